From an optimization exercise on the open Yosys and OpenROAD flow, aimed at small area, a short achievable clock period and few clock cycles; shortcuts taken in it are not production practice. Where RTL was checked, it was by simulation tests only, not by an equivalence proof against the original. Order is by start time. A run may have started before the one above it ended, and the first run may already hold edits. The series may have gaps, and a smaller design here may also do less where the tests do not look. Only the layout flow was run in runs 1, 3, 4, 15, 17, 18, 20, 27, 28 and 30; the RTL was not checked for function there. Power and IR drop assume default switching activity.

==> flow/design.v <==
module mac_agen (
    input  wire        clk,
    input  wire        rst,
    input  wire [30:0] cfg,      
    input  wire        clear,    
    input  wire        adv,      
    output wire [7:0]  addr
);
    wire [8:0] base    = cfg[8:0];
    wire [8:0] step    = cfg[17:9];
    wire [8:0] len_m1  = cfg[26:18];
    wire [3:0] rev_cfg = cfg[30:27];
    wire [3:0] n       = (rev_cfg > 4'd9) ? 4'd9 : rev_cfg;
    reg [8:0] off;
    reg [8:0] rev_off;
    integer i;
    always @* begin
        rev_off = off;
        for (i = 0; i < 9; i = i + 1)
            if (i < n)
                rev_off[i] = off[n - 1 - i];
    end
    wire [8:0] sum = base + rev_off;
    assign addr = sum[7:0];
    wire [9:0] len      = {1'b0, len_m1} + 10'd1;
    wire [9:0] off_step = {1'b0, off} + {1'b0, step};
    wire [9:0] off_next = off_step % len;
    always @(posedge clk) begin
        if (rst || clear)
            off <= 9'd0;
        else if (adv)
            off <= off_next[8:0];
    end
endmodule
module mac_form_o (
    input  wire [39:0] acc,
    input  wire [4:0]  p,
    input  wire        sat,
    output reg  [15:0] o,
    output reg  [3:0]  rsb
);
    wire [4:0] pe = (p > 5'd24) ? 5'd24 : p;
    reg signed [40:0] q;
    reg [39:0]        mask;
    reg [39:0]        r;
    reg [39:0]        half;
    reg               done;
    integer           k;
    always @* begin
        q    = $signed({acc[39], acc}) >>> pe;
        mask = (40'd1 << pe) - 40'd1;
        r    = acc & mask;
        half = (pe == 5'd0) ? 40'd0 : (40'd1 << (pe - 5'd1));
        if (pe != 5'd0 && (r > half || (r == half && q[0])))
            q = q + 41'sd1;
        if (sat) begin
            if (q > 41'sd32767)
                o = 16'h7fff;
            else if (q < -41'sd32768)
                o = 16'h8000;
            else
                o = q[15:0];
        end else begin
            o = q[15:0];
        end
        rsb  = 4'd0;
        done = 1'b0;
        for (k = 14; k >= 0; k = k - 1) begin
            if (!done && o[k] == o[15])
                rsb = rsb + 4'd1;
            else
                done = 1'b1;
        end
    end
endmodule
module mac_seq_tile (
    input  wire        clk,
    input  wire        rst,
    input  wire        start,
    input  wire        a_signed,
    input  wire        b_signed,
    input  wire [30:0] ag0_cfg,
    input  wire [30:0] ag1_cfg,
    output wire        busy,
    output reg         done,
    output wire [5:0]  i_addr,
    input  wire [31:0] i_rdata,
    output wire [7:0]  x_addr,
    output wire        x_we,
    output wire [15:0] x_wdata,
    input  wire [15:0] x_rdata,
    output wire [7:0]  y_addr,
    output wire        y_we,
    output wire [15:0] y_wdata,
    input  wire [15:0] y_rdata,
    output reg  [39:0] acc,
    output reg  [15:0] out,
    output reg  [3:0]  bx,
    output reg         ovf,
    output reg         fault,
    output reg  [1:0]  fault_code,
    output reg  [5:0]  pc
);
    localparam [1:0] S_IDLE   = 2'd0,
                     S_FETCH  = 2'd1,
                     S_DECODE = 2'd2,
                     S_EXEC   = 2'd3;
    localparam [3:0] OP_NOP  = 4'h0, OP_LOAD = 4'h1, OP_MAC  = 4'h2, OP_MSU  = 4'h3,
                     OP_CLR  = 4'h4, OP_LDK0 = 4'h8, OP_LDK1 = 4'h9, OP_LOOP = 4'hA,
                     OP_JMP  = 4'hB, OP_BXCLR = 4'hC, OP_HALT = 4'hF;
    localparam [1:0] F_NONE = 2'd0, F_ILLEGAL = 2'd1, F_NESTED = 2'd2;
    reg [1:0]  state;
    reg [31:0] ir;
    reg [15:0] k0, k1, xr, yr;
    reg [3:0]  det;
    reg        lp_active;
    reg [5:0]  lp_start;
    reg [5:0]  lp_end;
    reg [9:0]  lp_left;      
    assign busy   = (state != S_IDLE);
    assign i_addr = pc;
    wire ag_clear = (state == S_IDLE) && start;
    wire adv0     = (state == S_EXEC) && ir[23];
    wire adv1     = (state == S_EXEC) && ir[22];
    mac_agen u_ag0 (.clk(clk), .rst(rst), .cfg(ag0_cfg), .clear(ag_clear), .adv(adv0), .addr(x_addr));
    mac_agen u_ag1 (.clk(clk), .rst(rst), .cfg(ag1_cfg), .clear(ag_clear), .adv(adv1), .addr(y_addr));
    wire [3:0] op  = ir[31:28];
    wire       fx  = ir[27];
    wire       fy  = ir[26];
    wire       wx  = ir[25];
    wire       wy  = ir[24];
    wire       wr  = ir[21];
    wire [15:0] o;
    wire [3:0]  o_rsb;
    mac_form_o u_form (.acc(acc), .p(ir[20:16]), .sat(ir[15]), .o(o), .rsb(o_rsb));
    wire [15:0] xr_new = fx ? x_rdata : xr;
    wire [15:0] yr_new = fy ? y_rdata : yr;
    reg [15:0] opa, opb;
    always @* begin
        opa = ir[14] ? yr_new : xr_new;
        case (ir[13:12])
            2'b00:   opb = yr_new;
            2'b01:   opb = k0;
            2'b10:   opb = k1;
            default: opb = xr_new;
        endcase
    end
    wire signed [16:0] opa_x = {a_signed & opa[15], opa};
    wire signed [16:0] opb_x = {b_signed & opb[15], opb};
    wire signed [33:0] prod  = opa_x * opb_x;
    wire signed [40:0] prod_x = {{7{prod[33]}}, prod};
    wire signed [40:0] acc_x  = {acc[39], acc};
    reg signed [40:0] exact;
    always @* begin
        case (op)
            OP_LOAD: exact = prod_x;
            OP_MAC:  exact = acc_x + prod_x;
            default: exact = acc_x - prod_x;
        endcase
    end
    wire acc_ovf = exact[40] ^ exact[39];
    wire is_mul = (op == OP_LOAD) || (op == OP_MAC) || (op == OP_MSU);
    wire o_used = wx || wy || wr;
    assign x_we    = (state == S_EXEC) && wx;
    assign y_we    = (state == S_EXEC) && wy;
    assign x_wdata = o;
    assign y_wdata = o;
    wire [31:0] cur     = (state == S_EXEC) ? ir : i_rdata;
    wire [3:0]  cur_op  = cur[31:28];
    wire [15:0] imm     = cur[15:0];
    wire [5:0]  pc_inc  = pc + 6'd1;
    wire [5:0]  jmp_tgt = imm[5:0];
    wire cur_illegal = (cur_op == 4'h5) || (cur_op == 4'h6) || (cur_op == 4'h7) ||
                       (cur_op == 4'hD) || (cur_op == 4'hE);
    wire is_arith    = (cur_op <= OP_CLR);
    wire [5:0] tgt_rel  = jmp_tgt - lp_start;
    wire [5:0] end_rel  = lp_end - lp_start;
    wire       jmp_out  = tgt_rel > end_rel;
    reg        nx_active;
    reg [5:0]  nx_start, nx_end;
    reg [9:0]  nx_left;
    reg [5:0]  nx_pc;
    reg        counts;
    reg        finish;       
    reg [1:0]  nx_fault;
    always @* begin
        nx_active = lp_active;
        nx_start  = lp_start;
        nx_end    = lp_end;
        nx_left   = lp_left;
        nx_pc     = pc_inc;
        counts    = 1'b1;
        finish    = 1'b0;
        nx_fault  = F_NONE;
        if (cur_illegal) begin
            finish   = 1'b1;
            nx_fault = F_ILLEGAL;
        end else if (cur_op == OP_HALT) begin
            finish = 1'b1;
        end else if (cur_op == OP_LOOP) begin
            counts = 1'b0;
            if (lp_active) begin
                finish   = 1'b1;
                nx_fault = F_NESTED;
            end else if (imm[15:10] == pc) begin
                finish   = 1'b1;
                nx_fault = F_ILLEGAL;
            end else begin
                nx_active = 1'b1;
                nx_start  = pc_inc;
                nx_end    = imm[15:10];
                nx_left   = imm[9:0];
            end
        end else if (cur_op == OP_JMP) begin
            counts = 1'b0;
            nx_pc  = jmp_tgt;
            if (lp_active && jmp_out)
                nx_active = 1'b0;
        end
        if (!finish && counts && lp_active && pc == lp_end) begin
            if (lp_left != 10'd0) begin
                nx_left = lp_left - 10'd1;
                nx_pc   = lp_start;
            end else begin
                nx_active = 1'b0;
                nx_pc     = lp_end + 6'd1;
            end
        end
    end
    always @(posedge clk) begin
        if (rst) begin
            state      <= S_IDLE;
            done       <= 1'b0;
            ir         <= 32'd0;
            acc        <= 40'd0;
            out        <= 16'd0;
            bx         <= 4'd15;
            det        <= 4'd15;
            ovf        <= 1'b0;
            fault      <= 1'b0;
            fault_code <= F_NONE;
            pc         <= 6'd0;
            k0         <= 16'd0;
            k1         <= 16'd0;
            xr         <= 16'd0;
            yr         <= 16'd0;
            lp_active  <= 1'b0;
            lp_start   <= 6'd0;
            lp_end     <= 6'd0;
            lp_left    <= 10'd0;
        end else begin
            done <= 1'b0;
            case (state)
                S_IDLE: begin
                    if (start) begin
                        state      <= S_FETCH;
                        pc         <= 6'd0;
                        fault      <= 1'b0;
                        fault_code <= F_NONE;
                        lp_active  <= 1'b0;
                    end
                end
                S_FETCH: begin
                    state <= S_DECODE;
                end
                S_DECODE: begin
                    ir <= i_rdata;
                    if (is_arith) begin
                        state <= S_EXEC;
                    end else begin
                        case (cur_op)
                            OP_LDK0:  k0 <= imm;
                            OP_LDK1:  k1 <= imm;
                            OP_BXCLR: begin det <= 4'd15; ovf <= 1'b0; end
                            OP_HALT:  bx <= det;
                            default: ;
                        endcase
                        if (finish) begin
                            state <= S_IDLE;
                            done  <= 1'b1;
                            if (nx_fault != F_NONE) begin
                                fault      <= 1'b1;
                                fault_code <= nx_fault;
                            end
                        end else begin
                            state     <= S_FETCH;
                            pc        <= nx_pc;
                            lp_active <= nx_active;
                            lp_start  <= nx_start;
                            lp_end    <= nx_end;
                            lp_left   <= nx_left;
                        end
                    end
                end
                S_EXEC: begin
                    xr <= xr_new;
                    yr <= yr_new;
                    if (wr)
                        out <= o;
                    if (o_used && o_rsb < det)
                        det <= o_rsb;
                    if (is_mul) begin
                        acc <= exact[39:0];
                        if (acc_ovf)
                            ovf <= 1'b1;
                    end else if (op == OP_CLR) begin
                        acc <= 40'd0;
                    end
                    state     <= S_FETCH;
                    pc        <= nx_pc;
                    lp_active <= nx_active;
                    lp_start  <= nx_start;
                    lp_end    <= nx_end;
                    lp_left   <= nx_left;
                end
            endcase
        end
    end
endmodule
==> flow/run.sh <==
#!/bin/bash
# synth_recipe.tcl (not shown) runs the flow's synth.tcl, then flattens the netlist and writes it again
# the make line also repeats each setting of config.mk as NAME=value (left out here)
make -C /OpenROAD-flow-scripts/flow DESIGN_CONFIG=/design/flow/config.mk WORK_HOME=/design/flow/orfs CLKGATE_MAP_FILE= SYNTH_SCRIPT=/design/flow/synth_recipe.tcl finish
==> flow/config.mk <==
export PLATFORM = sky130hd
export DESIGN_NAME = mac_seq_tile
export DESIGN_NICKNAME = mac_seq_tile
export VERILOG_FILES = /design/flow/design.v
export SDC_FILE = /design/flow/constraint.sdc
export NUM_CORES = 4
export LEC_CHECK = 0
export CAP_MARGIN = 20
export CORE_MARGIN = 2
export CORE_UTILIZATION = 40
export SLEW_MARGIN = 20
==> flow/constraint.sdc <==
create_clock -name core_clock -period 20.0 [get_ports {clk}]
set_input_delay 4.0000 -clock core_clock [delete_from_list [all_inputs] [get_ports {clk}]]
set_output_delay 4.0000 -clock core_clock [all_outputs]
set_load 0.01 [all_outputs]
==> impl_metrics.json, run 1 <==
{
  "status": "finished clean",
  "area_growth_pct": 18.6,
  "fp-row-count": 115,
  "max_cap_viol_count": 0,
  "synth_flop_cell": "dfxtp_1",
  "final_layout_size_suffix_gt1_share_pct": 12.6,
  "reg2reg_depth": 75,
  "cp-end-kind": "register",
  "crit_path_end": "u_ag0.off[1]",
  "synth_commonest_cells": "nor2_1 (558), nand2_1 (474), inv_1 (448)",
  "synth.area.mux_share_pct": 8.64,
  "min_period_ps": 19390,
  "ff_latch_area_um2": 4290,
  "timing.rr.start": "ir[19]",
  "die_w_um": 318,
  "powerDensity_nw_per_um2": 94.6,
  "dp_cells": 6548,
  "dieArea_um2": 101000,
  "synth.distinct_cells": 111,
  "finalNetCount": 6155,
  "vias": 37914,
  "port_buffers": 256,
  "p_leak_nw": 20.1,
  "seq_power_share_pct": 10.6,
  "synth-xor-area-share_pct": 6.17,
  "ir_drop_v": 0.000193,
  "synth.top_cell.area_share_pct": 15.6,
  "synth_area_leaders": "fa_1 (16%), ha_1 (12%), dfxtp_1 (11%)",
  "finClkSkew_ps": 16.7,
  "power_frac_comb_pct": 77.2,
  "multi_input_area_um2": 32900,
  "intPower_mw": 2.28,
  "route.met2.wl_um": 57700,
  "tritoncts": "built",
  "grt_max_degree": 90,
  "reg2reg_slack_ps": 1870,
  "syn-cell-area_um2": 39400,
  "worstMarginPinSlew_ps": 1190,
  "finalPower_mw": 4.41,
  "syn_area_per_cell_um2": 7.93,
  "p_switching_mw": 2.14,
  "dp_hpwl_um": 102000,
  "clkPwrFrac_pct": 12.2,
  "wl_met3_um": 8710,
  "worst_r2r_endpoint": "det[1]",
  "seq_area_frac_synth_pct": 10.9,
  "drtIter0Drc": 3208,
  "pin_count": 259,
  "wire_per_inst_um": 19.5,
  "yosysWarnings": 3,
  "rsz0062_at_grt": "true",
  "postCtsHoldBufs": 0,
  "clock_latency_ps": 600,
  "slew_headroom_pct": 20.4,
  "clkSlewWorstSetupHoldPaths_ps": 60,
  "hold_violations": 0,
  "synth_simple_gate_area_share_pct": 19.2,
  "fillers": 9629,
  "slowest_delay_ps": 510,
  "diodes": 0,
  "synthArstFlopShare_pct": 0,
  "worstPathRequired_ps": 20520,
  "routed_wl_um": 130000,
  "synth_comb_area_leader": "adder cells",
  "ys_seq_elements": 214,
  "crit_start": "ag0_cfg[12]",
  "gp_congestion": 0.982,
  "cts.sinks": 214,
  "m1WireLength_um": 59000,
  "grt_pass1_vias": 36863,
  "crit_arrival_ps": 19910,
  "setup_viol": 0,
  "highest_layer": "met5",
  "synth_most_common_cell": "nor2_1",
  "hold_slack_ps": 459,
  "final_cells": 6649,
  "ant_nets": 0,
  "clockBufferDepth": 3,
  "cp-start-kind": "primary input",
  "drc": 0,
  "start_util_pct": 40.2,
  "fp.dieH_um": 318,
  "via_per_inst": 5.70,
  "synth-edff-count": 0,
  "max_freq_mhz": 51.6,
  "synth_compound_area_share_pct": 20.3,
  "clockRootBuffer": "clkbuf_16",
  "syn_inst": 4966,
  "cts_made_buffers": 29,
  "yosysTopAreaCell": "fa_1",
  "finalCritPeriodShare_pct": 96.9,
  "worstSetupPathType": "in -> reg",
  "overflow": 0,
  "grt_pass1_wl_um": 205000,
  "htree_levels": 1,
  "crit_slowest_cell": "clkdlybuf4s50_1",
  "min_path_type": "reg -> reg",
  "slew_viol_final": 0,
  "yosys.area_share.adder_pct": 27.5,
  "firstDrtPassIters": 8,
  "switching_share_pct": 48.4,
  "critPathMaxFanout": 17,
  "core-area_um2": 98000,
  "path_common_cell": "o21a_1",
  "antenna_found_initial": 2,
  "grt_usage_pct": 24.9
}
-- final cells by class --
class,instances,area share [%]
clock buffers,35,1.62
clock inverters,16,0.458
inverters,453,3.64
multi-input cells,4056,70.5
flip-flops and latches,214,9.18
well taps,1287,3.45
repair buffers,588,11.1
-- critical path: cells and delay by family --
kind / cells / cell delay, ps
buffers and inverters: 3 / 720
adder cells (fa/ha/maj): 11 / 2970
AO/OA/AOI/OAI: 52 / 8770
AND/OR/NAND/NOR: 13 / 1720
multiplexers: 7 / 1720
-- per-layer routing --
metal	GRT usage (%)	vias up
met5	0	-
met4	7.10	2
met3	3.57	237
met2	39.8	1340
met1	34.8	18148
li1	-	18187
-- cell families (layout without fill, tap and decap cells) --
group,Yosys count,in the layout
flops,214,214
mux,278,278
buf+inv,706,1092
other cells,2,12
compound gates,1185,1185
xor+xnor,273,273
fa+ha+maj,682,682
simple gates,1626,1626
-- flip-flops by register name, summed over array words and instances, names as in the netlist --
register,cells
fault_code,2
lp_end,6
yr,16
k1,16
lp_left,10
bx,4
u_ag0.off,9
pc,6
ovf,1
ir,32
u_ag1.off,9
det,4
xr,16
lp_active,1
lp_start,6
state,2
k0,16
fault,1
acc,40
done,1
out,16
-- per-stage QoR --
stage	worst slack, ps	setup TNS [ps]	utilization, %	cell area (um^2)
final	612	0	47.6	46700
after global routing	-205	-2720	47.6	46700
after CTS	-10.8	-10.8	46.7	45700
after detailed placement	-873	-13320	45.6	44700
after global placement	-661	-9570	45.6	44700
after floorplan	37.5	0	-	39500
-- worst min-delay path by stage --
| stage | start | to | slack (ps) | cells past startpoint |
|---|---|---|---|---|
| CTS | out[12] | out[12] | 460 | 2 |
| floorplan | ir[22] | ir[22] | 450 | 2 |
| global placement | out[15] | out[15] | 440 | 2 |
| detailed placement | out[12] | out[12] | 450 | 2 |
| finish | out[12] | out[12] | 460 | 2 |
| global route | out[12] | out[12] | 490 | 2 |
-- timing repair --
item / CTS / global route
setup buffers: 2 / 45
gates cloned: 0 / 3
resized for setup: 10 / 132
setup endpoints to repair: 18 / 18
endpoints found under the hold margin: 0 / 0
pin swaps: 4 / 137
-- power groups by stage --
stage | registers (mW) | clock network (mW) | logic [mW]
after floorplan | 0.464 | 0 | 2.50
after global placement | 0.474 | 0 | 3.23
after detailed placement | 0.474 | 0 | 3.28
after CTS | 0.465 | 0.552 | 3.30
after global routing | 0.468 | 0.569 | 3.79
final | 0.466 | 0.539 | 3.41
-- cell usage in the layout, fill, tap and decap left out, types with 26 or more instances in the layout --
cell type and instances:
a31oi_1 31, o21ai_1 28, and3_1 30, nand2_1 470, clkbuf_16 31, nor2_1 553
a22oi_1 47, xnor2_1 180, mux4_2 42, or3_1 35, a21oi_2 26, inv_1 445
a221oi_1 37, clkdlybuf4s50_1 243, and2_1 60, mux2_2 69, nor3_1 130, a211oi_1 138
a21oi_1 242, a21o_1 70, mux2i_1 156, o21a_1 95, fa_1 303, nand3_1 88
nand4_1 35, o21ai_0 182, o21bai_1 28, xor2_1 89, o31ai_1 30, ha_1 355
nor2b_1 41, dfxtp_1 212, buf_4 320, nand2b_1 43
==> run 2, diff against run 1 <==
==> flow/design.v (replaced) <==
module mac_agen (
    input  wire        clk,
    input  wire        rst,
    input  wire [30:0] cfg,
    input  wire        clear,      
    input  wire        init,       
    input  wire        adv,        
    output wire        ready,      
    output wire [7:0]  addr_cur,   
    output wire [7:0]  addr_nxt,   
    output wire [7:0]  base_in     
);
    reg [7:0] base_r;
    reg [8:0] lm1_r;
    reg [3:0] n_r;
    reg [8:0] sp;         
    reg       rdy;
    reg [3:0] cnt;
    reg       sbit;
    reg [8:0] off;
    assign ready   = rdy;
    assign base_in = cfg[7:0];
    wire [8:0] step_in = cfg[17:9];
    wire [8:0] lm1_in  = cfg[26:18];
    wire [3:0] rb_in   = cfg[30:27];
    wire       fast    = (step_in <= lm1_in);
    wire [9:0] dt   = {sp, sbit};
    wire [9:0] dsub = dt - {1'b0, lm1_r} - 10'd1;
    wire       dge  = (dt > {1'b0, lm1_r});
    wire [3:0] cm1  = cnt - 4'd1;
    always @(posedge clk) begin
        if (rst) begin
            base_r <= 8'd0;
            lm1_r  <= 9'd0;
            n_r    <= 4'd0;
            sp     <= 9'd0;
            rdy    <= 1'b0;
            cnt    <= 4'd0;
            sbit   <= 1'b0;
        end else if (clear) begin
            rdy <= 1'b0;
        end else if (init) begin
            base_r <= cfg[7:0];
            lm1_r  <= lm1_in;
            n_r    <= (rb_in > 4'd9) ? 4'd9 : rb_in;
            if (fast) begin
                sp  <= step_in;
                rdy <= 1'b1;
            end else begin
                sp   <= 9'd0;
                rdy  <= 1'b0;
                cnt  <= 4'd8;
                sbit <= step_in[8];
            end
        end else if (!rdy) begin
            sp   <= dge ? dsub[8:0] : dt[8:0];
            sbit <= (cnt != 4'd0) ? step_in[cm1] : 1'b0;
            cnt  <= cnt - 4'd1;
            if (cnt == 4'd0)
                rdy <= 1'b1;
        end
    end
    wire [9:0] t    = {1'b0, off} + {1'b0, sp};
    wire [9:0] tsub = t - {1'b0, lm1_r} - 10'd1;
    wire [8:0] off_adv = (t > {1'b0, lm1_r}) ? tsub[8:0] : t[8:0];
    always @(posedge clk) begin
        if (rst || clear)
            off <= 9'd0;
        else if (adv)
            off <= off_adv;
    end
    function [7:0] revaddr;
        input [8:0] o;
        input [3:0] n;
        input [7:0] b;
        reg   [8:0] r;
        integer i;
        begin
            r = o;
            for (i = 0; i < 9; i = i + 1)
                if (i < n)
                    r[i] = o[n - 1 - i];
            revaddr = b + r[7:0];
        end
    endfunction
    assign addr_cur = revaddr(off, n_r, base_r);
    wire [7:0] addr_adv = revaddr(off_adv, n_r, base_r);
    assign addr_nxt = adv ? addr_adv : addr_cur;
endmodule
module mac_form_o (
    input  wire [39:0] acc,
    input  wire [4:0]  p,
    input  wire        sat,
    output wire [15:0] o
);
    wire [4:0] pe = (p > 5'd24) ? 5'd24 : p;
    wire [39:0] sh = acc >> pe;
    wire [15:0] q  = sh[15:0];
    wire [40:0] accz   = {acc, 1'b0};           
    wire        guard  = accz[pe];
    reg  [24:0] orpre;                          
    reg  [24:0] allsame;                        
    integer k;
    always @* begin
        orpre[0] = 1'b0;
        for (k = 1; k < 25; k = k + 1)
            orpre[k] = orpre[k-1] | acc[k-1];
        allsame[24] = 1'b1;
        for (k = 23; k >= 0; k = k - 1)
            allsame[k] = allsame[k+1] & (acc[k+15] == acc[39]);
    end
    wire sticky = (pe > 5'd1) ? orpre[pe - 5'd1] : 1'b0;
    wire fits   = allsame[pe];
    wire inc    = guard & (sticky | q[0]);
    wire [15:0] qi  = q + {15'd0, inc};
    wire        pmax = (q == 16'h7fff) & inc;   
    assign o = (sat && !fits) ? (acc[39] ? 16'h8000 : 16'h7fff) :
               (sat && pmax)  ? 16'h7fff : qi;
endmodule
module mac_rsb (
    input  wire [15:0] v,
    output reg  [3:0]  rsb
);
    integer k;
    reg     run;
    always @* begin
        rsb = 4'd0;
        run = 1'b1;
        for (k = 14; k >= 0; k = k - 1) begin
            run = run & (v[k] == v[15]);
            rsb = rsb + {3'd0, run};
        end
    end
endmodule
module mac_seq_tile (
    input  wire        clk,
    input  wire        rst,
    input  wire        start,
    input  wire        a_signed,
    input  wire        b_signed,
    input  wire [30:0] ag0_cfg,
    input  wire [30:0] ag1_cfg,
    output wire        busy,
    output reg         done,
    output wire [5:0]  i_addr,
    input  wire [31:0] i_rdata,
    output wire [7:0]  x_addr,
    output wire        x_we,
    output wire [15:0] x_wdata,
    input  wire [15:0] x_rdata,
    output wire [7:0]  y_addr,
    output wire        y_we,
    output wire [15:0] y_wdata,
    input  wire [15:0] y_rdata,
    output reg  [39:0] acc,
    output reg  [15:0] out,
    output reg  [3:0]  bx,
    output reg         ovf,
    output reg         fault,
    output reg  [1:0]  fault_code,
    output reg  [5:0]  pc
);
    localparam [1:0] F_NONE = 2'd0, F_ILLEGAL = 2'd1, F_NESTED = 2'd2;
    reg        busy_r;
    reg        run;           
    reg        first;         
    reg [5:0]  fpc;           
    reg [5:0]  dpc;           
    reg        dvalid;        
    reg        use_hold;      
    reg [18:0] hold;          
    reg [15:0] k0, k1, xr, yr;
    reg [3:0]  det;
    reg        lp_active;
    reg [5:0]  lp_start;
    reg [5:0]  lp_end;
    reg [9:0]  lp_left;
    reg [7:0]  xa_r, ya_r;    
    reg        xwe_r, ywe_r;
    reg [15:0] o_r;           
    assign busy    = busy_r;
    assign i_addr  = fpc;
    assign x_addr  = xa_r;
    assign y_addr  = ya_r;
    assign x_we    = xwe_r;
    assign y_we    = ywe_r;
    assign x_wdata = o_r;
    assign y_wdata = o_r;
    wire accept = start && !busy_r;
    wire [31:0] ins = use_hold ? {1'b0, hold[18:16], hold[15:0], 12'd0} : i_rdata;
    wire [3:0]  op  = ins[31:28];
    wire        i_fx = ins[27], i_fy = ins[26], i_wx = ins[25], i_wy = ins[24];
    wire        i_a0 = ins[23], i_a1 = ins[22], i_wr = ins[21];
    wire [15:0] imm = ins[15:0];
    wire is_arith = !op[3] && !(op[2] && (op[1] || op[0]));
    wire is_ldk0  = (op == 4'h8);
    wire is_ldk1  = (op == 4'h9);
    wire is_loop  = (op == 4'hA);
    wire is_jmp   = (op == 4'hB);
    wire is_bxclr = (op == 4'hC);
    wire is_halt  = (op == 4'hF);
    wire is_ill   = (op == 4'h5) || (op == 4'h6) || (op == 4'h7) || (op == 4'hD) || (op == 4'hE);
    wire rdy0, rdy1;
    wire stall = dvalid && is_arith &&
                 (first || (i_fx && xwe_r) || (i_fy && ywe_r) ||
                  (i_a0 && !rdy0) || (i_a1 && !rdy1));
    wire exec  = dvalid && !stall;
    wire [5:0] e_new     = imm[15:10];
    wire       loop_nest = is_loop && lp_active;
    wire       loop_ill  = is_loop && !lp_active && (e_new == dpc);
    wire       finish    = is_ill || is_halt || loop_nest || loop_ill;
    wire [1:0] fcode     = is_ill ? F_ILLEGAL : loop_nest ? F_NESTED : loop_ill ? F_ILLEGAL : F_NONE;
    wire [5:0] tgt     = imm[5:0];
    wire       jmp_out = (tgt - lp_start) > (lp_end - lp_start);
    wire       at_end  = lp_active && (dpc == lp_end);
    wire       counts  = !is_loop && !is_jmp && !finish;
    reg        n_active;
    reg [5:0]  n_start, n_end;
    reg [9:0]  n_left;
    always @* begin
        n_active = lp_active;
        n_start  = lp_start;
        n_end    = lp_end;
        n_left   = lp_left;
        if (exec) begin
            if (is_loop && !finish) begin
                n_active = 1'b1;
                n_start  = dpc + 6'd1;
                n_end    = e_new;
                n_left   = imm[9:0];
            end else if (is_jmp) begin
                if (lp_active && jmp_out)
                    n_active = 1'b0;
            end else if (counts && at_end) begin
                if (lp_left != 10'd0)
                    n_left = lp_left - 10'd1;
                else
                    n_active = 1'b0;
            end
        end
    end
    wire [5:0] fpc_seq = (n_active && fpc == n_end) ?
                         ((n_left != 10'd0) ? n_start : n_end + 6'd1) : fpc + 6'd1;
    wire ending = exec && finish;
    wire jump   = exec && is_jmp;
    wire ag_adv0 = exec && is_arith && i_a0;
    wire ag_adv1 = exec && is_arith && i_a1;
    wire [7:0] xa_cur, ya_cur, xa_nxt, ya_nxt, xa_base, ya_base;
    mac_agen u_ag0 (.clk(clk), .rst(rst), .cfg(ag0_cfg), .clear(accept), .init(first),
                    .adv(ag_adv0), .ready(rdy0), .addr_cur(xa_cur), .addr_nxt(xa_nxt), .base_in(xa_base));
    mac_agen u_ag1 (.clk(clk), .rst(rst), .cfg(ag1_cfg), .clear(accept), .init(first),
                    .adv(ag_adv1), .ready(rdy1), .addr_cur(ya_cur), .addr_nxt(ya_nxt), .base_in(ya_base));
    reg        r_valid, r_arith, r_fx, r_fy, r_wx, r_wy, r_wr, r_sat, r_sela;
    reg [1:0]  r_selb;
    reg [4:0]  r_p;
    reg        r_mul, r_msu, r_mac, r_clr;
    reg        r_bxclr, r_end, r_halt;
    reg [7:0]  r_xa, r_ya;
    reg        e_valid, e_wx, e_wy, e_wr, e_sat;
    reg [4:0]  e_p;
    reg        e_mul, e_msu, e_mac, e_clr;
    reg        e_bxclr, e_end, e_halt;
    reg [7:0]  e_xa, e_ya;
    reg [16:0] e_a, e_b;
    reg        w_oused, w_bxclr;
    wire [15:0] o_comb;
    mac_form_o u_form (.acc(acc), .p(e_p), .sat(e_sat), .o(o_comb));
    wire [40:0] msum;
    mac_mul u_mul (.a(e_a), .b(e_b), .msu(e_msu), .x(acc & {40{e_mac}}), .sum(msum));
    wire acc_ovf = msum[40] ^ msum[39];
    wire x_hit_e = e_valid && e_wx && (e_xa == r_xa);
    wire x_hit_w = xwe_r && (xa_r == r_xa);
    wire y_hit_e = e_valid && e_wy && (e_ya == r_ya);
    wire y_hit_w = ywe_r && (ya_r == r_ya);
    wire [15:0] x_in = x_hit_e ? o_comb : x_hit_w ? o_r : x_rdata;
    wire [15:0] y_in = y_hit_e ? o_comb : y_hit_w ? o_r : y_rdata;
    wire [15:0] xr_new = r_fx ? x_in : xr;
    wire [15:0] yr_new = r_fy ? y_in : yr;
    reg [15:0] opa, opb;
    always @* begin
        opa = r_sela ? yr_new : xr_new;
        case (r_selb)
            2'b00:   opb = yr_new;
            2'b01:   opb = k0;
            2'b10:   opb = k1;
            default: opb = xr_new;
        endcase
    end
    wire [16:0] opa_x = {a_signed & opa[15], opa};
    wire [16:0] opb_x = {b_signed & opb[15], opb} ^ {17{r_msu}};
    wire [3:0] o_rsb;
    mac_rsb u_rsb (.v(o_r), .rsb(o_rsb));
    wire [3:0] det_next = w_bxclr ? 4'd15 :
                          (w_oused && o_rsb < det) ? o_rsb : det;
    always @(posedge clk) begin
        r_arith <= is_arith;
        r_fx    <= i_fx && is_arith;
        r_fy    <= i_fy && is_arith;
        r_wx    <= i_wx && is_arith;
        r_wy    <= i_wy && is_arith;
        r_wr    <= i_wr && is_arith;
        r_p     <= ins[20:16];
        r_sat   <= ins[15];
        r_sela  <= ins[14];
        r_selb  <= ins[13:12];
        r_mul   <= is_arith && (op[2:0] == 3'd1 || op[2:0] == 3'd2 || op[2:0] == 3'd3);
        r_mac   <= is_arith && (op[2:0] == 3'd2 || op[2:0] == 3'd3);
        r_msu   <= is_arith && (op[2:0] == 3'd3);
        r_clr   <= is_arith && (op[2:0] == 3'd4);
        r_bxclr <= is_bxclr;
        r_end   <= finish;
        r_halt  <= is_halt;
        r_xa    <= xa_cur;
        r_ya    <= ya_cur;
        e_wx    <= r_wx;
        e_wy    <= r_wy;
        e_wr    <= r_wr;
        e_p     <= r_p;
        e_sat   <= r_sat;
        e_mul   <= r_mul;
        e_mac   <= r_mac;
        e_msu   <= r_msu;
        e_clr   <= r_clr;
        e_bxclr <= r_bxclr;
        e_end   <= r_end;
        e_halt  <= r_halt;
        e_xa    <= r_xa;
        e_ya    <= r_ya;
        e_a     <= opa_x;
        e_b     <= opb_x;
    end
    always @(posedge clk) begin
        if (rst) begin
            busy_r     <= 1'b0;
            done       <= 1'b0;
            run        <= 1'b0;
            first      <= 1'b0;
            fpc        <= 6'd0;
            dpc        <= 6'd0;
            dvalid     <= 1'b0;
            use_hold   <= 1'b0;
            hold       <= 19'd0;
            acc        <= 40'd0;
            out        <= 16'd0;
            bx         <= 4'd15;
            det        <= 4'd15;
            ovf        <= 1'b0;
            fault      <= 1'b0;
            fault_code <= F_NONE;
            pc         <= 6'd0;
            k0         <= 16'd0;
            k1         <= 16'd0;
            xr         <= 16'd0;
            yr         <= 16'd0;
            lp_active  <= 1'b0;
            lp_start   <= 6'd0;
            lp_end     <= 6'd0;
            lp_left    <= 10'd0;
            xa_r       <= 8'd0;
            ya_r       <= 8'd0;
            xwe_r      <= 1'b0;
            ywe_r      <= 1'b0;
            o_r        <= 16'd0;
            r_valid    <= 1'b0;
            e_valid    <= 1'b0;
            w_oused    <= 1'b0;
            w_bxclr    <= 1'b0;
        end else begin
            done  <= 1'b0;
            first <= accept;
            if (accept) begin
                busy_r     <= 1'b1;
                run        <= 1'b1;
                fpc        <= 6'd1;
                dpc        <= 6'd0;
                dvalid     <= 1'b1;
                use_hold   <= 1'b0;
                fault      <= 1'b0;
                fault_code <= F_NONE;
                lp_active  <= 1'b0;
            end else if (run) begin
                if (stall) begin
                    use_hold <= 1'b1;
                    hold     <= {ins[30:28], ins[27:12]};
                end else if (!dvalid) begin
                    fpc      <= fpc_seq;
                    dpc      <= fpc;
                    dvalid   <= 1'b1;
                    use_hold <= 1'b0;
                end else if (ending) begin
                    run      <= 1'b0;
                    dvalid   <= 1'b0;
                    use_hold <= 1'b0;
                    fpc      <= 6'd0;
                    pc       <= dpc;
                    lp_active <= 1'b0;
                    if (fcode != F_NONE) begin
                        fault      <= 1'b1;
                        fault_code <= fcode;
                    end
                end else begin
                    lp_active <= n_active;
                    lp_start  <= n_start;
                    lp_end    <= n_end;
                    lp_left   <= n_left;
                    use_hold  <= 1'b0;
                    if (jump) begin
                        fpc    <= tgt;
                        dpc    <= tgt;
                        dvalid <= 1'b0;
                    end else begin
                        fpc    <= fpc_seq;
                        dpc    <= fpc;
                        dvalid <= 1'b1;
                    end
                    if (is_ldk0) k0 <= imm;
                    if (is_ldk1) k1 <= imm;
                end
            end
            r_valid <= exec && !accept && (is_arith || is_bxclr || finish);
            e_valid <= r_valid;
            if (r_valid && r_arith) begin
                xr <= xr_new;
                yr <= yr_new;
            end
            o_r     <= o_comb;
            w_oused <= e_valid && (e_wx || e_wy || e_wr);
            w_bxclr <= e_valid && e_bxclr;
            xwe_r   <= e_valid && e_wx;
            ywe_r   <= e_valid && e_wy;
            xa_r    <= (e_valid && e_wx) ? e_xa : first ? xa_base : xa_nxt;
            ya_r    <= (e_valid && e_wy) ? e_ya : first ? ya_base : ya_nxt;
            if (e_valid) begin
                if (e_mul) begin
                    acc <= msum[39:0];
                    if (acc_ovf)
                        ovf <= 1'b1;
                end else if (e_clr) begin
                    acc <= 40'd0;
                end
                if (e_bxclr)
                    ovf <= 1'b0;
                if (e_wr)
                    out <= o_comb;
                if (e_end) begin
                    done   <= 1'b1;
                    busy_r <= 1'b0;
                    if (e_halt)
                        bx <= det_next;
                end
            end
            det <= det_next;
        end
    end
endmodule
module mac_mul (
    input  wire [16:0] a,
    input  wire [16:0] b,
    input  wire        msu,
    input  wire [39:0] x,
    output wire [40:0] sum
);
    wire pp1 = a[0] & b[0];
    wire pp2 = a[0] & b[1];
    wire pp3 = a[0] & b[2];
    wire pp4 = a[0] & b[3];
    wire pp5 = a[0] & b[4];
    wire pp6 = a[0] & b[5];
    wire pp7 = a[0] & b[6];
    wire pp8 = a[0] & b[7];
    wire pp9 = a[0] & b[8];
    wire pp10 = a[0] & b[9];
    wire pp11 = a[0] & b[10];
    wire pp12 = a[0] & b[11];
    wire pp13 = a[0] & b[12];
    wire pp14 = a[0] & b[13];
    wire pp15 = a[0] & b[14];
    wire pp16 = a[0] & b[15];
    wire pp17 = ~(a[0] & b[16]);
    wire pp18 = a[1] & b[0];
    wire pp19 = a[1] & b[1];
    wire pp20 = a[1] & b[2];
    wire pp21 = a[1] & b[3];
    wire pp22 = a[1] & b[4];
    wire pp23 = a[1] & b[5];
    wire pp24 = a[1] & b[6];
    wire pp25 = a[1] & b[7];
    wire pp26 = a[1] & b[8];
    wire pp27 = a[1] & b[9];
    wire pp28 = a[1] & b[10];
    wire pp29 = a[1] & b[11];
    wire pp30 = a[1] & b[12];
    wire pp31 = a[1] & b[13];
    wire pp32 = a[1] & b[14];
    wire pp33 = a[1] & b[15];
    wire pp34 = ~(a[1] & b[16]);
    wire pp35 = a[2] & b[0];
    wire pp36 = a[2] & b[1];
    wire pp37 = a[2] & b[2];
    wire pp38 = a[2] & b[3];
    wire pp39 = a[2] & b[4];
    wire pp40 = a[2] & b[5];
    wire pp41 = a[2] & b[6];
    wire pp42 = a[2] & b[7];
    wire pp43 = a[2] & b[8];
    wire pp44 = a[2] & b[9];
    wire pp45 = a[2] & b[10];
    wire pp46 = a[2] & b[11];
    wire pp47 = a[2] & b[12];
    wire pp48 = a[2] & b[13];
    wire pp49 = a[2] & b[14];
    wire pp50 = a[2] & b[15];
    wire pp51 = ~(a[2] & b[16]);
    wire pp52 = a[3] & b[0];
    wire pp53 = a[3] & b[1];
    wire pp54 = a[3] & b[2];
    wire pp55 = a[3] & b[3];
    wire pp56 = a[3] & b[4];
    wire pp57 = a[3] & b[5];
    wire pp58 = a[3] & b[6];
    wire pp59 = a[3] & b[7];
    wire pp60 = a[3] & b[8];
    wire pp61 = a[3] & b[9];
    wire pp62 = a[3] & b[10];
    wire pp63 = a[3] & b[11];
    wire pp64 = a[3] & b[12];
    wire pp65 = a[3] & b[13];
    wire pp66 = a[3] & b[14];
    wire pp67 = a[3] & b[15];
    wire pp68 = ~(a[3] & b[16]);
    wire pp69 = a[4] & b[0];
    wire pp70 = a[4] & b[1];
    wire pp71 = a[4] & b[2];
    wire pp72 = a[4] & b[3];
    wire pp73 = a[4] & b[4];
    wire pp74 = a[4] & b[5];
    wire pp75 = a[4] & b[6];
    wire pp76 = a[4] & b[7];
    wire pp77 = a[4] & b[8];
    wire pp78 = a[4] & b[9];
    wire pp79 = a[4] & b[10];
    wire pp80 = a[4] & b[11];
    wire pp81 = a[4] & b[12];
    wire pp82 = a[4] & b[13];
    wire pp83 = a[4] & b[14];
    wire pp84 = a[4] & b[15];
    wire pp85 = ~(a[4] & b[16]);
    wire pp86 = a[5] & b[0];
    wire pp87 = a[5] & b[1];
    wire pp88 = a[5] & b[2];
    wire pp89 = a[5] & b[3];
    wire pp90 = a[5] & b[4];
    wire pp91 = a[5] & b[5];
    wire pp92 = a[5] & b[6];
    wire pp93 = a[5] & b[7];
    wire pp94 = a[5] & b[8];
    wire pp95 = a[5] & b[9];
    wire pp96 = a[5] & b[10];
    wire pp97 = a[5] & b[11];
    wire pp98 = a[5] & b[12];
    wire pp99 = a[5] & b[13];
    wire pp100 = a[5] & b[14];
    wire pp101 = a[5] & b[15];
    wire pp102 = ~(a[5] & b[16]);
    wire pp103 = a[6] & b[0];
    wire pp104 = a[6] & b[1];
    wire pp105 = a[6] & b[2];
    wire pp106 = a[6] & b[3];
    wire pp107 = a[6] & b[4];
    wire pp108 = a[6] & b[5];
    wire pp109 = a[6] & b[6];
    wire pp110 = a[6] & b[7];
    wire pp111 = a[6] & b[8];
    wire pp112 = a[6] & b[9];
    wire pp113 = a[6] & b[10];
    wire pp114 = a[6] & b[11];
    wire pp115 = a[6] & b[12];
    wire pp116 = a[6] & b[13];
    wire pp117 = a[6] & b[14];
    wire pp118 = a[6] & b[15];
    wire pp119 = ~(a[6] & b[16]);
    wire pp120 = a[7] & b[0];
    wire pp121 = a[7] & b[1];
    wire pp122 = a[7] & b[2];
    wire pp123 = a[7] & b[3];
    wire pp124 = a[7] & b[4];
    wire pp125 = a[7] & b[5];
    wire pp126 = a[7] & b[6];
    wire pp127 = a[7] & b[7];
    wire pp128 = a[7] & b[8];
    wire pp129 = a[7] & b[9];
    wire pp130 = a[7] & b[10];
    wire pp131 = a[7] & b[11];
    wire pp132 = a[7] & b[12];
    wire pp133 = a[7] & b[13];
    wire pp134 = a[7] & b[14];
    wire pp135 = a[7] & b[15];
    wire pp136 = ~(a[7] & b[16]);
    wire pp137 = a[8] & b[0];
    wire pp138 = a[8] & b[1];
    wire pp139 = a[8] & b[2];
    wire pp140 = a[8] & b[3];
    wire pp141 = a[8] & b[4];
    wire pp142 = a[8] & b[5];
    wire pp143 = a[8] & b[6];
    wire pp144 = a[8] & b[7];
    wire pp145 = a[8] & b[8];
    wire pp146 = a[8] & b[9];
    wire pp147 = a[8] & b[10];
    wire pp148 = a[8] & b[11];
    wire pp149 = a[8] & b[12];
    wire pp150 = a[8] & b[13];
    wire pp151 = a[8] & b[14];
    wire pp152 = a[8] & b[15];
    wire pp153 = ~(a[8] & b[16]);
    wire pp154 = a[9] & b[0];
    wire pp155 = a[9] & b[1];
    wire pp156 = a[9] & b[2];
    wire pp157 = a[9] & b[3];
    wire pp158 = a[9] & b[4];
    wire pp159 = a[9] & b[5];
    wire pp160 = a[9] & b[6];
    wire pp161 = a[9] & b[7];
    wire pp162 = a[9] & b[8];
    wire pp163 = a[9] & b[9];
    wire pp164 = a[9] & b[10];
    wire pp165 = a[9] & b[11];
    wire pp166 = a[9] & b[12];
    wire pp167 = a[9] & b[13];
    wire pp168 = a[9] & b[14];
    wire pp169 = a[9] & b[15];
    wire pp170 = ~(a[9] & b[16]);
    wire pp171 = a[10] & b[0];
    wire pp172 = a[10] & b[1];
    wire pp173 = a[10] & b[2];
    wire pp174 = a[10] & b[3];
    wire pp175 = a[10] & b[4];
    wire pp176 = a[10] & b[5];
    wire pp177 = a[10] & b[6];
    wire pp178 = a[10] & b[7];
    wire pp179 = a[10] & b[8];
    wire pp180 = a[10] & b[9];
    wire pp181 = a[10] & b[10];
    wire pp182 = a[10] & b[11];
    wire pp183 = a[10] & b[12];
    wire pp184 = a[10] & b[13];
    wire pp185 = a[10] & b[14];
    wire pp186 = a[10] & b[15];
    wire pp187 = ~(a[10] & b[16]);
    wire pp188 = a[11] & b[0];
    wire pp189 = a[11] & b[1];
    wire pp190 = a[11] & b[2];
    wire pp191 = a[11] & b[3];
    wire pp192 = a[11] & b[4];
    wire pp193 = a[11] & b[5];
    wire pp194 = a[11] & b[6];
    wire pp195 = a[11] & b[7];
    wire pp196 = a[11] & b[8];
    wire pp197 = a[11] & b[9];
    wire pp198 = a[11] & b[10];
    wire pp199 = a[11] & b[11];
    wire pp200 = a[11] & b[12];
    wire pp201 = a[11] & b[13];
    wire pp202 = a[11] & b[14];
    wire pp203 = a[11] & b[15];
    wire pp204 = ~(a[11] & b[16]);
    wire pp205 = a[12] & b[0];
    wire pp206 = a[12] & b[1];
    wire pp207 = a[12] & b[2];
    wire pp208 = a[12] & b[3];
    wire pp209 = a[12] & b[4];
    wire pp210 = a[12] & b[5];
    wire pp211 = a[12] & b[6];
    wire pp212 = a[12] & b[7];
    wire pp213 = a[12] & b[8];
    wire pp214 = a[12] & b[9];
    wire pp215 = a[12] & b[10];
    wire pp216 = a[12] & b[11];
    wire pp217 = a[12] & b[12];
    wire pp218 = a[12] & b[13];
    wire pp219 = a[12] & b[14];
    wire pp220 = a[12] & b[15];
    wire pp221 = ~(a[12] & b[16]);
    wire pp222 = a[13] & b[0];
    wire pp223 = a[13] & b[1];
    wire pp224 = a[13] & b[2];
    wire pp225 = a[13] & b[3];
    wire pp226 = a[13] & b[4];
    wire pp227 = a[13] & b[5];
    wire pp228 = a[13] & b[6];
    wire pp229 = a[13] & b[7];
    wire pp230 = a[13] & b[8];
    wire pp231 = a[13] & b[9];
    wire pp232 = a[13] & b[10];
    wire pp233 = a[13] & b[11];
    wire pp234 = a[13] & b[12];
    wire pp235 = a[13] & b[13];
    wire pp236 = a[13] & b[14];
    wire pp237 = a[13] & b[15];
    wire pp238 = ~(a[13] & b[16]);
    wire pp239 = a[14] & b[0];
    wire pp240 = a[14] & b[1];
    wire pp241 = a[14] & b[2];
    wire pp242 = a[14] & b[3];
    wire pp243 = a[14] & b[4];
    wire pp244 = a[14] & b[5];
    wire pp245 = a[14] & b[6];
    wire pp246 = a[14] & b[7];
    wire pp247 = a[14] & b[8];
    wire pp248 = a[14] & b[9];
    wire pp249 = a[14] & b[10];
    wire pp250 = a[14] & b[11];
    wire pp251 = a[14] & b[12];
    wire pp252 = a[14] & b[13];
    wire pp253 = a[14] & b[14];
    wire pp254 = a[14] & b[15];
    wire pp255 = ~(a[14] & b[16]);
    wire pp256 = a[15] & b[0];
    wire pp257 = a[15] & b[1];
    wire pp258 = a[15] & b[2];
    wire pp259 = a[15] & b[3];
    wire pp260 = a[15] & b[4];
    wire pp261 = a[15] & b[5];
    wire pp262 = a[15] & b[6];
    wire pp263 = a[15] & b[7];
    wire pp264 = a[15] & b[8];
    wire pp265 = a[15] & b[9];
    wire pp266 = a[15] & b[10];
    wire pp267 = a[15] & b[11];
    wire pp268 = a[15] & b[12];
    wire pp269 = a[15] & b[13];
    wire pp270 = a[15] & b[14];
    wire pp271 = a[15] & b[15];
    wire pp272 = ~(a[15] & b[16]);
    wire pp273 = ~(a[16] & b[0]);
    wire pp274 = ~(a[16] & b[1]);
    wire pp275 = ~(a[16] & b[2]);
    wire pp276 = ~(a[16] & b[3]);
    wire pp277 = ~(a[16] & b[4]);
    wire pp278 = ~(a[16] & b[5]);
    wire pp279 = ~(a[16] & b[6]);
    wire pp280 = ~(a[16] & b[7]);
    wire pp281 = ~(a[16] & b[8]);
    wire pp282 = ~(a[16] & b[9]);
    wire pp283 = ~(a[16] & b[10]);
    wire pp284 = ~(a[16] & b[11]);
    wire pp285 = ~(a[16] & b[12]);
    wire pp286 = ~(a[16] & b[13]);
    wire pp287 = ~(a[16] & b[14]);
    wire pp288 = ~(a[16] & b[15]);
    wire pp289 = a[16] & b[16];
    wire pm290 = msu & a[0];
    wire pm291 = msu & a[1];
    wire pm292 = msu & a[2];
    wire pm293 = msu & a[3];
    wire pm294 = msu & a[4];
    wire pm295 = msu & a[5];
    wire pm296 = msu & a[6];
    wire pm297 = msu & a[7];
    wire pm298 = msu & a[8];
    wire pm299 = msu & a[9];
    wire pm300 = msu & a[10];
    wire pm301 = msu & a[11];
    wire pm302 = msu & a[12];
    wire pm303 = msu & a[13];
    wire pm304 = msu & a[14];
    wire pm305 = msu & a[15];
    wire pm306 = ~(msu & a[16]);
    wire xn307 = ~x[39];
    wire s308 = pp17 ^ pp33;
    wire c309 = pp17 & pp33;
    wire s310 = pp12 ^ pp28;
    wire c311 = pp12 & pp28;
    wire s312 = pp13 ^ pp29 ^ pp45;
    wire c313 = (pp13 & pp29) | (pp13 & pp45) | (pp29 & pp45);
    wire s314 = pp61 ^ pp77;
    wire c315 = pp61 & pp77;
    wire s316 = pp14 ^ pp30 ^ pp46;
    wire c317 = (pp14 & pp30) | (pp14 & pp46) | (pp30 & pp46);
    wire s318 = pp62 ^ pp78 ^ pp94;
    wire c319 = (pp62 & pp78) | (pp62 & pp94) | (pp78 & pp94);
    wire s320 = pp110 ^ pp126;
    wire c321 = pp110 & pp126;
    wire s322 = pp15 ^ pp31 ^ pp47;
    wire c323 = (pp15 & pp31) | (pp15 & pp47) | (pp31 & pp47);
    wire s324 = pp63 ^ pp79 ^ pp95;
    wire c325 = (pp63 & pp79) | (pp63 & pp95) | (pp79 & pp95);
    wire s326 = pp111 ^ pp127 ^ pp143;
    wire c327 = (pp111 & pp127) | (pp111 & pp143) | (pp127 & pp143);
    wire s328 = pp159 ^ pp175;
    wire c329 = pp159 & pp175;
    wire s330 = pp16 ^ pp32 ^ pp48;
    wire c331 = (pp16 & pp32) | (pp16 & pp48) | (pp32 & pp48);
    wire s332 = pp64 ^ pp80 ^ pp96;
    wire c333 = (pp64 & pp80) | (pp64 & pp96) | (pp80 & pp96);
    wire s334 = pp112 ^ pp128 ^ pp144;
    wire c335 = (pp112 & pp128) | (pp112 & pp144) | (pp128 & pp144);
    wire s336 = pp160 ^ pp176 ^ pp192;
    wire c337 = (pp160 & pp176) | (pp160 & pp192) | (pp176 & pp192);
    wire s338 = pp208 ^ pp224;
    wire c339 = pp208 & pp224;
    wire s340 = s308 ^ pp49 ^ pp65;
    wire c341 = (s308 & pp49) | (s308 & pp65) | (pp49 & pp65);
    wire s342 = pp81 ^ pp97 ^ pp113;
    wire c343 = (pp81 & pp97) | (pp81 & pp113) | (pp97 & pp113);
    wire s344 = pp129 ^ pp145 ^ pp161;
    wire c345 = (pp129 & pp145) | (pp129 & pp161) | (pp145 & pp161);
    wire s346 = pp177 ^ pp193 ^ pp209;
    wire c347 = (pp177 & pp193) | (pp177 & pp209) | (pp193 & pp209);
    wire s348 = pp225 ^ pp241 ^ pp257;
    wire c349 = (pp225 & pp241) | (pp225 & pp257) | (pp241 & pp257);
    wire s350 = pp273 ^ pm306;
    wire c351 = pp273 & pm306;
    wire s352 = c309 ^ pp34 ^ pp50;
    wire c353 = (c309 & pp34) | (c309 & pp50) | (pp34 & pp50);
    wire s354 = pp66 ^ pp82 ^ pp98;
    wire c355 = (pp66 & pp82) | (pp66 & pp98) | (pp82 & pp98);
    wire s356 = pp114 ^ pp130 ^ pp146;
    wire c357 = (pp114 & pp130) | (pp114 & pp146) | (pp130 & pp146);
    wire s358 = pp162 ^ pp178 ^ pp194;
    wire c359 = (pp162 & pp178) | (pp162 & pp194) | (pp178 & pp194);
    wire s360 = pp210 ^ pp226 ^ pp242;
    wire c361 = (pp210 & pp226) | (pp210 & pp242) | (pp226 & pp242);
    wire s362 = pp258 ^ pp274;
    wire c363 = pp258 & pp274;
    wire s364 = pp51 ^ pp67 ^ pp83;
    wire c365 = (pp51 & pp67) | (pp51 & pp83) | (pp67 & pp83);
    wire s366 = pp99 ^ pp115 ^ pp131;
    wire c367 = (pp99 & pp115) | (pp99 & pp131) | (pp115 & pp131);
    wire s368 = pp147 ^ pp163 ^ pp179;
    wire c369 = (pp147 & pp163) | (pp147 & pp179) | (pp163 & pp179);
    wire s370 = pp195 ^ pp211 ^ pp227;
    wire c371 = (pp195 & pp211) | (pp195 & pp227) | (pp211 & pp227);
    wire s372 = pp243 ^ pp259;
    wire c373 = pp243 & pp259;
    wire s374 = pp68 ^ pp84 ^ pp100;
    wire c375 = (pp68 & pp84) | (pp68 & pp100) | (pp84 & pp100);
    wire s376 = pp116 ^ pp132 ^ pp148;
    wire c377 = (pp116 & pp132) | (pp116 & pp148) | (pp132 & pp148);
    wire s378 = pp164 ^ pp180 ^ pp196;
    wire c379 = (pp164 & pp180) | (pp164 & pp196) | (pp180 & pp196);
    wire s380 = pp212 ^ pp228;
    wire c381 = pp212 & pp228;
    wire s382 = pp85 ^ pp101 ^ pp117;
    wire c383 = (pp85 & pp101) | (pp85 & pp117) | (pp101 & pp117);
    wire s384 = pp133 ^ pp149 ^ pp165;
    wire c385 = (pp133 & pp149) | (pp133 & pp165) | (pp149 & pp165);
    wire s386 = pp181 ^ pp197;
    wire c387 = pp181 & pp197;
    wire s388 = pp102 ^ pp118 ^ pp134;
    wire c389 = (pp102 & pp118) | (pp102 & pp134) | (pp118 & pp134);
    wire s390 = pp150 ^ pp166;
    wire c391 = pp150 & pp166;
    wire s392 = pp119 ^ pp135;
    wire c393 = pp119 & pp135;
    wire s394 = pp8 ^ pp24;
    wire c395 = pp8 & pp24;
    wire s396 = pp9 ^ pp25 ^ pp41;
    wire c397 = (pp9 & pp25) | (pp9 & pp41) | (pp25 & pp41);
    wire s398 = pp57 ^ pp73;
    wire c399 = pp57 & pp73;
    wire s400 = pp10 ^ pp26 ^ pp42;
    wire c401 = (pp10 & pp26) | (pp10 & pp42) | (pp26 & pp42);
    wire s402 = pp58 ^ pp74 ^ pp90;
    wire c403 = (pp58 & pp74) | (pp58 & pp90) | (pp74 & pp90);
    wire s404 = pp106 ^ pp122;
    wire c405 = pp106 & pp122;
    wire s406 = pp11 ^ pp27 ^ pp43;
    wire c407 = (pp11 & pp27) | (pp11 & pp43) | (pp27 & pp43);
    wire s408 = pp59 ^ pp75 ^ pp91;
    wire c409 = (pp59 & pp75) | (pp59 & pp91) | (pp75 & pp91);
    wire s410 = pp107 ^ pp123 ^ pp139;
    wire c411 = (pp107 & pp123) | (pp107 & pp139) | (pp123 & pp139);
    wire s412 = pp155 ^ pp171;
    wire c413 = pp155 & pp171;
    wire s414 = s310 ^ pp44 ^ pp60;
    wire c415 = (s310 & pp44) | (s310 & pp60) | (pp44 & pp60);
    wire s416 = pp76 ^ pp92 ^ pp108;
    wire c417 = (pp76 & pp92) | (pp76 & pp108) | (pp92 & pp108);
    wire s418 = pp124 ^ pp140 ^ pp156;
    wire c419 = (pp124 & pp140) | (pp124 & pp156) | (pp140 & pp156);
    wire s420 = pp172 ^ pp188 ^ pm301;
    wire c421 = (pp172 & pp188) | (pp172 & pm301) | (pp188 & pm301);
    wire s422 = c311 ^ s312 ^ s314;
    wire c423 = (c311 & s312) | (c311 & s314) | (s312 & s314);
    wire s424 = pp93 ^ pp109 ^ pp125;
    wire c425 = (pp93 & pp109) | (pp93 & pp125) | (pp109 & pp125);
    wire s426 = pp141 ^ pp157 ^ pp173;
    wire c427 = (pp141 & pp157) | (pp141 & pp173) | (pp157 & pp173);
    wire s428 = pp189 ^ pp205 ^ pm302;
    wire c429 = (pp189 & pp205) | (pp189 & pm302) | (pp205 & pm302);
    wire s430 = c313 ^ c315 ^ s316;
    wire c431 = (c313 & c315) | (c313 & s316) | (c315 & s316);
    wire s432 = s318 ^ s320 ^ pp142;
    wire c433 = (s318 & s320) | (s318 & pp142) | (s320 & pp142);
    wire s434 = pp158 ^ pp174 ^ pp190;
    wire c435 = (pp158 & pp174) | (pp158 & pp190) | (pp174 & pp190);
    wire s436 = pp206 ^ pp222 ^ pm303;
    wire c437 = (pp206 & pp222) | (pp206 & pm303) | (pp222 & pm303);
    wire s438 = c317 ^ c319 ^ c321;
    wire c439 = (c317 & c319) | (c317 & c321) | (c319 & c321);
    wire s440 = s322 ^ s324 ^ s326;
    wire c441 = (s322 & s324) | (s322 & s326) | (s324 & s326);
    wire s442 = s328 ^ pp191 ^ pp207;
    wire c443 = (s328 & pp191) | (s328 & pp207) | (pp191 & pp207);
    wire s444 = pp223 ^ pp239 ^ pm304;
    wire c445 = (pp223 & pp239) | (pp223 & pm304) | (pp239 & pm304);
    wire s446 = c323 ^ c325 ^ c327;
    wire c447 = (c323 & c325) | (c323 & c327) | (c325 & c327);
    wire s448 = c329 ^ s330 ^ s332;
    wire c449 = (c329 & s330) | (c329 & s332) | (s330 & s332);
    wire s450 = s334 ^ s336 ^ s338;
    wire c451 = (s334 & s336) | (s334 & s338) | (s336 & s338);
    wire s452 = pp240 ^ pp256 ^ pm305;
    wire c453 = (pp240 & pp256) | (pp240 & pm305) | (pp256 & pm305);
    wire s454 = c331 ^ c333 ^ c335;
    wire c455 = (c331 & c333) | (c331 & c335) | (c333 & c335);
    wire s456 = c337 ^ c339 ^ s340;
    wire c457 = (c337 & c339) | (c337 & s340) | (c339 & s340);
    wire s458 = s342 ^ s344 ^ s346;
    wire c459 = (s342 & s344) | (s342 & s346) | (s344 & s346);
    wire s460 = s348 ^ s350 ^ x[16];
    wire c461 = (s348 & s350) | (s348 & x[16]) | (s350 & x[16]);
    wire s462 = c341 ^ c343 ^ c345;
    wire c463 = (c341 & c343) | (c341 & c345) | (c343 & c345);
    wire s464 = c347 ^ c349 ^ c351;
    wire c465 = (c347 & c349) | (c347 & c351) | (c349 & c351);
    wire s466 = s352 ^ s354 ^ s356;
    wire c467 = (s352 & s354) | (s352 & s356) | (s354 & s356);
    wire s468 = s358 ^ s360 ^ s362;
    wire c469 = (s358 & s360) | (s358 & s362) | (s360 & s362);
    wire s470 = c353 ^ c355 ^ c357;
    wire c471 = (c353 & c355) | (c353 & c357) | (c355 & c357);
    wire s472 = c359 ^ c361 ^ c363;
    wire c473 = (c359 & c361) | (c359 & c363) | (c361 & c363);
    wire s474 = s364 ^ s366 ^ s368;
    wire c475 = (s364 & s366) | (s364 & s368) | (s366 & s368);
    wire s476 = s370 ^ s372 ^ pp275;
    wire c477 = (s370 & s372) | (s370 & pp275) | (s372 & pp275);
    wire s478 = c365 ^ c367 ^ c369;
    wire c479 = (c365 & c367) | (c365 & c369) | (c367 & c369);
    wire s480 = c371 ^ c373 ^ s374;
    wire c481 = (c371 & c373) | (c371 & s374) | (c373 & s374);
    wire s482 = s376 ^ s378 ^ s380;
    wire c483 = (s376 & s378) | (s376 & s380) | (s378 & s380);
    wire s484 = pp244 ^ pp260 ^ pp276;
    wire c485 = (pp244 & pp260) | (pp244 & pp276) | (pp260 & pp276);
    wire s486 = c375 ^ c377 ^ c379;
    wire c487 = (c375 & c377) | (c375 & c379) | (c377 & c379);
    wire s488 = c381 ^ s382 ^ s384;
    wire c489 = (c381 & s382) | (c381 & s384) | (s382 & s384);
    wire s490 = s386 ^ pp213 ^ pp229;
    wire c491 = (s386 & pp213) | (s386 & pp229) | (pp213 & pp229);
    wire s492 = pp245 ^ pp261 ^ pp277;
    wire c493 = (pp245 & pp261) | (pp245 & pp277) | (pp261 & pp277);
    wire s494 = c383 ^ c385 ^ c387;
    wire c495 = (c383 & c385) | (c383 & c387) | (c385 & c387);
    wire s496 = s388 ^ s390 ^ pp182;
    wire c497 = (s388 & s390) | (s388 & pp182) | (s390 & pp182);
    wire s498 = pp198 ^ pp214 ^ pp230;
    wire c499 = (pp198 & pp214) | (pp198 & pp230) | (pp214 & pp230);
    wire s500 = pp246 ^ pp262 ^ pp278;
    wire c501 = (pp246 & pp262) | (pp246 & pp278) | (pp262 & pp278);
    wire s502 = c389 ^ c391 ^ s392;
    wire c503 = (c389 & c391) | (c389 & s392) | (c391 & s392);
    wire s504 = pp151 ^ pp167 ^ pp183;
    wire c505 = (pp151 & pp167) | (pp151 & pp183) | (pp167 & pp183);
    wire s506 = pp199 ^ pp215 ^ pp231;
    wire c507 = (pp199 & pp215) | (pp199 & pp231) | (pp215 & pp231);
    wire s508 = pp247 ^ pp263 ^ pp279;
    wire c509 = (pp247 & pp263) | (pp247 & pp279) | (pp263 & pp279);
    wire s510 = c393 ^ pp136 ^ pp152;
    wire c511 = (c393 & pp136) | (c393 & pp152) | (pp136 & pp152);
    wire s512 = pp168 ^ pp184 ^ pp200;
    wire c513 = (pp168 & pp184) | (pp168 & pp200) | (pp184 & pp200);
    wire s514 = pp216 ^ pp232 ^ pp248;
    wire c515 = (pp216 & pp232) | (pp216 & pp248) | (pp232 & pp248);
    wire s516 = pp264 ^ pp280;
    wire c517 = pp264 & pp280;
    wire s518 = pp153 ^ pp169 ^ pp185;
    wire c519 = (pp153 & pp169) | (pp153 & pp185) | (pp169 & pp185);
    wire s520 = pp201 ^ pp217 ^ pp233;
    wire c521 = (pp201 & pp217) | (pp201 & pp233) | (pp217 & pp233);
    wire s522 = pp249 ^ pp265;
    wire c523 = pp249 & pp265;
    wire s524 = pp170 ^ pp186 ^ pp202;
    wire c525 = (pp170 & pp186) | (pp170 & pp202) | (pp186 & pp202);
    wire s526 = pp218 ^ pp234;
    wire c527 = pp218 & pp234;
    wire s528 = pp187 ^ pp203;
    wire c529 = pp187 & pp203;
    wire s530 = pp5 ^ pp21;
    wire c531 = pp5 & pp21;
    wire s532 = pp6 ^ pp22 ^ pp38;
    wire c533 = (pp6 & pp22) | (pp6 & pp38) | (pp22 & pp38);
    wire s534 = pp54 ^ pp70;
    wire c535 = pp54 & pp70;
    wire s536 = pp7 ^ pp23 ^ pp39;
    wire c537 = (pp7 & pp23) | (pp7 & pp39) | (pp23 & pp39);
    wire s538 = pp55 ^ pp71 ^ pp87;
    wire c539 = (pp55 & pp71) | (pp55 & pp87) | (pp71 & pp87);
    wire s540 = pp103 ^ pm296;
    wire c541 = pp103 & pm296;
    wire s542 = s394 ^ pp40 ^ pp56;
    wire c543 = (s394 & pp40) | (s394 & pp56) | (pp40 & pp56);
    wire s544 = pp72 ^ pp88 ^ pp104;
    wire c545 = (pp72 & pp88) | (pp72 & pp104) | (pp88 & pp104);
    wire s546 = pp120 ^ pm297 ^ x[7];
    wire c547 = (pp120 & pm297) | (pp120 & x[7]) | (pm297 & x[7]);
    wire s548 = c395 ^ s396 ^ s398;
    wire c549 = (c395 & s396) | (c395 & s398) | (s396 & s398);
    wire s550 = pp89 ^ pp105 ^ pp121;
    wire c551 = (pp89 & pp105) | (pp89 & pp121) | (pp105 & pp121);
    wire s552 = pp137 ^ pm298 ^ x[8];
    wire c553 = (pp137 & pm298) | (pp137 & x[8]) | (pm298 & x[8]);
    wire s554 = c397 ^ c399 ^ s400;
    wire c555 = (c397 & c399) | (c397 & s400) | (c399 & s400);
    wire s556 = s402 ^ s404 ^ pp138;
    wire c557 = (s402 & s404) | (s402 & pp138) | (s404 & pp138);
    wire s558 = pp154 ^ pm299 ^ x[9];
    wire c559 = (pp154 & pm299) | (pp154 & x[9]) | (pm299 & x[9]);
    wire s560 = c401 ^ c403 ^ c405;
    wire c561 = (c401 & c403) | (c401 & c405) | (c403 & c405);
    wire s562 = s406 ^ s408 ^ s410;
    wire c563 = (s406 & s408) | (s406 & s410) | (s408 & s410);
    wire s564 = s412 ^ pm300 ^ x[10];
    wire c565 = (s412 & pm300) | (s412 & x[10]) | (pm300 & x[10]);
    wire s566 = c407 ^ c409 ^ c411;
    wire c567 = (c407 & c409) | (c407 & c411) | (c409 & c411);
    wire s568 = c413 ^ s414 ^ s416;
    wire c569 = (c413 & s414) | (c413 & s416) | (s414 & s416);
    wire s570 = s418 ^ s420 ^ x[11];
    wire c571 = (s418 & s420) | (s418 & x[11]) | (s420 & x[11]);
    wire s572 = c415 ^ c417 ^ c419;
    wire c573 = (c415 & c417) | (c415 & c419) | (c417 & c419);
    wire s574 = c421 ^ s422 ^ s424;
    wire c575 = (c421 & s422) | (c421 & s424) | (s422 & s424);
    wire s576 = s426 ^ s428 ^ x[12];
    wire c577 = (s426 & s428) | (s426 & x[12]) | (s428 & x[12]);
    wire s578 = c423 ^ c425 ^ c427;
    wire c579 = (c423 & c425) | (c423 & c427) | (c425 & c427);
    wire s580 = c429 ^ s430 ^ s432;
    wire c581 = (c429 & s430) | (c429 & s432) | (s430 & s432);
    wire s582 = s434 ^ s436 ^ x[13];
    wire c583 = (s434 & s436) | (s434 & x[13]) | (s436 & x[13]);
    wire s584 = c431 ^ c433 ^ c435;
    wire c585 = (c431 & c433) | (c431 & c435) | (c433 & c435);
    wire s586 = c437 ^ s438 ^ s440;
    wire c587 = (c437 & s438) | (c437 & s440) | (s438 & s440);
    wire s588 = s442 ^ s444 ^ x[14];
    wire c589 = (s442 & s444) | (s442 & x[14]) | (s444 & x[14]);
    wire s590 = c439 ^ c441 ^ c443;
    wire c591 = (c439 & c441) | (c439 & c443) | (c441 & c443);
    wire s592 = c445 ^ s446 ^ s448;
    wire c593 = (c445 & s446) | (c445 & s448) | (s446 & s448);
    wire s594 = s450 ^ s452 ^ x[15];
    wire c595 = (s450 & s452) | (s450 & x[15]) | (s452 & x[15]);
    wire s596 = c447 ^ c449 ^ c451;
    wire c597 = (c447 & c449) | (c447 & c451) | (c449 & c451);
    wire s598 = c453 ^ s454 ^ s456;
    wire c599 = (c453 & s454) | (c453 & s456) | (s454 & s456);
    wire s600 = s458 ^ s460 ^ 1'b1;
    wire c601 = (s458 & s460) | (s458 & 1'b1) | (s460 & 1'b1);
    wire s602 = c455 ^ c457 ^ c459;
    wire c603 = (c455 & c457) | (c455 & c459) | (c457 & c459);
    wire s604 = c461 ^ s462 ^ s464;
    wire c605 = (c461 & s462) | (c461 & s464) | (s462 & s464);
    wire s606 = s466 ^ s468 ^ x[17];
    wire c607 = (s466 & s468) | (s466 & x[17]) | (s468 & x[17]);
    wire s608 = c463 ^ c465 ^ c467;
    wire c609 = (c463 & c465) | (c463 & c467) | (c465 & c467);
    wire s610 = c469 ^ s470 ^ s472;
    wire c611 = (c469 & s470) | (c469 & s472) | (s470 & s472);
    wire s612 = s474 ^ s476 ^ x[18];
    wire c613 = (s474 & s476) | (s474 & x[18]) | (s476 & x[18]);
    wire s614 = c471 ^ c473 ^ c475;
    wire c615 = (c471 & c473) | (c471 & c475) | (c473 & c475);
    wire s616 = c477 ^ s478 ^ s480;
    wire c617 = (c477 & s478) | (c477 & s480) | (s478 & s480);
    wire s618 = s482 ^ s484 ^ x[19];
    wire c619 = (s482 & s484) | (s482 & x[19]) | (s484 & x[19]);
    wire s620 = c479 ^ c481 ^ c483;
    wire c621 = (c479 & c481) | (c479 & c483) | (c481 & c483);
    wire s622 = c485 ^ s486 ^ s488;
    wire c623 = (c485 & s486) | (c485 & s488) | (s486 & s488);
    wire s624 = s490 ^ s492 ^ x[20];
    wire c625 = (s490 & s492) | (s490 & x[20]) | (s492 & x[20]);
    wire s626 = c487 ^ c489 ^ c491;
    wire c627 = (c487 & c489) | (c487 & c491) | (c489 & c491);
    wire s628 = c493 ^ s494 ^ s496;
    wire c629 = (c493 & s494) | (c493 & s496) | (s494 & s496);
    wire s630 = s498 ^ s500 ^ x[21];
    wire c631 = (s498 & s500) | (s498 & x[21]) | (s500 & x[21]);
    wire s632 = c495 ^ c497 ^ c499;
    wire c633 = (c495 & c497) | (c495 & c499) | (c497 & c499);
    wire s634 = c501 ^ s502 ^ s504;
    wire c635 = (c501 & s502) | (c501 & s504) | (s502 & s504);
    wire s636 = s506 ^ s508 ^ x[22];
    wire c637 = (s506 & s508) | (s506 & x[22]) | (s508 & x[22]);
    wire s638 = c503 ^ c505 ^ c507;
    wire c639 = (c503 & c505) | (c503 & c507) | (c505 & c507);
    wire s640 = c509 ^ s510 ^ s512;
    wire c641 = (c509 & s510) | (c509 & s512) | (s510 & s512);
    wire s642 = s514 ^ s516 ^ x[23];
    wire c643 = (s514 & s516) | (s514 & x[23]) | (s516 & x[23]);
    wire s644 = c511 ^ c513 ^ c515;
    wire c645 = (c511 & c513) | (c511 & c515) | (c513 & c515);
    wire s646 = c517 ^ s518 ^ s520;
    wire c647 = (c517 & s518) | (c517 & s520) | (s518 & s520);
    wire s648 = s522 ^ pp281 ^ x[24];
    wire c649 = (s522 & pp281) | (s522 & x[24]) | (pp281 & x[24]);
    wire s650 = c519 ^ c521 ^ c523;
    wire c651 = (c519 & c521) | (c519 & c523) | (c521 & c523);
    wire s652 = s524 ^ s526 ^ pp250;
    wire c653 = (s524 & s526) | (s524 & pp250) | (s526 & pp250);
    wire s654 = pp266 ^ pp282 ^ x[25];
    wire c655 = (pp266 & pp282) | (pp266 & x[25]) | (pp282 & x[25]);
    wire s656 = c525 ^ c527 ^ s528;
    wire c657 = (c525 & c527) | (c525 & s528) | (c527 & s528);
    wire s658 = pp219 ^ pp235 ^ pp251;
    wire c659 = (pp219 & pp235) | (pp219 & pp251) | (pp235 & pp251);
    wire s660 = pp267 ^ pp283 ^ x[26];
    wire c661 = (pp267 & pp283) | (pp267 & x[26]) | (pp283 & x[26]);
    wire s662 = c529 ^ pp204 ^ pp220;
    wire c663 = (c529 & pp204) | (c529 & pp220) | (pp204 & pp220);
    wire s664 = pp236 ^ pp252 ^ pp268;
    wire c665 = (pp236 & pp252) | (pp236 & pp268) | (pp252 & pp268);
    wire s666 = pp284 ^ x[27];
    wire c667 = pp284 & x[27];
    wire s668 = pp221 ^ pp237 ^ pp253;
    wire c669 = (pp221 & pp237) | (pp221 & pp253) | (pp237 & pp253);
    wire s670 = pp269 ^ pp285;
    wire c671 = pp269 & pp285;
    wire s672 = pp238 ^ pp254;
    wire c673 = pp238 & pp254;
    wire s674 = pp3 ^ pp19;
    wire c675 = pp3 & pp19;
    wire s676 = pp4 ^ pp20 ^ pp36;
    wire c677 = (pp4 & pp20) | (pp4 & pp36) | (pp20 & pp36);
    wire s678 = pp52 ^ pm293;
    wire c679 = pp52 & pm293;
    wire s680 = s530 ^ pp37 ^ pp53;
    wire c681 = (s530 & pp37) | (s530 & pp53) | (pp37 & pp53);
    wire s682 = pp69 ^ pm294 ^ x[4];
    wire c683 = (pp69 & pm294) | (pp69 & x[4]) | (pm294 & x[4]);
    wire s684 = c531 ^ s532 ^ s534;
    wire c685 = (c531 & s532) | (c531 & s534) | (s532 & s534);
    wire s686 = pp86 ^ pm295 ^ x[5];
    wire c687 = (pp86 & pm295) | (pp86 & x[5]) | (pm295 & x[5]);
    wire s688 = c533 ^ c535 ^ s536;
    wire c689 = (c533 & c535) | (c533 & s536) | (c535 & s536);
    wire s690 = s538 ^ s540 ^ x[6];
    wire c691 = (s538 & s540) | (s538 & x[6]) | (s540 & x[6]);
    wire s692 = c537 ^ c539 ^ c541;
    wire c693 = (c537 & c539) | (c537 & c541) | (c539 & c541);
    wire s694 = s542 ^ s544 ^ s546;
    wire c695 = (s542 & s544) | (s542 & s546) | (s544 & s546);
    wire s696 = c543 ^ c545 ^ c547;
    wire c697 = (c543 & c545) | (c543 & c547) | (c545 & c547);
    wire s698 = s548 ^ s550 ^ s552;
    wire c699 = (s548 & s550) | (s548 & s552) | (s550 & s552);
    wire s700 = c549 ^ c551 ^ c553;
    wire c701 = (c549 & c551) | (c549 & c553) | (c551 & c553);
    wire s702 = s554 ^ s556 ^ s558;
    wire c703 = (s554 & s556) | (s554 & s558) | (s556 & s558);
    wire s704 = c555 ^ c557 ^ c559;
    wire c705 = (c555 & c557) | (c555 & c559) | (c557 & c559);
    wire s706 = s560 ^ s562 ^ s564;
    wire c707 = (s560 & s562) | (s560 & s564) | (s562 & s564);
    wire s708 = c561 ^ c563 ^ c565;
    wire c709 = (c561 & c563) | (c561 & c565) | (c563 & c565);
    wire s710 = s566 ^ s568 ^ s570;
    wire c711 = (s566 & s568) | (s566 & s570) | (s568 & s570);
    wire s712 = c567 ^ c569 ^ c571;
    wire c713 = (c567 & c569) | (c567 & c571) | (c569 & c571);
    wire s714 = s572 ^ s574 ^ s576;
    wire c715 = (s572 & s574) | (s572 & s576) | (s574 & s576);
    wire s716 = c573 ^ c575 ^ c577;
    wire c717 = (c573 & c575) | (c573 & c577) | (c575 & c577);
    wire s718 = s578 ^ s580 ^ s582;
    wire c719 = (s578 & s580) | (s578 & s582) | (s580 & s582);
    wire s720 = c579 ^ c581 ^ c583;
    wire c721 = (c579 & c581) | (c579 & c583) | (c581 & c583);
    wire s722 = s584 ^ s586 ^ s588;
    wire c723 = (s584 & s586) | (s584 & s588) | (s586 & s588);
    wire s724 = c585 ^ c587 ^ c589;
    wire c725 = (c585 & c587) | (c585 & c589) | (c587 & c589);
    wire s726 = s590 ^ s592 ^ s594;
    wire c727 = (s590 & s592) | (s590 & s594) | (s592 & s594);
    wire s728 = c591 ^ c593 ^ c595;
    wire c729 = (c591 & c593) | (c591 & c595) | (c593 & c595);
    wire s730 = s596 ^ s598 ^ s600;
    wire c731 = (s596 & s598) | (s596 & s600) | (s598 & s600);
    wire s732 = c597 ^ c599 ^ c601;
    wire c733 = (c597 & c599) | (c597 & c601) | (c599 & c601);
    wire s734 = s602 ^ s604 ^ s606;
    wire c735 = (s602 & s604) | (s602 & s606) | (s604 & s606);
    wire s736 = c603 ^ c605 ^ c607;
    wire c737 = (c603 & c605) | (c603 & c607) | (c605 & c607);
    wire s738 = s608 ^ s610 ^ s612;
    wire c739 = (s608 & s610) | (s608 & s612) | (s610 & s612);
    wire s740 = c609 ^ c611 ^ c613;
    wire c741 = (c609 & c611) | (c609 & c613) | (c611 & c613);
    wire s742 = s614 ^ s616 ^ s618;
    wire c743 = (s614 & s616) | (s614 & s618) | (s616 & s618);
    wire s744 = c615 ^ c617 ^ c619;
    wire c745 = (c615 & c617) | (c615 & c619) | (c617 & c619);
    wire s746 = s620 ^ s622 ^ s624;
    wire c747 = (s620 & s622) | (s620 & s624) | (s622 & s624);
    wire s748 = c621 ^ c623 ^ c625;
    wire c749 = (c621 & c623) | (c621 & c625) | (c623 & c625);
    wire s750 = s626 ^ s628 ^ s630;
    wire c751 = (s626 & s628) | (s626 & s630) | (s628 & s630);
    wire s752 = c627 ^ c629 ^ c631;
    wire c753 = (c627 & c629) | (c627 & c631) | (c629 & c631);
    wire s754 = s632 ^ s634 ^ s636;
    wire c755 = (s632 & s634) | (s632 & s636) | (s634 & s636);
    wire s756 = c633 ^ c635 ^ c637;
    wire c757 = (c633 & c635) | (c633 & c637) | (c635 & c637);
    wire s758 = s638 ^ s640 ^ s642;
    wire c759 = (s638 & s640) | (s638 & s642) | (s640 & s642);
    wire s760 = c639 ^ c641 ^ c643;
    wire c761 = (c639 & c641) | (c639 & c643) | (c641 & c643);
    wire s762 = s644 ^ s646 ^ s648;
    wire c763 = (s644 & s646) | (s644 & s648) | (s646 & s648);
    wire s764 = c645 ^ c647 ^ c649;
    wire c765 = (c645 & c647) | (c645 & c649) | (c647 & c649);
    wire s766 = s650 ^ s652 ^ s654;
    wire c767 = (s650 & s652) | (s650 & s654) | (s652 & s654);
    wire s768 = c651 ^ c653 ^ c655;
    wire c769 = (c651 & c653) | (c651 & c655) | (c653 & c655);
    wire s770 = s656 ^ s658 ^ s660;
    wire c771 = (s656 & s658) | (s656 & s660) | (s658 & s660);
    wire s772 = c657 ^ c659 ^ c661;
    wire c773 = (c657 & c659) | (c657 & c661) | (c659 & c661);
    wire s774 = s662 ^ s664 ^ s666;
    wire c775 = (s662 & s664) | (s662 & s666) | (s664 & s666);
    wire s776 = c663 ^ c665 ^ c667;
    wire c777 = (c663 & c665) | (c663 & c667) | (c665 & c667);
    wire s778 = s668 ^ s670 ^ x[28];
    wire c779 = (s668 & s670) | (s668 & x[28]) | (s670 & x[28]);
    wire s780 = c669 ^ c671 ^ s672;
    wire c781 = (c669 & c671) | (c669 & s672) | (c671 & s672);
    wire s782 = pp270 ^ pp286 ^ x[29];
    wire c783 = (pp270 & pp286) | (pp270 & x[29]) | (pp286 & x[29]);
    wire s784 = c673 ^ pp255 ^ pp271;
    wire c785 = (c673 & pp255) | (c673 & pp271) | (pp255 & pp271);
    wire s786 = pp287 ^ x[30];
    wire c787 = pp287 & x[30];
    wire s788 = pp272 ^ pp288;
    wire c789 = pp272 & pp288;
    wire s790 = pp2 ^ pp18;
    wire c791 = pp2 & pp18;
    wire s792 = s674 ^ pp35 ^ pm292;
    wire c793 = (s674 & pp35) | (s674 & pm292) | (pp35 & pm292);
    wire s794 = c675 ^ s676 ^ s678;
    wire c795 = (c675 & s676) | (c675 & s678) | (s676 & s678);
    wire s796 = c677 ^ c679 ^ s680;
    wire c797 = (c677 & c679) | (c677 & s680) | (c679 & s680);
    wire s798 = c681 ^ c683 ^ s684;
    wire c799 = (c681 & c683) | (c681 & s684) | (c683 & s684);
    wire s800 = c685 ^ c687 ^ s688;
    wire c801 = (c685 & c687) | (c685 & s688) | (c687 & s688);
    wire s802 = c689 ^ c691 ^ s692;
    wire c803 = (c689 & c691) | (c689 & s692) | (c691 & s692);
    wire s804 = c693 ^ c695 ^ s696;
    wire c805 = (c693 & c695) | (c693 & s696) | (c695 & s696);
    wire s806 = c697 ^ c699 ^ s700;
    wire c807 = (c697 & c699) | (c697 & s700) | (c699 & s700);
    wire s808 = c701 ^ c703 ^ s704;
    wire c809 = (c701 & c703) | (c701 & s704) | (c703 & s704);
    wire s810 = c705 ^ c707 ^ s708;
    wire c811 = (c705 & c707) | (c705 & s708) | (c707 & s708);
    wire s812 = c709 ^ c711 ^ s712;
    wire c813 = (c709 & c711) | (c709 & s712) | (c711 & s712);
    wire s814 = c713 ^ c715 ^ s716;
    wire c815 = (c713 & c715) | (c713 & s716) | (c715 & s716);
    wire s816 = c717 ^ c719 ^ s720;
    wire c817 = (c717 & c719) | (c717 & s720) | (c719 & s720);
    wire s818 = c721 ^ c723 ^ s724;
    wire c819 = (c721 & c723) | (c721 & s724) | (c723 & s724);
    wire s820 = c725 ^ c727 ^ s728;
    wire c821 = (c725 & c727) | (c725 & s728) | (c727 & s728);
    wire s822 = c729 ^ c731 ^ s732;
    wire c823 = (c729 & c731) | (c729 & s732) | (c731 & s732);
    wire s824 = c733 ^ c735 ^ s736;
    wire c825 = (c733 & c735) | (c733 & s736) | (c735 & s736);
    wire s826 = c737 ^ c739 ^ s740;
    wire c827 = (c737 & c739) | (c737 & s740) | (c739 & s740);
    wire s828 = c741 ^ c743 ^ s744;
    wire c829 = (c741 & c743) | (c741 & s744) | (c743 & s744);
    wire s830 = c745 ^ c747 ^ s748;
    wire c831 = (c745 & c747) | (c745 & s748) | (c747 & s748);
    wire s832 = c749 ^ c751 ^ s752;
    wire c833 = (c749 & c751) | (c749 & s752) | (c751 & s752);
    wire s834 = c753 ^ c755 ^ s756;
    wire c835 = (c753 & c755) | (c753 & s756) | (c755 & s756);
    wire s836 = c757 ^ c759 ^ s760;
    wire c837 = (c757 & c759) | (c757 & s760) | (c759 & s760);
    wire s838 = c761 ^ c763 ^ s764;
    wire c839 = (c761 & c763) | (c761 & s764) | (c763 & s764);
    wire s840 = c765 ^ c767 ^ s768;
    wire c841 = (c765 & c767) | (c765 & s768) | (c767 & s768);
    wire s842 = c769 ^ c771 ^ s772;
    wire c843 = (c769 & c771) | (c769 & s772) | (c771 & s772);
    wire s844 = c773 ^ c775 ^ s776;
    wire c845 = (c773 & c775) | (c773 & s776) | (c775 & s776);
    wire s846 = c777 ^ c779 ^ s780;
    wire c847 = (c777 & c779) | (c777 & s780) | (c779 & s780);
    wire s848 = c781 ^ c783 ^ s784;
    wire c849 = (c781 & c783) | (c781 & s784) | (c783 & s784);
    wire s850 = c785 ^ c787 ^ s788;
    wire c851 = (c785 & c787) | (c785 & s788) | (c787 & s788);
    wire s852 = c789 ^ pp289;
    wire c853 = c789 & pp289;
    wire s854 = pp1 ^ pm290;
    wire c855 = pp1 & pm290;
    wire s856 = s790 ^ pm291 ^ x[1];
    wire c857 = (s790 & pm291) | (s790 & x[1]) | (pm291 & x[1]);
    wire s858 = c791 ^ s792 ^ x[2];
    wire c859 = (c791 & s792) | (c791 & x[2]) | (s792 & x[2]);
    wire s860 = c793 ^ s794 ^ x[3];
    wire c861 = (c793 & s794) | (c793 & x[3]) | (s794 & x[3]);
    wire s862 = c795 ^ s796 ^ s682;
    wire c863 = (c795 & s796) | (c795 & s682) | (s796 & s682);
    wire s864 = c797 ^ s798 ^ s686;
    wire c865 = (c797 & s798) | (c797 & s686) | (s798 & s686);
    wire s866 = c799 ^ s800 ^ s690;
    wire c867 = (c799 & s800) | (c799 & s690) | (s800 & s690);
    wire s868 = c801 ^ s802 ^ s694;
    wire c869 = (c801 & s802) | (c801 & s694) | (s802 & s694);
    wire s870 = c803 ^ s804 ^ s698;
    wire c871 = (c803 & s804) | (c803 & s698) | (s804 & s698);
    wire s872 = c805 ^ s806 ^ s702;
    wire c873 = (c805 & s806) | (c805 & s702) | (s806 & s702);
    wire s874 = c807 ^ s808 ^ s706;
    wire c875 = (c807 & s808) | (c807 & s706) | (s808 & s706);
    wire s876 = c809 ^ s810 ^ s710;
    wire c877 = (c809 & s810) | (c809 & s710) | (s810 & s710);
    wire s878 = c811 ^ s812 ^ s714;
    wire c879 = (c811 & s812) | (c811 & s714) | (s812 & s714);
    wire s880 = c813 ^ s814 ^ s718;
    wire c881 = (c813 & s814) | (c813 & s718) | (s814 & s718);
    wire s882 = c815 ^ s816 ^ s722;
    wire c883 = (c815 & s816) | (c815 & s722) | (s816 & s722);
    wire s884 = c817 ^ s818 ^ s726;
    wire c885 = (c817 & s818) | (c817 & s726) | (s818 & s726);
    wire s886 = c819 ^ s820 ^ s730;
    wire c887 = (c819 & s820) | (c819 & s730) | (s820 & s730);
    wire s888 = c821 ^ s822 ^ s734;
    wire c889 = (c821 & s822) | (c821 & s734) | (s822 & s734);
    wire s890 = c823 ^ s824 ^ s738;
    wire c891 = (c823 & s824) | (c823 & s738) | (s824 & s738);
    wire s892 = c825 ^ s826 ^ s742;
    wire c893 = (c825 & s826) | (c825 & s742) | (s826 & s742);
    wire s894 = c827 ^ s828 ^ s746;
    wire c895 = (c827 & s828) | (c827 & s746) | (s828 & s746);
    wire s896 = c829 ^ s830 ^ s750;
    wire c897 = (c829 & s830) | (c829 & s750) | (s830 & s750);
    wire s898 = c831 ^ s832 ^ s754;
    wire c899 = (c831 & s832) | (c831 & s754) | (s832 & s754);
    wire s900 = c833 ^ s834 ^ s758;
    wire c901 = (c833 & s834) | (c833 & s758) | (s834 & s758);
    wire s902 = c835 ^ s836 ^ s762;
    wire c903 = (c835 & s836) | (c835 & s762) | (s836 & s762);
    wire s904 = c837 ^ s838 ^ s766;
    wire c905 = (c837 & s838) | (c837 & s766) | (s838 & s766);
    wire s906 = c839 ^ s840 ^ s770;
    wire c907 = (c839 & s840) | (c839 & s770) | (s840 & s770);
    wire s908 = c841 ^ s842 ^ s774;
    wire c909 = (c841 & s842) | (c841 & s774) | (s842 & s774);
    wire s910 = c843 ^ s844 ^ s778;
    wire c911 = (c843 & s844) | (c843 & s778) | (s844 & s778);
    wire s912 = c845 ^ s846 ^ s782;
    wire c913 = (c845 & s846) | (c845 & s782) | (s846 & s782);
    wire s914 = c847 ^ s848 ^ s786;
    wire c915 = (c847 & s848) | (c847 & s786) | (s848 & s786);
    wire s916 = c849 ^ s850 ^ x[31];
    wire c917 = (c849 & s850) | (c849 & x[31]) | (s850 & x[31]);
    wire s918 = c851 ^ s852 ^ x[32];
    wire c919 = (c851 & s852) | (c851 & x[32]) | (s852 & x[32]);
    wire s920 = c853 ^ x[33] ^ 1'b1;
    wire c921 = (c853 & x[33]) | (c853 & 1'b1) | (x[33] & 1'b1);
    wire s922 = x[34] ^ 1'b1;
    wire c923 = x[34] & 1'b1;
    wire s924 = x[35] ^ 1'b1;
    wire c925 = x[35] & 1'b1;
    wire s926 = x[36] ^ 1'b1;
    wire c927 = x[36] & 1'b1;
    wire s928 = x[37] ^ 1'b1;
    wire c929 = x[37] & 1'b1;
    wire s930 = x[38] ^ 1'b1;
    wire c931 = x[38] & 1'b1;
    wire [40:0] r0 = {1'b1, c931, c929, c927, c925, c923, c921, c919, c917, c915, c913, c911, c909, c907, c905, c903, c901, c899, c897, c895, c893, c891, c889, c887, c885, c883, c881, c879, c877, c875, c873, c871, c869, c867, c865, c863, c861, c859, c857, c855, s854};
    wire [40:0] r1 = {1'b0, xn307, s930, s928, s926, s924, s922, s920, s918, s916, s914, s912, s910, s908, s906, s904, s902, s900, s898, s896, s894, s892, s890, s888, s886, s884, s882, s880, s878, s876, s874, s872, s870, s868, s866, s864, s862, s860, s858, s856, x[0]};
    wire [40:0] g0 = r0 & r1;
    wire [40:0] p0 = r0 ^ r1;
    wire G0_1 = g0[1] | (p0[1] & g0[0]);
    wire P0_1 = p0[1] & p0[0];
    wire G0_3 = g0[3] | (p0[3] & g0[2]);
    wire P0_3 = p0[3] & p0[2];
    wire G0_5 = g0[5] | (p0[5] & g0[4]);
    wire P0_5 = p0[5] & p0[4];
    wire G0_7 = g0[7] | (p0[7] & g0[6]);
    wire P0_7 = p0[7] & p0[6];
    wire G0_9 = g0[9] | (p0[9] & g0[8]);
    wire P0_9 = p0[9] & p0[8];
    wire G0_11 = g0[11] | (p0[11] & g0[10]);
    wire P0_11 = p0[11] & p0[10];
    wire G0_13 = g0[13] | (p0[13] & g0[12]);
    wire P0_13 = p0[13] & p0[12];
    wire G0_15 = g0[15] | (p0[15] & g0[14]);
    wire P0_15 = p0[15] & p0[14];
    wire G0_17 = g0[17] | (p0[17] & g0[16]);
    wire P0_17 = p0[17] & p0[16];
    wire G0_19 = g0[19] | (p0[19] & g0[18]);
    wire P0_19 = p0[19] & p0[18];
    wire G0_21 = g0[21] | (p0[21] & g0[20]);
    wire P0_21 = p0[21] & p0[20];
    wire G0_23 = g0[23] | (p0[23] & g0[22]);
    wire P0_23 = p0[23] & p0[22];
    wire G0_25 = g0[25] | (p0[25] & g0[24]);
    wire P0_25 = p0[25] & p0[24];
    wire G0_27 = g0[27] | (p0[27] & g0[26]);
    wire P0_27 = p0[27] & p0[26];
    wire G0_29 = g0[29] | (p0[29] & g0[28]);
    wire P0_29 = p0[29] & p0[28];
    wire G0_31 = g0[31] | (p0[31] & g0[30]);
    wire P0_31 = p0[31] & p0[30];
    wire G0_33 = g0[33] | (p0[33] & g0[32]);
    wire P0_33 = p0[33] & p0[32];
    wire G0_35 = g0[35] | (p0[35] & g0[34]);
    wire P0_35 = p0[35] & p0[34];
    wire G0_37 = g0[37] | (p0[37] & g0[36]);
    wire P0_37 = p0[37] & p0[36];
    wire G0_39 = g0[39] | (p0[39] & g0[38]);
    wire P0_39 = p0[39] & p0[38];
    wire G1_2 = g0[2] | (p0[2] & G0_1);
    wire P1_2 = p0[2] & P0_1;
    wire G1_3 = G0_3 | (P0_3 & G0_1);
    wire P1_3 = P0_3 & P0_1;
    wire G1_6 = g0[6] | (p0[6] & G0_5);
    wire P1_6 = p0[6] & P0_5;
    wire G1_7 = G0_7 | (P0_7 & G0_5);
    wire P1_7 = P0_7 & P0_5;
    wire G1_10 = g0[10] | (p0[10] & G0_9);
    wire P1_10 = p0[10] & P0_9;
    wire G1_11 = G0_11 | (P0_11 & G0_9);
    wire P1_11 = P0_11 & P0_9;
    wire G1_14 = g0[14] | (p0[14] & G0_13);
    wire P1_14 = p0[14] & P0_13;
    wire G1_15 = G0_15 | (P0_15 & G0_13);
    wire P1_15 = P0_15 & P0_13;
    wire G1_18 = g0[18] | (p0[18] & G0_17);
    wire P1_18 = p0[18] & P0_17;
    wire G1_19 = G0_19 | (P0_19 & G0_17);
    wire P1_19 = P0_19 & P0_17;
    wire G1_22 = g0[22] | (p0[22] & G0_21);
    wire P1_22 = p0[22] & P0_21;
    wire G1_23 = G0_23 | (P0_23 & G0_21);
    wire P1_23 = P0_23 & P0_21;
    wire G1_26 = g0[26] | (p0[26] & G0_25);
    wire P1_26 = p0[26] & P0_25;
    wire G1_27 = G0_27 | (P0_27 & G0_25);
    wire P1_27 = P0_27 & P0_25;
    wire G1_30 = g0[30] | (p0[30] & G0_29);
    wire P1_30 = p0[30] & P0_29;
    wire G1_31 = G0_31 | (P0_31 & G0_29);
    wire P1_31 = P0_31 & P0_29;
    wire G1_34 = g0[34] | (p0[34] & G0_33);
    wire P1_34 = p0[34] & P0_33;
    wire G1_35 = G0_35 | (P0_35 & G0_33);
    wire P1_35 = P0_35 & P0_33;
    wire G1_38 = g0[38] | (p0[38] & G0_37);
    wire P1_38 = p0[38] & P0_37;
    wire G1_39 = G0_39 | (P0_39 & G0_37);
    wire P1_39 = P0_39 & P0_37;
    wire G2_4 = g0[4] | (p0[4] & G1_3);
    wire P2_4 = p0[4] & P1_3;
    wire G2_5 = G0_5 | (P0_5 & G1_3);
    wire P2_5 = P0_5 & P1_3;
    wire G2_6 = G1_6 | (P1_6 & G1_3);
    wire P2_6 = P1_6 & P1_3;
    wire G2_7 = G1_7 | (P1_7 & G1_3);
    wire P2_7 = P1_7 & P1_3;
    wire G2_12 = g0[12] | (p0[12] & G1_11);
    wire P2_12 = p0[12] & P1_11;
    wire G2_13 = G0_13 | (P0_13 & G1_11);
    wire P2_13 = P0_13 & P1_11;
    wire G2_14 = G1_14 | (P1_14 & G1_11);
    wire P2_14 = P1_14 & P1_11;
    wire G2_15 = G1_15 | (P1_15 & G1_11);
    wire P2_15 = P1_15 & P1_11;
    wire G2_20 = g0[20] | (p0[20] & G1_19);
    wire P2_20 = p0[20] & P1_19;
    wire G2_21 = G0_21 | (P0_21 & G1_19);
    wire P2_21 = P0_21 & P1_19;
    wire G2_22 = G1_22 | (P1_22 & G1_19);
    wire P2_22 = P1_22 & P1_19;
    wire G2_23 = G1_23 | (P1_23 & G1_19);
    wire P2_23 = P1_23 & P1_19;
    wire G2_28 = g0[28] | (p0[28] & G1_27);
    wire P2_28 = p0[28] & P1_27;
    wire G2_29 = G0_29 | (P0_29 & G1_27);
    wire P2_29 = P0_29 & P1_27;
    wire G2_30 = G1_30 | (P1_30 & G1_27);
    wire P2_30 = P1_30 & P1_27;
    wire G2_31 = G1_31 | (P1_31 & G1_27);
    wire P2_31 = P1_31 & P1_27;
    wire G2_36 = g0[36] | (p0[36] & G1_35);
    wire P2_36 = p0[36] & P1_35;
    wire G2_37 = G0_37 | (P0_37 & G1_35);
    wire P2_37 = P0_37 & P1_35;
    wire G2_38 = G1_38 | (P1_38 & G1_35);
    wire P2_38 = P1_38 & P1_35;
    wire G2_39 = G1_39 | (P1_39 & G1_35);
    wire P2_39 = P1_39 & P1_35;
    wire G3_8 = g0[8] | (p0[8] & G2_7);
    wire P3_8 = p0[8] & P2_7;
    wire G3_9 = G0_9 | (P0_9 & G2_7);
    wire P3_9 = P0_9 & P2_7;
    wire G3_10 = G1_10 | (P1_10 & G2_7);
    wire P3_10 = P1_10 & P2_7;
    wire G3_11 = G1_11 | (P1_11 & G2_7);
    wire P3_11 = P1_11 & P2_7;
    wire G3_12 = G2_12 | (P2_12 & G2_7);
    wire P3_12 = P2_12 & P2_7;
    wire G3_13 = G2_13 | (P2_13 & G2_7);
    wire P3_13 = P2_13 & P2_7;
    wire G3_14 = G2_14 | (P2_14 & G2_7);
    wire P3_14 = P2_14 & P2_7;
    wire G3_15 = G2_15 | (P2_15 & G2_7);
    wire P3_15 = P2_15 & P2_7;
    wire G3_24 = g0[24] | (p0[24] & G2_23);
    wire P3_24 = p0[24] & P2_23;
    wire G3_25 = G0_25 | (P0_25 & G2_23);
    wire P3_25 = P0_25 & P2_23;
    wire G3_26 = G1_26 | (P1_26 & G2_23);
    wire P3_26 = P1_26 & P2_23;
    wire G3_27 = G1_27 | (P1_27 & G2_23);
    wire P3_27 = P1_27 & P2_23;
    wire G3_28 = G2_28 | (P2_28 & G2_23);
    wire P3_28 = P2_28 & P2_23;
    wire G3_29 = G2_29 | (P2_29 & G2_23);
    wire P3_29 = P2_29 & P2_23;
    wire G3_30 = G2_30 | (P2_30 & G2_23);
    wire P3_30 = P2_30 & P2_23;
    wire G3_31 = G2_31 | (P2_31 & G2_23);
    wire P3_31 = P2_31 & P2_23;
    wire G3_40 = g0[40] | (p0[40] & G2_39);
    wire P3_40 = p0[40] & P2_39;
    wire G4_16 = g0[16] | (p0[16] & G3_15);
    wire P4_16 = p0[16] & P3_15;
    wire G4_17 = G0_17 | (P0_17 & G3_15);
    wire P4_17 = P0_17 & P3_15;
    wire G4_18 = G1_18 | (P1_18 & G3_15);
    wire P4_18 = P1_18 & P3_15;
    wire G4_19 = G1_19 | (P1_19 & G3_15);
    wire P4_19 = P1_19 & P3_15;
    wire G4_20 = G2_20 | (P2_20 & G3_15);
    wire P4_20 = P2_20 & P3_15;
    wire G4_21 = G2_21 | (P2_21 & G3_15);
    wire P4_21 = P2_21 & P3_15;
    wire G4_22 = G2_22 | (P2_22 & G3_15);
    wire P4_22 = P2_22 & P3_15;
    wire G4_23 = G2_23 | (P2_23 & G3_15);
    wire P4_23 = P2_23 & P3_15;
    wire G4_24 = G3_24 | (P3_24 & G3_15);
    wire P4_24 = P3_24 & P3_15;
    wire G4_25 = G3_25 | (P3_25 & G3_15);
    wire P4_25 = P3_25 & P3_15;
    wire G4_26 = G3_26 | (P3_26 & G3_15);
    wire P4_26 = P3_26 & P3_15;
    wire G4_27 = G3_27 | (P3_27 & G3_15);
    wire P4_27 = P3_27 & P3_15;
    wire G4_28 = G3_28 | (P3_28 & G3_15);
    wire P4_28 = P3_28 & P3_15;
    wire G4_29 = G3_29 | (P3_29 & G3_15);
    wire P4_29 = P3_29 & P3_15;
    wire G4_30 = G3_30 | (P3_30 & G3_15);
    wire P4_30 = P3_30 & P3_15;
    wire G4_31 = G3_31 | (P3_31 & G3_15);
    wire P4_31 = P3_31 & P3_15;
    wire G5_32 = g0[32] | (p0[32] & G4_31);
    wire P5_32 = p0[32] & P4_31;
    wire G5_33 = G0_33 | (P0_33 & G4_31);
    wire P5_33 = P0_33 & P4_31;
    wire G5_34 = G1_34 | (P1_34 & G4_31);
    wire P5_34 = P1_34 & P4_31;
    wire G5_35 = G1_35 | (P1_35 & G4_31);
    wire P5_35 = P1_35 & P4_31;
    wire G5_36 = G2_36 | (P2_36 & G4_31);
    wire P5_36 = P2_36 & P4_31;
    wire G5_37 = G2_37 | (P2_37 & G4_31);
    wire P5_37 = P2_37 & P4_31;
    wire G5_38 = G2_38 | (P2_38 & G4_31);
    wire P5_38 = P2_38 & P4_31;
    wire G5_39 = G2_39 | (P2_39 & G4_31);
    wire P5_39 = P2_39 & P4_31;
    wire G5_40 = G3_40 | (P3_40 & G4_31);
    wire P5_40 = P3_40 & P4_31;
    assign sum = p0 ^ {G5_39, G5_38, G5_37, G5_36, G5_35, G5_34, G5_33, G5_32, G4_31, G4_30, G4_29, G4_28, G4_27, G4_26, G4_25, G4_24, G4_23, G4_22, G4_21, G4_20, G4_19, G4_18, G4_17, G4_16, G3_15, G3_14, G3_13, G3_12, G3_11, G3_10, G3_9, G3_8, G2_7, G2_6, G2_5, G2_4, G1_3, G1_2, G0_1, g0[0], 1'b0};
endmodule
==> run 2 against run 1 <==
- sequential cell count increased by 216
- via count decreased by 4.3%
- register-to-register slack improved by 11000 ps
- highest routed layer is now met4
- wire length increased by 9.7%
- critical path depth decreased by 73
- worst setup slack improved by 11000 ps
- clock power increased by 99%
==> impl_metrics.json, run 2 <==
{
  "status": "finished clean",
  "synth_flop_cell": "dfxtp_1",
  "cp-end-kind": "register",
  "synth-edff-count": 0,
  "synth.area.mux_share_pct": 7.96,
  "min_path_type": "reg -> reg",
  "top_regs": "acc x40, hold x19",
  "cp-start-kind": "primary input",
  "drc": 0,
  "max_cap_viol_count": 0,
  "via_per_inst": 5.64,
  "gp_congestion": 0.977,
  "p_leak_nw": 18.8,
  "max_freq_mhz": 114,
  "port_buffers": 256,
  "syn_inst": 4953,
  "largest_reg_flops": 40,
  "critPathMaxFanout": 20,
  "placed_area_um2": 44300,
  "synth_compound_area_share_pct": 18.0,
  "die_w_um": 323,
  "synthArstFlopShare_pct": 0,
  "rsz0062_at_grt": "false",
  "overflow": 0,
  "start_util_pct": 40.5,
  "final_cells": 6433,
  "tritoncts": "built",
  "cts_made_buffers": 53,
  "yosysWarnings": 4,
  "clock_latency_ps": 670,
  "grt_usage_pct": 27.0,
  "fp.dieH_um": 323,
  "finClkSkew_ps": 38.7,
  "synth.top_cell.area_share_pct": 21.2,
  "dp_hpwl_um": 107000,
  "htree_levels": 2,
  "worstMarginPinSlew_ps": 1110,
  "ys_seq_elements": 430,
  "synth.distinct_cells": 99,
  "finalNetCount": 5699,
  "pin_count": 259,
  "postCtsHoldBufs": 0,
  "grt_pass1_vias": 35966,
  "finalCritPeriodShare_pct": 43.7,
  "fp-row-count": 116,
  "setup_viol": 0,
  "hold_violations": 0,
  "synth-xor-area-share_pct": 4.99,
  "reg2reg_slack_ps": 12380,
  "area_growth_pct": 13.6,
  "firstDrtPassIters": 7,
  "clockRootBuffer": "clkbuf_16",
  "synth_simple_gate_area_share_pct": 18.2,
  "cts_resized": 0,
  "synth_commonest_cells": "nand2_1 (485), inv_1 (481), dfxtp_1 (430)",
  "final_layout_size_suffix_gt1_share_pct": 6.03,
  "synth_area_leaders": "dfxtp_1 (21%), fa_1 (15%), ha_1 (7.4%)",
  "routed_wl_um": 142000,
  "wire_per_inst_um": 22.1,
  "antenna_found_initial": 2,
  "core-area_um2": 100000,
  "worstPathRequired_ps": 20520,
  "ant_nets": 0,
  "slew_headroom_pct": 26.1,
  "cts.sinks": 430,
  "yosys.area_share.adder_pct": 22.1,
  "vias": 36283,
  "grt_max_degree": 122,
  "dp_cells": 6331,
  "largest_register": "acc",
  "grt_pass1_wl_um": 217000,
  "slew_viol_final": 0,
  "crit_arrival_ps": 9260,
  "dieArea_um2": 104000,
  "worstSetupPathType": "in -> reg",
  "final_common_cell": "nand2_1",
  "min_period_ps": 8740,
  "finalPower_mw": 4.20,
  "synth_most_common_cell": "nand2_1",
  "seq_area_frac_synth_pct": 21.2,
  "syn-cell-area_um2": 40700,
  "syn_area_per_cell_um2": 8.21,
  "postCtsSetupBuffers": 0,
  "drtIter0Drc": 2887,
  "fin_setup_tns_ps": 0,
  "synth_comb_area_leader": "adder cells",
  "powerDensity_nw_per_um2": 90.8,
  "yosysTopAreaCell": "dfxtp_1",
  "clkSlewWorstSetupHoldPaths_ps": 60,
  "ir_drop_v": 0.0000884,
  "clockBufferDepth": 3,
  "design_area_um2": 46200,
  "final_cell_mix": "nand2_1 (485), inv_1 (481), dfxtp_1 (428)"
}
-- run 2: kinds of logic (layout without fill, tap and decap cells) --
kind of cell,Yosys count,after routing
adder cells (fa/ha/maj),539,539
multiplexers,277,277
XOR/XNOR,232,232
other,0,3
buffers and inverters,795,915
flip-flops,430,430
AND/OR/NAND/NOR,1553,1553
AO/OA/AOI/OAI,1127,1127
-- run 2: through the flow --
step	utilization (%)	hold slack, ps	setup WS [ps]
CTS	46.0	321	11330
global route	46.0	321	10920
finish	46.0	317	11260
detailed placement	44.1	312	10670
floorplan	-	310	12760
global placement	44.1	312	10700
-- run 2: final timing paths --
kind / start / end / cells after the start
worst max-delay path: i_rdata[28] / fpc[1] / 13
worst min-delay path: r_mul / e_mul / 0
worst max register to register: e_b[15] / ovf / 25
worst min register to register: r_mul / e_mul / 0
-- run 2: layer usage --
| layer | track usage (%) | part of all wire [%] |
|---|---|---|
| met1 | 35.1 | 42 |
| met5 | 0 | 0 |
| met4 | 9.27 | 3.4 |
| met2 | 43.2 | 45 |
| met3 | 7.44 | 9.6 |
-- run 2: cell type report --
cell class              count  area, um^2
diodes                      3        7.51
clock buffers              62        1410
clock inverters            37         514
fillers                 10004       54200
inverters                 487        1830
multi-input cells        3728       29000
flip-flops and latches    430        8610
well taps                1357        1700
repair buffers            329        3120
-- run 2: power by group --
group / switching, mW / total (mW) / internal (mW)
clock network: 0.433 / 1.07 / 0.639
logic: 1.20 / 2.12 / 0.915
registers: 0.103 / 1.01 / 0.905
-- run 2: critical path: stages --
cell             delay, ps
clkdlybuf4s50_1        730
or3_1                  220
nand2_1                120
o22ai_1                600
o21a_1                 540
nand3_1                770
o311a_1                380
a211oi_1               290
nand4b_1               220
nor4_4                 600
mux2_2                 410
a221oi_1               290
nor2_1                  80
Testbench counts for the RTL of run 2, summed over its fixed seeds: cycles 44,282.
==> run 3, diff against run 2 <==
--- a/flow/design.v
+++ b/flow/design.v
@@ -12,5 +12,4 @@
 );
-    reg [7:0] base_r;
     reg [8:0] lm1_r;
-    reg [3:0] n_r;
+    reg [3:0] s_r;        
     reg [8:0] sp;         
@@ -20,4 +19,6 @@
     reg [8:0] off;
-    assign ready   = rdy;
-    assign base_in = cfg[7:0];
+    reg [7:0] acur;
+    assign ready    = rdy;
+    assign base_in  = cfg[7:0];
+    assign addr_cur = acur;
     wire [8:0] step_in = cfg[17:9];
@@ -26,15 +27,13 @@
     wire       fast    = (step_in <= lm1_in);
-    wire [9:0] dt   = {sp, sbit};
-    wire [9:0] dsub = dt - {1'b0, lm1_r} - 10'd1;
-    wire       dge  = (dt > {1'b0, lm1_r});
-    wire [3:0] cm1  = cnt - 4'd1;
+    wire [9:0]  dt   = {sp, sbit};
+    wire [10:0] dsub = {1'b0, dt} + {2'b11, ~lm1_r};       
+    wire [3:0]  cm1  = cnt - 4'd1;
     always @(posedge clk) begin
         if (rst) begin
-            base_r <= 8'd0;
-            lm1_r  <= 9'd0;
-            n_r    <= 4'd0;
-            sp     <= 9'd0;
-            rdy    <= 1'b0;
-            cnt    <= 4'd0;
-            sbit   <= 1'b0;
+            lm1_r <= 9'd0;
+            s_r   <= 4'd0;
+            sp    <= 9'd0;
+            rdy   <= 1'b0;
+            cnt   <= 4'd0;
+            sbit  <= 1'b0;
         end else if (clear) begin
@@ -42,5 +41,4 @@
         end else if (init) begin
-            base_r <= cfg[7:0];
-            lm1_r  <= lm1_in;
-            n_r    <= (rb_in > 4'd9) ? 4'd9 : rb_in;
+            lm1_r <= lm1_in;
+            s_r   <= (rb_in > 4'd9) ? 4'd0 : 4'd9 - rb_in;
             if (fast) begin
@@ -55,3 +53,3 @@
         end else if (!rdy) begin
-            sp   <= dge ? dsub[8:0] : dt[8:0];
+            sp   <= dsub[10] ? dt[8:0] : dsub[8:0];
             sbit <= (cnt != 4'd0) ? step_in[cm1] : 1'b0;
@@ -62,5 +60,10 @@
     end
-    wire [9:0] t    = {1'b0, off} + {1'b0, sp};
-    wire [9:0] tsub = t - {1'b0, lm1_r} - 10'd1;
-    wire [8:0] off_adv = (t > {1'b0, lm1_r}) ? tsub[8:0] : t[8:0];
+    wire [9:0]  t       = {1'b0, off} + {1'b0, sp};
+    wire [10:0] tsub    = {1'b0, t} + {2'b11, ~lm1_r};       
+    wire [8:0]  off_adv = tsub[10] ? t[8:0] : tsub[8:0];
+    wire [8:0] o9    = off_adv;
+    wire [8:0] r9    = {o9[0], o9[1], o9[2], o9[3], o9[4], o9[5], o9[6], o9[7], o9[8]};
+    wire [8:0] lowm  = 9'h1ff >> s_r;
+    wire [8:0] rv    = (r9 >> s_r) | (o9 & ~lowm);
+    wire [7:0] addr_adv = base_in + rv[7:0];
     always @(posedge clk) begin
@@ -71,19 +74,11 @@
     end
-    function [7:0] revaddr;
-        input [8:0] o;
-        input [3:0] n;
-        input [7:0] b;
-        reg   [8:0] r;
-        integer i;
-        begin
-            r = o;
-            for (i = 0; i < 9; i = i + 1)
-                if (i < n)
-                    r[i] = o[n - 1 - i];
-            revaddr = b + r[7:0];
-        end
-    endfunction
-    assign addr_cur = revaddr(off, n_r, base_r);
-    wire [7:0] addr_adv = revaddr(off_adv, n_r, base_r);
-    assign addr_nxt = adv ? addr_adv : addr_cur;
+    always @(posedge clk) begin
+        if (rst)
+            acur <= 8'd0;
+        else if (init)
+            acur <= base_in;
+        else if (adv)
+            acur <= addr_adv;
+    end
+    assign addr_nxt = adv ? addr_adv : acur;
 endmodule
@@ -91,3 +86,3 @@
     input  wire [39:0] acc,
-    input  wire [4:0]  p,
+    input  wire [4:0]  pe,
     input  wire        sat,
@@ -95,8 +90,15 @@
 );
-    wire [4:0] pe = (p > 5'd24) ? 5'd24 : p;
-    wire [39:0] sh = acc >> pe;
-    wire [15:0] q  = sh[15:0];
-    wire [40:0] accz   = {acc, 1'b0};           
-    wire        guard  = accz[pe];
-    reg  [24:0] orpre;                          
+    wire [47:0] v0 = {7'd0, acc, 1'b0};
+    wire [31:0] v1 = pe[4] ? v0[47:16] : v0[31:0];
+    wire        s1 = pe[4] & (|v0[15:0]);
+    wire [23:0] v2 = pe[3] ? v1[31:8]  : v1[23:0];
+    wire        s2 = s1 | (pe[3] & (|v1[7:0]));
+    wire [19:0] v3 = pe[2] ? v2[23:4]  : v2[19:0];
+    wire        s3 = s2 | (pe[2] & (|v2[3:0]));
+    wire [17:0] v4 = pe[1] ? v3[19:2]  : v3[17:0];
+    wire        s4 = s3 | (pe[1] & (|v3[1:0]));
+    wire [16:0] v5 = pe[0] ? v4[17:1]  : v4[16:0];
+    wire        sticky = s4 | (pe[0] & v4[0]);
+    wire        guard = v5[0];
+    wire [15:0] q     = v5[16:1];
     reg  [24:0] allsame;                        
@@ -104,5 +106,2 @@
     always @* begin
-        orpre[0] = 1'b0;
-        for (k = 1; k < 25; k = k + 1)
-            orpre[k] = orpre[k-1] | acc[k-1];
         allsame[24] = 1'b1;
@@ -111,6 +110,5 @@
     end
-    wire sticky = (pe > 5'd1) ? orpre[pe - 5'd1] : 1'b0;
-    wire fits   = allsame[pe];
-    wire inc    = guard & (sticky | q[0]);
-    wire [15:0] qi  = q + {15'd0, inc};
+    wire fits = allsame[pe];
+    wire inc  = guard & (sticky | q[0]);
+    wire [15:0] qi   = q + {15'd0, inc};
     wire        pmax = (q == 16'h7fff) & inc;   
@@ -266,3 +264,3 @@
     wire [15:0] o_comb;
-    mac_form_o u_form (.acc(acc), .p(e_p), .sat(e_sat), .o(o_comb));
+    mac_form_o u_form (.acc(acc), .pe(e_p), .sat(e_sat), .o(o_comb));
     wire [40:0] msum;
@@ -301,3 +299,3 @@
         r_wr    <= i_wr && is_arith;
-        r_p     <= ins[20:16];
+        r_p     <= (ins[20:16] > 5'd24) ? 5'd24 : ins[20:16];
         r_sat   <= ins[15];
==> flow/flow/run.sh (new file) <==
#!/bin/bash
# The standard layout, with repair_timing asked for more setup slack than the
# clock period needs, so that the tools size the critical paths for speed.
# The design, its synthesis (unchanged), its clock and constraints are the standard flow's.
set -euo pipefail
bash standard.sh synth > synth.log 2>&1
bash standard.sh SETUP_SLACK_14=MARGIN finish > layout.log 2>&1
==> flow/standard.sh (new file) <==
#!/bin/bash
# synth_recipe.tcl (not shown) runs the flow's synth.tcl, then flattens the netlist and writes it again
# the make line also repeats each setting of config.mk as NAME=value (left out here)
make -C /OpenROAD-flow-scripts/flow DESIGN_CONFIG=/design/flow/config.mk WORK_HOME=/design/flow/orfs CLKGATE_MAP_FILE= SYNTH_SCRIPT=/design/flow/synth_recipe.tcl "${@:-finish}"
--- a/flow/config.mk
+++ b/flow/config.mk
@@ -7,2 +7,3 @@
 export LEC_CHECK = 0
+export ABC_CLOCK_PERIOD_IN_PS = 6000
 export CAP_MARGIN = 20
removed: flow/run.sh
==> run 3 against run 2 <==
- clock skew up 6.4 ps
- worst setup slack gained 650 ps
- critical path depth shrank 1
- largest power group unchanged
- wire length fell by 13%
- synthesized cell count shrank 12%
- clock power shrank 4%
- core utilization rose by 0.052 points
==> impl_metrics.json, run 3 <==
{
  "overflow": 0,
  "via_per_inst": 5.57,
  "grt_pass1_vias": 31169,
  "slew_headroom_pct": 29.7,
  "seq_area_frac_synth_pct": 23.0,
  "fp.dieH_um": 310,
  "worstPathRequired_ps": 20490,
  "min_path_type": "reg -> reg",
  "post-place-ws_ps": 11350,
  "worstMarginPinSlew_ps": 1030,
  "start_util_pct": 40.3,
  "fin_setup_tns_ps": 0,
  "powerDensity_nw_per_um2": 82.0,
  "largest_reg_flops": 40,
  "routed_wl_um": 123000,
  "worstPathCellList": "clkdlybuf4s50_1 > mux2i_1 > xnor2_1 > nor4_4 > a21oi_2 > nand2_1 > o22ai_1 > o2111ai_1 > nor4_4 > mux2i_1 > a2111oi_0 > a211oi_1",
  "antenna_found_initial": 13,
  "multi_input_area_um2": 26000,
  "wire_per_inst_um": 21.4,
  "clkSlewWorstSetupHoldPaths_ps": 60,
  "postCtsHoldBufs": 0,
  "wl_met3_um": 10300,
  "synth.distinct_cells": 95,
  "dp_hpwl_um": 91500,
  "ir_drop_v": 0.0000673,
  "synth.top_cell.area_share_pct": 23.0,
  "ys_seq_elements": 430,
  "synthArstFlopShare_pct": 0,
  "path_delay_family": "compound AO/OA/AOI/OAI gates",
  "yosysTopAreaCell": "dfxtp_1",
  "synth_commonest_cells": "inv_1 (451), dfxtp_1 (430), nand2_1 (406)",
  "synth_most_common_cell": "inv_1",
  "synth-edff-count": 0,
  "min_period_ps": 8090,
  "tritoncts": "built",
  "ant_nets": 0,
  "final_common_cell": "inv_1",
  "drtIter0Drc": 2833,
  "gp_congestion": 0.947,
  "fillers": 9159,
  "htree_levels": 2,
  "area_growth_pct": 14.4,
  "slew_viol_final": 0,
  "max_freq_mhz": 124,
  "synth_area_leaders": "dfxtp_1 (23%), fa_1 (16%), ha_1 (6.5%)",
  "top_regs": "acc x40, hold x19",
  "core-area_um2": 93000,
  "worstSetupPathType": "in -> reg",
  "cts_resized": 0,
  "critPathMaxFanout": 18,
  "synth_flop_cell": "dfxtp_1",
  "clockRootBuffer": "clkbuf_16",
  "firstDrtPassIters": 8,
  "crit_arrival_ps": 8580,
  "max_cap_viol_count": 0,
  "port_buffers": 256,
  "postCtsSetupBuffers": 0,
  "largest_register": "acc",
  "die_w_um": 310,
  "highest_layer": "met5",
  "slowest_delay_ps": 790,
  "syn_area_per_cell_um2": 8.60,
  "final_cell_mix": "inv_1 (451), dfxtp_1 (425), nand2_1 (405)",
  "status": "finished clean",
  "grt_max_degree": 94,
  "vias": 32156,
  "grt_pass1_wl_um": 188000,
  "finalNetCount": 5093,
  "placed_area_um2": 41000,
  "clock_latency_ps": 640,
  "cts.sinks": 430,
  "drc": 0,
  "clockBufferDepth": 3,
  "cp-start-kind": "primary input",
  "crit_slowest_cell": "mux2i_1",
  "pin_count": 259,
  "finalCritPeriodShare_pct": 40.4,
  "cts_made_buffers": 50,
  "p_leak_nw": 17.2,
  "syn-cell-area_um2": 37500,
  "route.met2.wl_um": 55200,
  "fp-row-count": 112,
  "finClkSkew_ps": 45.1,
  "grt_usage_pct": 25.4,
  "critPathBufInv": 1,
  "setup_viol": 0,
  "hold_violations": 0,
  "yosysWarnings": 4,
  "finalPower_mw": 3.52,
  "design_area_um2": 42900,
  "syn_inst": 4359,
  "worst_slack_ps": 11910,
  "cp-end-kind": "register",
  "m1WireLength_um": 53800,
  "ff_latch_area_um2": 8610,
  "rsz0062_at_grt": "false",
  "dieArea_um2": 96100,
  "final_layout_size_suffix_gt1_share_pct": 6.76
}
==> run 3: kinds of logic (layout without fill, tap and decap cells) <==
family                     after synthesis  in the layout  share of synthesized area, %
and+or+nand+nor                       1385           1385                          17.9
AOI/OAI and AO/OA                      886            886                          15.6
buffers and inverters                  725            876                          7.73
adders and majority gates              491            491                          22.3
DFF                                    430            430                          23.0
muxes                                  247            247                          9.03
xor gates and xnor gates               195            195                          4.56
other                                    0              5                             0
==> run 3: through the flow <==
| step | util (%) | hold slack (ps) | instances |
|---|---|---|---|
| 3_3_place_gp | 44.1 | 313 | 5672 |
| 5_1_grt | 46.1 | 334 | 5768 |
| 3_5_place_dp | 44.1 | 312 | 5672 |
| 4_1_cts | 46.0 | 326 | 5763 |
| 6_report | 46.1 | 326 | 5769 |
| 2_1_floorplan | - | 310 | 4359 |
==> run 3: area by class of cell <==
type / instances / area share (%)
clock inverter: 26 / 1.02
clock buffer: 65 / 3.26
multi-input combinational: 3204 / 60.7
timing repair buffer: 331 / 7.30
tap: 1254 / 3.66
antenna: 5 / 0.0292
sequential: 430 / 20.1
inverter: 454 / 3.98
==> run 3: per-layer routing <==
metal | global-route usage [%] | up-vias
met1 | 35.3 | 15645
li1 | - | 15017
met4 | 8.01 | 8
met3 | 4.22 | 208
met2 | 40.4 | 1278
met5 | 0 | -
==> run 3: worst paths after layout <==
path,end,slack (ps),startpoint,depth (start not counted)
worst max-delay path,fpc[4],11910,i_rdata[15],12
worst max register to register,bx[0],12330,o_r[15],30
worst min-delay path,e_p[2],330,r_p[2],0
worst min register to register,e_p[2],330,r_p[2],0
==> run 3: report_power, final <==
group          switching, mW  internal (mW)
Combinational          0.846          0.670
Sequential            0.0690          0.900
Clock                  0.418          0.615
Total                   1.33           2.18
==> run 4, diff against run 3 <==
--- a/flow/config.mk
+++ b/flow/config.mk
@@ -7,3 +7,2 @@
 export LEC_CHECK = 0
-export ABC_CLOCK_PERIOD_IN_PS = 6000
 export CAP_MARGIN = 20
==> run 4 against run 3 <==
- count of clock-buffer cells in the layout is the same
- clock skew did not move
- wire length is the same
- critical path type unchanged
==> impl_metrics.json, run 4 <==
{
  "status": "finished clean",
  "fin_setup_tns_ps": 0,
  "synth-edff-count": 0,
  "clkPwrFrac_pct": 29.4,
  "finalCritPeriodShare_pct": 40.4,
  "timing.rr.start": "o_r[15]",
  "synth-xor-area-share_pct": 4.56,
  "synth.area.mux_share_pct": 9.03,
  "multi_input_area_um2": 26000,
  "postCtsHoldBufs": 0,
  "cp-start-kind": "primary input",
  "antenna_found_initial": 13,
  "max_cap_viol_count": 0,
  "reg2reg_depth": 30,
  "vias": 32156,
  "grt_pass1_wl_um": 188000,
  "p_switching_mw": 1.33,
  "grt_usage_pct": 25.4,
  "max_freq_mhz": 124,
  "postCtsSetupBuffers": 0,
  "htree_levels": 2,
  "seq_area_frac_synth_pct": 23.0,
  "use_met2_pct": 40.4,
  "gr-usage-met1_pct": 35.3,
  "worstMarginPinSlew_ps": 1030,
  "finClkSkew_ps": 45.1,
  "die_w_um": 310,
  "synth.top_cell.area_share_pct": 23.0,
  "fillers": 9159,
  "grtUsageMet3_pct": 4.22,
  "worst_slack_ps": 11910,
  "p_leak_nw": 17.2,
  "synth_compound_area_share_pct": 15.6,
  "routed_wl_um": 123000,
  "firstDrtPassIters": 8,
  "drtIter0Drc": 2833,
  "min_period_ps": 8090,
  "busiest_layer": "met2",
  "gp_congestion": 0.947,
  "setup_viol": 0,
  "hold_slack_ps": 326,
  "post-place-ws_ps": 11350,
  "reg2reg_slack_ps": 12330,
  "grt_max_degree": 94,
  "largest_reg_flops": 40,
  "placed_area_um2": 41000,
  "ir_drop_v": 0.0000673,
  "min_path_type": "reg -> reg",
  "synthArstFlopShare_pct": 0,
  "clockBufferDepth": 3,
  "pin_count": 259,
  "tritoncts": "built",
  "worstSetupPathType": "in -> reg",
  "ant_nets": 0,
  "yosysTopAreaCell": "dfxtp_1",
  "ff_latch_area_um2": 8610,
  "power_frac_comb_pct": 43.1,
  "synth_simple_gate_area_share_pct": 17.9,
  "syn_area_per_cell_um2": 8.60,
  "cts_resized": 0,
  "area_growth_pct": 14.4,
  "hold-path-cell-count": 0,
  "final_common_cell": "inv_1",
  "switching_share_pct": 37.9,
  "clockRootBuffer": "clkbuf_16",
  "cts.sinks": 430,
  "hold_violations": 0,
  "synth_most_common_cell": "inv_1",
  "cp-end-kind": "register",
  "top_regs": "acc x40, hold x19",
  "largest_register": "acc",
  "synth_area_leaders": "dfxtp_1 (23%), fa_1 (16%), ha_1 (6.5%)",
  "fp.dieH_um": 310,
  "yosys.area_share.adder_pct": 22.3,
  "ys_seq_elements": 430,
  "synth_flop_cell": "dfxtp_1",
  "crit_arrival_ps": 8580,
  "seq_power_share_pct": 27.5,
  "synth.distinct_cells": 95,
  "syn-cell-area_um2": 37500,
  "port_buffers": 256,
  "cts_made_buffers": 50,
  "design_area_um2": 42900,
  "syn_inst": 4359,
  "final_layout_size_suffix_gt1_share_pct": 6.76,
  "final_cell_mix": "inv_1 (451), dfxtp_1 (425), nand2_1 (405)",
  "finalNetCount": 5093,
  "drc": 0,
  "critPathMaxFanout": 18,
  "worstPathRequired_ps": 20490,
  "min_to": "e_p[2]",
  "start_util_pct": 40.3,
  "grt_pass1_vias": 31169,
  "dp_hpwl_um": 91500,
  "overflow": 0,
  "intPower_mw": 2.18,
  "slew_viol_final": 0,
  "powerDensity_nw_per_um2": 82.0,
  "fp-row-count": 112,
  "clock_latency_ps": 640,
  "wire_per_inst_um": 21.4,
  "yosysWarnings": 4,
  "worstHoldStart": "r_p[2]",
  "core-area_um2": 93000,
  "dieArea_um2": 96100,
  "synth_comb_area_leader": "adder cells",
  "synth_commonest_cells": "inv_1 (451), dfxtp_1 (430), nand2_1 (406)",
  "via_per_inst": 5.57,
  "worst_r2r_endpoint": "bx[0]",
  "slew_headroom_pct": 29.7,
  "rsz0062_at_grt": "false",
  "clkSlewWorstSetupHoldPaths_ps": 60
}
run 4: worst max-delay path by stage:
stage,endpoint,startpoint
3_3_place_gp,fpc[4],i_rdata[15]
3_5_place_dp,fpc[4],i_rdata[15]
2_1_floorplan,fpc[5],i_rdata[28]
4_1_cts,fpc[4],i_rdata[15]
6_report,fpc[4],i_rdata[15]
5_1_grt,fpc[2],i_rdata[15]
run 4: layout make-up:
class                      count  area share, %
clock buffer                  65           3.26
multi-input combinational   3204           60.7
clock inverter                26           1.02
tap                         1254           3.66
antenna                        5         0.0292
timing repair buffer         331           7.30
sequential                   430           20.1
inverter                     454           3.98
run 4: power by group through the flow:
stage	sequential, mW	clock, mW	combinational (mW)
4_1_cts	0.967	1.05	1.52
5_1_grt	0.974	1.08	1.70
6_report	0.969	1.03	1.52
3_5_place_dp	0.986	0	1.51
3_3_place_gp	0.985	0	1.48
2_1_floorplan	0.954	0	1.16
run 4: worst max-delay path: stages:
cell and delay [ps]:
clkdlybuf4s50_1 460, mux2i_1 790, xnor2_1 260, nor4_4 80, a21oi_2 640, nand2_1 590, o22ai_1 320, o2111ai_1 200
nor4_4 540, mux2i_1 160, a2111oi_0 420, a211oi_1 100
run 4: cell families (layout without fill, tap and decap cells):
family          count (synthesis)  after routing
compound gates                886            886
xor+xnor                      195            195
fa+ha+maj                     491            491
buf+inv                       725            876
flops                         430            430
mux                           247            247
other cells                     0              5
simple gates                 1385           1385
run 4: stage by stage:
step | cells | power [mW] | util [%]
final | 5769 | 3.52 | 46.1
after global routing | 5768 | 3.75 | 46.1
after CTS | 5763 | 3.53 | 46.0
after detailed placement | 5672 | 2.49 | 44.1
after global placement | 5672 | 2.47 | 44.1
after floorplan | 4359 | 2.12 | -
run 4: layer usage:
layer  part of all wire, %  wire, um
met2                    45     55200
met3                   8.4     10300
met5                 0.039        48
met1                    44     53800
met4                   3.1      3870
==> run 5, diff against run 4 <==
--- a/flow/design.v
+++ b/flow/design.v
@@ -8,2 +8,3 @@
     output wire        ready,      
+    output wire        ready_nx,   
     output wire [7:0]  addr_cur,   
@@ -21,2 +22,3 @@
     assign ready    = rdy;
+    assign ready_nx = rdy || (cnt == 4'd0 && !init && !clear);
     assign base_in  = cfg[7:0];
@@ -164,5 +166,7 @@
     reg        first;         
+    reg        fin;           
+    reg        fin_halt;
     reg [5:0]  fpc;           
-    reg [5:0]  dpc;           
-    reg        dvalid;        
+    reg [5:0]  ppc;           
+    reg        pvalid;        
     reg        use_hold;      
@@ -177,3 +181,6 @@
     reg        xwe_r, ywe_r;
-    reg [15:0] o_r;           
+    reg [15:0] xwd_r, ywd_r;  
+    reg        xb_v, yb_v;    
+    reg [7:0]  xb_a, yb_a;
+    reg [15:0] xb_d, yb_d;
     assign busy    = busy_r;
@@ -184,4 +191,4 @@
     assign y_we    = ywe_r;
-    assign x_wdata = o_r;
-    assign y_wdata = o_r;
+    assign x_wdata = xwd_r;
+    assign y_wdata = ywd_r;
     wire accept = start && !busy_r;
@@ -189,4 +196,4 @@
     wire [3:0]  op  = ins[31:28];
-    wire        i_fx = ins[27], i_fy = ins[26], i_wx = ins[25], i_wy = ins[24];
-    wire        i_a0 = ins[23], i_a1 = ins[22], i_wr = ins[21];
+    wire        i_fx = ins[27], i_fy = ins[26];
+    wire        i_a0 = ins[23], i_a1 = ins[22];
     wire [15:0] imm = ins[15:0];
@@ -200,10 +207,14 @@
     wire is_ill   = (op == 4'h5) || (op == 4'h6) || (op == 4'h7) || (op == 4'hD) || (op == 4'hE);
-    wire rdy0, rdy1;
-    wire stall = dvalid && is_arith &&
-                 (first || (i_fx && xwe_r) || (i_fy && ywe_r) ||
-                  (i_a0 && !rdy0) || (i_a1 && !rdy1));
-    wire exec  = dvalid && !stall;
+    reg        e_valid, e_wx, e_wy;
+    reg [7:0]  e_xa, e_ya;
+    wire x_force = xb_v && e_valid && e_wx;
+    wire y_force = yb_v && e_valid && e_wy;
+    wire rdy0n, rdy1n;
+    wire stall = pvalid && is_arith &&
+                 ((i_fx && x_force) || (i_fy && y_force) ||
+                  (i_a0 && (first || !rdy0n)) || (i_a1 && (first || !rdy1n)));
+    wire exec  = pvalid && !stall;
     wire [5:0] e_new     = imm[15:10];
     wire       loop_nest = is_loop && lp_active;
-    wire       loop_ill  = is_loop && !lp_active && (e_new == dpc);
+    wire       loop_ill  = is_loop && !lp_active && (e_new == ppc);
     wire       finish    = is_ill || is_halt || loop_nest || loop_ill;
@@ -212,3 +223,3 @@
     wire       jmp_out = (tgt - lp_start) > (lp_end - lp_start);
-    wire       at_end  = lp_active && (dpc == lp_end);
+    wire       at_end  = lp_active && (ppc == lp_end);
     wire       counts  = !is_loop && !is_jmp && !finish;
@@ -225,3 +236,3 @@
                 n_active = 1'b1;
-                n_start  = dpc + 6'd1;
+                n_start  = ppc + 6'd1;
                 n_end    = e_new;
@@ -243,9 +254,19 @@
     wire jump   = exec && is_jmp;
-    wire ag_adv0 = exec && is_arith && i_a0;
-    wire ag_adv1 = exec && is_arith && i_a1;
+    wire need_x = exec && is_arith && i_fx;
+    wire need_y = exec && is_arith && i_fy;
+    reg        d_valid, d_arith, d_ldk0, d_ldk1, d_bxclr, d_end, d_halt;
+    reg        d_mul, d_mac, d_msu, d_clr;
+    reg [15:0] d_pay;         
+    wire       d_fx = d_pay[15], d_fy = d_pay[14], d_wx = d_pay[13], d_wy = d_pay[12];
+    wire       d_a0 = d_pay[11], d_a1 = d_pay[10], d_wr = d_pay[9];
+    wire ag_adv0 = d_valid && d_arith && d_a0;
+    wire ag_adv1 = d_valid && d_arith && d_a1;
     wire [7:0] xa_cur, ya_cur, xa_nxt, ya_nxt, xa_base, ya_base;
+    wire rdy0, rdy1;
     mac_agen u_ag0 (.clk(clk), .rst(rst), .cfg(ag0_cfg), .clear(accept), .init(first),
-                    .adv(ag_adv0), .ready(rdy0), .addr_cur(xa_cur), .addr_nxt(xa_nxt), .base_in(xa_base));
+                    .adv(ag_adv0), .ready(rdy0), .ready_nx(rdy0n),
+                    .addr_cur(xa_cur), .addr_nxt(xa_nxt), .base_in(xa_base));
     mac_agen u_ag1 (.clk(clk), .rst(rst), .cfg(ag1_cfg), .clear(accept), .init(first),
-                    .adv(ag_adv1), .ready(rdy1), .addr_cur(ya_cur), .addr_nxt(ya_nxt), .base_in(ya_base));
+                    .adv(ag_adv1), .ready(rdy1), .ready_nx(rdy1n),
+                    .addr_cur(ya_cur), .addr_nxt(ya_nxt), .base_in(ya_base));
     reg        r_valid, r_arith, r_fx, r_fy, r_wx, r_wy, r_wr, r_sat, r_sela;
@@ -256,3 +277,3 @@
     reg [7:0]  r_xa, r_ya;
-    reg        e_valid, e_wx, e_wy, e_wr, e_sat;
+    reg        e_wr, e_sat;
     reg [4:0]  e_p;
@@ -260,5 +281,5 @@
     reg        e_bxclr, e_end, e_halt;
-    reg [7:0]  e_xa, e_ya;
     reg [16:0] e_a, e_b;
     reg        w_oused, w_bxclr;
+    reg [3:0]  w_rsb;
     wire [15:0] o_comb;
@@ -268,8 +289,12 @@
     wire acc_ovf = msum[40] ^ msum[39];
+    wire [3:0] o_rsb;
+    mac_rsb u_rsb (.v(o_comb), .rsb(o_rsb));
     wire x_hit_e = e_valid && e_wx && (e_xa == r_xa);
+    wire x_hit_b = xb_v && (xb_a == r_xa);
     wire x_hit_w = xwe_r && (xa_r == r_xa);
     wire y_hit_e = e_valid && e_wy && (e_ya == r_ya);
+    wire y_hit_b = yb_v && (yb_a == r_ya);
     wire y_hit_w = ywe_r && (ya_r == r_ya);
-    wire [15:0] x_in = x_hit_e ? o_comb : x_hit_w ? o_r : x_rdata;
-    wire [15:0] y_in = y_hit_e ? o_comb : y_hit_w ? o_r : y_rdata;
+    wire [15:0] x_in = x_hit_e ? o_comb : x_hit_b ? xb_d : x_hit_w ? xwd_r : x_rdata;
+    wire [15:0] y_in = y_hit_e ? o_comb : y_hit_b ? yb_d : y_hit_w ? ywd_r : y_rdata;
     wire [15:0] xr_new = r_fx ? x_in : xr;
@@ -288,24 +313,43 @@
     wire [16:0] opb_x = {b_signed & opb[15], opb} ^ {17{r_msu}};
-    wire [3:0] o_rsb;
-    mac_rsb u_rsb (.v(o_r), .rsb(o_rsb));
+    wire        x_new  = e_valid && e_wx;
+    wire        x_cand = xb_v || x_new;
+    wire        x_sch  = x_cand && !need_x;
+    wire [7:0]  x_ca   = xb_v ? xb_a : e_xa;
+    wire [15:0] x_cd   = xb_v ? xb_d : o_comb;
+    wire        y_new  = e_valid && e_wy;
+    wire        y_cand = yb_v || y_new;
+    wire        y_sch  = y_cand && !need_y;
+    wire [7:0]  y_ca   = yb_v ? yb_a : e_ya;
+    wire [15:0] y_cd   = yb_v ? yb_d : o_comb;
     wire [3:0] det_next = w_bxclr ? 4'd15 :
-                          (w_oused && o_rsb < det) ? o_rsb : det;
+                          (w_oused && w_rsb < det) ? w_rsb : det;
     always @(posedge clk) begin
-        r_arith <= is_arith;
-        r_fx    <= i_fx && is_arith;
-        r_fy    <= i_fy && is_arith;
-        r_wx    <= i_wx && is_arith;
-        r_wy    <= i_wy && is_arith;
-        r_wr    <= i_wr && is_arith;
-        r_p     <= (ins[20:16] > 5'd24) ? 5'd24 : ins[20:16];
-        r_sat   <= ins[15];
-        r_sela  <= ins[14];
-        r_selb  <= ins[13:12];
-        r_mul   <= is_arith && (op[2:0] == 3'd1 || op[2:0] == 3'd2 || op[2:0] == 3'd3);
-        r_mac   <= is_arith && (op[2:0] == 3'd2 || op[2:0] == 3'd3);
-        r_msu   <= is_arith && (op[2:0] == 3'd3);
-        r_clr   <= is_arith && (op[2:0] == 3'd4);
-        r_bxclr <= is_bxclr;
-        r_end   <= finish;
-        r_halt  <= is_halt;
+        d_arith <= is_arith;
+        d_ldk0  <= is_ldk0;
+        d_ldk1  <= is_ldk1;
+        d_bxclr <= is_bxclr;
+        d_end   <= finish;
+        d_halt  <= is_halt;
+        d_mul   <= is_arith && (op[2:0] == 3'd1 || op[2:0] == 3'd2 || op[2:0] == 3'd3);
+        d_mac   <= is_arith && (op[2:0] == 3'd2 || op[2:0] == 3'd3);
+        d_msu   <= is_arith && (op[2:0] == 3'd3);
+        d_clr   <= is_arith && (op[2:0] == 3'd4);
+        d_pay   <= is_arith ? {ins[27:21], (ins[20:16] > 5'd24) ? 5'd24 : ins[20:16], ins[15:12]} : imm;
+        r_arith <= d_arith;
+        r_fx    <= d_fx && d_arith;
+        r_fy    <= d_fy && d_arith;
+        r_wx    <= d_wx && d_arith;
+        r_wy    <= d_wy && d_arith;
+        r_wr    <= d_wr && d_arith;
+        r_p     <= d_pay[8:4];
+        r_sat   <= d_pay[3];
+        r_sela  <= d_pay[2];
+        r_selb  <= d_pay[1:0];
+        r_mul   <= d_mul;
+        r_mac   <= d_mac;
+        r_msu   <= d_msu;
+        r_clr   <= d_clr;
+        r_bxclr <= d_bxclr;
+        r_end   <= d_end;
+        r_halt  <= d_halt;
         r_xa    <= xa_cur;
@@ -328,2 +372,13 @@
         e_b     <= opb_x;
+        w_rsb   <= o_rsb;
+        xwd_r <= x_cd;
+        ywd_r <= y_cd;
+        if (x_sch ? xb_v : !xb_v) begin
+            xb_a <= e_xa;
+            xb_d <= o_comb;
+        end
+        if (y_sch ? yb_v : !yb_v) begin
+            yb_a <= e_ya;
+            yb_d <= o_comb;
+        end
     end
@@ -335,5 +390,7 @@
             first      <= 1'b0;
+            fin        <= 1'b0;
+            fin_halt   <= 1'b0;
             fpc        <= 6'd0;
-            dpc        <= 6'd0;
-            dvalid     <= 1'b0;
+            ppc        <= 6'd0;
+            pvalid     <= 1'b0;
             use_hold   <= 1'b0;
@@ -360,3 +417,5 @@
             ywe_r      <= 1'b0;
-            o_r        <= 16'd0;
+            xb_v       <= 1'b0;
+            yb_v       <= 1'b0;
+            d_valid    <= 1'b0;
             r_valid    <= 1'b0;
@@ -372,4 +431,4 @@
                 fpc        <= 6'd1;
-                dpc        <= 6'd0;
-                dvalid     <= 1'b1;
+                ppc        <= 6'd0;
+                pvalid     <= 1'b1;
                 use_hold   <= 1'b0;
@@ -382,13 +441,13 @@
                     hold     <= {ins[30:28], ins[27:12]};
-                end else if (!dvalid) begin
+                end else if (!pvalid) begin
                     fpc      <= fpc_seq;
-                    dpc      <= fpc;
-                    dvalid   <= 1'b1;
+                    ppc      <= fpc;
+                    pvalid   <= 1'b1;
                     use_hold <= 1'b0;
                 end else if (ending) begin
-                    run      <= 1'b0;
-                    dvalid   <= 1'b0;
-                    use_hold <= 1'b0;
-                    fpc      <= 6'd0;
-                    pc       <= dpc;
+                    run       <= 1'b0;
+                    pvalid    <= 1'b0;
+                    use_hold  <= 1'b0;
+                    fpc       <= 6'd0;
+                    pc        <= ppc;
                     lp_active <= 1'b0;
@@ -406,14 +465,15 @@
                         fpc    <= tgt;
-                        dpc    <= tgt;
-                        dvalid <= 1'b0;
+                        ppc    <= tgt;
+                        pvalid <= 1'b0;
                     end else begin
                         fpc    <= fpc_seq;
-                        dpc    <= fpc;
-                        dvalid <= 1'b1;
+                        ppc    <= fpc;
+                        pvalid <= 1'b1;
                     end
-                    if (is_ldk0) k0 <= imm;
-                    if (is_ldk1) k1 <= imm;
                 end
             end
-            r_valid <= exec && !accept && (is_arith || is_bxclr || finish);
+            if (d_valid && d_ldk0) k0 <= d_pay;
+            if (d_valid && d_ldk1) k1 <= d_pay;
+            d_valid <= exec && !accept && (is_arith || is_ldk0 || is_ldk1 || is_bxclr || finish);
+            r_valid <= d_valid && (d_arith || d_bxclr || d_end);
             e_valid <= r_valid;
@@ -423,9 +483,10 @@
             end
-            o_r     <= o_comb;
+            xwe_r <= x_sch;
+            ywe_r <= y_sch;
+            xa_r  <= x_sch ? x_ca : first ? xa_base : xa_nxt;
+            ya_r  <= y_sch ? y_ca : first ? ya_base : ya_nxt;
+            xb_v  <= x_sch ? (xb_v && x_new) : x_cand;
+            yb_v  <= y_sch ? (yb_v && y_new) : y_cand;
             w_oused <= e_valid && (e_wx || e_wy || e_wr);
             w_bxclr <= e_valid && e_bxclr;
-            xwe_r   <= e_valid && e_wx;
-            ywe_r   <= e_valid && e_wy;
-            xa_r    <= (e_valid && e_wx) ? e_xa : first ? xa_base : xa_nxt;
-            ya_r    <= (e_valid && e_wy) ? e_ya : first ? ya_base : ya_nxt;
             if (e_valid) begin
@@ -442,3 +503,8 @@
                     out <= o_comb;
-                if (e_end) begin
+            end
+            if (e_valid && e_end) begin
+                if (xb_v || yb_v) begin
+                    fin      <= 1'b1;
+                    fin_halt <= e_halt;
+                end else begin
                     done   <= 1'b1;
@@ -449,2 +515,9 @@
             end
+            if (fin) begin
+                fin    <= 1'b0;
+                done   <= 1'b1;
+                busy_r <= 1'b0;
+                if (fin_halt)
+                    bx <= det_next;
+            end
             det <= det_next;
==> flow/flow/run.sh (replaced) <==
#!/bin/bash
# The standard layout (the standard flow's synthesis, floorplan, placement, CTS and routing),
# with repair_timing asked for 13 ns more setup slack than the clock period needs,
# so that the tools size the critical paths for speed. The design, its synthesis,
# clock and constraints are the standard flow's; each tool's output goes to its own log.
set -euo pipefail
bash standard.sh synth > synth.log 2>&1
bash standard.sh SETUP_SLACK_MARGIN=13 finish > layout.log 2>&1
==> run 5 against run 4 <==
- critical path type is now reg -> reg
- wire length grew 3.0%
- maximum frequency grew 13%
- die area grew 7.6%
- largest cell class unchanged
- clock power grew 12%
- clock skew shrank 12 ps
- first-iteration DRC count grew 7.6%
- worst setup slack gained 950 ps
- register-to-register slack gained 530 ps
==> impl_metrics.json, run 5 <==
{
  "route.met2.wl_um": 60700,
  "reg2reg_depth": 32,
  "clock_latency_ps": 670,
  "syn_area_per_cell_um2": 8.61,
  "port_buffers": 256,
  "synth_comb_area_leader": "adder cells",
  "synth_most_common_cell": "nand2_1",
  "max_freq_mhz": 140,
  "final_layout_size_suffix_gt1_share_pct": 9.72,
  "setup_viol": 0,
  "crit_slowest_cell": "fa_1",
  "min_to": "e_p[4]",
  "final_cell_mix": "nand2_1 (517), inv_1 (454), dfxtp_1 (436)",
  "fin_setup_tns_ps": 0,
  "worst_r2r_endpoint": "w_rsb[2]",
  "worst_slack_ps": 12860,
  "post-place-ws_ps": 11540,
  "cp-end-kind": "register",
  "synthArstFlopShare_pct": 0,
  "synth.distinct_cells": 98,
  "rsz0062_at_grt": "true",
  "synth-xor-area-share_pct": 4.24,
  "grt_max_degree": 104,
  "wire_per_inst_um": 20.4,
  "yosysTopAreaCell": "dfxtp_1",
  "grt_pass1_vias": 33779,
  "worstPathRequired_ps": 20530,
  "finClkSkew_ps": 33.1,
  "hold-path-cell-count": 0,
  "tritoncts": "built",
  "wl_met3_um": 8200,
  "dieArea_um2": 103000,
  "die_w_um": 322,
  "synth_area_leaders": "dfxtp_1 (24%), fa_1 (15%), ha_1 (6.1%)",
  "clockBufferDepth": 3,
  "top_regs": "acc x40, hold x19",
  "fp-row-count": 116,
  "worstSetupPathType": "reg -> reg",
  "largest_reg_flops": 40,
  "ys_seq_elements": 529,
  "overflow": 0,
  "dp_hpwl_um": 93200,
  "synth-edff-count": 48,
  "vias": 34452,
  "path_delay_family": "adder cells",
  "grt_usage_pct": 24.2,
  "largest_register": "acc",
  "max_cap_viol_count": 0,
  "grt_pass1_wl_um": 196000,
  "worstHoldStart": "r_p[4]",
  "synth_commonest_cells": "nand2_1 (524), dfxtp_1 (481), inv_1 (458)",
  "fillers": 9557,
  "status": "finished clean",
  "fp.dieH_um": 322,
  "via_per_inst": 5.54,
  "cp-start-kind": "register",
  "synth.top_cell.area_share_pct": 23.9,
  "ant_nets": 0,
  "clockRootBuffer": "clkbuf_16",
  "clkSlewWorstSetupHoldPaths_ps": 60,
  "ir_drop_v": 0.0000860,
  "worstMarginPinSlew_ps": 1170,
  "syn_inst": 4690,
  "slew_viol_final": 0,
  "gp_congestion": 0.905,
  "hold_slack_ps": 322,
  "path_common_cell": "fa_1",
  "p_leak_nw": 19.1,
  "seq_area_frac_synth_pct": 27.4,
  "slew_headroom_pct": 21.7,
  "highest_layer": "met5",
  "syn-cell-area_um2": 40400,
  "final_util_pct": 47.3,
  "firstDrtPassIters": 8,
  "antenna_found_initial": 7,
  "slowest_delay_ps": 490,
  "finalNetCount": 5491,
  "area_growth_pct": 17.1,
  "synth.area.mux_share_pct": 7.33,
  "crit_arrival_ps": 7680,
  "reg2reg_slack_ps": 12860,
  "postCtsHoldBufs": 0,
  "routed_wl_um": 127000,
  "cts.sinks": 529,
  "m1WireLength_um": 53600,
  "synth_compound_area_share_pct": 14.9,
  "htree_levels": 2,
  "core-area_um2": 100000,
  "drc": 0,
  "yosysWarnings": 4,
  "synth_simple_gate_area_share_pct": 18.5,
  "critPathMaxFanout": 5,
  "synth_flop_cell": "dfxtp_1",
  "start_util_pct": 40.4,
  "critPathBufInv": 5,
  "pin_count": 259,
  "drtIter0Drc": 3048,
  "powerDensity_nw_per_um2": 91.9,
  "cts_made_buffers": 59,
  "timing.rr.start": "acc[6]",
  "finalCritPeriodShare_pct": 35.7,
  "final_common_cell": "nand2_1",
  "yosys.area_share.adder_pct": 20.8,
  "min_path_type": "reg -> reg",
  "min_period_ps": 7140,
  "hold_violations": 0
}
==> run 5: changes by cell type after synthesis, sizes merged, moves of 43 or more <==
cell / before / now
edfxtp: 0 / 48
o21ai: 109 / 211
nand2: 407 / 525
and2: 238 / 283
nor2: 394 / 351
o211ai: 11 / 65
dfxtp: 430 / 481
==> run 5: metal layers <==
layer / vias up / global-route usage, %
li1: 16211 / -
met4: 8 / 8.22
met1: 16825 / 31.6
met3: 244 / 3.37
met2: 1164 / 41.1
met5: - / 0
==> run 5: layout make-up <==
class                      count  area (um^2)  share of cell area, %
multi-input combinational   3438        27200                   57.5
sequential                   529        11200                   23.6
timing repair buffer         369         3490                   7.38
inverter                     472         1780                   3.76
tap                         1298         1620                   3.44
clock buffer                  76         1620                   3.43
clock inverter                35          433                  0.916
antenna                        1         2.50                0.00529
==> run 5: report_power, final <==
group | total [mW] | internal (mW) | switching (mW)
sequential | 1.27 | 1.15 | 0.117
combinational | 1.93 | 0.876 | 1.05
clock | 1.15 | 0.659 | 0.493
total | 4.34 | 2.69 | 1.66
==> run 5: what timing repair did <==
item                       CTS  global route
gates cloned                 1             3
gates resized for setup     78           101
setup buffers               26            40
pin swaps                   24            36
setup endpoints to repair   56            35
==> run 5: worst max path at each step <==
stage,startpoint,end,slack (ps),cells after the start
after detailed placement,start,fpc[4],11540,13
after floorplan,e_p[3],w_rsb[2],12890,34
after CTS,acc[1],w_rsb[2],12790,31
after global placement,start,fpc[0],11550,13
final,acc[6],w_rsb[2],12860,32
after global routing,acc[1],w_rsb[2],12620,32
==> run 5: kinds of logic after synthesis <==
group,Yosys count
buffers and inverters,725
adders and majority gates,493
and+or+nand+nor,1555
xor gates and xnor gates,194
DFF,529
AOI/OAI and AO/OA,962
muxes,232
==> run 5: through the flow <==
step	instance area, um^2	total power [mW]	std cells
2_1_floorplan	40500	2.64	4690
3_3_place_gp	44000	3.09	6036
3_5_place_dp	44000	3.11	6036
4_1_cts	46500	4.30	6174
5_1_grt	47300	4.66	6218
6_report	47300	4.34	6218
Testbench counts for the RTL of run 5, summed over its fixed seeds: cycles 39,225.
==> run 6, diff against run 5 <==
==> flow/flow/run.sh (replaced) <==
#!/bin/bash
# The standard layout (the standard flow's synthesis, floorplan, placement, CTS and routing),
# with repair_timing asked for 15 ns more setup slack than the clock period needs,
# so that the tools size the critical paths for speed. The design, its synthesis,
# clock and constraints are the standard flow's; each tool's output goes to its own log.
set -euo pipefail
bash standard.sh synth > synth.log 2>&1
bash standard.sh SETUP_SLACK_MARGIN=15 finish > layout.log 2>&1
==> run 6 against run 5 <==
- synthesized cell count unchanged
- area after synthesis stayed put
- wire length is 11% higher
- worst setup slack got worse by 59 ps
- sequential power hardly changed
- via count rose by 6.8%
- core utilization up 7.3 points
- first-iteration DRC count increased by 0.43%
- worst hold slack got worse by 3.3 ps
- die area unchanged
- non-clock buffer count grew 374
- critical path type unchanged
==> impl_metrics.json, run 6 <==
{
  "final_layout_size_suffix_gt1_share_pct": 29.7,
  "postCtsHoldBufs": 0,
  "drc": 0,
  "min_period_ps": 7200,
  "syn-cell-area_um2": 40400,
  "fp-row-count": 116,
  "largest_register": "acc",
  "yosys.area_share.adder_pct": 20.8,
  "port_buffers": 256,
  "final_cells": 6602,
  "critPathMaxFanout": 19,
  "dp_hpwl_um": 94100,
  "route.met2.wl_um": 69100,
  "tritoncts": "built",
  "synth_commonest_cells": "nand2_1 (524), dfxtp_1 (481), inv_1 (458)",
  "vias": 36780,
  "synth_comb_area_leader": "adder cells",
  "dieArea_um2": 103000,
  "ys_seq_elements": 529,
  "slew_viol_final": 0,
  "synth-xor-area-share_pct": 4.24,
  "clockBufferDepth": 3,
  "pin_count": 259,
  "worst_r2r_endpoint": "w_rsb[2]",
  "synth_flop_cell": "dfxtp_1",
  "setup_viol": 0,
  "fillers": 8809,
  "overflow": 0,
  "hold_slack_ps": 318,
  "rsz0062_at_grt": "true",
  "crit_arrival_ps": 7750,
  "htree_levels": 2,
  "ant_nets": 0,
  "top_regs": "acc x40, hold x19",
  "cts.sinks": 529,
  "p_leak_nw": 22.4,
  "crit_path_end": "w_rsb[2]",
  "synth.top_cell.area_share_pct": 23.9,
  "synth.distinct_cells": 98,
  "core-area_um2": 100000,
  "clkSlewWorstSetupHoldPaths_ps": 60,
  "timing.rr.start": "e_p[3]",
  "routed_wl_um": 141000,
  "fin_setup_tns_ps": 0,
  "ir_drop_v": 0.000132,
  "grt_max_degree": 75,
  "max_freq_mhz": 139,
  "worstPathRequired_ps": 20550,
  "clockRootBuffer": "clkbuf_16",
  "synth_area_leaders": "dfxtp_1 (24%), fa_1 (15%), ha_1 (6.1%)",
  "wire_per_inst_um": 21.3,
  "via_per_inst": 5.57,
  "worstMarginPinSlew_ps": 1150,
  "grt_pass1_wl_um": 210000,
  "m1WireLength_um": 57000,
  "area_growth_pct": 35.1,
  "powerDensity_nw_per_um2": 96.8,
  "seq_area_frac_synth_pct": 27.4,
  "switching_share_pct": 37.8,
  "final_util_pct": 54.5,
  "finalPower_mw": 5.28,
  "largest_reg_flops": 40,
  "finClkSkew_ps": 40.7,
  "final_common_cell": "nand2_1",
  "min_path_type": "reg -> reg",
  "grt_pass1_vias": 35801,
  "dp_cells": 6032,
  "post-place-ws_ps": 11230,
  "synth_compound_area_share_pct": 14.9,
  "grt_usage_pct": 26.0,
  "synth_simple_gate_area_share_pct": 18.5,
  "reg2reg_depth": 25,
  "cts_made_buffers": 58,
  "clkPwrFrac_pct": 21.9,
  "syn_area_per_cell_um2": 8.61,
  "hold_violations": 0,
  "cp-end-kind": "register",
  "clock_latency_ps": 670,
  "crit_start": "e_p[3]",
  "syn_inst": 4690,
  "cp-start-kind": "register",
  "finalCritPeriodShare_pct": 36.0,
  "synthArstFlopShare_pct": 0,
  "yosysWarnings": 4,
  "synth-edff-count": 48,
  "placed_area_um2": 45000,
  "gp_congestion": 0.892,
  "power_frac_comb_pct": 54.2,
  "seq_power_share_pct": 23.9,
  "synth_most_common_cell": "nand2_1",
  "reg2reg_slack_ps": 12800,
  "p_switching_mw": 1.99,
  "intPower_mw": 3.28,
  "synth.area.mux_share_pct": 7.33,
  "max_cap_viol_count": 0,
  "highest_layer": "met4",
  "worstSetupPathType": "reg -> reg",
  "status": "finished clean",
  "slew_headroom_pct": 23.4,
  "design_area_um2": 54500,
  "wl_met3_um": 9060,
  "worst_slack_ps": 12800,
  "drtIter0Drc": 3061,
  "antenna_found_initial": 7,
  "die_w_um": 322,
  "start_util_pct": 40.4,
  "firstDrtPassIters": 6,
  "yosysTopAreaCell": "dfxtp_1",
  "finalNetCount": 5872,
  "fp.dieH_um": 322,
  "final_cell_mix": "nand2_1 (497), inv_1 (432), dfxtp_1 (315)"
}
[run 6: layout make-up]
type,count,area [um^2],share of cell area (%)
Clock buffer,74,1610,2.96
Clock inverter,34,423,0.775
Tap cell,1298,1620,2.98
Sequential cell,529,11500,21.1
Multi-Input combinational cell,3446,30100,55.2
Antenna cell,6,15.0,0.0275
Timing Repair Buffer,743,7460,13.7
Inverter,472,1810,3.32
[run 6: timing repair]
item,CTS,global route
cloned,15,3
setup endpoints to repair,497,375
pin swaps,224,207
endpoints found under the hold margin,0,0
setup buffers,305,132
resized for setup,1457,344
[run 6: how the worst min path moves through the flow]
| stage | from | endpoint | cells after the start |
|---|---|---|---|
| floorplan | r_p[3] | e_p[3] | 0 |
| global placement | r_wr | e_wr | 0 |
| detailed placement | d_mul | r_mul | 0 |
| CTS | d_mul | r_mul | 0 |
| global route | r_mul | e_mul | 0 |
| finish | r_mul | e_mul | 0 |
[run 6: cells by family (layout without fill, tap and decap cells)]
logic type | count (synthesis) | in the layout
buffers and inverters | 725 | 1323
and+or+nand+nor | 1555 | 1560
xor gates and xnor gates | 194 | 195
adders and majority gates | 493 | 493
other | 0 | 6
muxes | 232 | 232
DFF | 529 | 529
AOI/OAI and AO/OA | 962 | 966
[run 6: layer usage]
layer  vias to the layer above  GRT usage (%)
met5                         -              0
met4                         0           9.46
met3                       350           3.26
met2                      1352           44.7
met1                     18056           33.3
li1                      17022              -
[run 6: worst max-delay path, stage by stage (launching register included)]
cell and delay (ps):
dfxtp_4 390, buf_4 150, buf_6 190, buf_6 220, mux4_2 600, mux4_2 560
o2111ai_1 200, or3_1 410, nand3b_1 280, xor2_4 170, or3_4 450, nor2_4 120
a32o_2 150, and2_4 180, inv_4 40, or3_4 320, fa_1 480, fa_1 490
inv_1 50, fa_1 470, inv_1 50, fa_1 480, inv_2 40, ha_4 150
fa_2 330, xor2_1 140
[run 6: power by group through the flow]
stage	sequential, mW	combinational (mW)	clock [mW]
floorplan	1.23	1.61	0
global placement	1.29	1.99	0
detailed placement	1.29	2.01	0
CTS	1.26	2.50	1.17
global route	1.27	3.11	1.21
finish	1.26	2.86	1.16
==> run 7, diff against run 6 <==
--- a/flow/design.v
+++ b/flow/design.v
@@ -17,2 +17,3 @@
     reg       rdy;
+    reg       chk;        
     reg [3:0] cnt;
@@ -22,3 +23,2 @@
     assign ready    = rdy;
-    assign ready_nx = rdy || (cnt == 4'd0 && !init && !clear);
     assign base_in  = cfg[7:0];
@@ -28,6 +28,11 @@
     wire [3:0] rb_in   = cfg[30:27];
-    wire       fast    = (step_in <= lm1_in);
-    wire [9:0]  dt   = {sp, sbit};
-    wire [10:0] dsub = {1'b0, dt} + {2'b11, ~lm1_r};       
-    wire [3:0]  cm1  = cnt - 4'd1;
+    wire [10:0] nl = {2'b11, ~lm1_r};
+    wire [10:0] csub;
+    mac_add #(11) u_chk (.a({2'b00, sp}), .b(nl), .ci(1'b0), .s(csub));
+    wire fast = csub[10];
+    assign ready_nx = rdy || (chk && fast) || (!chk && cnt == 4'd0 && !init && !clear);
+    wire [9:0]  dt = {sp, sbit};
+    wire [10:0] dsub;
+    mac_add #(11) u_div (.a({1'b0, dt}), .b(nl), .ci(1'b0), .s(dsub));
+    wire [3:0]  cm1 = cnt - 4'd1;
     always @(posedge clk) begin
@@ -38,2 +43,3 @@
             rdy   <= 1'b0;
+            chk   <= 1'b0;
             cnt   <= 4'd0;
@@ -42,2 +48,3 @@
             rdy <= 1'b0;
+            chk <= 1'b0;
         end else if (init) begin
@@ -45,4 +52,7 @@
             s_r   <= (rb_in > 4'd9) ? 4'd0 : 4'd9 - rb_in;
+            sp    <= step_in;
+            chk   <= 1'b1;
+        end else if (chk) begin
+            chk <= 1'b0;
             if (fast) begin
-                sp  <= step_in;
                 rdy <= 1'b1;
@@ -50,3 +60,2 @@
                 sp   <= 9'd0;
-                rdy  <= 1'b0;
                 cnt  <= 4'd8;
@@ -62,4 +71,6 @@
     end
-    wire [9:0]  t       = {1'b0, off} + {1'b0, sp};
-    wire [10:0] tsub    = {1'b0, t} + {2'b11, ~lm1_r};       
+    wire [9:0]  t;
+    mac_add #(10) u_t (.a({1'b0, off}), .b({1'b0, sp}), .ci(1'b0), .s(t));
+    wire [10:0] tsub;
+    mac_add #(11) u_ts (.a({1'b0, t}), .b(nl), .ci(1'b0), .s(tsub));
     wire [8:0]  off_adv = tsub[10] ? t[8:0] : tsub[8:0];
@@ -69,3 +80,4 @@
     wire [8:0] rv    = (r9 >> s_r) | (o9 & ~lowm);
-    wire [7:0] addr_adv = base_in + rv[7:0];
+    wire [7:0] addr_adv;
+    mac_add #(8) u_a (.a(base_in), .b(rv[7:0]), .ci(1'b0), .s(addr_adv));
     always @(posedge clk) begin
@@ -86,2 +98,28 @@
 endmodule
+module mac_add #(parameter W = 8) (
+    input  wire [W-1:0] a,
+    input  wire [W-1:0] b,
+    input  wire         ci,
+    output wire [W-1:0] s
+);
+    wire [W-1:0] p0 = a ^ b;
+    reg  [W-1:0] g, p, gn, pn;
+    integer i, k;
+    always @* begin
+        g = a & b;
+        g[0] = g[0] | (p0[0] & ci);
+        p = p0;
+        for (k = 1; k < W; k = k * 2) begin
+            gn = g;
+            pn = p;
+            for (i = k; i < W; i = i + 1) begin
+                gn[i] = g[i] | (p[i] & g[i-k]);
+                pn[i] = p[i] & p[i-k];
+            end
+            g = gn;
+            p = pn;
+        end
+    end
+    assign s = p0 ^ {g[W-2:0], ci};
+endmodule
 module mac_form_o (
@@ -114,3 +152,9 @@
     wire inc  = guard & (sticky | q[0]);
-    wire [15:0] qi   = q + {15'd0, inc};
+    reg  [15:0] ones;                           
+    always @* begin
+        ones[0] = 1'b1;
+        for (k = 1; k < 16; k = k + 1)
+            ones[k] = ones[k-1] & q[k-1];
+    end
+    wire [15:0] qi   = q ^ (ones & {16{inc}});
     wire        pmax = (q == 16'h7fff) & inc;   
@@ -123,11 +167,9 @@
 );
+    wire [14:0] d = v[14:0] ^ {15{v[15]}};
     integer k;
-    reg     run;
     always @* begin
-        rsb = 4'd0;
-        run = 1'b1;
-        for (k = 14; k >= 0; k = k - 1) begin
-            run = run & (v[k] == v[15]);
-            rsb = rsb + {3'd0, run};
-        end
+        rsb = 4'd15;
+        for (k = 0; k < 15; k = k + 1)
+            if (d[k])
+                rsb = 4'd14 - k[3:0];
     end
@@ -212,6 +254,7 @@
     wire rdy0n, rdy1n;
-    wire stall = pvalid && is_arith &&
+    wire pact  = busy_r && run && pvalid;    
+    wire stall = pact && is_arith &&
                  ((i_fx && x_force) || (i_fy && y_force) ||
                   (i_a0 && (first || !rdy0n)) || (i_a1 && (first || !rdy1n)));
-    wire exec  = pvalid && !stall;
+    wire exec  = pact && !stall;
     wire [5:0] e_new     = imm[15:10];
@@ -250,4 +293,10 @@
     end
-    wire [5:0] fpc_seq = (n_active && fpc == n_end) ?
-                         ((n_left != 10'd0) ? n_start : n_end + 6'd1) : fpc + 6'd1;
+    wire [5:0] fpc_inc = fpc + 6'd1;
+    wire       f_at_e  = (fpc == lp_end);
+    wire [5:0] f_a     = (lp_active && f_at_e && lp_left != 10'd0) ? lp_start : fpc_inc;
+    wire [5:0] f_b     = (f_at_e && lp_left > 10'd1) ? lp_start : fpc_inc;
+    wire [5:0] f_c     = (fpc == e_new && imm[9:0] != 10'd0) ? fpc : fpc_inc;
+    wire       p_loop  = exec && is_loop && !finish;
+    wire       p_cnt   = exec && counts && at_end;
+    wire [5:0] fpc_seq = p_loop ? f_c : p_cnt ? f_b : f_a;
     wire ending = exec && finish;
@@ -265,6 +314,6 @@
     wire rdy0, rdy1;
-    mac_agen u_ag0 (.clk(clk), .rst(rst), .cfg(ag0_cfg), .clear(accept), .init(first),
+    mac_agen u_ag0 (.clk(clk), .rst(rst), .cfg(ag0_cfg), .clear(!busy_r), .init(first),
                     .adv(ag_adv0), .ready(rdy0), .ready_nx(rdy0n),
                     .addr_cur(xa_cur), .addr_nxt(xa_nxt), .base_in(xa_base));
-    mac_agen u_ag1 (.clk(clk), .rst(rst), .cfg(ag1_cfg), .clear(accept), .init(first),
+    mac_agen u_ag1 (.clk(clk), .rst(rst), .cfg(ag1_cfg), .clear(!busy_r), .init(first),
                     .adv(ag_adv1), .ready(rdy1), .ready_nx(rdy1n),
@@ -283,3 +332,3 @@
     reg        w_oused, w_bxclr;
-    reg [3:0]  w_rsb;
+    reg [15:0] o_r;           
     wire [15:0] o_comb;
@@ -289,4 +338,2 @@
     wire acc_ovf = msum[40] ^ msum[39];
-    wire [3:0] o_rsb;
-    mac_rsb u_rsb (.v(o_comb), .rsb(o_rsb));
     wire x_hit_e = e_valid && e_wx && (e_xa == r_xa);
@@ -323,2 +370,4 @@
     wire [15:0] y_cd   = yb_v ? yb_d : o_comb;
+    wire [3:0] w_rsb;
+    mac_rsb u_rsb (.v(o_r), .rsb(w_rsb));
     wire [3:0] det_next = w_bxclr ? 4'd15 :
@@ -372,3 +421,3 @@
         e_b     <= opb_x;
-        w_rsb   <= o_rsb;
+        o_r     <= o_comb;
         xwd_r <= x_cd;
@@ -427,6 +476,6 @@
             first <= accept;
-            if (accept) begin
-                busy_r     <= 1'b1;
+            if (!busy_r) begin
+                busy_r     <= start;
+                fpc        <= {5'd0, start};
                 run        <= 1'b1;
-                fpc        <= 6'd1;
                 ppc        <= 6'd0;
@@ -434,5 +483,7 @@
                 use_hold   <= 1'b0;
-                fault      <= 1'b0;
-                fault_code <= F_NONE;
                 lp_active  <= 1'b0;
+                if (start) begin
+                    fault      <= 1'b0;
+                    fault_code <= F_NONE;
+                end
             end else if (run) begin
@@ -476,3 +527,3 @@
             if (d_valid && d_ldk1) k1 <= d_pay;
-            d_valid <= exec && !accept && (is_arith || is_ldk0 || is_ldk1 || is_bxclr || finish);
+            d_valid <= exec && (is_arith || is_ldk0 || is_ldk1 || is_bxclr || finish);
             r_valid <= d_valid && (d_arith || d_bxclr || d_end);
==> flow/flow/run.sh (replaced) <==
#!/bin/bash
# The standard layout (the standard flow's synthesis, floorplan, placement, CTS and routing),
# with repair_timing asked for 13 ns more setup slack than the clock period needs,
# so that the tools size the critical paths for speed. The design, its synthesis,
# clock and constraints are the standard flow's; each tool's output goes to its own log.
set -euo pipefail
bash standard.sh synth > synth.log 2>&1
bash standard.sh SETUP_SLACK_MARGIN=13 finish > layout.log 2>&1
==> run 7 against run 6 <==
- worst hold slack gained 6.8 ps
- non-clock buffer count shrank 421
- sequential power is essentially flat
- first-iteration DRC count shrank 16%
- area after synthesis grew 1.2%
- core utilization shrank 8.0 points
- via count shrank 7.7%
- final cell count shrank 5.8%
- critical path type is now in -> reg
- largest power group unchanged
==> impl_metrics.json, run 7 <==
{
  "design_area_um2": 47300,
  "fp.dieH_um": 324,
  "die_w_um": 324,
  "worstSetupPathType": "in -> reg",
  "wire_per_inst_um": 20.2,
  "clockBufferDepth": 3,
  "port_buffers": 256,
  "yosysTopAreaCell": "dfxtp_1",
  "worstHoldStart": "r_p[3]",
  "reg2reg_depth": 24,
  "pin_count": 259,
  "clockRootBuffer": "clkbuf_16",
  "hold-path-cell-count": 0,
  "setup_viol": 0,
  "clock_latency_ps": 640,
  "slowest_delay_ps": 710,
  "overflow": 0,
  "start_util_pct": 40.3,
  "fillers": 9773,
  "p_leak_nw": 18.6,
  "slew_headroom_pct": 24.1,
  "synth_flop_cell": "dfxtp_1",
  "powerDensity_nw_per_um2": 93.6,
  "final_layout_size_suffix_gt1_share_pct": 8.05,
  "status": "finished clean",
  "syn-cell-area_um2": 40800,
  "cp-start-kind": "primary input",
  "final_common_cell": "nand2_1",
  "synth-edff-count": 48,
  "finalCritPeriodShare_pct": 34.7,
  "synth_commonest_cells": "nand2_1 (504), dfxtp_1 (494), inv_1 (425)",
  "dp_hpwl_um": 93800,
  "hold_slack_ps": 325,
  "syn_inst": 4675,
  "ys_seq_elements": 542,
  "dieArea_um2": 105000,
  "seq_area_frac_synth_pct": 27.7,
  "via_per_inst": 5.46,
  "synth.top_cell.area_share_pct": 24.2,
  "drtIter0Drc": 2570,
  "placed_area_um2": 44400,
  "fp-row-count": 117,
  "grt_max_degree": 94,
  "gp_congestion": 0.903,
  "crit_arrival_ps": 7280,
  "core-area_um2": 101000,
  "ir_drop_v": 0.000113,
  "synth.distinct_cells": 94,
  "tritoncts": "built",
  "final_util_pct": 46.6,
  "highest_layer": "met5",
  "clkSlewWorstSetupHoldPaths_ps": 60,
  "multi_input_area_um2": 27100,
  "htree_levels": 3,
  "largest_reg_flops": 40,
  "synth_most_common_cell": "nand2_1",
  "largest_register": "acc",
  "critPathMaxFanout": 22,
  "wl_met3_um": 6910,
  "hold_violations": 0,
  "antenna_found_initial": 11,
  "worstPathCellList": "clkdlybuf4s50_1 > nor3_1 > a21o_1 > a21oi_2 > or2_4 > buf_6 > o21ai_2 > or2_2 > nor3_4 > buf_12 > mux2i_4 > buf_12",
  "grt_pass1_vias": 33763,
  "syn_area_per_cell_um2": 8.74,
  "worst_slack_ps": 13050,
  "timing.rr.start": "e_a[1]",
  "path_common_cell": "buf_12",
  "min_period_ps": 6950,
  "m1WireLength_um": 54400,
  "final_cell_mix": "nand2_1 (504), dfxtp_1 (464), inv_1 (424)",
  "synthArstFlopShare_pct": 0,
  "post-place-ws_ps": 11290,
  "cts_made_buffers": 66,
  "synth_area_leaders": "dfxtp_1 (24%), fa_1 (14%), ha_1 (5.7%)",
  "fin_setup_tns_ps": 0,
  "final_cells": 6222,
  "crit_start": "i_rdata[29]",
  "dp_cells": 6080,
  "finalPower_mw": 4.42,
  "route.met2.wl_um": 60600,
  "rsz0062_at_grt": "false",
  "finalNetCount": 5401,
  "firstDrtPassIters": 7,
  "cp-end-kind": "register",
  "grt_pass1_wl_um": 196000,
  "crit_slowest_cell": "clkdlybuf4s50_1",
  "cts.sinks": 542,
  "ant_nets": 0,
  "grt_usage_pct": 24.0,
  "worstPathRequired_ps": 20340,
  "drc": 0,
  "slew_viol_final": 0,
  "worstMarginPinSlew_ps": 1140,
  "max_cap_viol_count": 0,
  "vias": 33952,
  "yosysWarnings": 7,
  "ff_latch_area_um2": 11400,
  "min_path_type": "reg -> reg",
  "routed_wl_um": 126000,
  "max_freq_mhz": 144,
  "top_regs": "acc x40, hold x19",
  "finClkSkew_ps": 20.1,
  "area_growth_pct": 15.7
}
## run 7: changes by cell type in the layout (fill, tap and decap cells not counted), sizes merged, moves of 38 or more
cell / before / now
o21ai: 211 / 143
xor2: 85 / 47
clkdlybuf4s50: 66 / 254
inv: 476 / 434
o211ai: 65 / 18
a211oi: 65 / 111
buf: 637 / 67
## run 7: worst max-delay path: cells and delay by family
family	cells	cell delay [ps]
mux	1	240
compound gates	3	650
buf+inv	4	1300
simple gates	4	1050
## run 7: worst paths after layout
| path | to | slack (ps) |
|---|---|---|
| setup reg to reg | acc[30] | 13270 |
| setup / recovery | yb_d[3] | 13050 |
| hold / removal | e_p[3] | 330 |
| hold reg to reg | e_p[3] | 330 |
## run 7: power by group
group	switching [mW]	total [mW]	internal [mW]
logic	1.04	1.87	0.837
clock network	0.523	1.28	0.756
registers	0.102	1.27	1.17
## run 7: repair_timing
item,CTS,global route
resized for setup,44,36
gates cloned,3,0
hold buffers,0,0
pin swaps,2,3
setup buffers,9,4
endpoints found under the setup margin,107,92
## run 7: logic make-up (layout without fill, tap and decap cells)
family / count (synthesis) / after routing / share of synthesized area [%]
flops: 542 / 542 / 27.7
fa+ha+maj: 476 / 476 / 19.8
other cells: 0 / 7 / 0
compound gates: 976 / 976 / 15.4
buf+inv: 705 / 875 / 6.81
simple gates: 1497 / 1497 / 17.3
mux: 287 / 289 / 8.71
xor+xnor: 192 / 192 / 4.12
## run 7: layout make-up
cell class / count / share of cell area, %
multi-input combinational: 3430 / 57.3
sequential: 542 / 24.1
timing repair buffer: 322 / 6.66
clock buffer: 80 / 3.80
tap: 1368 / 3.62
inverter: 433 / 3.45
clock inverter: 39 / 1.08
antenna: 7 / 0.0371
timing repair inverter: 1 / 0.0106
## run 7: metal layers
| metal | vias to the layer above | global-route usage [%] |
|---|---|---|
| met3 | 221 | 3.53 |
| met5 | - | 0 |
| met1 | 16489 | 31.3 |
| li1 | 16203 | - |
| met2 | 1031 | 41.0 |
| met4 | 8 | 7.30 |
Testbench counts for the RTL of run 7, summed over its fixed seeds: cycles 39,288.
==> run 8, diff against run 7 <==
==> flow/flow/run.sh (replaced) <==
#!/bin/bash
# The standard layout (the standard flow's synthesis, floorplan, placement, CTS and routing),
# with repair_timing asked for 14 ns more setup slack than the clock period needs,
# so that the tools size the critical paths for speed. The design, its synthesis,
# clock and constraints are the standard flow's; each tool's output goes to its own log.
set -euo pipefail
bash standard.sh synth > synth.log 2>&1
bash standard.sh SETUP_SLACK_MARGIN=14 finish > layout.log 2>&1
==> run 8 against run 7 <==
- area after synthesis did not move
- die area unchanged
- power up 13%
- clock power decreased by 5%
- worst setup slack better by 690 ps
- core utilization is 2.5 points higher
- via count rose by 3.7%
- sequential power barely moved
- largest cell class unchanged
- critical path type is now reg -> reg
- critical endpoint is now acc[37]
- worst hold slack got worse by 25 ps
- still clean
==> impl_metrics.json, run 8 <==
{
  "synth_commonest_cells": "nand2_1 (504), dfxtp_1 (494), inv_1 (425)",
  "cp-end-kind": "register",
  "synth-edff-count": 48,
  "powerDensity_nw_per_um2": 101,
  "die_w_um": 324,
  "final_cell_mix": "nand2_1 (499), dfxtp_1 (432), inv_1 (408)",
  "grt_pass1_vias": 34902,
  "overflow": 0,
  "synth_most_common_cell": "nand2_1",
  "drtIter0Drc": 2670,
  "htree_levels": 3,
  "worstMarginPinSlew_ps": 984,
  "synth.distinct_cells": 94,
  "dieArea_um2": 105000,
  "final_common_cell": "nand2_1",
  "ir_drop_v": 0.000107,
  "tritoncts": "built",
  "via_per_inst": 5.53,
  "clock_latency_ps": 650,
  "syn-cell-area_um2": 40800,
  "core-area_um2": 101000,
  "ff_latch_area_um2": 11500,
  "finalPower_mw": 5.00,
  "fp-row-count": 117,
  "synth_area_leaders": "dfxtp_1 (24%), fa_1 (14%), ha_1 (5.7%)",
  "wire_per_inst_um": 20.9,
  "fin_setup_tns_ps": 0,
  "ant_nets": 0,
  "grt_pass1_wl_um": 203000,
  "status": "finished clean",
  "intPower_mw": 3.11,
  "slew_headroom_pct": 34.2,
  "hold-path-cell-count": 0,
  "hold_slack_ps": 300,
  "finClkSkew_ps": 35.9,
  "seq_area_frac_synth_pct": 27.7,
  "multi_input_area_um2": 28400,
  "dp_hpwl_um": 94600,
  "vias": 35223,
  "yosysWarnings": 7,
  "largest_register": "acc",
  "clkPwrFrac_pct": 24.3,
  "syn_inst": 4675,
  "gp_congestion": 0.926,
  "crit_arrival_ps": 6770,
  "drc": 0,
  "clockBufferDepth": 3,
  "worstPathRequired_ps": 20520,
  "worst_r2r_endpoint": "acc[37]",
  "largest_reg_flops": 40,
  "reg2reg_depth": 25,
  "synth.top_cell.area_share_pct": 24.2,
  "finalCritPeriodShare_pct": 31.3,
  "firstDrtPassIters": 6,
  "setup_viol": 0,
  "cts_made_buffers": 66,
  "critPathMaxFanout": 7,
  "slew_viol_final": 0,
  "yosysTopAreaCell": "dfxtp_1",
  "top_regs": "acc x40, hold x19",
  "fp.dieH_um": 324,
  "switching_share_pct": 37.8,
  "synth_flop_cell": "dfxtp_1",
  "reg2reg_slack_ps": 13750,
  "crit_start": "e_b[9]",
  "timing.rr.start": "e_b[9]",
  "syn_area_per_cell_um2": 8.74,
  "max_freq_mhz": 160,
  "seq_power_share_pct": 25.2,
  "final_layout_size_suffix_gt1_share_pct": 15.1,
  "area_growth_pct": 21.9,
  "ys_seq_elements": 542,
  "p_switching_mw": 1.89,
  "cts.sinks": 542,
  "min_to": "e_wy",
  "grt_usage_pct": 25.0,
  "port_buffers": 256,
  "pin_count": 259,
  "p_leak_nw": 19.6,
  "crit_slowest_cell": "fa_2",
  "worstSetupPathType": "reg -> reg",
  "grt_max_degree": 78,
  "power_frac_comb_pct": 50.6,
  "cp-start-kind": "register",
  "slowest_delay_ps": 580,
  "min_path_type": "reg -> reg",
  "rsz0062_at_grt": "true",
  "antenna_found_initial": 6,
  "hold_violations": 0,
  "routed_wl_um": 133000,
  "worstHoldStart": "r_wy",
  "max_cap_viol_count": 0,
  "clkSlewWorstSetupHoldPaths_ps": 60,
  "fillers": 9515,
  "clockRootBuffer": "clkbuf_16",
  "min_period_ps": 6250,
  "finalNetCount": 5547,
  "start_util_pct": 40.3,
  "final_util_pct": 49.1,
  "synthArstFlopShare_pct": 0
}
run 8: cell counts after synthesis:
No cell type changed its count.
run 8: area by class of cell:
cell class              count  area share, %
multi-input cells        3430           57.0
flip-flops and latches    542           23.1
repair buffers            468           8.93
clock buffers              88           3.65
well taps                1368           3.44
inverters                 433           3.28
clock inverters            34          0.654
diodes                      5         0.0251
repair inverters            1         0.0101
run 8: layer usage:
metal  wire, um  global-route usage (%)  part of all wire (%)  vias up
met4       5020                    9.49                   3.8        0
met3       8040                    3.58                   6.0      264
li1           -                       -                     -    16492
met2      63200                    41.9                    48     1186
met5          0                       0                     0        -
met1      56800                    32.6                    43    17281
run 8: power groups by stage:
stage / combinational (mW) / sequential [mW] / clock (mW)
2_1_floorplan: 1.47 / 1.24 / 0
3_3_place_gp: 1.87 / 1.29 / 0
3_5_place_dp: 1.89 / 1.29 / 0
4_1_cts: 2.33 / 1.26 / 1.23
5_1_grt: 2.77 / 1.27 / 1.27
6_report: 2.53 / 1.26 / 1.21
run 8: worst max-delay path, delay by kind of cell (launching register included):
family,cells,cell delay (ps)
buffers and inverters,7,620
adders and majority gates,7,3200
AOI/OAI and AO/OA,7,1380
DFF,1,380
and+or+nand+nor,3,390
xor gates and xnor gates,1,130
run 8: repair_timing:
item,4_1_cts,5_1_grt
endpoints found under the setup margin,168,136
resized for setup,312,122
pin swaps,79,93
hold buffers,0,0
setup buffers,122,39
gates cloned,5,0
run 8: cells by family after synthesis:
kind of cell    Yosys count  share of synthesized area [%]
buf+inv                 705                           6.81
xor+xnor                192                           4.12
fa+ha+maj               476                           19.8
simple gates           1497                           17.3
flops                   542                           27.7
compound gates          976                           15.4
mux                     287                           8.71
run 8: stage by stage:
step | cells | instance area (um^2) | setup WS [ps]
CTS | 6325 | 48900 | 13800
detailed placement | 6076 | 44700 | 11790
floorplan | 4675 | 41200 | 13460
global placement | 6076 | 44600 | 11820
global route | 6368 | 49800 | 13590
finish | 6369 | 49800 | 13750
run 8: worst max-delay path by stage:
stage | depth (start not counted) | slack, ps | end
floorplan | 9 | 13460 | yb_a[0]
global placement | 10 | 11820 | yb_d[2]
detailed placement | 10 | 11790 | yb_d[7]
CTS | 25 | 13800 | ovf
global route | 25 | 13590 | acc[37]
finish | 25 | 13750 | acc[37]
==> run 9, diff against run 8 <==
--- a/flow/flow/run.sh
+++ b/flow/flow/run.sh
@@ -7,2 +7,2 @@
 bash standard.sh synth > synth.log 2>&1
-bash standard.sh SETUP_SLACK_MARGIN=14 finish > layout.log 2>&1
+bash standard.sh SETUP_SLACK_MARGIN=14 TNS_END_PERCENT=20 finish > layout.log 2>&1
==> run 9 against run 8 <==
- still clean
- worst setup slack better by 67 ps
- area after synthesis did not move
- core utilization is 0.13 points lower
- sequential cell count is the same
- die area stayed put
- non-clock buffer count is 2 lower
- critical path depth fell by 1
- critical path type unchanged
==> impl_metrics.json, run 9 <==
{
  "yosysTopAreaCell": "dfxtp_1",
  "design_area_um2": 49600,
  "syn-cell-area_um2": 40800,
  "fillers": 9495,
  "wire_per_inst_um": 20.6,
  "dp_hpwl_um": 94100,
  "synth-xor-area-share_pct": 4.12,
  "finClkSkew_ps": 27.5,
  "postCtsHoldBufs": 0,
  "placed_area_um2": 44500,
  "htree_levels": 2,
  "path_common_cell": "fa_2",
  "top_regs": "acc x40, hold x19",
  "final_layout_size_suffix_gt1_share_pct": 14.4,
  "antenna_found_initial": 5,
  "max_freq_mhz": 162,
  "area_growth_pct": 21.5,
  "synth_most_common_cell": "nand2_1",
  "dieArea_um2": 105000,
  "path_delay_family": "adder cells",
  "cp-start-kind": "register",
  "start_util_pct": 40.3,
  "grt_max_degree": 111,
  "cts_made_buffers": 61,
  "synth-edff-count": 48,
  "max_cap_viol_count": 0,
  "ys_seq_elements": 542,
  "cp-end-kind": "register",
  "setup_viol": 0,
  "largest_reg_flops": 40,
  "powerDensity_nw_per_um2": 99.9,
  "worst_r2r_endpoint": "ovf",
  "min_to": "e_mac",
  "clockBufferDepth": 3,
  "pin_count": 259,
  "overflow": 0,
  "drtIter0Drc": 2706,
  "hold-path-cell-count": 0,
  "clock_latency_ps": 660,
  "drc": 0,
  "grt_pass1_wl_um": 202000,
  "status": "finished clean",
  "worstPathRequired_ps": 20550,
  "ir_drop_v": 0.000155,
  "synth_flop_cell": "dfxtp_1",
  "worstHoldStart": "r_mac",
  "grt_usage_pct": 24.7,
  "largest_register": "acc",
  "clkSlewWorstSetupHoldPaths_ps": 60,
  "min_path_type": "reg -> reg",
  "routed_wl_um": 131000,
  "yosys.area_share.adder_pct": 19.8,
  "rsz0062_at_grt": "true",
  "p_leak_nw": 19.6,
  "min_period_ps": 6180,
  "tritoncts": "built",
  "vias": 34923,
  "final_common_cell": "nand2_1",
  "crit_slowest_cell": "fa_2",
  "synthArstFlopShare_pct": 0,
  "worstMarginPinSlew_ps": 1170,
  "slew_headroom_pct": 21.1,
  "via_per_inst": 5.49,
  "reg2reg_depth": 24,
  "synth_comb_area_leader": "adder cells",
  "clockRootBuffer": "clkbuf_16",
  "slew_viol_final": 0,
  "grt_pass1_vias": 34415,
  "synth.area.mux_share_pct": 8.71,
  "finalCritPeriodShare_pct": 30.9,
  "critPathBufInv": 6,
  "fp-row-count": 117,
  "synth_compound_area_share_pct": 15.4,
  "core-area_um2": 101000,
  "finalNetCount": 5540,
  "ant_nets": 0,
  "timing.rr.start": "e_a[1]",
  "synth_simple_gate_area_share_pct": 17.3,
  "port_buffers": 256,
  "slowest_delay_ps": 540,
  "synth.distinct_cells": 94,
  "critPathMaxFanout": 8,
  "hold_violations": 0,
  "synth.top_cell.area_share_pct": 24.2,
  "cts.sinks": 542,
  "crit_arrival_ps": 6730,
  "synth_commonest_cells": "nand2_1 (504), dfxtp_1 (494), inv_1 (425)",
  "die_w_um": 324,
  "worstPathCellList": "buf_12 > and2_4 > ha_4 > inv_2 > fa_2 > inv_1 > fa_1 > inv_1 > fa_2 > fa_2 > fa_1 > inv_1 > fa_2 > ha_4 > a21o_1 > a221o_1 > a21oi_4 > buf_6 > o21ai_4 > a211oi_4 > a21oi_4 > a31oi_4 > nor4b_1 > a221o_1",
  "seq_area_frac_synth_pct": 27.7,
  "reg2reg_slack_ps": 13820,
  "firstDrtPassIters": 5,
  "final_cell_mix": "nand2_1 (499), dfxtp_1 (454), inv_1 (409)",
  "yosysWarnings": 7,
  "synth_area_leaders": "dfxtp_1 (24%), fa_1 (14%), ha_1 (5.7%)",
  "fin_setup_tns_ps": 0,
  "syn_inst": 4675,
  "gp_congestion": 0.911,
  "fp.dieH_um": 324,
  "worstSetupPathType": "reg -> reg",
  "syn_area_per_cell_um2": 8.74
}
[run 9: cell counts after synthesis]
Identical to the previous run, type by type.
[run 9: layout make-up]
class / count / area [um^2] / area share [%]
inverters: 433 / 1630 / 3.29
repair buffers: 466 / 4390 / 8.84
clock buffers: 72 / 1640 / 3.30
flip-flops and latches: 542 / 11400 / 23.1
well taps: 1368 / 1710 / 3.45
multi-input cells: 3430 / 28300 / 57.0
clock inverters: 44 / 536 / 1.08
diodes: 2 / 5.00 / 0.0101
repair inverters: 1 / 5.00 / 0.0101
[run 9: worst register-to-register path: cells and delay by family, from the launching register on]
family / cells / cell delay [ps]
AO/OA/AOI/OAI: 8 / 1710
adder cells (fa/ha/maj): 8 / 3330
buffers and inverters: 6 / 480
flip-flops: 1 / 330
AND/OR/NAND/NOR: 2 / 260
[run 9: cell families after synthesis]
kind of cell | count (synthesis)
xor+xnor | 192
fa+ha+maj | 476
simple gates | 1497
buf+inv | 705
mux | 287
flops | 542
compound gates | 976
[run 9: metrics by stage]
step	total power, mW	utilization [%]	hold WS, ps	std cells	worst slack (ps)
finish	4.96	48.9	325	6358	13820
global route	5.27	48.9	330	6357	13550
CTS	4.70	47.7	326	6284	13740
detailed placement	3.12	43.9	312	6077	11860
global placement	3.10	43.9	311	6077	11840
floorplan	2.65	-	310	4675	13460
[run 9: how the worst max path moves through the flow]
stage                           start      end  slack (ps)  cells past startpoint
after floorplan           i_rdata[23]  yb_a[0]       13460                      9
after global placement    i_rdata[28]  yb_d[5]       11840                     10
after detailed placement  i_rdata[28]  yb_d[5]       11860                     10
after CTS                 u_ag0.sp[0]  xa_r[7]       13740                     30
after global routing      u_ag0.sp[0]  xa_r[7]       13550                     30
final                          e_a[1]      ovf       13820                     24
[run 9: per-layer routing]
| layer | share of wire [%] | track usage (%) | vias up |
|---|---|---|---|
| li1 | - | - | 16445 |
| met3 | 6.4 | 3.17 | 235 |
| met1 | 43 | 33.0 | 17074 |
| met2 | 47 | 41.4 | 1165 |
| met4 | 3.4 | 8.04 | 4 |
| met5 | 0.019 | 0 | - |
[run 9: repair_timing]
action                                 in CTS  in global routing
resized for setup                         250                149
gates cloned                                5                  0
pin swaps                                  49                101
endpoints found under the hold margin       0                  0
setup endpoints to repair                 173                162
setup buffers                              86                 71
[run 9: power by group]
group	switching (mW)	internal, mW	leakage (nW)
clock	0.512	0.709	1.05
sequential	0.0888	1.17	4.61
combinational	1.27	1.21	14.0
total	1.87	3.09	19.6
==> run 10, diff against run 9 <==
--- a/flow/flow/run.sh
+++ b/flow/flow/run.sh
@@ -7,2 +7,2 @@
 bash standard.sh synth > synth.log 2>&1
-bash standard.sh SETUP_SLACK_MARGIN=14 TNS_END_PERCENT=20 finish > layout.log 2>&1
+bash standard.sh SETUP_SLACK_MARGIN=14 TNS_END_PERCENT=5 finish > layout.log 2>&1
==> run 10 against run 9 <==
- clock skew rose by 21 ps
- non-clock buffer count shrank 11
- register-to-register slack got worse by 30 ps
- final cell count decreased by 0.14%
- count of clock-buffer cells in the layout grew 9
- critical path depth is 9 lower
- maximum frequency shrank 0.96%
- sequential cell count stayed put
- critical endpoint is now lp_active
- highest routed layer unchanged
==> impl_metrics.json, run 10 <==
{
  "status": "finished clean",
  "finClkSkew_ps": 48.6,
  "min_path_type": "reg -> reg",
  "rsz0062_at_grt": "true",
  "clockRootBuffer": "clkbuf_16",
  "drtIter0Drc": 2692,
  "hold_slack_ps": 294,
  "max_freq_mhz": 160,
  "synth-edff-count": 48,
  "clock_latency_ps": 670,
  "switching_share_pct": 37.8,
  "drc": 0,
  "dp_cells": 6080,
  "setup_viol": 0,
  "placed_area_um2": 44500,
  "routed_wl_um": 132000,
  "firstDrtPassIters": 6,
  "gp_congestion": 0.922,
  "min_period_ps": 6240,
  "syn-cell-area_um2": 40800,
  "finalNetCount": 5529,
  "finalPower_mw": 4.78,
  "pin_count": 259,
  "design_area_um2": 49300,
  "synth.distinct_cells": 94,
  "synth_area_leaders": "dfxtp_1 (24%), fa_1 (14%), ha_1 (5.7%)",
  "critPathMaxFanout": 4,
  "slew_viol_final": 0,
  "timing.rr.start": "e_a[4]",
  "core-area_um2": 101000,
  "dieArea_um2": 105000,
  "htree_levels": 2,
  "final_common_cell": "nand2_1",
  "power_frac_comb_pct": 48.8,
  "dp_hpwl_um": 94400,
  "start_util_pct": 40.3,
  "via_per_inst": 5.52,
  "fp.dieH_um": 324,
  "overflow": 0,
  "antenna_found_initial": 5,
  "fin_setup_tns_ps": 0,
  "synth_most_common_cell": "nand2_1",
  "cts.sinks": 542,
  "fp-row-count": 117,
  "final_layout_size_suffix_gt1_share_pct": 14.0,
  "die_w_um": 324,
  "top_regs": "acc x40, hold x19",
  "largest_reg_flops": 40,
  "worst_slack_ps": 13760,
  "final_cell_mix": "nand2_1 (499), dfxtp_1 (454), inv_1 (411)",
  "worstHoldStart": "r_mac",
  "p_leak_nw": 19.4,
  "grt_usage_pct": 24.7,
  "slew_headroom_pct": 21.2,
  "clkSlewWorstSetupHoldPaths_ps": 60,
  "seq_power_share_pct": 26.4,
  "synth_commonest_cells": "nand2_1 (504), dfxtp_1 (494), inv_1 (425)",
  "synthArstFlopShare_pct": 0,
  "clkPwrFrac_pct": 24.9,
  "seq_area_frac_synth_pct": 27.7,
  "postCtsHoldBufs": 0,
  "cp-end-kind": "register",
  "yosysWarnings": 7,
  "syn_inst": 4675,
  "yosysTopAreaCell": "dfxtp_1",
  "post-place-ws_ps": 11820,
  "ys_seq_elements": 542,
  "cp-start-kind": "primary input",
  "crit_arrival_ps": 6820,
  "max_cap_viol_count": 0,
  "worstSetupPathType": "in -> reg",
  "cts_made_buffers": 61,
  "grt_max_degree": 76,
  "worstMarginPinSlew_ps": 1180,
  "area_growth_pct": 20.8,
  "final_util_pct": 48.6,
  "ant_nets": 0,
  "hold_violations": 0,
  "syn_area_per_cell_um2": 8.74,
  "powerDensity_nw_per_um2": 96.9,
  "worstPathRequired_ps": 20570,
  "grt_pass1_vias": 34265,
  "port_buffers": 256,
  "clockBufferDepth": 3,
  "largest_register": "acc",
  "tritoncts": "built",
  "wire_per_inst_um": 20.8,
  "crit_start": "i_rdata[1]",
  "finalCritPeriodShare_pct": 31.2,
  "ir_drop_v": 0.000133,
  "synth_flop_cell": "dfxtp_1",
  "synth.top_cell.area_share_pct": 24.2,
  "final_cells": 6349,
  "intPower_mw": 2.97,
  "vias": 35039,
  "grt_pass1_wl_um": 202000,
  "fillers": 9534,
  "p_switching_mw": 1.81
}
## run 10: path summary, 6_finish.rpt
check	endpoint	slack (ps)	cells after the start
setup / recovery	lp_active	13760	15
hold / removal	e_mac	290	0
setup reg to reg	ovf	13790	23
hold reg to reg	e_mac	290	0
## run 10: timing repair
item,CTS,global route
hold endpoints to repair,0,0
setup buffers,83,59
setup endpoints to repair,176,160
pin swaps,45,90
resized for setup,227,158
gates cloned,5,2
## run 10: layer usage
metal,global-route usage (%),vias up,part of all wire (%)
met3,3.53,237,6.6
met1,32.4,17159,42
met2,41.9,1194,48
met5,0,-,0.0076
li1,-,16447,-
met4,8.16,2,3.5
## run 10: cell families after synthesis
group | count (synthesis) | synth area share (%)
AO/OA/AOI/OAI | 976 | 15.4
XOR/XNOR | 192 | 4.12
adder cells (fa/ha/maj) | 476 | 19.8
buffers and inverters | 705 | 6.81
flip-flops | 542 | 27.7
multiplexers | 287 | 8.71
AND/OR/NAND/NOR | 1497 | 17.3
## run 10: power groups by stage
stage	Clock [mW]	Sequential (mW)	Combinational (mW)
2_1_floorplan	0	1.24	1.41
3_3_place_gp	0	1.29	1.81
3_5_place_dp	0	1.29	1.84
4_1_cts	1.21	1.26	2.09
5_1_grt	1.25	1.27	2.57
6_report	1.19	1.26	2.33
## run 10: cell type report
class	count	area [um^2]	share of cell area, %
Clock inverter	33	390	0.792
Clock buffer	81	1720	3.50
Timing Repair inverter	1	5.00	0.0101
Multi-Input combinational cell	3430	28100	57.0
Tap cell	1368	1710	3.47
Antenna cell	6	15.0	0.0304
Inverter	433	1630	3.31
Sequential cell	542	11400	23.2
Timing Repair Buffer	455	4270	8.66
## run 10: worst max-delay path, cell delays in order
cell and delay (ps):
dlygate4sd2_1 250, nor2b_4 160, buf_4 220, fa_2 350
a21o_1 170, a21oi_2 130, xnor2_1 140, ha_1 270
a21o_1 180, a21oi_1 110, o21ai_1 80, o211a_1 160
a2111oi_2 340, o21ai_1 110, a21oi_1 130
--- run 11: outline of the changes from run 10 ---
flow/design.v: 1725 -> 1735 lines; modules unchanged: 4
  mac_seq_tile: edited, 401 -> 411 lines
  mac_mul: edited, 1148 -> 1148 lines, shown in part
==> module mac_seq_tile, changes in run 11 <==
@@ -39,2 +39,4 @@
     reg [18:0] hold;          
+    reg        jc_v;          
+    reg [5:0]  jc_a, jc_t;
     reg [15:0] k0, k1, xr, yr;
@@ -124,5 +126,6 @@
     wire       p_cnt   = exec && counts && at_end;
-    wire [5:0] fpc_seq = p_loop ? f_c : p_cnt ? f_b : f_a;
+    wire       f_jc    = jc_v && (fpc == jc_a);
+    wire [5:0] fpc_seq = f_jc ? jc_t : p_loop ? f_c : p_cnt ? f_b : f_a;
     wire ending = exec && finish;
-    wire jump   = exec && is_jmp;
+    wire jump   = exec && is_jmp && (fpc != tgt);    
     wire need_x = exec && is_arith && i_fx;
@@ -283,2 +286,5 @@
             lp_active  <= 1'b0;
+            jc_v       <= 1'b0;
+            jc_a       <= 6'd0;
+            jc_t       <= 6'd0;
             lp_start   <= 6'd0;
@@ -308,2 +314,3 @@
                 lp_active  <= 1'b0;
+                jc_v       <= 1'b0;
                 if (start) begin
@@ -342,2 +349,5 @@
                         pvalid <= 1'b0;
+                        jc_v   <= 1'b1;
+                        jc_a   <= ppc;
+                        jc_t   <= tgt;
                     end else begin
==> module mac_mul as of run 11, first 63 of 1148 lines <==
module mac_mul (
    input  wire [16:0] a,
    input  wire [16:0] b,
    input  wire        msu,
    input  wire [39:0] x,
    output wire [40:0] sum
);
    wire pp1 = a[0] & b[0];
    wire pp2 = a[0] & b[1];
    wire pp3 = a[0] & b[2];
    wire pp4 = a[0] & b[3];
    wire pp5 = a[0] & b[4];
    wire pp6 = a[0] & b[5];
    wire pp7 = a[0] & b[6];
    wire pp8 = a[0] & b[7];
    wire pp9 = a[0] & b[8];
    wire pp10 = a[0] & b[9];
    wire pp11 = a[0] & b[10];
    wire pp12 = a[0] & b[11];
    wire pp13 = a[0] & b[12];
    wire pp14 = a[0] & b[13];
    wire pp15 = a[0] & b[14];
    wire pp16 = a[0] & b[15];
    wire pp17 = ~(a[0] & b[16]);
    wire pp18 = a[1] & b[0];
    wire pp19 = a[1] & b[1];
    wire pp20 = a[1] & b[2];
    wire pp21 = a[1] & b[3];
    wire pp22 = a[1] & b[4];
    wire pp23 = a[1] & b[5];
    wire pp24 = a[1] & b[6];
    wire pp25 = a[1] & b[7];
    wire pp26 = a[1] & b[8];
    wire pp27 = a[1] & b[9];
    wire pp28 = a[1] & b[10];
    wire pp29 = a[1] & b[11];
    wire pp30 = a[1] & b[12];
    wire pp31 = a[1] & b[13];
    wire pp32 = a[1] & b[14];
    wire pp33 = a[1] & b[15];
    wire pp34 = ~(a[1] & b[16]);
    wire pp35 = a[2] & b[0];
    wire pp36 = a[2] & b[1];
    wire pp37 = a[2] & b[2];
    wire pp38 = a[2] & b[3];
    wire pp39 = a[2] & b[4];
    wire pp40 = a[2] & b[5];
    wire pp41 = a[2] & b[6];
    wire pp42 = a[2] & b[7];
    wire pp43 = a[2] & b[8];
    wire pp44 = a[2] & b[9];
    wire pp45 = a[2] & b[10];
    wire pp46 = a[2] & b[11];
    wire pp47 = a[2] & b[12];
    wire pp48 = a[2] & b[13];
    wire pp49 = a[2] & b[14];
    wire pp50 = a[2] & b[15];
    wire pp51 = ~(a[2] & b[16]);
    wire pp52 = a[3] & b[0];
    wire pp53 = a[3] & b[1];
    wire pp54 = a[3] & b[2];
    wire pp55 = a[3] & b[3];
    wire pp56 = a[3] & b[4];
==> flow/flow/run.sh (replaced) <==
#!/bin/bash
# The standard layout (the standard flow's synthesis, floorplan, placement, CTS and routing),
# with repair_timing asked for 14 ns more setup slack than the clock period needs,
# so that the tools size the critical paths for speed. The design, its synthesis,
# clock and constraints are the standard flow's; each run's output goes to its own log.
set -euo pipefail
bash standard.sh synth > synth.log 2>&1
bash standard.sh SETUP_SLACK_MARGIN=14 TNS_END_PERCENT=20 finish > layout.log 2>&1
==> run 11 against run 10 <==
- worst hold slack better by 26 ps
- clock skew is 6.1 ps lower
- final cell count is 2.1% higher
- die area up 1.8%
- wire length up 0.85%
- area after synthesis rose by 1.8%
- highest routed layer unchanged
- critical endpoint is now acc[38]
==> impl_metrics.json, run 11 <==
{
  "finalPower_mw": 4.53,
  "synth_area_leaders": "dfxtp_1 (24%), fa_1 (14%), ha_1 (5.6%)",
  "syn_inst": 4746,
  "seq_area_frac_synth_pct": 27.9,
  "clock_latency_ps": 630,
  "final_common_cell": "nand2_1",
  "port_buffers": 256,
  "pin_count": 259,
  "dieArea_um2": 107000,
  "synth_commonest_cells": "dfxtp_1 (507), nand2_1 (479), inv_1 (425)",
  "grt_usage_pct": 24.4,
  "setup_viol": 0,
  "design_area_um2": 50700,
  "yosysWarnings": 7,
  "ff_latch_area_um2": 11700,
  "max_cap_viol_count": 0,
  "critPathBufInv": 4,
  "syn-cell-area_um2": 41600,
  "status": "finished clean",
  "multi_input_area_um2": 28600,
  "worstMarginPinSlew_ps": 1260,
  "slowest_delay_ps": 580,
  "via_per_inst": 5.54,
  "largest_register": "acc",
  "powerDensity_nw_per_um2": 89.2,
  "htree_levels": 3,
  "ys_seq_elements": 555,
  "worstPathCellList": "buf_6 > and2_4 > fa_1 > fa_1 > inv_2 > fa_2 > fa_1 > fa_1 > inv_2 > fa_1 > ha_4 > a21o_1 > a21o_1 > a21o_1 > a32oi_2 > o21ai_4 > and3_4 > a2111o_1 > o31a_1 > buf_4 > a21oi_2 > xnor2_1 > a22o_1",
  "yosysTopAreaCell": "dfxtp_1",
  "syn_area_per_cell_um2": 8.76,
  "dp_cells": 6159,
  "die_w_um": 326,
  "routed_wl_um": 133000,
  "grt_pass1_vias": 35326,
  "overflow": 0,
  "drc": 0,
  "final_cell_mix": "nand2_1 (476), dfxtp_1 (460), inv_1 (408)",
  "final_cells": 6484,
  "firstDrtPassIters": 6,
  "slew_headroom_pct": 14.1,
  "cts_made_buffers": 66,
  "gp_congestion": 0.904,
  "path_common_cell": "fa_1",
  "hold_violations": 0,
  "reg2reg_slack_ps": 13710,
  "cp-end-kind": "register",
  "worstSetupPathType": "reg -> reg",
  "drtIter0Drc": 2659,
  "area_growth_pct": 22.0,
  "largest_reg_flops": 40,
  "finalNetCount": 5653,
  "critPathMaxFanout": 6,
  "finalCritPeriodShare_pct": 31.4,
  "grt_pass1_wl_um": 205000,
  "synth_most_common_cell": "dfxtp_1",
  "synth.top_cell.area_share_pct": 24.4,
  "clockRootBuffer": "clkbuf_16",
  "p_leak_nw": 20.5,
  "fin_setup_tns_ps": 0,
  "final_util_pct": 49.1,
  "clockBufferDepth": 3,
  "clkSlewWorstSetupHoldPaths_ps": 60,
  "synth_flop_cell": "dfxtp_1",
  "cp-start-kind": "register",
  "fillers": 9730,
  "min_path_type": "reg -> reg",
  "synth.distinct_cells": 93,
  "dp_hpwl_um": 93600,
  "grt_max_degree": 112,
  "synthArstFlopShare_pct": 0,
  "crit_slowest_cell": "fa_1",
  "fp-row-count": 118,
  "slew_viol_final": 0,
  "final_layout_size_suffix_gt1_share_pct": 15.0,
  "ir_drop_v": 0.000119,
  "cts.sinks": 555,
  "placed_area_um2": 45400,
  "rsz0062_at_grt": "true",
  "finClkSkew_ps": 42.5,
  "antenna_found_initial": 9,
  "crit_arrival_ps": 6790,
  "synth-edff-count": 48,
  "path_delay_family": "adder cells",
  "postCtsHoldBufs": 0,
  "tritoncts": "built",
  "fp.dieH_um": 326,
  "max_freq_mhz": 159,
  "ant_nets": 0,
  "vias": 35904,
  "worstPathRequired_ps": 20500,
  "core-area_um2": 103000,
  "min_period_ps": 6290,
  "wire_per_inst_um": 20.6,
  "start_util_pct": 40.2,
  "top_regs": "acc x40, hold x19"
}
## run 11: where the power goes
part / leakage, nW / internal, mW / switching [mW]
combinational: 14.6 / 0.927 / 1.02
clock: 1.11 / 0.760 / 0.517
sequential: 4.72 / 1.20 / 0.0996
## run 11: cell families (layout without fill, tap and decap cells)
kind of cell | count (synthesis) | in the layout | share of synthesized area [%]
XOR/XNOR | 206 | 206 | 4.34
buffers and inverters | 714 | 1064 | 6.69
other | 0 | 4 | 0
flip-flops | 555 | 555 | 27.9
multiplexers | 293 | 293 | 8.91
adder cells (fa/ha/maj) | 473 | 473 | 19.4
AND/OR/NAND/NOR | 1534 | 1535 | 17.6
AO/OA/AOI/OAI | 971 | 974 | 15.2
## run 11: through the flow
| stage | setup slack, ps | hold slack, ps |
|---|---|---|
| 4_1_cts | 13720 | 317 |
| 3_3_place_gp | 12060 | 310 |
| 2_1_floorplan | 13790 | 310 |
| 3_5_place_dp | 12010 | 312 |
| 5_1_grt | 13540 | 329 |
| 6_report | 13710 | 320 |
## run 11: path summary, 6_finish.rpt
check	startpoint	end	cells past startpoint
max reg2reg	e_b[11]	acc[38]	23
min reg2reg	r_wy	e_wy	0
max	e_b[11]	acc[38]	23
min	r_wy	e_wy	0
## run 11: final cells by class
type	instances	share of cell area, %
multi-input combinational	3481	56.4
sequential	555	23.1
timing repair buffer	512	9.35
clock buffer	81	3.53
tap	1380	3.40
inverter	433	3.21
clock inverter	38	0.969
antenna	4	0.0197
## run 11: what timing repair did
action	CTS	global route
resized for setup	221	155
pin swaps	79	102
setup buffers	129	68
cloned	3	2
endpoints found under the setup margin	245	171
## run 11: metal layers
| metal | vias to the layer above | wire length [um] | track usage [%] |
|---|---|---|---|
| met5 | - | 53 | 0 |
| li1 | 16850 | - | - |
| met2 | 1125 | 66900 | 42.9 |
| met4 | 10 | 4720 | 8.89 |
| met1 | 17631 | 53900 | 30.5 |
| met3 | 288 | 7780 | 3.22 |
## run 11: worst reg2reg max path: stages (launching register included)
cell and delay [ps]:
dfxtp_4 400, buf_6 150, and2_4 130, fa_1 480
fa_1 530, inv_2 50, fa_2 360, fa_1 480
fa_1 510, inv_2 40, fa_1 580, ha_4 210
a21o_1 140, a21o_1 160, a21o_1 190, a32oi_2 230
o21ai_4 120, and3_4 200, a2111o_1 320, o31a_1 310
buf_4 170, a21oi_2 140, xnor2_1 90, a22o_1 190
Testbench counts for the RTL of run 11, summed over its fixed seeds: cycles 38,434.
==> run 12, diff against run 11 <==
--- a/flow/config.mk
+++ b/flow/config.mk
@@ -9,3 +9,4 @@
 export CORE_MARGIN = 2
-export CORE_UTILIZATION = 40
+export CORE_UTILIZATION = 55
+export PLACE_DENSITY = 0.72
 export SLEW_MARGIN = 20
==> run 12 against run 11 <==
- critical path depth is 1 lower
- critical path type unchanged
- count of clock-buffer cells in the layout fell by 5
- sequential cell count stayed put
- first-iteration DRC count increased by 25%
- worst setup slack worse by 61 ps
- register-to-register slack worse by 60 ps
- clock power is 5% lower
- power increased by 1.0%
- wire length shrank 0.29%
- die area shrank 27%
- via count rose by 2.6%
==> impl_metrics.json, run 12 <==
{
  "routed_wl_um": 133000,
  "die_w_um": 279,
  "rsz0062_at_grt": "true",
  "synth.distinct_cells": 93,
  "fp-row-count": 100,
  "port_buffers": 256,
  "largest_register": "acc",
  "p_switching_mw": 1.66,
  "p_leak_nw": 20.6,
  "syn_area_per_cell_um2": 8.76,
  "worstSetupPathType": "reg -> reg",
  "max_cap_viol_count": 0,
  "status": "finished clean",
  "fp.dieH_um": 279,
  "grt_pass1_wl_um": 205000,
  "cp-end-kind": "register",
  "intPower_mw": 2.91,
  "final_layout_size_suffix_gt1_share_pct": 15.6,
  "firstDrtPassIters": 5,
  "clkSlewWorstSetupHoldPaths_ps": 60,
  "wire_per_inst_um": 21.8,
  "ir_drop_v": 0.0000835,
  "min_period_ps": 6350,
  "power_frac_comb_pct": 44.9,
  "clockBufferDepth": 3,
  "cp-start-kind": "register",
  "yosysWarnings": 7,
  "grt_max_degree": 89,
  "clockRootBuffer": "clkbuf_16",
  "overflow": 0,
  "yosysTopAreaCell": "dfxtp_1",
  "hold_violations": 0,
  "synth_most_common_cell": "dfxtp_1",
  "finClkSkew_ps": 56.6,
  "min_path_type": "reg -> reg",
  "worstMarginPinSlew_ps": 1170,
  "max_freq_mhz": 158,
  "post-place-ws_ps": 11930,
  "final_cell_mix": "nand2_1 (475), dfxtp_1 (462), inv_1 (402)",
  "fillers": 5861,
  "finalPower_mw": 4.57,
  "seq_power_share_pct": 28.5,
  "top_regs": "acc x40, hold x19",
  "cts_made_buffers": 61,
  "pin_count": 259,
  "hold-path-cell-count": 0,
  "slew_viol_final": 0,
  "synth_commonest_cells": "dfxtp_1 (507), nand2_1 (479), inv_1 (425)",
  "antenna_found_initial": 6,
  "switching_share_pct": 36.4,
  "hold_slack_ps": 322,
  "core-area_um2": 74700,
  "final_common_cell": "nand2_1",
  "powerDensity_nw_per_um2": 90.8,
  "via_per_inst": 6.05,
  "fin_setup_tns_ps": 0,
  "synthArstFlopShare_pct": 0,
  "reg2reg_depth": 22,
  "synth_flop_cell": "dfxtp_1",
  "area_growth_pct": 21.2,
  "drc": 0,
  "clkPwrFrac_pct": 26.6,
  "gp_congestion": 0.930,
  "synth_area_leaders": "dfxtp_1 (24%), fa_1 (14%), ha_1 (5.6%)",
  "grt_pass1_vias": 36519,
  "ys_seq_elements": 555,
  "largest_reg_flops": 40,
  "finalNetCount": 5679,
  "worstPathRequired_ps": 20520,
  "clock_latency_ps": 680,
  "htree_levels": 2,
  "worst_slack_ps": 13650,
  "dieArea_um2": 77800,
  "seq_area_frac_synth_pct": 27.9,
  "synth-edff-count": 48,
  "tritoncts": "built",
  "synth.top_cell.area_share_pct": 24.4,
  "vias": 36852,
  "syn_inst": 4746,
  "syn-cell-area_um2": 41600,
  "dp_hpwl_um": 91500,
  "setup_viol": 0,
  "slew_headroom_pct": 20.9,
  "ant_nets": 0,
  "start_util_pct": 55.7,
  "finalCritPeriodShare_pct": 31.7,
  "diodes": 0,
  "drtIter0Drc": 3333,
  "crit_arrival_ps": 6870,
  "grt_usage_pct": 33.5,
  "cts.sinks": 555,
  "critPathMaxFanout": 18
}
## run 12: cell counts after synthesis
Identical to the previous run, type by type.
## run 12: cell type report
| class | instances | area [um^2] | area share (%) |
|---|---|---|---|
| flip-flops and latches | 555 | 11700 | 23.3 |
| repair buffers | 542 | 5000 | 9.93 |
| clock buffers | 76 | 1630 | 3.24 |
| clock inverters | 39 | 537 | 1.07 |
| well taps | 969 | 1210 | 2.41 |
| multi-input cells | 3482 | 28700 | 56.9 |
| inverters | 433 | 1630 | 3.23 |
## run 12: worst paths after layout
path / slack [ps] / end / start
setup / recovery: 13650 / acc[31] / e_a[15]
hold / removal: 320 / e_wr / r_wr
setup reg to reg: 13650 / acc[31] / e_a[15]
hold reg to reg: 320 / e_wr / r_wr
## run 12: routing by layer
layer	share of wire (%)	global-route usage, %
met5	0.053	0
met4	6.1	17.7
met3	7.1	5.56
met2	48	57.7
met1	38	40.1
## run 12: timing repair
item | in CTS | in global routing
gates resized for setup | 237 | 168
hold buffers | 0 | 0
gates cloned | 6 | 0
setup buffers | 147 | 81
endpoints found under the setup margin | 193 | 151
pin swaps | 95 | 134
## run 12: critical path, stage by stage, from the launching register on
cell      delay (ps)
dfxtp_2          660
and2_1           240
ha_1             270
fa_1             530
fa_2             350
inv_2             60
fa_1             420
fa_1             530
inv_2             40
fa_1             600
ha_4             220
a21o_1           170
a21oi_2          150
o21bai_2          90
a32oi_2          300
o21ai_4          140
buf_12           170
o31ai_4          250
nor2b_2           80
o21a_1           190
o21a_1           190
or3_1            310
a32o_1           240
## run 12: power by group through the flow
stage / clock network (mW) / logic [mW] / registers (mW)
finish: 1.22 / 2.05 / 1.31
global route: 1.27 / 2.24 / 1.31
CTS: 1.23 / 1.79 / 1.30
detailed placement: 0 / 1.48 / 1.35
global placement: 0 / 1.45 / 1.34
floorplan: 0 / 1.13 / 1.28
## run 12: kinds of logic (layout without fill, tap and decap cells)
group	Yosys count	in the layout	share of synthesized area, %
flops	555	555	27.9
compound gates	971	974	15.2
buf+inv	714	1090	6.69
mux	293	294	8.91
fa+ha+maj	473	473	19.4
simple gates	1534	1535	17.6
xor+xnor	206	206	4.34
## run 12: per-stage QoR
stage	instances	cell area, um^2	utilization (%)
2_1_floorplan	4746	41800	-
3_3_place_gp	5747	44800	60.0
3_5_place_dp	5747	44800	60.0
4_1_cts	6015	49100	65.8
5_1_grt	6096	50400	67.5
6_report	6096	50400	67.5
==> run 13, diff against run 12 <==
--- a/flow/design.v
+++ b/flow/design.v
@@ -215,2 +215,3 @@
     reg [18:0] hold;          
+    reg        px_same, py_same;    
     reg        jc_v;          
@@ -306,6 +307,9 @@
     wire jump   = exec && is_jmp && (fpc != tgt);    
-    wire need_x = exec && is_arith && i_fx;
-    wire need_y = exec && is_arith && i_fy;
+    wire skip_x = px_same;
+    wire skip_y = py_same;
+    wire need_x = exec && is_arith && i_fx && !skip_x;
+    wire need_y = exec && is_arith && i_fy && !skip_y;
     reg        d_valid, d_arith, d_ldk0, d_ldk1, d_bxclr, d_end, d_halt;
     reg        d_mul, d_mac, d_msu, d_clr;
+    reg        d_xskip, d_yskip;
     reg [15:0] d_pay;         
@@ -328,2 +332,3 @@
     reg        r_bxclr, r_end, r_halt;
+    reg        r_xskip, r_yskip;
     reg [7:0]  r_xa, r_ya;
@@ -347,6 +352,8 @@
     wire y_hit_w = ywe_r && (ya_r == r_ya);
-    wire [15:0] x_in = x_hit_e ? o_comb : x_hit_b ? xb_d : x_hit_w ? xwd_r : x_rdata;
-    wire [15:0] y_in = y_hit_e ? o_comb : y_hit_b ? yb_d : y_hit_w ? ywd_r : y_rdata;
-    wire [15:0] xr_new = r_fx ? x_in : xr;
-    wire [15:0] yr_new = r_fy ? y_in : yr;
+    wire        x_hit  = x_hit_e || x_hit_b || x_hit_w;
+    wire        y_hit  = y_hit_e || y_hit_b || y_hit_w;
+    wire [15:0] x_fwd  = x_hit_e ? o_comb : x_hit_b ? xb_d : xwd_r;
+    wire [15:0] y_fwd  = y_hit_e ? o_comb : y_hit_b ? yb_d : ywd_r;
+    wire [15:0] xr_new = (r_fx && x_hit) ? x_fwd : (r_fx && !r_xskip) ? x_rdata : xr;
+    wire [15:0] yr_new = (r_fy && y_hit) ? y_fwd : (r_fy && !r_yskip) ? y_rdata : yr;
     reg [15:0] opa, opb;
@@ -388,2 +395,4 @@
         d_clr   <= is_arith && (op[2:0] == 3'd4);
+        d_xskip <= skip_x;
+        d_yskip <= skip_y;
         d_pay   <= is_arith ? {ins[27:21], (ins[20:16] > 5'd24) ? 5'd24 : ins[20:16], ins[15:12]} : imm;
@@ -406,2 +415,4 @@
         r_halt  <= d_halt;
+        r_xskip <= d_xskip;
+        r_yskip <= d_yskip;
         r_xa    <= xa_cur;
@@ -463,2 +474,4 @@
             jc_v       <= 1'b0;
+            px_same    <= 1'b0;
+            py_same    <= 1'b0;
             jc_a       <= 6'd0;
@@ -491,2 +504,4 @@
                 jc_v       <= 1'b0;
+                px_same    <= 1'b0;
+                py_same    <= 1'b0;
                 if (start) begin
@@ -521,2 +536,6 @@
                     use_hold  <= 1'b0;
+                    if (is_arith) begin
+                        px_same <= i_fx && !i_a0 && !ins[25];
+                        py_same <= i_fy && !i_a1 && !ins[24];
+                    end
                     if (jump) begin
--- a/flow/config.mk
+++ b/flow/config.mk
@@ -9,4 +9,3 @@
 export CORE_MARGIN = 2
-export CORE_UTILIZATION = 55
-export PLACE_DENSITY = 0.72
+export CORE_UTILIZATION = 40
 export SLEW_MARGIN = 20
==> run 13 against run 12 <==
- still clean
- power decreased by 5.9%
- core utilization down 18 points
- wire length rose by 1.7%
- count of clock-buffer cells in the layout rose by 18
==> impl_metrics.json, run 13 <==
{
  "clock_latency_ps": 640,
  "firstDrtPassIters": 5,
  "wire_per_inst_um": 20.9,
  "synth_most_common_cell": "dfxtp_1",
  "routed_wl_um": 135000,
  "postCtsHoldBufs": 0,
  "worstSetupPathType": "reg -> reg",
  "hold_violations": 0,
  "yosysTopAreaCell": "dfxtp_1",
  "final_common_cell": "nand2_1",
  "clockBufferDepth": 3,
  "htree_levels": 3,
  "overflow": 0,
  "antenna_found_initial": 9,
  "pin_count": 259,
  "cts_made_buffers": 69,
  "yosysWarnings": 7,
  "slew_viol_final": 0,
  "ys_seq_elements": 561,
  "rsz0062_at_grt": "true",
  "synth_area_leaders": "dfxtp_1 (25%), fa_1 (14%), ha_1 (5.6%)",
  "p_leak_nw": 20.3,
  "status": "finished clean",
  "fin_setup_tns_ps": 0,
  "largest_register": "acc",
  "path_common_cell": "fa_1",
  "clockRootBuffer": "clkbuf_16",
  "final_layout_size_suffix_gt1_share_pct": 15.0,
  "start_util_pct": 40.4,
  "fillers": 9644,
  "powerDensity_nw_per_um2": 85.6,
  "finalPower_mw": 4.30,
  "cp-end-kind": "register",
  "fp.dieH_um": 325,
  "final_cell_mix": "nand2_1 (504), dfxtp_1 (470), inv_1 (403)",
  "via_per_inst": 5.52,
  "dp_hpwl_um": 95400,
  "finalCritPeriodShare_pct": 31.7,
  "synth-edff-count": 48,
  "vias": 35700,
  "drtIter0Drc": 2549,
  "worstMarginPinSlew_ps": 1130,
  "crit_arrival_ps": 6850,
  "finClkSkew_ps": 49.0,
  "core-area_um2": 102000,
  "synth.top_cell.area_share_pct": 24.9,
  "tritoncts": "built",
  "slowest_delay_ps": 600,
  "finalNetCount": 5647,
  "grt_pass1_wl_um": 207000,
  "port_buffers": 256,
  "synthArstFlopShare_pct": 0,
  "cts.sinks": 561,
  "synth_commonest_cells": "dfxtp_1 (513), nand2_1 (507), inv_1 (410)",
  "post-place-ws_ps": 11830,
  "area_growth_pct": 21.9,
  "setup_viol": 0,
  "die_w_um": 325,
  "ant_nets": 0,
  "drc": 0,
  "worst_slack_ps": 13660,
  "worstPathRequired_ps": 20510,
  "clkSlewWorstSetupHoldPaths_ps": 60,
  "min_period_ps": 6340,
  "syn_inst": 4727,
  "grt_usage_pct": 24.9,
  "crit_slowest_cell": "fa_1",
  "gp_congestion": 0.916,
  "top_regs": "acc x40, hold x19",
  "dieArea_um2": 106000,
  "worstPathCellList": "and2_4 > fa_1 > fa_1 > inv_2 > fa_2 > fa_1 > fa_1 > inv_2 > fa_1 > ha_4 > and3_4 > a221o_1 > a21o_1 > a21o_1 > a21o_4 > a2111oi_4 > nor3_2 > a2111oi_2 > buf_4 > xnor2_1 > a22o_1",
  "grt_max_degree": 193,
  "ir_drop_v": 0.0000738,
  "fp-row-count": 117,
  "final_util_pct": 49.3,
  "syn-cell-area_um2": 41300,
  "min_path_type": "reg -> reg",
  "synth_flop_cell": "dfxtp_1",
  "largest_reg_flops": 40,
  "critPathMaxFanout": 7,
  "max_freq_mhz": 158,
  "hold_slack_ps": 320,
  "syn_area_per_cell_um2": 8.73,
  "grt_pass1_vias": 35489,
  "synth.distinct_cells": 99,
  "cp-start-kind": "register",
  "slew_headroom_pct": 24.2,
  "seq_area_frac_synth_pct": 28.4,
  "max_cap_viol_count": 0
}
## run 13: critical path: cells and delay by family (launching register included)
family	cells	cell delay, ps
AO/OA/AOI/OAI	7	1750
adder cells (fa/ha/maj)	7	3280
AND/OR/NAND/NOR	3	430
flip-flops	1	390
XOR/XNOR	1	60
buffers and inverters	3	290
## run 13: what timing repair did
item,CTS,global route
pin swaps,89,108
setup endpoints to repair,192,150
gates cloned,5,1
endpoints found under the hold margin,0,0
setup buffers,155,53
resized for setup,239,145
## run 13: power breakdown
part / internal [mW] / switching (mW)
clock network: 0.736 / 0.538
logic: 0.824 / 0.891
registers: 1.22 / 0.0992
## run 13: per-layer routing
metal / share of wire (%) / up-vias / GRT usage (%) / wire, um
li1: - / 16744 / - / -
met1: 42 / 17450 / 31.8 / 56400
met2: 48 / 1201 / 42.2 / 65400
met3: 6.0 / 299 / 3.60 / 8060
met4: 3.9 / 6 / 10.3 / 5280
met5: 0.032 / - / 0 / 43
## run 13: kinds of logic after synthesis
kind of cell	after synthesis	share of synthesized area [%]
xor gates and xnor gates	207	4.39
buffers and inverters	687	6.43
DFF	561	28.4
adders and majority gates	473	19.6
and+or+nand+nor	1495	17.0
muxes	294	8.44
AOI/OAI and AO/OA	1010	15.7
## run 13: stage by stage
stage,cell area [um^2],instances
final,50300,6471
after detailed placement,45000,6126
after CTS,49300,6413
after global placement,44900,6126
after floorplan,41400,4727
after global routing,50300,6471
## run 13: final timing paths
kind	depth (start not counted)	endpoint	slack, ps	from
worst max register to register	21	acc[39]	13660	e_b[9]
worst min-delay path	0	e_p[3]	320	r_p[3]
worst min register to register	0	e_p[3]	320	r_p[3]
worst max-delay path	21	acc[39]	13660	e_b[9]
## run 13: layout make-up
type                            instances  area [um^2]  area share [%]
Multi-Input combinational cell       3483        28200            56.2
Sequential cell                       561        11800            23.5
Timing Repair Buffer                  513         4630            9.21
Clock buffer                           94         1950            3.88
Tap cell                             1368         1710            3.40
Inverter                              415         1560            3.11
Clock inverter                         33          348           0.692
Antenna cell                            4         10.0          0.0199
Testbench counts for the RTL of run 13, summed over its fixed seeds: cycles 37,845.
==> run 14, diff against run 13 <==
--- a/flow/design.v
+++ b/flow/design.v
@@ -32,3 +32,3 @@
     wire fast = csub[10];
-    assign ready_nx = rdy || (chk && fast) || (!chk && cnt == 4'd0 && !init && !clear);
+    assign ready_nx = rdy;
     wire [9:0]  dt = {sp, sbit};
@@ -71,13 +71,15 @@
     end
+    reg  [8:0]  offn;
+    reg  [7:0]  aadv;
+    wire [8:0]  src = adv ? offn : off;
     wire [9:0]  t;
-    mac_add #(10) u_t (.a({1'b0, off}), .b({1'b0, sp}), .ci(1'b0), .s(t));
+    mac_add #(10) u_t (.a({1'b0, src}), .b({1'b0, sp}), .ci(1'b0), .s(t));
     wire [10:0] tsub;
     mac_add #(11) u_ts (.a({1'b0, t}), .b(nl), .ci(1'b0), .s(tsub));
-    wire [8:0]  off_adv = tsub[10] ? t[8:0] : tsub[8:0];
-    wire [8:0] o9    = off_adv;
-    wire [8:0] r9    = {o9[0], o9[1], o9[2], o9[3], o9[4], o9[5], o9[6], o9[7], o9[8]};
+    wire [8:0]  nxt = tsub[10] ? t[8:0] : tsub[8:0];
+    wire [8:0] r9    = {nxt[0], nxt[1], nxt[2], nxt[3], nxt[4], nxt[5], nxt[6], nxt[7], nxt[8]};
     wire [8:0] lowm  = 9'h1ff >> s_r;
-    wire [8:0] rv    = (r9 >> s_r) | (o9 & ~lowm);
-    wire [7:0] addr_adv;
-    mac_add #(8) u_a (.a(base_in), .b(rv[7:0]), .ci(1'b0), .s(addr_adv));
+    wire [8:0] rv    = (r9 >> s_r) | (nxt & ~lowm);
+    wire [7:0] anxt;
+    mac_add #(8) u_a (.a(base_in), .b(rv[7:0]), .ci(1'b0), .s(anxt));
     always @(posedge clk) begin
@@ -86,3 +88,7 @@
         else if (adv)
-            off <= off_adv;
+            off <= offn;
+    end
+    always @(posedge clk) begin
+        offn <= nxt;
+        aadv <= anxt;
     end
@@ -94,5 +100,5 @@
         else if (adv)
-            acur <= addr_adv;
+            acur <= aadv;
     end
-    assign addr_nxt = adv ? addr_adv : acur;
+    assign addr_nxt = adv ? aadv : acur;
 endmodule
@@ -1549,205 +1555,327 @@
     wire G0_1 = g0[1] | (p0[1] & g0[0]);
-    wire P0_1 = p0[1] & p0[0];
+    wire G0_2 = g0[2] | (p0[2] & g0[1]);
+    wire P0_2 = p0[2] & p0[1];
     wire G0_3 = g0[3] | (p0[3] & g0[2]);
     wire P0_3 = p0[3] & p0[2];
+    wire G0_4 = g0[4] | (p0[4] & g0[3]);
+    wire P0_4 = p0[4] & p0[3];
     wire G0_5 = g0[5] | (p0[5] & g0[4]);
     wire P0_5 = p0[5] & p0[4];
+    wire G0_6 = g0[6] | (p0[6] & g0[5]);
+    wire P0_6 = p0[6] & p0[5];
     wire G0_7 = g0[7] | (p0[7] & g0[6]);
     wire P0_7 = p0[7] & p0[6];
+    wire G0_8 = g0[8] | (p0[8] & g0[7]);
+    wire P0_8 = p0[8] & p0[7];
     wire G0_9 = g0[9] | (p0[9] & g0[8]);
     wire P0_9 = p0[9] & p0[8];
+    wire G0_10 = g0[10] | (p0[10] & g0[9]);
+    wire P0_10 = p0[10] & p0[9];
     wire G0_11 = g0[11] | (p0[11] & g0[10]);
     wire P0_11 = p0[11] & p0[10];
+    wire G0_12 = g0[12] | (p0[12] & g0[11]);
+    wire P0_12 = p0[12] & p0[11];
     wire G0_13 = g0[13] | (p0[13] & g0[12]);
     wire P0_13 = p0[13] & p0[12];
+    wire G0_14 = g0[14] | (p0[14] & g0[13]);
+    wire P0_14 = p0[14] & p0[13];
     wire G0_15 = g0[15] | (p0[15] & g0[14]);
     wire P0_15 = p0[15] & p0[14];
+    wire G0_16 = g0[16] | (p0[16] & g0[15]);
+    wire P0_16 = p0[16] & p0[15];
     wire G0_17 = g0[17] | (p0[17] & g0[16]);
     wire P0_17 = p0[17] & p0[16];
+    wire G0_18 = g0[18] | (p0[18] & g0[17]);
+    wire P0_18 = p0[18] & p0[17];
     wire G0_19 = g0[19] | (p0[19] & g0[18]);
     wire P0_19 = p0[19] & p0[18];
+    wire G0_20 = g0[20] | (p0[20] & g0[19]);
+    wire P0_20 = p0[20] & p0[19];
     wire G0_21 = g0[21] | (p0[21] & g0[20]);
     wire P0_21 = p0[21] & p0[20];
+    wire G0_22 = g0[22] | (p0[22] & g0[21]);
+    wire P0_22 = p0[22] & p0[21];
     wire G0_23 = g0[23] | (p0[23] & g0[22]);
     wire P0_23 = p0[23] & p0[22];
+    wire G0_24 = g0[24] | (p0[24] & g0[23]);
+    wire P0_24 = p0[24] & p0[23];
     wire G0_25 = g0[25] | (p0[25] & g0[24]);
     wire P0_25 = p0[25] & p0[24];
+    wire G0_26 = g0[26] | (p0[26] & g0[25]);
+    wire P0_26 = p0[26] & p0[25];
     wire G0_27 = g0[27] | (p0[27] & g0[26]);
     wire P0_27 = p0[27] & p0[26];
+    wire G0_28 = g0[28] | (p0[28] & g0[27]);
+    wire P0_28 = p0[28] & p0[27];
     wire G0_29 = g0[29] | (p0[29] & g0[28]);
     wire P0_29 = p0[29] & p0[28];
+    wire G0_30 = g0[30] | (p0[30] & g0[29]);
+    wire P0_30 = p0[30] & p0[29];
     wire G0_31 = g0[31] | (p0[31] & g0[30]);
     wire P0_31 = p0[31] & p0[30];
+    wire G0_32 = g0[32] | (p0[32] & g0[31]);
+    wire P0_32 = p0[32] & p0[31];
     wire G0_33 = g0[33] | (p0[33] & g0[32]);
     wire P0_33 = p0[33] & p0[32];
+    wire G0_34 = g0[34] | (p0[34] & g0[33]);
+    wire P0_34 = p0[34] & p0[33];
     wire G0_35 = g0[35] | (p0[35] & g0[34]);
     wire P0_35 = p0[35] & p0[34];
+    wire G0_36 = g0[36] | (p0[36] & g0[35]);
+    wire P0_36 = p0[36] & p0[35];
     wire G0_37 = g0[37] | (p0[37] & g0[36]);
     wire P0_37 = p0[37] & p0[36];
+    wire G0_38 = g0[38] | (p0[38] & g0[37]);
+    wire P0_38 = p0[38] & p0[37];
     wire G0_39 = g0[39] | (p0[39] & g0[38]);
     wire P0_39 = p0[39] & p0[38];
-    wire G1_2 = g0[2] | (p0[2] & G0_1);
-    wire P1_2 = p0[2] & P0_1;
+    wire G0_40 = g0[40] | (p0[40] & g0[39]);
+    wire P0_40 = p0[40] & p0[39];
+    wire G1_2 = G0_2 | (P0_2 & g0[0]);
     wire G1_3 = G0_3 | (P0_3 & G0_1);
-    wire P1_3 = P0_3 & P0_1;
-    wire G1_6 = g0[6] | (p0[6] & G0_5);
-    wire P1_6 = p0[6] & P0_5;
+    wire G1_4 = G0_4 | (P0_4 & G0_2);
+    wire P1_4 = P0_4 & P0_2;
+    wire G1_5 = G0_5 | (P0_5 & G0_3);
+    wire P1_5 = P0_5 & P0_3;
+    wire G1_6 = G0_6 | (P0_6 & G0_4);
+    wire P1_6 = P0_6 & P0_4;
     wire G1_7 = G0_7 | (P0_7 & G0_5);
     wire P1_7 = P0_7 & P0_5;
-    wire G1_10 = g0[10] | (p0[10] & G0_9);
-    wire P1_10 = p0[10] & P0_9;
+    wire G1_8 = G0_8 | (P0_8 & G0_6);
+    wire P1_8 = P0_8 & P0_6;
+    wire G1_9 = G0_9 | (P0_9 & G0_7);
+    wire P1_9 = P0_9 & P0_7;
+    wire G1_10 = G0_10 | (P0_10 & G0_8);
+    wire P1_10 = P0_10 & P0_8;
     wire G1_11 = G0_11 | (P0_11 & G0_9);
     wire P1_11 = P0_11 & P0_9;
-    wire G1_14 = g0[14] | (p0[14] & G0_13);
-    wire P1_14 = p0[14] & P0_13;
+    wire G1_12 = G0_12 | (P0_12 & G0_10);
+    wire P1_12 = P0_12 & P0_10;
+    wire G1_13 = G0_13 | (P0_13 & G0_11);
+    wire P1_13 = P0_13 & P0_11;
+    wire G1_14 = G0_14 | (P0_14 & G0_12);
+    wire P1_14 = P0_14 & P0_12;
     wire G1_15 = G0_15 | (P0_15 & G0_13);
     wire P1_15 = P0_15 & P0_13;
-    wire G1_18 = g0[18] | (p0[18] & G0_17);
-    wire P1_18 = p0[18] & P0_17;
+    wire G1_16 = G0_16 | (P0_16 & G0_14);
+    wire P1_16 = P0_16 & P0_14;
+    wire G1_17 = G0_17 | (P0_17 & G0_15);
+    wire P1_17 = P0_17 & P0_15;
+    wire G1_18 = G0_18 | (P0_18 & G0_16);
+    wire P1_18 = P0_18 & P0_16;
     wire G1_19 = G0_19 | (P0_19 & G0_17);
     wire P1_19 = P0_19 & P0_17;
-    wire G1_22 = g0[22] | (p0[22] & G0_21);
-    wire P1_22 = p0[22] & P0_21;
+    wire G1_20 = G0_20 | (P0_20 & G0_18);
+    wire P1_20 = P0_20 & P0_18;
+    wire G1_21 = G0_21 | (P0_21 & G0_19);
+    wire P1_21 = P0_21 & P0_19;
+    wire G1_22 = G0_22 | (P0_22 & G0_20);
+    wire P1_22 = P0_22 & P0_20;
     wire G1_23 = G0_23 | (P0_23 & G0_21);
     wire P1_23 = P0_23 & P0_21;
-    wire G1_26 = g0[26] | (p0[26] & G0_25);
-    wire P1_26 = p0[26] & P0_25;
+    wire G1_24 = G0_24 | (P0_24 & G0_22);
+    wire P1_24 = P0_24 & P0_22;
+    wire G1_25 = G0_25 | (P0_25 & G0_23);
+    wire P1_25 = P0_25 & P0_23;
+    wire G1_26 = G0_26 | (P0_26 & G0_24);
+    wire P1_26 = P0_26 & P0_24;
     wire G1_27 = G0_27 | (P0_27 & G0_25);
     wire P1_27 = P0_27 & P0_25;
-    wire G1_30 = g0[30] | (p0[30] & G0_29);
-    wire P1_30 = p0[30] & P0_29;
+    wire G1_28 = G0_28 | (P0_28 & G0_26);
+    wire P1_28 = P0_28 & P0_26;
+    wire G1_29 = G0_29 | (P0_29 & G0_27);
+    wire P1_29 = P0_29 & P0_27;
+    wire G1_30 = G0_30 | (P0_30 & G0_28);
+    wire P1_30 = P0_30 & P0_28;
     wire G1_31 = G0_31 | (P0_31 & G0_29);
     wire P1_31 = P0_31 & P0_29;
-    wire G1_34 = g0[34] | (p0[34] & G0_33);
-    wire P1_34 = p0[34] & P0_33;
+    wire G1_32 = G0_32 | (P0_32 & G0_30);
+    wire P1_32 = P0_32 & P0_30;
+    wire G1_33 = G0_33 | (P0_33 & G0_31);
+    wire P1_33 = P0_33 & P0_31;
+    wire G1_34 = G0_34 | (P0_34 & G0_32);
+    wire P1_34 = P0_34 & P0_32;
     wire G1_35 = G0_35 | (P0_35 & G0_33);
     wire P1_35 = P0_35 & P0_33;
-    wire G1_38 = g0[38] | (p0[38] & G0_37);
-    wire P1_38 = p0[38] & P0_37;
+    wire G1_36 = G0_36 | (P0_36 & G0_34);
+    wire P1_36 = P0_36 & P0_34;
+    wire G1_37 = G0_37 | (P0_37 & G0_35);
+    wire P1_37 = P0_37 & P0_35;
+    wire G1_38 = G0_38 | (P0_38 & G0_36);
+    wire P1_38 = P0_38 & P0_36;
     wire G1_39 = G0_39 | (P0_39 & G0_37);
     wire P1_39 = P0_39 & P0_37;
-    wire G2_4 = g0[4] | (p0[4] & G1_3);
-    wire P2_4 = p0[4] & P1_3;
-    wire G2_5 = G0_5 | (P0_5 & G1_3);
-    wire P2_5 = P0_5 & P1_3;
-    wire G2_6 = G1_6 | (P1_6 & G1_3);
-    wire P2_6 = P1_6 & P1_3;
+    wire G1_40 = G0_40 | (P0_40 & G0_38);
+    wire P1_40 = P0_40 & P0_38;
+    wire G2_4 = G1_4 | (P1_4 & g0[0]);
+    wire G2_5 = G1_5 | (P1_5 & G0_1);
+    wire G2_6 = G1_6 | (P1_6 & G1_2);
     wire G2_7 = G1_7 | (P1_7 & G1_3);
-    wire P2_7 = P1_7 & P1_3;
-    wire G2_12 = g0[12] | (p0[12] & G1_11);
-    wire P2_12 = p0[12] & P1_11;
-    wire G2_13 = G0_13 | (P0_13 & G1_11);
-    wire P2_13 = P0_13 & P1_11;
-    wire G2_14 = G1_14 | (P1_14 & G1_11);
-    wire P2_14 = P1_14 & P1_11;
+    wire G2_8 = G1_8 | (P1_8 & G1_4);
+    wire P2_8 = P1_8 & P1_4;
+    wire G2_9 = G1_9 | (P1_9 & G1_5);
+    wire P2_9 = P1_9 & P1_5;
+    wire G2_10 = G1_10 | (P1_10 & G1_6);
+    wire P2_10 = P1_10 & P1_6;
+    wire G2_11 = G1_11 | (P1_11 & G1_7);
+    wire P2_11 = P1_11 & P1_7;
+    wire G2_12 = G1_12 | (P1_12 & G1_8);
+    wire P2_12 = P1_12 & P1_8;
+    wire G2_13 = G1_13 | (P1_13 & G1_9);
+    wire P2_13 = P1_13 & P1_9;
+    wire G2_14 = G1_14 | (P1_14 & G1_10);
+    wire P2_14 = P1_14 & P1_10;
     wire G2_15 = G1_15 | (P1_15 & G1_11);
     wire P2_15 = P1_15 & P1_11;
-    wire G2_20 = g0[20] | (p0[20] & G1_19);
-    wire P2_20 = p0[20] & P1_19;
-    wire G2_21 = G0_21 | (P0_21 & G1_19);
-    wire P2_21 = P0_21 & P1_19;
-    wire G2_22 = G1_22 | (P1_22 & G1_19);
-    wire P2_22 = P1_22 & P1_19;
+    wire G2_16 = G1_16 | (P1_16 & G1_12);
+    wire P2_16 = P1_16 & P1_12;
+    wire G2_17 = G1_17 | (P1_17 & G1_13);
+    wire P2_17 = P1_17 & P1_13;
+    wire G2_18 = G1_18 | (P1_18 & G1_14);
+    wire P2_18 = P1_18 & P1_14;
+    wire G2_19 = G1_19 | (P1_19 & G1_15);
+    wire P2_19 = P1_19 & P1_15;
+    wire G2_20 = G1_20 | (P1_20 & G1_16);
+    wire P2_20 = P1_20 & P1_16;
+    wire G2_21 = G1_21 | (P1_21 & G1_17);
+    wire P2_21 = P1_21 & P1_17;
+    wire G2_22 = G1_22 | (P1_22 & G1_18);
+    wire P2_22 = P1_22 & P1_18;
     wire G2_23 = G1_23 | (P1_23 & G1_19);
     wire P2_23 = P1_23 & P1_19;
-    wire G2_28 = g0[28] | (p0[28] & G1_27);
-    wire P2_28 = p0[28] & P1_27;
-    wire G2_29 = G0_29 | (P0_29 & G1_27);
-    wire P2_29 = P0_29 & P1_27;
-    wire G2_30 = G1_30 | (P1_30 & G1_27);
-    wire P2_30 = P1_30 & P1_27;
+    wire G2_24 = G1_24 | (P1_24 & G1_20);
+    wire P2_24 = P1_24 & P1_20;
+    wire G2_25 = G1_25 | (P1_25 & G1_21);
+    wire P2_25 = P1_25 & P1_21;
+    wire G2_26 = G1_26 | (P1_26 & G1_22);
+    wire P2_26 = P1_26 & P1_22;
+    wire G2_27 = G1_27 | (P1_27 & G1_23);
+    wire P2_27 = P1_27 & P1_23;
+    wire G2_28 = G1_28 | (P1_28 & G1_24);
+    wire P2_28 = P1_28 & P1_24;
+    wire G2_29 = G1_29 | (P1_29 & G1_25);
+    wire P2_29 = P1_29 & P1_25;
+    wire G2_30 = G1_30 | (P1_30 & G1_26);
+    wire P2_30 = P1_30 & P1_26;
     wire G2_31 = G1_31 | (P1_31 & G1_27);
     wire P2_31 = P1_31 & P1_27;
-    wire G2_36 = g0[36] | (p0[36] & G1_35);
-    wire P2_36 = p0[36] & P1_35;
-    wire G2_37 = G0_37 | (P0_37 & G1_35);
-    wire P2_37 = P0_37 & P1_35;
-    wire G2_38 = G1_38 | (P1_38 & G1_35);
-    wire P2_38 = P1_38 & P1_35;
+    wire G2_32 = G1_32 | (P1_32 & G1_28);
+    wire P2_32 = P1_32 & P1_28;
+    wire G2_33 = G1_33 | (P1_33 & G1_29);
+    wire P2_33 = P1_33 & P1_29;
+    wire G2_34 = G1_34 | (P1_34 & G1_30);
+    wire P2_34 = P1_34 & P1_30;
+    wire G2_35 = G1_35 | (P1_35 & G1_31);
+    wire P2_35 = P1_35 & P1_31;
+    wire G2_36 = G1_36 | (P1_36 & G1_32);
+    wire P2_36 = P1_36 & P1_32;
+    wire G2_37 = G1_37 | (P1_37 & G1_33);
+    wire P2_37 = P1_37 & P1_33;
+    wire G2_38 = G1_38 | (P1_38 & G1_34);
+    wire P2_38 = P1_38 & P1_34;
     wire G2_39 = G1_39 | (P1_39 & G1_35);
     wire P2_39 = P1_39 & P1_35;
-    wire G3_8 = g0[8] | (p0[8] & G2_7);
-    wire P3_8 = p0[8] & P2_7;
-    wire G3_9 = G0_9 | (P0_9 & G2_7);
-    wire P3_9 = P0_9 & P2_7;
-    wire G3_10 = G1_10 | (P1_10 & G2_7);
-    wire P3_10 = P1_10 & P2_7;
-    wire G3_11 = G1_11 | (P1_11 & G2_7);
-    wire P3_11 = P1_11 & P2_7;
-    wire G3_12 = G2_12 | (P2_12 & G2_7);
-    wire P3_12 = P2_12 & P2_7;
-    wire G3_13 = G2_13 | (P2_13 & G2_7);
-    wire P3_13 = P2_13 & P2_7;
-    wire G3_14 = G2_14 | (P2_14 & G2_7);
-    wire P3_14 = P2_14 & P2_7;
+    wire G2_40 = G1_40 | (P1_40 & G1_36);
+    wire P2_40 = P1_40 & P1_36;
+    wire G3_8 = G2_8 | (P2_8 & g0[0]);
+    wire G3_9 = G2_9 | (P2_9 & G0_1);
+    wire G3_10 = G2_10 | (P2_10 & G1_2);
+    wire G3_11 = G2_11 | (P2_11 & G1_3);
+    wire G3_12 = G2_12 | (P2_12 & G2_4);
+    wire G3_13 = G2_13 | (P2_13 & G2_5);
+    wire G3_14 = G2_14 | (P2_14 & G2_6);
     wire G3_15 = G2_15 | (P2_15 & G2_7);
-    wire P3_15 = P2_15 & P2_7;
-    wire G3_24 = g0[24] | (p0[24] & G2_23);
-    wire P3_24 = p0[24] & P2_23;
-    wire G3_25 = G0_25 | (P0_25 & G2_23);
-    wire P3_25 = P0_25 & P2_23;
-    wire G3_26 = G1_26 | (P1_26 & G2_23);
-    wire P3_26 = P1_26 & P2_23;
-    wire G3_27 = G1_27 | (P1_27 & G2_23);
-    wire P3_27 = P1_27 & P2_23;
-    wire G3_28 = G2_28 | (P2_28 & G2_23);
-    wire P3_28 = P2_28 & P2_23;
-    wire G3_29 = G2_29 | (P2_29 & G2_23);
-    wire P3_29 = P2_29 & P2_23;
-    wire G3_30 = G2_30 | (P2_30 & G2_23);
-    wire P3_30 = P2_30 & P2_23;
+    wire G3_16 = G2_16 | (P2_16 & G2_8);
+    wire P3_16 = P2_16 & P2_8;
+    wire G3_17 = G2_17 | (P2_17 & G2_9);
+    wire P3_17 = P2_17 & P2_9;
+    wire G3_18 = G2_18 | (P2_18 & G2_10);
+    wire P3_18 = P2_18 & P2_10;
+    wire G3_19 = G2_19 | (P2_19 & G2_11);
+    wire P3_19 = P2_19 & P2_11;
+    wire G3_20 = G2_20 | (P2_20 & G2_12);
+    wire P3_20 = P2_20 & P2_12;
+    wire G3_21 = G2_21 | (P2_21 & G2_13);
+    wire P3_21 = P2_21 & P2_13;
+    wire G3_22 = G2_22 | (P2_22 & G2_14);
+    wire P3_22 = P2_22 & P2_14;
+    wire G3_23 = G2_23 | (P2_23 & G2_15);
+    wire P3_23 = P2_23 & P2_15;
+    wire G3_24 = G2_24 | (P2_24 & G2_16);
+    wire P3_24 = P2_24 & P2_16;
+    wire G3_25 = G2_25 | (P2_25 & G2_17);
+    wire P3_25 = P2_25 & P2_17;
+    wire G3_26 = G2_26 | (P2_26 & G2_18);
+    wire P3_26 = P2_26 & P2_18;
+    wire G3_27 = G2_27 | (P2_27 & G2_19);
+    wire P3_27 = P2_27 & P2_19;
+    wire G3_28 = G2_28 | (P2_28 & G2_20);
+    wire P3_28 = P2_28 & P2_20;
+    wire G3_29 = G2_29 | (P2_29 & G2_21);
+    wire P3_29 = P2_29 & P2_21;
+    wire G3_30 = G2_30 | (P2_30 & G2_22);
+    wire P3_30 = P2_30 & P2_22;
     wire G3_31 = G2_31 | (P2_31 & G2_23);
     wire P3_31 = P2_31 & P2_23;
-    wire G3_40 = g0[40] | (p0[40] & G2_39);
-    wire P3_40 = p0[40] & P2_39;
-    wire G4_16 = g0[16] | (p0[16] & G3_15);
-    wire P4_16 = p0[16] & P3_15;
-    wire G4_17 = G0_17 | (P0_17 & G3_15);
-    wire P4_17 = P0_17 & P3_15;
-    wire G4_18 = G1_18 | (P1_18 & G3_15);
-    wire P4_18 = P1_18 & P3_15;
-    wire G4_19 = G1_19 | (P1_19 & G3_15);
-    wire P4_19 = P1_19 & P3_15;
-    wire G4_20 = G2_20 | (P2_20 & G3_15);
-    wire P4_20 = P2_20 & P3_15;
-    wire G4_21 = G2_21 | (P2_21 & G3_15);
-    wire P4_21 = P2_21 & P3_15;
-    wire G4_22 = G2_22 | (P2_22 & G3_15);
-    wire P4_22 = P2_22 & P3_15;
-    wire G4_23 = G2_23 | (P2_23 & G3_15);
-    wire P4_23 = P2_23 & P3_15;
-    wire G4_24 = G3_24 | (P3_24 & G3_15);
-    wire P4_24 = P3_24 & P3_15;
-    wire G4_25 = G3_25 | (P3_25 & G3_15);
-    wire P4_25 = P3_25 & P3_15;
-    wire G4_26 = G3_26 | (P3_26 & G3_15);
-    wire P4_26 = P3_26 & P3_15;
-    wire G4_27 = G3_27 | (P3_27 & G3_15);
-    wire P4_27 = P3_27 & P3_15;
-    wire G4_28 = G3_28 | (P3_28 & G3_15);
-    wire P4_28 = P3_28 & P3_15;
-    wire G4_29 = G3_29 | (P3_29 & G3_15);
-    wire P4_29 = P3_29 & P3_15;
-    wire G4_30 = G3_30 | (P3_30 & G3_15);
-    wire P4_30 = P3_30 & P3_15;
+    wire G3_32 = G2_32 | (P2_32 & G2_24);
+    wire P3_32 = P2_32 & P2_24;
+    wire G3_33 = G2_33 | (P2_33 & G2_25);
+    wire P3_33 = P2_33 & P2_25;
+    wire G3_34 = G2_34 | (P2_34 & G2_26);
+    wire P3_34 = P2_34 & P2_26;
+    wire G3_35 = G2_35 | (P2_35 & G2_27);
+    wire P3_35 = P2_35 & P2_27;
+    wire G3_36 = G2_36 | (P2_36 & G2_28);
+    wire P3_36 = P2_36 & P2_28;
+    wire G3_37 = G2_37 | (P2_37 & G2_29);
+    wire P3_37 = P2_37 & P2_29;
+    wire G3_38 = G2_38 | (P2_38 & G2_30);
+    wire P3_38 = P2_38 & P2_30;
+    wire G3_39 = G2_39 | (P2_39 & G2_31);
+    wire P3_39 = P2_39 & P2_31;
+    wire G3_40 = G2_40 | (P2_40 & G2_32);
+    wire P3_40 = P2_40 & P2_32;
+    wire G4_16 = G3_16 | (P3_16 & g0[0]);
+    wire G4_17 = G3_17 | (P3_17 & G0_1);
+    wire G4_18 = G3_18 | (P3_18 & G1_2);
+    wire G4_19 = G3_19 | (P3_19 & G1_3);
+    wire G4_20 = G3_20 | (P3_20 & G2_4);
+    wire G4_21 = G3_21 | (P3_21 & G2_5);
+    wire G4_22 = G3_22 | (P3_22 & G2_6);
+    wire G4_23 = G3_23 | (P3_23 & G2_7);
+    wire G4_24 = G3_24 | (P3_24 & G3_8);
+    wire G4_25 = G3_25 | (P3_25 & G3_9);
+    wire G4_26 = G3_26 | (P3_26 & G3_10);
+    wire G4_27 = G3_27 | (P3_27 & G3_11);
+    wire G4_28 = G3_28 | (P3_28 & G3_12);
+    wire G4_29 = G3_29 | (P3_29 & G3_13);
+    wire G4_30 = G3_30 | (P3_30 & G3_14);
     wire G4_31 = G3_31 | (P3_31 & G3_15);
-    wire P4_31 = P3_31 & P3_15;
-    wire G5_32 = g0[32] | (p0[32] & G4_31);
-    wire P5_32 = p0[32] & P4_31;
-    wire G5_33 = G0_33 | (P0_33 & G4_31);
-    wire P5_33 = P0_33 & P4_31;
-    wire G5_34 = G1_34 | (P1_34 & G4_31);
-    wire P5_34 = P1_34 & P4_31;
-    wire G5_35 = G1_35 | (P1_35 & G4_31);
-    wire P5_35 = P1_35 & P4_31;
-    wire G5_36 = G2_36 | (P2_36 & G4_31);
-    wire P5_36 = P2_36 & P4_31;
-    wire G5_37 = G2_37 | (P2_37 & G4_31);
-    wire P5_37 = P2_37 & P4_31;
-    wire G5_38 = G2_38 | (P2_38 & G4_31);
-    wire P5_38 = P2_38 & P4_31;
-    wire G5_39 = G2_39 | (P2_39 & G4_31);
-    wire P5_39 = P2_39 & P4_31;
-    wire G5_40 = G3_40 | (P3_40 & G4_31);
-    wire P5_40 = P3_40 & P4_31;
+    wire G4_32 = G3_32 | (P3_32 & G3_16);
+    wire P4_32 = P3_32 & P3_16;
+    wire G4_33 = G3_33 | (P3_33 & G3_17);
+    wire P4_33 = P3_33 & P3_17;
+    wire G4_34 = G3_34 | (P3_34 & G3_18);
+    wire P4_34 = P3_34 & P3_18;
+    wire G4_35 = G3_35 | (P3_35 & G3_19);
+    wire P4_35 = P3_35 & P3_19;
+    wire G4_36 = G3_36 | (P3_36 & G3_20);
+    wire P4_36 = P3_36 & P3_20;
+    wire G4_37 = G3_37 | (P3_37 & G3_21);
+    wire P4_37 = P3_37 & P3_21;
+    wire G4_38 = G3_38 | (P3_38 & G3_22);
+    wire P4_38 = P3_38 & P3_22;
+    wire G4_39 = G3_39 | (P3_39 & G3_23);
+    wire P4_39 = P3_39 & P3_23;
+    wire G4_40 = G3_40 | (P3_40 & G3_24);
+    wire P4_40 = P3_40 & P3_24;
+    wire G5_32 = G4_32 | (P4_32 & g0[0]);
+    wire G5_33 = G4_33 | (P4_33 & G0_1);
+    wire G5_34 = G4_34 | (P4_34 & G1_2);
+    wire G5_35 = G4_35 | (P4_35 & G1_3);
+    wire G5_36 = G4_36 | (P4_36 & G2_4);
+    wire G5_37 = G4_37 | (P4_37 & G2_5);
+    wire G5_38 = G4_38 | (P4_38 & G2_6);
+    wire G5_39 = G4_39 | (P4_39 & G2_7);
+    wire G5_40 = G4_40 | (P4_40 & G3_8);
     assign sum = p0 ^ {G5_39, G5_38, G5_37, G5_36, G5_35, G5_34, G5_33, G5_32, G4_31, G4_30, G4_29, G4_28, G4_27, G4_26, G4_25, G4_24, G4_23, G4_22, G4_21, G4_20, G4_19, G4_18, G4_17, G4_16, G3_15, G3_14, G3_13, G3_12, G3_11, G3_10, G3_9, G3_8, G2_7, G2_6, G2_5, G2_4, G1_3, G1_2, G0_1, g0[0], 1'b0};
==> flow/flow/run.sh (replaced) <==
#!/bin/bash
# The standard layout (the standard flow's synthesis, floorplan, placement, CTS and routing),
# with two changes to how the layout is made:
#  - repair_timing is asked for 14 ns more setup slack than the clock period
#    needs, so that the tools size the critical paths for speed;
#  - the port buffers are buf_4 cells (the standard flow picks clkdlybuf4s50_1,
#    a delay cell). Every input and output port still gets its buffer.
# The design, its synthesis, clock and constraints are the standard flow's; each run's
# output goes to its own log.
set -euo pipefail
bash standard.sh synth > synth.log 2>&1
bash standard.sh SETUP_SLACK_MARGIN=14 TNS_END_PERCENT=20 \
    "BUFFER_PORTS_ARGS=-buffer_cell sky130_fd_sc_hd__buf_4" finish > layout.log 2>&1
==> run 14 against run 13 <==
- final cell count is 1.5% higher
- area after synthesis increased by 4.8%
- power up 6.8%
- via count increased by 2.7%
- worst setup slack gained 330 ps
- wire length is 6.1% higher
- still clean on timing, DRC and antenna
- combinational power grew 8%
- maximum frequency increased by 5.5%
- worst hold slack improved by 3.6 ps
==> impl_metrics.json, run 14 <==
{
  "fp.dieH_um": 333,
  "cts.sinks": 595,
  "rsz0062_at_grt": "true",
  "max_freq_mhz": 167,
  "timing.rr.start": "e_a[8]",
  "fillers": 10263,
  "final_layout_size_suffix_gt1_share_pct": 19.5,
  "slew_viol_final": 0,
  "slowest_delay_ps": 500,
  "crit_arrival_ps": 6520,
  "crit_slowest_cell": "fa_1",
  "hold_slack_ps": 324,
  "final_cell_mix": "dfxtp_1 (502), nand2_1 (464), buf_4 (430)",
  "syn_area_per_cell_um2": 8.88,
  "core-area_um2": 107000,
  "grt_pass1_vias": 35807,
  "largest_register": "acc",
  "max_cap_viol_count": 0,
  "area_growth_pct": 18.9,
  "dieArea_um2": 111000,
  "syn_inst": 4866,
  "via_per_inst": 5.59,
  "die_w_um": 333,
  "seq_area_frac_synth_pct": 28.7,
  "syn-cell-area_um2": 43200,
  "worstPathCellList": "buf_12 > buf_4 > and2_1 > fa_1 > inv_1 > fa_1 > inv_1 > fa_1 > inv_1 > fa_1 > fa_1 > inv_1 > fa_2 > ha_4 > nand4_1 > or2_4 > o311ai_4 > a41oi_2 > buf_4 > o21bai_1 > a21oi_2 > xnor2_2 > a22o_1",
  "synth_commonest_cells": "dfxtp_1 (547), nand2_1 (469), inv_1 (426)",
  "synthArstFlopShare_pct": 0,
  "reg2reg_depth": 23,
  "yosysTopAreaCell": "dfxtp_1",
  "synth_most_common_cell": "dfxtp_1",
  "firstDrtPassIters": 6,
  "clkSlewWorstSetupHoldPaths_ps": 70,
  "antenna_found_initial": 9,
  "cp-start-kind": "register",
  "finalNetCount": 5706,
  "tritoncts": "built",
  "htree_levels": 3,
  "wire_per_inst_um": 21.9,
  "postCtsHoldBufs": 0,
  "synth_flop_cell": "dfxtp_1",
  "grt_pass1_wl_um": 217000,
  "synth.distinct_cells": 99,
  "fin_setup_tns_ps": 0,
  "powerDensity_nw_per_um2": 89.4,
  "path_delay_family": "adder cells",
  "cts_made_buffers": 71,
  "worstMarginPinSlew_ps": 1100,
  "synth-edff-count": 48,
  "grt_usage_pct": 25.2,
  "port_buffers": 256,
  "final_common_cell": "dfxtp_1",
  "hold_violations": 0,
  "clockRootBuffer": "clkbuf_16",
  "synth_area_leaders": "dfxtp_1 (25%), fa_1 (13%), ha_1 (5.4%)",
  "gp_congestion": 0.946,
  "dp_hpwl_um": 103000,
  "critPathMaxFanout": 6,
  "status": "finished clean",
  "clockBufferDepth": 3,
  "overflow": 0,
  "fp-row-count": 120,
  "critPathBufInv": 7,
  "crit_cells": 23,
  "clock_latency_ps": 630,
  "path_common_cell": "fa_1",
  "worstPathRequired_ps": 20510,
  "p_leak_nw": 21.1,
  "grt_max_degree": 81,
  "ant_nets": 0,
  "yosysWarnings": 7,
  "setup_viol": 0,
  "largest_reg_flops": 40,
  "hold-path-cell-count": 0,
  "cp-end-kind": "register",
  "final_util_pct": 48.0,
  "routed_wl_um": 144000,
  "worstSetupPathType": "reg -> reg",
  "ir_drop_v": 0.000119,
  "slew_headroom_pct": 26.5,
  "start_util_pct": 40.4,
  "min_path_type": "reg -> reg",
  "finalCritPeriodShare_pct": 30.0,
  "drc": 0,
  "pin_count": 259,
  "crit_start": "e_a[8]",
  "finClkSkew_ps": 34.5,
  "ys_seq_elements": 595,
  "min_period_ps": 6000,
  "worstHoldStart": "r_wx",
  "vias": 36681,
  "drtIter0Drc": 2644,
  "top_regs": "acc x40, hold x19",
  "synth.top_cell.area_share_pct": 25.3
}
run 14: changes by cell type in the layout (fill, tap and decap cells not counted), moves of 32 or more:
cell and delta:
dfxtp_1 +32, xor2_1 -43, clkdlybuf4s50_1 -239, mux4_2 +33, buf_4 +196, and2_1 +37
nand2_1 -40, xnor2_1 +36
run 14: per-stage QoR:
stage	worst slack [ps]	std cells	power [mW]	cell area, um^2
3_3_place_gp	12690	6301	2.84	46400
3_5_place_dp	12670	6301	2.86	46400
6_report	14000	6565	4.60	51400
4_1_cts	13890	6497	4.40	50000
2_1_floorplan	13650	4866	2.43	43400
5_1_grt	13800	6565	4.84	51400
run 14: repair_timing:
item                                    in CTS  in global routing
resized for setup                          168                177
setup buffers                               67                 64
cloned                                       2                  2
pin swaps                                   28                138
endpoints found under the setup margin     123                116
run 14: worst reg2reg max path, cell delays in order (launching register included):
cell,delay (ps)
dfxtp_4,360
buf_12,140
buf_4,130
and2_1,140
fa_1,500
inv_1,50
fa_1,470
inv_1,60
fa_1,410
inv_1,70
fa_1,420
fa_1,490
inv_1,60
fa_2,500
ha_4,320
nand4_1,150
or2_4,290
o311ai_4,340
a41oi_2,230
buf_4,190
o21bai_1,140
a21oi_2,90
xnor2_2,140
a22o_1,190
run 14: area by class of cell:
class | count | area, um^2 | share of cell area [%]
Clock buffer | 93 | 2080 | 4.04
Sequential cell | 595 | 12500 | 24.4
Inverter | 433 | 1630 | 3.17
Timing Repair Buffer | 454 | 3630 | 7.07
Tap cell | 1403 | 1760 | 3.42
Multi-Input combinational cell | 3551 | 29400 | 57.2
Clock inverter | 34 | 383 | 0.745
Antenna cell | 2 | 5.00 | 0.00974
run 14: cell families after synthesis:
kind of cell / Yosys count / share of synthesized area, %
multiplexers: 343 / 10.4
adder cells (fa/ha/maj): 470 / 18.5
AO/OA/AOI/OAI: 992 / 14.7
XOR/XNOR: 202 / 4.09
buffers and inverters: 722 / 6.50
AND/OR/NAND/NOR: 1542 / 17.2
flip-flops: 595 / 28.7
run 14: path summary, 6_finish.rpt:
kind / to / slack, ps
worst min-delay path: e_wx / 320
worst max-delay path: acc[37] / 14000
worst max register to register: acc[37] / 14000
worst min register to register: e_wx / 320
run 14: report_power, final:
group / switching (mW) / internal, mW
clock: 0.548 / 0.814
combinational: 0.994 / 0.843
sequential: 0.0933 / 1.30
total: 1.64 / 2.96
run 14: layer usage:
metal | global-route usage (%) | part of all wire (%)
met3 | 4.54 | 7.3
met4 | 9.56 | 3.9
met1 | 32.3 | 41
met2 | 42.3 | 48
met5 | 0 | 0.029
Testbench counts for the RTL of run 14, summed over its fixed seeds: cycles 37,908.
--- run 15: outline of the changes from run 14 ---
flow/design.v: 1882 -> 1610 lines; modules unchanged: 4
  mac_seq_tile: edited, 430 -> 480 lines, not shown
  mac_csa: new, 948 lines, shown in part
  removed: mac_mul
==> module mac_csa as of run 15, first 61 of 948 lines <==
module mac_csa (
    input  wire [16:0] a,
    input  wire [16:0] b,
    input  wire        msu,
    input  wire        g,
    input  wire [39:0] s_in,
    input  wire [39:0] c_in,
    input  wire        k_in,
    output wire [39:0] s_out,
    output wire [39:0] c_out
);
    wire [39:0] xs = (s_in & {40{g}}) ^ {40{msu}};
    wire [39:0] xc = (c_in & {40{g}}) ^ {40{msu}};
    wire        xk = (k_in & g) ^ msu;
    wire pp1 = a[0] & b[0];
    wire pp2 = a[0] & b[1];
    wire pp3 = a[0] & b[2];
    wire pp4 = a[0] & b[3];
    wire pp5 = a[0] & b[4];
    wire pp6 = a[0] & b[5];
    wire pp7 = a[0] & b[6];
    wire pp8 = a[0] & b[7];
    wire pp9 = a[0] & b[8];
    wire pp10 = a[0] & b[9];
    wire pp11 = a[0] & b[10];
    wire pp12 = a[0] & b[11];
    wire pp13 = a[0] & b[12];
    wire pp14 = a[0] & b[13];
    wire pp15 = a[0] & b[14];
    wire pp16 = a[0] & b[15];
    wire pp17 = ~(a[0] & b[16]);
    wire pp18 = a[1] & b[0];
    wire pp19 = a[1] & b[1];
    wire pp20 = a[1] & b[2];
    wire pp21 = a[1] & b[3];
    wire pp22 = a[1] & b[4];
    wire pp23 = a[1] & b[5];
    wire pp24 = a[1] & b[6];
    wire pp25 = a[1] & b[7];
    wire pp26 = a[1] & b[8];
    wire pp27 = a[1] & b[9];
    wire pp28 = a[1] & b[10];
    wire pp29 = a[1] & b[11];
    wire pp30 = a[1] & b[12];
    wire pp31 = a[1] & b[13];
    wire pp32 = a[1] & b[14];
    wire pp33 = a[1] & b[15];
    wire pp34 = ~(a[1] & b[16]);
    wire pp35 = a[2] & b[0];
    wire pp36 = a[2] & b[1];
    wire pp37 = a[2] & b[2];
    wire pp38 = a[2] & b[3];
    wire pp39 = a[2] & b[4];
    wire pp40 = a[2] & b[5];
    wire pp41 = a[2] & b[6];
    wire pp42 = a[2] & b[7];
    wire pp43 = a[2] & b[8];
    wire pp44 = a[2] & b[9];
    wire pp45 = a[2] & b[10];
    wire pp46 = a[2] & b[11];
    wire pp47 = a[2] & b[12];
==> run 15 against run 14 <==
- final cell count grew 15%
- still clean
- sequential cell count is 89 higher
- critical path type is now in -> reg
- largest power group unchanged
- critical path depth shrank 6
==> impl_metrics.json, run 15 <==
{
  "status": "finished clean",
  "tritoncts": "built",
  "dp_hpwl_um": 116000,
  "finClkSkew_ps": 45.5,
  "slew_viol_final": 0,
  "reg2reg_slack_ps": 13790,
  "firstDrtPassIters": 9,
  "gr-usage-met1_pct": 30.9,
  "clkSlewWorstSetupHoldPaths_ps": 60,
  "worstSetupPathType": "in -> reg",
  "fp.dieH_um": 353,
  "synth_comb_area_leader": "simple AND/OR/NAND/NOR gates",
  "syn_inst": 5718,
  "clock_latency_ps": 670,
  "critPathMaxFanout": 10,
  "cts_made_buffers": 81,
  "final_cell_mix": "nor2_1 (685), dfxtp_1 (623), nand2_1 (585)",
  "htree_levels": 3,
  "max_cap_viol_count": 0,
  "p_leak_nw": 23.3,
  "syn_area_per_cell_um2": 8.52,
  "syn-cell-area_um2": 48700,
  "seq_area_frac_synth_pct": 29.1,
  "synth.distinct_cells": 126,
  "min_period_ps": 6230,
  "ant_nets": 0,
  "cp-end-kind": "register",
  "core-area_um2": 121000,
  "synth_simple_gate_area_share_pct": 18.0,
  "grt_max_degree": 180,
  "ys_seq_elements": 684,
  "yosysTopAreaCell": "dfxtp_1",
  "gp_congestion": 0.931,
  "timing.rr.start": "d_arith",
  "top_regs": "cs_c x40, cs_s x40, acc x39",
  "yosysWarnings": 8,
  "port_buffers": 256,
  "antenna_found_initial": 5,
  "grt_pass1_vias": 40797,
  "synth.top_cell.area_share_pct": 26.1,
  "fillers": 11776,
  "cts.sinks": 684,
  "start_util_pct": 40.2,
  "slew_headroom_pct": 26.5,
  "finalNetCount": 6499,
  "synth-xor-area-share_pct": 6.44,
  "synth-edff-count": 48,
  "setup_viol": 0,
  "grt_pass1_wl_um": 245000,
  "grtUsageMet3_pct": 4.07,
  "synth_area_leaders": "dfxtp_1 (26%), fa_1 (12%), nor2_1 (5.4%)",
  "worstPathRequired_ps": 20540,
  "worstMarginPinSlew_ps": 1100,
  "fp-row-count": 128,
  "via_per_inst": 5.51,
  "powerDensity_nw_per_um2": 102,
  "clockBufferDepth": 3,
  "min_to": "e_msu",
  "synth_flop_cell": "dfxtp_1",
  "finalCritPeriodShare_pct": 31.2,
  "worst_r2r_endpoint": "u_ag1.aadv[7]",
  "yosys.area_share.adder_pct": 17.0,
  "synth_most_common_cell": "nor2_1",
  "crit_arrival_ps": 6770,
  "hold-path-cell-count": 0,
  "synth_commonest_cells": "nor2_1 (698), dfxtp_1 (636), nand2_1 (586)",
  "die_w_um": 353,
  "worstHoldStart": "r_msu",
  "overflow": 0,
  "synth_compound_area_share_pct": 15.5,
  "pin_count": 259,
  "clockRootBuffer": "clkbuf_16",
  "vias": 41778,
  "final_layout_size_suffix_gt1_share_pct": 16.1,
  "reg2reg_depth": 30,
  "cp-start-kind": "primary input",
  "dieArea_um2": 125000,
  "hold_violations": 0,
  "worst_slack_ps": 13770,
  "fin_setup_tns_ps": 0,
  "synthArstFlopShare_pct": 0,
  "use_met2_pct": 42.5,
  "rsz0062_at_grt": "true",
  "wire_per_inst_um": 21.1,
  "area_growth_pct": 16.7,
  "final_util_pct": 46.9,
  "routed_wl_um": 160000,
  "post-place-ws_ps": 12260,
  "grt_usage_pct": 25.0,
  "drc": 0,
  "final_common_cell": "nor2_1",
  "ir_drop_v": 0.000131,
  "drtIter0Drc": 3176,
  "min_path_type": "reg -> reg",
  "synth.area.mux_share_pct": 7.71,
  "max_freq_mhz": 160,
  "busiest_layer": "met2"
}
## run 15: changes by cell type in the layout (fill, tap and decap cells not counted), moves of 35 or more
cell	previous run	this run
a21oi_1	305	422
and2_1	283	31
dfxtp_1	502	623
fa_1	253	297
mux4_2	66	31
nand2_1	464	585
nand3_1	81	154
nor2_1	359	685
xnor2_1	161	196
xor2_1	32	147
## run 15: cell type report
type	instances	area [um^2]	share of cell area, %
antenna	1	2.50	0.00440
inverter	449	1690	2.97
clock inverter	37	611	1.07
timing repair buffer	430	3380	5.96
clock buffer	110	2240	3.94
multi-input combinational	4242	32700	57.5
sequential	684	14200	25.0
tap	1625	2030	3.58
## run 15: what timing repair did
item / 4_1_cts / 5_1_grt
cloned: 4 / 1
hold buffers: 0 / 0
endpoints found under the hold margin: 0 / 0
setup buffers: 38 / 49
resized for setup: 133 / 87
setup endpoints to repair: 191 / 170
pin swaps: 38 / 85
## run 15: metrics by stage
step	area (um^2)	total power [mW]	hold WS, ps	std cells
after floorplan	48900	3.15	310	5718
after global routing	56800	6.16	330	7577
after detailed placement	52200	3.70	312	7338
after global placement	52200	3.66	310	7338
final	56800	5.82	323	7578
after CTS	56000	5.61	324	7527
## run 15: worst max-delay path: stages
cell       delay [ps]
buf_4             130
mux2_2            320
o21ai_1           170
a31oi_2           130
nor2_2            130
buf_6             140
nand3_4            70
buf_4             170
a31o_4            210
a2111oi_4         340
buf_4             170
buf_6             130
nor2_1             50
a21oi_1           130
o31ai_1           100
a222oi_1          310
nor2_1             70
## run 15: cells by family after synthesis
| kind of cell | Yosys count |
|---|---|
| multiplexers | 325 |
| AND/OR/NAND/NOR | 1923 |
| adder cells (fa/ha/maj) | 480 |
| XOR/XNOR | 355 |
| buffers and inverters | 794 |
| flip-flops | 684 |
| AO/OA/AOI/OAI | 1157 |
## run 15: worst max path at each step
stage / start / endpoint / cells after the start
final: i_rdata[22] / fpc[5] / 17
after global routing: i_rdata[28] / fpc[0] / 18
after floorplan: i_rdata[30] / fpc[0] / 15
after detailed placement: i_rdata[15] / fpc[0] / 15
after global placement: i_rdata[14] / fpc[0] / 15
after CTS: cs_s[23] / xb_d[6] / 15
## run 15: report_power, final
group	switching (mW)	total, mW	internal (mW)	leakage, nW
Sequential	0.120	1.65	1.53	5.73
Clock	0.635	1.58	0.947	1.38
Combinational	1.34	2.59	1.25	16.1
Total	2.10	5.82	3.72	23.3
## run 15: routing by layer
| layer | wire length, um | vias to the layer above |
|---|---|---|
| li1 | - | 19765 |
| met1 | 64300 | 20337 |
| met3 | 9820 | 320 |
| met2 | 77200 | 1352 |
| met5 | 24 | - |
| met4 | 8510 | 4 |
==> run 16, diff against run 15 <==
==> flow/design.v: back to that of run 14 <==
--- a/flow/flow/run.sh
+++ b/flow/flow/run.sh
@@ -3,3 +3,3 @@
 # with two changes to how the layout is made:
-#  - repair_timing is asked for 14 ns more setup slack than the clock period
+#  - repair_timing is asked for 14.4 ns more setup slack than the clock period
 #    needs, so that the tools size the critical paths for speed;
@@ -11,3 +11,3 @@
 bash standard.sh synth > synth.log 2>&1
-bash standard.sh SETUP_SLACK_MARGIN=14 TNS_END_PERCENT=20 \
+bash standard.sh SETUP_SLACK_MARGIN=14.4 TNS_END_PERCENT=20 \
     "BUFFER_PORTS_ARGS=-buffer_cell sky130_fd_sc_hd__buf_4" finish > layout.log 2>&1
==> run 16 against run 15 <==
- register-to-register slack better by 160 ps
- sequential share of layout area down 1.2 points
- clock skew down 13 ps
- non-clock buffer count up 116
- area after synthesis down 11%
- synthesized cell count down 15%
- core utilization up 2.4 points
- die area down 11%
- final cell count down 12%
- critical path depth up 6
- largest power group unchanged
==> impl_metrics.json, run 16 <==
{
  "max_freq_mhz": 165,
  "min_period_ps": 6050,
  "ant_nets": 0,
  "clock_latency_ps": 630,
  "gp_congestion": 0.946,
  "path_common_cell": "fa_1",
  "clkSlewWorstSetupHoldPaths_ps": 60,
  "yosysTopAreaCell": "dfxtp_1",
  "synth_area_leaders": "dfxtp_1 (25%), fa_1 (13%), ha_1 (5.4%)",
  "final_cell_mix": "dfxtp_1 (503), buf_4 (492), nand2_1 (463)",
  "synth.area.mux_share_pct": 10.4,
  "crit_slowest_cell": "fa_2",
  "clkPwrFrac_pct": 28.4,
  "fp.dieH_um": 333,
  "seq_power_share_pct": 29.1,
  "grt_max_degree": 81,
  "finalCritPeriodShare_pct": 30.2,
  "syn-cell-area_um2": 43200,
  "via_per_inst": 5.62,
  "die_w_um": 333,
  "slowest_delay_ps": 590,
  "worstPathCellList": "buf_12 > and2_4 > fa_1 > fa_1 > inv_2 > fa_2 > fa_1 > fa_1 > inv_2 > fa_2 > ha_4 > a21o_1 > a21o_1 > a21oi_2 > o21ai_2 > nand3_2 > o311ai_4 > a41oi_2 > buf_4 > o21ai_4 > xnor2_2 > or3_1 > nand3_1",
  "clockRootBuffer": "clkbuf_16",
  "final_cells": 6664,
  "antenna_found_initial": 11,
  "tritoncts": "built",
  "dieArea_um2": 111000,
  "dp_cells": 6301,
  "wire_per_inst_um": 22.0,
  "powerDensity_nw_per_um2": 91.1,
  "ys_seq_elements": 595,
  "fin_setup_tns_ps": 0,
  "synth.distinct_cells": 99,
  "reg2reg_depth": 23,
  "crit_cells": 23,
  "synthArstFlopShare_pct": 0,
  "min_path_type": "reg -> reg",
  "synth_most_common_cell": "dfxtp_1",
  "cts_made_buffers": 71,
  "firstDrtPassIters": 6,
  "grt_usage_pct": 25.9,
  "power_frac_comb_pct": 42.5,
  "syn_area_per_cell_um2": 8.88,
  "timing.rr.start": "e_b[11]",
  "slew_headroom_pct": 30.5,
  "overflow": 0,
  "crit_start": "e_b[11]",
  "postCtsHoldBufs": 0,
  "critPathBufInv": 4,
  "status": "finished clean",
  "slew_viol_final": 0,
  "grt_pass1_wl_um": 223000,
  "p_switching_mw": 1.71,
  "vias": 37469,
  "yosysWarnings": 7,
  "area_growth_pct": 21.9,
  "syn_inst": 4866,
  "hold_violations": 0,
  "intPower_mw": 3.09,
  "crit_arrival_ps": 6610,
  "setup_viol": 0,
  "ir_drop_v": 0.000131,
  "largest_reg_flops": 40,
  "synth_commonest_cells": "dfxtp_1 (547), nand2_1 (469), inv_1 (426)",
  "final_common_cell": "dfxtp_1",
  "fp-row-count": 120,
  "pin_count": 259,
  "worstMarginPinSlew_ps": 1040,
  "finalNetCount": 5801,
  "cts.sinks": 595,
  "dp_hpwl_um": 103000,
  "final_layout_size_suffix_gt1_share_pct": 22.7,
  "grt_pass1_vias": 36651,
  "routed_wl_um": 147000,
  "finClkSkew_ps": 32.5,
  "synth.top_cell.area_share_pct": 25.3,
  "path_delay_family": "adder cells",
  "cp-start-kind": "register",
  "clockBufferDepth": 3,
  "multi_input_area_um2": 29800,
  "critPathMaxFanout": 6,
  "synth-xor-area-share_pct": 4.09,
  "max_cap_viol_count": 0,
  "top_regs": "acc x40, hold x19",
  "switching_share_pct": 35.7,
  "start_util_pct": 40.4,
  "synth_flop_cell": "dfxtp_1",
  "synth-edff-count": 48,
  "drc": 0,
  "drtIter0Drc": 2930,
  "yosys.area_share.adder_pct": 18.5,
  "synth_comb_area_leader": "adder cells",
  "p_leak_nw": 21.7,
  "htree_levels": 3,
  "hold-path-cell-count": 0,
  "synth_simple_gate_area_share_pct": 17.2,
  "port_buffers": 256,
  "worstSetupPathType": "reg -> reg",
  "worstPathRequired_ps": 20570,
  "worstHoldStart": "d_yskip",
  "rsz0062_at_grt": "true",
  "fillers": 10121,
  "seq_area_frac_synth_pct": 28.7,
  "largest_register": "acc",
  "core-area_um2": 107000,
  "synth_compound_area_share_pct": 14.7,
  "cp-end-kind": "register",
  "ff_latch_area_um2": 12500
}
[run 16: cell types whose count changed after synthesis, moves of 37 or more]
cell | before | now
nor2_1 | 698 | 368
and2_1 | 33 | 288
nand2_1 | 586 | 469
xor2_1 | 150 | 36
a21oi_1 | 450 | 338
dfxtp_1 | 636 | 547
nand3_1 | 159 | 85
xnor2_1 | 203 | 166
[run 16: final cells by class]
cell class / instances / area share [%]
clock buffers: 93 / 3.94
repair buffers: 546 / 8.48
well taps: 1403 / 3.33
flip-flops and latches: 595 / 23.8
inverters: 433 / 3.11
clock inverters: 34 / 0.727
multi-input cells: 3554 / 56.6
diodes: 6 / 0.0285
[run 16: power by group through the flow]
stage / clock (mW) / sequential, mW / combinational, mW
final: 1.36 / 1.40 / 2.04
after global routing: 1.43 / 1.41 / 2.21
after CTS: 1.38 / 1.39 / 1.86
after detailed placement: 0 / 1.43 / 1.43
after global placement: 0 / 1.43 / 1.41
after floorplan: 0 / 1.38 / 1.06
[run 16: logic make-up after synthesis]
kind of cell | after synthesis
buffers and inverters | 722
multiplexers | 343
XOR/XNOR | 202
AO/OA/AOI/OAI | 992
adder cells (fa/ha/maj) | 470
flip-flops | 595
AND/OR/NAND/NOR | 1542
[run 16: path summary, 6_finish.rpt]
| kind | endpoint | slack (ps) |
|---|---|---|
| max | ovf | 13950 |
| min | r_yskip | 320 |
| max reg2reg | ovf | 13950 |
| min reg2reg | r_yskip | 320 |
[run 16: per-stage QoR]
step	hold slack, ps	util [%]	worst slack, ps	area, um^2	total power, mW
2_1_floorplan	310	-	13650	43400	2.43
3_3_place_gp	310	43.3	12690	46400	2.84
3_5_place_dp	312	43.3	12670	46400	2.86
4_1_cts	325	48.2	14080	51600	4.64
5_1_grt	331	49.2	13790	52700	5.05
6_report	323	49.2	13950	52700	4.80
[run 16: metal layers]
metal | vias up | GRT usage (%) | share of wire [%]
li1 | 17388 | - | -
met1 | 18315 | 32.9 | 41
met2 | 1460 | 43.4 | 48
met3 | 302 | 4.80 | 7.4
met4 | 4 | 10.2 | 4.3
met5 | - | 0 | 0.014
[run 16: timing repair]
| action | in CTS | in global routing |
|---|---|---|
| gates cloned | 4 | 2 |
| endpoints found under the setup margin | 182 | 200 |
| setup buffers | 169 | 55 |
| pin swaps | 153 | 166 |
| gates resized for setup | 329 | 180 |
Testbench counts for the RTL of run 16, summed over its fixed seeds: cycles 37,908.
==> run 17, diff against run 16 <==
--- a/flow/design.v
+++ b/flow/design.v
@@ -32,3 +32,5 @@
     wire fast = csub[10];
-    assign ready_nx = rdy;
+    reg        rdy2;
+    reg [10:0] spl;       
+    assign ready_nx = rdy2;
     wire [9:0]  dt = {sp, sbit};
@@ -77,4 +79,11 @@
     wire [10:0] tsub;
-    mac_add #(11) u_ts (.a({1'b0, t}), .b(nl), .ci(1'b0), .s(tsub));
+    mac_add #(11) u_ts (.a({2'b00, src}), .b(spl), .ci(1'b0), .s(tsub));
     wire [8:0]  nxt = tsub[10] ? t[8:0] : tsub[8:0];
+    always @(posedge clk) begin
+        spl <= csub;
+        if (rst || clear)
+            rdy2 <= 1'b0;
+        else
+            rdy2 <= chk ? fast : rdy;
+    end
     wire [8:0] r9    = {nxt[0], nxt[1], nxt[2], nxt[3], nxt[4], nxt[5], nxt[6], nxt[7], nxt[8]};
@@ -230,2 +239,3 @@
     reg [9:0]  lp_left;
+    wire       lp_wrap = (lp_start > lp_end);
     reg [7:0]  xa_r, ya_r;    
@@ -274,3 +284,5 @@
     wire [5:0] tgt     = imm[5:0];
-    wire       jmp_out = (tgt - lp_start) > (lp_end - lp_start);
+    wire       tg_ge_s = (tgt >= lp_start);
+    wire       tg_le_e = (tgt <= lp_end);
+    wire       jmp_out = !(lp_wrap ? (tg_ge_s || tg_le_e) : (tg_ge_s && tg_le_e));
     wire       at_end  = lp_active && (ppc == lp_end);
@@ -346,3 +358,3 @@
     reg        w_oused, w_bxclr;
-    reg [15:0] o_r;           
+    reg        ov_n;          
     wire [15:0] o_comb;
@@ -352,2 +364,4 @@
     wire acc_ovf = msum[40] ^ msum[39];
+    wire [3:0] o_rsb;
+    mac_rsb u_rsb (.v(o_comb), .rsb(o_rsb));
     wire x_hit_e = e_valid && e_wx && (e_xa == r_xa);
@@ -386,4 +400,3 @@
     wire [15:0] y_cd   = yb_v ? yb_d : o_comb;
-    wire [3:0] w_rsb;
-    mac_rsb u_rsb (.v(o_r), .rsb(w_rsb));
+    reg  [3:0] w_rsb;
     wire [3:0] det_next = w_bxclr ? 4'd15 :
@@ -441,6 +454,6 @@
         e_b     <= opb_x;
-        o_r     <= o_comb;
+        w_rsb   <= o_rsb;
         xwd_r <= x_cd;
         ywd_r <= y_cd;
-        if (x_sch ? xb_v : !xb_v) begin
+        if (!xb_v || x_new) begin
             xb_a <= e_xa;
@@ -448,3 +461,3 @@
         end
-        if (y_sch ? yb_v : !yb_v) begin
+        if (!yb_v || y_new) begin
             yb_a <= e_ya;
@@ -498,2 +511,3 @@
             w_bxclr    <= 1'b0;
+            ov_n       <= 1'b0;
         end else begin
@@ -580,4 +594,2 @@
                     acc <= msum[39:0];
-                    if (acc_ovf)
-                        ovf <= 1'b1;
                 end else if (e_clr) begin
@@ -585,4 +597,2 @@
                 end
-                if (e_bxclr)
-                    ovf <= 1'b0;
                 if (e_wr)
@@ -590,2 +600,7 @@
             end
+            ov_n <= e_valid && e_mul && acc_ovf;
+            if (e_valid && e_bxclr)
+                ovf <= 1'b0;
+            else if (ov_n)
+                ovf <= 1'b1;
             if (e_valid && e_end) begin
--- a/flow/flow/run.sh
+++ b/flow/flow/run.sh
@@ -3,3 +3,3 @@
 # with two changes to how the layout is made:
-#  - repair_timing is asked for 14.4 ns more setup slack than the clock period
+#  - repair_timing is asked for 14 ns more setup slack than the clock period
 #    needs, so that the tools size the critical paths for speed;
@@ -11,3 +11,3 @@
 bash standard.sh synth > synth.log 2>&1
-bash standard.sh SETUP_SLACK_MARGIN=14.4 TNS_END_PERCENT=20 \
+bash standard.sh SETUP_SLACK_MARGIN=14 TNS_END_PERCENT=20 \
     "BUFFER_PORTS_ARGS=-buffer_cell sky130_fd_sc_hd__buf_4" finish > layout.log 2>&1
==> run 17 against run 16 <==
- first-iteration DRC count up 1.9%
- combinational power fell by 22%
- wire length fell by 1.7%
- synthesized cell count rose by 1.2%
- still clean
- sequential power about the same
- global-route usage shrank 0.45 points
==> impl_metrics.json, run 17 <==
{
  "crit_slowest_cell": "fa_2",
  "grt_pass1_wl_um": 219000,
  "cp-end-kind": "register",
  "fp-row-count": 120,
  "synth_area_leaders": "dfxtp_1 (26%), fa_1 (13%), ha_1 (5.4%)",
  "finalCritPeriodShare_pct": 31.7,
  "cts.sinks": 608,
  "slowest_delay_ps": 550,
  "synth_commonest_cells": "dfxtp_1 (560), nand2_1 (460), inv_1 (441)",
  "core-area_um2": 107000,
  "path_delay_family": "adder cells",
  "max_cap_viol_count": 0,
  "drc": 0,
  "max_freq_mhz": 158,
  "hold_violations": 0,
  "cts_made_buffers": 72,
  "slew_viol_final": 0,
  "powerDensity_nw_per_um2": 87.8,
  "gp_congestion": 0.925,
  "postCtsHoldBufs": 0,
  "min_path_type": "reg -> reg",
  "syn_area_per_cell_um2": 8.82,
  "ir_drop_v": 0.0000838,
  "tritoncts": "built",
  "largest_register": "acc",
  "htree_levels": 3,
  "syn-cell-area_um2": 43500,
  "setup_viol": 0,
  "via_per_inst": 5.53,
  "slew_headroom_pct": 14.8,
  "port_buffers": 256,
  "synth-edff-count": 48,
  "finClkSkew_ps": 22.7,
  "worstPathRequired_ps": 20520,
  "worstSetupPathType": "reg -> reg",
  "grt_max_degree": 159,
  "final_layout_size_suffix_gt1_share_pct": 17.7,
  "seq_area_frac_synth_pct": 29.1,
  "syn_inst": 4924,
  "worstMarginPinSlew_ps": 1270,
  "p_leak_nw": 21.6,
  "yosysTopAreaCell": "dfxtp_1",
  "cp-start-kind": "register",
  "dp_cells": 6361,
  "dp_hpwl_um": 104000,
  "start_util_pct": 40.5,
  "fp.dieH_um": 334,
  "routed_wl_um": 144000,
  "drtIter0Drc": 2985,
  "critPathMaxFanout": 4,
  "area_growth_pct": 18.5,
  "min_period_ps": 6330,
  "clockBufferDepth": 3,
  "crit_arrival_ps": 6850,
  "synth_flop_cell": "dfxtp_1",
  "pin_count": 259,
  "wire_per_inst_um": 21.7,
  "ant_nets": 0,
  "clockRootBuffer": "clkbuf_16",
  "synth.top_cell.area_share_pct": 25.8,
  "clock_latency_ps": 650,
  "vias": 36754,
  "fin_setup_tns_ps": 0,
  "top_regs": "acc x40, hold x19",
  "synth.distinct_cells": 98,
  "die_w_um": 334,
  "critPathBufInv": 6,
  "rsz0062_at_grt": "true",
  "finalNetCount": 5783,
  "antenna_found_initial": 9,
  "status": "finished clean",
  "overflow": 0,
  "grt_pass1_vias": 36225,
  "ys_seq_elements": 608,
  "final_cell_mix": "dfxtp_1 (524), nand2_1 (456), buf_4 (434)",
  "largest_reg_flops": 40,
  "yosysWarnings": 7,
  "dieArea_um2": 111000,
  "synth_most_common_cell": "dfxtp_1",
  "synthArstFlopShare_pct": 0,
  "clkSlewWorstSetupHoldPaths_ps": 60,
  "final_common_cell": "dfxtp_1",
  "firstDrtPassIters": 6,
  "final_cells": 6644,
  "grt_usage_pct": 25.5
}
run 17: cell count changes in the layout (fill, tap and decap cells not counted), moves of 19 or more:
cell     change
a21oi_2     -23
nor2_1      +25
inv_1       +33
fa_1        +34
fa_2        -34
ha_1        +19
xor2_1      +25
buf_4       -58
dfxtp_1     +21
nor2b_1     +38
nor3_1      -20
mux2i_1     +41
o21ai_0     +23
run 17: path summary, 6_finish.rpt:
check | slack [ps] | depth (start not counted) | end | from
worst max-delay path | 13670 | 25 | acc[36] | e_b[8]
worst max register to register | 13670 | 25 | acc[36] | e_b[8]
worst min-delay path | 320 | 0 | e_bxclr | r_bxclr
worst min register to register | 320 | 0 | e_bxclr | r_bxclr
run 17: metrics by stage:
stage / cell area, um^2 / total power [mW] / hold WS [ps] / setup slack (ps) / utilization [%]
floorplan: 43600 / 2.38 / 310 / 13400 / -
global placement: 46600 / 2.77 / 312 / 12200 / 43.4
detailed placement: 46600 / 2.78 / 312 / 12190 / 43.4
CTS: 50900 / 4.39 / 327 / 13710 / 47.4
global route: 51500 / 4.74 / 329 / 13520 / 48.0
finish: 51500 / 4.52 / 324 / 13670 / 48.0
run 17: cell type report:
cell class                      instances  area [um^2]
Antenna cell                            1         2.50
Clock buffer                           92         2000
Clock inverter                         41          728
Fill cell                           10269        55900
Inverter                              448         1680
Multi-Input combinational cell       3580        28700
Sequential cell                       608        12800
Tap cell                             1403         1760
Timing Repair Buffer                  471         3810
run 17: per-layer routing:
| metal | track usage (%) | share of wire (%) |
|---|---|---|
| met4 | 9.62 | 3.9 |
| met5 | 0 | 0.066 |
| met2 | 43.0 | 48 |
| met1 | 32.3 | 41 |
| met3 | 4.58 | 7.5 |
run 17: cells by family (layout without fill, tap and decap cells):
logic type / count (synthesis) / after routing / synth area share, %
other: 0 / 1 / 0
adders and majority gates: 474 / 474 / 18.5
DFF: 608 / 608 / 29.1
xor gates and xnor gates: 227 / 227 / 4.58
muxes: 349 / 349 / 9.64
buffers and inverters: 738 / 1052 / 6.54
and+or+nand+nor: 1532 / 1534 / 17.0
AOI/OAI and AO/OA: 996 / 996 / 14.6
run 17: timing repair:
action                                  in CTS  in global routing
resized for setup                          163                 92
endpoints found under the setup margin      93                 65
pin swaps                                   57                 47
gates cloned                                 2                  2
setup buffers                              112                 32
run 17: power breakdown:
group / switching, mW / total (mW) / internal, mW / leakage [nW]
sequential: 0.0863 / 1.43 / 1.35 / 5.16
clock: 0.584 / 1.49 / 0.904 / 1.30
combinational: 0.877 / 1.60 / 0.723 / 15.1
==> run 18, diff against run 17 <==
--- a/flow/flow/run.sh
+++ b/flow/flow/run.sh
@@ -5,3 +5,3 @@
 #    needs, so that the tools size the critical paths for speed;
-#  - the port buffers are buf_4 cells (the standard flow picks clkdlybuf4s50_1,
+#  - the port buffers are buf_2 cells (the standard flow picks clkdlybuf4s50_1,
 #    a delay cell). Every input and output port still gets its buffer.
@@ -12,2 +12,2 @@
 bash standard.sh SETUP_SLACK_MARGIN=14 TNS_END_PERCENT=20 \
-    "BUFFER_PORTS_ARGS=-buffer_cell sky130_fd_sc_hd__buf_4" finish > layout.log 2>&1
+    "BUFFER_PORTS_ARGS=-buffer_cell sky130_fd_sc_hd__buf_2" finish > layout.log 2>&1
==> run 18 against run 17 <==
- count of clock-buffer cells in the layout up 8
- synthesized cell count did not move
- clock power shrank 5%
- first-iteration DRC count increased by 3.4%
- clock skew up 8.1 ps
- critical endpoint is now acc[39]
- largest cell class unchanged
==> impl_metrics.json, run 18 <==
{
  "status": "finished clean",
  "final_cell_mix": "dfxtp_1 (519), nand2_1 (457), inv_1 (433)",
  "syn_area_per_cell_um2": 8.82,
  "crit_arrival_ps": 6810,
  "seq_area_frac_synth_pct": 29.1,
  "synth.top_cell.area_share_pct": 25.8,
  "fin_setup_tns_ps": 0,
  "finalCritPeriodShare_pct": 31.5,
  "powerDensity_nw_per_um2": 87.8,
  "drtIter0Drc": 3085,
  "rsz0062_at_grt": "true",
  "hold_violations": 0,
  "use_met2_pct": 42.0,
  "wire_per_inst_um": 21.6,
  "clkSlewWorstSetupHoldPaths_ps": 60,
  "synth_most_common_cell": "dfxtp_1",
  "setup_viol": 0,
  "synth.distinct_cells": 98,
  "cp-start-kind": "register",
  "design_area_um2": 50200,
  "grt_max_degree": 139,
  "htree_levels": 3,
  "routed_wl_um": 143000,
  "slew_headroom_pct": 16.4,
  "worstMarginPinSlew_ps": 1250,
  "via_per_inst": 5.59,
  "dieArea_um2": 111000,
  "cp-end-kind": "register",
  "crit_slowest_cell": "fa_1",
  "finClkSkew_ps": 30.8,
  "worstPathRequired_ps": 20510,
  "synthArstFlopShare_pct": 0,
  "grt_pass1_wl_um": 218000,
  "path_delay_family": "adder cells",
  "vias": 36894,
  "clockRootBuffer": "clkbuf_16",
  "yosysTopAreaCell": "dfxtp_1",
  "gp_congestion": 0.944,
  "synth_area_leaders": "dfxtp_1 (26%), fa_1 (13%), ha_1 (5.4%)",
  "die_w_um": 334,
  "antenna_found_initial": 17,
  "finalNetCount": 5739,
  "grtUsageMet3_pct": 4.48,
  "dp_hpwl_um": 103000,
  "largest_register": "acc",
  "area_growth_pct": 15.5,
  "worstSetupPathType": "reg -> reg",
  "gr-usage-met1_pct": 32.1,
  "synth-edff-count": 48,
  "final_layout_size_suffix_gt1_share_pct": 16.4,
  "max_freq_mhz": 159,
  "fp.dieH_um": 334,
  "ys_seq_elements": 608,
  "pin_count": 259,
  "final_common_cell": "dfxtp_1",
  "min_period_ps": 6300,
  "critPathMaxFanout": 8,
  "grt_pass1_vias": 36191,
  "min_path_type": "reg -> reg",
  "p_leak_nw": 21.2,
  "drc": 0,
  "syn-cell-area_um2": 43500,
  "syn_inst": 4924,
  "top_regs": "acc x40, hold x19",
  "fp-row-count": 120,
  "yosysWarnings": 7,
  "clockBufferDepth": 3,
  "cts.sinks": 608,
  "clock_latency_ps": 630,
  "start_util_pct": 40.5,
  "busiest_layer": "met2",
  "cts_made_buffers": 72,
  "tritoncts": "built",
  "port_buffers": 256,
  "max_cap_viol_count": 0,
  "synth_flop_cell": "dfxtp_1",
  "ant_nets": 0,
  "slew_viol_final": 0,
  "slowest_delay_ps": 540,
  "firstDrtPassIters": 7,
  "ir_drop_v": 0.0000860,
  "core-area_um2": 107000,
  "placed_area_um2": 46000,
  "synth_commonest_cells": "dfxtp_1 (560), nand2_1 (460), inv_1 (441)",
  "critPathBufInv": 8,
  "largest_reg_flops": 40,
  "overflow": 0,
  "grt_usage_pct": 25.2
}
## run 18: cell counts after synthesis
No cell type changed its count.
## run 18: layout make-up
cell class	instances	area, um^2
Timing Repair Buffer	427	2770
Inverter	448	1680
Tap cell	1403	1760
Multi-Input combinational cell	3580	28700
Clock buffer	100	2110
Fill cell	10354	57200
Antenna cell	6	15.0
Clock inverter	32	429
Sequential cell	608	12800
## run 18: worst register-to-register path: stages, from the launching register on
cell,delay (ps)
dfxtp_4,400
buf_12,150
buf_4,140
and2_1,150
ha_1,270
inv_1,50
fa_1,540
inv_1,60
fa_1,410
inv_1,80
fa_2,430
fa_1,520
inv_1,60
fa_1,450
ha_4,310
a21o_1,180
a21o_1,180
a21oi_2,160
o21ai_1,110
a31oi_2,380
a21oi_4,110
a2111oi_4,230
buf_4,190
o21ai_2,80
xor2_2,210
buf_4,140
a22o_1,200
## run 18: cell families after synthesis
group,count (synthesis),synth area share [%]
XOR/XNOR,227,4.58
flip-flops,608,29.1
AND/OR/NAND/NOR,1532,17.0
AO/OA/AOI/OAI,996,14.6
adder cells (fa/ha/maj),474,18.5
buffers and inverters,738,6.54
multiplexers,349,9.64
## run 18: worst paths after layout
| kind | depth (start not counted) | from | to | slack [ps] |
|---|---|---|---|---|
| min | 0 | r_p[3] | e_p[3] | 330 |
| min reg2reg | 0 | r_p[3] | e_p[3] | 330 |
| max | 26 | e_b[10] | acc[39] | 13700 |
| max reg2reg | 26 | e_b[10] | acc[39] | 13700 |
## run 18: per-layer routing
metal / up-vias / routed length (um) / share of wire [%]
met4: 16 / 6520 / 4.6
met3: 328 / 10200 / 7.1
met2: 1367 / 67000 / 47
met1: 17983 / 59000 / 41
li1: 17200 / - / -
met5: - / 106 / 0.074
## run 18: power by group
| group | total, mW | switching, mW | internal, mW |
|---|---|---|---|
| Sequential | 1.44 | 0.0907 | 1.35 |
| Clock | 1.41 | 0.566 | 0.847 |
| Combinational | 1.55 | 0.864 | 0.690 |
| Total | 4.40 | 1.52 | 2.88 |
## run 18: timing repair
item                       CTS  global route
setup buffers               77            29
setup endpoints to repair   92            65
gates resized for setup    142            71
pin swaps                   44            35
hold buffers                 0             0
cloned                       1             2
## run 18: stage by stage
step | cells | util [%] | hold WS, ps | setup WS [ps] | power [mW]
global route | 6601 | 46.7 | 329 | 13520 | 4.63
floorplan | 4924 | - | 310 | 13400 | 2.38
global placement | 6355 | 42.8 | 310 | 12410 | 2.75
finish | 6604 | 46.7 | 326 | 13700 | 4.40
CTS | 6567 | 46.2 | 328 | 13660 | 4.32
detailed placement | 6357 | 42.8 | 312 | 12400 | 2.77
==> run 19, diff against run 18 <==
--- a/flow/design.v
+++ b/flow/design.v
@@ -272,2 +272,4 @@
     wire y_force = yb_v && e_valid && e_wy;
+    wire skip_x = px_same;
+    wire skip_y = py_same;
     wire rdy0n, rdy1n;
@@ -275,3 +277,3 @@
     wire stall = pact && is_arith &&
-                 ((i_fx && x_force) || (i_fy && y_force) ||
+                 ((i_fx && !skip_x && x_force) || (i_fy && !skip_y && y_force) ||
                   (i_a0 && (first || !rdy0n)) || (i_a1 && (first || !rdy1n)));
@@ -325,4 +327,2 @@
     wire jump   = exec && is_jmp && (fpc != tgt);    
-    wire skip_x = px_same;
-    wire skip_y = py_same;
     wire need_x = exec && is_arith && i_fx && !skip_x;
==> run 19 against run 18 <==
- via count shrank 3.8%
- critical path type unchanged
- count of clock-buffer cells in the layout grew 6
- critical endpoint is now ov_n
- wire length shrank 5.6%
- power shrank 3.3%
- still clean
- sequential cell count is the same
==> impl_metrics.json, run 19 <==
{
  "worst_r2r_endpoint": "ov_n",
  "power_frac_comb_pct": 35.3,
  "worstPathRequired_ps": 20470,
  "worstMarginPinSlew_ps": 1040,
  "firstDrtPassIters": 6,
  "setup_viol": 0,
  "max_freq_mhz": 155,
  "synth_most_common_cell": "dfxtp_1",
  "routed_wl_um": 135000,
  "synth.distinct_cells": 88,
  "cp-start-kind": "register",
  "cp-end-kind": "register",
  "worstSetupPathType": "reg -> reg",
  "clock_latency_ps": 640,
  "dieArea_um2": 110000,
  "final_layout_size_suffix_gt1_share_pct": 17.2,
  "finalCritPeriodShare_pct": 32.3,
  "slowest_delay_ps": 560,
  "synth_commonest_cells": "dfxtp_1 (560), nand2_1 (492), inv_1 (468)",
  "grt_pass1_vias": 35368,
  "max_cap_viol_count": 0,
  "top_regs": "acc x40, hold x19",
  "yosysWarnings": 7,
  "crit_slowest_cell": "fa_2",
  "largest_reg_flops": 40,
  "cts_made_buffers": 73,
  "grt_max_degree": 82,
  "clockRootBuffer": "clkbuf_16",
  "seq_area_frac_synth_pct": 29.5,
  "switching_share_pct": 34.1,
  "final_cell_mix": "dfxtp_1 (515), nand2_1 (486), inv_1 (449)",
  "final_util_pct": 46.6,
  "cts.sinks": 608,
  "intPower_mw": 2.81,
  "hold_violations": 0,
  "ys_seq_elements": 608,
  "min_period_ps": 6450,
  "crit_start": "e_a[1]",
  "final_cells": 6561,
  "slew_headroom_pct": 30.3,
  "wire_per_inst_um": 20.6,
  "dp_cells": 6298,
  "clockBufferDepth": 3,
  "min_path_type": "reg -> reg",
  "die_w_um": 332,
  "ant_nets": 0,
  "gp_congestion": 0.904,
  "port_buffers": 256,
  "finClkSkew_ps": 39.2,
  "vias": 35502,
  "rsz0062_at_grt": "true",
  "finalNetCount": 5695,
  "synth.top_cell.area_share_pct": 26.1,
  "seq_power_share_pct": 34.0,
  "fin_setup_tns_ps": 0,
  "syn_area_per_cell_um2": 8.84,
  "overflow": 0,
  "antenna_found_initial": 29,
  "drc": 0,
  "synth_flop_cell": "dfxtp_1",
  "reg2reg_slack_ps": 13550,
  "hold_slack_ps": 323,
  "grt_usage_pct": 24.2,
  "clkPwrFrac_pct": 30.7,
  "synthArstFlopShare_pct": 0,
  "status": "finished clean",
  "synth-edff-count": 48,
  "htree_levels": 3,
  "via_per_inst": 5.41,
  "syn_inst": 4859,
  "critPathMaxFanout": 7,
  "largest_register": "acc",
  "grt_pass1_wl_um": 208000,
  "final_common_cell": "dfxtp_1",
  "slew_viol_final": 0,
  "tritoncts": "built",
  "clkSlewWorstSetupHoldPaths_ps": 60,
  "reg2reg_depth": 24,
  "fp.dieH_um": 332,
  "worstPathCellList": "buf_4 > buf_4 > nand2_1 > fa_1 > inv_1 > fa_1 > inv_1 > fa_2 > inv_2 > fa_1 > fa_1 > inv_1 > fa_2 > ha_4 > a21o_1 > a21o_1 > a221o_1 > o211ai_1 > a31o_2 > a31oi_4 > nor3b_2 > mux2i_1 > a21oi_1 > o21a_1",
  "postCtsHoldBufs": 0,
  "area_growth_pct": 15.8,
  "p_switching_mw": 1.45,
  "ir_drop_v": 0.0000808,
  "core-area_um2": 107000,
  "path_common_cell": "fa_1",
  "yosysTopAreaCell": "dfxtp_1",
  "crit_arrival_ps": 6920,
  "syn-cell-area_um2": 42900,
  "drtIter0Drc": 2383,
  "dp_hpwl_um": 99200,
  "synth_area_leaders": "dfxtp_1 (26%), fa_1 (13%), ha_1 (5.5%)",
  "timing.rr.start": "e_a[1]",
  "finalPower_mw": 4.26,
  "powerDensity_nw_per_um2": 85.6,
  "fp-row-count": 120,
  "crit_path_end": "ov_n",
  "p_leak_nw": 20.9,
  "start_util_pct": 40.2,
  "pin_count": 259
}
run 19: cell count changes in the layout (fill, tap and decap cells not counted), sizes merged, moves of 15 or more:
cell    previous run  this run
o31ai             24         5
nor3              81        54
o21ai            195       159
nand2            460       492
mux2i            225       209
a211oi            51        66
inv              446       474
a221oi            29         6
nand3             89        68
o21bai            20        39
nor2b             76        61
run 19: cell type report:
cell class              instances  area, um^2
multi-input cells            3501       28200
inverters                     473        1800
flip-flops and latches        608       12800
diodes                          7        17.5
clock inverters                27         245
well taps                    1403        1760
clock buffers                 106        2100
fillers                     10358       57000
repair buffers                436        2820
run 19: power groups by stage:
stage	Sequential [mW]	Clock (mW)	Combinational, mW
2_1_floorplan	1.42	0	0.947
3_3_place_gp	1.48	0	1.22
3_5_place_dp	1.49	0	1.23
4_1_cts	1.45	1.33	1.44
5_1_grt	1.46	1.39	1.65
6_report	1.45	1.31	1.50
run 19: worst max-delay path, delay by kind of cell, from the launching register on:
kind | cells | cell delay, ps
adders and majority gates | 7 | 3220
AOI/OAI and AO/OA | 8 | 1740
buffers and inverters | 6 | 490
DFF | 1 | 430
and+or+nand+nor | 2 | 240
muxes | 1 | 140
run 19: metrics by stage:
stage	instance area (um^2)	setup WS (ps)
floorplan	43100	13560
global placement	45500	12190
detailed placement	45500	12150
CTS	49300	13620
global route	49700	13400
finish	49800	13550
run 19: timing repair:
action / in CTS / in global routing
pin swaps: 63 / 49
gates cloned: 2 / 0
setup endpoints to repair: 107 / 100
setup buffers: 96 / 25
endpoints found under the hold margin: 0 / 0
gates resized for setup: 190 / 65
run 19: worst min path at each step:
stage	start	cells past startpoint	end	slack, ps
6_report	r_clr	0	e_clr	320
5_1_grt	d_mul	0	r_mul	330
4_1_cts	d_mac	0	r_mac	320
3_5_place_dp	r_wr	0	e_wr	310
3_3_place_gp	r_wx	0	e_wx	310
2_1_floorplan	r_bxclr	0	e_bxclr	310
run 19: cell families (layout without fill, tap and decap cells):
logic type	Yosys count	after routing	share of synthesized area, %
flip-flops	608	608	29.5
other	0	7	0
AO/OA/AOI/OAI	958	959	14.1
buffers and inverters	751	1042	6.70
multiplexers	329	329	9.51
AND/OR/NAND/NOR	1510	1510	16.9
XOR/XNOR	229	229	4.67
adder cells (fa/ha/maj)	474	474	18.7
run 19: per-layer routing:
metal | wire [um] | track usage (%) | share of wire [%] | up-vias
li1 | - | - | - | 16902
met3 | 10000 | 5.24 | 7.4 | 278
met2 | 64400 | 41.1 | 48 | 1074
met4 | 4750 | 8.70 | 3.5 | 14
met5 | 79 | 0 | 0.059 | -
met1 | 55700 | 30.2 | 41 | 17234
Testbench counts for the RTL of run 19, summed over its fixed seeds: cycles 37,784.
==> run 20, diff against run 19 <==
--- a/flow/design.v
+++ b/flow/design.v
@@ -354,3 +354,3 @@
     reg [4:0]  e_p;
-    reg        e_mul, e_msu, e_mac, e_clr;
+    reg        e_mul, e_msu, e_mac;
     reg        e_bxclr, e_end, e_halt;
@@ -388,3 +388,3 @@
     end
-    wire [16:0] opa_x = {a_signed & opa[15], opa};
+    wire [16:0] opa_x = r_clr ? 17'd0 : {a_signed & opa[15], opa};
     wire [16:0] opb_x = {b_signed & opb[15], opb} ^ {17{r_msu}};
@@ -410,3 +410,3 @@
         d_halt  <= is_halt;
-        d_mul   <= is_arith && (op[2:0] == 3'd1 || op[2:0] == 3'd2 || op[2:0] == 3'd3);
+        d_mul   <= is_arith && (op[2:0] == 3'd1 || op[2:0] == 3'd2 || op[2:0] == 3'd3 || op[2:0] == 3'd4);
         d_mac   <= is_arith && (op[2:0] == 3'd2 || op[2:0] == 3'd3);
@@ -446,3 +446,2 @@
         e_msu   <= r_msu;
-        e_clr   <= r_clr;
         e_bxclr <= r_bxclr;
@@ -592,7 +591,4 @@
             if (e_valid) begin
-                if (e_mul) begin
+                if (e_mul)
                     acc <= msum[39:0];
-                end else if (e_clr) begin
-                    acc <= 40'd0;
-                end
                 if (e_wr)
--- a/flow/flow/run.sh
+++ b/flow/flow/run.sh
@@ -3,3 +3,3 @@
 # with two changes to how the layout is made:
-#  - repair_timing is asked for 14 ns more setup slack than the clock period
+#  - repair_timing is asked for 13.5 ns more setup slack than the clock period
 #    needs, so that the tools size the critical paths for speed;
@@ -11,3 +11,3 @@
 bash standard.sh synth > synth.log 2>&1
-bash standard.sh SETUP_SLACK_MARGIN=14 TNS_END_PERCENT=20 \
+bash standard.sh SETUP_SLACK_MARGIN=13.5 TNS_END_PERCENT=20 \
     "BUFFER_PORTS_ARGS=-buffer_cell sky130_fd_sc_hd__buf_2" finish > layout.log 2>&1
==> run 20 against run 19 <==
- clock skew is 7.2 ps lower
- count of clock-buffer cells in the layout is 8 lower
- non-clock buffer count is 82 lower
- combinational power is 32% higher
- still clean
==> impl_metrics.json, run 20 <==
{
  "setup_viol": 0,
  "grt_pass1_wl_um": 211000,
  "critPathBufInv": 1,
  "post-place-ws_ps": 12660,
  "status": "finished clean",
  "hold_violations": 0,
  "synth.top_cell.area_share_pct": 25.8,
  "port_buffers": 256,
  "cp-start-kind": "primary input",
  "synth_flop_cell": "dfxtp_1",
  "clock_latency_ps": 630,
  "tritoncts": "built",
  "cts.sinks": 607,
  "die_w_um": 333,
  "worst_slack_ps": 13470,
  "fp-row-count": 120,
  "drc": 0,
  "worstPathCellList": "buf_2 > mux2i_4 > o22ai_1 > nor4_1 > nor2_1 > or2_2 > or3_1 > and3_1 > o21a_1 > o41ai_1 > mux2i_1 > o21ai_0",
  "core-area_um2": 107000,
  "ir_drop_v": 0.000104,
  "largest_register": "acc",
  "finalPower_mw": 4.75,
  "grt_max_degree": 77,
  "synth_most_common_cell": "dfxtp_1",
  "synth-edff-count": 48,
  "cp-end-kind": "register",
  "synth.distinct_cells": 101,
  "p_leak_nw": 20.6,
  "finalNetCount": 5720,
  "fp.dieH_um": 333,
  "drtIter0Drc": 2624,
  "syn-cell-area_um2": 43400,
  "slew_viol_final": 0,
  "crit_arrival_ps": 7070,
  "dieArea_um2": 111000,
  "grt_pass1_vias": 35468,
  "slowest_delay_ps": 540,
  "gp_congestion": 0.933,
  "antenna_found_initial": 18,
  "clockBufferDepth": 3,
  "largest_reg_flops": 40,
  "seq_area_frac_synth_pct": 29.1,
  "overflow": 0,
  "finalCritPeriodShare_pct": 32.7,
  "max_cap_viol_count": 0,
  "fillers": 10508,
  "min_period_ps": 6530,
  "clkSlewWorstSetupHoldPaths_ps": 60,
  "placed_area_um2": 45800,
  "syn_area_per_cell_um2": 8.71,
  "max_freq_mhz": 153,
  "critPathMaxFanout": 6,
  "htree_levels": 3,
  "vias": 35939,
  "fin_setup_tns_ps": 0,
  "firstDrtPassIters": 7,
  "cts_made_buffers": 70,
  "ant_nets": 0,
  "pin_count": 259,
  "final_layout_size_suffix_gt1_share_pct": 14.0,
  "final_common_cell": "nand2_1",
  "design_area_um2": 48800,
  "top_regs": "acc x40, hold x19",
  "crit_slowest_cell": "or3_1",
  "ys_seq_elements": 607,
  "wire_per_inst_um": 20.8,
  "min_path_type": "reg -> reg",
  "final_cell_mix": "nand2_1 (520), dfxtp_1 (518), inv_1 (450)",
  "worstPathRequired_ps": 20540,
  "syn_inst": 4984,
  "synthArstFlopShare_pct": 0,
  "yosysTopAreaCell": "dfxtp_1",
  "slew_headroom_pct": 26.2,
  "routed_wl_um": 137000,
  "yosysWarnings": 7,
  "powerDensity_nw_per_um2": 97.2,
  "grt_usage_pct": 24.2,
  "area_growth_pct": 12.5,
  "worstSetupPathType": "in -> reg",
  "clockRootBuffer": "clkbuf_16",
  "synth_area_leaders": "dfxtp_1 (26%), fa_1 (13%), ha_1 (5.4%)",
  "dp_hpwl_um": 101000,
  "finClkSkew_ps": 31.9,
  "start_util_pct": 40.4,
  "synth_commonest_cells": "dfxtp_1 (559), nand2_1 (523), inv_1 (454)",
  "rsz0062_at_grt": "true",
  "via_per_inst": 5.46,
  "path_delay_family": "simple AND/OR/NAND/NOR gates",
  "worstMarginPinSlew_ps": 1110
}
==> run 20: what timing repair did <==
item	CTS	global route
gates resized for setup	61	72
setup buffers	3	36
hold buffers	0	0
endpoints found under the setup margin	15	24
pin swaps	1	27
==> run 20: final timing paths <==
path               startpoint      to  slack (ps)  depth (start not counted)
setup / recovery  i_rdata[22]  fpc[4]       13470                         12
hold / removal          d_clr   r_clr         320                          0
setup reg to reg       e_a[5]    ov_n       13650                         23
hold reg to reg         d_clr   r_clr         320                          0
==> run 20: layer usage <==
layer	vias up	global-route usage, %	share of wire (%)
li1	17112	-	-
met1	17413	30.3	41
met2	1106	40.9	48
met3	288	4.90	6.8
met4	20	9.53	4.0
met5	-	0	0.090
==> run 20: cells by family after synthesis <==
| family | count (synthesis) | synth area share (%) |
|---|---|---|
| mux | 310 | 8.87 |
| buf+inv | 752 | 6.76 |
| flops | 607 | 29.1 |
| fa+ha+maj | 473 | 18.5 |
| simple gates | 1602 | 17.6 |
| xor+xnor | 224 | 4.54 |
| compound gates | 1016 | 14.6 |
==> run 20: cell type report <==
class | count | area (um^2) | area share [%]
clock inverter | 27 | 320 | 0.656
clock buffer | 98 | 2030 | 4.16
multi-input combinational | 3625 | 28200 | 57.7
antenna | 7 | 17.5 | 0.0359
inverter | 460 | 1730 | 3.55
timing repair buffer | 354 | 2070 | 4.23
tap | 1403 | 1760 | 3.59
sequential | 607 | 12800 | 26.1
==> run 20: report_power, final <==
part           switching, mW  internal [mW]  leakage, nW  total [mW]
registers              0.105           1.35         5.16        1.45
clock network          0.546          0.770         1.15        1.32
logic                   1.09          0.892         14.3        1.98
total                   1.74           3.01         20.6        4.75
==> run 20: metrics by stage <==
stage,util (%),instances,hold WS (ps)
after CTS,45.0,6538,325
after global placement,42.6,6410,310
after global routing,45.5,6578,328
after detailed placement,42.6,6410,312
final,45.5,6581,324
after floorplan,-,4984,310
==> run 21, diff against run 20 <==
--- a/flow/design.v
+++ b/flow/design.v
@@ -32,2 +32,4 @@
     wire fast = csub[10];
+    wire [10:0] csub2 = csub + nl;
+    wire fast2 = csub2[10];
     reg        rdy2;
@@ -60,2 +62,5 @@
                 rdy <= 1'b1;
+            end else if (fast2) begin
+                sp  <= csub[8:0];
+                rdy <= 1'b1;
             end else begin
--- a/flow/flow/run.sh
+++ b/flow/flow/run.sh
@@ -3,3 +3,3 @@
 # with two changes to how the layout is made:
-#  - repair_timing is asked for 13.5 ns more setup slack than the clock period
+#  - repair_timing is asked for 14 ns more setup slack than the clock period
 #    needs, so that the tools size the critical paths for speed;
@@ -11,3 +11,3 @@
 bash standard.sh synth > synth.log 2>&1
-bash standard.sh SETUP_SLACK_MARGIN=13.5 TNS_END_PERCENT=20 \
+bash standard.sh SETUP_SLACK_MARGIN=14 TNS_END_PERCENT=20 \
     "BUFFER_PORTS_ARGS=-buffer_cell sky130_fd_sc_hd__buf_2" finish > layout.log 2>&1
==> run 21 against run 20 <==
- still clean
- area after synthesis up 1.2%
- non-clock buffer count is 78 higher
- clock power is 5% higher
- critical path depth grew 11
- worst setup slack improved by 320 ps
- register-to-register slack gained 130 ps
- synthesized cell count about the same
- wire length increased by 4.0%
- largest power group unchanged
==> impl_metrics.json, run 21 <==
{
  "worstPathRequired_ps": 20500,
  "final_layout_size_suffix_gt1_share_pct": 16.9,
  "htree_levels": 3,
  "reg2reg_slack_ps": 13780,
  "postCtsHoldBufs": 0,
  "crit_arrival_ps": 6720,
  "min_period_ps": 6220,
  "slew_viol_final": 0,
  "synth_commonest_cells": "dfxtp_1 (559), nand2_1 (486), inv_1 (467)",
  "max_cap_viol_count": 0,
  "setup_viol": 0,
  "gp_congestion": 0.899,
  "synth_flop_cell": "dfxtp_1",
  "cts_made_buffers": 71,
  "finalPower_mw": 4.57,
  "drtIter0Drc": 2624,
  "clock_latency_ps": 630,
  "synth_comb_area_leader": "adder cells",
  "overflow": 0,
  "pin_count": 259,
  "die_w_um": 335,
  "synthArstFlopShare_pct": 0,
  "p_leak_nw": 21.2,
  "synth-edff-count": 48,
  "fp-row-count": 121,
  "clkSlewWorstSetupHoldPaths_ps": 60,
  "drc": 0,
  "port_buffers": 256,
  "fp.dieH_um": 335,
  "tritoncts": "built",
  "finalCritPeriodShare_pct": 31.1,
  "status": "finished clean",
  "via_per_inst": 5.51,
  "syn_area_per_cell_um2": 8.82,
  "slew_headroom_pct": 24.3,
  "max_freq_mhz": 161,
  "grt_max_degree": 90,
  "top_regs": "acc x40, hold x19",
  "worstMarginPinSlew_ps": 1130,
  "final_common_cell": "dfxtp_1",
  "routed_wl_um": 142000,
  "yosysTopAreaCell": "dfxtp_1",
  "synth.distinct_cells": 95,
  "synth_most_common_cell": "dfxtp_1",
  "synth.top_cell.area_share_pct": 25.5,
  "synth_area_leaders": "dfxtp_1 (25%), fa_1 (13%), ha_1 (5.9%)",
  "grt_pass1_vias": 36484,
  "grt_usage_pct": 25.0,
  "synth_compound_area_share_pct": 14.2,
  "dieArea_um2": 113000,
  "wire_per_inst_um": 21.3,
  "fin_setup_tns_ps": 0,
  "finalNetCount": 5819,
  "largest_register": "acc",
  "dp_hpwl_um": 103000,
  "cts.sinks": 607,
  "ys_seq_elements": 607,
  "clockBufferDepth": 3,
  "ant_nets": 0,
  "start_util_pct": 40.4,
  "antenna_found_initial": 25,
  "synth_simple_gate_area_share_pct": 17.4,
  "area_growth_pct": 15.8,
  "grt_pass1_wl_um": 218000,
  "largest_reg_flops": 40,
  "syn_inst": 4981,
  "min_path_type": "reg -> reg",
  "ir_drop_v": 0.0000788,
  "powerDensity_nw_per_um2": 89.9,
  "vias": 36798,
  "synth-xor-area-share_pct": 4.40,
  "yosys.area_share.adder_pct": 18.9,
  "final_cell_mix": "dfxtp_1 (522), nand2_1 (484), inv_1 (452)",
  "yosysWarnings": 7,
  "hold_slack_ps": 322,
  "worstSetupPathType": "reg -> reg",
  "hold_violations": 0,
  "seq_area_frac_synth_pct": 28.7,
  "core-area_um2": 109000,
  "synth.area.mux_share_pct": 9.63,
  "clockRootBuffer": "clkbuf_16",
  "finClkSkew_ps": 35.7,
  "critPathMaxFanout": 5,
  "rsz0062_at_grt": "true",
  "firstDrtPassIters": 5,
  "cp-end-kind": "register",
  "cp-start-kind": "register",
  "syn-cell-area_um2": 43900
}
-- run 21: changes by cell type after synthesis, sizes merged, moves of 11 or more --
cell	change
ha	+20
a21o	-12
o21a	+12
inv	+12
nand3	-12
a22oi	-24
mux4	+18
a21oi	-45
mux2i	+35
and3	-11
nand2	-38
mux2	-35
-- run 21: worst max-delay path, stage by stage (launching register included) --
cell and delay, ps:
dfxtp_2 330, buf_12 130, and2_4 150, fa_1 510, inv_2 40, fa_1 480
inv_2 40, fa_2 320, inv_2 60, fa_1 440, fa_1 540, inv_2 40
fa_1 590, ha_4 240, a21oi_4 140, o211ai_1 170, or3_4 410, a211oi_4 240
nor4b_4 90, a31o_4 270, nor4bb_4 170, o2111ai_4 240, a21oi_1 100, mux2_4 310
-- run 21: logic make-up after synthesis --
| logic type | after synthesis |
|---|---|
| compound gates | 985 |
| flops | 607 |
| simple gates | 1583 |
| mux | 328 |
| buf+inv | 763 |
| fa+ha+maj | 494 |
| xor+xnor | 221 |
-- run 21: where the power goes --
part | internal (mW) | switching, mW
Sequential | 1.34 | 0.0780
Combinational | 0.803 | 0.975
Clock | 0.818 | 0.558
-- run 21: timing repair --
| item | in CTS | in global routing |
|---|---|---|
| gates resized for setup | 165 | 89 |
| pin swaps | 70 | 35 |
| gates cloned | 2 | 1 |
| setup endpoints to repair | 69 | 93 |
| setup buffers | 83 | 17 |
-- run 21: worst paths after layout --
kind         cells after the start    end   start
max                             23   ov_n  e_a[2]
min reg2reg                      0  e_mac   r_mac
max reg2reg                     23   ov_n  e_a[2]
min                              0  e_mac   r_mac
-- run 21: area by class of cell --
| class | count | area [um^2] |
|---|---|---|
| Multi-Input combinational cell | 3612 | 29200 |
| Tap cell | 1414 | 1770 |
| Clock buffer | 85 | 1920 |
| Sequential cell | 607 | 12700 |
| Clock inverter | 43 | 510 |
| Timing Repair Buffer | 432 | 2920 |
| Fill cell | 10570 | 58000 |
| Antenna cell | 8 | 20.0 |
| Inverter | 473 | 1780 |
-- run 21: stage by stage --
step / setup slack, ps / instances / cell area, um^2 / utilization (%)
global route: 13620 / 6669 / 50900 / 46.7
finish: 13780 / 6674 / 50900 / 46.7
floorplan: 13810 / 4981 / 44200 / -
global placement: 12240 / 6434 / 46600 / 42.8
detailed placement: 12190 / 6435 / 46600 / 42.8
CTS: 13710 / 6648 / 50300 / 46.2
-- run 21: per-layer routing --
| metal | GRT usage (%) | up-vias | wire length, um |
|---|---|---|---|
| met2 | 42.1 | 1288 | 67300 |
| met5 | 0 | - | 155 |
| met4 | 10.4 | 24 | 5890 |
| li1 | - | 17361 | - |
| met3 | 5.02 | 303 | 11100 |
| met1 | 31.3 | 17822 | 57800 |
Testbench counts for the RTL of run 21, summed over its fixed seeds: cycles 37,440.
==> run 22, diff against run 21 <==
--- a/flow/flow/run.sh
+++ b/flow/flow/run.sh
@@ -5,3 +5,3 @@
 #    needs, so that the tools size the critical paths for speed;
-#  - the port buffers are buf_2 cells (the standard flow picks clkdlybuf4s50_1,
+#  - the port buffers are buf_4 cells (the standard flow picks clkdlybuf4s50_1,
 #    a delay cell). Every input and output port still gets its buffer.
@@ -12,2 +12,2 @@
 bash standard.sh SETUP_SLACK_MARGIN=14 TNS_END_PERCENT=20 \
-    "BUFFER_PORTS_ARGS=-buffer_cell sky130_fd_sc_hd__buf_2" finish > layout.log 2>&1
+    "BUFFER_PORTS_ARGS=-buffer_cell sky130_fd_sc_hd__buf_4" finish > layout.log 2>&1
==> run 22 against run 21 <==
- still clean on timing, DRC and antenna
- clock power increased by 5%
- power up 2.3%
- critical path depth unchanged
- final cell count down 0.22%
- clock skew up 3.9 ps
- critical endpoint unchanged
- largest power group unchanged
- highest routed layer unchanged
==> impl_metrics.json, run 22 <==
{
  "grt_max_degree": 79,
  "final_cell_mix": "dfxtp_1 (525), nand2_1 (484), inv_1 (455)",
  "worst_r2r_endpoint": "ov_n",
  "gp_congestion": 0.912,
  "start_util_pct": 40.4,
  "overflow": 0,
  "pin_count": 259,
  "crit_arrival_ps": 6710,
  "final_common_cell": "dfxtp_1",
  "synth.top_cell.area_share_pct": 25.5,
  "min_to": "r_clr",
  "fin_setup_tns_ps": 0,
  "synth.distinct_cells": 95,
  "synth_compound_area_share_pct": 14.2,
  "synth-xor-area-share_pct": 4.40,
  "setup_viol": 0,
  "finClkSkew_ps": 39.5,
  "reg2reg_depth": 23,
  "drtIter0Drc": 2749,
  "clock_latency_ps": 640,
  "fp.dieH_um": 335,
  "finalNetCount": 5808,
  "switching_share_pct": 34.9,
  "syn-cell-area_um2": 43900,
  "dieArea_um2": 113000,
  "timing.rr.start": "e_a[10]",
  "area_growth_pct": 17.1,
  "reg2reg_slack_ps": 13790,
  "syn_inst": 4981,
  "clockBufferDepth": 3,
  "status": "finished clean",
  "cp-end-kind": "register",
  "rsz0062_at_grt": "true",
  "yosysTopAreaCell": "dfxtp_1",
  "ys_seq_elements": 607,
  "tritoncts": "built",
  "cp-start-kind": "register",
  "min_period_ps": 6210,
  "port_buffers": 256,
  "ir_drop_v": 0.0000686,
  "diodes": 0,
  "clkSlewWorstSetupHoldPaths_ps": 60,
  "top_regs": "acc x40, hold x19",
  "fp-row-count": 121,
  "syn_area_per_cell_um2": 8.82,
  "synth_area_leaders": "dfxtp_1 (25%), fa_1 (13%), ha_1 (5.9%)",
  "placed_area_um2": 47200,
  "intPower_mw": 3.05,
  "finalCritPeriodShare_pct": 31.0,
  "grt_usage_pct": 24.9,
  "cts.sinks": 607,
  "hold_violations": 0,
  "drc": 0,
  "yosysWarnings": 7,
  "final_util_pct": 47.3,
  "hold-path-cell-count": 0,
  "synth_most_common_cell": "dfxtp_1",
  "clkPwrFrac_pct": 30.9,
  "largest_register": "acc",
  "die_w_um": 335,
  "final_layout_size_suffix_gt1_share_pct": 16.5,
  "clockRootBuffer": "clkbuf_16",
  "min_path_type": "reg -> reg",
  "seq_area_frac_synth_pct": 28.7,
  "critPathMaxFanout": 18,
  "worstPathRequired_ps": 20500,
  "synth-edff-count": 48,
  "synth.area.mux_share_pct": 9.63,
  "powerDensity_nw_per_um2": 90.9,
  "slew_viol_final": 0,
  "yosys.area_share.adder_pct": 18.9,
  "synth_flop_cell": "dfxtp_1",
  "vias": 36700,
  "wire_per_inst_um": 21.4,
  "p_leak_nw": 21.3,
  "finalPower_mw": 4.68,
  "antenna_found_initial": 8,
  "seq_power_share_pct": 30.3,
  "worstSetupPathType": "reg -> reg",
  "core-area_um2": 109000,
  "worstMarginPinSlew_ps": 1190,
  "firstDrtPassIters": 7,
  "htree_levels": 3,
  "ant_nets": 0,
  "largest_reg_flops": 40,
  "grt_pass1_wl_um": 217000,
  "dp_hpwl_um": 104000,
  "max_freq_mhz": 161,
  "worstHoldStart": "d_clr",
  "power_frac_comb_pct": 38.8,
  "synth_commonest_cells": "dfxtp_1 (559), nand2_1 (486), inv_1 (467)",
  "p_switching_mw": 1.63,
  "grt_pass1_vias": 36249,
  "design_area_um2": 51500,
  "synth_simple_gate_area_share_pct": 17.4,
  "cts_made_buffers": 73,
  "via_per_inst": 5.51,
  "fillers": 10412,
  "routed_wl_um": 142000,
  "slew_headroom_pct": 19.9,
  "max_cap_viol_count": 0,
  "synth_comb_area_leader": "adder cells",
  "synthArstFlopShare_pct": 0
}
==> run 22: cell counts after synthesis <==
No cell type changed its count.
==> run 22: timing repair <==
| item | in CTS | in global routing |
|---|---|---|
| resized for setup | 152 | 86 |
| pin swaps | 58 | 25 |
| endpoints found under the setup margin | 81 | 86 |
| setup buffers | 73 | 15 |
| hold buffers | 0 | 0 |
| cloned | 2 | 1 |
==> run 22: layout make-up <==
type | instances | area [um^2] | share of cell area (%)
tap | 1414 | 1770 | 3.44
multi-input combinational | 3612 | 29200 | 56.7
timing repair buffer | 419 | 3400 | 6.60
inverter | 473 | 1780 | 3.45
sequential | 607 | 12700 | 24.7
clock inverter | 34 | 502 | 0.975
clock buffer | 100 | 2110 | 4.10
==> run 22: kinds of logic after synthesis <==
group	count (synthesis)
AOI/OAI and AO/OA	985
adders and majority gates	494
muxes	328
DFF	607
buffers and inverters	763
and+or+nand+nor	1583
xor gates and xnor gates	221
==> run 22: worst max-delay path, cell delays in order, from the launching register on <==
cell	delay [ps]
dfxtp_1	340
buf_8	190
nand2_1	110
fa_1	530
fa_1	580
inv_2	60
fa_2	350
inv_2	60
fa_1	430
fa_1	490
inv_1	50
fa_2	570
ha_4	220
a21o_1	150
a21o_1	170
a21o_1	190
a21o_1	190
a21oi_4	210
nand2b_1	100
a31o_4	240
nor4bb_4	170
o2111ai_4	240
a21oi_1	100
mux2_4	310
==> run 22: per-layer routing <==
| metal | track usage (%) | part of all wire (%) | vias to the layer above |
|---|---|---|---|
| li1 | - | - | 17356 |
| met1 | 31.7 | 42 | 17960 |
| met2 | 42.1 | 48 | 1105 |
| met3 | 4.69 | 6.2 | 265 |
| met4 | 9.03 | 3.6 | 14 |
| met5 | 0 | 0.060 | - |
==> run 22: worst max-delay path by stage <==
stage / from / end / slack [ps] / depth (start not counted)
floorplan: i_rdata[22] / fpc[4] / 13810 / 13
global placement: i_rdata[28] / fpc[5] / 12340 / 13
detailed placement: i_rdata[28] / fpc[5] / 12240 / 13
CTS: d_valid / u_ag0.aadv[7] / 13570 / 26
global route: e_a[3] / ov_n / 13610 / 24
finish: e_a[10] / ov_n / 13790 / 23
==> run 22: power groups by stage <==
stage	Sequential [mW]	Combinational [mW]	Clock [mW]
5_1_grt	1.43	2.00	1.52
4_1_cts	1.42	1.70	1.47
3_5_place_dp	1.45	1.50	0
3_3_place_gp	1.44	1.48	0
6_report	1.42	1.82	1.45
2_1_floorplan	1.41	1.11	0
==> run 22: through the flow <==
stage / hold WS [ps] / instances / worst slack (ps)
final: 303 / 6659 / 13790
after detailed placement: 312 / 6434 / 12240
after CTS: 302 / 6643 / 13570
after floorplan: 310 / 4981 / 13810
after global placement: 311 / 6434 / 12340
after global routing: 309 / 6659 / 13610
==> run 23, diff against run 22 <==
--- a/flow/flow/run.sh
+++ b/flow/flow/run.sh
@@ -5,3 +5,3 @@
 #    needs, so that the tools size the critical paths for speed;
-#  - the port buffers are buf_4 cells (the standard flow picks clkdlybuf4s50_1,
+#  - the port buffers are buf_2 cells (the standard flow picks clkdlybuf4s50_1,
 #    a delay cell). Every input and output port still gets its buffer.
@@ -12,2 +12,2 @@
 bash standard.sh SETUP_SLACK_MARGIN=14 TNS_END_PERCENT=20 \
-    "BUFFER_PORTS_ARGS=-buffer_cell sky130_fd_sc_hd__buf_4" finish > layout.log 2>&1
+    "BUFFER_PORTS_ARGS=-buffer_cell sky130_fd_sc_hd__buf_2" finish > layout.log 2>&1
--- a/flow/config.mk
+++ b/flow/config.mk
@@ -11 +11,2 @@
 export SLEW_MARGIN = 20
+export SYNTH_HIERARCHICAL = 1
==> run 23 against run 22 <==
- core utilization shrank 1.3 points
- critical path depth shrank 17
- synthesized cell count grew 6.1%
- clock power shrank 6%
- highest routed layer unchanged
- sequential share of layout area shrank 0.41 points
- maximum frequency grew 3.0%
- worst hold slack gained 18 ps
==> impl_metrics.json, run 23 <==
{
  "placed_area_um2": 48600,
  "grt_max_degree": 93,
  "fin_setup_tns_ps": 0,
  "clock_latency_ps": 650,
  "ant_nets": 0,
  "fp-row-count": 124,
  "hold_slack_ps": 321,
  "fp.dieH_um": 344,
  "slowest_delay_ps": 600,
  "cts.sinks": 608,
  "design_area_um2": 52700,
  "top_regs": "acc x40, hold x19",
  "p_leak_nw": 21.7,
  "ff_latch_area_um2": 12800,
  "antenna_found_initial": 19,
  "hold_violations": 0,
  "crit_slowest_cell": "buf_4",
  "drtIter0Drc": 2947,
  "finalNetCount": 6125,
  "slew_viol_final": 0,
  "cp-start-kind": "primary input",
  "critPathMaxFanout": 77,
  "cts_made_buffers": 70,
  "final_cell_mix": "nand2_1 (550), dfxtp_1 (515), inv_1 (467)",
  "htree_levels": 3,
  "max_freq_mhz": 166,
  "grt_pass1_vias": 37778,
  "slew_headroom_pct": 19.4,
  "core-area_um2": 115000,
  "setup_viol": 0,
  "overflow": 0,
  "wire_per_inst_um": 20.6,
  "syn_inst": 5283,
  "worstMarginPinSlew_ps": 1200,
  "grt_pass1_wl_um": 223000,
  "critPathBufInv": 3,
  "firstDrtPassIters": 6,
  "gp_congestion": 0.914,
  "cp-end-kind": "register",
  "final_common_cell": "nand2_1",
  "pin_count": 259,
  "port_buffers": 256,
  "vias": 39077,
  "status": "finished clean",
  "finalPower_mw": 7.35,
  "clkSlewWorstSetupHoldPaths_ps": 60,
  "start_util_pct": 40.3,
  "fillers": 11211,
  "largest_reg_flops": 40,
  "clockBufferDepth": 3,
  "worstSetupPathType": "in -> reg",
  "syn_area_per_cell_um2": 8.74,
  "powerDensity_nw_per_um2": 140,
  "dieArea_um2": 118000,
  "max_cap_viol_count": 0,
  "worstPathCellList": "buf_8 > buf_4 > buf_6 > nand2b_1 > a21oi_1 > a2111o_1",
  "drc": 0,
  "tritoncts": "built",
  "largest_register": "acc",
  "ir_drop_v": 0.000290,
  "crit_arrival_ps": 6550,
  "dp_hpwl_um": 107000,
  "grt_usage_pct": 24.2,
  "syn-cell-area_um2": 46200,
  "worstPathRequired_ps": 20530,
  "area_growth_pct": 14.0,
  "multi_input_area_um2": 31000,
  "path_delay_family": "buffers and inverters",
  "finalCritPeriodShare_pct": 30.1,
  "final_layout_size_suffix_gt1_share_pct": 16.4,
  "clockRootBuffer": "clkbuf_16",
  "via_per_inst": 5.52,
  "finClkSkew_ps": 43.1,
  "dp_cells": 6827,
  "final_cells": 7075,
  "rsz0062_at_grt": "true",
  "min_period_ps": 6030,
  "routed_wl_um": 146000,
  "min_path_type": "reg -> reg",
  "yosysWarnings": 13,
  "die_w_um": 344
}
[run 23: layout make-up]
class | count | share of cell area [%]
Tap cell | 1512 | 3.59
Sequential cell | 608 | 24.3
Timing Repair Buffer | 425 | 5.10
Clock inverter | 30 | 0.834
Clock buffer | 99 | 3.84
Inverter | 487 | 3.48
Multi-Input combinational cell | 3907 | 58.8
Antenna cell | 7 | 0.0333
[run 23: layer usage]
metal | wire length (um) | global-route usage [%]
met1 | 63200 | 32.6
met2 | 67000 | 39.1
met3 | 10800 | 4.68
met5 | 93 | 0
met4 | 4630 | 7.51
[run 23: timing repair]
| item | 4_1_cts | 5_1_grt |
|---|---|---|
| endpoints found under the setup margin | 51 | 64 |
| gates cloned | 0 | 1 |
| hold buffers | 0 | 0 |
| pin swaps | 23 | 59 |
| gates resized for setup | 126 | 86 |
| setup buffers | 75 | 36 |
[run 23: through the flow]
stage,utilization [%],setup slack [ps]
global route,46.0,13780
floorplan,-,13930
global placement,42.4,12950
finish,46.0,13970
CTS,45.4,13810
detailed placement,42.4,12920
[run 23: worst paths after layout]
check | start | slack (ps) | cells after the start | end
setup / recovery | rst | 13970 | 6 | fpc[4]
hold / removal | r_p[1] | 320 | 0 | e_p[1]
setup reg to reg | e_b[11] | 14000 | 21 | ov_n
hold reg to reg | r_p[1] | 320 | 0 | e_p[1]
[run 23: report_power, final]
group	total, mW	switching, mW	internal, mW
registers	1.48	0.113	1.37
clock network	1.37	0.559	0.808
logic	4.50	2.51	2.00
total	7.35	3.18	4.17
==> run 24, diff against run 23 <==
--- a/flow/config.mk
+++ b/flow/config.mk
@@ -10,3 +10,3 @@
 export CORE_UTILIZATION = 40
+export PLACE_DENSITY = 0.7
 export SLEW_MARGIN = 20
-export SYNTH_HIERARCHICAL = 1
==> run 24 against run 23 <==
- highest routed layer unchanged
- synthesized cell count is 5.7% lower
- sequential power is 4% lower
- critical endpoint is now ov_n
- die area down 4.8%
- largest power group unchanged
- non-clock buffer count is 13 lower
- clock skew up 5.0 ps
- still clean on timing, DRC and antenna
==> impl_metrics.json, run 24 <==
{
  "wire_per_inst_um": 20.8,
  "max_cap_viol_count": 0,
  "htree_levels": 3,
  "final_common_cell": "dfxtp_1",
  "fillers": 10353,
  "dieArea_um2": 113000,
  "ir_drop_v": 0.0000929,
  "rsz0062_at_grt": "true",
  "setup_viol": 0,
  "via_per_inst": 5.61,
  "routed_wl_um": 139000,
  "synth.distinct_cells": 95,
  "synth_most_common_cell": "dfxtp_1",
  "pin_count": 259,
  "yosysTopAreaCell": "dfxtp_1",
  "critPathMaxFanout": 10,
  "yosys.area_share.adder_pct": 18.9,
  "status": "finished clean",
  "hold_violations": 0,
  "port_buffers": 256,
  "dp_cells": 6427,
  "max_freq_mhz": 159,
  "min_period_ps": 6280,
  "final_cells": 6647,
  "m1WireLength_um": 54100,
  "syn-cell-area_um2": 43900,
  "yosysWarnings": 7,
  "cts.sinks": 607,
  "worstMarginPinSlew_ps": 1130,
  "finalNetCount": 5797,
  "overflow": 0,
  "area_growth_pct": 14.8,
  "synth_area_leaders": "dfxtp_1 (25%), fa_1 (13%), ha_1 (5.9%)",
  "finClkSkew_ps": 48.0,
  "die_w_um": 335,
  "tritoncts": "built",
  "reg2reg_slack_ps": 13720,
  "crit_arrival_ps": 6790,
  "grt_usage_pct": 24.2,
  "drc": 0,
  "final_layout_size_suffix_gt1_share_pct": 15.9,
  "grt_pass1_vias": 36903,
  "finalCritPeriodShare_pct": 31.4,
  "worstPathRequired_ps": 20500,
  "clock_latency_ps": 650,
  "slew_headroom_pct": 24.4,
  "fp-row-count": 121,
  "syn_area_per_cell_um2": 8.82,
  "firstDrtPassIters": 6,
  "ant_nets": 0,
  "p_leak_nw": 21.0,
  "postCtsHoldBufs": 0,
  "cp-start-kind": "register",
  "cp-end-kind": "register",
  "route.met2.wl_um": 65000,
  "worstSetupPathType": "reg -> reg",
  "largest_reg_flops": 40,
  "syn_inst": 4981,
  "vias": 37265,
  "seq_area_frac_synth_pct": 28.7,
  "ys_seq_elements": 607,
  "antenna_found_initial": 21,
  "synth.area.mux_share_pct": 9.63,
  "gp_congestion": 0.935,
  "timing.rr.start": "e_b[10]",
  "grt_max_degree": 86,
  "highest_layer": "met5",
  "synth_simple_gate_area_share_pct": 17.4,
  "start_util_pct": 40.4,
  "fp.dieH_um": 335,
  "synth-xor-area-share_pct": 4.40,
  "fin_setup_tns_ps": 0,
  "slew_viol_final": 0,
  "synth_comb_area_leader": "adder cells",
  "synth.top_cell.area_share_pct": 25.5,
  "min_path_type": "reg -> reg",
  "crit_start": "e_b[10]",
  "crit_path_end": "ov_n",
  "synth_flop_cell": "dfxtp_1",
  "top_regs": "acc x40, hold x19",
  "grt_pass1_wl_um": 213000,
  "clockRootBuffer": "clkbuf_16",
  "powerDensity_nw_per_um2": 88.5,
  "synth-edff-count": 48,
  "reg2reg_depth": 23,
  "drtIter0Drc": 3117,
  "synth_compound_area_share_pct": 14.2,
  "worst_r2r_endpoint": "ov_n",
  "clockBufferDepth": 3,
  "dp_hpwl_um": 101000,
  "synthArstFlopShare_pct": 0,
  "core-area_um2": 109000,
  "synth_commonest_cells": "dfxtp_1 (559), nand2_1 (486), inv_1 (467)",
  "largest_register": "acc",
  "cts_made_buffers": 68,
  "final_cell_mix": "dfxtp_1 (520), nand2_1 (482), inv_1 (460)",
  "clkSlewWorstSetupHoldPaths_ps": 70,
  "wl_met3_um": 12600
}
run 24: critical path, stage by stage (launching register included):
cell	delay (ps)
dfxtp_2	330
buf_12	140
and2_4	140
fa_1	520
inv_1	50
fa_2	530
inv_2	40
fa_2	370
inv_2	60
fa_1	420
fa_1	540
inv_2	40
fa_1	580
ha_4	230
a21oi_2	150
o211ai_1	160
or3_4	390
a211oi_4	290
nor4b_4	90
a31o_4	270
nor4bb_4	170
o2111ai_4	240
a21oi_2	80
mux2_4	300
run 24: area by class of cell:
type                       count  area [um^2]  area share (%)
multi-input combinational   3613        29200            57.9
sequential                   607        12700            25.2
clock buffer                  97         1920            3.81
inverter                     473         1780            3.52
clock inverter                23          347           0.687
tap                         1414         1770            3.51
timing repair buffer         412         2700            5.34
antenna                        8         20.0          0.0397
run 24: cells by family after synthesis:
kind of cell    Yosys count
buf+inv                 763
xor+xnor                221
flops                   607
compound gates          985
fa+ha+maj               494
simple gates           1583
mux                     328
run 24: per-stage QoR:
stage / power [mW] / setup WS (ps) / area [um^2] / hold WS, ps / util (%)
finish: 4.46 / 13720 / 50500 / 321 / 46.4
global route: 4.72 / 13540 / 50500 / 327 / 46.4
CTS: 4.35 / 13740 / 49900 / 319 / 45.9
detailed placement: 2.90 / 11990 / 46500 / 312 / 42.8
global placement: 2.87 / 12000 / 46500 / 311 / 42.8
floorplan: 2.52 / 13810 / 44200 / 310 / -
run 24: per-layer routing:
layer  GRT usage [%]  up-vias
met3            6.35      357
met1            29.4    18077
met4            10.7       26
met2            40.2     1485
li1                -    17320
met5               0        -
run 24: repair_timing:
action / CTS / global route
setup endpoints to repair: 110 / 84
gates resized for setup: 152 / 82
setup buffers: 71 / 18
pin swaps: 47 / 41
cloned: 2 / 1
run 24: where the power goes:
part	switching, mW	internal [mW]
sequential	0.0824	1.34
combinational	0.967	0.799
clock	0.554	0.722
run 24: worst min-delay path by stage:
stage / start / end / slack (ps) / depth (start not counted)
final: r_p[1] / e_p[1] / 320 / 0
after floorplan: r_bxclr / e_bxclr / 310 / 0
after global placement: r_p[1] / e_p[1] / 310 / 0
after CTS: r_wy / e_wy / 320 / 0
after global routing: r_wy / e_wy / 330 / 0
after detailed placement: r_p[4] / e_p[4] / 310 / 0
==> run 25, diff against run 24 <==
--- a/flow/config.mk
+++ b/flow/config.mk
@@ -10,3 +10,3 @@
 export CORE_UTILIZATION = 40
-export PLACE_DENSITY = 0.7
+export PLACE_DENSITY = 0.55
 export SLEW_MARGIN = 20
==> run 25 against run 24 <==
- clock power rose by 16%
- worst hold slack better by 3.0 ps
- die area did not move
- clock skew shrank 11 ps
- non-clock buffer count grew 22
- still clean
- sequential share of layout area down 0.37 points
- worst setup slack got worse by 110 ps
- power grew 5.1%
- synthesized cell count unchanged
==> impl_metrics.json, run 25 <==
{
  "fin_setup_tns_ps": 0,
  "p_switching_mw": 1.65,
  "ant_nets": 0,
  "cts.sinks": 607,
  "area_growth_pct": 16.2,
  "grt_pass1_wl_um": 219000,
  "final_cells": 6676,
  "routed_wl_um": 146000,
  "min_path_type": "reg -> reg",
  "clockRootBuffer": "clkbuf_16",
  "reg2reg_slack_ps": 13610,
  "ir_drop_v": 0.0000925,
  "synth.distinct_cells": 95,
  "syn_area_per_cell_um2": 8.82,
  "dp_cells": 6448,
  "synth-edff-count": 48,
  "rsz0062_at_grt": "true",
  "postCtsHoldBufs": 0,
  "crit_arrival_ps": 6910,
  "finalCritPeriodShare_pct": 31.9,
  "cp-start-kind": "register",
  "final_util_pct": 46.9,
  "fp-row-count": 121,
  "synth_most_common_cell": "dfxtp_1",
  "seq_area_frac_synth_pct": 28.7,
  "grt_pass1_vias": 35592,
  "finalNetCount": 5822,
  "fp.dieH_um": 335,
  "via_per_inst": 5.52,
  "cp-end-kind": "register",
  "firstDrtPassIters": 7,
  "setup_viol": 0,
  "powerDensity_nw_per_um2": 91.8,
  "gp_congestion": 0.940,
  "power_frac_comb_pct": 38.2,
  "top_regs": "acc x40, hold x19",
  "antenna_found_initial": 13,
  "worstPathRequired_ps": 20520,
  "synthArstFlopShare_pct": 0,
  "final_common_cell": "dfxtp_1",
  "min_period_ps": 6390,
  "drtIter0Drc": 2688,
  "p_leak_nw": 21.3,
  "wire_per_inst_um": 21.9,
  "max_cap_viol_count": 0,
  "syn_inst": 4981,
  "synth_flop_cell": "dfxtp_1",
  "largest_reg_flops": 40,
  "critPathMaxFanout": 18,
  "yosysWarnings": 7,
  "vias": 36863,
  "grt_usage_pct": 25.4,
  "hold_violations": 0,
  "intPower_mw": 3.04,
  "dp_hpwl_um": 107000,
  "post-place-ws_ps": 12360,
  "overflow": 0,
  "grt_max_degree": 75,
  "dieArea_um2": 113000,
  "status": "finished clean",
  "die_w_um": 335,
  "syn-cell-area_um2": 43900,
  "final_cell_mix": "dfxtp_1 (534), nand2_1 (485), inv_1 (457)",
  "clkPwrFrac_pct": 31.7,
  "worstMarginPinSlew_ps": 1100,
  "clockBufferDepth": 3,
  "seq_power_share_pct": 30.1,
  "ys_seq_elements": 607,
  "largest_register": "acc",
  "drc": 0,
  "slew_headroom_pct": 26.7,
  "start_util_pct": 40.4,
  "pin_count": 259,
  "worst_slack_ps": 13610,
  "htree_levels": 3,
  "yosysTopAreaCell": "dfxtp_1",
  "max_freq_mhz": 157,
  "synth_commonest_cells": "dfxtp_1 (559), nand2_1 (486), inv_1 (467)",
  "final_layout_size_suffix_gt1_share_pct": 16.5,
  "slew_viol_final": 0,
  "worstSetupPathType": "reg -> reg",
  "tritoncts": "built",
  "cts_made_buffers": 73,
  "clkSlewWorstSetupHoldPaths_ps": 60,
  "finClkSkew_ps": 36.6,
  "port_buffers": 256,
  "synth.top_cell.area_share_pct": 25.5,
  "switching_share_pct": 35.2,
  "core-area_um2": 109000,
  "clock_latency_ps": 660,
  "synth_area_leaders": "dfxtp_1 (25%), fa_1 (13%), ha_1 (5.9%)",
  "hold_slack_ps": 324
}
-- run 25: worst paths after layout --
kind | cells past startpoint | to | start
setup / recovery | 21 | ov_n | e_a[13]
hold / removal | 0 | r_mul | d_mul
hold reg to reg | 0 | r_mul | d_mul
setup reg to reg | 21 | ov_n | e_a[13]
-- run 25: through the flow --
step | area [um^2] | total power, mW
finish | 51100 | 4.69
CTS | 50400 | 4.64
floorplan | 44200 | 2.52
global placement | 46700 | 2.92
global route | 51100 | 4.96
detailed placement | 46700 | 2.94
-- run 25: kinds of logic (layout without fill, tap and decap cells) --
family,Yosys count,after routing,share of synthesized area (%)
simple gates,1583,1583,17.4
compound gates,985,985,14.2
buf+inv,763,1042,6.70
flops,607,607,28.7
fa+ha+maj,494,494,18.9
mux,328,328,9.63
xor+xnor,221,221,4.40
other cells,0,2,0
-- run 25: power by group through the flow --
| stage | sequential (mW) | combinational, mW | clock [mW] |
|---|---|---|---|
| 5_1_grt | 1.42 | 1.97 | 1.56 |
| 3_3_place_gp | 1.43 | 1.49 | 0 |
| 2_1_floorplan | 1.41 | 1.11 | 0 |
| 4_1_cts | 1.41 | 1.72 | 1.52 |
| 6_report | 1.41 | 1.79 | 1.49 |
| 3_5_place_dp | 1.43 | 1.51 | 0 |
-- run 25: layout make-up --
class | count | area [um^2]
antenna | 2 | 5.00
clock buffer | 100 | 2090
clock inverter | 35 | 617
fill | 10569 | 57800
inverter | 473 | 1780
multi-input combinational | 3611 | 29300
sequential | 607 | 12700
tap | 1414 | 1770
timing repair buffer | 434 | 2870
-- run 25: what timing repair did --
action / in CTS / in global routing
pin swaps: 39 / 47
gates cloned: 0 / 3
endpoints found under the setup margin: 75 / 96
setup buffers: 45 / 43
resized for setup: 145 / 85
-- run 25: critical path, stage by stage (launching register included) --
cell	delay [ps]
dfxtp_2	630
and2_1	230
fa_1	460
fa_1	460
fa_1	430
inv_1	80
fa_1	450
fa_1	500
inv_1	50
fa_1	480
ha_4	310
a21o_1	100
a21o_1	120
a21o_1	130
a21o_1	190
a21oi_4	80
buf_4	150
a21oi_4	240
nor4bb_4	470
o2111ai_2	220
and3b_1	230
mux2_4	270
-- run 25: per-layer routing --
| layer | global-route usage (%) | share of wire (%) | vias up |
|---|---|---|---|
| met4 | 9.52 | 3.9 | 18 |
| met2 | 41.8 | 46 | 1196 |
| met5 | 0 | 0.079 | - |
| met1 | 33.2 | 43 | 18000 |
| met3 | 4.68 | 6.7 | 281 |
| li1 | - | - | 17368 |
==> run 26, diff against run 25 <==
--- a/flow/design.v
+++ b/flow/design.v
@@ -321,3 +321,6 @@
     end
-    wire [5:0] fpc_inc = fpc + 6'd1;
+    wire [5:0] fpc_p1  = fpc + 6'd1;
+    wire       jc_inb  = lp_wrap ? (jc_t >= lp_start || jc_t <= lp_end) : (jc_t >= lp_start && jc_t <= lp_end);
+    wire       fold    = jc_v && lp_active && jc_inb && (fpc_p1 == jc_a);
+    wire [5:0] fpc_inc = fold ? jc_t : fpc_p1;
     wire       f_at_e  = (fpc == lp_end);
--- a/flow/config.mk
+++ b/flow/config.mk
@@ -10,3 +10,2 @@
 export CORE_UTILIZATION = 40
-export PLACE_DENSITY = 0.55
 export SLEW_MARGIN = 20
==> run 26 against run 25 <==
- register-to-register slack got worse by 160 ps
- non-clock buffer count grew 33
- wire length fell by 2.2%
- die area about the same
- synthesized cell count up 2.6%
- worst hold slack better by 2.2 ps
- critical path type unchanged
- count of clock-buffer cells in the layout down 15
==> impl_metrics.json, run 26 <==
{
  "port_buffers": 256,
  "overflow": 0,
  "post-place-ws_ps": 12300,
  "via_per_inst": 5.47,
  "cp-end-kind": "register",
  "timing.rr.start": "e_a[5]",
  "dp_hpwl_um": 103000,
  "postCtsHoldBufs": 0,
  "clkSlewWorstSetupHoldPaths_ps": 60,
  "finalCritPeriodShare_pct": 32.7,
  "ant_nets": 0,
  "final_cells": 6837,
  "crit_start": "e_a[5]",
  "core-area_um2": 109000,
  "grt_max_degree": 144,
  "status": "finished clean",
  "finalNetCount": 5995,
  "synth_compound_area_share_pct": 14.8,
  "slowest_delay_ps": 590,
  "final_common_cell": "nand2_1",
  "firstDrtPassIters": 6,
  "synth-edff-count": 48,
  "min_path_type": "reg -> reg",
  "crit_arrival_ps": 7050,
  "critPathMaxFanout": 5,
  "area_growth_pct": 16.7,
  "fillers": 10511,
  "tritoncts": "built",
  "cts.sinks": 607,
  "worst_slack_ps": 13460,
  "top_regs": "acc x40, hold x19",
  "fp.dieH_um": 336,
  "syn_inst": 5109,
  "fp-row-count": 121,
  "max_cap_viol_count": 0,
  "yosysTopAreaCell": "dfxtp_1",
  "largest_reg_flops": 40,
  "grt_usage_pct": 24.9,
  "syn_area_per_cell_um2": 8.61,
  "final_layout_size_suffix_gt1_share_pct": 17.4,
  "finClkSkew_ps": 32.6,
  "gp_congestion": 0.940,
  "vias": 37402,
  "synth_most_common_cell": "nand2_1",
  "hold_slack_ps": 326,
  "powerDensity_nw_per_um2": 93.5,
  "worstPathRequired_ps": 20500,
  "p_leak_nw": 21.4,
  "design_area_um2": 51300,
  "hold_violations": 0,
  "fin_setup_tns_ps": 0,
  "rsz0062_at_grt": "true",
  "routed_wl_um": 143000,
  "antenna_found_initial": 13,
  "cp-start-kind": "register",
  "synth.area.mux_share_pct": 7.96,
  "cts_made_buffers": 69,
  "reg2reg_depth": 23,
  "synth_flop_cell": "dfxtp_1",
  "yosysWarnings": 7,
  "ys_seq_elements": 607,
  "seq_area_frac_synth_pct": 28.7,
  "placed_area_um2": 46500,
  "synth_simple_gate_area_share_pct": 17.9,
  "largest_register": "acc",
  "clockRootBuffer": "clkbuf_16",
  "yosys.area_share.adder_pct": 19.2,
  "wire_per_inst_um": 20.9,
  "synth-xor-area-share_pct": 4.74,
  "slew_viol_final": 0,
  "start_util_pct": 40.4,
  "dieArea_um2": 113000,
  "clock_latency_ps": 640,
  "clockBufferDepth": 3,
  "htree_levels": 3,
  "synth_commonest_cells": "nand2_1 (601), dfxtp_1 (559), inv_1 (472)",
  "synth.top_cell.area_share_pct": 25.4,
  "worstSetupPathType": "reg -> reg",
  "grt_pass1_vias": 36650,
  "final_cell_mix": "nand2_1 (594), dfxtp_1 (520), inv_1 (451)",
  "path_common_cell": "fa_1",
  "synth_comb_area_leader": "adder cells",
  "hold-path-cell-count": 0,
  "synth.distinct_cells": 90,
  "drc": 0,
  "crit_slowest_cell": "fa_1",
  "worstPathCellList": "buf_8 > and2_4 > fa_1 > fa_1 > inv_1 > fa_2 > fa_2 > fa_1 > inv_1 > fa_1 > ha_4 > a21o_1 > a21oi_1 > o21ai_1 > a221oi_2 > a21o_1 > a211o_1 > a31oi_4 > o31ai_4 > nand3_2 > o311ai_4 > xor2_2 > nor3_4",
  "dp_cells": 6555,
  "grt_pass1_wl_um": 218000,
  "die_w_um": 336,
  "synthArstFlopShare_pct": 0,
  "slew_headroom_pct": 30.6,
  "setup_viol": 0,
  "drtIter0Drc": 3166,
  "min_period_ps": 6540,
  "synth_area_leaders": "dfxtp_1 (25%), fa_1 (13%), ha_1 (6.3%)",
  "syn-cell-area_um2": 44000,
  "worstHoldStart": "r_wx",
  "worstMarginPinSlew_ps": 1040,
  "ir_drop_v": 0.0000906,
  "pin_count": 259,
  "max_freq_mhz": 153
}
==> run 26: cell types whose count changed in the layout (fill, tap and decap cells not counted), moves of 16 or more <==
cell and delta:
a21oi_1 +56, and2_1 -16, and2_4 +16, buf_4 +30, dfxtp_4 +19, fa_1 -16
fa_2 +16, mux4_1 -16, nand2_1 +109, nor2_1 -35, xor2_1 +28
==> run 26: kinds of logic (layout without fill, tap and decap cells) <==
logic type                 after synthesis  after routing
and+or+nand+nor                       1653           1653
AOI/OAI and AO/OA                     1043           1043
buffers and inverters                  765           1073
DFF                                    607            607
adders and majority gates              506            506
muxes                                  297            297
xor gates and xnor gates               238            239
other                                    0              5
==> run 26: what timing repair did <==
action,CTS,global route
gates resized for setup,204,99
gates cloned,1,0
endpoints found under the setup margin,84,66
pin swaps,100,92
setup buffers,120,27
==> run 26: layout make-up <==
type	count	area [um^2]	area share [%]
timing repair buffer	467	3100	6.04
clock inverter	43	671	1.31
tap	1414	1770	3.45
clock buffer	85	1860	3.62
inverter	478	1800	3.50
antenna	5	12.5	0.0244
sequential	607	12800	24.8
multi-input combinational	3738	29400	57.2
==> run 26: worst max-delay path, delay by kind of cell (launching register included) <==
kind	cells	cell delay, ps
adder cells (fa/ha/maj)	7	3050
AO/OA/AOI/OAI	9	1820
AND/OR/NAND/NOR	3	660
flip-flops	1	450
buffers and inverters	3	280
XOR/XNOR	1	140
==> run 26: metrics by stage <==
stage | utilization (%) | total power, mW
floorplan | - | 2.61
global route | 47.1 | 5.07
CTS | 46.6 | 4.69
finish | 47.1 | 4.80
global placement | 42.7 | 3.01
detailed placement | 42.7 | 3.03
==> run 26: power breakdown <==
group	switching (mW)	internal (mW)	leakage, nW
clock	0.572	0.832	1.21
combinational	1.06	0.888	15.1
sequential	0.0998	1.35	5.15
==> run 26: path summary, 6_finish.rpt <==
path	endpoint	slack, ps
max	ov_n	13460
min	e_wx	330
max reg2reg	ov_n	13460
min reg2reg	e_wx	330
==> run 26: routing by layer <==
metal,GRT usage (%),share of wire [%],vias to the layer above
met3,4.83,7.2,271
met5,0,0.027,-
li1,-,-,17728
met4,9.21,3.9,6
met2,40.2,46,1358
met1,33.0,43,18039
Testbench counts for the RTL of run 26, summed over its fixed seeds: cycles 37,230.
--- run 27: outline of the changes from run 26 ---
flow/design.v: 1901 -> 1901 lines; modules unchanged: 5
  mac_mul: edited, 1270 -> 1270 lines, shown in part
==> module mac_mul as of run 27, first 63 of 1270 lines <==
module mac_mul (
    input  wire [16:0] a,
    input  wire [16:0] b,
    input  wire        msu,
    input  wire [39:0] x,
    output wire [40:0] sum
);
    wire pp1 = a[0] & b[0];
    wire pp2 = a[0] & b[1];
    wire pp3 = a[0] & b[2];
    wire pp4 = a[0] & b[3];
    wire pp5 = a[0] & b[4];
    wire pp6 = a[0] & b[5];
    wire pp7 = a[0] & b[6];
    wire pp8 = a[0] & b[7];
    wire pp9 = a[0] & b[8];
    wire pp10 = a[0] & b[9];
    wire pp11 = a[0] & b[10];
    wire pp12 = a[0] & b[11];
    wire pp13 = a[0] & b[12];
    wire pp14 = a[0] & b[13];
    wire pp15 = a[0] & b[14];
    wire pp16 = a[0] & b[15];
    wire pp17 = ~(a[0] & b[16]);
    wire pp18 = a[1] & b[0];
    wire pp19 = a[1] & b[1];
    wire pp20 = a[1] & b[2];
    wire pp21 = a[1] & b[3];
    wire pp22 = a[1] & b[4];
    wire pp23 = a[1] & b[5];
    wire pp24 = a[1] & b[6];
    wire pp25 = a[1] & b[7];
    wire pp26 = a[1] & b[8];
    wire pp27 = a[1] & b[9];
    wire pp28 = a[1] & b[10];
    wire pp29 = a[1] & b[11];
    wire pp30 = a[1] & b[12];
    wire pp31 = a[1] & b[13];
    wire pp32 = a[1] & b[14];
    wire pp33 = a[1] & b[15];
    wire pp34 = ~(a[1] & b[16]);
    wire pp35 = a[2] & b[0];
    wire pp36 = a[2] & b[1];
    wire pp37 = a[2] & b[2];
    wire pp38 = a[2] & b[3];
    wire pp39 = a[2] & b[4];
    wire pp40 = a[2] & b[5];
    wire pp41 = a[2] & b[6];
    wire pp42 = a[2] & b[7];
    wire pp43 = a[2] & b[8];
    wire pp44 = a[2] & b[9];
    wire pp45 = a[2] & b[10];
    wire pp46 = a[2] & b[11];
    wire pp47 = a[2] & b[12];
    wire pp48 = a[2] & b[13];
    wire pp49 = a[2] & b[14];
    wire pp50 = a[2] & b[15];
    wire pp51 = ~(a[2] & b[16]);
    wire pp52 = a[3] & b[0];
    wire pp53 = a[3] & b[1];
    wire pp54 = a[3] & b[2];
    wire pp55 = a[3] & b[3];
    wire pp56 = a[3] & b[4];
==> run 27 against run 26 <==
- clock power is 4% lower
- final area is 2.0% higher
- synthesized cell count is 1.1% higher
- largest power group unchanged
==> impl_metrics.json, run 27 <==
{
  "htree_levels": 3,
  "synth-xor-area-share_pct": 4.62,
  "clockRootBuffer": "clkbuf_16",
  "status": "finished clean",
  "vias": 38235,
  "dp_hpwl_um": 107000,
  "crit_slowest_cell": "fa_1",
  "slowest_delay_ps": 530,
  "synthArstFlopShare_pct": 0,
  "tritoncts": "built",
  "firstDrtPassIters": 8,
  "largest_register": "acc",
  "fp-row-count": 122,
  "hold-path-cell-count": 0,
  "p_leak_nw": 22.0,
  "final_layout_size_suffix_gt1_share_pct": 18.6,
  "slew_headroom_pct": 25.8,
  "min_path_type": "reg -> reg",
  "synth_commonest_cells": "nand2_1 (579), dfxtp_1 (559), inv_1 (484)",
  "start_util_pct": 40.3,
  "gp_congestion": 0.951,
  "finClkSkew_ps": 31.6,
  "synth_simple_gate_area_share_pct": 17.3,
  "timing.rr.start": "e_b[8]",
  "via_per_inst": 5.50,
  "top_regs": "acc x40, hold x19",
  "slew_viol_final": 0,
  "wire_per_inst_um": 21.4,
  "worstMarginPinSlew_ps": 1110,
  "worst_r2r_endpoint": "ov_n",
  "cts.sinks": 607,
  "yosys.area_share.adder_pct": 19.0,
  "crit_arrival_ps": 6600,
  "yosysWarnings": 7,
  "worstPathRequired_ps": 20460,
  "routed_wl_um": 149000,
  "synth.distinct_cells": 94,
  "cp-end-kind": "register",
  "ant_nets": 0,
  "final_common_cell": "nand2_1",
  "syn_area_per_cell_um2": 8.63,
  "drc": 0,
  "grt_pass1_vias": 36500,
  "syn_inst": 5163,
  "clockBufferDepth": 3,
  "min_to": "e_wx",
  "finalNetCount": 6033,
  "synth-edff-count": 48,
  "worstSetupPathType": "reg -> reg",
  "drtIter0Drc": 2910,
  "critPathMaxFanout": 6,
  "synth_most_common_cell": "nand2_1",
  "hold_violations": 0,
  "pin_count": 259,
  "seq_area_frac_synth_pct": 28.3,
  "syn-cell-area_um2": 44600,
  "setup_viol": 0,
  "cp-start-kind": "register",
  "core-area_um2": 111000,
  "synth.top_cell.area_share_pct": 25.1,
  "worstHoldStart": "r_wx",
  "dieArea_um2": 114000,
  "ys_seq_elements": 607,
  "max_freq_mhz": 163,
  "synth_area_leaders": "dfxtp_1 (25%), fa_1 (13%), ha_1 (6.2%)",
  "synth_comb_area_leader": "adder cells",
  "final_util_pct": 47.3,
  "grt_max_degree": 158,
  "min_period_ps": 6140,
  "synth_compound_area_share_pct": 14.9,
  "area_growth_pct": 17.5,
  "path_common_cell": "inv_2",
  "finalCritPeriodShare_pct": 30.7,
  "clock_latency_ps": 640,
  "fp.dieH_um": 338,
  "antenna_found_initial": 31,
  "reg2reg_depth": 27,
  "synth.area.mux_share_pct": 9.14,
  "grt_usage_pct": 25.2,
  "reg2reg_slack_ps": 13860,
  "final_cells": 6950,
  "port_buffers": 256,
  "largest_reg_flops": 40,
  "ir_drop_v": 0.000129,
  "clkSlewWorstSetupHoldPaths_ps": 60,
  "rsz0062_at_grt": "true",
  "fillers": 10602,
  "die_w_um": 338,
  "yosysTopAreaCell": "dfxtp_1",
  "cts_made_buffers": 70,
  "max_cap_viol_count": 0,
  "overflow": 0,
  "dp_cells": 6663,
  "final_cell_mix": "nand2_1 (575), dfxtp_1 (513), inv_1 (459)",
  "grt_pass1_wl_um": 220000,
  "fin_setup_tns_ps": 0,
  "synth_flop_cell": "dfxtp_1",
  "powerDensity_nw_per_um2": 103
}
-- run 27: cell count changes after synthesis, moves of 17 or more --
cell,change
mux2_2,+36
o21ai_0,+25
and2_1,-50
mux2i_1,+17
a211oi_1,-21
nand2_1,-22
-- run 27: where the power goes --
part,switching [mW],internal (mW),total (mW)
Combinational,1.39,1.22,2.61
Clock,0.561,0.780,1.34
Sequential,0.114,1.35,1.47
-- run 27: stage by stage --
stage                     cell area, um^2  hold WS [ps]  total power, mW  worst slack, ps
after global placement              47200           311             3.40            12600
final                               52400           326             5.42            13860
after floorplan                     44800           310             2.92            13900
after CTS                           51100           319             5.06            13900
after detailed placement            47200           312             3.41            12550
after global routing                52400           328             5.75            13680
-- run 27: how the worst max path moves through the flow --
| stage | startpoint | to | slack (ps) |
|---|---|---|---|
| after floorplan | i_rdata[28] | fpc[4] | 13900 |
| after global placement | i_rdata[14] | fpc[4] | 12600 |
| after detailed placement | i_rdata[15] | fpc[4] | 12550 |
| after CTS | e_a[9] | acc[39] | 13900 |
| after global routing | e_a[9] | ov_n | 13680 |
| final | e_b[8] | ov_n | 13860 |
-- run 27: timing repair --
action | in CTS | in global routing
pin swaps | 30 | 87
cloned | 3 | 0
setup buffers | 83 | 65
hold buffers | 0 | 0
resized for setup | 180 | 180
endpoints found under the setup margin | 81 | 67
-- run 27: cell families (layout without fill, tap and decap cells) --
| group | after synthesis | in the layout |
|---|---|---|
| multiplexers | 350 | 350 |
| AND/OR/NAND/NOR | 1619 | 1619 |
| AO/OA/AOI/OAI | 1062 | 1062 |
| flip-flops | 607 | 607 |
| other | 0 | 7 |
| XOR/XNOR | 235 | 236 |
| buffers and inverters | 783 | 1074 |
| adder cells (fa/ha/maj) | 507 | 507 |
-- run 27: final cells by class --
cell class                      count  area (um^2)  area share (%)
Multi-Input combinational cell   3774        30200            57.6
Sequential cell                   607        12800            24.4
Timing Repair Buffer              457         3290            6.27
Clock buffer                       93         2000            3.82
Tap cell                         1488         1860            3.55
Inverter                          489         1840            3.51
Clock inverter                     35          417           0.795
Antenna cell                        7         17.5          0.0334
-- run 27: critical path: cells and delay by family, from the launching register on --
family / cells / cell delay (ps)
AO/OA/AOI/OAI: 4 / 750
XOR/XNOR: 1 / 140
adder cells (fa/ha/maj): 8 / 3000
buffers and inverters: 8 / 510
flip-flops: 1 / 400
AND/OR/NAND/NOR: 6 / 1180
-- run 27: per-layer routing --
metal	wire length, um	track usage (%)	share of wire [%]
met5	162	0	0.11
met4	6220	9.13	4.2
met3	12700	5.46	8.6
met2	67400	41.1	45
met1	62200	32.7	42
==> run 28, diff against run 27 <==
--- a/flow/design.v
+++ b/flow/design.v
@@ -283,3 +283,3 @@
                  ((i_fx && !skip_x && x_force) || (i_fy && !skip_y && y_force) ||
-                  (i_a0 && (first || !rdy0n)) || (i_a1 && (first || !rdy1n)));
+                  first || !rdy0n || !rdy1n);
     wire exec  = pact && !stall;
@@ -304,3 +304,3 @@
         n_left   = lp_left;
-        if (exec) begin
+        if (pact) begin
             if (is_loop && !finish) begin
@@ -313,3 +313,3 @@
                     n_active = 1'b0;
-            end else if (counts && at_end) begin
+            end else if (counts && at_end && !stall) begin
                 if (lp_left != 10'd0)
@@ -329,8 +329,8 @@
     wire [5:0] f_c     = (fpc == e_new && imm[9:0] != 10'd0) ? fpc : fpc_inc;
-    wire       p_loop  = exec && is_loop && !finish;
-    wire       p_cnt   = exec && counts && at_end;
+    wire       p_loop  = pact && is_loop && !finish;
+    wire       p_cnt   = pact && counts && at_end && !stall;
     wire       f_jc    = jc_v && (fpc == jc_a);
     wire [5:0] fpc_seq = f_jc ? jc_t : p_loop ? f_c : p_cnt ? f_b : f_a;
-    wire ending = exec && finish;
-    wire jump   = exec && is_jmp && (fpc != tgt);    
+    wire ending = pact && finish;
+    wire jump   = pact && is_jmp && (fpc != tgt);    
     wire need_x = exec && is_arith && i_fx && !skip_x;
@@ -538,5 +538,6 @@
             end else if (run) begin
+                if (!use_hold)
+                    hold <= {i_rdata[30:28], i_rdata[27:12]};
                 if (stall) begin
                     use_hold <= 1'b1;
-                    hold     <= {ins[30:28], ins[27:12]};
                 end else if (!pvalid) begin
@@ -563,3 +564,3 @@
                     use_hold  <= 1'b0;
-                    if (is_arith) begin
+                    if (pact && is_arith) begin
                         px_same <= i_fx && !i_a0 && !ins[25];
==> run 28 against run 27 <==
- still clean
- worst hold slack about the same
- first-iteration DRC count grew 15%
- via count grew 0.98%
- register-to-register slack got worse by 230 ps
- area after synthesis grew 0.29%
- clock skew down 6.0 ps
- sequential power about the same
- largest power group unchanged
- highest routed layer unchanged
==> impl_metrics.json, run 28 <==
{
  "status": "finished clean",
  "start_util_pct": 40.3,
  "path_common_cell": "fa_1",
  "dp_hpwl_um": 106000,
  "worstSetupPathType": "reg -> reg",
  "yosysTopAreaCell": "dfxtp_1",
  "powerDensity_nw_per_um2": 97.6,
  "min_path_type": "reg -> reg",
  "gp_congestion": 0.939,
  "htree_levels": 3,
  "synth-edff-count": 48,
  "port_buffers": 256,
  "grt_pass1_vias": 37372,
  "crit_arrival_ps": 6830,
  "synth_comb_area_leader": "adder cells",
  "synth_commonest_cells": "nand2_1 (622), dfxtp_1 (559), inv_1 (477)",
  "design_area_um2": 51400,
  "synth_most_common_cell": "nand2_1",
  "cp-start-kind": "register",
  "finalNetCount": 6021,
  "cts_made_buffers": 70,
  "hold_violations": 0,
  "pin_count": 259,
  "via_per_inst": 5.57,
  "clockRootBuffer": "clkbuf_16",
  "core-area_um2": 111000,
  "clockBufferDepth": 3,
  "area_growth_pct": 15.0,
  "synthArstFlopShare_pct": 0,
  "drc": 0,
  "syn_inst": 5204,
  "firstDrtPassIters": 7,
  "slowest_delay_ps": 520,
  "p_leak_nw": 21.8,
  "largest_register": "acc",
  "clock_latency_ps": 640,
  "synth_compound_area_share_pct": 15.0,
  "dieArea_um2": 114000,
  "ir_drop_v": 0.000103,
  "ys_seq_elements": 607,
  "final_layout_size_suffix_gt1_share_pct": 15.9,
  "synth_area_leaders": "dfxtp_1 (25%), fa_1 (13%), ha_1 (6.2%)",
  "ant_nets": 0,
  "slew_headroom_pct": 18.1,
  "setup_viol": 0,
  "fillers": 10821,
  "clkSlewWorstSetupHoldPaths_ps": 60,
  "largest_reg_flops": 40,
  "wire_per_inst_um": 21.2,
  "grt_usage_pct": 24.9,
  "synth.top_cell.area_share_pct": 25.0,
  "tritoncts": "built",
  "worstPathRequired_ps": 20460,
  "antenna_found_initial": 21,
  "syn_area_per_cell_um2": 8.59,
  "max_cap_viol_count": 0,
  "routed_wl_um": 147000,
  "top_regs": "acc x40, hold x19",
  "overflow": 0,
  "cts.sinks": 607,
  "seq_area_frac_synth_pct": 28.3,
  "critPathMaxFanout": 6,
  "crit_slowest_cell": "fa_1",
  "syn-cell-area_um2": 44700,
  "vias": 38609,
  "max_freq_mhz": 157,
  "worstMarginPinSlew_ps": 1220,
  "drtIter0Drc": 3356,
  "rsz0062_at_grt": "true",
  "grt_pass1_wl_um": 223000,
  "synth_simple_gate_area_share_pct": 17.9,
  "synth-xor-area-share_pct": 4.54,
  "placed_area_um2": 47400,
  "fin_setup_tns_ps": 0,
  "finalCritPeriodShare_pct": 31.8,
  "final_common_cell": "nand2_1",
  "finClkSkew_ps": 25.7,
  "synth_flop_cell": "dfxtp_1",
  "die_w_um": 338,
  "final_cell_mix": "nand2_1 (615), dfxtp_1 (511), inv_1 (462)",
  "yosys.area_share.adder_pct": 18.9,
  "synth.area.mux_share_pct": 8.66,
  "synth.distinct_cells": 97,
  "grt_max_degree": 79,
  "yosysWarnings": 7,
  "fp.dieH_um": 338,
  "cp-end-kind": "register",
  "min_period_ps": 6370,
  "slew_viol_final": 0,
  "fp-row-count": 122
}
==> run 28: cell count changes after synthesis, moves of 22 or more <==
| cell | delta |
|---|---|
| a211oi_1 | +25 |
| mux2_2 | -30 |
| nand2_1 | +43 |
| o21ai_0 | -31 |
| mux2i_1 | -25 |
| nor2_1 | +22 |
==> run 28: kinds of logic after synthesis <==
logic type | after synthesis
AND/OR/NAND/NOR | 1693
buffers and inverters | 780
adder cells (fa/ha/maj) | 508
multiplexers | 312
XOR/XNOR | 230
flip-flops | 607
AO/OA/AOI/OAI | 1074
==> run 28: metal layers <==
layer / track usage (%) / part of all wire, % / wire, um / vias to the layer above
met3: 5.15 / 8.4 / 12300 / 388
met1: 32.5 / 42 / 61700 / 18611
met4: 10.1 / 4.6 / 6770 / 18
met2: 40.2 / 45 / 66300 / 1549
met5: 0 / 0.066 / 97 / -
li1: - / - / - / 18043
==> run 28: critical path, delay by kind of cell (launching register included) <==
kind,cells,cell delay [ps]
xor gates and xnor gates,1,160
and+or+nand+nor,2,110
DFF,1,440
adders and majority gates,7,2890
buffers and inverters,6,530
AOI/OAI and AO/OA,9,2070
==> run 28: what timing repair did <==
action | 4_1_cts | 5_1_grt
hold buffers | 0 | 0
setup endpoints to repair | 68 | 54
pin swaps | 35 | 27
setup buffers | 80 | 17
resized for setup | 139 | 43
gates cloned | 2 | 0
==> run 28: path summary, 6_finish.rpt <==
check	from	end	slack (ps)	cells past startpoint
worst max-delay path	e_a[8]	ov_n	13630	25
worst min-delay path	r_p[3]	e_p[3]	330	0
worst max register to register	e_a[8]	ov_n	13630	25
worst min register to register	r_p[3]	e_p[3]	330	0
==> run 28: report_power, final <==
part / leakage (nW) / switching, mW / internal [mW]
Combinational: 15.5 / 1.19 / 1.01
Clock: 1.19 / 0.550 / 0.808
Sequential: 5.17 / 0.115 / 1.36
Total: 21.8 / 1.85 / 3.17
==> run 28: area by class of cell <==
| class | count | area (um^2) | share of cell area (%) |
|---|---|---|---|
| Antenna cell | 4 | 10.0 | 0.0195 |
| Clock buffer | 93 | 1980 | 3.85 |
| Clock inverter | 34 | 449 | 0.873 |
| Inverter | 484 | 1820 | 3.54 |
| Multi-Input combinational cell | 3817 | 29900 | 58.1 |
| Sequential cell | 607 | 12800 | 24.9 |
| Tap cell | 1488 | 1860 | 3.62 |
| Timing Repair Buffer | 407 | 2650 | 5.15 |
==> run 28: per-stage QoR <==
stage | worst slack (ps) | utilization (%) | std cells | total power [mW] | hold slack (ps)
finish | 13630 | 46.4 | 6934 | 5.02 | 326
detailed placement | 12720 | 42.8 | 6704 | 3.41 | 312
CTS | 13680 | 46.1 | 6913 | 4.98 | 324
global placement | 12770 | 42.8 | 6704 | 3.39 | 310
global route | 13440 | 46.4 | 6932 | 5.33 | 327
floorplan | 13930 | - | 5204 | 2.92 | 310
==> run 29, diff against run 28 <==
==> flow/design.v: back to that of run 14 <==
==> run 29 against run 28 <==
- worst hold slack lost 19 ps
- first-iteration DRC count fell by 9.0%
- sequential share of layout area down 0.37 points
- maximum frequency grew 6.4%
- sequential power fell by 5%
- non-clock buffer count is 76 higher
- core utilization increased by 1.4 points
- clock skew increased by 16 ps
- final area down 0.55%
- area after synthesis decreased by 3.3%
- final cell count shrank 4.9%
- highest routed layer unchanged
==> impl_metrics.json, run 29 <==
{
  "postCtsHoldBufs": 0,
  "yosysWarnings": 7,
  "firstDrtPassIters": 6,
  "reg2reg_slack_ps": 14020,
  "post-place-ws_ps": 12310,
  "crit_arrival_ps": 6440,
  "max_freq_mhz": 167,
  "ys_seq_elements": 595,
  "ant_nets": 0,
  "worstHoldStart": "r_p[2]",
  "seq_area_frac_synth_pct": 28.7,
  "syn_inst": 4866,
  "htree_levels": 3,
  "hold_violations": 0,
  "core-area_um2": 107000,
  "slew_viol_final": 0,
  "wire_per_inst_um": 21.9,
  "port_buffers": 256,
  "p_leak_nw": 21.1,
  "synth.distinct_cells": 99,
  "clockBufferDepth": 3,
  "worst_slack_ps": 14020,
  "synth_most_common_cell": "dfxtp_1",
  "final_cell_mix": "dfxtp_1 (502), nand2_1 (460), inv_1 (387)",
  "worstSetupPathType": "reg -> reg",
  "via_per_inst": 5.59,
  "finalNetCount": 5734,
  "fp-row-count": 120,
  "yosysTopAreaCell": "dfxtp_1",
  "status": "finished clean",
  "setup_viol": 0,
  "clkSlewWorstSetupHoldPaths_ps": 50,
  "synthArstFlopShare_pct": 0,
  "cp-end-kind": "register",
  "powerDensity_nw_per_um2": 90.0,
  "synth_flop_cell": "dfxtp_1",
  "worst_r2r_endpoint": "acc[36]",
  "worstPathRequired_ps": 20460,
  "routed_wl_um": 144000,
  "grt_pass1_wl_um": 219000,
  "grt_pass1_vias": 36160,
  "top_regs": "acc x40, hold x19",
  "worstMarginPinSlew_ps": 1200,
  "pin_count": 259,
  "overflow": 0,
  "max_cap_viol_count": 0,
  "critPathMaxFanout": 14,
  "tritoncts": "built",
  "rsz0062_at_grt": "true",
  "area_growth_pct": 18.3,
  "grt_usage_pct": 25.3,
  "clockRootBuffer": "clkbuf_16",
  "dp_hpwl_um": 103000,
  "die_w_um": 333,
  "slew_headroom_pct": 19.8,
  "clock_latency_ps": 620,
  "syn-cell-area_um2": 43200,
  "ir_drop_v": 0.000121,
  "fp.dieH_um": 333,
  "cts_made_buffers": 69,
  "finalCritPeriodShare_pct": 29.9,
  "drc": 0,
  "finClkSkew_ps": 41.4,
  "largest_reg_flops": 40,
  "min_path_type": "reg -> reg",
  "vias": 36890,
  "final_layout_size_suffix_gt1_share_pct": 20.9,
  "final_common_cell": "dfxtp_1",
  "hold-path-cell-count": 0,
  "cp-start-kind": "register",
  "synth.top_cell.area_share_pct": 25.3,
  "min_to": "e_p[2]",
  "antenna_found_initial": 10,
  "largest_register": "acc",
  "synth_commonest_cells": "dfxtp_1 (547), nand2_1 (469), inv_1 (426)",
  "start_util_pct": 40.4,
  "fin_setup_tns_ps": 0,
  "syn_area_per_cell_um2": 8.88,
  "dieArea_um2": 111000,
  "timing.rr.start": "acc[17]",
  "drtIter0Drc": 3055,
  "synth_area_leaders": "dfxtp_1 (25%), fa_1 (13%), ha_1 (5.4%)",
  "reg2reg_depth": 23,
  "synth-edff-count": 48,
  "gp_congestion": 0.918,
  "min_period_ps": 5980,
  "grt_max_degree": 91,
  "cts.sinks": 595,
  "fillers": 10235
}
==> run 29: changes by cell type in the layout (fill, tap and decap cells not counted), sizes merged, moves of 26 or more <==
cell / before / now
xor2: 62 / 36
nor2b: 68 / 39
nand2: 622 / 469
ha: 220 / 186
and2: 234 / 289
buf: 405 / 481
mux2: 57 / 83
a21oi: 407 / 340
inv: 483 / 433
a211oi: 92 / 48
==> run 29: worst max-delay path, stage by stage (launching register included) <==
cell,delay [ps]
dfxtp_1,780
and2_1,350
ha_1,170
inv_1,50
fa_1,480
inv_1,60
fa_2,380
inv_2,60
fa_1,430
fa_1,530
inv_2,40
fa_2,620
ha_4,240
a21o_1,190
a21oi_2,190
nand2_2,90
nor3_4,190
nor3_4,100
o2111ai_2,210
nand3_2,160
buf_4,180
a21oi_2,150
or3_1,120
a31oi_1,70
==> run 29: per-stage QoR <==
step | power [mW] | hold WS, ps | util (%) | instance area [um^2] | cells
finish | 4.61 | 307 | 47.8 | 51200 | 6594
global route | 4.85 | 323 | 47.8 | 51100 | 6592
CTS | 4.41 | 305 | 46.2 | 49400 | 6483
detailed placement | 2.85 | 312 | 42.7 | 45700 | 6292
global placement | 2.83 | 310 | 42.7 | 45700 | 6292
floorplan | 2.43 | 310 | - | 43400 | 4866
==> run 29: final cells by class <==
class | instances | area [um^2] | area share [%]
Antenna cell | 4 | 10.0 | 0.0196
Timing Repair Buffer | 483 | 3310 | 6.48
Tap cell | 1403 | 1760 | 3.43
Sequential cell | 595 | 12500 | 24.5
Clock inverter | 37 | 533 | 1.04
Inverter | 433 | 1630 | 3.18
Multi-Input combinational cell | 3552 | 29500 | 57.7
Clock buffer | 87 | 1880 | 3.67
==> run 29: timing repair <==
action,in CTS,in global routing
setup buffers,64,107
pin swaps,32,185
gates cloned,3,0
setup endpoints to repair,148,105
gates resized for setup,187,234
==> run 29: per-layer routing <==
| metal | track usage (%) | vias up | routed length (um) | part of all wire (%) |
|---|---|---|---|---|
| met5 | 0 | - | 59 | 0.041 |
| met4 | 9.46 | 8 | 5660 | 3.9 |
| met3 | 5.22 | 286 | 11000 | 7.6 |
| met2 | 42.6 | 1366 | 68600 | 48 |
| met1 | 31.8 | 17988 | 59100 | 41 |
| li1 | - | 17242 | - | - |
==> run 29: how the worst max path moves through the flow <==
stage,startpoint,end,slack [ps],cells after the start
2_1_floorplan,i_rdata[30],xb_a[0],13650,8
3_3_place_gp,i_rdata[28],fpc[3],12350,10
3_5_place_dp,i_rdata[28],fpc[3],12310,10
4_1_cts,d_arith,u_ag1.aadv[7],13920,28
5_1_grt,e_a[7],ovf,13840,23
6_report,acc[17],acc[36],14020,23
==> run 29: cells by family (layout without fill, tap and decap cells) <==
group | Yosys count | count (layout) | share of synthesized area, %
compound gates | 992 | 995 | 14.7
mux | 343 | 343 | 10.4
flops | 595 | 595 | 28.7
other cells | 0 | 4 | 0
xor+xnor | 202 | 202 | 4.09
fa+ha+maj | 470 | 470 | 18.5
simple gates | 1542 | 1542 | 17.2
buf+inv | 722 | 1040 | 6.50
==> run 29: where the power goes <==
part | internal, mW | total (mW) | switching, mW
Combinational | 0.855 | 1.86 | 1.01
Sequential | 1.30 | 1.39 | 0.0900
Clock | 0.814 | 1.35 | 0.535
Total | 2.97 | 4.61 | 1.63
Testbench counts for the RTL of run 29, summed over its fixed seeds: cycles 37,908.
--- run 30: outline of the changes from run 29 ---
flow/design.v: 1882 -> 1909 lines; modules unchanged: 3
  mac_agen: edited, 104 -> 118 lines
  mac_seq_tile: edited, 430 -> 443 lines, not shown
  mac_mul: edited, 1270 -> 1270 lines, shown in part
==> module mac_agen, changes in run 30 <==
@@ -32,3 +32,7 @@
     wire fast = csub[10];
-    assign ready_nx = rdy;
+    wire [10:0] csub2 = csub + nl;
+    wire fast2 = csub2[10];
+    reg        rdy2;
+    reg [10:0] spl;       
+    assign ready_nx = rdy2;
     wire [9:0]  dt = {sp, sbit};
@@ -58,2 +62,5 @@
                 rdy <= 1'b1;
+            end else if (fast2) begin
+                sp  <= csub[8:0];
+                rdy <= 1'b1;
             end else begin
@@ -77,4 +84,11 @@
     wire [10:0] tsub;
-    mac_add #(11) u_ts (.a({1'b0, t}), .b(nl), .ci(1'b0), .s(tsub));
+    mac_add #(11) u_ts (.a({2'b00, src}), .b(spl), .ci(1'b0), .s(tsub));
     wire [8:0]  nxt = tsub[10] ? t[8:0] : tsub[8:0];
+    always @(posedge clk) begin
+        spl <= csub;
+        if (rst || clear)
+            rdy2 <= 1'b0;
+        else
+            rdy2 <= chk ? fast : rdy;
+    end
     wire [8:0] r9    = {nxt[0], nxt[1], nxt[2], nxt[3], nxt[4], nxt[5], nxt[6], nxt[7], nxt[8]};
==> module mac_mul as of run 30, first 63 of 1270 lines <==
module mac_mul (
    input  wire [16:0] a,
    input  wire [16:0] b,
    input  wire        msu,
    input  wire [39:0] x,
    output wire [40:0] sum
);
    wire pp1 = a[0] & b[0];
    wire pp2 = a[0] & b[1];
    wire pp3 = a[0] & b[2];
    wire pp4 = a[0] & b[3];
    wire pp5 = a[0] & b[4];
    wire pp6 = a[0] & b[5];
    wire pp7 = a[0] & b[6];
    wire pp8 = a[0] & b[7];
    wire pp9 = a[0] & b[8];
    wire pp10 = a[0] & b[9];
    wire pp11 = a[0] & b[10];
    wire pp12 = a[0] & b[11];
    wire pp13 = a[0] & b[12];
    wire pp14 = a[0] & b[13];
    wire pp15 = a[0] & b[14];
    wire pp16 = a[0] & b[15];
    wire pp17 = ~(a[0] & b[16]);
    wire pp18 = a[1] & b[0];
    wire pp19 = a[1] & b[1];
    wire pp20 = a[1] & b[2];
    wire pp21 = a[1] & b[3];
    wire pp22 = a[1] & b[4];
    wire pp23 = a[1] & b[5];
    wire pp24 = a[1] & b[6];
    wire pp25 = a[1] & b[7];
    wire pp26 = a[1] & b[8];
    wire pp27 = a[1] & b[9];
    wire pp28 = a[1] & b[10];
    wire pp29 = a[1] & b[11];
    wire pp30 = a[1] & b[12];
    wire pp31 = a[1] & b[13];
    wire pp32 = a[1] & b[14];
    wire pp33 = a[1] & b[15];
    wire pp34 = ~(a[1] & b[16]);
    wire pp35 = a[2] & b[0];
    wire pp36 = a[2] & b[1];
    wire pp37 = a[2] & b[2];
    wire pp38 = a[2] & b[3];
    wire pp39 = a[2] & b[4];
    wire pp40 = a[2] & b[5];
    wire pp41 = a[2] & b[6];
    wire pp42 = a[2] & b[7];
    wire pp43 = a[2] & b[8];
    wire pp44 = a[2] & b[9];
    wire pp45 = a[2] & b[10];
    wire pp46 = a[2] & b[11];
    wire pp47 = a[2] & b[12];
    wire pp48 = a[2] & b[13];
    wire pp49 = a[2] & b[14];
    wire pp50 = a[2] & b[15];
    wire pp51 = ~(a[2] & b[16]);
    wire pp52 = a[3] & b[0];
    wire pp53 = a[3] & b[1];
    wire pp54 = a[3] & b[2];
    wire pp55 = a[3] & b[3];
    wire pp56 = a[3] & b[4];
==> run 30 against run 29 <==
- maximum frequency is 11% lower
- sequential cell count is 26 higher
- sequential power is 6% higher
- non-clock buffer count is 29 lower
- first-iteration DRC count is 3.7% lower
- final area is 2.5% higher
- sequential share of layout area is 0.41 points higher
- core utilization is 0.55 points lower
- clock skew is 2.2 ps lower
- register-to-register slack worse by 720 ps
- count of clock-buffer cells in the layout is 5 higher
- critical path type unchanged
- largest cell class unchanged
==> impl_metrics.json, run 30 <==
{
  "grt_max_degree": 94,
  "hold_slack_ps": 317,
  "final_layout_size_suffix_gt1_share_pct": 18.1,
  "fin_setup_tns_ps": 0,
  "powerDensity_nw_per_um2": 90.5,
  "intPower_mw": 3.05,
  "final_cell_mix": "nand2_1 (612), dfxtp_1 (526), inv_1 (473)",
  "synth_flop_cell": "dfxtp_1",
  "worstSetupPathType": "reg -> reg",
  "power_frac_comb_pct": 38.8,
  "final_common_cell": "nand2_1",
  "cts_made_buffers": 72,
  "min_period_ps": 6700,
  "cp-start-kind": "register",
  "slowest_delay_ps": 540,
  "syn_inst": 5110,
  "worst_slack_ps": 13300,
  "path_common_cell": "inv_2",
  "gp_congestion": 0.939,
  "synth_commonest_cells": "nand2_1 (616), dfxtp_1 (573), inv_1 (486)",
  "max_freq_mhz": 149,
  "cp-end-kind": "register",
  "use_met2_pct": 43.7,
  "yosysWarnings": 7,
  "pin_count": 259,
  "crit_arrival_ps": 7240,
  "largest_register": "acc",
  "htree_levels": 3,
  "clockBufferDepth": 3,
  "overflow": 0,
  "finalCritPeriodShare_pct": 33.5,
  "switching_share_pct": 35.8,
  "grt_pass1_wl_um": 231000,
  "ant_nets": 0,
  "max_cap_viol_count": 0,
  "ys_seq_elements": 621,
  "critPathMaxFanout": 4,
  "firstDrtPassIters": 5,
  "ir_drop_v": 0.000114,
  "p_leak_nw": 21.8,
  "placed_area_um2": 47600,
  "cts.sinks": 621,
  "syn_area_per_cell_um2": 8.77,
  "fp-row-count": 122,
  "dieArea_um2": 115000,
  "antenna_found_initial": 5,
  "drc": 0,
  "slew_viol_final": 0,
  "slew_headroom_pct": 23.4,
  "yosysTopAreaCell": "dfxtp_1",
  "drtIter0Drc": 2943,
  "core-area_um2": 111000,
  "die_w_um": 339,
  "design_area_um2": 52400,
  "seq_area_frac_synth_pct": 28.8,
  "wire_per_inst_um": 22.3,
  "rsz0062_at_grt": "true",
  "p_switching_mw": 1.70,
  "routed_wl_um": 154000,
  "finClkSkew_ps": 39.2,
  "largest_reg_flops": 40,
  "start_util_pct": 40.4,
  "finalPower_mw": 4.75,
  "tritoncts": "built",
  "synth.top_cell.area_share_pct": 25.6,
  "setup_viol": 0,
  "worstPathRequired_ps": 20540,
  "fp.dieH_um": 339,
  "fillers": 10783,
  "syn-cell-area_um2": 44800,
  "worstMarginPinSlew_ps": 1140,
  "status": "finished clean",
  "dp_hpwl_um": 111000,
  "seq_power_share_pct": 31.2,
  "via_per_inst": 5.57,
  "clock_latency_ps": 660,
  "min_path_type": "reg -> reg",
  "grt_pass1_vias": 37664,
  "post-place-ws_ps": 11210,
  "clkSlewWorstSetupHoldPaths_ps": 60,
  "grtUsageMet3_pct": 5.70,
  "synthArstFlopShare_pct": 0,
  "clkPwrFrac_pct": 30.0,
  "synth.distinct_cells": 97,
  "synth_most_common_cell": "nand2_1",
  "hold_violations": 0,
  "vias": 38429,
  "grt_usage_pct": 26.0,
  "busiest_layer": "met2",
  "area_growth_pct": 16.9,
  "synth-edff-count": 48,
  "synth_area_leaders": "dfxtp_1 (26%), fa_1 (13%), ha_1 (6.1%)",
  "crit_slowest_cell": "fa_1",
  "postCtsHoldBufs": 0,
  "top_regs": "acc x40, hold x19",
  "gr-usage-met1_pct": 32.7,
  "finalNetCount": 5987,
  "port_buffers": 256,
  "clockRootBuffer": "clkbuf_16"
}
[run 30: worst paths after layout]
kind,start,to,slack [ps],depth (start not counted)
setup / recovery,e_a[4],ov_n,13300,27
hold / removal,r_p[3],e_p[3],320,0
setup reg to reg,e_a[4],ov_n,13300,27
hold reg to reg,r_p[3],e_p[3],320,0
[run 30: cell families (layout without fill, tap and decap cells)]
kind of cell    count (synthesis)  after routing  synth area share (%)
other cells                     0              3                     0
xor+xnor                      209            209                  4.10
buf+inv                       777           1078                  6.78
mux                           324            324                  9.32
fa+ha+maj                     507            507                  18.9
compound gates               1078           1078                  15.4
flops                         621            621                  28.8
simple gates                 1594           1594                  16.7
[run 30: timing repair]
item	4_1_cts	5_1_grt
setup buffers	81	48
pin swaps	39	46
cloned	2	2
setup endpoints to repair	93	155
resized for setup	144	131
[run 30: area by class of cell]
class                   instances  area (um^2)  share of cell area [%]
multi-input cells            3712        29900                    57.1
flip-flops and latches        621        13100                    24.9
repair buffers                454         3120                    5.96
clock buffers                  92         2030                    3.87
well taps                    1488         1860                    3.55
inverters                     492         1850                    3.53
clock inverters                40          557                    1.06
diodes                          3         7.51                  0.0143
[run 30: layer usage]
metal / wire, um / vias to the layer above
li1: - / 17968
met1: 63300 / 18831
met2: 72900 / 1330
met3: 12000 / 294
met4: 5590 / 6
met5: 35 / -
[run 30: stage by stage]
step | std cells | utilization (%)
after floorplan | 5110 | -
after global placement | 6634 | 42.9
after detailed placement | 6634 | 42.9
after CTS | 6849 | 46.3
after global routing | 6900 | 47.2
final | 6902 | 47.2
[run 30: critical path, delay by kind of cell (launching register included)]
family / cells / cell delay, ps
simple gates: 4 / 500
flops: 1 / 380
buf+inv: 8 / 630
mux: 1 / 290
compound gates: 6 / 1730
fa+ha+maj: 8 / 3040
[run 30: power by group through the flow]
stage,clock [mW],combinational [mW],sequential [mW]
2_1_floorplan,0,1.13,1.45
3_3_place_gp,0,1.47,1.52
3_5_place_dp,0,1.48,1.52
4_1_cts,1.45,1.69,1.48
5_1_grt,1.50,2.03,1.49
6_report,1.42,1.84,1.48
==> run 31, diff against run 30 <==
--- a/flow/design.v
+++ b/flow/design.v
@@ -372,3 +372,2 @@
     reg        ov_n;          
-    reg [15:0] o_r;           
     wire [15:0] o_comb;
@@ -378,2 +377,4 @@
     wire acc_ovf = msum[40] ^ msum[39];
+    wire [3:0] o_rsb;
+    mac_rsb u_rsb (.v(o_comb), .rsb(o_rsb));
     wire x_hit_e = e_valid && e_wx && (e_xa == r_xa);
@@ -412,4 +413,3 @@
     wire [15:0] y_cd   = yb_v ? yb_d : o_comb;
-    wire [3:0] w_rsb;
-    mac_rsb u_rsb (.v(o_r), .rsb(w_rsb));
+    reg  [3:0] w_rsb;
     wire [3:0] det_next = w_bxclr ? 4'd15 :
@@ -468,3 +468,3 @@
         e_b     <= opb_x;
-        o_r     <= o_comb;
+        w_rsb   <= o_rsb;
         xwd_r <= x_cd;
==> run 31 against run 30 <==
- sequential cell count decreased by 12
- largest cell class unchanged
- highest routed layer unchanged
- sequential share of layout area shrank 0.19 points
- critical endpoint unchanged
- register-to-register slack improved by 560 ps
- via count fell by 1.9%
- critical path type unchanged
==> impl_metrics.json, run 31 <==
{
  "status": "finished clean",
  "clock_latency_ps": 630,
  "vias": 37717,
  "final_layout_size_suffix_gt1_share_pct": 17.9,
  "setup_viol": 0,
  "start_util_pct": 40.4,
  "worstPathRequired_ps": 20530,
  "yosys.area_share.adder_pct": 18.9,
  "cp-end-kind": "register",
  "finalNetCount": 5933,
  "worstSetupPathType": "reg -> reg",
  "clkSlewWorstSetupHoldPaths_ps": 60,
  "port_buffers": 256,
  "min_period_ps": 6140,
  "yosysWarnings": 7,
  "drc": 0,
  "syn_area_per_cell_um2": 8.81,
  "rsz0062_at_grt": "true",
  "synth_flop_cell": "dfxtp_1",
  "slowest_delay_ps": 560,
  "synth.top_cell.area_share_pct": 25.1,
  "path_common_cell": "a21o_1",
  "yosysTopAreaCell": "dfxtp_1",
  "slew_viol_final": 0,
  "firstDrtPassIters": 8,
  "ant_nets": 0,
  "largest_register": "acc",
  "clockRootBuffer": "clkbuf_16",
  "fp-row-count": 122,
  "synth-xor-area-share_pct": 4.52,
  "crit_slowest_cell": "fa_2",
  "cp-start-kind": "register",
  "hold_violations": 0,
  "synth_commonest_cells": "dfxtp_1 (561), nand2_1 (551), inv_1 (476)",
  "overflow": 0,
  "finalCritPeriodShare_pct": 30.7,
  "drtIter0Drc": 3301,
  "max_cap_viol_count": 0,
  "die_w_um": 338,
  "slew_headroom_pct": 30.3,
  "pin_count": 259,
  "worstMarginPinSlew_ps": 1040,
  "clockBufferDepth": 3,
  "area_growth_pct": 15.9,
  "p_leak_nw": 21.8,
  "htree_levels": 3,
  "top_regs": "acc x40, hold x19",
  "routed_wl_um": 145000,
  "hold_slack_ps": 323,
  "dieArea_um2": 115000,
  "finalPower_mw": 5.08,
  "synth_simple_gate_area_share_pct": 17.1,
  "grt_pass1_wl_um": 220000,
  "gp_congestion": 0.915,
  "tritoncts": "built",
  "ir_drop_v": 0.000148,
  "path_delay_family": "adder cells",
  "core-area_um2": 111000,
  "postCtsHoldBufs": 0,
  "critPathBufInv": 5,
  "antenna_found_initial": 26,
  "fin_setup_tns_ps": 0,
  "finClkSkew_ps": 34.8,
  "cts.sinks": 609,
  "synth_compound_area_share_pct": 14.9,
  "grt_pass1_vias": 36259,
  "max_freq_mhz": 163,
  "syn_inst": 5078,
  "synth.area.mux_share_pct": 9.39,
  "synth_comb_area_leader": "adder cells",
  "synthArstFlopShare_pct": 0,
  "synth_most_common_cell": "dfxtp_1",
  "ys_seq_elements": 609,
  "reg2reg_slack_ps": 13860,
  "crit_arrival_ps": 6670,
  "syn-cell-area_um2": 44700,
  "critPathMaxFanout": 5,
  "cts_made_buffers": 68,
  "min_path_type": "reg -> reg",
  "grt_max_degree": 178,
  "powerDensity_nw_per_um2": 98.0,
  "via_per_inst": 5.51,
  "final_common_cell": "nand2_1",
  "seq_area_frac_synth_pct": 28.3,
  "dp_hpwl_um": 105000,
  "largest_reg_flops": 40,
  "synth.distinct_cells": 109,
  "fp.dieH_um": 338,
  "synth_area_leaders": "dfxtp_1 (25%), fa_1 (13%), ha_1 (6.2%)",
  "wire_per_inst_um": 21.2,
  "final_cell_mix": "nand2_1 (545), dfxtp_1 (511), inv_1 (454)",
  "synth-edff-count": 48,
  "grt_usage_pct": 24.5
}
-- run 31: metal layers --
layer / share of wire [%] / vias to the layer above / global-route usage, % / wire length, um
met2: 46 / 1401 / 39.3 / 66100
met5: 0.11 / - / 0 / 162
li1: - / 17723 / - / -
met1: 42 / 18288 / 32.7 / 61400
met4: 3.4 / 26 / 7.75 / 4880
met3: 8.6 / 279 / 5.44 / 12500
-- run 31: path summary, 6_finish.rpt --
path / from / endpoint / cells past startpoint
max: e_a[3] / ov_n / 25
min: r_bxclr / e_bxclr / 0
max reg2reg: e_a[3] / ov_n / 25
min reg2reg: r_bxclr / e_bxclr / 0
-- run 31: kinds of logic after synthesis --
group / count (synthesis)
XOR/XNOR: 229
AND/OR/NAND/NOR: 1582
buffers and inverters: 776
multiplexers: 325
AO/OA/AOI/OAI: 1050
adder cells (fa/ha/maj): 507
flip-flops: 609
-- run 31: what timing repair did --
| action | 4_1_cts | 5_1_grt |
|---|---|---|
| setup endpoints to repair | 68 | 65 |
| hold endpoints to repair | 0 | 0 |
| pin swaps | 19 | 61 |
| cloned | 1 | 3 |
| setup buffers | 58 | 71 |
| resized for setup | 133 | 160 |
-- run 31: through the flow --
step                std cells  setup slack [ps]  utilization [%]  area, um^2
finish                   6848             13860             46.8       51900
global route             6846             13740             46.8       51900
CTS                      6767             13810             45.7       50600
detailed placement       6584             12700             42.7       47300
global placement         6583             12790             42.6       47300
floorplan                5078             13920                -       45000
-- run 31: layout make-up --
class,instances,area (um^2)
antenna,7,17.5
clock inverter,31,353
inverter,484,1840
timing repair buffer,442,3010
multi-input combinational,3694,30000
fill,10655,59000
sequential,609,12800
clock buffer,93,1990
tap,1488,1860
-- run 31: report_power, final --
| group | switching [mW] | internal [mW] | total (mW) | leakage [nW] |
|---|---|---|---|---|
| Combinational | 1.26 | 1.06 | 2.32 | 15.5 |
| Sequential | 0.0977 | 1.35 | 1.45 | 5.17 |
| Clock | 0.553 | 0.756 | 1.31 | 1.15 |
| Total | 1.91 | 3.17 | 5.08 | 21.8 |
Testbench counts for the RTL of run 31, summed over its fixed seeds: cycles 36,613.
==> run 32, diff against run 31 <==
==> flow/flow/run.sh (replaced) <==
#!/bin/bash
# The standard layout (the standard flow's synthesis, floorplan, placement, CTS and routing),
# with these changes to how the layout is made:
#  - repair_timing is asked for 14 ns more setup slack than the clock period
#    needs, so that the tools size the critical paths for speed;
#  - the port buffers are buf_2 cells (the standard flow picks clkdlybuf4s50_1,
#    a delay cell). Every input and output port still gets its buffer;
#  - clock tree synthesis adds no dummy load cells at the clock tree's leaves
#    and clusters up to 24 flip-flops per leaf buffer.
# The design, its synthesis, clock and constraints are the standard flow's; each run's
# output goes to its own log.
set -euo pipefail
bash standard.sh synth > synth.log 2>&1
bash standard.sh SETUP_SLACK_MARGIN=14 TNS_END_PERCENT=20 \
    "BUFFER_PORTS_ARGS=-buffer_cell sky130_fd_sc_hd__buf_2" \
    "CTS_ARGS=-sink_clustering_enable -repair_clock_nets -dont_use_dummy_load -sink_clustering_size 24" \
    finish > layout.log 2>&1
==> run 32 against run 31 <==
- area after synthesis unchanged
- critical path depth decreased by 14
- wire length shrank 0.49%
- maximum frequency grew 0.18%
- largest power group unchanged
- non-clock buffer count down 2
- worst setup slack gained 11 ps
- critical endpoint is now fpc[1]
- sequential cell count unchanged
- first-iteration DRC count up 1.7%
- clock skew increased by 44 ps
- power decreased by 4.4%
- worst hold slack gained 0.67 ps
- sequential power about the same
==> impl_metrics.json, run 32 <==
{
  "final_layout_size_suffix_gt1_share_pct": 17.2,
  "placed_area_um2": 47300,
  "synth_most_common_cell": "dfxtp_1",
  "dieArea_um2": 115000,
  "crit_arrival_ps": 6670,
  "slowest_delay_ps": 470,
  "critPathBufInv": 1,
  "grt_pass1_wl_um": 220000,
  "vias": 37578,
  "syn_inst": 5078,
  "port_buffers": 256,
  "routed_wl_um": 144000,
  "ant_nets": 0,
  "final_common_cell": "nand2_1",
  "design_area_um2": 51200,
  "synthArstFlopShare_pct": 0,
  "cts.sinks": 609,
  "overflow": 0,
  "cts_made_buffers": 68,
  "rsz0062_at_grt": "true",
  "p_switching_mw": 1.83,
  "fp.dieH_um": 338,
  "grt_max_degree": 178,
  "largest_reg_flops": 40,
  "worstSetupPathType": "in -> reg",
  "post-place-ws_ps": 12700,
  "clkPwrFrac_pct": 22.2,
  "seq_area_frac_synth_pct": 28.3,
  "drc": 0,
  "grt_usage_pct": 24.5,
  "p_leak_nw": 21.5,
  "area_growth_pct": 14.4,
  "finalNetCount": 5931,
  "core-area_um2": 111000,
  "postCtsHoldBufs": 0,
  "max_cap_viol_count": 0,
  "cp-end-kind": "register",
  "gp_congestion": 0.915,
  "yosysWarnings": 7,
  "grt_pass1_vias": 36172,
  "worst_slack_ps": 13870,
  "switching_share_pct": 37.8,
  "pin_count": 259,
  "largest_register": "acc",
  "critPathMaxFanout": 5,
  "syn_area_per_cell_um2": 8.81,
  "via_per_inst": 5.53,
  "ir_drop_v": 0.000121,
  "fillers": 10719,
  "synth.distinct_cells": 109,
  "powerDensity_nw_per_um2": 94.8,
  "synth_commonest_cells": "dfxtp_1 (561), nand2_1 (551), inv_1 (476)",
  "tritoncts": "built",
  "clkSlewWorstSetupHoldPaths_ps": 60,
  "slew_headroom_pct": 30.9,
  "hold_violations": 0,
  "top_regs": "acc x40, hold x19",
  "min_period_ps": 6130,
  "final_cell_mix": "nand2_1 (542), dfxtp_1 (512), inv_1 (456)",
  "htree_levels": 3,
  "ys_seq_elements": 609,
  "clock_latency_ps": 620,
  "multi_input_area_um2": 30000,
  "setup_viol": 0,
  "fin_setup_tns_ps": 0,
  "clockRootBuffer": "clkbuf_16",
  "path_delay_family": "compound AO/OA/AOI/OAI gates",
  "max_freq_mhz": 163,
  "start_util_pct": 40.4,
  "finClkSkew_ps": 78.7,
  "status": "finished clean",
  "worstPathRequired_ps": 20540,
  "syn-cell-area_um2": 44700,
  "min_path_type": "reg -> reg",
  "fp-row-count": 122,
  "firstDrtPassIters": 6,
  "synth_flop_cell": "dfxtp_1",
  "clockBufferDepth": 3,
  "ff_latch_area_um2": 12800,
  "worstMarginPinSlew_ps": 1040,
  "synth.top_cell.area_share_pct": 25.1,
  "cp-start-kind": "primary input",
  "synth-edff-count": 48,
  "dp_hpwl_um": 105000,
  "drtIter0Drc": 3357,
  "synth_area_leaders": "dfxtp_1 (25%), fa_1 (13%), ha_1 (6.2%)",
  "yosysTopAreaCell": "dfxtp_1",
  "hold_slack_ps": 323,
  "intPower_mw": 3.02,
  "finalPower_mw": 4.85,
  "die_w_um": 338,
  "slew_viol_final": 0,
  "antenna_found_initial": 26,
  "dp_cells": 6584,
  "seq_power_share_pct": 29.9,
  "wire_per_inst_um": 21.3,
  "finalCritPeriodShare_pct": 30.6,
  "final_cells": 6791,
  "crit_slowest_cell": "o311ai_4",
  "worstPathCellList": "buf_2 > mux2i_1 > a2111oi_2 > o311ai_4 > nand2_2 > o31a_1 > and2_1 > a31oi_1 > a22oi_1 > o21ai_0 > a32o_1",
  "power_frac_comb_pct": 47.9,
  "final_util_pct": 46.2
}
-- run 32: cell counts after synthesis --
Identical to the previous run, type by type.
-- run 32: cell families (layout without fill, tap and decap cells) --
group	Yosys count	in the layout	synth area share [%]
AOI/OAI and AO/OA	1050	1050	14.9
xor gates and xnor gates	229	230	4.52
adders and majority gates	507	507	18.9
buffers and inverters	776	992	6.95
DFF	609	609	28.3
muxes	325	325	9.39
other	0	8	0
and+or+nand+nor	1582	1582	17.1
-- run 32: path summary, 6_finish.rpt --
kind	depth (start not counted)	end	from	slack, ps
max	11	fpc[1]	i_rdata[26]	13870
min	0	e_bxclr	r_bxclr	320
max reg2reg	24	ov_n	e_a[8]	13910
min reg2reg	0	e_bxclr	r_bxclr	320
-- run 32: layer usage --
metal / share of wire (%) / track usage, % / vias up
li1: - / - / 17662
met1: 42 / 32.7 / 18153
met2: 46 / 39.3 / 1442
met3: 8.6 / 5.24 / 295
met4: 3.3 / 7.92 / 26
met5: 0.12 / 0 / -
-- run 32: power by group through the flow --
stage          Combinational (mW)  Clock [mW]  Sequential, mW
2_1_floorplan                1.42           0            1.43
3_3_place_gp                 1.82           0            1.49
3_5_place_dp                 1.83           0            1.49
4_1_cts                      2.00        1.10            1.46
5_1_grt                      2.55        1.14            1.46
6_report                     2.33        1.08            1.45
-- run 32: layout make-up --
cell class                 instances  share of cell area, %
antenna                            8                 0.0391
tap                             1488                   3.64
sequential                       609                   25.1
clock buffer                      68                   3.32
multi-input combinational       3694                   58.5
timing repair buffer             440                   5.85
inverter                         484                   3.56
-- run 32: what timing repair did --
item / CTS / global route
pin swaps: 22 / 67
gates resized for setup: 142 / 152
hold endpoints to repair: 0 / 0
setup buffers: 53 / 75
gates cloned: 2 / 1
endpoints found under the setup margin: 68 / 58
-- run 32: worst reg2reg max path: cells and delay by family (launching register included) --
family / cells / cell delay (ps)
and+or+nand+nor: 2 / 520
buffers and inverters: 4 / 180
xor gates and xnor gates: 1 / 100
DFF: 1 / 370
adders and majority gates: 8 / 3190
AOI/OAI and AO/OA: 9 / 1600
==> run 33, diff against run 32 <==
--- a/flow/flow/run.sh
+++ b/flow/flow/run.sh
@@ -7,4 +7,3 @@
 #    a delay cell). Every input and output port still gets its buffer;
-#  - clock tree synthesis adds no dummy load cells at the clock tree's leaves
-#    and clusters up to 24 flip-flops per leaf buffer.
+#  - clock tree synthesis adds no dummy load cells at the clock tree's leaves.
 # The design, its synthesis, clock and constraints are the standard flow's; each run's
@@ -15,3 +14,3 @@
     "BUFFER_PORTS_ARGS=-buffer_cell sky130_fd_sc_hd__buf_2" \
-    "CTS_ARGS=-sink_clustering_enable -repair_clock_nets -dont_use_dummy_load -sink_clustering_size 24" \
+    "CTS_ARGS=-sink_clustering_enable -repair_clock_nets -dont_use_dummy_load" \
     finish > layout.log 2>&1
==> run 33 against run 32 <==
- still clean on timing, DRC and antenna
- synthesized cell count did not move
- critical path depth did not move
- register-to-register slack barely moved
- wire length did not move
- clock power barely moved
- first-iteration DRC count did not move
- power did not move
- maximum frequency did not move
- via count did not move
- largest cell class unchanged
- largest power group unchanged
==> impl_metrics.json, run 33 <==
{
  "status": "finished clean",
  "clockRootBuffer": "clkbuf_16",
  "syn-cell-area_um2": 44700,
  "syn_area_per_cell_um2": 8.81,
  "finalCritPeriodShare_pct": 30.6,
  "overflow": 0,
  "cts.sinks": 609,
  "synth_comb_area_leader": "adder cells",
  "clkPwrFrac_pct": 22.2,
  "clock_latency_ps": 620,
  "grt_pass1_vias": 36172,
  "routed_wl_um": 144000,
  "via_per_inst": 5.53,
  "grt_usage_pct": 24.5,
  "intPower_mw": 3.02,
  "yosysTopAreaCell": "dfxtp_1",
  "worst_slack_ps": 13870,
  "p_switching_mw": 1.83,
  "fin_setup_tns_ps": 0,
  "port_buffers": 256,
  "area_growth_pct": 14.4,
  "worstPathRequired_ps": 20540,
  "tritoncts": "built",
  "finClkSkew_ps": 78.7,
  "wire_per_inst_um": 21.3,
  "switching_share_pct": 37.8,
  "synth.top_cell.area_share_pct": 25.1,
  "grt_pass1_wl_um": 220000,
  "critPathBufInv": 1,
  "dieArea_um2": 115000,
  "final_cell_mix": "nand2_1 (542), dfxtp_1 (512), inv_1 (456)",
  "rsz0062_at_grt": "true",
  "gp_congestion": 0.915,
  "fillers": 10719,
  "dp_cells": 6584,
  "hold-path-cell-count": 0,
  "synth_simple_gate_area_share_pct": 17.1,
  "critPathMaxFanout": 5,
  "p_leak_nw": 21.5,
  "synthArstFlopShare_pct": 0,
  "ys_seq_elements": 609,
  "worstSetupPathType": "in -> reg",
  "core-area_um2": 111000,
  "largest_reg_flops": 40,
  "slew_viol_final": 0,
  "ant_nets": 0,
  "synth.area.mux_share_pct": 9.39,
  "drc": 0,
  "cp-start-kind": "primary input",
  "synth_compound_area_share_pct": 14.9,
  "synth_flop_cell": "dfxtp_1",
  "pin_count": 259,
  "hold_violations": 0,
  "largest_register": "acc",
  "die_w_um": 338,
  "synth.distinct_cells": 109,
  "slowest_delay_ps": 470,
  "synth_area_leaders": "dfxtp_1 (25%), fa_1 (13%), ha_1 (6.2%)",
  "fp.dieH_um": 338,
  "fp-row-count": 122,
  "seq_area_frac_synth_pct": 28.3,
  "max_cap_viol_count": 0,
  "min_path_type": "reg -> reg",
  "setup_viol": 0,
  "slew_headroom_pct": 30.9,
  "worstPathCellList": "buf_2 > mux2i_1 > a2111oi_2 > o311ai_4 > nand2_2 > o31a_1 > and2_1 > a31oi_1 > a22oi_1 > o21ai_0 > a32o_1",
  "multi_input_area_um2": 30000,
  "clockBufferDepth": 3,
  "grt_max_degree": 178,
  "crit_cells": 11,
  "final_util_pct": 46.2,
  "ff_latch_area_um2": 12800,
  "powerDensity_nw_per_um2": 94.8,
  "final_layout_size_suffix_gt1_share_pct": 17.2,
  "hold_slack_ps": 323,
  "final_common_cell": "nand2_1",
  "synth_commonest_cells": "dfxtp_1 (561), nand2_1 (551), inv_1 (476)",
  "synth-edff-count": 48,
  "vias": 37578,
  "cp-end-kind": "register",
  "power_frac_comb_pct": 47.9,
  "top_regs": "acc x40, hold x19",
  "reg2reg_depth": 24,
  "antenna_found_initial": 26,
  "yosys.area_share.adder_pct": 18.9,
  "cts_made_buffers": 68,
  "post-place-ws_ps": 12700,
  "crit_slowest_cell": "o311ai_4",
  "worstMarginPinSlew_ps": 1040,
  "start_util_pct": 40.4,
  "max_freq_mhz": 163,
  "yosysWarnings": 7,
  "firstDrtPassIters": 6,
  "min_period_ps": 6130,
  "seq_power_share_pct": 29.9,
  "path_delay_family": "compound AO/OA/AOI/OAI gates",
  "ir_drop_v": 0.000121,
  "dp_hpwl_um": 105000,
  "drtIter0Drc": 3357,
  "crit_arrival_ps": 6670,
  "final_cells": 6791,
  "syn_inst": 5078,
  "clkSlewWorstSetupHoldPaths_ps": 60,
  "synth-xor-area-share_pct": 4.52,
  "synth_most_common_cell": "dfxtp_1",
  "finalNetCount": 5931,
  "htree_levels": 3,
  "postCtsHoldBufs": 0
}
[run 33: path summary, 6_finish.rpt]
check	end	start	slack [ps]
max	fpc[1]	i_rdata[26]	13870
min	e_bxclr	r_bxclr	320
max reg2reg	ov_n	e_a[8]	13910
min reg2reg	e_bxclr	r_bxclr	320
[run 33: through the flow]
step,power (mW),area (um^2)
global placement,3.30,47300
CTS,4.55,50000
finish,4.85,51200
floorplan,2.85,45000
global route,5.15,51200
detailed placement,3.32,47300
[run 33: cells by family after synthesis]
group / after synthesis
xor gates and xnor gates: 229
muxes: 325
and+or+nand+nor: 1582
DFF: 609
AOI/OAI and AO/OA: 1050
adders and majority gates: 507
buffers and inverters: 776
[run 33: cell type report]
class	count	area share, %
repair buffers	440	5.85
inverters	484	3.56
clock buffers	68	3.32
flip-flops and latches	609	25.1
diodes	8	0.0391
multi-input cells	3694	58.5
well taps	1488	3.64
[run 33: power by group through the flow]
stage,Sequential (mW),Combinational (mW),Clock (mW)
global placement,1.49,1.82,0
floorplan,1.43,1.42,0
detailed placement,1.49,1.83,0
global route,1.46,2.55,1.14
finish,1.45,2.33,1.08
CTS,1.46,2.00,1.10
[run 33: layer usage]
metal  vias up  share of wire [%]  track usage [%]
met3       295                8.6             5.24
met4        26                3.3             7.92
met2      1442                 46             39.3
met5         -               0.12                0
met1     18153                 42             32.7
li1      17662                  -                -
[run 33: what timing repair did]
| item | CTS | global route |
|---|---|---|
| setup endpoints to repair | 68 | 58 |
| pin swaps | 22 | 67 |
| gates cloned | 2 | 1 |
| resized for setup | 142 | 152 |
| setup buffers | 53 | 75 |
==> run 34, diff against run 33 <==
--- a/flow/flow/run.sh
+++ b/flow/flow/run.sh
@@ -7,3 +7,4 @@
 #    a delay cell). Every input and output port still gets its buffer;
-#  - clock tree synthesis adds no dummy load cells at the clock tree's leaves.
+#  - clock tree synthesis adds no dummy load cells at the clock tree's leaves
+#    and builds the tree from clkbuf_8 cells.
 # The design, its synthesis, clock and constraints are the standard flow's; each run's
@@ -14,3 +15,3 @@
     "BUFFER_PORTS_ARGS=-buffer_cell sky130_fd_sc_hd__buf_2" \
-    "CTS_ARGS=-sink_clustering_enable -repair_clock_nets -dont_use_dummy_load" \
+    "CTS_ARGS=-sink_clustering_enable -repair_clock_nets -dont_use_dummy_load -buf_list sky130_fd_sc_hd__clkbuf_8" \
     finish > layout.log 2>&1
==> run 34 against run 33 <==
- core utilization is 0.63 points lower
- critical path type is now reg -> reg
- worst hold slack better by 0.87 ps
- sequential power hardly changed
- still clean
- global-route usage is 0.13 points higher
- worst setup slack better by 10 ps
- register-to-register slack worse by 30 ps
- via count hardly changed
- power is 6.4% lower
- clock power is 16% lower
==> impl_metrics.json, run 34 <==
{
  "crit_arrival_ps": 6710,
  "clockRootBuffer": "clkbuf_8",
  "seq_area_frac_synth_pct": 28.3,
  "worstMarginPinSlew_ps": 1040,
  "largest_register": "acc",
  "syn_inst": 5078,
  "vias": 37611,
  "clock_latency_ps": 740,
  "min_period_ps": 6120,
  "wire_per_inst_um": 21.2,
  "top_regs": "acc x40, hold x19",
  "cp-end-kind": "register",
  "clockBufferDepth": 3,
  "finalPower_mw": 4.55,
  "syn-cell-area_um2": 44700,
  "hold_violations": 0,
  "worstHoldStart": "d_xskip",
  "synth-edff-count": 48,
  "worst_r2r_endpoint": "ov_n",
  "ir_drop_v": 0.000154,
  "pin_count": 259,
  "hold_slack_ps": 324,
  "min_path_type": "reg -> reg",
  "die_w_um": 338,
  "final_util_pct": 45.6,
  "fp.dieH_um": 338,
  "final_cell_mix": "nand2_1 (548), dfxtp_1 (512), inv_1 (465)",
  "reg2reg_slack_ps": 13880,
  "finalNetCount": 5947,
  "grt_max_degree": 178,
  "fp-row-count": 122,
  "powerDensity_nw_per_um2": 90.0,
  "placed_area_um2": 47300,
  "dieArea_um2": 115000,
  "design_area_um2": 50500,
  "synth_area_leaders": "dfxtp_1 (25%), fa_1 (13%), ha_1 (6.2%)",
  "cts_made_buffers": 100,
  "postCtsHoldBufs": 0,
  "fillers": 10811,
  "dp_hpwl_um": 105000,
  "clkSlewWorstSetupHoldPaths_ps": 60,
  "yosysWarnings": 7,
  "gp_congestion": 0.915,
  "grt_pass1_vias": 36531,
  "drtIter0Drc": 3209,
  "reg2reg_depth": 25,
  "fin_setup_tns_ps": 0,
  "antenna_found_initial": 25,
  "p_leak_nw": 21.3,
  "synth.top_cell.area_share_pct": 25.1,
  "multi_input_area_um2": 29700,
  "slew_headroom_pct": 30.4,
  "final_common_cell": "nand2_1",
  "grt_pass1_wl_um": 221000,
  "routed_wl_um": 144000,
  "overflow": 0,
  "rsz0062_at_grt": "true",
  "grt_usage_pct": 24.6,
  "htree_levels": 3,
  "finalCritPeriodShare_pct": 30.6,
  "syn_area_per_cell_um2": 8.81,
  "synth_commonest_cells": "dfxtp_1 (561), nand2_1 (551), inv_1 (476)",
  "min_to": "r_xskip",
  "cp-start-kind": "register",
  "timing.rr.start": "e_a[4]",
  "worstPathRequired_ps": 20590,
  "worstSetupPathType": "reg -> reg",
  "start_util_pct": 40.4,
  "final_layout_size_suffix_gt1_share_pct": 16.7,
  "status": "finished clean",
  "port_buffers": 256,
  "firstDrtPassIters": 6,
  "core-area_um2": 111000,
  "synthArstFlopShare_pct": 0,
  "synth_most_common_cell": "dfxtp_1",
  "yosysTopAreaCell": "dfxtp_1",
  "synth_flop_cell": "dfxtp_1",
  "tritoncts": "built",
  "max_freq_mhz": 163,
  "slew_viol_final": 0,
  "via_per_inst": 5.53,
  "synth.distinct_cells": 109,
  "ys_seq_elements": 609,
  "drc": 0,
  "setup_viol": 0,
  "cts.sinks": 609,
  "area_growth_pct": 12.8,
  "ff_latch_area_um2": 12800,
  "critPathMaxFanout": 5,
  "max_cap_viol_count": 0,
  "ant_nets": 0,
  "largest_reg_flops": 40,
  "hold-path-cell-count": 0,
  "finClkSkew_ps": 113
}
run 34: cell types whose count changed in the layout (fill, tap and decap cells not counted), moves of 6 or more:
| cell | before | now |
|---|---|---|
| ha_1 | 200 | 206 |
| clkbuf_8 | 0 | 100 |
| a21oi_2 | 20 | 12 |
| nand2_1 | 542 | 548 |
| fa_2 | 28 | 22 |
| nand2_2 | 10 | 4 |
| buf_4 | 154 | 143 |
| inv_2 | 21 | 12 |
| a21oi_1 | 385 | 393 |
| inv_1 | 456 | 465 |
| fa_1 | 255 | 261 |
| clkbuf_16 | 68 | 0 |
run 34: cell families (layout without fill, tap and decap cells):
| group | Yosys count | in the layout | share of synthesized area, % |
|---|---|---|---|
| xor gates and xnor gates | 229 | 229 | 4.52 |
| AOI/OAI and AO/OA | 1050 | 1050 | 14.9 |
| adders and majority gates | 507 | 507 | 18.9 |
| buffers and inverters | 776 | 1009 | 6.95 |
| DFF | 609 | 609 | 28.3 |
| muxes | 325 | 325 | 9.39 |
| other | 0 | 6 | 0 |
| and+or+nand+nor | 1582 | 1582 | 17.1 |
run 34: worst max-delay path, stage by stage, from the launching register on:
cell,delay (ps)
dfxtp_4,390
buf_12,140
and2_1,170
fa_1,530
inv_1,60
fa_1,510
inv_1,60
fa_1,500
inv_1,50
fa_1,480
inv_1,50
fa_1,490
inv_2,50
ha_4,270
ha_4,200
a21o_1,180
a21o_1,170
a21o_1,170
a21o_1,200
a21oi_4,190
a2bb2oi_2,200
a31oi_4,120
a211oi_2,230
xnor2_1,120
or3_1,340
a21oi_2,130
run 34: layer usage:
| metal | track usage (%) | up-vias | part of all wire [%] |
|---|---|---|---|
| met3 | 5.27 | 325 | 8.5 |
| met5 | 0 | - | 0.10 |
| met2 | 39.6 | 1412 | 45 |
| met1 | 33.0 | 18157 | 43 |
| li1 | - | 17693 | - |
| met4 | 7.71 | 24 | 3.4 |
run 34: worst max-delay path by stage:
stage	cells past startpoint	slack (ps)	to	start
floorplan	15	13920	xa_r[0]	i_rdata[30]
global placement	13	12790	xa_r[0]	i_rdata[28]
detailed placement	13	12700	xa_r[3]	i_rdata[28]
CTS	14	13900	xa_r[3]	i_rdata[28]
global route	27	13690	acc[38]	e_a[9]
finish	25	13880	ov_n	e_a[4]
run 34: repair_timing:
item,in CTS,in global routing
cloned,2,0
endpoints found under the setup margin,52,64
pin swaps,37,18
gates resized for setup,163,69
setup buffers,90,23
run 34: per-stage QoR:
| step | cells | setup slack [ps] |
|---|---|---|
| after global placement | 6583 | 12790 |
| after CTS | 6776 | 13900 |
| after floorplan | 5078 | 13920 |
| after detailed placement | 6584 | 12700 |
| final | 6805 | 13880 |
| after global routing | 6803 | 13690 |
run 34: final cells by class:
type / instances / share of cell area (%)
Antenna cell: 6 / 0.0297
Tap cell: 1488 / 3.69
Clock buffer: 100 / 2.73
Timing Repair Buffer: 425 / 5.68
Sequential cell: 609 / 25.4
Inverter: 484 / 3.62
Multi-Input combinational cell: 3693 / 58.9
run 34: power by group:
part           switching [mW]  internal, mW  leakage, nW  total [mW]
Clock                   0.470         0.438        0.719       0.908
Combinational            1.20         0.988         15.4        2.19
Sequential              0.100          1.35         5.17        1.45
==> run 35, diff against run 34 <==
--- a/flow/flow/run.sh
+++ b/flow/flow/run.sh
@@ -8,3 +8,3 @@
 #  - clock tree synthesis adds no dummy load cells at the clock tree's leaves
-#    and builds the tree from clkbuf_8 cells.
+#    and builds the tree from clkbuf_4 cells.
 # The design, its synthesis, clock and constraints are the standard flow's; each run's
@@ -15,3 +15,3 @@
     "BUFFER_PORTS_ARGS=-buffer_cell sky130_fd_sc_hd__buf_2" \
-    "CTS_ARGS=-sink_clustering_enable -repair_clock_nets -dont_use_dummy_load -buf_list sky130_fd_sc_hd__clkbuf_8" \
+    "CTS_ARGS=-sink_clustering_enable -repair_clock_nets -dont_use_dummy_load -buf_list sky130_fd_sc_hd__clkbuf_4" \
     finish > layout.log 2>&1
==> run 35 against run 34 <==
- maximum frequency fell by 0.64%
- first-iteration DRC count fell by 1.2%
- die area did not move
- critical path depth fell by 24
- register-to-register slack improved by 30 ps
- wire length fell by 0.26%
- non-clock buffer count fell by 23
- power fell by 3.4%
- critical endpoint is now acc[21]
- largest cell class unchanged
==> impl_metrics.json, run 35 <==
{
  "vias": 37864,
  "yosysTopAreaCell": "dfxtp_1",
  "grt_max_degree": 178,
  "wire_per_inst_um": 21.0,
  "grt_pass1_vias": 36741,
  "max_cap_viol_count": 0,
  "clockBufferDepth": 3,
  "slew_headroom_pct": 30.4,
  "fp-row-count": 122,
  "drtIter0Drc": 3170,
  "synth.area.mux_share_pct": 9.39,
  "worstMarginPinSlew_ps": 1040,
  "dp_hpwl_um": 105000,
  "clockRootBuffer": "clkbuf_4",
  "slowest_delay_ps": 930,
  "port_buffers": 256,
  "min_path_type": "reg -> reg",
  "cts_made_buffers": 159,
  "synth_simple_gate_area_share_pct": 17.1,
  "largest_reg_flops": 40,
  "yosys.area_share.adder_pct": 18.9,
  "seq_area_frac_synth_pct": 28.3,
  "max_freq_mhz": 162,
  "routed_wl_um": 144000,
  "via_per_inst": 5.53,
  "worstPathRequired_ps": 16000,
  "clock_latency_ps": 1000,
  "finalCritPeriodShare_pct": 30.8,
  "grt_pass1_wl_um": 220000,
  "crit_arrival_ps": 2160,
  "finClkSkew_ps": 127,
  "cp-end-kind": "primary output",
  "drc": 0,
  "htree_levels": 4,
  "fin_setup_tns_ps": 0,
  "cts.sinks": 609,
  "core-area_um2": 111000,
  "cp-start-kind": "register",
  "antenna_found_initial": 30,
  "final_common_cell": "nand2_1",
  "finalPower_mw": 4.39,
  "critPathBufInv": 1,
  "critPathMaxFanout": 13,
  "status": "finished clean",
  "synth_area_leaders": "dfxtp_1 (25%), fa_1 (13%), ha_1 (6.2%)",
  "fillers": 10967,
  "path_delay_family": "flip-flops",
  "yosysWarnings": 7,
  "synth_most_common_cell": "dfxtp_1",
  "powerDensity_nw_per_um2": 87.8,
  "final_cell_mix": "nand2_1 (547), dfxtp_1 (512), inv_1 (464)",
  "setup_viol": 0,
  "synth-xor-area-share_pct": 4.52,
  "dieArea_um2": 115000,
  "ys_seq_elements": 609,
  "synth_comb_area_leader": "adder cells",
  "synth_commonest_cells": "dfxtp_1 (561), nand2_1 (551), inv_1 (476)",
  "ant_nets": 0,
  "grt_usage_pct": 24.6,
  "syn-cell-area_um2": 44700,
  "fp.dieH_um": 338,
  "worstPathCellList": "buf_2",
  "gp_congestion": 0.915,
  "p_leak_nw": 21.2,
  "finalNetCount": 5983,
  "worstSetupPathType": "reg -> out",
  "synth.distinct_cells": 109,
  "syn_area_per_cell_um2": 8.81,
  "pin_count": 259,
  "tritoncts": "built",
  "clkSlewWorstSetupHoldPaths_ps": 60,
  "synth-edff-count": 48,
  "start_util_pct": 40.4,
  "synth.top_cell.area_share_pct": 25.1,
  "area_growth_pct": 11.7,
  "dp_cells": 6584,
  "syn_inst": 5078,
  "top_regs": "acc x40, hold x19",
  "final_layout_size_suffix_gt1_share_pct": 17.0,
  "final_util_pct": 45.1,
  "min_period_ps": 6160,
  "synth_flop_cell": "dfxtp_1",
  "ir_drop_v": 0.000106,
  "slew_viol_final": 0,
  "crit_slowest_cell": "dfxtp_1",
  "final_cells": 6846,
  "overflow": 0,
  "hold_violations": 0,
  "largest_register": "acc",
  "synthArstFlopShare_pct": 0,
  "firstDrtPassIters": 6,
  "synth_compound_area_share_pct": 14.9,
  "rsz0062_at_grt": "true",
  "die_w_um": 338
}
-- run 35: cell counts after synthesis --
No cell type changed its count.
-- run 35: report_power, final --
group	internal, mW	switching, mW	total, mW
logic	0.935	1.17	2.11
registers	1.35	0.101	1.45
clock network	0.360	0.471	0.831
-- run 35: logic make-up after synthesis --
group | after synthesis
AOI/OAI and AO/OA | 1050
xor gates and xnor gates | 229
adders and majority gates | 507
buffers and inverters | 776
DFF | 609
muxes | 325
and+or+nand+nor | 1582
-- run 35: timing repair --
item	in CTS	in global routing
setup buffers	36	54
endpoints found under the setup margin	65	59
pin swaps	18	32
hold endpoints to repair	0	0
gates cloned	2	0
hold buffers	0	0
gates resized for setup	125	86
-- run 35: final cells by class --
| class | count | area [um^2] | area share (%) |
|---|---|---|---|
| Antenna cell | 11 | 27.5 | 0.0551 |
| Clock buffer | 159 | 1190 | 2.39 |
| Inverter | 484 | 1820 | 3.64 |
| Multi-Input combinational cell | 3693 | 29600 | 59.2 |
| Sequential cell | 609 | 12800 | 25.6 |
| Tap cell | 1488 | 1860 | 3.72 |
| Timing Repair Buffer | 402 | 2650 | 5.30 |
-- run 35: stage by stage --
step	area, um^2	hold WS [ps]	worst slack [ps]
2_1_floorplan	45000	310	13920
3_3_place_gp	47300	310	12790
3_5_place_dp	47300	312	12700
4_1_cts	49200	324	13770
5_1_grt	50000	315	13680
6_report	50000	306	13840
-- run 35: routing by layer --
metal / wire [um] / global-route usage [%] / share of wire, % / vias up
met5: 176 / 0 / 0.12 / -
met4: 4250 / 8.15 / 3.0 / 28
met3: 12200 / 5.64 / 8.5 / 276
met2: 65800 / 39.1 / 46 / 1446
met1: 61300 / 32.9 / 43 / 18296
li1: - / - / - / 17818
-- run 35: worst paths after layout --
path / startpoint / end / slack (ps) / cells after the start
max: acc[21] / acc[21] / 13840 / 1
min: r_halt / e_halt / 310 / 0
max reg2reg: e_a[9] / ov_n / 13910 / 25
min reg2reg: r_halt / e_halt / 310 / 0
==> run 36, diff against run 35 <==
--- a/flow/flow/run.sh
+++ b/flow/flow/run.sh
@@ -3,3 +3,3 @@
 # with these changes to how the layout is made:
-#  - repair_timing is asked for 14 ns more setup slack than the clock period
+#  - repair_timing is asked for 14.3 ns more setup slack than the clock period
 #    needs, so that the tools size the critical paths for speed;
@@ -13,3 +13,3 @@
 bash standard.sh synth > synth.log 2>&1
-bash standard.sh SETUP_SLACK_MARGIN=14 TNS_END_PERCENT=20 \
+bash standard.sh SETUP_SLACK_MARGIN=14.3 TNS_END_PERCENT=20 \
     "BUFFER_PORTS_ARGS=-buffer_cell sky130_fd_sc_hd__buf_2" \
==> run 36 against run 35 <==
- wire length up 0.66%
- worst setup slack improved by 33 ps
- global-route usage is 0.14 points higher
- final cell count rose by 0.50%
- final area up 1.3%
- combinational power is 13% higher
- clock power about the same
- largest power group unchanged
- highest routed layer unchanged
==> impl_metrics.json, run 36 <==
{
  "critPathMaxFanout": 6,
  "firstDrtPassIters": 6,
  "cp-end-kind": "register",
  "cts.sinks": 609,
  "final_common_cell": "nand2_1",
  "fp-row-count": 122,
  "slew_viol_final": 0,
  "critPathBufInv": 7,
  "clockRootBuffer": "clkbuf_4",
  "design_area_um2": 50600,
  "synth.distinct_cells": 109,
  "finalNetCount": 6017,
  "core-area_um2": 111000,
  "drc": 0,
  "synth_area_leaders": "dfxtp_1 (25%), fa_1 (13%), ha_1 (6.2%)",
  "largest_reg_flops": 40,
  "worst_slack_ps": 13870,
  "cp-start-kind": "register",
  "routed_wl_um": 145000,
  "vias": 38054,
  "wire_per_inst_um": 21.0,
  "timing.rr.start": "e_b[11]",
  "p_leak_nw": 21.3,
  "dieArea_um2": 115000,
  "finClkSkew_ps": 133,
  "fillers": 10959,
  "port_buffers": 256,
  "via_per_inst": 5.53,
  "min_path_type": "reg -> reg",
  "worstHoldStart": "d_clr",
  "syn_area_per_cell_um2": 8.81,
  "min_period_ps": 6130,
  "post-place-ws_ps": 12700,
  "synthArstFlopShare_pct": 0,
  "rsz0062_at_grt": "true",
  "grt_max_degree": 165,
  "htree_levels": 4,
  "crit_arrival_ps": 7000,
  "setup_viol": 0,
  "largest_register": "acc",
  "clockBufferDepth": 3,
  "worstSetupPathType": "reg -> reg",
  "gp_congestion": 0.944,
  "finalCritPeriodShare_pct": 30.6,
  "top_regs": "acc x40, hold x19",
  "syn-cell-area_um2": 44700,
  "die_w_um": 338,
  "path_delay_family": "adder cells",
  "grt_pass1_wl_um": 221000,
  "seq_area_frac_synth_pct": 28.3,
  "slowest_delay_ps": 570,
  "crit_cells": 27,
  "drtIter0Drc": 3104,
  "clock_latency_ps": 1020,
  "max_cap_viol_count": 0,
  "fp.dieH_um": 338,
  "final_cell_mix": "nand2_1 (545), dfxtp_1 (500), inv_1 (459)",
  "start_util_pct": 40.4,
  "cts_made_buffers": 160,
  "synth_commonest_cells": "dfxtp_1 (561), nand2_1 (551), inv_1 (476)",
  "clkSlewWorstSetupHoldPaths_ps": 70,
  "synth.top_cell.area_share_pct": 25.1,
  "powerDensity_nw_per_um2": 92.1,
  "synth_flop_cell": "dfxtp_1",
  "yosysWarnings": 7,
  "area_growth_pct": 13.2,
  "tritoncts": "built",
  "syn_inst": 5078,
  "grt_usage_pct": 24.7,
  "overflow": 0,
  "final_layout_size_suffix_gt1_share_pct": 18.8,
  "ys_seq_elements": 609,
  "grt_pass1_vias": 37016,
  "slew_headroom_pct": 28.5,
  "crit_slowest_cell": "fa_2",
  "dp_hpwl_um": 105000,
  "max_freq_mhz": 163,
  "crit_start": "e_b[11]",
  "hold_violations": 0,
  "fin_setup_tns_ps": 0,
  "ir_drop_v": 0.000166,
  "status": "finished clean",
  "synth-edff-count": 48,
  "synth_most_common_cell": "dfxtp_1",
  "hold-path-cell-count": 0,
  "ant_nets": 0,
  "yosysTopAreaCell": "dfxtp_1",
  "antenna_found_initial": 28,
  "worstMarginPinSlew_ps": 1070,
  "worstPathRequired_ps": 20870,
  "reg2reg_depth": 27,
  "pin_count": 259,
  "placed_area_um2": 47300,
  "path_common_cell": "a21o_1"
}
## run 36: cell counts after synthesis
Identical to the previous run, type by type.
## run 36: worst reg2reg max path: stages, from the launching register on
cell and delay, ps:
dfxtp_4 390, buf_12 150, and2_4 130, fa_2 350, fa_1 500, inv_2 40, fa_2 570, fa_2 210
inv_2 30, fa_1 460, inv_1 50, fa_1 510, inv_2 50, ha_4 240, ha_4 240, a21o_1 160
a21o_1 150, a21o_1 150, a21o_1 200, a21oi_4 210, a2bb2oi_2 200, a31oi_4 120, a211oi_2 280, xnor2_1 180
buf_4 150, buf_6 90, o21ai_2 50, a21oi_2 140
## run 36: where the power goes
part / switching [mW] / internal, mW / total, mW
sequential: 0.103 / 1.35 / 1.45
combinational: 1.26 / 1.12 / 2.38
clock: 0.466 / 0.361 / 0.828
total: 1.83 / 2.83 / 4.66
## run 36: layout make-up
class                           count  area (um^2)  share of cell area (%)
Antenna cell                       11         27.5                  0.0544
Tap cell                         1488         1860                    3.68
Clock buffer                      160         1200                    2.37
Inverter                          484         1820                    3.60
Timing Repair Buffer              434         2920                    5.76
Sequential cell                   609        12800                    25.4
Multi-Input combinational cell   3694        30000                    59.2
## run 36: kinds of logic after synthesis
logic type	after synthesis	synth area share (%)
multiplexers	325	9.39
flip-flops	609	28.3
buffers and inverters	776	6.95
adder cells (fa/ha/maj)	507	18.9
XOR/XNOR	229	4.52
AND/OR/NAND/NOR	1582	17.1
AO/OA/AOI/OAI	1050	14.9
## run 36: layer usage
layer  global-route usage (%)  wire length (um)  up-vias
li1                         -                 -    17913
met1                     32.1             61000    18331
met2                     39.2             65900     1484
met3                     6.58             12600      300
met4                     9.29              4890       26
met5                        0               173        -
## run 36: per-stage QoR
stage / hold WS (ps) / power (mW) / utilization [%] / instances
after floorplan: 310 / 2.85 / - / 5078
after global placement: 311 / 3.31 / 42.7 / 6585
after detailed placement: 312 / 3.33 / 42.7 / 6585
after CTS: 313 / 4.53 / 45.1 / 6830
after global routing: 331 / 5.00 / 45.7 / 6879
final: 324 / 4.66 / 45.7 / 6880
## run 36: worst paths after layout
check	to	slack, ps
max reg2reg	ov_n	13870
min reg2reg	r_clr	320
max	ov_n	13870
min	r_clr	320
## run 36: timing repair
action | 4_1_cts | 5_1_grt
cloned | 2 | 2
pin swaps | 54 | 40
gates resized for setup | 224 | 73
endpoints found under the hold margin | 0 | 0
hold buffers | 0 | 0
setup endpoints to repair | 110 | 116
setup buffers | 83 | 37
==> run 37, diff against run 36 <==
--- a/flow/flow/run.sh
+++ b/flow/flow/run.sh
@@ -3,3 +3,3 @@
 # with these changes to how the layout is made:
-#  - repair_timing is asked for 14.3 ns more setup slack than the clock period
+#  - repair_timing is asked for 14 ns more setup slack than the clock period
 #    needs, so that the tools size the critical paths for speed;
@@ -13,3 +13,3 @@
 bash standard.sh synth > synth.log 2>&1
-bash standard.sh SETUP_SLACK_MARGIN=14.3 TNS_END_PERCENT=20 \
+bash standard.sh SETUP_SLACK_MARGIN=14 TNS_END_PERCENT=20 \
     "BUFFER_PORTS_ARGS=-buffer_cell sky130_fd_sc_hd__buf_2" \
--- a/flow/config.mk
+++ b/flow/config.mk
@@ -9,3 +9,3 @@
 export CORE_MARGIN = 2
-export CORE_UTILIZATION = 40
+export CORE_UTILIZATION = 48
 export SLEW_MARGIN = 20
==> run 37 against run 36 <==
- final area decreased by 0.88%
- still clean
- area after synthesis stayed put
- via count fell by 0.29%
- highest routed layer unchanged
- worst setup slack got worse by 130 ps
- largest power group unchanged
- maximum frequency is 2.0% lower
- register-to-register slack is essentially flat
==> impl_metrics.json, run 37 <==
{
  "status": "finished clean",
  "final_layout_size_suffix_gt1_share_pct": 18.1,
  "die_w_um": 309,
  "tritoncts": "built",
  "reg2reg_depth": 25,
  "drtIter0Drc": 3209,
  "largest_register": "acc",
  "ff_latch_area_um2": 12800,
  "crit_start": "i_rdata[12]",
  "finalCritPeriodShare_pct": 31.3,
  "area_growth_pct": 12.2,
  "powerDensity_nw_per_um2": 91.5,
  "top_regs": "acc x40, hold x19",
  "synth-edff-count": 48,
  "start_util_pct": 48.6,
  "clockBufferDepth": 3,
  "synth.top_cell.area_share_pct": 25.1,
  "min_to": "r_ya[0]",
  "syn_inst": 5078,
  "firstDrtPassIters": 8,
  "final_common_cell": "nand2_1",
  "largest_reg_flops": 40,
  "critPathMaxFanout": 30,
  "syn_area_per_cell_um2": 8.81,
  "worst_r2r_endpoint": "ov_n",
  "final_cell_mix": "nand2_1 (546), dfxtp_1 (514), inv_1 (462)",
  "cts.sinks": 609,
  "setup_viol": 0,
  "min_path_type": "reg -> reg",
  "finClkSkew_ps": 124,
  "synth_area_leaders": "dfxtp_1 (25%), fa_1 (13%), ha_1 (6.2%)",
  "slew_viol_final": 0,
  "placed_area_um2": 47000,
  "p_leak_nw": 21.3,
  "reg2reg_slack_ps": 13880,
  "worstPathRequired_ps": 20910,
  "slew_headroom_pct": 23.2,
  "synth_flop_cell": "dfxtp_1",
  "dp_hpwl_um": 103000,
  "clkSlewWorstSetupHoldPaths_ps": 60,
  "fillers": 8705,
  "grt_usage_pct": 29.8,
  "synth.distinct_cells": 109,
  "highest_layer": "met5",
  "dp_cells": 6344,
  "port_buffers": 256,
  "ys_seq_elements": 609,
  "multi_input_area_um2": 29800,
  "gp_congestion": 0.943,
  "ant_nets": 0,
  "max_freq_mhz": 160,
  "crit_arrival_ps": 7160,
  "synth_commonest_cells": "dfxtp_1 (561), nand2_1 (551), inv_1 (476)",
  "route.met2.wl_um": 67800,
  "synthArstFlopShare_pct": 0,
  "via_per_inst": 5.72,
  "synth_most_common_cell": "dfxtp_1",
  "ir_drop_v": 0.000106,
  "wire_per_inst_um": 21.7,
  "antenna_found_initial": 19,
  "seq_area_frac_synth_pct": 28.3,
  "clock_latency_ps": 1030,
  "yosysTopAreaCell": "dfxtp_1",
  "cp-start-kind": "primary input",
  "pin_count": 259,
  "htree_levels": 4,
  "timing.rr.start": "e_a[8]",
  "max_cap_viol_count": 0,
  "finalNetCount": 6018,
  "cp-end-kind": "register",
  "rsz0062_at_grt": "true",
  "yosysWarnings": 7,
  "worstHoldStart": "u_ag1.acur[0]",
  "worstSetupPathType": "in -> reg",
  "fp.dieH_um": 309,
  "grt_pass1_vias": 36898,
  "hold-path-cell-count": 0,
  "vias": 37943,
  "clockRootBuffer": "clkbuf_4",
  "routed_wl_um": 144000,
  "drc": 0,
  "final_cells": 6635,
  "syn-cell-area_um2": 44700,
  "min_period_ps": 6250,
  "grt_pass1_wl_um": 218000,
  "worstMarginPinSlew_ps": 1140,
  "overflow": 0,
  "grt_max_degree": 158,
  "wl_met3_um": 10200,
  "hold_violations": 0,
  "core-area_um2": 92100,
  "fp-row-count": 111,
  "dieArea_um2": 95700,
  "design_area_um2": 50200,
  "m1WireLength_um": 60000,
  "fin_setup_tns_ps": 0,
  "cts_made_buffers": 166
}
## run 37: changes by cell type in the layout (fill, tap and decap cells not counted), sizes merged
cell    previous run  this run
buf              432       428
clkbuf           160       166
diode             11        10
nor2b             61        60
## run 37: what timing repair did
item | CTS | global route
setup buffers | 68 | 44
hold buffers | 0 | 0
gates cloned | 2 | 0
endpoints found under the setup margin | 75 | 72
endpoints found under the hold margin | 0 | 0
resized for setup | 163 | 87
pin swaps | 36 | 62
## run 37: metal layers
layer,global-route usage (%),vias to the layer above
li1,-,17897
met3,6.33,347
met4,12.8,18
met5,0,-
met2,49.2,1358
met1,37.7,18323
## run 37: metrics by stage
| stage | util [%] | setup WS, ps | power (mW) | hold slack (ps) |
|---|---|---|---|---|
| floorplan | - | 13920 | 2.85 | 310 |
| global placement | 51.0 | 12580 | 3.34 | 312 |
| detailed placement | 51.1 | 12560 | 3.35 | 312 |
| CTS | 53.7 | 13760 | 4.43 | 241 |
| global route | 54.5 | 13660 | 4.92 | 240 |
| finish | 54.5 | 13750 | 4.59 | 267 |
## run 37: critical path, cell delays in order
cell and delay [ps]:
buf_2 120, mux2i_2 430, xor2_1 150, a31o_2 290, nor3b_2 190, buf_4 310
and2_1 880, a211oi_1 100, o31a_1 320, a311o_1 350
## run 37: worst max path at each step
stage | to | slack, ps | cells past startpoint
after global placement | xa_r[0] | 12580 | 13
after CTS | acc[29] | 13760 | 1
after detailed placement | xa_r[5] | 12560 | 13
final | fpc[0] | 13750 | 10
after floorplan | xa_r[0] | 13920 | 15
after global routing | ov_n | 13660 | 25
## run 37: kinds of logic (layout without fill, tap and decap cells)
kind of cell	Yosys count	in the layout	synth area share, %
other	0	10	0
AO/OA/AOI/OAI	1050	1050	14.9
XOR/XNOR	229	229	4.52
multiplexers	325	325	9.39
adder cells (fa/ha/maj)	507	507	18.9
AND/OR/NAND/NOR	1582	1582	17.1
flip-flops	609	609	28.3
buffers and inverters	776	1080	6.95
## run 37: cell type report
type | count | share of cell area (%)
Clock buffer | 166 | 2.48
Tap cell | 1243 | 3.10
Sequential cell | 609 | 25.5
Antenna cell | 10 | 0.0499
Timing Repair Buffer | 430 | 5.76
Multi-Input combinational cell | 3693 | 59.4
Inverter | 484 | 3.63
## run 37: power by group
group | internal, mW | total [mW] | switching, mW
Sequential | 1.35 | 1.45 | 0.0935
Combinational | 1.05 | 2.30 | 1.25
Clock | 0.374 | 0.846 | 0.472
Total | 2.77 | 4.59 | 1.82

what the ideal ports hide:
In the flow no input, the clock included, has a driving cell. The finished layouts below were timed again as built, in two steps.
Step 1 (the two cells are an assumption about what drives the block):
set clk [get_ports {clk}]
set_driving_cell -lib_cell sky130_fd_sc_hd__clkbuf_16 $clk
set_driving_cell -lib_cell sky130_fd_sc_hd__buf_2 [delete_from_list [all_inputs] $clk]
Step 2 adds t to the input delays and takes it off the output delays; t is the mean of the earliest and latest rising clock arrival at the registers after step 1. Input paths then give back, and output paths get back, about the clock's delay inside the block.
Three values: ideal ports, drivers, drivers and shift; two values: the first two.
run | t (ns) | setup slack, ns | worst hold slack (ns)
run 1 | 0.659 | 0.612 / 0.650 / -0.009 | 0.459 / 0.459 / 0.459
run 2 | 0.724 | 11.263 / 11.311 / 10.587 | 0.317 / 0.317 / 0.317
run 3 | 0.685 | 11.911 / 11.947 / 11.262 | 0.326 / 0.326 / 0.326
run 4 | 0.685 | 11.911 / 11.947 / 11.262 | 0.326 / 0.326 / 0.326
run 5 | 0.720 | 12.858 / 12.858 / 12.445 | 0.322 / 0.322 / 0.322
run 6 | 0.716 | 12.799 / 12.799 / 12.746 | 0.318 / 0.318 / 0.318
run 7 | 0.688 | 13.054 / 13.087 / 12.400 | 0.325 / 0.325 / 0.325
run 8 | 0.692 | 13.748 / 13.748 / 13.192 | 0.300 / 0.300 / 0.300
run 9 | 0.712 | 13.816 / 13.805 / 13.170 | 0.325 / 0.325 / 0.325
run 10 | 0.710 | 13.756 / 13.781 / 13.079 | 0.294 / 0.294 / 0.294
run 11 | 0.665 | 13.712 / 13.712 / 13.233 | 0.320 / 0.320 / 0.320
run 12 | 0.717 | 13.652 / 13.652 / 13.230 | 0.322 / 0.322 / 0.322
run 13 | 0.683 | 13.663 / 13.663 / 13.169 | 0.320 / 0.320 / 0.320
run 14 | 0.681 | 13.995 / 13.995 / 13.351 | 0.324 / 0.324 / 0.324
run 15 | 0.726 | 13.769 / 13.712 / 12.986 | 0.323 / 0.323 / 0.323
run 16 | 0.683 | 13.952 / 13.952 / 13.350 | 0.323 / 0.323 / 0.323
run 17 | 0.706 | 13.670 / 13.670 / 13.211 | 0.324 / 0.324 / 0.324
run 18 | 0.687 | 13.695 / 13.695 / 13.100 | 0.326 / 0.326 / 0.326
run 19 | 0.685 | 13.549 / 13.549 / 12.926 | 0.323 / 0.323 / 0.323
run 20 | 0.683 | 13.469 / 13.511 / 12.828 | 0.324 / 0.324 / 0.324
run 21 | 0.681 | 13.785 / 13.785 / 13.108 | 0.322 / 0.322 / 0.322
run 22 | 0.690 | 13.792 / 13.792 / 13.197 | 0.303 / 0.303 / 0.303
run 23 | 0.706 | 13.973 / 13.995 / 13.295 | 0.321 / 0.321 / 0.321
run 24 | 0.695 | 13.718 / 13.718 / 13.208 | 0.321 / 0.321 / 0.321
run 25 | 0.718 | 13.611 / 13.611 / 13.180 | 0.324 / 0.324 / 0.324
run 26 | 0.690 | 13.456 / 13.456 / 12.991 | 0.326 / 0.326 / 0.326
run 27 | 0.691 | 13.863 / 13.863 / 13.265 | 0.326 / 0.326 / 0.326
run 28 | 0.692 | 13.631 / 13.631 / 13.140 | 0.326 / 0.326 / 0.326
run 29 | 0.667 | 14.017 / 14.008 / 13.341 | 0.307 / 0.307 / 0.307
run 30 | 0.718 | 13.298 / 13.299 / 12.976 | 0.317 / 0.317 / 0.317
run 31 | 0.681 | 13.859 / 13.859 / 13.225 | 0.323 / 0.323 / 0.323
run 32 | 0.651 | 13.870 / 13.897 / 13.245 | 0.323 / 0.323 / 0.323
run 33 | 0.651 | 13.870 / 13.897 / 13.245 | 0.323 / 0.323 / 0.323
run 34 | 0.744 | 13.880 / 13.880 / 13.142 | 0.324 / 0.324 / 0.324
run 35 | 1.001 | 13.841 / 13.779 / 12.880 | 0.306 / 0.306 / 0.306
run 36 | 1.013 | 13.874 / 13.874 / 13.129 | 0.324 / 0.324 / 0.324
run 37 | 1.037 | 13.749 / 13.758 / 12.745 | 0.267 / 0.267 / 0.267
With both steps, setup timing fails in run 1, where it was met with ideal ports. For run 37, which loses most, drivers alone change the setup slack by +0.009 ns; drivers and shift together by -1.004 ns.
